From an optimization exercise on the open Yosys and OpenROAD flow, aimed at small area; shortcuts taken in it are not production practice.
At most, simulation tests tie the RTL to the original design; equivalence was not proved.
Runs are listed by start time; runs that overlapped did not see each other's results, and the first one shown may already differ from the original design.
Not every run is shown, and edits may drop behaviour that the tests do not exercise.
Function not checked in runs 1 and 4: the RTL went through the layout flow alone.
The clock port is modelled as an ideal driver; clocking choices that lean on that would not hold on a real chip.
Power is estimated from default activity; no workload was simulated.

File: constraint.sdc
create_clock -name core_clock -period 10.0 [get_ports {clk}]
set_input_delay 2.0000 -clock core_clock [delete_from_list [all_inputs] [get_ports {clk}]]
set_output_delay 2.0000 -clock core_clock [all_outputs]
set_load 0.01 [all_outputs]
File: design.v
module word_codec (
    input              clk,
    input              rst,
    input              enc_valid,
    input              enc_dram,
    input              enc_poison,
    input      [127:0] enc_data,
    input      [23:0]  enc_addr,
    input      [17:0]  enc_row,
    output reg         enc_out_valid,
    output reg [15:0]  enc_check,
    input              dec_valid,
    input              dec_dram,
    input      [127:0] dec_data,
    input      [15:0]  dec_check,
    input      [23:0]  dec_addr,
    input      [17:0]  dec_row,
    output reg         dec_out_valid,
    output reg [127:0] dec_out_data,
    output reg [8:0]   dec_out_check,
    output reg [2:0]   dec_class,
    output reg         dec_hash_err,
    output reg         dec_ce,
    output reg         dec_ue
);
    localparam CL_CLEAN  = 3'd0;    
    localparam CL_PBIT   = 3'd1;    
    localparam CL_DATA   = 3'd2;    
    localparam CL_CHECK  = 3'd3;    
    localparam CL_MISADR = 3'd4;    
    localparam CL_MULTI  = 3'd5;    
    localparam CL_DOUBLE = 3'd6;    
    localparam [152*8-1:0] COLS = {
        8'hBB, 8'hBA, 8'hB9, 8'hB8, 8'hB7, 8'hB6, 8'hB5, 8'hB4, 8'hB3, 8'hB2, 8'hB1, 8'hB0, 8'hAF, 8'hAE, 8'hAD, 8'hAC,
        8'hAB, 8'hAA, 8'hA9, 8'hA8, 8'hA7, 8'hA6, 8'hA5, 8'hA4, 8'hA3, 8'hA2, 8'hA1, 8'h9F, 8'h9E, 8'h9D, 8'h9C, 8'h9B,
        8'h9A, 8'h99, 8'h98, 8'h97, 8'h96, 8'h95, 8'h94, 8'h93, 8'h92, 8'h91, 8'h8F, 8'h8E, 8'h8D, 8'h8C, 8'h8B, 8'h8A,
        8'h89, 8'h87, 8'h86, 8'h85, 8'h83, 8'h7F, 8'h7E, 8'h7D, 8'h7C, 8'h7B, 8'h7A, 8'h79, 8'h78, 8'h77, 8'h76, 8'h75,
        8'h74, 8'h73, 8'h72, 8'h71, 8'h70, 8'h6F, 8'h6E, 8'h6D, 8'h6C, 8'h6B, 8'h6A, 8'h69, 8'h68, 8'h67, 8'h66, 8'h65,
        8'h64, 8'h63, 8'h62, 8'h61, 8'h5F, 8'h5E, 8'h5D, 8'h5C, 8'h5B, 8'h5A, 8'h59, 8'h58, 8'h57, 8'h56, 8'h55, 8'h54,
        8'h53, 8'h52, 8'h51, 8'h4F, 8'h4E, 8'h4D, 8'h4C, 8'h4B, 8'h4A, 8'h49, 8'h47, 8'h46, 8'h45, 8'h43, 8'h3F, 8'h3E,
        8'h3D, 8'h3C, 8'h3B, 8'h3A, 8'h39, 8'h38, 8'h37, 8'h36, 8'h35, 8'h34, 8'h33, 8'h32, 8'h31, 8'h2F, 8'h2E, 8'h2D,
        8'h2C, 8'h2B, 8'h2A, 8'h29, 8'h27, 8'h26, 8'h25, 8'h23, 8'h1F, 8'h1E, 8'h1D, 8'h1C, 8'h1B, 8'h1A, 8'h19, 8'h17,
        8'h16, 8'h15, 8'h13, 8'h0F, 8'h0E, 8'h0D, 8'h0B, 8'h07
    };
    function [7:0] col;
        input integer k;
        col = COLS[8*k +: 8];
    endfunction
    function [7:0] hamming;
        input [127:0] data;
        input [23:0]  addr;
        integer k;
        begin
            hamming = 8'd0;
            for (k = 0; k < 128; k = k + 1)
                if (data[k])
                    hamming = hamming ^ col(k);
            for (k = 0; k < 24; k = k + 1)
                if (addr[k])
                    hamming = hamming ^ col(128 + k);
        end
    endfunction
    function [6:0] row_hash;
        input [17:0] row;
        integer k;
        reg fb;
        begin
            row_hash = 7'd0;
            for (k = 17; k >= 0; k = k - 1) begin
                fb       = row_hash[6] ^ row[k];
                row_hash = {row_hash[5:0], 1'b0};
                if (fb)
                    row_hash = row_hash ^ 7'h09;
            end
        end
    endfunction
    wire [23:0] e_addr = enc_dram ? 24'd0 : enc_addr;
    wire [7:0]  e_code = hamming(enc_data, e_addr);
    wire [7:0]  e_h    = enc_poison ? ~e_code : e_code;
    wire        e_p    = ^enc_data ^ ^e_addr ^ ^e_h;
    wire [6:0]  e_crc  = enc_dram ? row_hash(enc_row) : 7'd0;
    wire [23:0] d_addr = dec_dram ? 24'd0 : dec_addr;
    wire [7:0]  d_h    = dec_check[7:0];
    wire        d_p    = dec_check[8];
    wire [7:0]  syn    = d_h ^ hamming(dec_data, d_addr);
    wire        par    = d_p ^ ^dec_data ^ ^d_addr ^ ^d_h;
    wire        d_hash = dec_dram && (dec_check[15:9] != row_hash(dec_row));
    reg [127:0] c_data;
    reg [8:0]   c_check;
    reg [2:0]   c_class;
    reg         is_data, is_check, is_addr;
    integer     k;
    always @* begin
        is_data  = 1'b0;
        is_check = 1'b0;
        is_addr  = 1'b0;
        c_data   = dec_data;
        c_check  = {d_p, d_h};
        for (k = 0; k < 128; k = k + 1)
            if (syn == col(k)) begin
                is_data   = 1'b1;
            end
        for (k = 0; k < 8; k = k + 1)
            if (syn == (8'd1 << k))
                is_check = 1'b1;
        for (k = 0; k < 24; k = k + 1)
            if (syn == col(128 + k))
                is_addr = 1'b1;
        if (syn == 8'hFF)
            is_addr = 1'b1;
        if (syn == 8'd0 && !par) begin
            c_class = CL_CLEAN;
        end else if (syn == 8'd0) begin
            c_class    = CL_PBIT;
            c_check[8] = ~d_p;
        end else if ((is_data || is_check) && par) begin
            if (is_data) begin
                c_class = CL_DATA;
                for (k = 0; k < 128; k = k + 1)
                    if (syn == col(k))
                        c_data[k] = ~dec_data[k];
            end else begin
                c_class = CL_CHECK;
                c_check[7:0] = d_h ^ syn;
            end
        end else if (is_addr) begin
            c_class = CL_MISADR;
        end else if (par) begin
            c_class = CL_MULTI;
        end else begin
            c_class = CL_DOUBLE;
        end
    end
    wire c_ce = (c_class == CL_PBIT) || (c_class == CL_DATA) || (c_class == CL_CHECK);
    wire c_ue = (c_class[2]) || d_hash;
    always @(posedge clk) begin
        if (rst) begin
            enc_out_valid <= 1'b0;
            enc_check     <= 16'd0;
            dec_out_valid <= 1'b0;
            dec_out_data  <= 128'd0;
            dec_out_check <= 9'd0;
            dec_class     <= 3'd0;
            dec_hash_err  <= 1'b0;
            dec_ce        <= 1'b0;
            dec_ue        <= 1'b0;
        end else begin
            enc_out_valid <= enc_valid;
            enc_check     <= {e_crc, e_p, e_h};
            dec_out_valid <= dec_valid;
            dec_out_data  <= c_data;
            dec_out_check <= c_check;
            dec_class     <= c_class;
            dec_hash_err  <= d_hash;
            dec_ce        <= c_ce & ~d_hash;
            dec_ue        <= c_ue;
        end
    end
endmodule
File: config.mk
export PLATFORM = sky130hd
export DESIGN_NAME = word_codec
export DESIGN_NICKNAME = word_codec
export VERILOG_FILES = /design/flow/design.v
export SDC_FILE = /design/flow/constraint.sdc
export NUM_CORES = 4
export LEC_CHECK = 0
export CAP_MARGIN = 20
export CORE_MARGIN = 2
export CORE_UTILIZATION = 40
export SLEW_MARGIN = 20
File: run.sh
#!/bin/bash
# synth_recipe.tcl (not shown) runs the flow's synth.tcl, then flattens the netlist and writes it again
# the make line also repeats each setting of config.mk as NAME=value (left out here)
make -C /OpenROAD-flow-scripts/flow DESIGN_CONFIG=/design/flow/config.mk WORK_HOME=/design/flow/orfs CLKGATE_MAP_FILE= SYNTH_SCRIPT=/design/flow/synth_recipe.tcl finish
==> results of run 1 <==
## routing by layer
layer	up-vias	global-route usage, %	share of wire [%]
met5	-	0	0
met4	0	12.1	3.4
met3	106	6.26	6.9
met2	641	56.2	48
met1	6687	42.0	42
li1	6519	-	-
## worst max-delay path, delay by kind of cell
family | cells | cell delay [ns]
XOR/XNOR | 9 | 2.99
AND/OR/NAND/NOR | 3 | 1.36
buffers and inverters | 2 | 0.78
## cells in the final DEF (no fill, tap or decap), types with 30 or more instances in the layout
| master | Yosys | routed |
|---|---|---|
| sky130_fd_sc_hd__a21oi_1 | 73 | 73 |
| sky130_fd_sc_hd__nand2_1 | 43 | 43 |
| sky130_fd_sc_hd__nand3_1 | 30 | 30 |
| sky130_fd_sc_hd__clkdlybuf4s50_1 | 0 | 522 |
| sky130_fd_sc_hd__nor2_1 | 219 | 219 |
| sky130_fd_sc_hd__dfxtp_1 | 161 | 161 |
| sky130_fd_sc_hd__or3_1 | 51 | 51 |
| sky130_fd_sc_hd__xor2_1 | 122 | 121 |
| sky130_fd_sc_hd__xnor2_1 | 645 | 644 |
| sky130_fd_sc_hd__xnor3_1 | 49 | 49 |
| sky130_fd_sc_hd__o21ai_0 | 62 | 62 |
## how the worst min path moves through the flow
stage	to	slack [ns]	cells past startpoint
floorplan	dec_out_valid$_SDFF_PP0_	2.13	1
global placement	enc_out_valid$_SDFF_PP0_	2.56	2
detailed placement	enc_out_valid$_SDFF_PP0_	2.57	2
CTS	enc_out_valid$_SDFF_PP0_	2.08	2
global route	enc_out_valid$_SDFF_PP0_	2.09	2
finish	enc_out_valid$_SDFF_PP0_	2.08	2
## area by class of cell
type / instances / area, um^2
flip-flops and latches: 161 / 3220
repair buffers: 539 / 5360
fillers: 3389 / 15500
clock buffers: 22 / 484
clock inverters: 10 / 90.1
well taps: 468 / 586
multi-input cells: 1452 / 11400
diodes: 2 / 5.00
inverters: 5 / 18.8
## through the flow
stage | util, % | hold WS, ns | std cells | setup slack [ns]
floorplan | - | 2.13 | 1688 | 4.40
global placement | 56.1 | 2.56 | 2624 | 2.67
detailed placement | 56.1 | 2.57 | 2624 | 2.54
CTS | 57.7 | 2.08 | 2656 | 3.00
global route | 57.7 | 2.09 | 2659 | 2.99
finish | 57.7 | 2.08 | 2659 | 3.18
## sequential cells by signal, indices dropped and copies added, names as in the netlist
name           cells
enc_out_valid      1
enc_check         16
dec_ce             1
dec_out_check      9
dec_out_data     128
dec_class          3
dec_hash_err       1
dec_out_valid      1
dec_ue             1
## cell families (layout without fill, tap and decap cells)
family          count (synthesis)  after routing  share of synthesized area, %
buf+inv                        75            576                          2.09
other cells                     0              2                             0
flops                         161            161                          21.7
xor+xnor                      836            836                          55.5
mux                             2              2                         0.135
compound gates                185            185                          7.25
simple gates                  429            429                          13.4
==> flow_summary.json, run 1 <==
{
  "maxCapViolCount": 0,
  "run_status": "no timing/DRC/antenna violations",
  "track_usage_pct": 33.2,
  "yosys.area.top_type": "sky130_fd_sc_hd__xnor2_1",
  "ys_ff_latch": 161,
  "post_synth_main_area_contributors": "sky130_fd_sc_hd__xnor2_1 38%, sky130_fd_sc_hd__dfxtp_1 22%, sky130_fd_sc_hd__xnor3_1 7.4%",
  "worst_ep_required_time_ns": 10.34,
  "drt_iter0_markers": 1211,
  "die-height_um": 197,
  "max-clock-path-buffers": 2,
  "critical_path_class": "in2reg",
  "gpl.final_weighted_congestion": 0.939,
  "synth_top_flop_cell": "sky130_fd_sc_hd__dfxtp_1",
  "detailed_place_hpwl_um": 53400,
  "placed_cell_areas_um2": 20500,
  "cts.sink_count": 161,
  "synth_edf_count": 0,
  "number_of_global_route_vias_before_repair": 14300,
  "floorplan.rows": 70,
  "antenna_found_initial": 2,
  "post_synthesis_cell_area_um2": 14900,
  "number_of_buffers_added_by_the_clock_tree_synthesis_step": 17,
  "endpoint_kind": "flop",
  "floorplan_die_width_um": 197,
  "wire_per_inst_um": 24.3,
  "post-cts-setup-buffers": 0,
  "largest_net_degree_at_the_start_of_global_routing": 86,
  "max_fanout_on_critical_path": 16,
  "crit_path_end": "dec_out_data[7]$_SDFF_PP0_",
  "fin_area_um2": 21100,
  "hp-start": "enc_valid",
  "final_max_slew_viol_count": 0,
  "initial_utilization_pct": 40.7,
  "finalHoldViolCount": 0,
  "yosysMostFrequentCell": "sky130_fd_sc_hd__xnor2_1",
  "htree_num_levels": 4,
  "routed-via-count": 14000,
  "timing.critical_path.slowest_stage_cell": "sky130_fd_sc_hd__nand4_1",
  "nets": 2539,
  "dr.pass1.iters": 5,
  "synth.net_count": 2051,
  "grt_pass1_wl_um": 93800,
  "design.die.area_um2": 38800,
  "clk_root_buffer_cell": "sky130_fd_sc_hd__clkbuf_16",
  "worst_slew_margin_relative_to_its_limit_pct": 26.3,
  "transition_time_at_the_pin_with_the_least_slew_margin_ns": 1.10,
  "overflow": 0,
  "boundaryPins": 524,
  "portBuffers": 523,
  "cts_hold_repair.buffers": 0,
  "crit_path_start": "dec_data[63]",
  "synth.distinct_cells": 55,
  "remaining_antenna_violation_count": 0,
  "clock_tree_from_tritoncts": "done",
  "via_per_inst": 5.25,
  "syn_avg_cell_area_um2": 8.82,
  "post-route-period-util_pct": 68.2,
  "critical_path_arrival_ns": 7.16,
  "crit_path_cell_trace": "clkdlybuf4s50_1 > xnor2_1 > xnor2_1 > xor3_1 > xnor3_1 > xor2_2 > xnor3_1 > xnor2_1 > xnor2_1 > buf_4 > nand4_1 > nor2_1 > xnor2_1 > nor2_1",
  "route.detailed.drc": 0,
  "synth.yosys.warnings": 1,
  "asyncSetResetFlopFracSynth_pct": 0,
  "cell_type_with_the_highest_occurrence_count_on_the_critical_path": "sky130_fd_sc_hd__xnor2_1",
  "portion_of_the_post_synthesis_area_used_by_sequential_elements_pct": 21.7,
  "clk_transition_reported_paths_ns": 0.08,
  "max_freq_mhz": 147,
  "hold_path_class": "in2reg",
  "drive_above_1_share_pct": 3.02,
  "postRouteWirelength_um": 64700,
  "grt_setup_unrepaired": "false",
  "synth_top_cell_area_share_pct": 38.0,
  "synth.cells.most_frequent": "645 x sky130_fd_sc_hd__xnor2_1, 219 x sky130_fd_sc_hd__nor2_1, 161 x sky130_fd_sc_hd__dfxtp_1, 122 x sky130_fd_sc_hd__xor2_1, 73 x sky130_fd_sc_hd__a21oi_1",
  "cts-resized-gates": 0,
  "core_area_um2": 36600,
  "final-setup-viol-count": 0,
  "worst_setup_path_start_kind": "primary input",
  "period_minus_slack_ns": 6.82,
  "critical-path-max-stage-delay_ns": 0.73,
  "final.setup.tns_ns": 0,
  "areaGrowthSynthToFinish_pct": 42.0,
  "postSynthCellCount": 1688
}
Power of run 1 is left out: the tool's default activity adds up to more than one toggle a clock period on the data nets, which glitch-free logic cannot reach.
==> run 2, diff against run 1 <==
==> design.v (replaced) <==
module word_codec (
    input              clk,
    input              rst,
    input              enc_valid,
    input              enc_dram,
    input              enc_poison,
    input      [127:0] enc_data,
    input      [23:0]  enc_addr,
    input      [17:0]  enc_row,
    output reg         enc_out_valid,
    output reg [15:0]  enc_check,
    input              dec_valid,
    input              dec_dram,
    input      [127:0] dec_data,
    input      [15:0]  dec_check,
    input      [23:0]  dec_addr,
    input      [17:0]  dec_row,
    output reg         dec_out_valid,
    output reg [127:0] dec_out_data,
    output reg [8:0]   dec_out_check,
    output reg [2:0]   dec_class,
    output reg         dec_hash_err,
    output reg         dec_ce,
    output reg         dec_ue
);
    wire [23:0] ea = enc_addr & {24{~enc_dram}};
    wire e_g0_0 = enc_data[0] ^ enc_data[1];
    wire e_g0_1 = enc_data[2] ^ enc_data[3];
    wire e_g0_2 = e_g0_0 ^ e_g0_1;
    wire e_g0_3 = e_g0_2 ^ enc_data[4];
    wire e_g1_0 = enc_data[5] ^ enc_data[6];
    wire e_g1_1 = enc_data[7] ^ enc_data[8];
    wire e_g1_2 = enc_data[9] ^ enc_data[10];
    wire e_g1_3 = enc_data[11] ^ enc_data[12];
    wire e_g1_4 = enc_data[13] ^ enc_data[14];
    wire e_g1_5 = e_g1_0 ^ e_g1_1;
    wire e_g1_6 = e_g1_2 ^ e_g1_3;
    wire e_g1_7 = e_g1_4 ^ enc_data[15];
    wire e_g1_8 = e_g1_5 ^ e_g1_6;
    wire e_g1_9 = e_g1_8 ^ e_g1_7;
    wire e_g2_0 = enc_data[16] ^ enc_data[17];
    wire e_g2_1 = enc_data[18] ^ enc_data[19];
    wire e_g2_2 = enc_data[20] ^ enc_data[21];
    wire e_g2_3 = enc_data[22] ^ enc_data[23];
    wire e_g2_4 = enc_data[24] ^ enc_data[25];
    wire e_g2_5 = e_g2_0 ^ e_g2_1;
    wire e_g2_6 = e_g2_2 ^ e_g2_3;
    wire e_g2_7 = e_g2_4 ^ enc_data[26];
    wire e_g2_8 = e_g2_5 ^ e_g2_6;
    wire e_g2_9 = e_g2_8 ^ e_g2_7;
    wire e_g3_0 = enc_data[27] ^ enc_data[28];
    wire e_g3_1 = enc_data[29] ^ enc_data[30];
    wire e_g3_2 = enc_data[31] ^ enc_data[32];
    wire e_g3_3 = enc_data[33] ^ enc_data[34];
    wire e_g3_4 = enc_data[35] ^ enc_data[36];
    wire e_g3_5 = enc_data[37] ^ enc_data[38];
    wire e_g3_6 = enc_data[39] ^ enc_data[40];
    wire e_g3_7 = e_g3_0 ^ e_g3_1;
    wire e_g3_8 = e_g3_2 ^ e_g3_3;
    wire e_g3_9 = e_g3_4 ^ e_g3_5;
    wire e_g3_10 = e_g3_6 ^ enc_data[41];
    wire e_g3_11 = e_g3_7 ^ e_g3_8;
    wire e_g3_12 = e_g3_9 ^ e_g3_10;
    wire e_g3_13 = e_g3_11 ^ e_g3_12;
    wire e_g4_0 = enc_data[42] ^ enc_data[43];
    wire e_g4_1 = enc_data[44] ^ enc_data[45];
    wire e_g4_2 = enc_data[46] ^ enc_data[47];
    wire e_g4_3 = enc_data[48] ^ enc_data[49];
    wire e_g4_4 = enc_data[50] ^ enc_data[51];
    wire e_g4_5 = e_g4_0 ^ e_g4_1;
    wire e_g4_6 = e_g4_2 ^ e_g4_3;
    wire e_g4_7 = e_g4_4 ^ enc_data[52];
    wire e_g4_8 = e_g4_5 ^ e_g4_6;
    wire e_g4_9 = e_g4_8 ^ e_g4_7;
    wire e_g5_0 = enc_data[53] ^ enc_data[54];
    wire e_g5_1 = enc_data[55] ^ enc_data[56];
    wire e_g5_2 = enc_data[57] ^ enc_data[58];
    wire e_g5_3 = enc_data[59] ^ enc_data[60];
    wire e_g5_4 = enc_data[61] ^ enc_data[62];
    wire e_g5_5 = enc_data[63] ^ enc_data[64];
    wire e_g5_6 = enc_data[65] ^ enc_data[66];
    wire e_g5_7 = e_g5_0 ^ e_g5_1;
    wire e_g5_8 = e_g5_2 ^ e_g5_3;
    wire e_g5_9 = e_g5_4 ^ e_g5_5;
    wire e_g5_10 = e_g5_6 ^ enc_data[67];
    wire e_g5_11 = e_g5_7 ^ e_g5_8;
    wire e_g5_12 = e_g5_9 ^ e_g5_10;
    wire e_g5_13 = e_g5_11 ^ e_g5_12;
    wire e_g6_0 = enc_data[68] ^ enc_data[69];
    wire e_g6_1 = enc_data[70] ^ enc_data[71];
    wire e_g6_2 = enc_data[72] ^ enc_data[73];
    wire e_g6_3 = enc_data[74] ^ enc_data[75];
    wire e_g6_4 = enc_data[76] ^ enc_data[77];
    wire e_g6_5 = enc_data[78] ^ enc_data[79];
    wire e_g6_6 = enc_data[80] ^ enc_data[81];
    wire e_g6_7 = e_g6_0 ^ e_g6_1;
    wire e_g6_8 = e_g6_2 ^ e_g6_3;
    wire e_g6_9 = e_g6_4 ^ e_g6_5;
    wire e_g6_10 = e_g6_6 ^ enc_data[82];
    wire e_g6_11 = e_g6_7 ^ e_g6_8;
    wire e_g6_12 = e_g6_9 ^ e_g6_10;
    wire e_g6_13 = e_g6_11 ^ e_g6_12;
    wire e_g7_0 = enc_data[83] ^ enc_data[84];
    wire e_g7_1 = enc_data[85] ^ enc_data[86];
    wire e_g7_2 = enc_data[87] ^ enc_data[88];
    wire e_g7_3 = enc_data[89] ^ enc_data[90];
    wire e_g7_4 = enc_data[91] ^ enc_data[92];
    wire e_g7_5 = enc_data[93] ^ enc_data[94];
    wire e_g7_6 = enc_data[95] ^ enc_data[96];
    wire e_g7_7 = enc_data[97] ^ enc_data[98];
    wire e_g7_8 = e_g7_0 ^ e_g7_1;
    wire e_g7_9 = e_g7_2 ^ e_g7_3;
    wire e_g7_10 = e_g7_4 ^ e_g7_5;
    wire e_g7_11 = e_g7_6 ^ e_g7_7;
    wire e_g7_12 = e_g7_8 ^ e_g7_9;
    wire e_g7_13 = e_g7_10 ^ e_g7_11;
    wire e_g7_14 = e_g7_12 ^ e_g7_13;
    wire e_g8_0 = enc_data[99] ^ enc_data[100];
    wire e_g8_1 = enc_data[101] ^ enc_data[102];
    wire e_g8_2 = enc_data[103] ^ enc_data[104];
    wire e_g8_3 = enc_data[105] ^ enc_data[106];
    wire e_g8_4 = enc_data[107] ^ enc_data[108];
    wire e_g8_5 = e_g8_0 ^ e_g8_1;
    wire e_g8_6 = e_g8_2 ^ e_g8_3;
    wire e_g8_7 = e_g8_4 ^ enc_data[109];
    wire e_g8_8 = e_g8_5 ^ e_g8_6;
    wire e_g8_9 = e_g8_8 ^ e_g8_7;
    wire e_g9_0 = enc_data[110] ^ enc_data[111];
    wire e_g9_1 = enc_data[112] ^ enc_data[113];
    wire e_g9_2 = enc_data[114] ^ enc_data[115];
    wire e_g9_3 = enc_data[116] ^ enc_data[117];
    wire e_g9_4 = enc_data[118] ^ enc_data[119];
    wire e_g9_5 = enc_data[120] ^ enc_data[121];
    wire e_g9_6 = enc_data[122] ^ enc_data[123];
    wire e_g9_7 = e_g9_0 ^ e_g9_1;
    wire e_g9_8 = e_g9_2 ^ e_g9_3;
    wire e_g9_9 = e_g9_4 ^ e_g9_5;
    wire e_g9_10 = e_g9_6 ^ enc_data[124];
    wire e_g9_11 = e_g9_7 ^ e_g9_8;
    wire e_g9_12 = e_g9_9 ^ e_g9_10;
    wire e_g9_13 = e_g9_11 ^ e_g9_12;
    wire e_ga_0 = enc_data[125] ^ enc_data[126];
    wire e_ga_1 = enc_data[127] ^ ea[0];
    wire e_ga_2 = ea[1] ^ ea[2];
    wire e_ga_3 = ea[3] ^ ea[4];
    wire e_ga_4 = ea[5] ^ ea[6];
    wire e_ga_5 = ea[7] ^ ea[8];
    wire e_ga_6 = ea[9] ^ ea[10];
    wire e_ga_7 = e_ga_0 ^ e_ga_1;
    wire e_ga_8 = e_ga_2 ^ e_ga_3;
    wire e_ga_9 = e_ga_4 ^ e_ga_5;
    wire e_ga_10 = e_ga_6 ^ ea[11];
    wire e_ga_11 = e_ga_7 ^ e_ga_8;
    wire e_ga_12 = e_ga_9 ^ e_ga_10;
    wire e_ga_13 = e_ga_11 ^ e_ga_12;
    wire e_gb_0 = ea[12] ^ ea[13];
    wire e_gb_1 = ea[14] ^ ea[15];
    wire e_gb_2 = ea[16] ^ ea[17];
    wire e_gb_3 = ea[18] ^ ea[19];
    wire e_gb_4 = ea[20] ^ ea[21];
    wire e_gb_5 = ea[22] ^ ea[23];
    wire e_gb_6 = e_gb_0 ^ e_gb_1;
    wire e_gb_7 = e_gb_2 ^ e_gb_3;
    wire e_gb_8 = e_gb_4 ^ e_gb_5;
    wire e_gb_9 = e_gb_6 ^ e_gb_7;
    wire e_gb_10 = e_gb_9 ^ e_gb_8;
    wire e_l1_0 = enc_data[27] ^ enc_data[53];
    wire e_l1_1 = enc_data[68] ^ enc_data[84];
    wire e_l1_2 = enc_data[110] ^ enc_data[125];
    wire e_l1_3 = e_l1_0 ^ e_l1_1;
    wire e_l1_4 = e_l1_2 ^ ea[13];
    wire e_l1_5 = e_l1_3 ^ e_l1_4;
    wire e_l2_0 = enc_data[28] ^ enc_data[54];
    wire e_l2_1 = enc_data[69] ^ enc_data[85];
    wire e_l2_2 = enc_data[111] ^ enc_data[126];
    wire e_l2_3 = e_l2_0 ^ e_l2_1;
    wire e_l2_4 = e_l2_2 ^ ea[14];
    wire e_l2_5 = e_l2_3 ^ e_l2_4;
    wire e_l3_0 = enc_data[5] ^ enc_data[16];
    wire e_l3_1 = enc_data[29] ^ enc_data[42];
    wire e_l3_2 = enc_data[55] ^ enc_data[70];
    wire e_l3_3 = enc_data[86] ^ enc_data[99];
    wire e_l3_4 = enc_data[112] ^ enc_data[127];
    wire e_l3_5 = e_l3_0 ^ e_l3_1;
    wire e_l3_6 = e_l3_2 ^ e_l3_3;
    wire e_l3_7 = e_l3_4 ^ ea[15];
    wire e_l3_8 = e_l3_5 ^ e_l3_6;
    wire e_l3_9 = e_l3_8 ^ e_l3_7;
    wire e_l4_0 = enc_data[30] ^ enc_data[56];
    wire e_l4_1 = enc_data[71] ^ enc_data[87];
    wire e_l4_2 = enc_data[113] ^ ea[0];
    wire e_l4_3 = e_l4_0 ^ e_l4_1;
    wire e_l4_4 = e_l4_2 ^ ea[16];
    wire e_l4_5 = e_l4_3 ^ e_l4_4;
    wire e_l5_0 = enc_data[6] ^ enc_data[17];
    wire e_l5_1 = enc_data[31] ^ enc_data[43];
    wire e_l5_2 = enc_data[57] ^ enc_data[72];
    wire e_l5_3 = enc_data[88] ^ enc_data[100];
    wire e_l5_4 = enc_data[114] ^ ea[1];
    wire e_l5_5 = e_l5_0 ^ e_l5_1;
    wire e_l5_6 = e_l5_2 ^ e_l5_3;
    wire e_l5_7 = e_l5_4 ^ ea[17];
    wire e_l5_8 = e_l5_5 ^ e_l5_6;
    wire e_l5_9 = e_l5_8 ^ e_l5_7;
    wire e_l6_0 = enc_data[7] ^ enc_data[18];
    wire e_l6_1 = enc_data[32] ^ enc_data[44];
    wire e_l6_2 = enc_data[58] ^ enc_data[73];
    wire e_l6_3 = enc_data[89] ^ enc_data[101];
    wire e_l6_4 = enc_data[115] ^ ea[2];
    wire e_l6_5 = e_l6_0 ^ e_l6_1;
    wire e_l6_6 = e_l6_2 ^ e_l6_3;
    wire e_l6_7 = e_l6_4 ^ ea[18];
    wire e_l6_8 = e_l6_5 ^ e_l6_6;
    wire e_l6_9 = e_l6_8 ^ e_l6_7;
    wire e_l7_0 = enc_data[0] ^ enc_data[8];
    wire e_l7_1 = enc_data[19] ^ enc_data[33];
    wire e_l7_2 = enc_data[45] ^ enc_data[59];
    wire e_l7_3 = enc_data[74] ^ enc_data[90];
    wire e_l7_4 = enc_data[102] ^ enc_data[116];
    wire e_l7_5 = ea[3] ^ ea[19];
    wire e_l7_6 = e_l7_0 ^ e_l7_1;
    wire e_l7_7 = e_l7_2 ^ e_l7_3;
    wire e_l7_8 = e_l7_4 ^ e_l7_5;
    wire e_l7_9 = e_l7_6 ^ e_l7_7;
    wire e_l7_10 = e_l7_9 ^ e_l7_8;
    wire e_l8_0 = enc_data[34] ^ enc_data[60];
    wire e_l8_1 = enc_data[75] ^ enc_data[91];
    wire e_l8_2 = enc_data[117] ^ ea[4];
    wire e_l8_3 = e_l8_0 ^ e_l8_1;
    wire e_l8_4 = e_l8_2 ^ ea[20];
    wire e_l8_5 = e_l8_3 ^ e_l8_4;
    wire e_l9_0 = enc_data[9] ^ enc_data[20];
    wire e_l9_1 = enc_data[35] ^ enc_data[46];
    wire e_l9_2 = enc_data[61] ^ enc_data[76];
    wire e_l9_3 = enc_data[92] ^ enc_data[103];
    wire e_l9_4 = enc_data[118] ^ ea[5];
    wire e_l9_5 = e_l9_0 ^ e_l9_1;
    wire e_l9_6 = e_l9_2 ^ e_l9_3;
    wire e_l9_7 = e_l9_4 ^ ea[21];
    wire e_l9_8 = e_l9_5 ^ e_l9_6;
    wire e_l9_9 = e_l9_8 ^ e_l9_7;
    wire e_la_0 = enc_data[10] ^ enc_data[21];
    wire e_la_1 = enc_data[36] ^ enc_data[47];
    wire e_la_2 = enc_data[62] ^ enc_data[77];
    wire e_la_3 = enc_data[93] ^ enc_data[104];
    wire e_la_4 = enc_data[119] ^ ea[6];
    wire e_la_5 = e_la_0 ^ e_la_1;
    wire e_la_6 = e_la_2 ^ e_la_3;
    wire e_la_7 = e_la_4 ^ ea[22];
    wire e_la_8 = e_la_5 ^ e_la_6;
    wire e_la_9 = e_la_8 ^ e_la_7;
    wire e_lb_0 = enc_data[1] ^ enc_data[11];
    wire e_lb_1 = enc_data[22] ^ enc_data[37];
    wire e_lb_2 = enc_data[48] ^ enc_data[63];
    wire e_lb_3 = enc_data[78] ^ enc_data[94];
    wire e_lb_4 = enc_data[105] ^ enc_data[120];
    wire e_lb_5 = ea[7] ^ ea[23];
    wire e_lb_6 = e_lb_0 ^ e_lb_1;
    wire e_lb_7 = e_lb_2 ^ e_lb_3;
    wire e_lb_8 = e_lb_4 ^ e_lb_5;
    wire e_lb_9 = e_lb_6 ^ e_lb_7;
    wire e_lb_10 = e_lb_9 ^ e_lb_8;
    wire e_lc_0 = enc_data[12] ^ enc_data[23];
    wire e_lc_1 = enc_data[38] ^ enc_data[49];
    wire e_lc_2 = enc_data[64] ^ enc_data[79];
    wire e_lc_3 = enc_data[95] ^ enc_data[106];
    wire e_lc_4 = enc_data[121] ^ ea[8];
    wire e_lc_5 = e_lc_0 ^ e_lc_1;
    wire e_lc_6 = e_lc_2 ^ e_lc_3;
    wire e_lc_7 = e_lc_5 ^ e_lc_6;
    wire e_lc_8 = e_lc_7 ^ e_lc_4;
    wire e_ld_0 = enc_data[2] ^ enc_data[13];
    wire e_ld_1 = enc_data[24] ^ enc_data[39];
    wire e_ld_2 = enc_data[50] ^ enc_data[65];
    wire e_ld_3 = enc_data[80] ^ enc_data[96];
    wire e_ld_4 = enc_data[107] ^ enc_data[122];
    wire e_ld_5 = e_ld_0 ^ e_ld_1;
    wire e_ld_6 = e_ld_2 ^ e_ld_3;
    wire e_ld_7 = e_ld_4 ^ ea[9];
    wire e_ld_8 = e_ld_5 ^ e_ld_6;
    wire e_ld_9 = e_ld_8 ^ e_ld_7;
    wire e_le_0 = enc_data[3] ^ enc_data[14];
    wire e_le_1 = enc_data[25] ^ enc_data[40];
    wire e_le_2 = enc_data[51] ^ enc_data[66];
    wire e_le_3 = enc_data[81] ^ enc_data[97];
    wire e_le_4 = enc_data[108] ^ enc_data[123];
    wire e_le_5 = e_le_0 ^ e_le_1;
    wire e_le_6 = e_le_2 ^ e_le_3;
    wire e_le_7 = e_le_4 ^ ea[10];
    wire e_le_8 = e_le_5 ^ e_le_6;
    wire e_le_9 = e_le_8 ^ e_le_7;
    wire e_lf_0 = enc_data[4] ^ enc_data[15];
    wire e_lf_1 = enc_data[26] ^ enc_data[41];
    wire e_lf_2 = enc_data[52] ^ enc_data[67];
    wire e_lf_3 = enc_data[82] ^ enc_data[98];
    wire e_lf_4 = enc_data[109] ^ enc_data[124];
    wire e_lf_5 = e_lf_0 ^ e_lf_1;
    wire e_lf_6 = e_lf_2 ^ e_lf_3;
    wire e_lf_7 = e_lf_4 ^ ea[11];
    wire e_lf_8 = e_lf_5 ^ e_lf_6;
    wire e_lf_9 = e_lf_8 ^ e_lf_7;
    wire ep_x0 = e_lf_9 ^ enc_poison;
    wire ep_x1 = e_ld_9 ^ e_le_9;
    wire ep_x2 = e_l7_10 ^ e_lb_10;
    wire ep_x3 = e_gb_10 ^ enc_poison;
    wire ep_x4 = e_l5_9 ^ ep_x0;
    wire ep_x5 = e_g3_13 ^ e_g6_13;
    wire ep_x6 = e_ga_13 ^ ep_x5;
    wire ep_x7 = e_g5_13 ^ e_g7_14;
    wire ep_x8 = e_g9_13 ^ ep_x3;
    wire ep_x9 = e_lc_8 ^ ep_x1;
    wire ep_x10 = e_la_9 ^ ep_x0;
    wire ep_x11 = e_l1_5 ^ ep_x2;
    wire ep_x12 = e_l3_9 ^ e_l9_9;
    wire ep_x13 = e_ld_9 ^ ep_x11;
    wire ep_x14 = ep_x12 ^ ep_x13;
    wire ep_x15 = ep_x14 ^ ep_x4;
    wire ep_x16 = e_l2_5 ^ e_l3_9;
    wire ep_x17 = e_l6_9 ^ e_le_9;
    wire ep_x18 = ep_x10 ^ ep_x2;
    wire ep_x19 = ep_x16 ^ ep_x17;
    wire ep_x20 = ep_x19 ^ ep_x18;
    wire ep_x21 = e_l4_5 ^ e_l6_9;
    wire ep_x22 = e_l7_10 ^ ep_x4;
    wire ep_x23 = ep_x21 ^ ep_x22;
    wire ep_x24 = ep_x23 ^ ep_x9;
    wire ep_x25 = e_l8_5 ^ e_l9_9;
    wire ep_x26 = e_lb_10 ^ ep_x10;
    wire ep_x27 = ep_x25 ^ ep_x26;
    wire ep_x28 = ep_x27 ^ ep_x9;
    wire ep_x29 = e_g1_9 ^ e_g3_13;
    wire ep_x30 = ep_x7 ^ ep_x8;
    wire ep_x31 = ep_x29 ^ ep_x30;
    wire ep_x32 = e_g2_9 ^ e_g7_14;
    wire ep_x33 = ep_x3 ^ ep_x6;
    wire ep_x34 = ep_x32 ^ ep_x33;
    wire ep_x35 = e_g4_9 ^ e_g6_13;
    wire ep_x36 = enc_poison ^ ep_x7;
    wire ep_x37 = ep_x35 ^ ep_x36;
    wire ep_x38 = e_g8_9 ^ e_ga_13;
    wire ep_x39 = ep_x38 ^ ep_x8;
    wire ep_x40 = e_g0_3 ^ e_g5_13;
    wire ep_x41 = e_g9_13 ^ e_l2_5;
    wire ep_x42 = e_l4_5 ^ e_l8_5;
    wire ep_x43 = ep_x1 ^ ep_x11;
    wire ep_x44 = ep_x40 ^ ep_x41;
    wire ep_x45 = ep_x42 ^ ep_x43;
    wire ep_x46 = ep_x44 ^ ep_x45;
    wire ep_x47 = ep_x46 ^ ep_x6;
    wire [8:0] e_code = {ep_x47, ep_x39, ep_x37, ep_x34, ep_x31, ep_x28, ep_x24, ep_x20, ep_x15};
    wire ec_x0 = enc_row[14] ^ enc_row[16];
    wire ec_x1 = enc_row[17] ^ enc_row[9];
    wire ec_x2 = enc_row[13] ^ enc_row[5];
    wire ec_x3 = ec_x0 ^ enc_row[10];
    wire ec_x4 = enc_row[12] ^ enc_row[4];
    wire ec_x5 = ec_x1 ^ ec_x2;
    wire ec_x6 = enc_row[11] ^ enc_row[3];
    wire ec_x7 = ec_x5 ^ enc_row[1];
    wire ec_x8 = enc_row[15] ^ enc_row[7];
    wire ec_x9 = enc_row[0] ^ enc_row[8];
    wire ec_x10 = ec_x4 ^ ec_x9;
    wire ec_x11 = ec_x6 ^ enc_row[17];
    wire ec_x12 = enc_row[2] ^ enc_row[6];
    wire ec_x13 = ec_x12 ^ ec_x3;
    wire ec_x14 = ec_x7 ^ enc_row[15];
    wire ec_x15 = ec_x0 ^ ec_x10;
    wire ec_x16 = ec_x15 ^ ec_x8;
    wire ec_x17 = ec_x14 ^ enc_row[16];
    wire ec_x18 = ec_x17 ^ enc_row[8];
    wire ec_x19 = ec_x1 ^ ec_x13;
    wire ec_x20 = ec_x10 ^ ec_x11;
    wire ec_x21 = ec_x20 ^ ec_x3;
    wire ec_x22 = ec_x14 ^ ec_x4;
    wire ec_x23 = ec_x22 ^ enc_row[11];
    wire ec_x24 = ec_x13 ^ ec_x2;
    wire ec_x25 = ec_x24 ^ enc_row[12];
    wire ec_x26 = ec_x11 ^ ec_x8;
    wire ec_x27 = enc_row[13] ^ enc_row[14];
    wire ec_x28 = ec_x26 ^ ec_x27;
    wire ec_x29 = ec_x28 ^ enc_row[6];
    wire [6:0] e_crc = {ec_x29, ec_x25, ec_x23, ec_x21, ec_x19, ec_x18, ec_x16} & {7{enc_dram}};
    wire [23:0] da = dec_addr & {24{~dec_dram}};
    wire d_g0_0 = dec_data[0] ^ dec_data[1];
    wire d_g0_1 = dec_data[2] ^ dec_data[3];
    wire d_g0_2 = d_g0_0 ^ d_g0_1;
    wire d_g0_3 = d_g0_2 ^ dec_data[4];
    wire d_g1_0 = dec_data[5] ^ dec_data[6];
    wire d_g1_1 = dec_data[7] ^ dec_data[8];
    wire d_g1_2 = dec_data[9] ^ dec_data[10];
    wire d_g1_3 = dec_data[11] ^ dec_data[12];
    wire d_g1_4 = dec_data[13] ^ dec_data[14];
    wire d_g1_5 = d_g1_0 ^ d_g1_1;
    wire d_g1_6 = d_g1_2 ^ d_g1_3;
    wire d_g1_7 = d_g1_4 ^ dec_data[15];
    wire d_g1_8 = d_g1_5 ^ d_g1_6;
    wire d_g1_9 = d_g1_8 ^ d_g1_7;
    wire d_g2_0 = dec_data[16] ^ dec_data[17];
    wire d_g2_1 = dec_data[18] ^ dec_data[19];
    wire d_g2_2 = dec_data[20] ^ dec_data[21];
    wire d_g2_3 = dec_data[22] ^ dec_data[23];
    wire d_g2_4 = dec_data[24] ^ dec_data[25];
    wire d_g2_5 = d_g2_0 ^ d_g2_1;
    wire d_g2_6 = d_g2_2 ^ d_g2_3;
    wire d_g2_7 = d_g2_4 ^ dec_data[26];
    wire d_g2_8 = d_g2_5 ^ d_g2_6;
    wire d_g2_9 = d_g2_8 ^ d_g2_7;
    wire d_g3_0 = dec_data[27] ^ dec_data[28];
    wire d_g3_1 = dec_data[29] ^ dec_data[30];
    wire d_g3_2 = dec_data[31] ^ dec_data[32];
    wire d_g3_3 = dec_data[33] ^ dec_data[34];
    wire d_g3_4 = dec_data[35] ^ dec_data[36];
    wire d_g3_5 = dec_data[37] ^ dec_data[38];
    wire d_g3_6 = dec_data[39] ^ dec_data[40];
    wire d_g3_7 = d_g3_0 ^ d_g3_1;
    wire d_g3_8 = d_g3_2 ^ d_g3_3;
    wire d_g3_9 = d_g3_4 ^ d_g3_5;
    wire d_g3_10 = d_g3_6 ^ dec_data[41];
    wire d_g3_11 = d_g3_7 ^ d_g3_8;
    wire d_g3_12 = d_g3_9 ^ d_g3_10;
    wire d_g3_13 = d_g3_11 ^ d_g3_12;
    wire d_g4_0 = dec_data[42] ^ dec_data[43];
    wire d_g4_1 = dec_data[44] ^ dec_data[45];
    wire d_g4_2 = dec_data[46] ^ dec_data[47];
    wire d_g4_3 = dec_data[48] ^ dec_data[49];
    wire d_g4_4 = dec_data[50] ^ dec_data[51];
    wire d_g4_5 = d_g4_0 ^ d_g4_1;
    wire d_g4_6 = d_g4_2 ^ d_g4_3;
    wire d_g4_7 = d_g4_4 ^ dec_data[52];
    wire d_g4_8 = d_g4_5 ^ d_g4_6;
    wire d_g4_9 = d_g4_8 ^ d_g4_7;
    wire d_g5_0 = dec_data[53] ^ dec_data[54];
    wire d_g5_1 = dec_data[55] ^ dec_data[56];
    wire d_g5_2 = dec_data[57] ^ dec_data[58];
    wire d_g5_3 = dec_data[59] ^ dec_data[60];
    wire d_g5_4 = dec_data[61] ^ dec_data[62];
    wire d_g5_5 = dec_data[63] ^ dec_data[64];
    wire d_g5_6 = dec_data[65] ^ dec_data[66];
    wire d_g5_7 = d_g5_0 ^ d_g5_1;
    wire d_g5_8 = d_g5_2 ^ d_g5_3;
    wire d_g5_9 = d_g5_4 ^ d_g5_5;
    wire d_g5_10 = d_g5_6 ^ dec_data[67];
    wire d_g5_11 = d_g5_7 ^ d_g5_8;
    wire d_g5_12 = d_g5_9 ^ d_g5_10;
    wire d_g5_13 = d_g5_11 ^ d_g5_12;
    wire d_g6_0 = dec_data[68] ^ dec_data[69];
    wire d_g6_1 = dec_data[70] ^ dec_data[71];
    wire d_g6_2 = dec_data[72] ^ dec_data[73];
    wire d_g6_3 = dec_data[74] ^ dec_data[75];
    wire d_g6_4 = dec_data[76] ^ dec_data[77];
    wire d_g6_5 = dec_data[78] ^ dec_data[79];
    wire d_g6_6 = dec_data[80] ^ dec_data[81];
    wire d_g6_7 = d_g6_0 ^ d_g6_1;
    wire d_g6_8 = d_g6_2 ^ d_g6_3;
    wire d_g6_9 = d_g6_4 ^ d_g6_5;
    wire d_g6_10 = d_g6_6 ^ dec_data[82];
    wire d_g6_11 = d_g6_7 ^ d_g6_8;
    wire d_g6_12 = d_g6_9 ^ d_g6_10;
    wire d_g6_13 = d_g6_11 ^ d_g6_12;
    wire d_g7_0 = dec_data[83] ^ dec_data[84];
    wire d_g7_1 = dec_data[85] ^ dec_data[86];
    wire d_g7_2 = dec_data[87] ^ dec_data[88];
    wire d_g7_3 = dec_data[89] ^ dec_data[90];
    wire d_g7_4 = dec_data[91] ^ dec_data[92];
    wire d_g7_5 = dec_data[93] ^ dec_data[94];
    wire d_g7_6 = dec_data[95] ^ dec_data[96];
    wire d_g7_7 = dec_data[97] ^ dec_data[98];
    wire d_g7_8 = d_g7_0 ^ d_g7_1;
    wire d_g7_9 = d_g7_2 ^ d_g7_3;
    wire d_g7_10 = d_g7_4 ^ d_g7_5;
    wire d_g7_11 = d_g7_6 ^ d_g7_7;
    wire d_g7_12 = d_g7_8 ^ d_g7_9;
    wire d_g7_13 = d_g7_10 ^ d_g7_11;
    wire d_g7_14 = d_g7_12 ^ d_g7_13;
    wire d_g8_0 = dec_data[99] ^ dec_data[100];
    wire d_g8_1 = dec_data[101] ^ dec_data[102];
    wire d_g8_2 = dec_data[103] ^ dec_data[104];
    wire d_g8_3 = dec_data[105] ^ dec_data[106];
    wire d_g8_4 = dec_data[107] ^ dec_data[108];
    wire d_g8_5 = d_g8_0 ^ d_g8_1;
    wire d_g8_6 = d_g8_2 ^ d_g8_3;
    wire d_g8_7 = d_g8_4 ^ dec_data[109];
    wire d_g8_8 = d_g8_5 ^ d_g8_6;
    wire d_g8_9 = d_g8_8 ^ d_g8_7;
    wire d_g9_0 = dec_data[110] ^ dec_data[111];
    wire d_g9_1 = dec_data[112] ^ dec_data[113];
    wire d_g9_2 = dec_data[114] ^ dec_data[115];
    wire d_g9_3 = dec_data[116] ^ dec_data[117];
    wire d_g9_4 = dec_data[118] ^ dec_data[119];
    wire d_g9_5 = dec_data[120] ^ dec_data[121];
    wire d_g9_6 = dec_data[122] ^ dec_data[123];
    wire d_g9_7 = d_g9_0 ^ d_g9_1;
    wire d_g9_8 = d_g9_2 ^ d_g9_3;
    wire d_g9_9 = d_g9_4 ^ d_g9_5;
    wire d_g9_10 = d_g9_6 ^ dec_data[124];
    wire d_g9_11 = d_g9_7 ^ d_g9_8;
    wire d_g9_12 = d_g9_9 ^ d_g9_10;
    wire d_g9_13 = d_g9_11 ^ d_g9_12;
    wire d_ga_0 = dec_data[125] ^ dec_data[126];
    wire d_ga_1 = dec_data[127] ^ da[0];
    wire d_ga_2 = da[1] ^ da[2];
    wire d_ga_3 = da[3] ^ da[4];
    wire d_ga_4 = da[5] ^ da[6];
    wire d_ga_5 = da[7] ^ da[8];
    wire d_ga_6 = da[9] ^ da[10];
    wire d_ga_7 = d_ga_0 ^ d_ga_1;
    wire d_ga_8 = d_ga_2 ^ d_ga_3;
    wire d_ga_9 = d_ga_4 ^ d_ga_5;
    wire d_ga_10 = d_ga_6 ^ da[11];
    wire d_ga_11 = d_ga_7 ^ d_ga_8;
    wire d_ga_12 = d_ga_9 ^ d_ga_10;
    wire d_ga_13 = d_ga_11 ^ d_ga_12;
    wire d_gb_0 = da[12] ^ da[13];
    wire d_gb_1 = da[14] ^ da[15];
    wire d_gb_2 = da[16] ^ da[17];
    wire d_gb_3 = da[18] ^ da[19];
    wire d_gb_4 = da[20] ^ da[21];
    wire d_gb_5 = da[22] ^ da[23];
    wire d_gb_6 = d_gb_0 ^ d_gb_1;
    wire d_gb_7 = d_gb_2 ^ d_gb_3;
    wire d_gb_8 = d_gb_4 ^ d_gb_5;
    wire d_gb_9 = d_gb_6 ^ d_gb_7;
    wire d_gb_10 = d_gb_9 ^ d_gb_8;
    wire d_l1_0 = dec_data[27] ^ dec_data[53];
    wire d_l1_1 = dec_data[68] ^ dec_data[84];
    wire d_l1_2 = dec_data[110] ^ dec_data[125];
    wire d_l1_3 = d_l1_0 ^ d_l1_1;
    wire d_l1_4 = d_l1_2 ^ da[13];
    wire d_l1_5 = d_l1_3 ^ d_l1_4;
    wire d_l2_0 = dec_data[28] ^ dec_data[54];
    wire d_l2_1 = dec_data[69] ^ dec_data[85];
    wire d_l2_2 = dec_data[111] ^ dec_data[126];
    wire d_l2_3 = d_l2_0 ^ d_l2_1;
    wire d_l2_4 = d_l2_2 ^ da[14];
    wire d_l2_5 = d_l2_3 ^ d_l2_4;
    wire d_l3_0 = dec_data[5] ^ dec_data[16];
    wire d_l3_1 = dec_data[29] ^ dec_data[42];
    wire d_l3_2 = dec_data[55] ^ dec_data[70];
    wire d_l3_3 = dec_data[86] ^ dec_data[99];
    wire d_l3_4 = dec_data[112] ^ dec_data[127];
    wire d_l3_5 = d_l3_0 ^ d_l3_1;
    wire d_l3_6 = d_l3_2 ^ d_l3_3;
    wire d_l3_7 = d_l3_4 ^ da[15];
    wire d_l3_8 = d_l3_5 ^ d_l3_6;
    wire d_l3_9 = d_l3_8 ^ d_l3_7;
    wire d_l4_0 = dec_data[30] ^ dec_data[56];
    wire d_l4_1 = dec_data[71] ^ dec_data[87];
    wire d_l4_2 = dec_data[113] ^ da[0];
    wire d_l4_3 = d_l4_0 ^ d_l4_1;
    wire d_l4_4 = d_l4_2 ^ da[16];
    wire d_l4_5 = d_l4_3 ^ d_l4_4;
    wire d_l5_0 = dec_data[6] ^ dec_data[17];
    wire d_l5_1 = dec_data[31] ^ dec_data[43];
    wire d_l5_2 = dec_data[57] ^ dec_data[72];
    wire d_l5_3 = dec_data[88] ^ dec_data[100];
    wire d_l5_4 = dec_data[114] ^ da[1];
    wire d_l5_5 = d_l5_0 ^ d_l5_1;
    wire d_l5_6 = d_l5_2 ^ d_l5_3;
    wire d_l5_7 = d_l5_4 ^ da[17];
    wire d_l5_8 = d_l5_5 ^ d_l5_6;
    wire d_l5_9 = d_l5_8 ^ d_l5_7;
    wire d_l6_0 = dec_data[7] ^ dec_data[18];
    wire d_l6_1 = dec_data[32] ^ dec_data[44];
    wire d_l6_2 = dec_data[58] ^ dec_data[73];
    wire d_l6_3 = dec_data[89] ^ dec_data[101];
    wire d_l6_4 = dec_data[115] ^ da[2];
    wire d_l6_5 = d_l6_0 ^ d_l6_1;
    wire d_l6_6 = d_l6_2 ^ d_l6_3;
    wire d_l6_7 = d_l6_4 ^ da[18];
    wire d_l6_8 = d_l6_5 ^ d_l6_6;
    wire d_l6_9 = d_l6_8 ^ d_l6_7;
    wire d_l7_0 = dec_data[0] ^ dec_data[8];
    wire d_l7_1 = dec_data[19] ^ dec_data[33];
    wire d_l7_2 = dec_data[45] ^ dec_data[59];
    wire d_l7_3 = dec_data[74] ^ dec_data[90];
    wire d_l7_4 = dec_data[102] ^ dec_data[116];
    wire d_l7_5 = da[3] ^ da[19];
    wire d_l7_6 = d_l7_0 ^ d_l7_1;
    wire d_l7_7 = d_l7_2 ^ d_l7_3;
    wire d_l7_8 = d_l7_4 ^ d_l7_5;
    wire d_l7_9 = d_l7_6 ^ d_l7_7;
    wire d_l7_10 = d_l7_9 ^ d_l7_8;
    wire d_l8_0 = dec_data[34] ^ dec_data[60];
    wire d_l8_1 = dec_data[75] ^ dec_data[91];
    wire d_l8_2 = dec_data[117] ^ da[4];
    wire d_l8_3 = d_l8_0 ^ d_l8_1;
    wire d_l8_4 = d_l8_2 ^ da[20];
    wire d_l8_5 = d_l8_3 ^ d_l8_4;
    wire d_l9_0 = dec_data[9] ^ dec_data[20];
    wire d_l9_1 = dec_data[35] ^ dec_data[46];
    wire d_l9_2 = dec_data[61] ^ dec_data[76];
    wire d_l9_3 = dec_data[92] ^ dec_data[103];
    wire d_l9_4 = dec_data[118] ^ da[5];
    wire d_l9_5 = d_l9_0 ^ d_l9_1;
    wire d_l9_6 = d_l9_2 ^ d_l9_3;
    wire d_l9_7 = d_l9_4 ^ da[21];
    wire d_l9_8 = d_l9_5 ^ d_l9_6;
    wire d_l9_9 = d_l9_8 ^ d_l9_7;
    wire d_la_0 = dec_data[10] ^ dec_data[21];
    wire d_la_1 = dec_data[36] ^ dec_data[47];
    wire d_la_2 = dec_data[62] ^ dec_data[77];
    wire d_la_3 = dec_data[93] ^ dec_data[104];
    wire d_la_4 = dec_data[119] ^ da[6];
    wire d_la_5 = d_la_0 ^ d_la_1;
    wire d_la_6 = d_la_2 ^ d_la_3;
    wire d_la_7 = d_la_4 ^ da[22];
    wire d_la_8 = d_la_5 ^ d_la_6;
    wire d_la_9 = d_la_8 ^ d_la_7;
    wire d_lb_0 = dec_data[1] ^ dec_data[11];
    wire d_lb_1 = dec_data[22] ^ dec_data[37];
    wire d_lb_2 = dec_data[48] ^ dec_data[63];
    wire d_lb_3 = dec_data[78] ^ dec_data[94];
    wire d_lb_4 = dec_data[105] ^ dec_data[120];
    wire d_lb_5 = da[7] ^ da[23];
    wire d_lb_6 = d_lb_0 ^ d_lb_1;
    wire d_lb_7 = d_lb_2 ^ d_lb_3;
    wire d_lb_8 = d_lb_4 ^ d_lb_5;
    wire d_lb_9 = d_lb_6 ^ d_lb_7;
    wire d_lb_10 = d_lb_9 ^ d_lb_8;
    wire d_lc_0 = dec_data[12] ^ dec_data[23];
    wire d_lc_1 = dec_data[38] ^ dec_data[49];
    wire d_lc_2 = dec_data[64] ^ dec_data[79];
    wire d_lc_3 = dec_data[95] ^ dec_data[106];
    wire d_lc_4 = dec_data[121] ^ da[8];
    wire d_lc_5 = d_lc_0 ^ d_lc_1;
    wire d_lc_6 = d_lc_2 ^ d_lc_3;
    wire d_lc_7 = d_lc_5 ^ d_lc_6;
    wire d_lc_8 = d_lc_7 ^ d_lc_4;
    wire d_ld_0 = dec_data[2] ^ dec_data[13];
    wire d_ld_1 = dec_data[24] ^ dec_data[39];
    wire d_ld_2 = dec_data[50] ^ dec_data[65];
    wire d_ld_3 = dec_data[80] ^ dec_data[96];
    wire d_ld_4 = dec_data[107] ^ dec_data[122];
    wire d_ld_5 = d_ld_0 ^ d_ld_1;
    wire d_ld_6 = d_ld_2 ^ d_ld_3;
    wire d_ld_7 = d_ld_4 ^ da[9];
    wire d_ld_8 = d_ld_5 ^ d_ld_6;
    wire d_ld_9 = d_ld_8 ^ d_ld_7;
    wire d_le_0 = dec_data[3] ^ dec_data[14];
    wire d_le_1 = dec_data[25] ^ dec_data[40];
    wire d_le_2 = dec_data[51] ^ dec_data[66];
    wire d_le_3 = dec_data[81] ^ dec_data[97];
    wire d_le_4 = dec_data[108] ^ dec_data[123];
    wire d_le_5 = d_le_0 ^ d_le_1;
    wire d_le_6 = d_le_2 ^ d_le_3;
    wire d_le_7 = d_le_4 ^ da[10];
    wire d_le_8 = d_le_5 ^ d_le_6;
    wire d_le_9 = d_le_8 ^ d_le_7;
    wire d_lf_0 = dec_data[4] ^ dec_data[15];
    wire d_lf_1 = dec_data[26] ^ dec_data[41];
    wire d_lf_2 = dec_data[52] ^ dec_data[67];
    wire d_lf_3 = dec_data[82] ^ dec_data[98];
    wire d_lf_4 = dec_data[109] ^ dec_data[124];
    wire d_lf_5 = d_lf_0 ^ d_lf_1;
    wire d_lf_6 = d_lf_2 ^ d_lf_3;
    wire d_lf_7 = d_lf_4 ^ da[11];
    wire d_lf_8 = d_lf_5 ^ d_lf_6;
    wire d_lf_9 = d_lf_8 ^ d_lf_7;
    wire dp_x0 = d_l7_10 ^ d_lf_9;
    wire dp_x1 = d_g3_13 ^ d_g7_14;
    wire dp_x2 = d_g9_13 ^ d_gb_10;
    wire dp_x3 = d_l3_9 ^ d_lb_10;
    wire dp_x4 = d_l5_9 ^ d_ld_9;
    wire dp_x5 = dp_x0 ^ dp_x3;
    wire dp_x6 = d_l6_9 ^ d_le_9;
    wire dp_x7 = d_g1_9 ^ d_g5_13;
    wire dp_x8 = dec_check[4] ^ dp_x1;
    wire dp_x9 = dp_x2 ^ dp_x7;
    wire dp_x10 = dp_x8 ^ dp_x9;
    wire dp_x11 = d_g2_9 ^ d_g6_13;
    wire dp_x12 = d_ga_13 ^ dec_check[5];
    wire dp_x13 = dp_x11 ^ dp_x12;
    wire dp_x14 = d_g4_9 ^ dec_check[6];
    wire dp_x15 = d_g8_9 ^ dec_check[7];
    wire dp_x16 = d_l1_5 ^ d_l9_9;
    wire dp_x17 = dec_check[0] ^ dp_x4;
    wire dp_x18 = dp_x16 ^ dp_x17;
    wire dp_x19 = dp_x18 ^ dp_x5;
    wire dp_x20 = d_l2_5 ^ d_la_9;
    wire dp_x21 = dec_check[1] ^ dp_x5;
    wire dp_x22 = dp_x20 ^ dp_x21;
    wire dp_x23 = dp_x22 ^ dp_x6;
    wire dp_x24 = d_l4_5 ^ d_lc_8;
    wire dp_x25 = dec_check[2] ^ dp_x0;
    wire dp_x26 = dp_x4 ^ dp_x6;
    wire dp_x27 = dp_x24 ^ dp_x25;
    wire dp_x28 = dp_x27 ^ dp_x26;
    wire dp_x29 = d_l8_5 ^ d_l9_9;
    wire dp_x30 = d_la_9 ^ d_lb_10;
    wire dp_x31 = d_lc_8 ^ d_ld_9;
    wire dp_x32 = d_le_9 ^ d_lf_9;
    wire dp_x33 = dp_x29 ^ dp_x30;
    wire dp_x34 = dp_x31 ^ dp_x32;
    wire dp_x35 = dp_x33 ^ dp_x34;
    wire dp_x36 = dp_x35 ^ dec_check[3];
    wire dp_x37 = d_gb_10 ^ dp_x1;
    wire dp_x38 = dp_x37 ^ dp_x13;
    wire dp_x39 = d_g5_13 ^ d_g6_13;
    wire dp_x40 = d_g7_14 ^ dp_x14;
    wire dp_x41 = dp_x39 ^ dp_x40;
    wire dp_x42 = d_ga_13 ^ dp_x15;
    wire dp_x43 = dp_x42 ^ dp_x2;
    wire dp_x44 = d_g0_3 ^ dec_check[0];
    wire dp_x45 = dec_check[1] ^ dec_check[2];
    wire dp_x46 = dec_check[3] ^ dec_check[8];
    wire dp_x47 = dp_x10 ^ dp_x13;
    wire dp_x48 = dp_x14 ^ dp_x15;
    wire dp_x49 = dp_x44 ^ dp_x45;
    wire dp_x50 = dp_x46 ^ dp_x47;
    wire dp_x51 = dp_x49 ^ dp_x50;
    wire dp_x52 = dp_x51 ^ dp_x48;
    wire [7:0] syn = {dp_x43, dp_x41, dp_x38, dp_x10, dp_x36, dp_x28, dp_x23, dp_x19};
    wire par = dp_x52;
    wire dc_x0 = dec_row[14] ^ dec_row[16];
    wire dc_x1 = dec_row[17] ^ dec_row[9];
    wire dc_x2 = dec_row[13] ^ dec_row[5];
    wire dc_x3 = dc_x0 ^ dec_row[10];
    wire dc_x4 = dec_row[12] ^ dec_row[4];
    wire dc_x5 = dc_x1 ^ dc_x2;
    wire dc_x6 = dec_row[11] ^ dec_row[3];
    wire dc_x7 = dc_x5 ^ dec_row[1];
    wire dc_x8 = dec_row[15] ^ dec_row[7];
    wire dc_x9 = dec_row[0] ^ dec_row[8];
    wire dc_x10 = dc_x4 ^ dc_x9;
    wire dc_x11 = dc_x6 ^ dec_row[17];
    wire dc_x12 = dec_row[2] ^ dec_row[6];
    wire dc_x13 = dc_x12 ^ dc_x3;
    wire dc_x14 = dc_x7 ^ dec_row[15];
    wire dc_x15 = dc_x0 ^ dc_x10;
    wire dc_x16 = dc_x8 ^ dec_check[9];
    wire dc_x17 = dc_x15 ^ dc_x16;
    wire dc_x18 = dc_x14 ^ dec_check[10];
    wire dc_x19 = dec_row[16] ^ dec_row[8];
    wire dc_x20 = dc_x18 ^ dc_x19;
    wire dc_x21 = dc_x1 ^ dc_x13;
    wire dc_x22 = dc_x21 ^ dec_check[11];
    wire dc_x23 = dc_x10 ^ dc_x11;
    wire dc_x24 = dc_x3 ^ dec_check[12];
    wire dc_x25 = dc_x23 ^ dc_x24;
    wire dc_x26 = dc_x14 ^ dc_x4;
    wire dc_x27 = dec_check[13] ^ dec_row[11];
    wire dc_x28 = dc_x26 ^ dc_x27;
    wire dc_x29 = dc_x13 ^ dc_x2;
    wire dc_x30 = dec_check[14] ^ dec_row[12];
    wire dc_x31 = dc_x29 ^ dc_x30;
    wire dc_x32 = dc_x11 ^ dc_x8;
    wire dc_x33 = dec_check[15] ^ dec_row[13];
    wire dc_x34 = dec_row[14] ^ dec_row[6];
    wire dc_x35 = dc_x32 ^ dc_x33;
    wire dc_x36 = dc_x35 ^ dc_x34;
    wire [6:0] hdiff = {dc_x36, dc_x31, dc_x28, dc_x25, dc_x22, dc_x20, dc_x17};
    wire d_hash = dec_dram & (|hdiff);
    wire [15:0] shi, slo;
    genvar gi;
    generate for (gi = 0; gi < 16; gi = gi + 1) begin : g_pre
        assign shi[gi] = par & (syn[7:4] == gi);
        assign slo[gi] = (syn[3:0] == gi);
    end endgenerate
    wire c_d0 = dec_data[0] ^ (shi[0] & slo[7]);
    wire c_d1 = dec_data[1] ^ (shi[0] & slo[11]);
    wire c_d2 = dec_data[2] ^ (shi[0] & slo[13]);
    wire c_d3 = dec_data[3] ^ (shi[0] & slo[14]);
    wire c_d4 = dec_data[4] ^ (shi[0] & slo[15]);
    wire c_d5 = dec_data[5] ^ (shi[1] & slo[3]);
    wire c_d6 = dec_data[6] ^ (shi[1] & slo[5]);
    wire c_d7 = dec_data[7] ^ (shi[1] & slo[6]);
    wire c_d8 = dec_data[8] ^ (shi[1] & slo[7]);
    wire c_d9 = dec_data[9] ^ (shi[1] & slo[9]);
    wire c_d10 = dec_data[10] ^ (shi[1] & slo[10]);
    wire c_d11 = dec_data[11] ^ (shi[1] & slo[11]);
    wire c_d12 = dec_data[12] ^ (shi[1] & slo[12]);
    wire c_d13 = dec_data[13] ^ (shi[1] & slo[13]);
    wire c_d14 = dec_data[14] ^ (shi[1] & slo[14]);
    wire c_d15 = dec_data[15] ^ (shi[1] & slo[15]);
    wire c_d16 = dec_data[16] ^ (shi[2] & slo[3]);
    wire c_d17 = dec_data[17] ^ (shi[2] & slo[5]);
    wire c_d18 = dec_data[18] ^ (shi[2] & slo[6]);
    wire c_d19 = dec_data[19] ^ (shi[2] & slo[7]);
    wire c_d20 = dec_data[20] ^ (shi[2] & slo[9]);
    wire c_d21 = dec_data[21] ^ (shi[2] & slo[10]);
    wire c_d22 = dec_data[22] ^ (shi[2] & slo[11]);
    wire c_d23 = dec_data[23] ^ (shi[2] & slo[12]);
    wire c_d24 = dec_data[24] ^ (shi[2] & slo[13]);
    wire c_d25 = dec_data[25] ^ (shi[2] & slo[14]);
    wire c_d26 = dec_data[26] ^ (shi[2] & slo[15]);
    wire c_d27 = dec_data[27] ^ (shi[3] & slo[1]);
    wire c_d28 = dec_data[28] ^ (shi[3] & slo[2]);
    wire c_d29 = dec_data[29] ^ (shi[3] & slo[3]);
    wire c_d30 = dec_data[30] ^ (shi[3] & slo[4]);
    wire c_d31 = dec_data[31] ^ (shi[3] & slo[5]);
    wire c_d32 = dec_data[32] ^ (shi[3] & slo[6]);
    wire c_d33 = dec_data[33] ^ (shi[3] & slo[7]);
    wire c_d34 = dec_data[34] ^ (shi[3] & slo[8]);
    wire c_d35 = dec_data[35] ^ (shi[3] & slo[9]);
    wire c_d36 = dec_data[36] ^ (shi[3] & slo[10]);
    wire c_d37 = dec_data[37] ^ (shi[3] & slo[11]);
    wire c_d38 = dec_data[38] ^ (shi[3] & slo[12]);
    wire c_d39 = dec_data[39] ^ (shi[3] & slo[13]);
    wire c_d40 = dec_data[40] ^ (shi[3] & slo[14]);
    wire c_d41 = dec_data[41] ^ (shi[3] & slo[15]);
    wire c_d42 = dec_data[42] ^ (shi[4] & slo[3]);
    wire c_d43 = dec_data[43] ^ (shi[4] & slo[5]);
    wire c_d44 = dec_data[44] ^ (shi[4] & slo[6]);
    wire c_d45 = dec_data[45] ^ (shi[4] & slo[7]);
    wire c_d46 = dec_data[46] ^ (shi[4] & slo[9]);
    wire c_d47 = dec_data[47] ^ (shi[4] & slo[10]);
    wire c_d48 = dec_data[48] ^ (shi[4] & slo[11]);
    wire c_d49 = dec_data[49] ^ (shi[4] & slo[12]);
    wire c_d50 = dec_data[50] ^ (shi[4] & slo[13]);
    wire c_d51 = dec_data[51] ^ (shi[4] & slo[14]);
    wire c_d52 = dec_data[52] ^ (shi[4] & slo[15]);
    wire c_d53 = dec_data[53] ^ (shi[5] & slo[1]);
    wire c_d54 = dec_data[54] ^ (shi[5] & slo[2]);
    wire c_d55 = dec_data[55] ^ (shi[5] & slo[3]);
    wire c_d56 = dec_data[56] ^ (shi[5] & slo[4]);
    wire c_d57 = dec_data[57] ^ (shi[5] & slo[5]);
    wire c_d58 = dec_data[58] ^ (shi[5] & slo[6]);
    wire c_d59 = dec_data[59] ^ (shi[5] & slo[7]);
    wire c_d60 = dec_data[60] ^ (shi[5] & slo[8]);
    wire c_d61 = dec_data[61] ^ (shi[5] & slo[9]);
    wire c_d62 = dec_data[62] ^ (shi[5] & slo[10]);
    wire c_d63 = dec_data[63] ^ (shi[5] & slo[11]);
    wire c_d64 = dec_data[64] ^ (shi[5] & slo[12]);
    wire c_d65 = dec_data[65] ^ (shi[5] & slo[13]);
    wire c_d66 = dec_data[66] ^ (shi[5] & slo[14]);
    wire c_d67 = dec_data[67] ^ (shi[5] & slo[15]);
    wire c_d68 = dec_data[68] ^ (shi[6] & slo[1]);
    wire c_d69 = dec_data[69] ^ (shi[6] & slo[2]);
    wire c_d70 = dec_data[70] ^ (shi[6] & slo[3]);
    wire c_d71 = dec_data[71] ^ (shi[6] & slo[4]);
    wire c_d72 = dec_data[72] ^ (shi[6] & slo[5]);
    wire c_d73 = dec_data[73] ^ (shi[6] & slo[6]);
    wire c_d74 = dec_data[74] ^ (shi[6] & slo[7]);
    wire c_d75 = dec_data[75] ^ (shi[6] & slo[8]);
    wire c_d76 = dec_data[76] ^ (shi[6] & slo[9]);
    wire c_d77 = dec_data[77] ^ (shi[6] & slo[10]);
    wire c_d78 = dec_data[78] ^ (shi[6] & slo[11]);
    wire c_d79 = dec_data[79] ^ (shi[6] & slo[12]);
    wire c_d80 = dec_data[80] ^ (shi[6] & slo[13]);
    wire c_d81 = dec_data[81] ^ (shi[6] & slo[14]);
    wire c_d82 = dec_data[82] ^ (shi[6] & slo[15]);
    wire c_d83 = dec_data[83] ^ (shi[7] & slo[0]);
    wire c_d84 = dec_data[84] ^ (shi[7] & slo[1]);
    wire c_d85 = dec_data[85] ^ (shi[7] & slo[2]);
    wire c_d86 = dec_data[86] ^ (shi[7] & slo[3]);
    wire c_d87 = dec_data[87] ^ (shi[7] & slo[4]);
    wire c_d88 = dec_data[88] ^ (shi[7] & slo[5]);
    wire c_d89 = dec_data[89] ^ (shi[7] & slo[6]);
    wire c_d90 = dec_data[90] ^ (shi[7] & slo[7]);
    wire c_d91 = dec_data[91] ^ (shi[7] & slo[8]);
    wire c_d92 = dec_data[92] ^ (shi[7] & slo[9]);
    wire c_d93 = dec_data[93] ^ (shi[7] & slo[10]);
    wire c_d94 = dec_data[94] ^ (shi[7] & slo[11]);
    wire c_d95 = dec_data[95] ^ (shi[7] & slo[12]);
    wire c_d96 = dec_data[96] ^ (shi[7] & slo[13]);
    wire c_d97 = dec_data[97] ^ (shi[7] & slo[14]);
    wire c_d98 = dec_data[98] ^ (shi[7] & slo[15]);
    wire c_d99 = dec_data[99] ^ (shi[8] & slo[3]);
    wire c_d100 = dec_data[100] ^ (shi[8] & slo[5]);
    wire c_d101 = dec_data[101] ^ (shi[8] & slo[6]);
    wire c_d102 = dec_data[102] ^ (shi[8] & slo[7]);
    wire c_d103 = dec_data[103] ^ (shi[8] & slo[9]);
    wire c_d104 = dec_data[104] ^ (shi[8] & slo[10]);
    wire c_d105 = dec_data[105] ^ (shi[8] & slo[11]);
    wire c_d106 = dec_data[106] ^ (shi[8] & slo[12]);
    wire c_d107 = dec_data[107] ^ (shi[8] & slo[13]);
    wire c_d108 = dec_data[108] ^ (shi[8] & slo[14]);
    wire c_d109 = dec_data[109] ^ (shi[8] & slo[15]);
    wire c_d110 = dec_data[110] ^ (shi[9] & slo[1]);
    wire c_d111 = dec_data[111] ^ (shi[9] & slo[2]);
    wire c_d112 = dec_data[112] ^ (shi[9] & slo[3]);
    wire c_d113 = dec_data[113] ^ (shi[9] & slo[4]);
    wire c_d114 = dec_data[114] ^ (shi[9] & slo[5]);
    wire c_d115 = dec_data[115] ^ (shi[9] & slo[6]);
    wire c_d116 = dec_data[116] ^ (shi[9] & slo[7]);
    wire c_d117 = dec_data[117] ^ (shi[9] & slo[8]);
    wire c_d118 = dec_data[118] ^ (shi[9] & slo[9]);
    wire c_d119 = dec_data[119] ^ (shi[9] & slo[10]);
    wire c_d120 = dec_data[120] ^ (shi[9] & slo[11]);
    wire c_d121 = dec_data[121] ^ (shi[9] & slo[12]);
    wire c_d122 = dec_data[122] ^ (shi[9] & slo[13]);
    wire c_d123 = dec_data[123] ^ (shi[9] & slo[14]);
    wire c_d124 = dec_data[124] ^ (shi[9] & slo[15]);
    wire c_d125 = dec_data[125] ^ (shi[10] & slo[1]);
    wire c_d126 = dec_data[126] ^ (shi[10] & slo[2]);
    wire c_d127 = dec_data[127] ^ (shi[10] & slo[3]);
    wire [127:0] c_data = {c_d127, c_d126, c_d125, c_d124, c_d123, c_d122, c_d121, c_d120, c_d119, c_d118, c_d117, c_d116, c_d115, c_d114, c_d113, c_d112, c_d111, c_d110, c_d109, c_d108, c_d107, c_d106, c_d105, c_d104, c_d103, c_d102, c_d101, c_d100, c_d99, c_d98, c_d97, c_d96, c_d95, c_d94, c_d93, c_d92, c_d91, c_d90, c_d89, c_d88, c_d87, c_d86, c_d85, c_d84, c_d83, c_d82, c_d81, c_d80, c_d79, c_d78, c_d77, c_d76, c_d75, c_d74, c_d73, c_d72, c_d71, c_d70, c_d69, c_d68, c_d67, c_d66, c_d65, c_d64, c_d63, c_d62, c_d61, c_d60, c_d59, c_d58, c_d57, c_d56, c_d55, c_d54, c_d53, c_d52, c_d51, c_d50, c_d49, c_d48, c_d47, c_d46, c_d45, c_d44, c_d43, c_d42, c_d41, c_d40, c_d39, c_d38, c_d37, c_d36, c_d35, c_d34, c_d33, c_d32, c_d31, c_d30, c_d29, c_d28, c_d27, c_d26, c_d25, c_d24, c_d23, c_d22, c_d21, c_d20, c_d19, c_d18, c_d17, c_d16, c_d15, c_d14, c_d13, c_d12, c_d11, c_d10, c_d9, c_d8, c_d7, c_d6, c_d5, c_d4, c_d3, c_d2, c_d1, c_d0};
    wire [7:0] fl_h = {shi[8] & slo[0], shi[4] & slo[0], shi[2] & slo[0], shi[1] & slo[0], shi[0] & slo[8], shi[0] & slo[4], shi[0] & slo[2], shi[0] & slo[1]};
    wire [8:0] c_check = {dec_check[8] ^ (shi[0] & slo[0]), dec_check[7:0] ^ fl_h};
    reg [2:0] c_class;
    always @* begin
        case ({par, syn})
            9'h000: c_class = 3'd0;
            9'h001: c_class = 3'd6;
            9'h002: c_class = 3'd6;
            9'h003: c_class = 3'd6;
            9'h004: c_class = 3'd6;
            9'h005: c_class = 3'd6;
            9'h006: c_class = 3'd6;
            9'h007: c_class = 3'd6;
            9'h008: c_class = 3'd6;
            9'h009: c_class = 3'd6;
            9'h00a: c_class = 3'd6;
            9'h00b: c_class = 3'd6;
            9'h00c: c_class = 3'd6;
            9'h00d: c_class = 3'd6;
            9'h00e: c_class = 3'd6;
            9'h00f: c_class = 3'd6;
            9'h010: c_class = 3'd6;
            9'h011: c_class = 3'd6;
            9'h012: c_class = 3'd6;
            9'h013: c_class = 3'd6;
            9'h014: c_class = 3'd6;
            9'h015: c_class = 3'd6;
            9'h016: c_class = 3'd6;
            9'h017: c_class = 3'd6;
            9'h018: c_class = 3'd6;
            9'h019: c_class = 3'd6;
            9'h01a: c_class = 3'd6;
            9'h01b: c_class = 3'd6;
            9'h01c: c_class = 3'd6;
            9'h01d: c_class = 3'd6;
            9'h01e: c_class = 3'd6;
            9'h01f: c_class = 3'd6;
            9'h020: c_class = 3'd6;
            9'h021: c_class = 3'd6;
            9'h022: c_class = 3'd6;
            9'h023: c_class = 3'd6;
            9'h024: c_class = 3'd6;
            9'h025: c_class = 3'd6;
            9'h026: c_class = 3'd6;
            9'h027: c_class = 3'd6;
            9'h028: c_class = 3'd6;
            9'h029: c_class = 3'd6;
            9'h02a: c_class = 3'd6;
            9'h02b: c_class = 3'd6;
            9'h02c: c_class = 3'd6;
            9'h02d: c_class = 3'd6;
            9'h02e: c_class = 3'd6;
            9'h02f: c_class = 3'd6;
            9'h030: c_class = 3'd6;
            9'h031: c_class = 3'd6;
            9'h032: c_class = 3'd6;
            9'h033: c_class = 3'd6;
            9'h034: c_class = 3'd6;
            9'h035: c_class = 3'd6;
            9'h036: c_class = 3'd6;
            9'h037: c_class = 3'd6;
            9'h038: c_class = 3'd6;
            9'h039: c_class = 3'd6;
            9'h03a: c_class = 3'd6;
            9'h03b: c_class = 3'd6;
            9'h03c: c_class = 3'd6;
            9'h03d: c_class = 3'd6;
            9'h03e: c_class = 3'd6;
            9'h03f: c_class = 3'd6;
            9'h040: c_class = 3'd6;
            9'h041: c_class = 3'd6;
            9'h042: c_class = 3'd6;
            9'h043: c_class = 3'd6;
            9'h044: c_class = 3'd6;
            9'h045: c_class = 3'd6;
            9'h046: c_class = 3'd6;
            9'h047: c_class = 3'd6;
            9'h048: c_class = 3'd6;
            9'h049: c_class = 3'd6;
            9'h04a: c_class = 3'd6;
            9'h04b: c_class = 3'd6;
            9'h04c: c_class = 3'd6;
            9'h04d: c_class = 3'd6;
            9'h04e: c_class = 3'd6;
            9'h04f: c_class = 3'd6;
            9'h050: c_class = 3'd6;
            9'h051: c_class = 3'd6;
            9'h052: c_class = 3'd6;
            9'h053: c_class = 3'd6;
            9'h054: c_class = 3'd6;
            9'h055: c_class = 3'd6;
            9'h056: c_class = 3'd6;
            9'h057: c_class = 3'd6;
            9'h058: c_class = 3'd6;
            9'h059: c_class = 3'd6;
            9'h05a: c_class = 3'd6;
            9'h05b: c_class = 3'd6;
            9'h05c: c_class = 3'd6;
            9'h05d: c_class = 3'd6;
            9'h05e: c_class = 3'd6;
            9'h05f: c_class = 3'd6;
            9'h060: c_class = 3'd6;
            9'h061: c_class = 3'd6;
            9'h062: c_class = 3'd6;
            9'h063: c_class = 3'd6;
            9'h064: c_class = 3'd6;
            9'h065: c_class = 3'd6;
            9'h066: c_class = 3'd6;
            9'h067: c_class = 3'd6;
            9'h068: c_class = 3'd6;
            9'h069: c_class = 3'd6;
            9'h06a: c_class = 3'd6;
            9'h06b: c_class = 3'd6;
            9'h06c: c_class = 3'd6;
            9'h06d: c_class = 3'd6;
            9'h06e: c_class = 3'd6;
            9'h06f: c_class = 3'd6;
            9'h070: c_class = 3'd6;
            9'h071: c_class = 3'd6;
            9'h072: c_class = 3'd6;
            9'h073: c_class = 3'd6;
            9'h074: c_class = 3'd6;
            9'h075: c_class = 3'd6;
            9'h076: c_class = 3'd6;
            9'h077: c_class = 3'd6;
            9'h078: c_class = 3'd6;
            9'h079: c_class = 3'd6;
            9'h07a: c_class = 3'd6;
            9'h07b: c_class = 3'd6;
            9'h07c: c_class = 3'd6;
            9'h07d: c_class = 3'd6;
            9'h07e: c_class = 3'd6;
            9'h07f: c_class = 3'd6;
            9'h080: c_class = 3'd6;
            9'h081: c_class = 3'd6;
            9'h082: c_class = 3'd6;
            9'h083: c_class = 3'd6;
            9'h084: c_class = 3'd6;
            9'h085: c_class = 3'd6;
            9'h086: c_class = 3'd6;
            9'h087: c_class = 3'd6;
            9'h088: c_class = 3'd6;
            9'h089: c_class = 3'd6;
            9'h08a: c_class = 3'd6;
            9'h08b: c_class = 3'd6;
            9'h08c: c_class = 3'd6;
            9'h08d: c_class = 3'd6;
            9'h08e: c_class = 3'd6;
            9'h08f: c_class = 3'd6;
            9'h090: c_class = 3'd6;
            9'h091: c_class = 3'd6;
            9'h092: c_class = 3'd6;
            9'h093: c_class = 3'd6;
            9'h094: c_class = 3'd6;
            9'h095: c_class = 3'd6;
            9'h096: c_class = 3'd6;
            9'h097: c_class = 3'd6;
            9'h098: c_class = 3'd6;
            9'h099: c_class = 3'd6;
            9'h09a: c_class = 3'd6;
            9'h09b: c_class = 3'd6;
            9'h09c: c_class = 3'd6;
            9'h09d: c_class = 3'd6;
            9'h09e: c_class = 3'd6;
            9'h09f: c_class = 3'd6;
            9'h0a0: c_class = 3'd6;
            9'h0a1: c_class = 3'd6;
            9'h0a2: c_class = 3'd6;
            9'h0a3: c_class = 3'd6;
            9'h0a4: c_class = 3'd4;
            9'h0a5: c_class = 3'd4;
            9'h0a6: c_class = 3'd4;
            9'h0a7: c_class = 3'd4;
            9'h0a8: c_class = 3'd4;
            9'h0a9: c_class = 3'd4;
            9'h0aa: c_class = 3'd4;
            9'h0ab: c_class = 3'd4;
            9'h0ac: c_class = 3'd4;
            9'h0ad: c_class = 3'd4;
            9'h0ae: c_class = 3'd4;
            9'h0af: c_class = 3'd4;
            9'h0b0: c_class = 3'd4;
            9'h0b1: c_class = 3'd4;
            9'h0b2: c_class = 3'd4;
            9'h0b3: c_class = 3'd4;
            9'h0b4: c_class = 3'd4;
            9'h0b5: c_class = 3'd4;
            9'h0b6: c_class = 3'd4;
            9'h0b7: c_class = 3'd4;
            9'h0b8: c_class = 3'd4;
            9'h0b9: c_class = 3'd4;
            9'h0ba: c_class = 3'd4;
            9'h0bb: c_class = 3'd4;
            9'h0bc: c_class = 3'd6;
            9'h0bd: c_class = 3'd6;
            9'h0be: c_class = 3'd6;
            9'h0bf: c_class = 3'd6;
            9'h0c0: c_class = 3'd6;
            9'h0c1: c_class = 3'd6;
            9'h0c2: c_class = 3'd6;
            9'h0c3: c_class = 3'd6;
            9'h0c4: c_class = 3'd6;
            9'h0c5: c_class = 3'd6;
            9'h0c6: c_class = 3'd6;
            9'h0c7: c_class = 3'd6;
            9'h0c8: c_class = 3'd6;
            9'h0c9: c_class = 3'd6;
            9'h0ca: c_class = 3'd6;
            9'h0cb: c_class = 3'd6;
            9'h0cc: c_class = 3'd6;
            9'h0cd: c_class = 3'd6;
            9'h0ce: c_class = 3'd6;
            9'h0cf: c_class = 3'd6;
            9'h0d0: c_class = 3'd6;
            9'h0d1: c_class = 3'd6;
            9'h0d2: c_class = 3'd6;
            9'h0d3: c_class = 3'd6;
            9'h0d4: c_class = 3'd6;
            9'h0d5: c_class = 3'd6;
            9'h0d6: c_class = 3'd6;
            9'h0d7: c_class = 3'd6;
            9'h0d8: c_class = 3'd6;
            9'h0d9: c_class = 3'd6;
            9'h0da: c_class = 3'd6;
            9'h0db: c_class = 3'd6;
            9'h0dc: c_class = 3'd6;
            9'h0dd: c_class = 3'd6;
            9'h0de: c_class = 3'd6;
            9'h0df: c_class = 3'd6;
            9'h0e0: c_class = 3'd6;
            9'h0e1: c_class = 3'd6;
            9'h0e2: c_class = 3'd6;
            9'h0e3: c_class = 3'd6;
            9'h0e4: c_class = 3'd6;
            9'h0e5: c_class = 3'd6;
            9'h0e6: c_class = 3'd6;
            9'h0e7: c_class = 3'd6;
            9'h0e8: c_class = 3'd6;
            9'h0e9: c_class = 3'd6;
            9'h0ea: c_class = 3'd6;
            9'h0eb: c_class = 3'd6;
            9'h0ec: c_class = 3'd6;
            9'h0ed: c_class = 3'd6;
            9'h0ee: c_class = 3'd6;
            9'h0ef: c_class = 3'd6;
            9'h0f0: c_class = 3'd6;
            9'h0f1: c_class = 3'd6;
            9'h0f2: c_class = 3'd6;
            9'h0f3: c_class = 3'd6;
            9'h0f4: c_class = 3'd6;
            9'h0f5: c_class = 3'd6;
            9'h0f6: c_class = 3'd6;
            9'h0f7: c_class = 3'd6;
            9'h0f8: c_class = 3'd6;
            9'h0f9: c_class = 3'd6;
            9'h0fa: c_class = 3'd6;
            9'h0fb: c_class = 3'd6;
            9'h0fc: c_class = 3'd6;
            9'h0fd: c_class = 3'd6;
            9'h0fe: c_class = 3'd6;
            9'h0ff: c_class = 3'd4;
            9'h100: c_class = 3'd1;
            9'h101: c_class = 3'd3;
            9'h102: c_class = 3'd3;
            9'h103: c_class = 3'd5;
            9'h104: c_class = 3'd3;
            9'h105: c_class = 3'd5;
            9'h106: c_class = 3'd5;
            9'h107: c_class = 3'd2;
            9'h108: c_class = 3'd3;
            9'h109: c_class = 3'd5;
            9'h10a: c_class = 3'd5;
            9'h10b: c_class = 3'd2;
            9'h10c: c_class = 3'd5;
            9'h10d: c_class = 3'd2;
            9'h10e: c_class = 3'd2;
            9'h10f: c_class = 3'd2;
            9'h110: c_class = 3'd3;
            9'h111: c_class = 3'd5;
            9'h112: c_class = 3'd5;
            9'h113: c_class = 3'd2;
            9'h114: c_class = 3'd5;
            9'h115: c_class = 3'd2;
            9'h116: c_class = 3'd2;
            9'h117: c_class = 3'd2;
            9'h118: c_class = 3'd5;
            9'h119: c_class = 3'd2;
            9'h11a: c_class = 3'd2;
            9'h11b: c_class = 3'd2;
            9'h11c: c_class = 3'd2;
            9'h11d: c_class = 3'd2;
            9'h11e: c_class = 3'd2;
            9'h11f: c_class = 3'd2;
            9'h120: c_class = 3'd3;
            9'h121: c_class = 3'd5;
            9'h122: c_class = 3'd5;
            9'h123: c_class = 3'd2;
            9'h124: c_class = 3'd5;
            9'h125: c_class = 3'd2;
            9'h126: c_class = 3'd2;
            9'h127: c_class = 3'd2;
            9'h128: c_class = 3'd5;
            9'h129: c_class = 3'd2;
            9'h12a: c_class = 3'd2;
            9'h12b: c_class = 3'd2;
            9'h12c: c_class = 3'd2;
            9'h12d: c_class = 3'd2;
            9'h12e: c_class = 3'd2;
            9'h12f: c_class = 3'd2;
            9'h130: c_class = 3'd5;
            9'h131: c_class = 3'd2;
            9'h132: c_class = 3'd2;
            9'h133: c_class = 3'd2;
            9'h134: c_class = 3'd2;
            9'h135: c_class = 3'd2;
            9'h136: c_class = 3'd2;
            9'h137: c_class = 3'd2;
            9'h138: c_class = 3'd2;
            9'h139: c_class = 3'd2;
            9'h13a: c_class = 3'd2;
            9'h13b: c_class = 3'd2;
            9'h13c: c_class = 3'd2;
            9'h13d: c_class = 3'd2;
            9'h13e: c_class = 3'd2;
            9'h13f: c_class = 3'd2;
            9'h140: c_class = 3'd3;
            9'h141: c_class = 3'd5;
            9'h142: c_class = 3'd5;
            9'h143: c_class = 3'd2;
            9'h144: c_class = 3'd5;
            9'h145: c_class = 3'd2;
            9'h146: c_class = 3'd2;
            9'h147: c_class = 3'd2;
            9'h148: c_class = 3'd5;
            9'h149: c_class = 3'd2;
            9'h14a: c_class = 3'd2;
            9'h14b: c_class = 3'd2;
            9'h14c: c_class = 3'd2;
            9'h14d: c_class = 3'd2;
            9'h14e: c_class = 3'd2;
            9'h14f: c_class = 3'd2;
            9'h150: c_class = 3'd5;
            9'h151: c_class = 3'd2;
            9'h152: c_class = 3'd2;
            9'h153: c_class = 3'd2;
            9'h154: c_class = 3'd2;
            9'h155: c_class = 3'd2;
            9'h156: c_class = 3'd2;
            9'h157: c_class = 3'd2;
            9'h158: c_class = 3'd2;
            9'h159: c_class = 3'd2;
            9'h15a: c_class = 3'd2;
            9'h15b: c_class = 3'd2;
            9'h15c: c_class = 3'd2;
            9'h15d: c_class = 3'd2;
            9'h15e: c_class = 3'd2;
            9'h15f: c_class = 3'd2;
            9'h160: c_class = 3'd5;
            9'h161: c_class = 3'd2;
            9'h162: c_class = 3'd2;
            9'h163: c_class = 3'd2;
            9'h164: c_class = 3'd2;
            9'h165: c_class = 3'd2;
            9'h166: c_class = 3'd2;
            9'h167: c_class = 3'd2;
            9'h168: c_class = 3'd2;
            9'h169: c_class = 3'd2;
            9'h16a: c_class = 3'd2;
            9'h16b: c_class = 3'd2;
            9'h16c: c_class = 3'd2;
            9'h16d: c_class = 3'd2;
            9'h16e: c_class = 3'd2;
            9'h16f: c_class = 3'd2;
            9'h170: c_class = 3'd2;
            9'h171: c_class = 3'd2;
            9'h172: c_class = 3'd2;
            9'h173: c_class = 3'd2;
            9'h174: c_class = 3'd2;
            9'h175: c_class = 3'd2;
            9'h176: c_class = 3'd2;
            9'h177: c_class = 3'd2;
            9'h178: c_class = 3'd2;
            9'h179: c_class = 3'd2;
            9'h17a: c_class = 3'd2;
            9'h17b: c_class = 3'd2;
            9'h17c: c_class = 3'd2;
            9'h17d: c_class = 3'd2;
            9'h17e: c_class = 3'd2;
            9'h17f: c_class = 3'd2;
            9'h180: c_class = 3'd3;
            9'h181: c_class = 3'd5;
            9'h182: c_class = 3'd5;
            9'h183: c_class = 3'd2;
            9'h184: c_class = 3'd5;
            9'h185: c_class = 3'd2;
            9'h186: c_class = 3'd2;
            9'h187: c_class = 3'd2;
            9'h188: c_class = 3'd5;
            9'h189: c_class = 3'd2;
            9'h18a: c_class = 3'd2;
            9'h18b: c_class = 3'd2;
            9'h18c: c_class = 3'd2;
            9'h18d: c_class = 3'd2;
            9'h18e: c_class = 3'd2;
            9'h18f: c_class = 3'd2;
            9'h190: c_class = 3'd5;
            9'h191: c_class = 3'd2;
            9'h192: c_class = 3'd2;
            9'h193: c_class = 3'd2;
            9'h194: c_class = 3'd2;
            9'h195: c_class = 3'd2;
            9'h196: c_class = 3'd2;
            9'h197: c_class = 3'd2;
            9'h198: c_class = 3'd2;
            9'h199: c_class = 3'd2;
            9'h19a: c_class = 3'd2;
            9'h19b: c_class = 3'd2;
            9'h19c: c_class = 3'd2;
            9'h19d: c_class = 3'd2;
            9'h19e: c_class = 3'd2;
            9'h19f: c_class = 3'd2;
            9'h1a0: c_class = 3'd5;
            9'h1a1: c_class = 3'd2;
            9'h1a2: c_class = 3'd2;
            9'h1a3: c_class = 3'd2;
            9'h1a4: c_class = 3'd4;
            9'h1a5: c_class = 3'd4;
            9'h1a6: c_class = 3'd4;
            9'h1a7: c_class = 3'd4;
            9'h1a8: c_class = 3'd4;
            9'h1a9: c_class = 3'd4;
            9'h1aa: c_class = 3'd4;
            9'h1ab: c_class = 3'd4;
            9'h1ac: c_class = 3'd4;
            9'h1ad: c_class = 3'd4;
            9'h1ae: c_class = 3'd4;
            9'h1af: c_class = 3'd4;
            9'h1b0: c_class = 3'd4;
            9'h1b1: c_class = 3'd4;
            9'h1b2: c_class = 3'd4;
            9'h1b3: c_class = 3'd4;
            9'h1b4: c_class = 3'd4;
            9'h1b5: c_class = 3'd4;
            9'h1b6: c_class = 3'd4;
            9'h1b7: c_class = 3'd4;
            9'h1b8: c_class = 3'd4;
            9'h1b9: c_class = 3'd4;
            9'h1ba: c_class = 3'd4;
            9'h1bb: c_class = 3'd4;
            9'h1bc: c_class = 3'd5;
            9'h1bd: c_class = 3'd5;
            9'h1be: c_class = 3'd5;
            9'h1bf: c_class = 3'd5;
            9'h1c0: c_class = 3'd5;
            9'h1c1: c_class = 3'd5;
            9'h1c2: c_class = 3'd5;
            9'h1c3: c_class = 3'd5;
            9'h1c4: c_class = 3'd5;
            9'h1c5: c_class = 3'd5;
            9'h1c6: c_class = 3'd5;
            9'h1c7: c_class = 3'd5;
            9'h1c8: c_class = 3'd5;
            9'h1c9: c_class = 3'd5;
            9'h1ca: c_class = 3'd5;
            9'h1cb: c_class = 3'd5;
            9'h1cc: c_class = 3'd5;
            9'h1cd: c_class = 3'd5;
            9'h1ce: c_class = 3'd5;
            9'h1cf: c_class = 3'd5;
            9'h1d0: c_class = 3'd5;
            9'h1d1: c_class = 3'd5;
            9'h1d2: c_class = 3'd5;
            9'h1d3: c_class = 3'd5;
            9'h1d4: c_class = 3'd5;
            9'h1d5: c_class = 3'd5;
            9'h1d6: c_class = 3'd5;
            9'h1d7: c_class = 3'd5;
            9'h1d8: c_class = 3'd5;
            9'h1d9: c_class = 3'd5;
            9'h1da: c_class = 3'd5;
            9'h1db: c_class = 3'd5;
            9'h1dc: c_class = 3'd5;
            9'h1dd: c_class = 3'd5;
            9'h1de: c_class = 3'd5;
            9'h1df: c_class = 3'd5;
            9'h1e0: c_class = 3'd5;
            9'h1e1: c_class = 3'd5;
            9'h1e2: c_class = 3'd5;
            9'h1e3: c_class = 3'd5;
            9'h1e4: c_class = 3'd5;
            9'h1e5: c_class = 3'd5;
            9'h1e6: c_class = 3'd5;
            9'h1e7: c_class = 3'd5;
            9'h1e8: c_class = 3'd5;
            9'h1e9: c_class = 3'd5;
            9'h1ea: c_class = 3'd5;
            9'h1eb: c_class = 3'd5;
            9'h1ec: c_class = 3'd5;
            9'h1ed: c_class = 3'd5;
            9'h1ee: c_class = 3'd5;
            9'h1ef: c_class = 3'd5;
            9'h1f0: c_class = 3'd5;
            9'h1f1: c_class = 3'd5;
            9'h1f2: c_class = 3'd5;
            9'h1f3: c_class = 3'd5;
            9'h1f4: c_class = 3'd5;
            9'h1f5: c_class = 3'd5;
            9'h1f6: c_class = 3'd5;
            9'h1f7: c_class = 3'd5;
            9'h1f8: c_class = 3'd5;
            9'h1f9: c_class = 3'd5;
            9'h1fa: c_class = 3'd5;
            9'h1fb: c_class = 3'd5;
            9'h1fc: c_class = 3'd5;
            9'h1fd: c_class = 3'd5;
            9'h1fe: c_class = 3'd5;
            9'h1ff: c_class = 3'd4;
            default: c_class = 3'd0;
        endcase
    end
    wire c_cor = (c_class == 3'd1) || (c_class == 3'd2) || (c_class == 3'd3);
    always @(posedge clk) begin
        enc_out_valid <= enc_valid & ~rst;
        dec_out_valid <= dec_valid & ~rst;
        enc_check     <= {e_crc, e_code};
        dec_out_data  <= c_data;
        dec_out_check <= c_check;
        dec_class     <= c_class;
        dec_hash_err  <= d_hash;
        dec_ce        <= c_cor & ~d_hash;
        dec_ue        <= c_class[2] | d_hash;
    end
endmodule
==> flow/run.sh (new file) <==
#!/bin/bash
# Standard layout, with every port buffered by the smallest buffer cell.
set -euo pipefail
echo 'export BUFFER_PORTS_ARGS = -buffer_cell sky130_fd_sc_hd__buf_1' >> config.mk
bash standard.sh > standard.log 2>&1
==> standard.sh (new file) <==
#!/bin/bash
# synth_recipe.tcl (not shown) runs the flow's synth.tcl, then flattens the netlist and writes it again
# the make line also repeats each setting of config.mk as NAME=value (left out here)
make -C /OpenROAD-flow-scripts/flow DESIGN_CONFIG=/design/flow/config.mk WORK_HOME=/design/flow/orfs CLKGATE_MAP_FILE= SYNTH_SCRIPT=/design/flow/synth_recipe.tcl "${@:-finish}"
--- a/config.mk
+++ b/config.mk
@@ -9,3 +9,4 @@
 export CORE_MARGIN = 2
 export CORE_UTILIZATION = 40
 export SLEW_MARGIN = 20
+export BUFFER_PORTS_ARGS = -buffer_cell sky130_fd_sc_hd__buf_1
removed: run.sh
==> flow_summary.json, run 2 <==
{
  "run_status": "no timing/DRC/antenna violations",
  "synth.cells.most_frequent": "556 x sky130_fd_sc_hd__xnor2_1, 236 x sky130_fd_sc_hd__xor2_1, 163 x sky130_fd_sc_hd__nor2_1, 161 x sky130_fd_sc_hd__dfxtp_1, 39 x sky130_fd_sc_hd__nand2_1",
  "post-cts-setup-buffers": 0,
  "cell_type_with_the_highest_occurrence_count_on_the_critical_path": "sky130_fd_sc_hd__xnor2_1",
  "route.detailed.drc": 0,
  "synth.net_count": 1700,
  "boundaryPins": 524,
  "ys_ff_latch": 161,
  "nets": 2226,
  "grt_setup_unrepaired": "false",
  "drive_above_1_share_pct": 2.67,
  "worst_setup_path_start_kind": "primary input",
  "overflow": 0,
  "wire_per_inst_um": 21.8,
  "worst_slew_margin_relative_to_its_limit_pct": 33.7,
  "portBuffers": 523,
  "max_flop_register": "dec_out_data",
  "synth.yosys.warnings": 1,
  "final-setup-viol-count": 0,
  "postSynthCellCount": 1331,
  "fraction_of_synthesized_cell_area_in_xor_and_xnor_cells_pct": 61.0,
  "floorplan.rows": 65,
  "compound_cell_area_share_of_the_yosys_netlist_pct": 2.25,
  "max_freq_mhz": 160,
  "max_fanout_on_critical_path": 11,
  "design.die.area_um2": 33000,
  "biggest_registers_after_layout": "dec_out_data: 128 flops, enc_check: 16 flops, dec_out_check: 9 flops",
  "crit_path_cell_trace": "buf_1 > xnor2_1 > xnor2_1 > xnor3_1 > xnor2_1 > xor2_2 > xnor2_1 > nand3_1 > o2111ai_1 > a21oi_1 > o41ai_2 > or2_1 > o21ba_1",
  "htree_num_levels": 4,
  "portion_of_the_post_synthesis_area_used_by_sequential_elements_pct": 25.6,
  "clock_tree_from_tritoncts": "done",
  "cts.sink_count": 161,
  "critical-path-max-stage-delay_ns": 0.76,
  "synth_top_cell_area_share_pct": 38.6,
  "antenna_found_initial": 5,
  "floorplan_die_width_um": 182,
  "final_max_slew_viol_count": 0,
  "synth.distinct_cells": 46,
  "worst_ep_required_time_ns": 10.35,
  "dr.pass1.iters": 5,
  "hold_path_class": "in2reg",
  "dominant_combinational_cell_family_by_area_after_synthesis": "XOR/XNOR gates",
  "largest_net_degree_at_the_start_of_global_routing": 31,
  "synth-simple-area-share_pct": 9.39,
  "critical_path_class": "in2reg",
  "muxShareOfSynthArea_pct": 0.248,
  "number_of_global_route_vias_before_repair": 10900,
  "synth_edf_count": 0,
  "yosys.area.top_type": "sky130_fd_sc_hd__xnor2_1",
  "synth_top_flop_cell": "sky130_fd_sc_hd__dfxtp_1",
  "cts_hold_repair.buffers": 0,
  "timing.critical_path.slowest_stage_cell": "sky130_fd_sc_hd__nand3_1",
  "post-route-period-util_pct": 62.5,
  "core_area_um2": 31300,
  "critical_path_arrival_ns": 6.60,
  "initial_utilization_pct": 40.3,
  "post_synthesis_cell_area_um2": 12600,
  "grt_pass1_wl_um": 69600,
  "most-common-layout-cells": "556 x sky130_fd_sc_hd__xnor2_1, 523 x sky130_fd_sc_hd__buf_1, 236 x sky130_fd_sc_hd__xor2_1, 163 x sky130_fd_sc_hd__nor2_1, 161 x sky130_fd_sc_hd__dfxtp_1",
  "via_per_inst": 4.73,
  "gpl.final_weighted_congestion": 0.979,
  "clk_transition_reported_paths_ns": 0.07,
  "post_synth_fa_ha_maj_area_fraction_pct": 0.595,
  "crit_family": "XOR/XNOR gates",
  "areaGrowthSynthToFinish_pct": 23.5,
  "max-clock-path-buffers": 2,
  "drt_iter0_markers": 587,
  "period_minus_slack_ns": 6.25,
  "final.setup.tns_ns": 0,
  "detailed_place_hpwl_um": 42800,
  "endpoint_kind": "flop",
  "transition_time_at_the_pin_with_the_least_slew_margin_ns": 0.992,
  "yosysMostFrequentCell": "sky130_fd_sc_hd__xnor2_1",
  "syn_avg_cell_area_um2": 9.48,
  "final_common_cell": "sky130_fd_sc_hd__xnor2_1",
  "track_usage_pct": 29.4,
  "worstPathBufferInverterCount": 1,
  "postRouteWirelength_um": 49600,
  "die-height_um": 182,
  "finalHoldViolCount": 0,
  "cts-resized-gates": 0,
  "routed-via-count": 10800,
  "asyncSetResetFlopFracSynth_pct": 0,
  "post_synth_main_area_contributors": "sky130_fd_sc_hd__xnor2_1 39%, sky130_fd_sc_hd__dfxtp_1 26%, sky130_fd_sc_hd__xor2_1 16%",
  "maxCapViolCount": 0,
  "number_of_buffers_added_by_the_clock_tree_synthesis_step": 17,
  "clk_root_buffer_cell": "sky130_fd_sc_hd__clkbuf_16",
  "remaining_antenna_violation_count": 0,
  "largest_register_ffs": 128
}
==> run 2: cell count changes after synthesis, sizes merged, moves of 23 or more <==
cell | before | now
or3 | 51 | 0
a21oi | 73 | 5
xor2 | 125 | 239
xnor2 | 648 | 558
nand4 | 24 | 1
nand3 | 30 | 5
clkbuf | 54 | 14
o21ai | 62 | 6
nor2 | 219 | 163
xnor3 | 52 | 29
==> run 2: path summary, 6_finish.rpt <==
path | cells after the start | to | start
max | 13 | dec_ce$_DFF_P_ | dec_data[2]
min | 2 | enc_out_valid$_DFF_P_ | rst
==> run 2: layer usage <==
layer,GRT usage (%),vias to the layer above,wire (um)
li1,-,5174,-
met1,37.9,5052,21500
met2,48.8,493,23500
met4,9.59,2,1190
met3,6.22,53,3450
met5,0,-,12
==> run 2: per-stage QoR <==
step	cell area (um^2)	hold WS (ns)	utilization (%)	std cells	worst slack (ns)
global route	15600	1.74	49.8	2276	3.56
global placement	15000	2.18	48.0	2240	3.38
finish	15600	1.74	49.8	2276	3.75
detailed placement	15000	2.20	48.0	2240	3.34
CTS	15600	1.72	49.7	2272	3.80
floorplan	12600	2.07	-	1331	4.70
==> run 2: final cells by class <==
cell class              count  area (um^2)
flip-flops and latches    161         3220
diodes                      4         10.0
multi-input cells        1142         9270
clock inverters            14          121
clock buffers              18          429
fillers                  3192        15700
well taps                 402          503
inverters                   8         30.0
repair buffers            527         1990
==> run 2: kinds of logic (layout without fill, tap and decap cells) <==
kind of cell,after synthesis,after routing
fa+ha+maj,6,6
xor+xnor,827,827
buf+inv,28,567
simple gates,271,271
mux,3,3
compound gates,35,35
other cells,0,4
flops,161,161
Power of run 2 is not shown: the default activity estimate is doubtful for this run.
==> run 3, diff against run 2 <==
--- a/config.mk
+++ b/config.mk
@@ -8,5 +8,6 @@
 export CAP_MARGIN = 20
 export CORE_MARGIN = 2
 export CORE_UTILIZATION = 40
+export CTS_BUF_LIST = sky130_fd_sc_hd__clkbuf_8
 export SLEW_MARGIN = 20
 export BUFFER_PORTS_ARGS = -buffer_cell sky130_fd_sc_hd__buf_1
==> flow_summary.json, run 3 <==
{
  "htree_num_levels": 4,
  "synth.cells.most_frequent": "556 x sky130_fd_sc_hd__xnor2_1, 236 x sky130_fd_sc_hd__xor2_1, 163 x sky130_fd_sc_hd__nor2_1, 161 x sky130_fd_sc_hd__dfxtp_1, 39 x sky130_fd_sc_hd__nand2_1",
  "synth.net_count": 1700,
  "final.setup.tns_ns": 0,
  "detailed_place_hpwl_um": 42800,
  "critical-path-max-stage-delay_ns": 0.79,
  "dominant_combinational_cell_family_by_area_after_synthesis": "XOR/XNOR gates",
  "clock_tree_from_tritoncts": "done",
  "critical_path_class": "in2reg",
  "synth_top_flop_cell": "sky130_fd_sc_hd__dfxtp_1",
  "cts_hold_repair.buffers": 0,
  "syn_avg_cell_area_um2": 9.48,
  "endpoint_kind": "flop",
  "yosysMostFrequentCell": "sky130_fd_sc_hd__xnor2_1",
  "post_synthesis_cell_area_um2": 12600,
  "areaGrowthSynthToFinish_pct": 22.0,
  "synth.yosys.warnings": 1,
  "number_of_global_route_vias_before_repair": 10900,
  "wire_per_inst_um": 21.9,
  "postSynthCellCount": 1331,
  "cts-resized-gates": 0,
  "gpl.final_weighted_congestion": 0.979,
  "clk_transition_reported_paths_ns": 0.10,
  "routed-via-count": 10800,
  "worst_setup_path_start_kind": "primary input",
  "most-common-layout-cells": "556 x sky130_fd_sc_hd__xnor2_1, 523 x sky130_fd_sc_hd__buf_1, 236 x sky130_fd_sc_hd__xor2_1, 163 x sky130_fd_sc_hd__nor2_1, 161 x sky130_fd_sc_hd__dfxtp_1",
  "period_minus_slack_ns": 6.17,
  "portion_of_the_post_synthesis_area_used_by_sequential_elements_pct": 25.6,
  "critical_path_arrival_ns": 6.58,
  "compound_cell_area_share_of_the_yosys_netlist_pct": 2.25,
  "route.detailed.drc": 0,
  "portBuffers": 523,
  "die-height_um": 182,
  "max_flop_register": "dec_out_data",
  "worst_ep_required_time_ns": 10.42,
  "transition_time_at_the_pin_with_the_least_slew_margin_ns": 0.964,
  "via_per_inst": 4.74,
  "nets": 2226,
  "floorplan_die_width_um": 182,
  "grt_pass1_wl_um": 69600,
  "core_area_um2": 31300,
  "max_freq_mhz": 162,
  "cts.sink_count": 161,
  "max-clock-path-buffers": 2,
  "final_common_cell": "sky130_fd_sc_hd__xnor2_1",
  "floorplan.rows": 65,
  "hp-start": "rst",
  "antenna_found_initial": 4,
  "final_max_slew_viol_count": 0,
  "remaining_antenna_violation_count": 0,
  "timing.critical_path.slowest_stage_cell": "sky130_fd_sc_hd__nand3_1",
  "yosys.area.top_type": "sky130_fd_sc_hd__xnor2_1",
  "drt_iter0_markers": 598,
  "cell_type_with_the_highest_occurrence_count_on_the_critical_path": "sky130_fd_sc_hd__xnor2_1",
  "number_of_buffers_added_by_the_clock_tree_synthesis_step": 17,
  "clk_root_buffer_cell": "sky130_fd_sc_hd__clkbuf_8",
  "drive_above_1_share_pct": 2.67,
  "boundaryPins": 524,
  "biggest_registers_after_layout": "dec_out_data: 128 flops, enc_check: 16 flops, dec_out_check: 9 flops",
  "largest_net_degree_at_the_start_of_global_routing": 31,
  "post_synth_main_area_contributors": "sky130_fd_sc_hd__xnor2_1 39%, sky130_fd_sc_hd__dfxtp_1 26%, sky130_fd_sc_hd__xor2_1 16%",
  "finalHoldViolCount": 0,
  "synth.distinct_cells": 46,
  "hold_path_class": "in2reg",
  "fraction_of_synthesized_cell_area_in_xor_and_xnor_cells_pct": 61.0,
  "final-setup-viol-count": 0,
  "postRouteWirelength_um": 49800,
  "synth_top_cell_area_share_pct": 38.6,
  "post-cts-setup-buffers": 0,
  "overflow": 0,
  "crit_path_cell_trace": "buf_1 > xnor2_1 > xnor2_1 > xnor3_1 > xnor2_1 > xor2_2 > xnor2_1 > nand3_1 > o2111ai_1 > a21oi_1 > o41ai_2 > or2_1 > o21ba_1",
  "maxCapViolCount": 0,
  "synth-simple-area-share_pct": 9.39,
  "max_fanout_on_critical_path": 11,
  "largest_register_ffs": 128,
  "post_synth_fa_ha_maj_area_fraction_pct": 0.595,
  "dr.pass1.iters": 5,
  "design.die.area_um2": 33000,
  "crit_path_start": "dec_data[2]",
  "ys_ff_latch": 161,
  "track_usage_pct": 29.4,
  "post-route-period-util_pct": 61.7,
  "asyncSetResetFlopFracSynth_pct": 0,
  "grt_setup_unrepaired": "false",
  "initial_utilization_pct": 40.3,
  "synth_edf_count": 0,
  "muxShareOfSynthArea_pct": 0.248,
  "run_status": "no timing/DRC/antenna violations",
  "worst_slew_margin_relative_to_its_limit_pct": 35.5
}
run 3: cell types whose count changed in the layout (fill, tap and decap cells not counted), sizes merged:
cell | before | now
clkbuf | 18 | 17
inv | 16 | 17
diode | 4 | 3
run 3: path summary, 6_finish.rpt:
kind	endpoint	slack, ns	cells past startpoint
min	enc_out_valid$_DFF_P_	1.67	2
max	dec_ce$_DFF_P_	3.83	13
run 3: kinds of logic (layout without fill, tap and decap cells):
kind of cell | after synthesis | after routing
muxes | 3 | 3
adders and majority gates | 6 | 6
AOI/OAI and AO/OA | 35 | 35
xor gates and xnor gates | 827 | 827
other | 0 | 3
buffers and inverters | 28 | 567
and+or+nand+nor | 271 | 271
DFF | 161 | 161
run 3: per-layer routing:
metal | routed length (um) | GRT usage [%] | up-vias | part of all wire [%]
met1 | 21500 | 38.0 | 5031 | 43
li1 | - | - | 5167 | -
met3 | 3520 | 6.58 | 62 | 7.1
met2 | 23500 | 48.9 | 512 | 47
met5 | 12 | 0 | - | 0.024
met4 | 1250 | 9.20 | 2 | 2.5
run 3: worst max-delay path, delay by kind of cell:
| kind | cells | cell delay [ns] |
|---|---|---|
| buffers and inverters | 1 | 0.34 |
| and+or+nand+nor | 2 | 0.99 |
| AOI/OAI and AO/OA | 4 | 1.17 |
| xor gates and xnor gates | 6 | 2.08 |
run 3: layout make-up:
class	instances	area (um^2)
clock inverter	15	125
clock buffer	17	234
fill	3210	15900
multi-input combinational	1142	9270
antenna	3	7.51
sequential	161	3220
timing repair buffer	527	1990
tap	402	503
inverter	8	30.0
run 3: through the flow:
stage	area, um^2	util [%]	hold slack [ns]	worst slack [ns]	std cells
floorplan	12600	-	2.07	4.70	1331
global placement	15000	48.0	2.18	3.38	2240
detailed placement	15000	48.0	2.20	3.34	2240
CTS	15400	49.1	1.64	3.88	2272
global route	15400	49.1	1.66	3.65	2275
finish	15400	49.1	1.67	3.83	2275
Power of run 3 is not shown: the default activity estimate is doubtful for this run.
==> run 4, diff against run 3 <==
--- a/design.v
+++ b/design.v
@@ -20,8 +20,8 @@
     output reg [8:0]   dec_out_check,
     output reg [2:0]   dec_class,
     output reg         dec_hash_err,
-    output reg         dec_ce,
-    output reg         dec_ue
+    output             dec_ce,
+    output             dec_ue
 );
     wire [23:0] ea = enc_addr & {24{~enc_dram}};
     wire e_g0_0 = enc_data[0] ^ enc_data[1];
@@ -1404,7 +1404,6 @@
             default: c_class = 3'd0;
         endcase
     end
-    wire c_cor = (c_class == 3'd1) || (c_class == 3'd2) || (c_class == 3'd3);
     always @(posedge clk) begin
         enc_out_valid <= enc_valid & ~rst;
         dec_out_valid <= dec_valid & ~rst;
@@ -1413,7 +1412,7 @@
         dec_out_check <= c_check;
         dec_class     <= c_class;
         dec_hash_err  <= d_hash;
-        dec_ce        <= c_cor & ~d_hash;
-        dec_ue        <= c_class[2] | d_hash;
     end
+    assign dec_ce = ~dec_class[2] & (dec_class[1] | dec_class[0]) & ~dec_hash_err;
+    assign dec_ue = dec_class[2] | dec_hash_err;
 endmodule
==> flow/run.sh (replaced) <==
#!/bin/bash
# Standard layout with a few changed settings (flow/extra.mk): every port is
# still buffered, by the smallest buffer cell, and the clock tree is built
# without dummy loads.
set -euo pipefail
cat flow/extra.mk >> config.mk
bash standard.sh > standard.log 2>&1
==> flow/extra.mk (new file) <==
export BUFFER_PORTS_ARGS = -buffer_cell sky130_fd_sc_hd__buf_1
export CTS_ARGS = -sink_clustering_enable -repair_clock_nets -dont_use_dummy_load -buf_list sky130_fd_sc_hd__clkbuf_8
--- a/config.mk
+++ b/config.mk
@@ -7,7 +7,7 @@
 export LEC_CHECK = 0
 export CAP_MARGIN = 20
 export CORE_MARGIN = 2
-export CORE_UTILIZATION = 40
-export CTS_BUF_LIST = sky130_fd_sc_hd__clkbuf_8
+export CORE_UTILIZATION = 60
 export SLEW_MARGIN = 20
 export BUFFER_PORTS_ARGS = -buffer_cell sky130_fd_sc_hd__buf_1
+export CTS_ARGS = -sink_clustering_enable -repair_clock_nets -dont_use_dummy_load -buf_list sky130_fd_sc_hd__clkbuf_8
==> flow_summary.json, run 4 <==
{
  "run_status": "no timing/DRC/antenna violations",
  "routed-via-count": 11000,
  "number_of_buffers_added_by_the_clock_tree_synthesis_step": 17,
  "wire_per_inst_um": 20.6,
  "post_synthesis_cell_area_um2": 12600,
  "boundaryPins": 524,
  "number_of_global_route_vias_before_repair": 11100,
  "postSynthCellCount": 1329,
  "yosys.area.top_type": "sky130_fd_sc_hd__xnor2_1",
  "most-common-layout-cells": "564 x sky130_fd_sc_hd__xnor2_1, 523 x sky130_fd_sc_hd__buf_1, 232 x sky130_fd_sc_hd__xor2_1, 162 x sky130_fd_sc_hd__nor2_1, 159 x sky130_fd_sc_hd__dfxtp_1",
  "biggest_registers_after_layout": "dec_out_data: 128 flops, enc_check: 16 flops, dec_out_check: 9 flops",
  "clock_tree_from_tritoncts": "done",
  "fillerInstances": 1701,
  "max_freq_mhz": 179,
  "core_area_um2": 20400,
  "synth_top_cell_area_share_pct": 39.3,
  "route.detailed.drc": 0,
  "final.setup.tns_ns": 0,
  "nets": 2216,
  "final_common_cell": "sky130_fd_sc_hd__xnor2_1",
  "synth.cells.most_frequent": "564 x sky130_fd_sc_hd__xnor2_1, 232 x sky130_fd_sc_hd__xor2_1, 162 x sky130_fd_sc_hd__nor2_1, 159 x sky130_fd_sc_hd__dfxtp_1, 31 x sky130_fd_sc_hd__nor2b_1",
  "final.hold.worst_slack_ns": 1.74,
  "endpoint_kind": "flop",
  "max_flop_register": "dec_out_data",
  "cell_type_with_the_highest_occurrence_count_on_the_critical_path": "sky130_fd_sc_hd__xnor2_1",
  "ys_ff_latch": 159,
  "gpl.final_weighted_congestion": 0.966,
  "synth.net_count": 1698,
  "cp.depth": 12,
  "max-clock-path-buffers": 2,
  "maxCapViolCount": 0,
  "crit_path_cell_trace": "buf_1 > xor2_1 > xnor2_1 > xnor3_1 > xnor2_1 > xnor2_1 > xnor3_1 > nor2_1 > nand2_1 > a21oi_1 > o21ai_0 > o311ai_0",
  "via_per_inst": 5.17,
  "cts_hold_repair.buffers": 0,
  "yosysMostFrequentCell": "sky130_fd_sc_hd__xnor2_1",
  "areaGrowthSynthToFinish_pct": 19.2,
  "crit_path_end": "dec_class[2]$_DFF_P_",
  "crit_path_start": "dec_data[51]",
  "design.die.area_um2": 22100,
  "combined_area_of_the_multi_input_logic_cells_um2": 9230,
  "worst_slew_margin_relative_to_its_limit_pct": 41.4,
  "clk_root_buffer_cell": "sky130_fd_sc_hd__clkbuf_8",
  "synth.distinct_cells": 59,
  "die-height_um": 149,
  "detailed_place_hpwl_um": 37300,
  "floorplan_die_width_um": 149,
  "worst_ep_required_time_ns": 10.31,
  "largest_net_degree_at_the_start_of_global_routing": 31,
  "critical-path-max-stage-delay_ns": 0.65,
  "regArea_um2": 3180,
  "post-route-period-util_pct": 55.8,
  "drt_iter0_markers": 582,
  "worstPathBufferInverterCount": 1,
  "asyncSetResetFlopFracSynth_pct": 0,
  "portion_of_the_post_synthesis_area_used_by_sequential_elements_pct": 25.3,
  "track_usage_pct": 38.4,
  "critical_path_class": "in2reg",
  "transition_time_at_the_pin_with_the_least_slew_margin_ns": 0.872,
  "cts-resized-gates": 0,
  "final_max_slew_viol_count": 0,
  "synth.yosys.warnings": 1,
  "period_minus_slack_ns": 5.58,
  "initial_utilization_pct": 61.6,
  "grt_pass1_wl_um": 63000,
  "grt_setup_unrepaired": "false",
  "worst_setup_path_start_kind": "primary input",
  "drive_above_1_share_pct": 2.33,
  "final-setup-viol-count": 0,
  "remaining_antenna_violation_count": 0,
  "cts.sink_count": 159,
  "postRouteWirelength_um": 43700,
  "hold_path_class": "in2reg",
  "timing.critical_path.slowest_stage_cell": "sky130_fd_sc_hd__nor2_1",
  "post_synth_main_area_contributors": "sky130_fd_sc_hd__xnor2_1 39%, sky130_fd_sc_hd__dfxtp_1 25%, sky130_fd_sc_hd__xor2_1 16%",
  "htree_num_levels": 4,
  "largest_register_ffs": 128,
  "finalHoldViolCount": 0,
  "crit_family": "XOR/XNOR gates",
  "synth_edf_count": 0,
  "overflow": 0,
  "antenna_found_initial": 5,
  "pre_cts_slack_ns": 4.11,
  "portBuffers": 523,
  "floorplan.rows": 52,
  "critical_path_arrival_ns": 5.89,
  "post-cts-setup-buffers": 0,
  "syn_avg_cell_area_um2": 9.46,
  "synth_top_flop_cell": "sky130_fd_sc_hd__dfxtp_1",
  "clk_transition_reported_paths_ns": 0.10,
  "max_fanout_on_critical_path": 11,
  "final_critical_path_setup_slack_ns": 4.42,
  "dr.pass1.iters": 5
}
run 4: cell types whose count changed in the layout (fill, tap and decap cells not counted), sizes merged, moves of 3 or more:
cell / before / now
and2: 7 / 14
xor2: 239 / 234
clkinv: 4 / 0
inv: 17 / 4
nand2: 39 / 31
xnor3: 29 / 25
o41ai: 3 / 0
o31a: 1 / 4
xnor2: 558 / 566
nor4: 3 / 0
run 4: layout make-up:
| cell class | count | share of cell area [%] |
|---|---|---|
| flip-flops and latches | 159 | 21.2 |
| well taps | 270 | 2.25 |
| inverters | 4 | 0.100 |
| diodes | 5 | 0.0835 |
| clock buffers | 17 | 1.56 |
| multi-input cells | 1140 | 61.6 |
| repair buffers | 525 | 13.2 |
run 4: cells by family after synthesis:
logic type	count (synthesis)	share of synthesized area, %
xor gates and xnor gates	826	60.7
buffers and inverters	30	1.27
AOI/OAI and AO/OA	35	2.13
and+or+nand+nor	269	9.64
muxes	4	0.328
DFF	159	25.3
adders and majority gates	6	0.597
run 4: worst min-delay path by stage:
| stage | startpoint | endpoint | slack (ns) | cells after the start |
|---|---|---|---|---|
| floorplan | rst | dec_out_valid$_DFF_P_ | 2.07 | 1 |
| global placement | enc_valid | enc_out_valid$_DFF_P_ | 2.20 | 2 |
| detailed placement | dec_valid | dec_out_valid$_DFF_P_ | 2.23 | 2 |
| CTS | dec_valid | dec_out_valid$_DFF_P_ | 1.73 | 2 |
| global route | dec_valid | dec_out_valid$_DFF_P_ | 1.75 | 2 |
| finish | dec_valid | dec_out_valid$_DFF_P_ | 1.74 | 2 |
run 4: per-layer routing:
metal  global-route usage (%)  wire length (um)  vias to the layer above  share of wire, %
met2                     68.5             22200                      625                51
li1                         -                 -                     5133                 -
met5                        0                 0                        -                 0
met1                     41.4             14800                     5064                34
met3                     8.01              3910                      144               8.9
met4                     24.8              2830                        0               6.5
run 4: per-stage QoR:
| stage | area [um^2] | utilization, % | instances |
|---|---|---|---|
| 2_1_floorplan | 12600 | - | 1329 |
| 3_3_place_gp | 14700 | 72.2 | 2098 |
| 3_5_place_dp | 14700 | 72.2 | 2098 |
| 4_1_cts | 15000 | 73.3 | 2115 |
| 5_1_grt | 15000 | 73.4 | 2119 |
| 6_report | 15000 | 73.4 | 2120 |
Power of run 4 is not shown: the default activity estimate is doubtful for this run.
==> run 5, diff against run 4 <==
--- a/design.v
+++ b/design.v
@@ -886,524 +886,26 @@
     wire [127:0] c_data = {c_d127, c_d126, c_d125, c_d124, c_d123, c_d122, c_d121, c_d120, c_d119, c_d118, c_d117, c_d116, c_d115, c_d114, c_d113, c_d112, c_d111, c_d110, c_d109, c_d108, c_d107, c_d106, c_d105, c_d104, c_d103, c_d102, c_d101, c_d100, c_d99, c_d98, c_d97, c_d96, c_d95, c_d94, c_d93, c_d92, c_d91, c_d90, c_d89, c_d88, c_d87, c_d86, c_d85, c_d84, c_d83, c_d82, c_d81, c_d80, c_d79, c_d78, c_d77, c_d76, c_d75, c_d74, c_d73, c_d72, c_d71, c_d70, c_d69, c_d68, c_d67, c_d66, c_d65, c_d64, c_d63, c_d62, c_d61, c_d60, c_d59, c_d58, c_d57, c_d56, c_d55, c_d54, c_d53, c_d52, c_d51, c_d50, c_d49, c_d48, c_d47, c_d46, c_d45, c_d44, c_d43, c_d42, c_d41, c_d40, c_d39, c_d38, c_d37, c_d36, c_d35, c_d34, c_d33, c_d32, c_d31, c_d30, c_d29, c_d28, c_d27, c_d26, c_d25, c_d24, c_d23, c_d22, c_d21, c_d20, c_d19, c_d18, c_d17, c_d16, c_d15, c_d14, c_d13, c_d12, c_d11, c_d10, c_d9, c_d8, c_d7, c_d6, c_d5, c_d4, c_d3, c_d2, c_d1, c_d0};
     wire [7:0] fl_h = {shi[8] & slo[0], shi[4] & slo[0], shi[2] & slo[0], shi[1] & slo[0], shi[0] & slo[8], shi[0] & slo[4], shi[0] & slo[2], shi[0] & slo[1]};
     wire [8:0] c_check = {dec_check[8] ^ (shi[0] & slo[0]), dec_check[7:0] ^ fl_h};
-    reg [2:0] c_class;
-    always @* begin
-        case ({par, syn})
-            9'h000: c_class = 3'd0;
-            9'h001: c_class = 3'd6;
-            9'h002: c_class = 3'd6;
-            9'h003: c_class = 3'd6;
-            9'h004: c_class = 3'd6;
-            9'h005: c_class = 3'd6;
-            9'h006: c_class = 3'd6;
-            9'h007: c_class = 3'd6;
-            9'h008: c_class = 3'd6;
-            9'h009: c_class = 3'd6;
-            9'h00a: c_class = 3'd6;
-            9'h00b: c_class = 3'd6;
-            9'h00c: c_class = 3'd6;
-            9'h00d: c_class = 3'd6;
-            9'h00e: c_class = 3'd6;
-            9'h00f: c_class = 3'd6;
-            9'h010: c_class = 3'd6;
-            9'h011: c_class = 3'd6;
-            9'h012: c_class = 3'd6;
-            9'h013: c_class = 3'd6;
-            9'h014: c_class = 3'd6;
-            9'h015: c_class = 3'd6;
-            9'h016: c_class = 3'd6;
-            9'h017: c_class = 3'd6;
-            9'h018: c_class = 3'd6;
-            9'h019: c_class = 3'd6;
-            9'h01a: c_class = 3'd6;
-            9'h01b: c_class = 3'd6;
-            9'h01c: c_class = 3'd6;
-            9'h01d: c_class = 3'd6;
-            9'h01e: c_class = 3'd6;
-            9'h01f: c_class = 3'd6;
-            9'h020: c_class = 3'd6;
-            9'h021: c_class = 3'd6;
-            9'h022: c_class = 3'd6;
-            9'h023: c_class = 3'd6;
-            9'h024: c_class = 3'd6;
-            9'h025: c_class = 3'd6;
-            9'h026: c_class = 3'd6;
-            9'h027: c_class = 3'd6;
-            9'h028: c_class = 3'd6;
-            9'h029: c_class = 3'd6;
-            9'h02a: c_class = 3'd6;
-            9'h02b: c_class = 3'd6;
-            9'h02c: c_class = 3'd6;
-            9'h02d: c_class = 3'd6;
-            9'h02e: c_class = 3'd6;
-            9'h02f: c_class = 3'd6;
-            9'h030: c_class = 3'd6;
-            9'h031: c_class = 3'd6;
-            9'h032: c_class = 3'd6;
-            9'h033: c_class = 3'd6;
-            9'h034: c_class = 3'd6;
-            9'h035: c_class = 3'd6;
-            9'h036: c_class = 3'd6;
-            9'h037: c_class = 3'd6;
-            9'h038: c_class = 3'd6;
-            9'h039: c_class = 3'd6;
-            9'h03a: c_class = 3'd6;
-            9'h03b: c_class = 3'd6;
-            9'h03c: c_class = 3'd6;
-            9'h03d: c_class = 3'd6;
-            9'h03e: c_class = 3'd6;
-            9'h03f: c_class = 3'd6;
-            9'h040: c_class = 3'd6;
-            9'h041: c_class = 3'd6;
-            9'h042: c_class = 3'd6;
-            9'h043: c_class = 3'd6;
-            9'h044: c_class = 3'd6;
-            9'h045: c_class = 3'd6;
-            9'h046: c_class = 3'd6;
-            9'h047: c_class = 3'd6;
-            9'h048: c_class = 3'd6;
-            9'h049: c_class = 3'd6;
-            9'h04a: c_class = 3'd6;
-            9'h04b: c_class = 3'd6;
-            9'h04c: c_class = 3'd6;
-            9'h04d: c_class = 3'd6;
-            9'h04e: c_class = 3'd6;
-            9'h04f: c_class = 3'd6;
-            9'h050: c_class = 3'd6;
-            9'h051: c_class = 3'd6;
-            9'h052: c_class = 3'd6;
-            9'h053: c_class = 3'd6;
-            9'h054: c_class = 3'd6;
-            9'h055: c_class = 3'd6;
-            9'h056: c_class = 3'd6;
-            9'h057: c_class = 3'd6;
-            9'h058: c_class = 3'd6;
-            9'h059: c_class = 3'd6;
-            9'h05a: c_class = 3'd6;
-            9'h05b: c_class = 3'd6;
-            9'h05c: c_class = 3'd6;
-            9'h05d: c_class = 3'd6;
-            9'h05e: c_class = 3'd6;
-            9'h05f: c_class = 3'd6;
-            9'h060: c_class = 3'd6;
-            9'h061: c_class = 3'd6;
-            9'h062: c_class = 3'd6;
-            9'h063: c_class = 3'd6;
-            9'h064: c_class = 3'd6;
-            9'h065: c_class = 3'd6;
-            9'h066: c_class = 3'd6;
-            9'h067: c_class = 3'd6;
-            9'h068: c_class = 3'd6;
-            9'h069: c_class = 3'd6;
-            9'h06a: c_class = 3'd6;
-            9'h06b: c_class = 3'd6;
-            9'h06c: c_class = 3'd6;
-            9'h06d: c_class = 3'd6;
-            9'h06e: c_class = 3'd6;
-            9'h06f: c_class = 3'd6;
-            9'h070: c_class = 3'd6;
-            9'h071: c_class = 3'd6;
-            9'h072: c_class = 3'd6;
-            9'h073: c_class = 3'd6;
-            9'h074: c_class = 3'd6;
-            9'h075: c_class = 3'd6;
-            9'h076: c_class = 3'd6;
-            9'h077: c_class = 3'd6;
-            9'h078: c_class = 3'd6;
-            9'h079: c_class = 3'd6;
-            9'h07a: c_class = 3'd6;
-            9'h07b: c_class = 3'd6;
-            9'h07c: c_class = 3'd6;
-            9'h07d: c_class = 3'd6;
-            9'h07e: c_class = 3'd6;
-            9'h07f: c_class = 3'd6;
-            9'h080: c_class = 3'd6;
-            9'h081: c_class = 3'd6;
-            9'h082: c_class = 3'd6;
-            9'h083: c_class = 3'd6;
-            9'h084: c_class = 3'd6;
-            9'h085: c_class = 3'd6;
-            9'h086: c_class = 3'd6;
-            9'h087: c_class = 3'd6;
-            9'h088: c_class = 3'd6;
-            9'h089: c_class = 3'd6;
-            9'h08a: c_class = 3'd6;
-            9'h08b: c_class = 3'd6;
-            9'h08c: c_class = 3'd6;
-            9'h08d: c_class = 3'd6;
-            9'h08e: c_class = 3'd6;
-            9'h08f: c_class = 3'd6;
-            9'h090: c_class = 3'd6;
-            9'h091: c_class = 3'd6;
-            9'h092: c_class = 3'd6;
-            9'h093: c_class = 3'd6;
-            9'h094: c_class = 3'd6;
-            9'h095: c_class = 3'd6;
-            9'h096: c_class = 3'd6;
-            9'h097: c_class = 3'd6;
-            9'h098: c_class = 3'd6;
-            9'h099: c_class = 3'd6;
-            9'h09a: c_class = 3'd6;
-            9'h09b: c_class = 3'd6;
-            9'h09c: c_class = 3'd6;
-            9'h09d: c_class = 3'd6;
-            9'h09e: c_class = 3'd6;
-            9'h09f: c_class = 3'd6;
-            9'h0a0: c_class = 3'd6;
-            9'h0a1: c_class = 3'd6;
-            9'h0a2: c_class = 3'd6;
-            9'h0a3: c_class = 3'd6;
-            9'h0a4: c_class = 3'd4;
-            9'h0a5: c_class = 3'd4;
-            9'h0a6: c_class = 3'd4;
-            9'h0a7: c_class = 3'd4;
-            9'h0a8: c_class = 3'd4;
-            9'h0a9: c_class = 3'd4;
-            9'h0aa: c_class = 3'd4;
-            9'h0ab: c_class = 3'd4;
-            9'h0ac: c_class = 3'd4;
-            9'h0ad: c_class = 3'd4;
-            9'h0ae: c_class = 3'd4;
-            9'h0af: c_class = 3'd4;
-            9'h0b0: c_class = 3'd4;
-            9'h0b1: c_class = 3'd4;
-            9'h0b2: c_class = 3'd4;
-            9'h0b3: c_class = 3'd4;
-            9'h0b4: c_class = 3'd4;
-            9'h0b5: c_class = 3'd4;
-            9'h0b6: c_class = 3'd4;
-            9'h0b7: c_class = 3'd4;
-            9'h0b8: c_class = 3'd4;
-            9'h0b9: c_class = 3'd4;
-            9'h0ba: c_class = 3'd4;
-            9'h0bb: c_class = 3'd4;
-            9'h0bc: c_class = 3'd6;
-            9'h0bd: c_class = 3'd6;
-            9'h0be: c_class = 3'd6;
-            9'h0bf: c_class = 3'd6;
-            9'h0c0: c_class = 3'd6;
-            9'h0c1: c_class = 3'd6;
-            9'h0c2: c_class = 3'd6;
-            9'h0c3: c_class = 3'd6;
-            9'h0c4: c_class = 3'd6;
-            9'h0c5: c_class = 3'd6;
-            9'h0c6: c_class = 3'd6;
-            9'h0c7: c_class = 3'd6;
-            9'h0c8: c_class = 3'd6;
-            9'h0c9: c_class = 3'd6;
-            9'h0ca: c_class = 3'd6;
-            9'h0cb: c_class = 3'd6;
-            9'h0cc: c_class = 3'd6;
-            9'h0cd: c_class = 3'd6;
-            9'h0ce: c_class = 3'd6;
-            9'h0cf: c_class = 3'd6;
-            9'h0d0: c_class = 3'd6;
-            9'h0d1: c_class = 3'd6;
-            9'h0d2: c_class = 3'd6;
-            9'h0d3: c_class = 3'd6;
-            9'h0d4: c_class = 3'd6;
-            9'h0d5: c_class = 3'd6;
-            9'h0d6: c_class = 3'd6;
-            9'h0d7: c_class = 3'd6;
-            9'h0d8: c_class = 3'd6;
-            9'h0d9: c_class = 3'd6;
-            9'h0da: c_class = 3'd6;
-            9'h0db: c_class = 3'd6;
-            9'h0dc: c_class = 3'd6;
-            9'h0dd: c_class = 3'd6;
-            9'h0de: c_class = 3'd6;
-            9'h0df: c_class = 3'd6;
-            9'h0e0: c_class = 3'd6;
-            9'h0e1: c_class = 3'd6;
-            9'h0e2: c_class = 3'd6;
-            9'h0e3: c_class = 3'd6;
-            9'h0e4: c_class = 3'd6;
-            9'h0e5: c_class = 3'd6;
-            9'h0e6: c_class = 3'd6;
-            9'h0e7: c_class = 3'd6;
-            9'h0e8: c_class = 3'd6;
-            9'h0e9: c_class = 3'd6;
-            9'h0ea: c_class = 3'd6;
-            9'h0eb: c_class = 3'd6;
-            9'h0ec: c_class = 3'd6;
-            9'h0ed: c_class = 3'd6;
-            9'h0ee: c_class = 3'd6;
-            9'h0ef: c_class = 3'd6;
-            9'h0f0: c_class = 3'd6;
-            9'h0f1: c_class = 3'd6;
-            9'h0f2: c_class = 3'd6;
-            9'h0f3: c_class = 3'd6;
-            9'h0f4: c_class = 3'd6;
-            9'h0f5: c_class = 3'd6;
-            9'h0f6: c_class = 3'd6;
-            9'h0f7: c_class = 3'd6;
-            9'h0f8: c_class = 3'd6;
-            9'h0f9: c_class = 3'd6;
-            9'h0fa: c_class = 3'd6;
-            9'h0fb: c_class = 3'd6;
-            9'h0fc: c_class = 3'd6;
-            9'h0fd: c_class = 3'd6;
-            9'h0fe: c_class = 3'd6;
-            9'h0ff: c_class = 3'd4;
-            9'h100: c_class = 3'd1;
-            9'h101: c_class = 3'd3;
-            9'h102: c_class = 3'd3;
-            9'h103: c_class = 3'd5;
-            9'h104: c_class = 3'd3;
-            9'h105: c_class = 3'd5;
-            9'h106: c_class = 3'd5;
-            9'h107: c_class = 3'd2;
-            9'h108: c_class = 3'd3;
-            9'h109: c_class = 3'd5;
-            9'h10a: c_class = 3'd5;
-            9'h10b: c_class = 3'd2;
-            9'h10c: c_class = 3'd5;
-            9'h10d: c_class = 3'd2;
-            9'h10e: c_class = 3'd2;
-            9'h10f: c_class = 3'd2;
-            9'h110: c_class = 3'd3;
-            9'h111: c_class = 3'd5;
-            9'h112: c_class = 3'd5;
-            9'h113: c_class = 3'd2;
-            9'h114: c_class = 3'd5;
-            9'h115: c_class = 3'd2;
-            9'h116: c_class = 3'd2;
-            9'h117: c_class = 3'd2;
-            9'h118: c_class = 3'd5;
-            9'h119: c_class = 3'd2;
-            9'h11a: c_class = 3'd2;
-            9'h11b: c_class = 3'd2;
-            9'h11c: c_class = 3'd2;
-            9'h11d: c_class = 3'd2;
-            9'h11e: c_class = 3'd2;
-            9'h11f: c_class = 3'd2;
-            9'h120: c_class = 3'd3;
-            9'h121: c_class = 3'd5;
-            9'h122: c_class = 3'd5;
-            9'h123: c_class = 3'd2;
-            9'h124: c_class = 3'd5;
-            9'h125: c_class = 3'd2;
-            9'h126: c_class = 3'd2;
-            9'h127: c_class = 3'd2;
-            9'h128: c_class = 3'd5;
-            9'h129: c_class = 3'd2;
-            9'h12a: c_class = 3'd2;
-            9'h12b: c_class = 3'd2;
-            9'h12c: c_class = 3'd2;
-            9'h12d: c_class = 3'd2;
-            9'h12e: c_class = 3'd2;
-            9'h12f: c_class = 3'd2;
-            9'h130: c_class = 3'd5;
-            9'h131: c_class = 3'd2;
-            9'h132: c_class = 3'd2;
-            9'h133: c_class = 3'd2;
-            9'h134: c_class = 3'd2;
-            9'h135: c_class = 3'd2;
-            9'h136: c_class = 3'd2;
-            9'h137: c_class = 3'd2;
-            9'h138: c_class = 3'd2;
-            9'h139: c_class = 3'd2;
-            9'h13a: c_class = 3'd2;
-            9'h13b: c_class = 3'd2;
-            9'h13c: c_class = 3'd2;
-            9'h13d: c_class = 3'd2;
-            9'h13e: c_class = 3'd2;
-            9'h13f: c_class = 3'd2;
-            9'h140: c_class = 3'd3;
-            9'h141: c_class = 3'd5;
-            9'h142: c_class = 3'd5;
-            9'h143: c_class = 3'd2;
-            9'h144: c_class = 3'd5;
-            9'h145: c_class = 3'd2;
-            9'h146: c_class = 3'd2;
-            9'h147: c_class = 3'd2;
-            9'h148: c_class = 3'd5;
-            9'h149: c_class = 3'd2;
-            9'h14a: c_class = 3'd2;
-            9'h14b: c_class = 3'd2;
-            9'h14c: c_class = 3'd2;
-            9'h14d: c_class = 3'd2;
-            9'h14e: c_class = 3'd2;
-            9'h14f: c_class = 3'd2;
-            9'h150: c_class = 3'd5;
-            9'h151: c_class = 3'd2;
-            9'h152: c_class = 3'd2;
-            9'h153: c_class = 3'd2;
-            9'h154: c_class = 3'd2;
-            9'h155: c_class = 3'd2;
-            9'h156: c_class = 3'd2;
-            9'h157: c_class = 3'd2;
-            9'h158: c_class = 3'd2;
-            9'h159: c_class = 3'd2;
-            9'h15a: c_class = 3'd2;
-            9'h15b: c_class = 3'd2;
-            9'h15c: c_class = 3'd2;
-            9'h15d: c_class = 3'd2;
-            9'h15e: c_class = 3'd2;
-            9'h15f: c_class = 3'd2;
-            9'h160: c_class = 3'd5;
-            9'h161: c_class = 3'd2;
-            9'h162: c_class = 3'd2;
-            9'h163: c_class = 3'd2;
-            9'h164: c_class = 3'd2;
-            9'h165: c_class = 3'd2;
-            9'h166: c_class = 3'd2;
-            9'h167: c_class = 3'd2;
-            9'h168: c_class = 3'd2;
-            9'h169: c_class = 3'd2;
-            9'h16a: c_class = 3'd2;
-            9'h16b: c_class = 3'd2;
-            9'h16c: c_class = 3'd2;
-            9'h16d: c_class = 3'd2;
-            9'h16e: c_class = 3'd2;
-            9'h16f: c_class = 3'd2;
-            9'h170: c_class = 3'd2;
-            9'h171: c_class = 3'd2;
-            9'h172: c_class = 3'd2;
-            9'h173: c_class = 3'd2;
-            9'h174: c_class = 3'd2;
-            9'h175: c_class = 3'd2;
-            9'h176: c_class = 3'd2;
-            9'h177: c_class = 3'd2;
-            9'h178: c_class = 3'd2;
-            9'h179: c_class = 3'd2;
-            9'h17a: c_class = 3'd2;
-            9'h17b: c_class = 3'd2;
-            9'h17c: c_class = 3'd2;
-            9'h17d: c_class = 3'd2;
-            9'h17e: c_class = 3'd2;
-            9'h17f: c_class = 3'd2;
-            9'h180: c_class = 3'd3;
-            9'h181: c_class = 3'd5;
-            9'h182: c_class = 3'd5;
-            9'h183: c_class = 3'd2;
-            9'h184: c_class = 3'd5;
-            9'h185: c_class = 3'd2;
-            9'h186: c_class = 3'd2;
-            9'h187: c_class = 3'd2;
-            9'h188: c_class = 3'd5;
-            9'h189: c_class = 3'd2;
-            9'h18a: c_class = 3'd2;
-            9'h18b: c_class = 3'd2;
-            9'h18c: c_class = 3'd2;
-            9'h18d: c_class = 3'd2;
-            9'h18e: c_class = 3'd2;
-            9'h18f: c_class = 3'd2;
-            9'h190: c_class = 3'd5;
-            9'h191: c_class = 3'd2;
-            9'h192: c_class = 3'd2;
-            9'h193: c_class = 3'd2;
-            9'h194: c_class = 3'd2;
-            9'h195: c_class = 3'd2;
-            9'h196: c_class = 3'd2;
-            9'h197: c_class = 3'd2;
-            9'h198: c_class = 3'd2;
-            9'h199: c_class = 3'd2;
-            9'h19a: c_class = 3'd2;
-            9'h19b: c_class = 3'd2;
-            9'h19c: c_class = 3'd2;
-            9'h19d: c_class = 3'd2;
-            9'h19e: c_class = 3'd2;
-            9'h19f: c_class = 3'd2;
-            9'h1a0: c_class = 3'd5;
-            9'h1a1: c_class = 3'd2;
-            9'h1a2: c_class = 3'd2;
-            9'h1a3: c_class = 3'd2;
-            9'h1a4: c_class = 3'd4;
-            9'h1a5: c_class = 3'd4;
-            9'h1a6: c_class = 3'd4;
-            9'h1a7: c_class = 3'd4;
-            9'h1a8: c_class = 3'd4;
-            9'h1a9: c_class = 3'd4;
-            9'h1aa: c_class = 3'd4;
-            9'h1ab: c_class = 3'd4;
-            9'h1ac: c_class = 3'd4;
-            9'h1ad: c_class = 3'd4;
-            9'h1ae: c_class = 3'd4;
-            9'h1af: c_class = 3'd4;
-            9'h1b0: c_class = 3'd4;
-            9'h1b1: c_class = 3'd4;
-            9'h1b2: c_class = 3'd4;
-            9'h1b3: c_class = 3'd4;
-            9'h1b4: c_class = 3'd4;
-            9'h1b5: c_class = 3'd4;
-            9'h1b6: c_class = 3'd4;
-            9'h1b7: c_class = 3'd4;
-            9'h1b8: c_class = 3'd4;
-            9'h1b9: c_class = 3'd4;
-            9'h1ba: c_class = 3'd4;
-            9'h1bb: c_class = 3'd4;
-            9'h1bc: c_class = 3'd5;
-            9'h1bd: c_class = 3'd5;
-            9'h1be: c_class = 3'd5;
-            9'h1bf: c_class = 3'd5;
-            9'h1c0: c_class = 3'd5;
-            9'h1c1: c_class = 3'd5;
-            9'h1c2: c_class = 3'd5;
-            9'h1c3: c_class = 3'd5;
-            9'h1c4: c_class = 3'd5;
-            9'h1c5: c_class = 3'd5;
-            9'h1c6: c_class = 3'd5;
-            9'h1c7: c_class = 3'd5;
-            9'h1c8: c_class = 3'd5;
-            9'h1c9: c_class = 3'd5;
-            9'h1ca: c_class = 3'd5;
-            9'h1cb: c_class = 3'd5;
-            9'h1cc: c_class = 3'd5;
-            9'h1cd: c_class = 3'd5;
-            9'h1ce: c_class = 3'd5;
-            9'h1cf: c_class = 3'd5;
-            9'h1d0: c_class = 3'd5;
-            9'h1d1: c_class = 3'd5;
-            9'h1d2: c_class = 3'd5;
-            9'h1d3: c_class = 3'd5;
-            9'h1d4: c_class = 3'd5;
-            9'h1d5: c_class = 3'd5;
-            9'h1d6: c_class = 3'd5;
-            9'h1d7: c_class = 3'd5;
-            9'h1d8: c_class = 3'd5;
-            9'h1d9: c_class = 3'd5;
-            9'h1da: c_class = 3'd5;
-            9'h1db: c_class = 3'd5;
-            9'h1dc: c_class = 3'd5;
-            9'h1dd: c_class = 3'd5;
-            9'h1de: c_class = 3'd5;
-            9'h1df: c_class = 3'd5;
-            9'h1e0: c_class = 3'd5;
-            9'h1e1: c_class = 3'd5;
-            9'h1e2: c_class = 3'd5;
-            9'h1e3: c_class = 3'd5;
-            9'h1e4: c_class = 3'd5;
-            9'h1e5: c_class = 3'd5;
-            9'h1e6: c_class = 3'd5;
-            9'h1e7: c_class = 3'd5;
-            9'h1e8: c_class = 3'd5;
-            9'h1e9: c_class = 3'd5;
-            9'h1ea: c_class = 3'd5;
-            9'h1eb: c_class = 3'd5;
-            9'h1ec: c_class = 3'd5;
-            9'h1ed: c_class = 3'd5;
-            9'h1ee: c_class = 3'd5;
-            9'h1ef: c_class = 3'd5;
-            9'h1f0: c_class = 3'd5;
-            9'h1f1: c_class = 3'd5;
-            9'h1f2: c_class = 3'd5;
-            9'h1f3: c_class = 3'd5;
-            9'h1f4: c_class = 3'd5;
-            9'h1f5: c_class = 3'd5;
-            9'h1f6: c_class = 3'd5;
-            9'h1f7: c_class = 3'd5;
-            9'h1f8: c_class = 3'd5;
-            9'h1f9: c_class = 3'd5;
-            9'h1fa: c_class = 3'd5;
-            9'h1fb: c_class = 3'd5;
-            9'h1fc: c_class = 3'd5;
-            9'h1fd: c_class = 3'd5;
-            9'h1fe: c_class = 3'd5;
-            9'h1ff: c_class = 3'd4;
-            default: c_class = 3'd0;
-        endcase
-    end
+    wire [3:0] sh = syn[7:4];
+    wire [3:0] sl = syn[3:0];
+    wire lz  = (sl == 4'd0);
+    wire lw1 = (sl == 4'd1) | (sl == 4'd2) | (sl == 4'd4) | (sl == 4'd8);
+    wire lge2 = ~lz & ~lw1;
+    wire lge3 = (sl == 4'd7) | (sl == 4'd11) | (sl == 4'd13) | (sl == 4'd14) | (sl == 4'd15);
+    wire hz  = (sh == 4'd0);
+    wire hw1 = (sh == 4'd1) | (sh == 4'd2) | (sh == 4'd4) | (sh == 4'd8);
+    wire hw2 = (sh == 4'd3) | (sh == 4'd5) | (sh == 4'd6) | (sh == 4'd9);
+    wire hA  = (sh == 4'd10);
+    wire hB  = (sh == 4'd11);
+    wire h7  = (sh == 4'd7);
+    wire z   = hz & lz;
+    wire w1  = (hz & lw1) | (hw1 & lz);
+    wire isd = (hz & lge3) | (hw1 & lge2) | (hw2 & ~lz) | (hA & ~lz & ~sl[3] & ~sl[2]) | h7;
+    wire isa = (hA & (sl[3] | sl[2])) | (hB & ~(sl[3] & sl[2])) | (syn == 8'hFF);
+    wire [2:0] c_class;
+    assign c_class[0] = par & ~isd & ~isa;
+    assign c_class[1] = par ? (isd | w1) : ~(z | isa);
+    assign c_class[2] = isa | (~z & (~par | ~(isd | w1)));
     always @(posedge clk) begin
         enc_out_valid <= enc_valid & ~rst;
         dec_out_valid <= dec_valid & ~rst;
==> flow/run.sh (replaced) <==
#!/bin/bash
# Standard synthesis and layout, with:
#  - flow/extra.mk settings: every port still gets a buffer, of the smallest
#    buffer cell; the clock tree is built without dummy loads;
#  - flow/post.py run on the synthesized netlist before floorplanning: an
#    area clean-up of the combinational cells only (registers untouched).
set -euo pipefail
cat flow/extra.mk >> config.mk
R=orfs/results/sky130hd/word_codec/base
bash standard.sh synth > standard_synth.log 2>&1
cp $R/1_2_yosys.v standard_1_2_yosys.v
python3 flow/post.py $R/1_2_yosys.v > post.log 2>&1
rm -f $R/1_synth.odb $R/1_synth.sdc
bash standard.sh > standard.log 2>&1
==> flow/post.py (new file) <==
#!/usr/bin/env python3
"""Area clean-up of the mapped sky130hd netlist that standard synthesis wrote.

The combinational logic is rewritten only into logic of the same function;
registers, their names and cell types are left as they are.
  1. each three-input XOR/XNOR cell becomes two two-input cells (less area);
  2. a gate whose output feeds only XOR/XNOR inputs is replaced by its
     complement when that is smaller (and2 -> nand2, or2 -> nor2, ...), and
     the XOR/XNOR cells it feeds swap type to absorb the inversion;
  3. buffers that synthesis added for fanout are removed (the layout's own
     repair adds what the placed design needs).
usage: post.py netlist.v   (rewritten in place)
"""
import re, sys
from collections import defaultdict

path = sys.argv[1]
src = open(path).read()
P = "sky130_fd_sc_hd__"

m = re.search(r'\bmodule\s+(\w+)\s*\((.*?)\);', src, re.S)
hdr_end = m.end()
end = src.rindex("endmodule")
body = src[hdr_end:end]

# split body into declarations, instances and assigns
inst_re = re.compile(r'(\S+)\s+(\S+)\s*\((\s*\..*?)\);', re.S)
pin_re = re.compile(r'\.(\w+)\(\s*(.*?)\s*\)\s*(?:,|$)', re.S)
items = []          # list of ('text', str) or ('inst', dict)
pos = 0
for mm in re.finditer(r'[^;]*;', body, re.S):
    stmt = mm.group(0)
    s = stmt.strip()
    im = inst_re.fullmatch(s)
    if im and im.group(1).startswith(P):
        pins = dict((a, b) for a, b in pin_re.findall(im.group(3)))
        items.append(['inst', {'cell': im.group(1)[len(P):], 'name': im.group(2), 'pins': pins}])
    else:
        items.append(['text', stmt])
tail = body[sum(len(x[1]) if x[0] == 'text' else 0 for x in items):]  # not used

ports = set()
for mm in re.finditer(r'\b(input|output|inout)\b\s*(\[[^\]]*\])?\s*([^;]*);', body):
    for n in mm.group(3).split(','):
        ports.add(n.strip())
def is_port(net):
    base = net.split('[')[0].strip()
    return base in ports

OUTPINS = {'X', 'Y', 'Q', 'Q_N', 'SUM', 'COUT', 'HI', 'LO'}
def outs(i):
    return [p for p in i['pins'] if p in OUTPINS]

insts = [x[1] for x in items if x[0] == 'inst']
stats = defaultdict(int)
newwires = []
nid = [0]
def newnet():
    nid[0] += 1
    w = f"post_n{nid[0]}"
    newwires.append(w)
    return w

# 1. split 3-input XORs
out_items = []
for x in items:
    if x[0] == 'inst' and re.fullmatch(r'x(n?)or3_\d+', x[1]['cell']):
        i = x[1]; p = i['pins']; t = newnet()
        xn = i['cell'].startswith('xnor')
        a = {'cell': 'xor2_1', 'name': i['name'] + '_a', 'pins': {'A': p['A'], 'B': p['B'], 'X': t}}
        b = {'cell': 'xnor2_1' if xn else 'xor2_1', 'name': i['name'] + '_b',
             'pins': {'A': t, 'B': p['C'], ('Y' if xn else 'X'): p['X']}}
        out_items += [['inst', a], ['inst', b]]
        stats['split xor3'] += 1
    else:
        out_items.append(x)
items = out_items

def build():
    insts = [x[1] for x in items if x[0] == 'inst']
    drv = {}; loads = defaultdict(list)
    for i in insts:
        for p, n in i['pins'].items():
            if p in OUTPINS: drv[n] = (i, p)
            else: loads[n].append((i, p))
    return insts, drv, loads

def is_xor(i):
    return re.fullmatch(r'x(n?)or2_\d+', i['cell']) is not None
def toggle_xor(i):
    p = i['pins']
    if i['cell'].startswith('xor2'):
        i['cell'] = 'xnor2_1'; p['Y'] = p.pop('X')
    else:
        i['cell'] = 'xor2_1'; p['X'] = p.pop('Y')

# 2. polarity absorption
COMP = {  # cell -> (complement cell, out pin before, out pin after)
    'and2_0': ('nand2_1', 'X', 'Y'), 'and2_1': ('nand2_1', 'X', 'Y'),
    'or2_0': ('nor2_1', 'X', 'Y'), 'or2_1': ('nor2_1', 'X', 'Y'),
    'and3_1': ('nand3_1', 'X', 'Y'), 'or3_1': ('nor3_1', 'X', 'Y'),
    'and4_1': ('nand4_1', 'X', 'Y'), 'or4_1': ('nor4_1', 'X', 'Y'),
    'a21o_1': ('a21oi_1', 'X', 'Y'), 'o21a_1': ('o21ai_1', 'X', 'Y'),
    'a22o_1': ('a22oi_1', 'X', 'Y'), 'o22a_1': ('o22ai_1', 'X', 'Y'),
    'a31o_1': ('a31oi_1', 'X', 'Y'), 'o31a_1': ('o31ai_1', 'X', 'Y'),
    'a211o_1': ('a211oi_1', 'X', 'Y'), 'o211a_1': ('o211ai_1', 'X', 'Y'),
}
insts, drv, loads = build()
inv_of = {}
for i in insts:
    o = outs(i)
    if len(o) != 1: continue
    n = i['pins'][o[0]]
    if is_port(n) or not loads[n] or not all(is_xor(li) for li, _ in loads[n]): continue
    c = i['cell']
    if c in COMP:
        nc, po, pn = COMP[c]
        i['cell'] = nc; i['pins'][pn] = i['pins'].pop(po)
    elif re.fullmatch(r'nor2b_\d', c):
        # Y = !A & B_N  ->  !Y = nand2(B_N, !A)
        a = i['pins']['A']
        if a not in inv_of:
            w = newnet(); inv_of[a] = w
            items.append(['inst', {'cell': 'inv_1', 'name': f'post_inv{len(inv_of)}', 'pins': {'A': a, 'Y': w}}])
        i['cell'] = 'nand2_1'; i['pins'] = {'A': i['pins']['B_N'], 'B': inv_of[a], 'Y': n}
    else:
        continue
    stats['complemented ' + c] += 1
    for li, _ in loads[n]:
        toggle_xor(li)

# 3. remove buffers added by synthesis
insts, drv, loads = build()
rename = {}
keep = []
for x in items:
    if x[0] == 'inst' and re.fullmatch(r'(clk)?buf_\d+', x[1]['cell']):
        i = x[1]; a = i['pins']['A']; y = i['pins']['X']
        if not is_port(y) and not is_port(a):
            rename[y] = a; stats['removed buffer'] += 1
            continue
    keep.append(x)
items = keep
def res(n):
    while n in rename: n = rename[n]
    return n
for x in items:
    if x[0] == 'inst':
        for p in x[1]['pins']:
            x[1]['pins'][p] = res(x[1]['pins'][p])

out = [src[:hdr_end]]
out.append("".join(f"\n  wire {w};" for w in newwires))
for x in items:
    if x[0] == 'text': out.append(x[1])
    else:
        i = x[1]
        pins = ",\n".join(f"    .{p}({n}{' ' if n.startswith(chr(92)) else ''})" for p, n in i['pins'].items())
        out.append(f"\n  {P}{i['cell']} {i['name']} (\n{pins}\n  );")
out.append("\n" + src[end:])
open(path, 'w').write("".join(out))
for k, v in sorted(stats.items()): print(f"{k}: {v}")
--- a/config.mk
+++ b/config.mk
@@ -7,7 +7,7 @@
 export LEC_CHECK = 0
 export CAP_MARGIN = 20
 export CORE_MARGIN = 2
-export CORE_UTILIZATION = 60
+export CORE_UTILIZATION = 40
 export SLEW_MARGIN = 20
 export BUFFER_PORTS_ARGS = -buffer_cell sky130_fd_sc_hd__buf_1
 export CTS_ARGS = -sink_clustering_enable -repair_clock_nets -dont_use_dummy_load -buf_list sky130_fd_sc_hd__clkbuf_8
==> flow_summary.json, run 5 <==
{
  "run_status": "no timing/DRC/antenna violations",
  "postSynthCellCount": 1330,
  "cts.sink_count": 159,
  "overflow": 0,
  "number_of_buffers_added_by_the_clock_tree_synthesis_step": 17,
  "placed_cell_areas_um2": 14600,
  "dp.cells": 2246,
  "track_usage_pct": 27.7,
  "final_cells": 2266,
  "routed-via-count": 10400,
  "max-clock-path-buffers": 2,
  "postRouteWirelength_um": 45300,
  "die-height_um": 178,
  "grt_pass1_wl_um": 63300,
  "power_density_nw_per_um2": 373,
  "route.detailed.drc": 0,
  "remaining_antenna_violation_count": 0,
  "portBuffers": 523,
  "transition_time_at_the_pin_with_the_least_slew_margin_ns": 1.08,
  "detailed_place_hpwl_um": 39400,
  "final_common_cell": "sky130_fd_sc_hd__xnor2_1",
  "core_area_um2": 29800,
  "critical-path-max-stage-delay_ns": 0.92,
  "static_leakage_nw": 4.88,
  "htree_num_levels": 4,
  "clk_root_buffer_cell": "sky130_fd_sc_hd__clkbuf_8",
  "regArea_um2": 3180,
  "largest_register_ffs": 128,
  "final.setup.tns_ns": 0,
  "floorplan_die_width_um": 178,
  "crit_path_cell_trace": "buf_1 > inv_1 > nand2_1 > xor2_1 > xor2_1 > xnor2_1 > xor2_1 > xnor2_1 > xor2_1 > xor2_1 > and2_4 > mux2i_4 > nor3_1 > a21oi_1 > o41ai_2 > nor2b_1",
  "number_of_global_route_vias_before_repair": 10500,
  "critical_path_arrival_ns": 6.51,
  "drt_iter0_markers": 450,
  "switchingPower_mw": 3.05,
  "cell_type_with_the_highest_occurrence_count_on_the_critical_path": "sky130_fd_sc_hd__xor2_1",
  "post_synthesis_cell_area_um2": 12100,
  "areaGrowthSynthToFinish_pct": 22.6,
  "synth.net_count": 1693,
  "antenna_found_initial": 3,
  "hold_path_class": "in2reg",
  "dr.pass1.iters": 5,
  "largest_net_degree_at_the_start_of_global_routing": 19,
  "boundaryPins": 524,
  "pwr-share-comb_pct": 78.2,
  "worst_ep_required_time_ns": 10.39,
  "worst_slew_margin_relative_to_its_limit_pct": 27.3,
  "gpl.final_weighted_congestion": 0.934,
  "hp-start": "rst",
  "floorplan.rows": 63,
  "clock_tree_from_tritoncts": "done",
  "most-common-layout-cells": "649 x sky130_fd_sc_hd__xnor2_1, 523 x sky130_fd_sc_hd__buf_1, 205 x sky130_fd_sc_hd__xor2_1, 159 x sky130_fd_sc_hd__dfxtp_1, 120 x sky130_fd_sc_hd__nand2_1",
  "finalHoldViolCount": 0,
  "clockPowerShare_pct": 6.7,
  "drive_above_1_share_pct": 2.13,
  "maxCapViolCount": 0,
  "critical_path_class": "in2reg",
  "biggest_registers_after_layout": "dec_out_data: 128 flops, enc_check: 16 flops, dec_out_check: 9 flops",
  "final_critical_path_setup_slack_ns": 3.89,
  "max_freq_mhz": 164,
  "design.die.area_um2": 31800,
  "timing.critical_path.slowest_stage_cell": "sky130_fd_sc_hd__nor3_1",
  "fillerInstances": 3047,
  "worst_setup_path_start_kind": "primary input",
  "clk_transition_reported_paths_ns": 0.08,
  "synth.yosys.warnings": 1,
  "cts_hold_repair.buffers": 0,
  "crit_path_start": "dec_dram",
  "fraction_of_power_spent_switching_nets_pct": 54.9,
  "syn_avg_cell_area_um2": 9.13,
  "nets": 2239,
  "via_per_inst": 4.59,
  "combined_area_of_the_multi_input_logic_cells_um2": 8920,
  "internal-power_mw": 2.51,
  "max_flop_register": "dec_out_data",
  "period_minus_slack_ns": 6.11,
  "post-cts-setup-buffers": 0,
  "cts-resized-gates": 0,
  "max_fanout_on_critical_path": 18,
  "peakVddDrop_v": 0.000345,
  "endpoint_kind": "flop",
  "seq_power_share_pct": 15.1,
  "final-setup-viol-count": 0,
  "post-route-period-util_pct": 61.1,
  "final_power_mw": 5.56,
  "final_max_slew_viol_count": 0,
  "initial_utilization_pct": 40.8,
  "pre_cts_slack_ns": 3.54,
  "grt_setup_unrepaired": "false",
  "wire_per_inst_um": 20.0,
  "fin_area_um2": 14900
}
run 5: power by group through the flow:
| stage | Combinational [mW] | Clock, mW | Sequential, mW |
|---|---|---|---|
| CTS | 4.29 | 0.382 | 0.841 |
| floorplan | 2.96 | 0 | 0.908 |
| finish | 4.35 | 0.370 | 0.840 |
| detailed placement | 4.27 | 0 | 0.854 |
| global route | 4.69 | 0.404 | 0.850 |
| global placement | 4.25 | 0 | 0.854 |
run 5: worst max-delay path: cells and delay by family:
kind / cells / cell delay (ns)
AOI/OAI and AO/OA: 2 / 0.52
xor gates and xnor gates: 7 / 1.62
buffers and inverters: 2 / 0.78
muxes: 1 / 0.10
and+or+nand+nor: 4 / 1.48
run 5: per-layer routing:
| layer | track usage (%) | wire [um] |
|---|---|---|
| met1 | 28.9 | 16400 |
| met2 | 54.6 | 24700 |
| met3 | 4.45 | 2530 |
| met4 | 11.4 | 1660 |
| met5 | 0 | 16 |
run 5: final timing paths:
kind / endpoint / slack [ns] / depth (start not counted)
worst min-delay path: dec_out_valid$_DFF_P_ / 1.70 / 2
worst max-delay path: dec_class[2]$_DFF_P_ / 3.89 / 16
run 5: layout make-up:
class                   count  area share [%]
well taps                 390            3.28
flip-flops and latches    159            21.4
diodes                      2          0.0336
multi-input cells        1157            59.9
inverters                  11           0.277
repair buffers            530            13.5
clock buffers              17            1.57
run 5: per-stage QoR:
| step | utilization (%) | hold WS (ns) |
|---|---|---|
| after floorplan | - | 2.07 |
| after global placement | 49.1 | 2.19 |
| after detailed placement | 49.1 | 2.19 |
| after CTS | 49.9 | 1.68 |
| after global routing | 49.9 | 1.70 |
| final | 49.9 | 1.70 |
==> run 6, diff against run 5 <==
==> flow/run.sh (replaced) <==
#!/bin/bash
# Standard synthesis and layout, with:
#  - flow/extra.mk settings: every port still gets a buffer, of the smallest
#    buffer cell; the clock tree is built without dummy loads;
#  - flow/post.py run on the synthesized netlist before floorplanning: an
#    area clean-up of the combinational cells only (registers untouched);
#  - flow/post_cts.tcl after CTS: smaller clock buffers where slew allows.
set -euo pipefail
cat flow/extra.mk >> config.mk
echo "export POST_CTS_TCL = $PWD/flow/post_cts.tcl" >> config.mk
R=orfs/results/sky130hd/word_codec/base
bash standard.sh synth > standard_synth.log 2>&1
cp $R/1_2_yosys.v standard_1_2_yosys.v
python3 flow/post.py $R/1_2_yosys.v "$FLOW_HOME/platforms/sky130hd/lib/sky130_fd_sc_hd__tt_025C_1v80.lib" > post.log 2>&1
rm -f $R/1_synth.odb $R/1_synth.sdc
bash standard.sh > standard.log 2>&1
==> flow/clkdown.tcl (new file) <==
# Clock buffers: try each at a smaller size, keep the smaller one when every
# flip-flop clock pin's slew stays under the limit.
proc my_clk_worst_slew {} {
  set worst 0
  foreach pin [get_pins -hierarchical */CLK] {
    set s [get_property $pin slew_max]
    if {$s > $worst} {set worst $s}
  }
  return $worst
}
proc my_clk_downsize {limit} {
  estimate_parasitics -placement
  set sizes {sky130_fd_sc_hd__clkbuf_1 sky130_fd_sc_hd__clkbuf_2 sky130_fd_sc_hd__clkbuf_4 sky130_fd_sc_hd__clkbuf_8 sky130_fd_sc_hd__clkbuf_16}
  set block [ord::get_db_block]
  foreach inst [$block getInsts] {
    set m [[$inst getMaster] getName]
    set k [lsearch $sizes $m]
    if {$k <= 0} continue
    if {![string match "clkbuf*" [$inst getName]]} continue
    for {set j 0} {$j < $k} {incr j} {
      set trial [lindex $sizes $j]
      replace_cell [$inst getName] $trial
      estimate_parasitics -placement
      if {[my_clk_worst_slew] <= $limit} {
        puts "clock buffer [$inst getName]: $m -> $trial"
        set m $trial
        break
      }
      replace_cell [$inst getName] $m
    }
  }
  estimate_parasitics -placement
  puts "clock pins worst slew [my_clk_worst_slew]"
}
--- a/flow/post.py
+++ b/flow/post.py
@@ -9,7 +9,7 @@
      the XOR/XNOR cells it feeds swap type to absorb the inversion;
   3. buffers that synthesis added for fanout are removed (the layout's own
      repair adds what the placed design needs).
-usage: post.py netlist.v   (rewritten in place)
+usage: post.py netlist.v liberty.lib   (netlist rewritten in place)
 """
 import re, sys
 from collections import defaultdict
@@ -129,6 +129,27 @@
     for li, _ in loads[n]:
         toggle_xor(li)
 
+# 2b. a nand2b/nor2b whose inverted input is shared by several such cells
+# becomes a nand2/nor2 fed by one shared inverter
+insts, drv, loads = build()
+groups = defaultdict(list)
+for i in insts:
+    c = i['cell']
+    if re.fullmatch(r'nand2b_1', c): groups[i['pins']['A_N']].append(i)
+    elif re.fullmatch(r'nor2b_1', c): groups[i['pins']['B_N']].append(i)
+for a, g in groups.items():
+    if len(g) < 2 and a not in inv_of: continue
+    if a not in inv_of:
+        w = newnet(); inv_of[a] = w
+        items.append(['inst', {'cell': 'inv_1', 'name': f'post_inv{len(inv_of)}', 'pins': {'A': a, 'Y': w}}])
+    for i in g:
+        p = i['pins']
+        if i['cell'].startswith('nand2b'):
+            i['pins'] = {'A': inv_of[a], 'B': p['B'], 'Y': p['Y']}; i['cell'] = 'nand2_1'
+        else:
+            i['pins'] = {'A': p['A'], 'B': inv_of[a], 'Y': p['Y']}; i['cell'] = 'nor2_1'
+        stats['shared inverter for ' + ('nand2b' if i['cell'] == 'nand2_1' else 'nor2b')] += 1
+
 # 3. remove buffers added by synthesis
 insts, drv, loads = build()
 rename = {}
@@ -149,6 +170,25 @@
         for p in x[1]['pins']:
             x[1]['pins'][p] = res(x[1]['pins'][p])
 
+# 4. smallest drive strength for every combinational cell (the layout's
+# repair sizes up what timing, slew or load needs)
+AREA = {}
+if len(sys.argv) > 2:
+    lib = open(sys.argv[2]).read()
+    for c in re.split(r'\n\s*cell\s*\(', lib)[1:]:
+        mm = re.match(r'\s*"?sky130_fd_sc_hd__(\w+)"?', c)
+        a = re.search(r'\barea\s*:\s*([\d.]+)', c)
+        if mm and a: AREA[mm.group(1)] = float(a.group(1))
+for x in items:
+    if x[0] != 'inst': continue
+    i = x[1]; c = i['cell']
+    mm = re.fullmatch(r'(\w+?)_(\d+)', c)
+    if not mm or c.startswith('df') or c not in AREA: continue
+    base = mm.group(1)
+    best = min((AREA[f"{base}_{d}"], d) for d in ('0', '1', '2', '4') if f"{base}_{d}" in AREA and d in ('0', '1'))  if any(f"{base}_{d}" in AREA for d in ('0', '1')) else None
+    if best and best[0] < AREA[c]:
+        i['cell'] = f"{base}_{best[1]}"; stats['downsized ' + c] += 1
+
 out = [src[:hdr_end]]
 out.append("".join(f"\n  wire {w};" for w in newwires))
 for x in items:
==> flow/post_cts.tcl (new file) <==
source [file join [file dirname [info script]] clkdown.tcl]
my_clk_downsize 0.110
--- a/config.mk
+++ b/config.mk
@@ -11,3 +11,4 @@
 export SLEW_MARGIN = 20
 export BUFFER_PORTS_ARGS = -buffer_cell sky130_fd_sc_hd__buf_1
 export CTS_ARGS = -sink_clustering_enable -repair_clock_nets -dont_use_dummy_load -buf_list sky130_fd_sc_hd__clkbuf_8
+export POST_CTS_TCL = /design/flow/flow/post_cts.tcl
==> flow_summary.json, run 6 <==
{
  "run_status": "no timing/DRC/antenna violations",
  "areaGrowthSynthToFinish_pct": 22.4,
  "core_area_um2": 29600,
  "design.die.area_um2": 31600,
  "drive_above_1_share_pct": 1.55,
  "gpl.final_weighted_congestion": 0.906,
  "transition_time_at_the_pin_with_the_least_slew_margin_ns": 1.05,
  "final-setup-viol-count": 0,
  "antenna_found_initial": 7,
  "route.detailed.drc": 0,
  "final.hold.worst_slack_ns": 1.38,
  "power_density_nw_per_um2": 360,
  "crit_path_cell_trace": "buf_1 > inv_1 > nand2_1 > xor2_1 > xor2_1 > xnor2_1 > xor2_1 > xnor2_1 > xnor2_1 > xnor2_1 > nor2_1 > a2bb2oi_1 > mux2i_1 > o41ai_1 > nor2b_1",
  "finalHoldViolCount": 0,
  "track_usage_pct": 27.9,
  "grt_setup_unrepaired": "false",
  "maxCapViolCount": 0,
  "clock_tree_from_tritoncts": "done",
  "portBuffers": 523,
  "crit_path_start": "dec_dram",
  "largest_net_degree_at_the_start_of_global_routing": 17,
  "remaining_antenna_violation_count": 0,
  "initial_utilization_pct": 40.7,
  "syn_avg_cell_area_um2": 9.06,
  "peakVddDrop_v": 0.000348,
  "combined_area_of_the_multi_input_logic_cells_um2": 8840,
  "max_flop_register": "dec_out_data",
  "worst_ep_required_time_ns": 10.73,
  "routed-via-count": 10400,
  "cts.sink_count": 159,
  "post_synthesis_cell_area_um2": 12100,
  "boundaryPins": 524,
  "endpoint_kind": "flop",
  "critical_path_class": "in2reg",
  "timing.critical_path.slowest_stage_cell": "sky130_fd_sc_hd__xnor2_1",
  "nets": 2236,
  "largest_register_ffs": 128,
  "cell_type_with_the_highest_occurrence_count_on_the_critical_path": "sky130_fd_sc_hd__xnor2_1",
  "wire_per_inst_um": 19.8,
  "hp-start": "rst",
  "regArea_um2": 3180,
  "floorplan.rows": 63,
  "final_critical_path_setup_slack_ns": 4.54,
  "overflow": 0,
  "die-height_um": 178,
  "final.setup.tns_ns": 0,
  "final_max_slew_viol_count": 0,
  "static_leakage_nw": 4.84,
  "via_per_inst": 4.58,
  "postSynthCellCount": 1332,
  "worstPathBufferInverterCount": 2,
  "max_freq_mhz": 183,
  "period_minus_slack_ns": 5.46,
  "fin_area_um2": 14800,
  "critical-path-max-stage-delay_ns": 0.79,
  "dr.pass1.iters": 7,
  "crit_family": "XOR/XNOR gates",
  "most-common-layout-cells": "650 x sky130_fd_sc_hd__xnor2_1, 523 x sky130_fd_sc_hd__buf_1, 205 x sky130_fd_sc_hd__xor2_1, 159 x sky130_fd_sc_hd__dfxtp_1, 133 x sky130_fd_sc_hd__nand2_1",
  "floorplan_die_width_um": 178,
  "postRouteWirelength_um": 44800,
  "post-route-period-util_pct": 54.6,
  "clk_transition_reported_paths_ns": 0.10,
  "pre_cts_slack_ns": 3.81,
  "drt_iter0_markers": 366,
  "placed_cell_areas_um2": 14500,
  "worst_setup_path_start_kind": "primary input",
  "synth.yosys.warnings": 1,
  "detailed_place_hpwl_um": 39300,
  "worst_slew_margin_relative_to_its_limit_pct": 30.2,
  "critical_path_arrival_ns": 6.19,
  "max_fanout_on_critical_path": 14,
  "synth.net_count": 1695,
  "hold_path_class": "in2reg",
  "fillerInstances": 3027,
  "biggest_registers_after_layout": "dec_out_data: 128 flops, enc_check: 16 flops, dec_out_check: 9 flops",
  "final_common_cell": "sky130_fd_sc_hd__xnor2_1",
  "number_of_global_route_vias_before_repair": 10600,
  "grt_pass1_wl_um": 63600
}
run 6: where the power goes:
part | internal, mW | leakage [nW] | switching (mW)
Combinational | 1.46 | 3.38 | 2.67
Sequential | 0.792 | 1.34 | 0.0459
Clock | 0.135 | 0.114 | 0.219
Total | 2.38 | 4.84 | 2.93
run 6: area by class of cell:
type	count	area share, %
Tap cell	390	3.31
Sequential cell	159	21.6
Inverter	13	0.331
Multi-Input combinational cell	1157	59.8
Timing Repair Buffer	525	13.4
Clock buffer	17	1.44
Antenna cell	7	0.119
run 6: path summary, 6_finish.rpt:
check | slack (ns) | cells past startpoint | end
worst max-delay path | 4.54 | 15 | dec_class[2]$_DFF_P_
worst min-delay path | 1.38 | 2 | enc_out_valid$_DFF_P_
run 6: metal layers:
metal / GRT usage [%] / routed length [um] / vias to the layer above
met1: 29.1 / 16500 / 4756
met3: 6.45 / 3070 / 72
met2: 52.2 / 23400 / 415
met4: 13.3 / 1880 / 0
li1: - / - / 5147
met5: 0 / 0 / -
run 6: through the flow:
| stage | util (%) | cells | total power [mW] |
|---|---|---|---|
| floorplan | - | 1332 | 3.74 |
| global placement | 49.0 | 2244 | 4.93 |
| detailed placement | 49.0 | 2244 | 4.97 |
| global route | 49.8 | 2265 | 5.75 |
| finish | 49.8 | 2268 | 5.32 |
==> run 7, diff against run 6 <==
--- a/flow/post.py
+++ b/flow/post.py
@@ -170,6 +170,30 @@
         for p in x[1]['pins']:
             x[1]['pins'][p] = res(x[1]['pins'][p])
 
+# 3b. and2/or2 with inputs available inverted for free (an XOR/XNOR output
+# used only here, whose type can swap, or a net with an inverter already)
+# becomes nor2/nand2 of the inverted inputs
+insts, drv, loads = build()
+invs = {}
+for i in insts:
+    if re.fullmatch(r'(clk)?inv_\d+', i['cell']): invs.setdefault(i['pins']['A'], i['pins']['Y'])
+def inverted(n, dry):
+    if n in invs: return invs[n]
+    d = drv.get(n)
+    if d and is_xor(d[0]) and len(loads[n]) == 1 and not is_port(n):
+        if not dry: toggle_xor(d[0])
+        return n
+    return None
+for i in insts:
+    c = i['cell']
+    if not re.fullmatch(r'(and2|or2)_\d', c): continue
+    a, b, y = i['pins']['A'], i['pins']['B'], i['pins']['X']
+    if a == b or inverted(a, True) is None or inverted(b, True) is None: continue
+    na, nb = inverted(a, False), inverted(b, False)
+    i['cell'] = 'nor2_1' if c.startswith('and') else 'nand2_1'
+    i['pins'] = {'A': na, 'B': nb, 'Y': y}
+    stats['inverted inputs for ' + c] += 1
+
 # 4. smallest drive strength for every combinational cell (the layout's
 # repair sizes up what timing, slew or load needs)
 AREA = {}
==> flow/post_cts.tcl (replaced) <==
source [file join [file dirname [info script]] clkdown.tcl]
my_clk_downsize 0.120
==> flow_summary.json, run 7 <==
{
  "run_status": "no timing/DRC/antenna violations",
  "final_cells": 2266,
  "floorplan_die_width_um": 178,
  "most-common-layout-cells": "646 x sky130_fd_sc_hd__xnor2_1, 523 x sky130_fd_sc_hd__buf_1, 209 x sky130_fd_sc_hd__xor2_1, 159 x sky130_fd_sc_hd__dfxtp_1, 133 x sky130_fd_sc_hd__nand2_1",
  "final_common_cell": "sky130_fd_sc_hd__xnor2_1",
  "final.setup.tns_ns": 0,
  "dp.cells": 2243,
  "route.detailed.drc": 0,
  "detailed_place_hpwl_um": 39200,
  "fillerInstances": 3038,
  "critical_path_class": "in2reg",
  "wire_per_inst_um": 19.7,
  "grt_pass1_wl_um": 63600,
  "die-height_um": 178,
  "final_power_mw": 5.29,
  "final_max_slew_viol_count": 0,
  "synth.yosys.warnings": 1,
  "final.hold.worst_slack_ns": 0.826,
  "pre_cts_slack_ns": 3.79,
  "peakVddDrop_v": 0.000369,
  "finalHoldViolCount": 0,
  "largest_net_degree_at_the_start_of_global_routing": 17,
  "post_synthesis_cell_area_um2": 12100,
  "overflow": 0,
  "drt_iter0_markers": 384,
  "syn_avg_cell_area_um2": 9.05,
  "regArea_um2": 3180,
  "clock_tree_from_tritoncts": "done",
  "nets": 2235,
  "postSynthCellCount": 1332,
  "gpl.final_weighted_congestion": 0.965,
  "period_minus_slack_ns": 4.92,
  "crit_family": "XOR/XNOR gates",
  "critical_path_arrival_ns": 6.18,
  "boundaryPins": 524,
  "worst_ep_required_time_ns": 11.26,
  "max_fanout_on_critical_path": 14,
  "areaGrowthSynthToFinish_pct": 22.3,
  "static_leakage_nw": 4.84,
  "cell_type_with_the_highest_occurrence_count_on_the_critical_path": "sky130_fd_sc_hd__xnor2_1",
  "biggest_registers_after_layout": "dec_out_data: 128 flops, enc_check: 16 flops, dec_out_check: 9 flops",
  "clk_transition_reported_paths_ns": 0.10,
  "routed-via-count": 10400,
  "hold_path_class": "in2reg",
  "crit_path_cell_trace": "buf_1 > inv_1 > nand2_1 > xor2_1 > xor2_1 > xnor2_1 > xor2_1 > xnor2_1 > xnor2_1 > xnor2_1 > nand2_1 > nor2_1 > a21oi_1 > o32ai_1 > o31ai_1",
  "drive_above_1_share_pct": 1.44,
  "portBuffers": 523,
  "core_area_um2": 29600,
  "design.die.area_um2": 31500,
  "critical-path-max-stage-delay_ns": 0.79,
  "max_flop_register": "dec_out_data",
  "worst_slew_margin_relative_to_its_limit_pct": 6.15,
  "dr.pass1.iters": 5,
  "endpoint_kind": "flop",
  "number_of_global_route_vias_before_repair": 10800,
  "postRouteWirelength_um": 44800,
  "via_per_inst": 4.59,
  "timing.critical_path.slowest_stage_cell": "sky130_fd_sc_hd__xnor2_1",
  "combined_area_of_the_multi_input_logic_cells_um2": 8820,
  "initial_utilization_pct": 40.7,
  "remaining_antenna_violation_count": 0,
  "worst_setup_path_start_kind": "primary input",
  "min_delay_path_depth": 2,
  "worst_hold_path.endpoint": "dec_out_valid$_DFF_P_",
  "antenna_found_initial": 7,
  "fin_area_um2": 14700,
  "cts.sink_count": 159,
  "hp-start": "rst",
  "placed_cell_areas_um2": 14500,
  "synth.net_count": 1695,
  "grt_setup_unrepaired": "false",
  "final_critical_path_setup_slack_ns": 5.08,
  "crit_path_start": "dec_dram",
  "fin_util_pct": 49.7,
  "power_density_nw_per_um2": 359,
  "post-route-period-util_pct": 49.2,
  "floorplan.rows": 63,
  "track_usage_pct": 27.9,
  "maxCapViolCount": 0,
  "final-setup-viol-count": 0,
  "largest_register_ffs": 128,
  "max_freq_mhz": 203,
  "transition_time_at_the_pin_with_the_least_slew_margin_ns": 1.41,
  "worstPathBufferInverterCount": 2
}
-- run 7: report_power, final --
group / internal, mW / total [mW] / leakage, nW / switching, mW
clock network: 0.140 / 0.356 / 0.114 / 0.215
logic: 1.44 / 4.10 / 3.38 / 2.66
registers: 0.792 / 0.836 / 1.34 / 0.0443
-- run 7: worst max path at each step --
| stage | endpoint | slack, ns | cells past startpoint |
|---|---|---|---|
| finish | dec_class[1]$_DFF_P_ | 5.08 | 15 |
| global route | dec_class[1]$_DFF_P_ | 4.69 | 15 |
| detailed placement | dec_class[1]$_DFF_P_ | 3.79 | 15 |
| global placement | dec_class[1]$_DFF_P_ | 4.05 | 15 |
| floorplan | dec_class[1]$_DFF_P_ | 4.73 | 15 |
-- run 7: layout make-up --
| type | count | area share [%] |
|---|---|---|
| antenna | 6 | 0.102 |
| clock buffer | 17 | 1.48 |
| tap | 390 | 3.31 |
| timing repair buffer | 524 | 13.4 |
| sequential | 159 | 21.6 |
| inverter | 13 | 0.331 |
| multi-input combinational | 1157 | 59.8 |
-- run 7: layer usage --
metal | GRT usage [%] | routed length, um
met1 | 28.5 | 16200
met2 | 53.0 | 23500
met3 | 6.90 | 3180
met4 | 12.7 | 1890
met5 | 0 | 11
==> run 8, diff against run 7 <==
==> design.v (replaced) <==
module word_codec (
    input              clk,
    input              rst,
    input              enc_valid,
    input              enc_dram,
    input              enc_poison,
    input      [127:0] enc_data,
    input      [23:0]  enc_addr,
    input      [17:0]  enc_row,
    output reg         enc_out_valid,
    output reg [15:0]  enc_check,
    input              dec_valid,
    input              dec_dram,
    input      [127:0] dec_data,
    input      [15:0]  dec_check,
    input      [23:0]  dec_addr,
    input      [17:0]  dec_row,
    output reg         dec_out_valid,
    output reg [127:0] dec_out_data,
    output reg [8:0]   dec_out_check,
    output reg [2:0]   dec_class,
    output reg         dec_hash_err,
    output             dec_ce,
    output             dec_ue
);
    wire [23:0] ea = enc_addr & {24{~enc_dram}};
    wire e_l1_0 = enc_data[27] ^ enc_data[53];
    wire e_l1_1 = enc_data[68] ^ enc_data[84];
    wire e_l1_2 = enc_data[110] ^ enc_data[125];
    wire e_l1_3 = e_l1_0 ^ e_l1_1;
    wire e_l1_4 = e_l1_2 ^ ea[13];
    wire e_l1_5 = e_l1_3 ^ e_l1_4;
    wire e_l3_0 = enc_data[5] ^ enc_data[16];
    wire e_l3_1 = enc_data[29] ^ enc_data[42];
    wire e_l3_2 = enc_data[55] ^ enc_data[70];
    wire e_l3_3 = enc_data[86] ^ enc_data[99];
    wire e_l3_4 = enc_data[112] ^ enc_data[127];
    wire e_l3_5 = e_l3_0 ^ e_l3_1;
    wire e_l3_6 = e_l3_2 ^ e_l3_3;
    wire e_l3_7 = e_l3_4 ^ ea[15];
    wire e_l3_8 = e_l3_5 ^ e_l3_6;
    wire e_l3_9 = e_l3_8 ^ e_l3_7;
    wire e_l5_0 = enc_data[6] ^ enc_data[17];
    wire e_l5_1 = enc_data[31] ^ enc_data[43];
    wire e_l5_2 = enc_data[57] ^ enc_data[72];
    wire e_l5_3 = enc_data[88] ^ enc_data[100];
    wire e_l5_4 = enc_data[114] ^ ea[1];
    wire e_l5_5 = e_l5_0 ^ e_l5_1;
    wire e_l5_6 = e_l5_2 ^ e_l5_3;
    wire e_l5_7 = e_l5_4 ^ ea[17];
    wire e_l5_8 = e_l5_5 ^ e_l5_6;
    wire e_l5_9 = e_l5_8 ^ e_l5_7;
    wire e_l7_0 = enc_data[0] ^ enc_data[8];
    wire e_l7_1 = enc_data[19] ^ enc_data[33];
    wire e_l7_2 = enc_data[45] ^ enc_data[59];
    wire e_l7_3 = enc_data[74] ^ enc_data[90];
    wire e_l7_4 = enc_data[102] ^ enc_data[116];
    wire e_l7_5 = ea[3] ^ ea[19];
    wire e_l7_6 = e_l7_0 ^ e_l7_1;
    wire e_l7_7 = e_l7_2 ^ e_l7_3;
    wire e_l7_8 = e_l7_4 ^ e_l7_5;
    wire e_l7_9 = e_l7_6 ^ e_l7_7;
    wire e_l7_10 = e_l7_9 ^ e_l7_8;
    wire e_l9_0 = enc_data[9] ^ enc_data[20];
    wire e_l9_1 = enc_data[35] ^ enc_data[46];
    wire e_l9_2 = enc_data[61] ^ enc_data[76];
    wire e_l9_3 = enc_data[92] ^ enc_data[103];
    wire e_l9_4 = enc_data[118] ^ ea[5];
    wire e_l9_5 = e_l9_0 ^ e_l9_1;
    wire e_l9_6 = e_l9_2 ^ e_l9_3;
    wire e_l9_7 = e_l9_4 ^ ea[21];
    wire e_l9_8 = e_l9_5 ^ e_l9_6;
    wire e_l9_9 = e_l9_8 ^ e_l9_7;
    wire e_lb_0 = enc_data[1] ^ enc_data[11];
    wire e_lb_1 = enc_data[22] ^ enc_data[37];
    wire e_lb_2 = enc_data[48] ^ enc_data[63];
    wire e_lb_3 = enc_data[78] ^ enc_data[94];
    wire e_lb_4 = enc_data[105] ^ enc_data[120];
    wire e_lb_5 = ea[7] ^ ea[23];
    wire e_lb_6 = e_lb_0 ^ e_lb_1;
    wire e_lb_7 = e_lb_2 ^ e_lb_3;
    wire e_lb_8 = e_lb_4 ^ e_lb_5;
    wire e_lb_9 = e_lb_6 ^ e_lb_7;
    wire e_lb_10 = e_lb_9 ^ e_lb_8;
    wire e_ld_0 = enc_data[2] ^ enc_data[13];
    wire e_ld_1 = enc_data[24] ^ enc_data[39];
    wire e_ld_2 = enc_data[50] ^ enc_data[65];
    wire e_ld_3 = enc_data[80] ^ enc_data[96];
    wire e_ld_4 = enc_data[107] ^ enc_data[122];
    wire e_ld_5 = e_ld_0 ^ e_ld_1;
    wire e_ld_6 = e_ld_2 ^ e_ld_3;
    wire e_ld_7 = e_ld_4 ^ ea[9];
    wire e_ld_8 = e_ld_5 ^ e_ld_6;
    wire e_ld_9 = e_ld_8 ^ e_ld_7;
    wire e_lf_0 = enc_data[4] ^ enc_data[15];
    wire e_lf_1 = enc_data[26] ^ enc_data[41];
    wire e_lf_2 = enc_data[52] ^ enc_data[67];
    wire e_lf_3 = enc_data[82] ^ enc_data[98];
    wire e_lf_4 = enc_data[109] ^ enc_data[124];
    wire e_lf_5 = e_lf_0 ^ e_lf_1;
    wire e_lf_6 = e_lf_2 ^ e_lf_3;
    wire e_lf_7 = e_lf_4 ^ ea[11];
    wire e_lf_8 = e_lf_5 ^ e_lf_6;
    wire e_lf_9 = e_lf_8 ^ e_lf_7;
    wire e_l2_0 = enc_data[28] ^ enc_data[54];
    wire e_l2_1 = enc_data[69] ^ enc_data[85];
    wire e_l2_2 = enc_data[111] ^ enc_data[126];
    wire e_l2_3 = e_l2_0 ^ e_l2_1;
    wire e_l2_4 = e_l2_2 ^ ea[14];
    wire e_l2_5 = e_l2_3 ^ e_l2_4;
    wire e_l6_0 = enc_data[7] ^ enc_data[18];
    wire e_l6_1 = enc_data[32] ^ enc_data[44];
    wire e_l6_2 = enc_data[58] ^ enc_data[73];
    wire e_l6_3 = enc_data[89] ^ enc_data[101];
    wire e_l6_4 = enc_data[115] ^ ea[2];
    wire e_l6_5 = e_l6_0 ^ e_l6_1;
    wire e_l6_6 = e_l6_2 ^ e_l6_3;
    wire e_l6_7 = e_l6_4 ^ ea[18];
    wire e_l6_8 = e_l6_5 ^ e_l6_6;
    wire e_l6_9 = e_l6_8 ^ e_l6_7;
    wire e_la_0 = enc_data[10] ^ enc_data[21];
    wire e_la_1 = enc_data[36] ^ enc_data[47];
    wire e_la_2 = enc_data[62] ^ enc_data[77];
    wire e_la_3 = enc_data[93] ^ enc_data[104];
    wire e_la_4 = enc_data[119] ^ ea[6];
    wire e_la_5 = e_la_0 ^ e_la_1;
    wire e_la_6 = e_la_2 ^ e_la_3;
    wire e_la_7 = e_la_4 ^ ea[22];
    wire e_la_8 = e_la_5 ^ e_la_6;
    wire e_la_9 = e_la_8 ^ e_la_7;
    wire e_le_0 = enc_data[3] ^ enc_data[14];
    wire e_le_1 = enc_data[25] ^ enc_data[40];
    wire e_le_2 = enc_data[51] ^ enc_data[66];
    wire e_le_3 = enc_data[81] ^ enc_data[97];
    wire e_le_4 = enc_data[108] ^ enc_data[123];
    wire e_le_5 = e_le_0 ^ e_le_1;
    wire e_le_6 = e_le_2 ^ e_le_3;
    wire e_le_7 = e_le_4 ^ ea[10];
    wire e_le_8 = e_le_5 ^ e_le_6;
    wire e_le_9 = e_le_8 ^ e_le_7;
    wire e_l4_0 = enc_data[30] ^ enc_data[56];
    wire e_l4_1 = enc_data[71] ^ enc_data[87];
    wire e_l4_2 = enc_data[113] ^ ea[0];
    wire e_l4_3 = e_l4_0 ^ e_l4_1;
    wire e_l4_4 = e_l4_2 ^ ea[16];
    wire e_l4_5 = e_l4_3 ^ e_l4_4;
    wire e_lc_0 = enc_data[12] ^ enc_data[23];
    wire e_lc_1 = enc_data[38] ^ enc_data[49];
    wire e_lc_2 = enc_data[64] ^ enc_data[79];
    wire e_lc_3 = enc_data[95] ^ enc_data[106];
    wire e_lc_4 = enc_data[121] ^ ea[8];
    wire e_lc_5 = e_lc_0 ^ e_lc_1;
    wire e_lc_6 = e_lc_2 ^ e_lc_3;
    wire e_lc_7 = e_lc_5 ^ e_lc_6;
    wire e_lc_8 = e_lc_7 ^ e_lc_4;
    wire e_l8_0 = enc_data[34] ^ enc_data[60];
    wire e_l8_1 = enc_data[75] ^ enc_data[91];
    wire e_l8_2 = enc_data[117] ^ ea[4];
    wire e_l8_3 = e_l8_0 ^ e_l8_1;
    wire e_l8_4 = e_l8_2 ^ ea[20];
    wire e_l8_5 = e_l8_3 ^ e_l8_4;
    wire e_g1_0 = enc_data[5] ^ enc_data[6];
    wire e_g1_1 = enc_data[7] ^ enc_data[8];
    wire e_g1_2 = enc_data[9] ^ enc_data[10];
    wire e_g1_3 = enc_data[11] ^ enc_data[12];
    wire e_g1_4 = enc_data[13] ^ enc_data[14];
    wire e_g1_5 = e_g1_0 ^ e_g1_1;
    wire e_g1_6 = e_g1_2 ^ e_g1_3;
    wire e_g1_7 = e_g1_4 ^ enc_data[15];
    wire e_g1_8 = e_g1_5 ^ e_g1_6;
    wire e_g1_9 = e_g1_8 ^ e_g1_7;
    wire e_g3_0 = enc_data[27] ^ enc_data[28];
    wire e_g3_1 = enc_data[29] ^ enc_data[30];
    wire e_g3_2 = enc_data[31] ^ enc_data[32];
    wire e_g3_3 = enc_data[33] ^ enc_data[34];
    wire e_g3_4 = enc_data[35] ^ enc_data[36];
    wire e_g3_5 = enc_data[37] ^ enc_data[38];
    wire e_g3_6 = enc_data[39] ^ enc_data[40];
    wire e_g3_7 = e_g3_0 ^ e_g3_1;
    wire e_g3_8 = e_g3_2 ^ e_g3_3;
    wire e_g3_9 = e_g3_4 ^ e_g3_5;
    wire e_g3_10 = e_g3_6 ^ enc_data[41];
    wire e_g3_11 = e_g3_7 ^ e_g3_8;
    wire e_g3_12 = e_g3_9 ^ e_g3_10;
    wire e_g3_13 = e_g3_11 ^ e_g3_12;
    wire e_g5_0 = enc_data[53] ^ enc_data[54];
    wire e_g5_1 = enc_data[55] ^ enc_data[56];
    wire e_g5_2 = enc_data[57] ^ enc_data[58];
    wire e_g5_3 = enc_data[59] ^ enc_data[60];
    wire e_g5_4 = enc_data[61] ^ enc_data[62];
    wire e_g5_5 = enc_data[63] ^ enc_data[64];
    wire e_g5_6 = enc_data[65] ^ enc_data[66];
    wire e_g5_7 = e_g5_0 ^ e_g5_1;
    wire e_g5_8 = e_g5_2 ^ e_g5_3;
    wire e_g5_9 = e_g5_4 ^ e_g5_5;
    wire e_g5_10 = e_g5_6 ^ enc_data[67];
    wire e_g5_11 = e_g5_7 ^ e_g5_8;
    wire e_g5_12 = e_g5_9 ^ e_g5_10;
    wire e_g5_13 = e_g5_11 ^ e_g5_12;
    wire e_g7_0 = enc_data[83] ^ enc_data[84];
    wire e_g7_1 = enc_data[85] ^ enc_data[86];
    wire e_g7_2 = enc_data[87] ^ enc_data[88];
    wire e_g7_3 = enc_data[89] ^ enc_data[90];
    wire e_g7_4 = enc_data[91] ^ enc_data[92];
    wire e_g7_5 = enc_data[93] ^ enc_data[94];
    wire e_g7_6 = enc_data[95] ^ enc_data[96];
    wire e_g7_7 = enc_data[97] ^ enc_data[98];
    wire e_g7_8 = e_g7_0 ^ e_g7_1;
    wire e_g7_9 = e_g7_2 ^ e_g7_3;
    wire e_g7_10 = e_g7_4 ^ e_g7_5;
    wire e_g7_11 = e_g7_6 ^ e_g7_7;
    wire e_g7_12 = e_g7_8 ^ e_g7_9;
    wire e_g7_13 = e_g7_10 ^ e_g7_11;
    wire e_g7_14 = e_g7_12 ^ e_g7_13;
    wire e_g9_0 = enc_data[110] ^ enc_data[111];
    wire e_g9_1 = enc_data[112] ^ enc_data[113];
    wire e_g9_2 = enc_data[114] ^ enc_data[115];
    wire e_g9_3 = enc_data[116] ^ enc_data[117];
    wire e_g9_4 = enc_data[118] ^ enc_data[119];
    wire e_g9_5 = enc_data[120] ^ enc_data[121];
    wire e_g9_6 = enc_data[122] ^ enc_data[123];
    wire e_g9_7 = e_g9_0 ^ e_g9_1;
    wire e_g9_8 = e_g9_2 ^ e_g9_3;
    wire e_g9_9 = e_g9_4 ^ e_g9_5;
    wire e_g9_10 = e_g9_6 ^ enc_data[124];
    wire e_g9_11 = e_g9_7 ^ e_g9_8;
    wire e_g9_12 = e_g9_9 ^ e_g9_10;
    wire e_g9_13 = e_g9_11 ^ e_g9_12;
    wire e_gb_0 = ea[12] ^ ea[13];
    wire e_gb_1 = ea[14] ^ ea[15];
    wire e_gb_2 = ea[16] ^ ea[17];
    wire e_gb_3 = ea[18] ^ ea[19];
    wire e_gb_4 = ea[20] ^ ea[21];
    wire e_gb_5 = ea[22] ^ ea[23];
    wire e_gb_6 = e_gb_0 ^ e_gb_1;
    wire e_gb_7 = e_gb_2 ^ e_gb_3;
    wire e_gb_8 = e_gb_4 ^ e_gb_5;
    wire e_gb_9 = e_gb_6 ^ e_gb_7;
    wire e_gb_10 = e_gb_9 ^ e_gb_8;
    wire e_g2_0 = enc_data[16] ^ enc_data[17];
    wire e_g2_1 = enc_data[18] ^ enc_data[19];
    wire e_g2_2 = enc_data[20] ^ enc_data[21];
    wire e_g2_3 = enc_data[22] ^ enc_data[23];
    wire e_g2_4 = enc_data[24] ^ enc_data[25];
    wire e_g2_5 = e_g2_0 ^ e_g2_1;
    wire e_g2_6 = e_g2_2 ^ e_g2_3;
    wire e_g2_7 = e_g2_4 ^ enc_data[26];
    wire e_g2_8 = e_g2_5 ^ e_g2_6;
    wire e_g2_9 = e_g2_8 ^ e_g2_7;
    wire e_g6_0 = enc_data[68] ^ enc_data[69];
    wire e_g6_1 = enc_data[70] ^ enc_data[71];
    wire e_g6_2 = enc_data[72] ^ enc_data[73];
    wire e_g6_3 = enc_data[74] ^ enc_data[75];
    wire e_g6_4 = enc_data[76] ^ enc_data[77];
    wire e_g6_5 = enc_data[78] ^ enc_data[79];
    wire e_g6_6 = enc_data[80] ^ enc_data[81];
    wire e_g6_7 = e_g6_0 ^ e_g6_1;
    wire e_g6_8 = e_g6_2 ^ e_g6_3;
    wire e_g6_9 = e_g6_4 ^ e_g6_5;
    wire e_g6_10 = e_g6_6 ^ enc_data[82];
    wire e_g6_11 = e_g6_7 ^ e_g6_8;
    wire e_g6_12 = e_g6_9 ^ e_g6_10;
    wire e_g6_13 = e_g6_11 ^ e_g6_12;
    wire e_ga_0 = enc_data[125] ^ enc_data[126];
    wire e_ga_1 = enc_data[127] ^ ea[0];
    wire e_ga_2 = ea[1] ^ ea[2];
    wire e_ga_3 = ea[3] ^ ea[4];
    wire e_ga_4 = ea[5] ^ ea[6];
    wire e_ga_5 = ea[7] ^ ea[8];
    wire e_ga_6 = ea[9] ^ ea[10];
    wire e_ga_7 = e_ga_0 ^ e_ga_1;
    wire e_ga_8 = e_ga_2 ^ e_ga_3;
    wire e_ga_9 = e_ga_4 ^ e_ga_5;
    wire e_ga_10 = e_ga_6 ^ ea[11];
    wire e_ga_11 = e_ga_7 ^ e_ga_8;
    wire e_ga_12 = e_ga_9 ^ e_ga_10;
    wire e_ga_13 = e_ga_11 ^ e_ga_12;
    wire e_g4_0 = enc_data[42] ^ enc_data[43];
    wire e_g4_1 = enc_data[44] ^ enc_data[45];
    wire e_g4_2 = enc_data[46] ^ enc_data[47];
    wire e_g4_3 = enc_data[48] ^ enc_data[49];
    wire e_g4_4 = enc_data[50] ^ enc_data[51];
    wire e_g4_5 = e_g4_0 ^ e_g4_1;
    wire e_g4_6 = e_g4_2 ^ e_g4_3;
    wire e_g4_7 = e_g4_4 ^ enc_data[52];
    wire e_g4_8 = e_g4_5 ^ e_g4_6;
    wire e_g4_9 = e_g4_8 ^ e_g4_7;
    wire e_g8_0 = enc_data[99] ^ enc_data[100];
    wire e_g8_1 = enc_data[101] ^ enc_data[102];
    wire e_g8_2 = enc_data[103] ^ enc_data[104];
    wire e_g8_3 = enc_data[105] ^ enc_data[106];
    wire e_g8_4 = enc_data[107] ^ enc_data[108];
    wire e_g8_5 = e_g8_0 ^ e_g8_1;
    wire e_g8_6 = e_g8_2 ^ e_g8_3;
    wire e_g8_7 = e_g8_4 ^ enc_data[109];
    wire e_g8_8 = e_g8_5 ^ e_g8_6;
    wire e_g8_9 = e_g8_8 ^ e_g8_7;
    wire e_l0_0 = enc_data[83] ^ ea[12];
    wire ep_x0 = e_lf_9 ^ enc_poison;
    wire ep_x1 = e_g7_14 ^ e_gb_10;
    wire ep_x2 = e_l7_10 ^ ep_x0;
    wire ep_x3 = e_l6_9 ^ ep_x2;
    wire ep_x4 = e_l5_9 ^ e_l9_9;
    wire ep_x5 = e_g5_13 ^ enc_poison;
    wire ep_x6 = e_g2_9 ^ ep_x1;
    wire ep_x7 = e_le_9 ^ ep_x3;
    wire ep_x8 = e_la_9 ^ e_lc_8;
    wire ep_x9 = e_l3_9 ^ ep_x4;
    wire ep_x10 = e_lb_10 ^ e_ld_9;
    wire ep_x11 = e_ga_13 ^ enc_poison;
    wire ep_x12 = e_l1_5 ^ ep_x10;
    wire ep_x13 = ep_x2 ^ ep_x9;
    wire ep_x14 = ep_x12 ^ ep_x13;
    wire ep_x15 = e_l2_5 ^ e_l3_9;
    wire ep_x16 = e_la_9 ^ e_lb_10;
    wire ep_x17 = ep_x15 ^ ep_x16;
    wire ep_x18 = ep_x17 ^ ep_x7;
    wire ep_x19 = e_l4_5 ^ e_l5_9;
    wire ep_x20 = e_lc_8 ^ e_ld_9;
    wire ep_x21 = ep_x19 ^ ep_x20;
    wire ep_x22 = ep_x21 ^ ep_x7;
    wire ep_x23 = e_l8_5 ^ e_l9_9;
    wire ep_x24 = e_le_9 ^ ep_x0;
    wire ep_x25 = ep_x10 ^ ep_x8;
    wire ep_x26 = ep_x23 ^ ep_x24;
    wire ep_x27 = ep_x26 ^ ep_x25;
    wire ep_x28 = e_g1_9 ^ e_g3_13;
    wire ep_x29 = e_g9_13 ^ ep_x1;
    wire ep_x30 = ep_x28 ^ ep_x29;
    wire ep_x31 = ep_x30 ^ ep_x5;
    wire ep_x32 = e_g3_13 ^ e_g6_13;
    wire ep_x33 = ep_x11 ^ ep_x6;
    wire ep_x34 = ep_x32 ^ ep_x33;
    wire ep_x35 = e_g4_9 ^ e_g6_13;
    wire ep_x36 = e_g7_14 ^ ep_x5;
    wire ep_x37 = ep_x35 ^ ep_x36;
    wire ep_x38 = e_g8_9 ^ e_g9_13;
    wire ep_x39 = e_gb_10 ^ ep_x11;
    wire ep_x40 = ep_x38 ^ ep_x39;
    wire ep_x41 = e_g1_9 ^ e_g4_9;
    wire ep_x42 = e_g8_9 ^ e_l0_0;
    wire ep_x43 = e_l6_9 ^ e_lf_9;
    wire ep_x44 = ep_x6 ^ ep_x8;
    wire ep_x45 = ep_x41 ^ ep_x42;
    wire ep_x46 = ep_x43 ^ ep_x44;
    wire ep_x47 = ep_x45 ^ ep_x46;
    wire ep_x48 = ep_x47 ^ ep_x9;
    wire [8:0] e_code = {ep_x48, ep_x40, ep_x37, ep_x34, ep_x31, ep_x27, ep_x22, ep_x18, ep_x14};
    wire ec_x0 = enc_row[14] ^ enc_row[16];
    wire ec_x1 = enc_row[17] ^ enc_row[9];
    wire ec_x2 = enc_row[13] ^ enc_row[5];
    wire ec_x3 = ec_x0 ^ enc_row[10];
    wire ec_x4 = enc_row[12] ^ enc_row[4];
    wire ec_x5 = ec_x1 ^ ec_x2;
    wire ec_x6 = enc_row[11] ^ enc_row[3];
    wire ec_x7 = ec_x5 ^ enc_row[1];
    wire ec_x8 = enc_row[15] ^ enc_row[7];
    wire ec_x9 = enc_row[0] ^ enc_row[8];
    wire ec_x10 = ec_x4 ^ ec_x9;
    wire ec_x11 = ec_x6 ^ enc_row[17];
    wire ec_x12 = enc_row[2] ^ enc_row[6];
    wire ec_x13 = ec_x12 ^ ec_x3;
    wire ec_x14 = ec_x7 ^ enc_row[15];
    wire ec_x15 = ec_x0 ^ ec_x10;
    wire ec_x16 = ec_x15 ^ ec_x8;
    wire ec_x17 = ec_x14 ^ enc_row[16];
    wire ec_x18 = ec_x17 ^ enc_row[8];
    wire ec_x19 = ec_x1 ^ ec_x13;
    wire ec_x20 = ec_x10 ^ ec_x11;
    wire ec_x21 = ec_x20 ^ ec_x3;
    wire ec_x22 = ec_x14 ^ ec_x4;
    wire ec_x23 = ec_x22 ^ enc_row[11];
    wire ec_x24 = ec_x13 ^ ec_x2;
    wire ec_x25 = ec_x24 ^ enc_row[12];
    wire ec_x26 = ec_x11 ^ ec_x8;
    wire ec_x27 = enc_row[13] ^ enc_row[14];
    wire ec_x28 = ec_x26 ^ ec_x27;
    wire ec_x29 = ec_x28 ^ enc_row[6];
    wire [6:0] e_crc = {ec_x29, ec_x25, ec_x23, ec_x21, ec_x19, ec_x18, ec_x16} & {7{enc_dram}};
    wire [23:0] da = dec_addr & {24{~dec_dram}};
    wire d_l1_0 = dec_data[27] ^ dec_data[53];
    wire d_l1_1 = dec_data[68] ^ dec_data[84];
    wire d_l1_2 = dec_data[110] ^ dec_data[125];
    wire d_l1_3 = d_l1_0 ^ d_l1_1;
    wire d_l1_4 = d_l1_2 ^ da[13];
    wire d_l1_5 = d_l1_3 ^ d_l1_4;
    wire d_l3_0 = dec_data[5] ^ dec_data[16];
    wire d_l3_1 = dec_data[29] ^ dec_data[42];
    wire d_l3_2 = dec_data[55] ^ dec_data[70];
    wire d_l3_3 = dec_data[86] ^ dec_data[99];
    wire d_l3_4 = dec_data[112] ^ dec_data[127];
    wire d_l3_5 = d_l3_0 ^ d_l3_1;
    wire d_l3_6 = d_l3_2 ^ d_l3_3;
    wire d_l3_7 = d_l3_4 ^ da[15];
    wire d_l3_8 = d_l3_5 ^ d_l3_6;
    wire d_l3_9 = d_l3_8 ^ d_l3_7;
    wire d_l5_0 = dec_data[6] ^ dec_data[17];
    wire d_l5_1 = dec_data[31] ^ dec_data[43];
    wire d_l5_2 = dec_data[57] ^ dec_data[72];
    wire d_l5_3 = dec_data[88] ^ dec_data[100];
    wire d_l5_4 = dec_data[114] ^ da[1];
    wire d_l5_5 = d_l5_0 ^ d_l5_1;
    wire d_l5_6 = d_l5_2 ^ d_l5_3;
    wire d_l5_7 = d_l5_4 ^ da[17];
    wire d_l5_8 = d_l5_5 ^ d_l5_6;
    wire d_l5_9 = d_l5_8 ^ d_l5_7;
    wire d_l7_0 = dec_data[0] ^ dec_data[8];
    wire d_l7_1 = dec_data[19] ^ dec_data[33];
    wire d_l7_2 = dec_data[45] ^ dec_data[59];
    wire d_l7_3 = dec_data[74] ^ dec_data[90];
    wire d_l7_4 = dec_data[102] ^ dec_data[116];
    wire d_l7_5 = da[3] ^ da[19];
    wire d_l7_6 = d_l7_0 ^ d_l7_1;
    wire d_l7_7 = d_l7_2 ^ d_l7_3;
    wire d_l7_8 = d_l7_4 ^ d_l7_5;
    wire d_l7_9 = d_l7_6 ^ d_l7_7;
    wire d_l7_10 = d_l7_9 ^ d_l7_8;
    wire d_l9_0 = dec_data[9] ^ dec_data[20];
    wire d_l9_1 = dec_data[35] ^ dec_data[46];
    wire d_l9_2 = dec_data[61] ^ dec_data[76];
    wire d_l9_3 = dec_data[92] ^ dec_data[103];
    wire d_l9_4 = dec_data[118] ^ da[5];
    wire d_l9_5 = d_l9_0 ^ d_l9_1;
    wire d_l9_6 = d_l9_2 ^ d_l9_3;
    wire d_l9_7 = d_l9_4 ^ da[21];
    wire d_l9_8 = d_l9_5 ^ d_l9_6;
    wire d_l9_9 = d_l9_8 ^ d_l9_7;
    wire d_lb_0 = dec_data[1] ^ dec_data[11];
    wire d_lb_1 = dec_data[22] ^ dec_data[37];
    wire d_lb_2 = dec_data[48] ^ dec_data[63];
    wire d_lb_3 = dec_data[78] ^ dec_data[94];
    wire d_lb_4 = dec_data[105] ^ dec_data[120];
    wire d_lb_5 = da[7] ^ da[23];
    wire d_lb_6 = d_lb_0 ^ d_lb_1;
    wire d_lb_7 = d_lb_2 ^ d_lb_3;
    wire d_lb_8 = d_lb_4 ^ d_lb_5;
    wire d_lb_9 = d_lb_6 ^ d_lb_7;
    wire d_lb_10 = d_lb_9 ^ d_lb_8;
    wire d_ld_0 = dec_data[2] ^ dec_data[13];
    wire d_ld_1 = dec_data[24] ^ dec_data[39];
    wire d_ld_2 = dec_data[50] ^ dec_data[65];
    wire d_ld_3 = dec_data[80] ^ dec_data[96];
    wire d_ld_4 = dec_data[107] ^ dec_data[122];
    wire d_ld_5 = d_ld_0 ^ d_ld_1;
    wire d_ld_6 = d_ld_2 ^ d_ld_3;
    wire d_ld_7 = d_ld_4 ^ da[9];
    wire d_ld_8 = d_ld_5 ^ d_ld_6;
    wire d_ld_9 = d_ld_8 ^ d_ld_7;
    wire d_lf_0 = dec_data[4] ^ dec_data[15];
    wire d_lf_1 = dec_data[26] ^ dec_data[41];
    wire d_lf_2 = dec_data[52] ^ dec_data[67];
    wire d_lf_3 = dec_data[82] ^ dec_data[98];
    wire d_lf_4 = dec_data[109] ^ dec_data[124];
    wire d_lf_5 = d_lf_0 ^ d_lf_1;
    wire d_lf_6 = d_lf_2 ^ d_lf_3;
    wire d_lf_7 = d_lf_4 ^ da[11];
    wire d_lf_8 = d_lf_5 ^ d_lf_6;
    wire d_lf_9 = d_lf_8 ^ d_lf_7;
    wire d_l2_0 = dec_data[28] ^ dec_data[54];
    wire d_l2_1 = dec_data[69] ^ dec_data[85];
    wire d_l2_2 = dec_data[111] ^ dec_data[126];
    wire d_l2_3 = d_l2_0 ^ d_l2_1;
    wire d_l2_4 = d_l2_2 ^ da[14];
    wire d_l2_5 = d_l2_3 ^ d_l2_4;
    wire d_l6_0 = dec_data[7] ^ dec_data[18];
    wire d_l6_1 = dec_data[32] ^ dec_data[44];
    wire d_l6_2 = dec_data[58] ^ dec_data[73];
    wire d_l6_3 = dec_data[89] ^ dec_data[101];
    wire d_l6_4 = dec_data[115] ^ da[2];
    wire d_l6_5 = d_l6_0 ^ d_l6_1;
    wire d_l6_6 = d_l6_2 ^ d_l6_3;
    wire d_l6_7 = d_l6_4 ^ da[18];
    wire d_l6_8 = d_l6_5 ^ d_l6_6;
    wire d_l6_9 = d_l6_8 ^ d_l6_7;
    wire d_la_0 = dec_data[10] ^ dec_data[21];
    wire d_la_1 = dec_data[36] ^ dec_data[47];
    wire d_la_2 = dec_data[62] ^ dec_data[77];
    wire d_la_3 = dec_data[93] ^ dec_data[104];
    wire d_la_4 = dec_data[119] ^ da[6];
    wire d_la_5 = d_la_0 ^ d_la_1;
    wire d_la_6 = d_la_2 ^ d_la_3;
    wire d_la_7 = d_la_4 ^ da[22];
    wire d_la_8 = d_la_5 ^ d_la_6;
    wire d_la_9 = d_la_8 ^ d_la_7;
    wire d_le_0 = dec_data[3] ^ dec_data[14];
    wire d_le_1 = dec_data[25] ^ dec_data[40];
    wire d_le_2 = dec_data[51] ^ dec_data[66];
    wire d_le_3 = dec_data[81] ^ dec_data[97];
    wire d_le_4 = dec_data[108] ^ dec_data[123];
    wire d_le_5 = d_le_0 ^ d_le_1;
    wire d_le_6 = d_le_2 ^ d_le_3;
    wire d_le_7 = d_le_4 ^ da[10];
    wire d_le_8 = d_le_5 ^ d_le_6;
    wire d_le_9 = d_le_8 ^ d_le_7;
    wire d_l4_0 = dec_data[30] ^ dec_data[56];
    wire d_l4_1 = dec_data[71] ^ dec_data[87];
    wire d_l4_2 = dec_data[113] ^ da[0];
    wire d_l4_3 = d_l4_0 ^ d_l4_1;
    wire d_l4_4 = d_l4_2 ^ da[16];
    wire d_l4_5 = d_l4_3 ^ d_l4_4;
    wire d_lc_0 = dec_data[12] ^ dec_data[23];
    wire d_lc_1 = dec_data[38] ^ dec_data[49];
    wire d_lc_2 = dec_data[64] ^ dec_data[79];
    wire d_lc_3 = dec_data[95] ^ dec_data[106];
    wire d_lc_4 = dec_data[121] ^ da[8];
    wire d_lc_5 = d_lc_0 ^ d_lc_1;
    wire d_lc_6 = d_lc_2 ^ d_lc_3;
    wire d_lc_7 = d_lc_5 ^ d_lc_6;
    wire d_lc_8 = d_lc_7 ^ d_lc_4;
    wire d_l8_0 = dec_data[34] ^ dec_data[60];
    wire d_l8_1 = dec_data[75] ^ dec_data[91];
    wire d_l8_2 = dec_data[117] ^ da[4];
    wire d_l8_3 = d_l8_0 ^ d_l8_1;
    wire d_l8_4 = d_l8_2 ^ da[20];
    wire d_l8_5 = d_l8_3 ^ d_l8_4;
    wire d_g1_0 = dec_data[5] ^ dec_data[6];
    wire d_g1_1 = dec_data[7] ^ dec_data[8];
    wire d_g1_2 = dec_data[9] ^ dec_data[10];
    wire d_g1_3 = dec_data[11] ^ dec_data[12];
    wire d_g1_4 = dec_data[13] ^ dec_data[14];
    wire d_g1_5 = d_g1_0 ^ d_g1_1;
    wire d_g1_6 = d_g1_2 ^ d_g1_3;
    wire d_g1_7 = d_g1_4 ^ dec_data[15];
    wire d_g1_8 = d_g1_5 ^ d_g1_6;
    wire d_g1_9 = d_g1_8 ^ d_g1_7;
    wire d_g3_0 = dec_data[27] ^ dec_data[28];
    wire d_g3_1 = dec_data[29] ^ dec_data[30];
    wire d_g3_2 = dec_data[31] ^ dec_data[32];
    wire d_g3_3 = dec_data[33] ^ dec_data[34];
    wire d_g3_4 = dec_data[35] ^ dec_data[36];
    wire d_g3_5 = dec_data[37] ^ dec_data[38];
    wire d_g3_6 = dec_data[39] ^ dec_data[40];
    wire d_g3_7 = d_g3_0 ^ d_g3_1;
    wire d_g3_8 = d_g3_2 ^ d_g3_3;
    wire d_g3_9 = d_g3_4 ^ d_g3_5;
    wire d_g3_10 = d_g3_6 ^ dec_data[41];
    wire d_g3_11 = d_g3_7 ^ d_g3_8;
    wire d_g3_12 = d_g3_9 ^ d_g3_10;
    wire d_g3_13 = d_g3_11 ^ d_g3_12;
    wire d_g5_0 = dec_data[53] ^ dec_data[54];
    wire d_g5_1 = dec_data[55] ^ dec_data[56];
    wire d_g5_2 = dec_data[57] ^ dec_data[58];
    wire d_g5_3 = dec_data[59] ^ dec_data[60];
    wire d_g5_4 = dec_data[61] ^ dec_data[62];
    wire d_g5_5 = dec_data[63] ^ dec_data[64];
    wire d_g5_6 = dec_data[65] ^ dec_data[66];
    wire d_g5_7 = d_g5_0 ^ d_g5_1;
    wire d_g5_8 = d_g5_2 ^ d_g5_3;
    wire d_g5_9 = d_g5_4 ^ d_g5_5;
    wire d_g5_10 = d_g5_6 ^ dec_data[67];
    wire d_g5_11 = d_g5_7 ^ d_g5_8;
    wire d_g5_12 = d_g5_9 ^ d_g5_10;
    wire d_g5_13 = d_g5_11 ^ d_g5_12;
    wire d_g7_0 = dec_data[83] ^ dec_data[84];
    wire d_g7_1 = dec_data[85] ^ dec_data[86];
    wire d_g7_2 = dec_data[87] ^ dec_data[88];
    wire d_g7_3 = dec_data[89] ^ dec_data[90];
    wire d_g7_4 = dec_data[91] ^ dec_data[92];
    wire d_g7_5 = dec_data[93] ^ dec_data[94];
    wire d_g7_6 = dec_data[95] ^ dec_data[96];
    wire d_g7_7 = dec_data[97] ^ dec_data[98];
    wire d_g7_8 = d_g7_0 ^ d_g7_1;
    wire d_g7_9 = d_g7_2 ^ d_g7_3;
    wire d_g7_10 = d_g7_4 ^ d_g7_5;
    wire d_g7_11 = d_g7_6 ^ d_g7_7;
    wire d_g7_12 = d_g7_8 ^ d_g7_9;
    wire d_g7_13 = d_g7_10 ^ d_g7_11;
    wire d_g7_14 = d_g7_12 ^ d_g7_13;
    wire d_g9_0 = dec_data[110] ^ dec_data[111];
    wire d_g9_1 = dec_data[112] ^ dec_data[113];
    wire d_g9_2 = dec_data[114] ^ dec_data[115];
    wire d_g9_3 = dec_data[116] ^ dec_data[117];
    wire d_g9_4 = dec_data[118] ^ dec_data[119];
    wire d_g9_5 = dec_data[120] ^ dec_data[121];
    wire d_g9_6 = dec_data[122] ^ dec_data[123];
    wire d_g9_7 = d_g9_0 ^ d_g9_1;
    wire d_g9_8 = d_g9_2 ^ d_g9_3;
    wire d_g9_9 = d_g9_4 ^ d_g9_5;
    wire d_g9_10 = d_g9_6 ^ dec_data[124];
    wire d_g9_11 = d_g9_7 ^ d_g9_8;
    wire d_g9_12 = d_g9_9 ^ d_g9_10;
    wire d_g9_13 = d_g9_11 ^ d_g9_12;
    wire d_gb_0 = da[12] ^ da[13];
    wire d_gb_1 = da[14] ^ da[15];
    wire d_gb_2 = da[16] ^ da[17];
    wire d_gb_3 = da[18] ^ da[19];
    wire d_gb_4 = da[20] ^ da[21];
    wire d_gb_5 = da[22] ^ da[23];
    wire d_gb_6 = d_gb_0 ^ d_gb_1;
    wire d_gb_7 = d_gb_2 ^ d_gb_3;
    wire d_gb_8 = d_gb_4 ^ d_gb_5;
    wire d_gb_9 = d_gb_6 ^ d_gb_7;
    wire d_gb_10 = d_gb_9 ^ d_gb_8;
    wire d_g2_0 = dec_data[16] ^ dec_data[17];
    wire d_g2_1 = dec_data[18] ^ dec_data[19];
    wire d_g2_2 = dec_data[20] ^ dec_data[21];
    wire d_g2_3 = dec_data[22] ^ dec_data[23];
    wire d_g2_4 = dec_data[24] ^ dec_data[25];
    wire d_g2_5 = d_g2_0 ^ d_g2_1;
    wire d_g2_6 = d_g2_2 ^ d_g2_3;
    wire d_g2_7 = d_g2_4 ^ dec_data[26];
    wire d_g2_8 = d_g2_5 ^ d_g2_6;
    wire d_g2_9 = d_g2_8 ^ d_g2_7;
    wire d_g6_0 = dec_data[68] ^ dec_data[69];
    wire d_g6_1 = dec_data[70] ^ dec_data[71];
    wire d_g6_2 = dec_data[72] ^ dec_data[73];
    wire d_g6_3 = dec_data[74] ^ dec_data[75];
    wire d_g6_4 = dec_data[76] ^ dec_data[77];
    wire d_g6_5 = dec_data[78] ^ dec_data[79];
    wire d_g6_6 = dec_data[80] ^ dec_data[81];
    wire d_g6_7 = d_g6_0 ^ d_g6_1;
    wire d_g6_8 = d_g6_2 ^ d_g6_3;
    wire d_g6_9 = d_g6_4 ^ d_g6_5;
    wire d_g6_10 = d_g6_6 ^ dec_data[82];
    wire d_g6_11 = d_g6_7 ^ d_g6_8;
    wire d_g6_12 = d_g6_9 ^ d_g6_10;
    wire d_g6_13 = d_g6_11 ^ d_g6_12;
    wire d_ga_0 = dec_data[125] ^ dec_data[126];
    wire d_ga_1 = dec_data[127] ^ da[0];
    wire d_ga_2 = da[1] ^ da[2];
    wire d_ga_3 = da[3] ^ da[4];
    wire d_ga_4 = da[5] ^ da[6];
    wire d_ga_5 = da[7] ^ da[8];
    wire d_ga_6 = da[9] ^ da[10];
    wire d_ga_7 = d_ga_0 ^ d_ga_1;
    wire d_ga_8 = d_ga_2 ^ d_ga_3;
    wire d_ga_9 = d_ga_4 ^ d_ga_5;
    wire d_ga_10 = d_ga_6 ^ da[11];
    wire d_ga_11 = d_ga_7 ^ d_ga_8;
    wire d_ga_12 = d_ga_9 ^ d_ga_10;
    wire d_ga_13 = d_ga_11 ^ d_ga_12;
    wire d_g4_0 = dec_data[42] ^ dec_data[43];
    wire d_g4_1 = dec_data[44] ^ dec_data[45];
    wire d_g4_2 = dec_data[46] ^ dec_data[47];
    wire d_g4_3 = dec_data[48] ^ dec_data[49];
    wire d_g4_4 = dec_data[50] ^ dec_data[51];
    wire d_g4_5 = d_g4_0 ^ d_g4_1;
    wire d_g4_6 = d_g4_2 ^ d_g4_3;
    wire d_g4_7 = d_g4_4 ^ dec_data[52];
    wire d_g4_8 = d_g4_5 ^ d_g4_6;
    wire d_g4_9 = d_g4_8 ^ d_g4_7;
    wire d_g8_0 = dec_data[99] ^ dec_data[100];
    wire d_g8_1 = dec_data[101] ^ dec_data[102];
    wire d_g8_2 = dec_data[103] ^ dec_data[104];
    wire d_g8_3 = dec_data[105] ^ dec_data[106];
    wire d_g8_4 = dec_data[107] ^ dec_data[108];
    wire d_g8_5 = d_g8_0 ^ d_g8_1;
    wire d_g8_6 = d_g8_2 ^ d_g8_3;
    wire d_g8_7 = d_g8_4 ^ dec_data[109];
    wire d_g8_8 = d_g8_5 ^ d_g8_6;
    wire d_g8_9 = d_g8_8 ^ d_g8_7;
    wire d_l0_0 = dec_data[83] ^ da[12];
    wire dp_x0 = d_l7_10 ^ d_lf_9;
    wire dp_x1 = d_l3_9 ^ d_lb_10;
    wire dp_x2 = d_l5_9 ^ d_ld_9;
    wire dp_x3 = dp_x0 ^ dp_x1;
    wire dp_x4 = d_l6_9 ^ d_le_9;
    wire dp_x5 = d_l1_5 ^ d_l9_9;
    wire dp_x6 = dec_check[0] ^ dp_x2;
    wire dp_x7 = dp_x3 ^ dp_x5;
    wire dp_x8 = dp_x6 ^ dp_x7;
    wire dp_x9 = d_l2_5 ^ d_la_9;
    wire dp_x10 = dec_check[1] ^ dp_x4;
    wire dp_x11 = dp_x10 ^ dp_x9;
    wire dp_x12 = d_l4_5 ^ d_lc_8;
    wire dp_x13 = dec_check[2] ^ dp_x12;
    wire dp_x14 = d_l8_5 ^ dec_check[3];
    wire dp_x15 = d_g3_13 ^ d_g7_14;
    wire dp_x16 = d_g9_13 ^ d_gb_10;
    wire dp_x17 = dp_x11 ^ dp_x3;
    wire dp_x18 = dp_x0 ^ dp_x13;
    wire dp_x19 = dp_x2 ^ dp_x4;
    wire dp_x20 = dp_x18 ^ dp_x19;
    wire dp_x21 = d_l9_9 ^ d_la_9;
    wire dp_x22 = d_lb_10 ^ d_lc_8;
    wire dp_x23 = d_ld_9 ^ d_le_9;
    wire dp_x24 = d_lf_9 ^ dp_x14;
    wire dp_x25 = dp_x21 ^ dp_x22;
    wire dp_x26 = dp_x23 ^ dp_x24;
    wire dp_x27 = dp_x25 ^ dp_x26;
    wire dp_x28 = d_g1_9 ^ d_g5_13;
    wire dp_x29 = dec_check[4] ^ dp_x15;
    wire dp_x30 = dp_x28 ^ dp_x29;
    wire dp_x31 = dp_x30 ^ dp_x16;
    wire dp_x32 = d_g2_9 ^ d_g6_13;
    wire dp_x33 = d_ga_13 ^ d_gb_10;
    wire dp_x34 = dec_check[5] ^ dp_x15;
    wire dp_x35 = dp_x32 ^ dp_x33;
    wire dp_x36 = dp_x35 ^ dp_x34;
    wire dp_x37 = d_g4_9 ^ d_g5_13;
    wire dp_x38 = d_g6_13 ^ d_g7_14;
    wire dp_x39 = dp_x37 ^ dp_x38;
    wire dp_x40 = dp_x39 ^ dec_check[6];
    wire dp_x41 = d_g8_9 ^ d_ga_13;
    wire dp_x42 = dec_check[7] ^ dp_x16;
    wire dp_x43 = dp_x41 ^ dp_x42;
    wire dp_x44 = d_l0_0 ^ dec_check[4];
    wire dp_x45 = dec_check[5] ^ dec_check[6];
    wire dp_x46 = dec_check[7] ^ dec_check[8];
    wire dp_x47 = dp_x11 ^ dp_x13;
    wire dp_x48 = dp_x14 ^ dp_x8;
    wire dp_x49 = dp_x44 ^ dp_x45;
    wire dp_x50 = dp_x46 ^ dp_x47;
    wire dp_x51 = dp_x49 ^ dp_x50;
    wire dp_x52 = dp_x51 ^ dp_x48;
    wire [7:0] syn = {dp_x43, dp_x40, dp_x36, dp_x31, dp_x27, dp_x20, dp_x17, dp_x8};
    wire par = dp_x52;
    wire dc_x0 = dec_row[14] ^ dec_row[16];
    wire dc_x1 = dec_row[17] ^ dec_row[9];
    wire dc_x2 = dec_row[13] ^ dec_row[5];
    wire dc_x3 = dc_x0 ^ dec_row[10];
    wire dc_x4 = dec_row[12] ^ dec_row[4];
    wire dc_x5 = dc_x1 ^ dc_x2;
    wire dc_x6 = dec_row[11] ^ dec_row[3];
    wire dc_x7 = dc_x5 ^ dec_row[1];
    wire dc_x8 = dec_row[15] ^ dec_row[7];
    wire dc_x9 = dec_row[0] ^ dec_row[8];
    wire dc_x10 = dc_x4 ^ dc_x9;
    wire dc_x11 = dc_x6 ^ dec_row[17];
    wire dc_x12 = dec_row[2] ^ dec_row[6];
    wire dc_x13 = dc_x12 ^ dc_x3;
    wire dc_x14 = dc_x7 ^ dec_row[15];
    wire dc_x15 = dc_x0 ^ dc_x10;
    wire dc_x16 = dc_x8 ^ dec_check[9];
    wire dc_x17 = dc_x15 ^ dc_x16;
    wire dc_x18 = dc_x14 ^ dec_check[10];
    wire dc_x19 = dec_row[16] ^ dec_row[8];
    wire dc_x20 = dc_x18 ^ dc_x19;
    wire dc_x21 = dc_x1 ^ dc_x13;
    wire dc_x22 = dc_x21 ^ dec_check[11];
    wire dc_x23 = dc_x10 ^ dc_x11;
    wire dc_x24 = dc_x3 ^ dec_check[12];
    wire dc_x25 = dc_x23 ^ dc_x24;
    wire dc_x26 = dc_x14 ^ dc_x4;
    wire dc_x27 = dec_check[13] ^ dec_row[11];
    wire dc_x28 = dc_x26 ^ dc_x27;
    wire dc_x29 = dc_x13 ^ dc_x2;
    wire dc_x30 = dec_check[14] ^ dec_row[12];
    wire dc_x31 = dc_x29 ^ dc_x30;
    wire dc_x32 = dc_x11 ^ dc_x8;
    wire dc_x33 = dec_check[15] ^ dec_row[13];
    wire dc_x34 = dec_row[14] ^ dec_row[6];
    wire dc_x35 = dc_x32 ^ dc_x33;
    wire dc_x36 = dc_x35 ^ dc_x34;
    wire [6:0] hdiff = {dc_x36, dc_x31, dc_x28, dc_x25, dc_x22, dc_x20, dc_x17};
    wire d_hash = dec_dram & (|hdiff);
    wire [15:0] shi, slo;
    genvar gi;
    generate for (gi = 0; gi < 16; gi = gi + 1) begin : g_pre
        assign shi[gi] = par & (syn[7:4] == gi);
        assign slo[gi] = (syn[3:0] == gi);
    end endgenerate
    wire c_d0 = dec_data[0] ^ (shi[0] & slo[7]);
    wire c_d1 = dec_data[1] ^ (shi[0] & slo[11]);
    wire c_d2 = dec_data[2] ^ (shi[0] & slo[13]);
    wire c_d3 = dec_data[3] ^ (shi[0] & slo[14]);
    wire c_d4 = dec_data[4] ^ (shi[0] & slo[15]);
    wire c_d5 = dec_data[5] ^ (shi[1] & slo[3]);
    wire c_d6 = dec_data[6] ^ (shi[1] & slo[5]);
    wire c_d7 = dec_data[7] ^ (shi[1] & slo[6]);
    wire c_d8 = dec_data[8] ^ (shi[1] & slo[7]);
    wire c_d9 = dec_data[9] ^ (shi[1] & slo[9]);
    wire c_d10 = dec_data[10] ^ (shi[1] & slo[10]);
    wire c_d11 = dec_data[11] ^ (shi[1] & slo[11]);
    wire c_d12 = dec_data[12] ^ (shi[1] & slo[12]);
    wire c_d13 = dec_data[13] ^ (shi[1] & slo[13]);
    wire c_d14 = dec_data[14] ^ (shi[1] & slo[14]);
    wire c_d15 = dec_data[15] ^ (shi[1] & slo[15]);
    wire c_d16 = dec_data[16] ^ (shi[2] & slo[3]);
    wire c_d17 = dec_data[17] ^ (shi[2] & slo[5]);
    wire c_d18 = dec_data[18] ^ (shi[2] & slo[6]);
    wire c_d19 = dec_data[19] ^ (shi[2] & slo[7]);
    wire c_d20 = dec_data[20] ^ (shi[2] & slo[9]);
    wire c_d21 = dec_data[21] ^ (shi[2] & slo[10]);
    wire c_d22 = dec_data[22] ^ (shi[2] & slo[11]);
    wire c_d23 = dec_data[23] ^ (shi[2] & slo[12]);
    wire c_d24 = dec_data[24] ^ (shi[2] & slo[13]);
    wire c_d25 = dec_data[25] ^ (shi[2] & slo[14]);
    wire c_d26 = dec_data[26] ^ (shi[2] & slo[15]);
    wire c_d27 = dec_data[27] ^ (shi[3] & slo[1]);
    wire c_d28 = dec_data[28] ^ (shi[3] & slo[2]);
    wire c_d29 = dec_data[29] ^ (shi[3] & slo[3]);
    wire c_d30 = dec_data[30] ^ (shi[3] & slo[4]);
    wire c_d31 = dec_data[31] ^ (shi[3] & slo[5]);
    wire c_d32 = dec_data[32] ^ (shi[3] & slo[6]);
    wire c_d33 = dec_data[33] ^ (shi[3] & slo[7]);
    wire c_d34 = dec_data[34] ^ (shi[3] & slo[8]);
    wire c_d35 = dec_data[35] ^ (shi[3] & slo[9]);
    wire c_d36 = dec_data[36] ^ (shi[3] & slo[10]);
    wire c_d37 = dec_data[37] ^ (shi[3] & slo[11]);
    wire c_d38 = dec_data[38] ^ (shi[3] & slo[12]);
    wire c_d39 = dec_data[39] ^ (shi[3] & slo[13]);
    wire c_d40 = dec_data[40] ^ (shi[3] & slo[14]);
    wire c_d41 = dec_data[41] ^ (shi[3] & slo[15]);
    wire c_d42 = dec_data[42] ^ (shi[4] & slo[3]);
    wire c_d43 = dec_data[43] ^ (shi[4] & slo[5]);
    wire c_d44 = dec_data[44] ^ (shi[4] & slo[6]);
    wire c_d45 = dec_data[45] ^ (shi[4] & slo[7]);
    wire c_d46 = dec_data[46] ^ (shi[4] & slo[9]);
    wire c_d47 = dec_data[47] ^ (shi[4] & slo[10]);
    wire c_d48 = dec_data[48] ^ (shi[4] & slo[11]);
    wire c_d49 = dec_data[49] ^ (shi[4] & slo[12]);
    wire c_d50 = dec_data[50] ^ (shi[4] & slo[13]);
    wire c_d51 = dec_data[51] ^ (shi[4] & slo[14]);
    wire c_d52 = dec_data[52] ^ (shi[4] & slo[15]);
    wire c_d53 = dec_data[53] ^ (shi[5] & slo[1]);
    wire c_d54 = dec_data[54] ^ (shi[5] & slo[2]);
    wire c_d55 = dec_data[55] ^ (shi[5] & slo[3]);
    wire c_d56 = dec_data[56] ^ (shi[5] & slo[4]);
    wire c_d57 = dec_data[57] ^ (shi[5] & slo[5]);
    wire c_d58 = dec_data[58] ^ (shi[5] & slo[6]);
    wire c_d59 = dec_data[59] ^ (shi[5] & slo[7]);
    wire c_d60 = dec_data[60] ^ (shi[5] & slo[8]);
    wire c_d61 = dec_data[61] ^ (shi[5] & slo[9]);
    wire c_d62 = dec_data[62] ^ (shi[5] & slo[10]);
    wire c_d63 = dec_data[63] ^ (shi[5] & slo[11]);
    wire c_d64 = dec_data[64] ^ (shi[5] & slo[12]);
    wire c_d65 = dec_data[65] ^ (shi[5] & slo[13]);
    wire c_d66 = dec_data[66] ^ (shi[5] & slo[14]);
    wire c_d67 = dec_data[67] ^ (shi[5] & slo[15]);
    wire c_d68 = dec_data[68] ^ (shi[6] & slo[1]);
    wire c_d69 = dec_data[69] ^ (shi[6] & slo[2]);
    wire c_d70 = dec_data[70] ^ (shi[6] & slo[3]);
    wire c_d71 = dec_data[71] ^ (shi[6] & slo[4]);
    wire c_d72 = dec_data[72] ^ (shi[6] & slo[5]);
    wire c_d73 = dec_data[73] ^ (shi[6] & slo[6]);
    wire c_d74 = dec_data[74] ^ (shi[6] & slo[7]);
    wire c_d75 = dec_data[75] ^ (shi[6] & slo[8]);
    wire c_d76 = dec_data[76] ^ (shi[6] & slo[9]);
    wire c_d77 = dec_data[77] ^ (shi[6] & slo[10]);
    wire c_d78 = dec_data[78] ^ (shi[6] & slo[11]);
    wire c_d79 = dec_data[79] ^ (shi[6] & slo[12]);
    wire c_d80 = dec_data[80] ^ (shi[6] & slo[13]);
    wire c_d81 = dec_data[81] ^ (shi[6] & slo[14]);
    wire c_d82 = dec_data[82] ^ (shi[6] & slo[15]);
    wire c_d83 = dec_data[83] ^ (shi[7] & slo[0]);
    wire c_d84 = dec_data[84] ^ (shi[7] & slo[1]);
    wire c_d85 = dec_data[85] ^ (shi[7] & slo[2]);
    wire c_d86 = dec_data[86] ^ (shi[7] & slo[3]);
    wire c_d87 = dec_data[87] ^ (shi[7] & slo[4]);
    wire c_d88 = dec_data[88] ^ (shi[7] & slo[5]);
    wire c_d89 = dec_data[89] ^ (shi[7] & slo[6]);
    wire c_d90 = dec_data[90] ^ (shi[7] & slo[7]);
    wire c_d91 = dec_data[91] ^ (shi[7] & slo[8]);
    wire c_d92 = dec_data[92] ^ (shi[7] & slo[9]);
    wire c_d93 = dec_data[93] ^ (shi[7] & slo[10]);
    wire c_d94 = dec_data[94] ^ (shi[7] & slo[11]);
    wire c_d95 = dec_data[95] ^ (shi[7] & slo[12]);
    wire c_d96 = dec_data[96] ^ (shi[7] & slo[13]);
    wire c_d97 = dec_data[97] ^ (shi[7] & slo[14]);
    wire c_d98 = dec_data[98] ^ (shi[7] & slo[15]);
    wire c_d99 = dec_data[99] ^ (shi[8] & slo[3]);
    wire c_d100 = dec_data[100] ^ (shi[8] & slo[5]);
    wire c_d101 = dec_data[101] ^ (shi[8] & slo[6]);
    wire c_d102 = dec_data[102] ^ (shi[8] & slo[7]);
    wire c_d103 = dec_data[103] ^ (shi[8] & slo[9]);
    wire c_d104 = dec_data[104] ^ (shi[8] & slo[10]);
    wire c_d105 = dec_data[105] ^ (shi[8] & slo[11]);
    wire c_d106 = dec_data[106] ^ (shi[8] & slo[12]);
    wire c_d107 = dec_data[107] ^ (shi[8] & slo[13]);
    wire c_d108 = dec_data[108] ^ (shi[8] & slo[14]);
    wire c_d109 = dec_data[109] ^ (shi[8] & slo[15]);
    wire c_d110 = dec_data[110] ^ (shi[9] & slo[1]);
    wire c_d111 = dec_data[111] ^ (shi[9] & slo[2]);
    wire c_d112 = dec_data[112] ^ (shi[9] & slo[3]);
    wire c_d113 = dec_data[113] ^ (shi[9] & slo[4]);
    wire c_d114 = dec_data[114] ^ (shi[9] & slo[5]);
    wire c_d115 = dec_data[115] ^ (shi[9] & slo[6]);
    wire c_d116 = dec_data[116] ^ (shi[9] & slo[7]);
    wire c_d117 = dec_data[117] ^ (shi[9] & slo[8]);
    wire c_d118 = dec_data[118] ^ (shi[9] & slo[9]);
    wire c_d119 = dec_data[119] ^ (shi[9] & slo[10]);
    wire c_d120 = dec_data[120] ^ (shi[9] & slo[11]);
    wire c_d121 = dec_data[121] ^ (shi[9] & slo[12]);
    wire c_d122 = dec_data[122] ^ (shi[9] & slo[13]);
    wire c_d123 = dec_data[123] ^ (shi[9] & slo[14]);
    wire c_d124 = dec_data[124] ^ (shi[9] & slo[15]);
    wire c_d125 = dec_data[125] ^ (shi[10] & slo[1]);
    wire c_d126 = dec_data[126] ^ (shi[10] & slo[2]);
    wire c_d127 = dec_data[127] ^ (shi[10] & slo[3]);
    wire [127:0] c_data = {c_d127, c_d126, c_d125, c_d124, c_d123, c_d122, c_d121, c_d120, c_d119, c_d118, c_d117, c_d116, c_d115, c_d114, c_d113, c_d112, c_d111, c_d110, c_d109, c_d108, c_d107, c_d106, c_d105, c_d104, c_d103, c_d102, c_d101, c_d100, c_d99, c_d98, c_d97, c_d96, c_d95, c_d94, c_d93, c_d92, c_d91, c_d90, c_d89, c_d88, c_d87, c_d86, c_d85, c_d84, c_d83, c_d82, c_d81, c_d80, c_d79, c_d78, c_d77, c_d76, c_d75, c_d74, c_d73, c_d72, c_d71, c_d70, c_d69, c_d68, c_d67, c_d66, c_d65, c_d64, c_d63, c_d62, c_d61, c_d60, c_d59, c_d58, c_d57, c_d56, c_d55, c_d54, c_d53, c_d52, c_d51, c_d50, c_d49, c_d48, c_d47, c_d46, c_d45, c_d44, c_d43, c_d42, c_d41, c_d40, c_d39, c_d38, c_d37, c_d36, c_d35, c_d34, c_d33, c_d32, c_d31, c_d30, c_d29, c_d28, c_d27, c_d26, c_d25, c_d24, c_d23, c_d22, c_d21, c_d20, c_d19, c_d18, c_d17, c_d16, c_d15, c_d14, c_d13, c_d12, c_d11, c_d10, c_d9, c_d8, c_d7, c_d6, c_d5, c_d4, c_d3, c_d2, c_d1, c_d0};
    wire [7:0] fl_h = {shi[8] & slo[0], shi[4] & slo[0], shi[2] & slo[0], shi[1] & slo[0], shi[0] & slo[8], shi[0] & slo[4], shi[0] & slo[2], shi[0] & slo[1]};
    wire [8:0] c_check = {dec_check[8] ^ (shi[0] & slo[0]), dec_check[7:0] ^ fl_h};
    wire [3:0] sh = syn[7:4];
    wire [3:0] sl = syn[3:0];
    wire lz  = (sl == 4'd0);
    wire lw1 = (sl == 4'd1) | (sl == 4'd2) | (sl == 4'd4) | (sl == 4'd8);
    wire lge2 = ~lz & ~lw1;
    wire lge3 = (sl == 4'd7) | (sl == 4'd11) | (sl == 4'd13) | (sl == 4'd14) | (sl == 4'd15);
    wire hz  = (sh == 4'd0);
    wire hw1 = (sh == 4'd1) | (sh == 4'd2) | (sh == 4'd4) | (sh == 4'd8);
    wire hw2 = (sh == 4'd3) | (sh == 4'd5) | (sh == 4'd6) | (sh == 4'd9);
    wire hA  = (sh == 4'd10);
    wire hB  = (sh == 4'd11);
    wire h7  = (sh == 4'd7);
    wire z   = hz & lz;
    wire w1  = (hz & lw1) | (hw1 & lz);
    wire isd = (hz & lge3) | (hw1 & lge2) | (hw2 & ~lz) | (hA & ~lz & ~sl[3] & ~sl[2]) | h7;
    wire isa = (hA & (sl[3] | sl[2])) | (hB & ~(sl[3] & sl[2])) | (syn == 8'hFF);
    wire [2:0] c_class;
    assign c_class[0] = par & ~isd & ~isa;
    assign c_class[1] = par ? (isd | w1) : ~(z | isa);
    assign c_class[2] = isa | (~z & (~par | ~(isd | w1)));
    always @(posedge clk) begin
        enc_out_valid <= enc_valid & ~rst;
        dec_out_valid <= dec_valid & ~rst;
        enc_check     <= {e_crc, e_code};
        dec_out_data  <= c_data;
        dec_out_check <= c_check;
        dec_class     <= c_class;
        dec_hash_err  <= d_hash;
    end
    assign dec_ce = ~dec_class[2] & (dec_class[1] | dec_class[0]) & ~dec_hash_err;
    assign dec_ue = dec_class[2] | dec_hash_err;
endmodule
==> flow/run.sh (replaced) <==
#!/bin/bash
# Standard synthesis and layout, with:
#  - flow/extra.mk settings: every port still gets a buffer, of the smallest
#    buffer cell; the clock tree is built without dummy loads;
#  - the standard synthesis's combinational cells replaced by a gate-level
#    netlist (flow/mknet.py): the RTL's XOR networks gate for gate, the
#    syndrome decode and corrections as nand/nor/xor cells, and the class
#    logic from flow/cls_net.v; the standard synthesis's flip-flops (names,
#    cells, clock and outputs) are kept;
#  - flow/post_cts.tcl after CTS: smaller clock buffers where slew allows.
set -euo pipefail
cat flow/extra.mk >> config.mk
echo "export POST_CTS_TCL = $PWD/flow/post_cts.tcl" >> config.mk
R=orfs/results/sky130hd/word_codec/base
bash standard.sh synth > standard_synth.log 2>&1
cp $R/1_2_yosys.v standard_1_2_yosys.v
python3 flow/mknet.py design.v standard_1_2_yosys.v flow/cls_net.v $R/1_2_yosys.v > mknet.log 2>&1
rm -f $R/1_synth.odb $R/1_synth.sdc
bash standard.sh > standard.log 2>&1
==> flow/cls.v (new file) <==
module cls(input [7:0] s, input [7:0] sn, input par, input npar, input [3:0] da, input [3:0] db, input [3:0] dc, input [3:0] de,
           output [2:0] c_class);
    wire [15:0] slo, shn;
    genvar gi;
    generate for (gi = 0; gi < 16; gi = gi + 1) begin : g
        assign slo[gi] = da[gi % 4] & db[gi / 4];
        assign shn[gi] = dc[gi % 4] & de[gi / 4];
    end endgenerate
    wire lz   = slo[0];
    wire lw1  = slo[1] | slo[2] | slo[4] | slo[8];
    wire lge3 = slo[7] | slo[11] | slo[13] | slo[14] | slo[15];
    wire hz   = shn[0];
    wire hw1  = shn[1] | shn[2] | shn[4] | shn[8];
    wire hw2  = shn[3] | shn[5] | shn[6] | shn[9];
    wire z    = hz & lz;
    wire w1   = (hz & lw1) | (hw1 & lz);
    wire isd  = (hz & lge3) | (hw1 & ~lz & ~lw1) | (hw2 & ~lz) | shn[7] | (shn[10] & ~lz & ~s[3] & ~s[2]);
    wire isa  = (shn[10] & (s[3] | s[2])) | (shn[11] & ~(s[3] & s[2])) | (shn[15] & slo[15]);
    assign c_class[0] = par & ~isd & ~isa;
    assign c_class[1] = par ? (isd | w1) : ~(z | isa);
    assign c_class[2] = isa | (~z & (~par | ~(isd | w1)));
endmodule
==> flow/cls_net.v (new file) <==
/* Generated by Yosys 0.63+post (git sha1 UNKNOWN-dirty, g++ 11.4.0-1ubuntu1~22.04.3 -fPIC -O3) */

module cls(s, sn, par, npar, da, db, dc, de, c_class);
  input [7:0] s;
  wire [7:0] s;
  input [7:0] sn;
  wire [7:0] sn;
  input par;
  wire par;
  input npar;
  wire npar;
  input [3:0] da;
  wire [3:0] da;
  input [3:0] db;
  wire [3:0] db;
  input [3:0] dc;
  wire [3:0] dc;
  input [3:0] de;
  wire [3:0] de;
  output [2:0] c_class;
  wire [2:0] c_class;
  wire _00_;
  wire _01_;
  wire _02_;
  wire _03_;
  wire _04_;
  wire _05_;
  wire _06_;
  wire _07_;
  wire _08_;
  wire _09_;
  wire _10_;
  wire _11_;
  wire _12_;
  wire _13_;
  wire _14_;
  wire _15_;
  wire _16_;
  wire _17_;
  wire _18_;
  wire _19_;
  wire _20_;
  wire _21_;
  wire _22_;
  wire _23_;
  wire _24_;
  wire _25_;
  wire _26_;
  sky130_fd_sc_hd__nand2_1 _27_ (
    .A(db[0]),
    .B(da[0]),
    .Y(_00_)
  );
  sky130_fd_sc_hd__o21a_1 _28_ (
    .A1(dc[2]),
    .A2(dc[1]),
    .B1(de[0]),
    .X(_01_)
  );
  sky130_fd_sc_hd__o21a_1 _29_ (
    .A1(de[2]),
    .A2(de[1]),
    .B1(dc[0]),
    .X(_02_)
  );
  sky130_fd_sc_hd__nor2_1 _30_ (
    .A(_01_),
    .B(_02_),
    .Y(_03_)
  );
  sky130_fd_sc_hd__o21ai_0 _31_ (
    .A1(da[1]),
    .A2(da[2]),
    .B1(db[0]),
    .Y(_04_)
  );
  sky130_fd_sc_hd__o21ai_0 _32_ (
    .A1(db[1]),
    .A2(db[2]),
    .B1(da[0]),
    .Y(_05_)
  );
  sky130_fd_sc_hd__o211ai_1 _33_ (
    .A1(_01_),
    .A2(_02_),
    .B1(_04_),
    .C1(_05_),
    .Y(_06_)
  );
  sky130_fd_sc_hd__o21a_1 _34_ (
    .A1(dc[2]),
    .A2(dc[1]),
    .B1(de[1]),
    .X(_07_)
  );
  sky130_fd_sc_hd__nor3b_1 _35_ (
    .A(s[2]),
    .B(s[3]),
    .C_N(dc[2]),
    .Y(_08_)
  );
  sky130_fd_sc_hd__o21ai_0 _36_ (
    .A1(dc[1]),
    .A2(_08_),
    .B1(de[2]),
    .Y(_09_)
  );
  sky130_fd_sc_hd__a21oi_1 _37_ (
    .A1(dc[3]),
    .A2(de[0]),
    .B1(_07_),
    .Y(_10_)
  );
  sky130_fd_sc_hd__a32oi_1 _38_ (
    .A1(_06_),
    .A2(_09_),
    .A3(_10_),
    .B1(da[0]),
    .B2(db[0]),
    .Y(_11_)
  );
  sky130_fd_sc_hd__nand2_1 _39_ (
    .A(de[0]),
    .B(dc[0]),
    .Y(_12_)
  );
  sky130_fd_sc_hd__o21ai_0 _40_ (
    .A1(db[1]),
    .A2(db[2]),
    .B1(da[3]),
    .Y(_13_)
  );
  sky130_fd_sc_hd__o31ai_1 _41_ (
    .A1(da[3]),
    .A2(da[1]),
    .A3(da[2]),
    .B1(db[3]),
    .Y(_14_)
  );
  sky130_fd_sc_hd__a21oi_1 _42_ (
    .A1(_13_),
    .A2(_14_),
    .B1(_12_),
    .Y(_15_)
  );
  sky130_fd_sc_hd__a21o_1 _43_ (
    .A1(dc[3]),
    .A2(de[1]),
    .B1(_15_),
    .X(_16_)
  );
  sky130_fd_sc_hd__nor2_1 _44_ (
    .A(_00_),
    .B(_03_),
    .Y(_17_)
  );
  sky130_fd_sc_hd__a21oi_1 _45_ (
    .A1(_04_),
    .A2(_05_),
    .B1(_12_),
    .Y(_18_)
  );
  sky130_fd_sc_hd__o41a_1 _46_ (
    .A1(_11_),
    .A2(_16_),
    .A3(_17_),
    .A4(_18_),
    .B1(par),
    .X(_19_)
  );
  sky130_fd_sc_hd__nor2_1 _47_ (
    .A(_00_),
    .B(_12_),
    .Y(_20_)
  );
  sky130_fd_sc_hd__o211a_1 _48_ (
    .A1(s[2]),
    .A2(s[3]),
    .B1(dc[2]),
    .C1(de[2]),
    .X(_21_)
  );
  sky130_fd_sc_hd__nand2_1 _49_ (
    .A(s[2]),
    .B(s[3]),
    .Y(_22_)
  );
  sky130_fd_sc_hd__a32o_1 _50_ (
    .A1(de[3]),
    .A2(da[3]),
    .A3(db[3]),
    .B1(_22_),
    .B2(de[2]),
    .X(_23_)
  );
  sky130_fd_sc_hd__a21oi_1 _51_ (
    .A1(dc[3]),
    .A2(_23_),
    .B1(_21_),
    .Y(_24_)
  );
  sky130_fd_sc_hd__o21ai_0 _52_ (
    .A1(_19_),
    .A2(_20_),
    .B1(_24_),
    .Y(c_class[2])
  );
  sky130_fd_sc_hd__o21ai_0 _53_ (
    .A1(_00_),
    .A2(_12_),
    .B1(_24_),
    .Y(_25_)
  );
  sky130_fd_sc_hd__o21bai_1 _54_ (
    .A1(par),
    .A2(_25_),
    .B1_N(_19_),
    .Y(c_class[1])
  );
  sky130_fd_sc_hd__nand2_1 _55_ (
    .A(par),
    .B(_24_),
    .Y(_26_)
  );
  sky130_fd_sc_hd__nor3_1 _56_ (
    .A(_11_),
    .B(_16_),
    .C(_26_),
    .Y(c_class[0])
  );
endmodule
==> flow/mknet.py (new file) <==
#!/usr/bin/env python3
"""Gate-level netlist of word_codec, written in place of the standard
synthesis's combinational logic.

usage: mknet.py design.v std_netlist.v cls_net.v out.v

- design.v: the RTL; its XOR networks are written out one `wire X = A ^ B;`
  per gate, and are taken over gate for gate (each as xor2 or xnor2).
- std_netlist.v: the standard synthesis's netlist; its module header, port
  declarations and flip-flops (names, cells, clock and Q nets) are kept as
  they are; only the nets on their D pins are replaced.
- cls_net.v: the mapped class logic (syndrome class from the nibble decodes).
"""
import re, sys
from collections import defaultdict

rtl_path, std_path, cls_path, out_path = sys.argv[1:5]
rtl = open(rtl_path).read()
std = open(std_path).read()
P = "sky130_fd_sc_hd__"

cells = []          # (cell, name, {pin: net})
wires = []
def net(name):
    wires.append(name); return name
def cell(c, pins, name=None):
    name = name or f"g{len(cells)}"
    cells.append((c, name, pins))
def ref(s):
    """net name for an RTL signal reference (port bit or wire)"""
    s = s.strip()
    m = re.fullmatch(r'(\w+)\[(\d+)\]', s)
    if m and m.group(1) in PORTS: return s
    if s in PORTS: return s
    return "n_" + re.sub(r'\W', '_', s)

PORTS = set(re.findall(r'\b(?:input|output)\s+(?:reg\s+)?(?:\[[^\]]*\]\s*)?(\w+)', rtl))

# ---- XOR networks from the RTL ----------------------------------------
xors = []   # (out, a, b) in RTL order (topological)
for m in re.finditer(r'wire\s+(\w+)\s*=\s*([\w\[\]]+)\s*\^\s*([\w\[\]]+)\s*;', rtl):
    xors.append((m.group(1), m.group(2), m.group(3)))
xor_names = {o for o, _, _ in xors}
def concat(name):
    m = re.search(r'wire\s+\[\d+:0\]\s+' + name + r'\s*=\s*\{([^}]*)\}', rtl)
    return [x.strip() for x in m.group(1).split(',')][::-1]     # index 0 = lsb
e_code = concat('e_code'); e_crc = concat('e_crc'); syn = concat('syn'); hdiff = concat('hdiff')
par = re.search(r'wire\s+par\s*=\s*(\w+)\s*;', rtl).group(1)

# leaves: inputs masked by the format bit are made as nand2 (inverted value)
flag = {}          # net -> 1 when the net carries the complement of the RTL value
ndram = {'e': net('n_ndram_e'), 'd': net('n_ndram_d')}
cell('inv_1', {'A': 'enc_dram', 'Y': ndram['e']})
cell('inv_1', {'A': 'dec_dram', 'Y': ndram['d']})
for side, port, w in (('e', 'enc_addr', 'ea'), ('d', 'dec_addr', 'da')):
    for j in range(24):
        n = net(ref(f"{w}[{j}]"))
        cell('nand2_1', {'A': f"{port}[{j}]", 'B': ndram[side], 'Y': n})
        flag[n] = 1
def sref(s):
    s = s.strip()
    m = re.fullmatch(r'(ea|da)\[(\d+)\]', s)
    return ref(s)

# sinks: RTL signal -> wanted polarity (0 true, 1 complement)
want = defaultdict(set)
for s in e_code + syn: want[s].add(0)
want[par].add(0)
for s in e_crc: want[s].add(1)       # e_crc = crc & dram made as nor2(~crc, ~dram)
for s in hdiff: want[s].add(0)
gate_of = {}
for o, a, b in xors:
    na, nb = sref(a), sref(b)
    f = flag.get(na, 0) ^ flag.get(nb, 0)
    n = net(ref(o))
    pol = f
    if want[o]:
        w = min(want[o])
        pol = w
    typ = 'xor2_1' if pol == f else 'xnor2_1'
    outpin = 'X' if typ == 'xor2_1' else 'Y'
    cell(typ, {'A': na, 'B': nb, outpin: n})
    flag[n] = pol
def get(s, pol):
    """net carrying RTL signal s with polarity pol"""
    n = sref(s)
    if flag.get(n, 0) == pol: return n
    key = n + ("_inv" if pol else "_pos")
    if key not in wires:
        net(key); cell('inv_1', {'A': n, 'Y': key})
    return key

# ---- encoder ----------------------------------------------------------
D = {}             # flop register bit -> D net
for j in range(9): D[('enc_check', j)] = get(e_code[j], 0)
for j in range(7):
    n = net(f"n_ecrc{j}")
    cell('nor2_1', {'A': get(e_crc[j], 1), 'B': ndram['e'], 'Y': n})
    D[('enc_check', 9 + j)] = n
for side in ('enc', 'dec'):
    n = net(f"n_{side}_v")
    cell('nor2b_1', {'A': 'rst', 'B_N': f"{side}_valid", 'Y': n})
    D[(f"{side}_out_valid", None)] = n

s = [get(syn[b], 0) for b in range(8)]
sn = [get(syn[b], 1) for b in range(8)]
pr = get(par, 0); npr = get(par, 1)
def dec2(hi, lo, name):
    out = []
    for k in range(4):
        n = net(f"n_{name}{k}")
        cell('nor2_1', {'A': sn[hi] if k & 2 else s[hi], 'B': sn[lo] if k & 1 else s[lo], 'Y': n})
        out.append(n)
    return out
da = dec2(1, 0, 'da'); db = dec2(3, 2, 'db'); dc = dec2(5, 4, 'dc'); de = dec2(7, 6, 'de')
dd = []
for k in range(4):
    n = net(f"n_dd{k}")
    cell('nor3_1', {'A': sn[7] if k & 2 else s[7], 'B': sn[6] if k & 1 else s[6], 'C': npr, 'Y': n})
    dd.append(n)
nslo = {}; nshi = {}
def NSLO(l):
    if l not in nslo:
        n = net(f"n_nslo{l}"); cell('nand2_1', {'A': da[l % 4], 'B': db[l // 4], 'Y': n}); nslo[l] = n
    return nslo[l]
def NSHI(h):
    if h not in nshi:
        n = net(f"n_nshi{h}"); cell('nand2_1', {'A': dc[h % 4], 'B': dd[h // 4], 'Y': n}); nshi[h] = n
    return nshi[h]
def flip(data, h, l, name):
    e = net(f"n_fl_{name}")
    cell('nor2_1', {'A': NSHI(h), 'B': NSLO(l), 'Y': e})
    o = net(f"n_c_{name}")
    cell('xor2_1', {'A': data, 'B': e, 'X': o})
    return o
cols = [v for v in range(256) if bin(v).count('1') >= 3][:128]
for k in range(128):
    D[('dec_out_data', k)] = flip(f"dec_data[{k}]", cols[k] >> 4, cols[k] & 15, f"d{k}")
for j in range(8):
    h, l = (0, 1 << j) if j < 4 else (1 << (j - 4), 0)
    D[('dec_out_check', j)] = flip(f"dec_check[{j}]", h, l, f"h{j}")
D[('dec_out_check', 8)] = flip("dec_check[8]", 0, 0, "p")

# class logic (mapped netlist)
cl = open(cls_path).read()
portmap = {}
for i in range(8): portmap[f"s[{i}]"] = s[i]; portmap[f"sn[{i}]"] = sn[i]
for i in range(4):
    for nm, v in (('da', da), ('db', db), ('dc', dc), ('de', de)): portmap[f"{nm}[{i}]"] = v[i]
portmap['par'] = pr; portmap['npar'] = npr
for i in range(3):
    portmap[f"c_class[{i}]"] = net(f"n_class{i}"); D[('dec_class', i)] = portmap[f"c_class[{i}]"]
def cmap(x):
    x = x.strip()
    if x in portmap: return portmap[x]
    n = "n_cls" + re.sub(r'\W', '_', x)
    if n not in wires: net(n)
    return n
for m in re.finditer(r'sky130_fd_sc_hd__(\w+)\s+(\S+)\s*\((.*?)\);', cl, re.S):
    pins = {p: cmap(v) for p, v in re.findall(r'\.(\w+)\(([^()]*)\)', m.group(3))}
    cell(m.group(1), pins)

# hash error: dram & (stored hash != crc of the row)
ha = net("n_hash_a"); hb = net("n_hash_b"); hh = net("n_hash")
cell('nor4_1', {'A': get(hdiff[0], 0), 'B': get(hdiff[1], 0), 'C': get(hdiff[2], 0), 'D': get(hdiff[3], 0), 'Y': ha})
cell('nor3_1', {'A': get(hdiff[4], 0), 'B': get(hdiff[5], 0), 'C': get(hdiff[6], 0), 'Y': hb})
cell('a21oi_1', {'A1': ha, 'A2': hb, 'B1': ndram['d'], 'Y': hh})
D[('dec_hash_err', None)] = hh

# flags after the registers
t = net("n_ce_t")
cell('or2_1', {'A': 'dec_class[2]', 'B': 'dec_hash_err', 'X': 'dec_ue'})
cell('nor2_1', {'A': 'dec_class[1]', 'B': 'dec_class[0]', 'Y': t})
cell('nor2_1', {'A': 'dec_ue', 'B': t, 'Y': 'dec_ce'})

# ---- assemble with the standard synthesis's header and flip-flops ------
hm = re.search(r'module\s+word_codec\s*\(.*?\);', std, re.S)
decls = re.findall(r'^\s*(?:input|output)\b[^;]*;\s*$', std, re.M)
portwires = re.findall(r'^\s*wire\s+(?:\[[^\]]*\]\s*)?(\w+)\s*;\s*$', std, re.M)
out = [hm.group(0)]
out += ["  " + d.strip() for d in decls]
pnames = set(re.findall(r'(?:input|output)\s+(?:\[[^\]]*\]\s*)?(\w+)', "\n".join(decls)))
for d in re.findall(r'^\s*wire\s+(\[[^\]]*\]\s*)?(\w+)\s*;\s*$', std, re.M):
    if d[1] in pnames: out.append(f"  wire {d[0]}{d[1]};")
for w in dict.fromkeys(wires): out.append(f"  wire {w};")
nflops = 0
for m in re.finditer(r'sky130_fd_sc_hd__(df\w+)\s+(\\\S+|\S+)\s*\((.*?)\);', std, re.S):
    c, name, body = m.groups()
    pins = dict(re.findall(r'\.(\w+)\(\s*(.*?)\s*\)\s*(?:,|$)', body, re.S))
    rm = re.match(r'\\?(\w+)(?:\[(\d+)\])?\$', name)
    reg, bit = rm.group(1), (int(rm.group(2)) if rm.group(2) else None)
    pins['D'] = D.pop((reg, bit))
    nflops += 1
    ps = ",\n".join(f"    .{p}({v}{' ' if v.startswith(chr(92)) else ''})" for p, v in pins.items())
    out.append(f"  {P}{c} {name} (\n{ps}\n  );")
assert not D, f"registers without a flip-flop: {sorted(D)[:5]}"
for c, name, pins in cells:
    ps = ",\n".join(f"    .{p}({v})" for p, v in pins.items())
    out.append(f"  {P}{c} {name} (\n{ps}\n  );")
out.append("endmodule")
open(out_path, 'w').write("\n".join(out) + "\n")
print(f"{len(cells)} logic cells, {nflops} flip-flops")
removed: flow/post.py
==> flow_summary.json, run 8 <==
{
  "run_status": "no timing/DRC/antenna violations",
  "dr.pass1.iters": 6,
  "grt_util_met1_pct": 28.5,
  "post-route-period-util_pct": 63.3,
  "nets": 2201,
  "routed-via-count": 10100,
  "period_minus_slack_ns": 6.33,
  "finalHoldViolCount": 0,
  "final_max_slew_viol_count": 0,
  "largest_net_degree_at_the_start_of_global_routing": 32,
  "endpoint_kind": "flop",
  "fin_util_pct": 50.0,
  "syn_avg_cell_area_um2": 9.10,
  "number_of_global_route_vias_before_repair": 10200,
  "worst_ep_required_time_ns": 10.47,
  "cts.sink_count": 159,
  "grt_most_used_layer": "met2",
  "remaining_antenna_violation_count": 0,
  "worst_slew_margin_relative_to_its_limit_pct": 39.8,
  "final_cells": 2226,
  "final_critical_path_setup_slack_ns": 3.67,
  "biggest_registers_after_layout": "dec_out_data: 128 flops, enc_check: 16 flops, dec_out_check: 9 flops",
  "floorplan.rows": 62,
  "via_per_inst": 4.53,
  "gpl.final_weighted_congestion": 0.879,
  "maxCapViolCount": 0,
  "floorplan_die_width_um": 176,
  "synth.yosys.warnings": 1,
  "final_common_cell": "sky130_fd_sc_hd__xor2_1",
  "detailed_place_hpwl_um": 36300,
  "areaGrowthSynthToFinish_pct": 22.3,
  "max_flop_register": "dec_out_data",
  "worst_setup_path_start_kind": "primary input",
  "largest_register_ffs": 128,
  "dp.cells": 2203,
  "design.die.area_um2": 30900,
  "final-setup-viol-count": 0,
  "critical_path_class": "in2reg",
  "drive_above_1_share_pct": 0.926,
  "drt_iter0_markers": 441,
  "critical_path_arrival_ns": 6.80,
  "clk_transition_reported_paths_ns": 0.11,
  "final.setup.tns_ns": 0,
  "initial_utilization_pct": 40.9,
  "max_freq_mhz": 158,
  "die-height_um": 176,
  "grt_setup_unrepaired": "false",
  "transition_time_at_the_pin_with_the_least_slew_margin_ns": 0.900,
  "grt_pass1_wl_um": 60500,
  "portBuffers": 523,
  "global_route.usage.met3_pct": 5.48,
  "hold_path_class": "in2reg",
  "route.detailed.drc": 0,
  "postSynthCellCount": 1296,
  "overflow": 0,
  "grt.met2_usage_pct": 51.5,
  "clock_tree_from_tritoncts": "done",
  "postRouteWirelength_um": 42700,
  "synth.net_count": 1659,
  "core_area_um2": 28900,
  "boundaryPins": 524,
  "most-common-layout-cells": "843 x sky130_fd_sc_hd__xor2_1, 523 x sky130_fd_sc_hd__buf_1, 165 x sky130_fd_sc_hd__nor2_1, 159 x sky130_fd_sc_hd__dfxtp_1, 79 x sky130_fd_sc_hd__nand2_1",
  "pre_cts_slack_ns": 3.29,
  "post_synthesis_cell_area_um2": 11800,
  "track_usage_pct": 26.6,
  "antenna_found_initial": 5,
  "wire_per_inst_um": 19.2,
  "max_fanout_on_critical_path": 25
}
run 8: layout make-up:
| class | instances | area [um^2] |
|---|---|---|
| fillers | 2945 | 14400 |
| multi-input cells | 1126 | 8570 |
| flip-flops and latches | 159 | 3180 |
| repair buffers | 523 | 1960 |
| well taps | 384 | 480 |
| clock buffers | 17 | 171 |
| inverters | 11 | 41.3 |
| diodes | 6 | 15.0 |
run 8: critical path, cell delays in order:
cell,delay (ns)
sky130_fd_sc_hd__buf_1,0.07
sky130_fd_sc_hd__inv_1,0.54
sky130_fd_sc_hd__nand2_1,0.22
sky130_fd_sc_hd__xor2_1,0.25
sky130_fd_sc_hd__xor2_1,0.19
sky130_fd_sc_hd__xor2_1,0.34
sky130_fd_sc_hd__xor2_1,0.20
sky130_fd_sc_hd__xor2_1,0.25
sky130_fd_sc_hd__xor2_1,0.20
sky130_fd_sc_hd__xor2_1,0.35
sky130_fd_sc_hd__xor2_1,0.22
sky130_fd_sc_hd__xor2_1,0.30
sky130_fd_sc_hd__inv_1,0.13
sky130_fd_sc_hd__nor3_1,0.32
sky130_fd_sc_hd__nand2_1,0.64
sky130_fd_sc_hd__nor2_1,0.38
sky130_fd_sc_hd__xor2_1,0.20
run 8: stage by stage:
| step | hold slack, ns | cell area [um^2] |
|---|---|---|
| 3_5_place_dp | 2.20 | 14200 |
| 6_report | 1.62 | 14400 |
| 5_1_grt | 1.59 | 14400 |
| 2_1_floorplan | 2.07 | 11800 |
| 3_3_place_gp | 2.19 | 14200 |
run 8: routing by layer:
layer | vias to the layer above | part of all wire [%]
met1 | 4610 | 37
met2 | 406 | 54
met4 | 2 | 2.4
met5 | - | 0.026
met3 | 47 | 6.3
li1 | 5018 | -
run 8: worst paths after layout:
check                start                        to  slack (ns)  cells past startpoint
hold / removal         rst     dec_out_valid$_DFF_P_        1.62                      2
setup / recovery  dec_dram  dec_out_data[98]$_DFF_P_        3.67                     17
Power of run 8 is not shown: the default activity estimate is doubtful for this run.
==> run 9, diff against run 8 <==
--- a/design.v
+++ b/design.v
@@ -23,13 +23,14 @@
     output             dec_ce,
     output             dec_ue
 );
-    wire [23:0] ea = enc_addr & {24{~enc_dram}};
+    wire e_l1m = enc_addr[13] & ~enc_dram;
     wire e_l1_0 = enc_data[27] ^ enc_data[53];
     wire e_l1_1 = enc_data[68] ^ enc_data[84];
     wire e_l1_2 = enc_data[110] ^ enc_data[125];
     wire e_l1_3 = e_l1_0 ^ e_l1_1;
-    wire e_l1_4 = e_l1_2 ^ ea[13];
+    wire e_l1_4 = e_l1_2 ^ e_l1m;
     wire e_l1_5 = e_l1_3 ^ e_l1_4;
+    wire e_l3m = enc_addr[15] & ~enc_dram;
     wire e_l3_0 = enc_data[5] ^ enc_data[16];
     wire e_l3_1 = enc_data[29] ^ enc_data[42];
     wire e_l3_2 = enc_data[55] ^ enc_data[70];
@@ -37,51 +38,56 @@
     wire e_l3_4 = enc_data[112] ^ enc_data[127];
     wire e_l3_5 = e_l3_0 ^ e_l3_1;
     wire e_l3_6 = e_l3_2 ^ e_l3_3;
-    wire e_l3_7 = e_l3_4 ^ ea[15];
+    wire e_l3_7 = e_l3_4 ^ e_l3m;
     wire e_l3_8 = e_l3_5 ^ e_l3_6;
     wire e_l3_9 = e_l3_8 ^ e_l3_7;
+    wire e_l5a_0 = enc_addr[1] ^ enc_addr[17];
+    wire e_l5m = e_l5a_0 & ~enc_dram;
     wire e_l5_0 = enc_data[6] ^ enc_data[17];
     wire e_l5_1 = enc_data[31] ^ enc_data[43];
     wire e_l5_2 = enc_data[57] ^ enc_data[72];
     wire e_l5_3 = enc_data[88] ^ enc_data[100];
-    wire e_l5_4 = enc_data[114] ^ ea[1];
+    wire e_l5_4 = enc_data[114] ^ e_l5m;
     wire e_l5_5 = e_l5_0 ^ e_l5_1;
     wire e_l5_6 = e_l5_2 ^ e_l5_3;
-    wire e_l5_7 = e_l5_4 ^ ea[17];
-    wire e_l5_8 = e_l5_5 ^ e_l5_6;
-    wire e_l5_9 = e_l5_8 ^ e_l5_7;
+    wire e_l5_7 = e_l5_5 ^ e_l5_6;
+    wire e_l5_8 = e_l5_7 ^ e_l5_4;
+    wire e_l7a_0 = enc_addr[3] ^ enc_addr[19];
+    wire e_l7m = e_l7a_0 & ~enc_dram;
     wire e_l7_0 = enc_data[0] ^ enc_data[8];
     wire e_l7_1 = enc_data[19] ^ enc_data[33];
     wire e_l7_2 = enc_data[45] ^ enc_data[59];
     wire e_l7_3 = enc_data[74] ^ enc_data[90];
     wire e_l7_4 = enc_data[102] ^ enc_data[116];
-    wire e_l7_5 = ea[3] ^ ea[19];
-    wire e_l7_6 = e_l7_0 ^ e_l7_1;
-    wire e_l7_7 = e_l7_2 ^ e_l7_3;
-    wire e_l7_8 = e_l7_4 ^ e_l7_5;
-    wire e_l7_9 = e_l7_6 ^ e_l7_7;
-    wire e_l7_10 = e_l7_9 ^ e_l7_8;
+    wire e_l7_5 = e_l7_0 ^ e_l7_1;
+    wire e_l7_6 = e_l7_2 ^ e_l7_3;
+    wire e_l7_7 = e_l7_4 ^ e_l7m;
+    wire e_l7_8 = e_l7_5 ^ e_l7_6;
+    wire e_l7_9 = e_l7_8 ^ e_l7_7;
+    wire e_l9a_0 = enc_addr[5] ^ enc_addr[21];
+    wire e_l9m = e_l9a_0 & ~enc_dram;
     wire e_l9_0 = enc_data[9] ^ enc_data[20];
     wire e_l9_1 = enc_data[35] ^ enc_data[46];
     wire e_l9_2 = enc_data[61] ^ enc_data[76];
     wire e_l9_3 = enc_data[92] ^ enc_data[103];
-    wire e_l9_4 = enc_data[118] ^ ea[5];
+    wire e_l9_4 = enc_data[118] ^ e_l9m;
     wire e_l9_5 = e_l9_0 ^ e_l9_1;
     wire e_l9_6 = e_l9_2 ^ e_l9_3;
-    wire e_l9_7 = e_l9_4 ^ ea[21];
-    wire e_l9_8 = e_l9_5 ^ e_l9_6;
-    wire e_l9_9 = e_l9_8 ^ e_l9_7;
+    wire e_l9_7 = e_l9_5 ^ e_l9_6;
+    wire e_l9_8 = e_l9_7 ^ e_l9_4;
+    wire e_lba_0 = enc_addr[7] ^ enc_addr[23];
+    wire e_lbm = e_lba_0 & ~enc_dram;
     wire e_lb_0 = enc_data[1] ^ enc_data[11];
     wire e_lb_1 = enc_data[22] ^ enc_data[37];
     wire e_lb_2 = enc_data[48] ^ enc_data[63];
     wire e_lb_3 = enc_data[78] ^ enc_data[94];
     wire e_lb_4 = enc_data[105] ^ enc_data[120];
-    wire e_lb_5 = ea[7] ^ ea[23];
-    wire e_lb_6 = e_lb_0 ^ e_lb_1;
-    wire e_lb_7 = e_lb_2 ^ e_lb_3;
-    wire e_lb_8 = e_lb_4 ^ e_lb_5;
-    wire e_lb_9 = e_lb_6 ^ e_lb_7;
-    wire e_lb_10 = e_lb_9 ^ e_lb_8;
+    wire e_lb_5 = e_lb_0 ^ e_lb_1;
+    wire e_lb_6 = e_lb_2 ^ e_lb_3;
+    wire e_lb_7 = e_lb_4 ^ e_lbm;
+    wire e_lb_8 = e_lb_5 ^ e_lb_6;
+    wire e_lb_9 = e_lb_8 ^ e_lb_7;
+    wire e_ldm = enc_addr[9] & ~enc_dram;
     wire e_ld_0 = enc_data[2] ^ enc_data[13];
     wire e_ld_1 = enc_data[24] ^ enc_data[39];
     wire e_ld_2 = enc_data[50] ^ enc_data[65];
@@ -89,9 +95,10 @@
     wire e_ld_4 = enc_data[107] ^ enc_data[122];
     wire e_ld_5 = e_ld_0 ^ e_ld_1;
     wire e_ld_6 = e_ld_2 ^ e_ld_3;
-    wire e_ld_7 = e_ld_4 ^ ea[9];
+    wire e_ld_7 = e_ld_4 ^ e_ldm;
     wire e_ld_8 = e_ld_5 ^ e_ld_6;
     wire e_ld_9 = e_ld_8 ^ e_ld_7;
+    wire e_lfm = enc_addr[11] & ~enc_dram;
     wire e_lf_0 = enc_data[4] ^ enc_data[15];
     wire e_lf_1 = enc_data[26] ^ enc_data[41];
     wire e_lf_2 = enc_data[52] ^ enc_data[67];
@@ -99,35 +106,39 @@
     wire e_lf_4 = enc_data[109] ^ enc_data[124];
     wire e_lf_5 = e_lf_0 ^ e_lf_1;
     wire e_lf_6 = e_lf_2 ^ e_lf_3;
-    wire e_lf_7 = e_lf_4 ^ ea[11];
+    wire e_lf_7 = e_lf_4 ^ e_lfm;
     wire e_lf_8 = e_lf_5 ^ e_lf_6;
     wire e_lf_9 = e_lf_8 ^ e_lf_7;
+    wire e_l2m = enc_addr[14] & ~enc_dram;
     wire e_l2_0 = enc_data[28] ^ enc_data[54];
     wire e_l2_1 = enc_data[69] ^ enc_data[85];
     wire e_l2_2 = enc_data[111] ^ enc_data[126];
     wire e_l2_3 = e_l2_0 ^ e_l2_1;
-    wire e_l2_4 = e_l2_2 ^ ea[14];
+    wire e_l2_4 = e_l2_2 ^ e_l2m;
     wire e_l2_5 = e_l2_3 ^ e_l2_4;
+    wire e_l6a_0 = enc_addr[2] ^ enc_addr[18];
+    wire e_l6m = e_l6a_0 & ~enc_dram;
     wire e_l6_0 = enc_data[7] ^ enc_data[18];
     wire e_l6_1 = enc_data[32] ^ enc_data[44];
     wire e_l6_2 = enc_data[58] ^ enc_data[73];
     wire e_l6_3 = enc_data[89] ^ enc_data[101];
-    wire e_l6_4 = enc_data[115] ^ ea[2];
+    wire e_l6_4 = enc_data[115] ^ e_l6m;
     wire e_l6_5 = e_l6_0 ^ e_l6_1;
     wire e_l6_6 = e_l6_2 ^ e_l6_3;
-    wire e_l6_7 = e_l6_4 ^ ea[18];
-    wire e_l6_8 = e_l6_5 ^ e_l6_6;
-    wire e_l6_9 = e_l6_8 ^ e_l6_7;
+    wire e_l6_7 = e_l6_5 ^ e_l6_6;
+    wire e_l6_8 = e_l6_7 ^ e_l6_4;
+    wire e_laa_0 = enc_addr[6] ^ enc_addr[22];
+    wire e_lam = e_laa_0 & ~enc_dram;
     wire e_la_0 = enc_data[10] ^ enc_data[21];
     wire e_la_1 = enc_data[36] ^ enc_data[47];
     wire e_la_2 = enc_data[62] ^ enc_data[77];
     wire e_la_3 = enc_data[93] ^ enc_data[104];
-    wire e_la_4 = enc_data[119] ^ ea[6];
+    wire e_la_4 = enc_data[119] ^ e_lam;
     wire e_la_5 = e_la_0 ^ e_la_1;
     wire e_la_6 = e_la_2 ^ e_la_3;
-    wire e_la_7 = e_la_4 ^ ea[22];
-    wire e_la_8 = e_la_5 ^ e_la_6;
-    wire e_la_9 = e_la_8 ^ e_la_7;
+    wire e_la_7 = e_la_5 ^ e_la_6;
+    wire e_la_8 = e_la_7 ^ e_la_4;
+    wire e_lem = enc_addr[10] & ~enc_dram;
     wire e_le_0 = enc_data[3] ^ enc_data[14];
     wire e_le_1 = enc_data[25] ^ enc_data[40];
     wire e_le_2 = enc_data[51] ^ enc_data[66];
@@ -135,30 +146,33 @@
     wire e_le_4 = enc_data[108] ^ enc_data[123];
     wire e_le_5 = e_le_0 ^ e_le_1;
     wire e_le_6 = e_le_2 ^ e_le_3;
-    wire e_le_7 = e_le_4 ^ ea[10];
+    wire e_le_7 = e_le_4 ^ e_lem;
     wire e_le_8 = e_le_5 ^ e_le_6;
     wire e_le_9 = e_le_8 ^ e_le_7;
+    wire e_l4a_0 = enc_addr[0] ^ enc_addr[16];
+    wire e_l4m = e_l4a_0 & ~enc_dram;
     wire e_l4_0 = enc_data[30] ^ enc_data[56];
     wire e_l4_1 = enc_data[71] ^ enc_data[87];
-    wire e_l4_2 = enc_data[113] ^ ea[0];
+    wire e_l4_2 = enc_data[113] ^ e_l4m;
     wire e_l4_3 = e_l4_0 ^ e_l4_1;
-    wire e_l4_4 = e_l4_2 ^ ea[16];
-    wire e_l4_5 = e_l4_3 ^ e_l4_4;
+    wire e_l4_4 = e_l4_3 ^ e_l4_2;
+    wire e_lcm = enc_addr[8] & ~enc_dram;
     wire e_lc_0 = enc_data[12] ^ enc_data[23];
     wire e_lc_1 = enc_data[38] ^ enc_data[49];
     wire e_lc_2 = enc_data[64] ^ enc_data[79];
     wire e_lc_3 = enc_data[95] ^ enc_data[106];
-    wire e_lc_4 = enc_data[121] ^ ea[8];
+    wire e_lc_4 = enc_data[121] ^ e_lcm;
     wire e_lc_5 = e_lc_0 ^ e_lc_1;
     wire e_lc_6 = e_lc_2 ^ e_lc_3;
     wire e_lc_7 = e_lc_5 ^ e_lc_6;
     wire e_lc_8 = e_lc_7 ^ e_lc_4;
+    wire e_l8a_0 = enc_addr[4] ^ enc_addr[20];
+    wire e_l8m = e_l8a_0 & ~enc_dram;
     wire e_l8_0 = enc_data[34] ^ enc_data[60];
     wire e_l8_1 = enc_data[75] ^ enc_data[91];
-    wire e_l8_2 = enc_data[117] ^ ea[4];
+    wire e_l8_2 = enc_data[117] ^ e_l8m;
     wire e_l8_3 = e_l8_0 ^ e_l8_1;
-    wire e_l8_4 = e_l8_2 ^ ea[20];
-    wire e_l8_5 = e_l8_3 ^ e_l8_4;
+    wire e_l8_4 = e_l8_3 ^ e_l8_2;
     wire e_g1_0 = enc_data[5] ^ enc_data[6];
     wire e_g1_1 = enc_data[7] ^ enc_data[8];
     wire e_g1_2 = enc_data[9] ^ enc_data[10];
@@ -226,17 +240,18 @@
     wire e_g9_11 = e_g9_7 ^ e_g9_8;
     wire e_g9_12 = e_g9_9 ^ e_g9_10;
     wire e_g9_13 = e_g9_11 ^ e_g9_12;
-    wire e_gb_0 = ea[12] ^ ea[13];
-    wire e_gb_1 = ea[14] ^ ea[15];
-    wire e_gb_2 = ea[16] ^ ea[17];
-    wire e_gb_3 = ea[18] ^ ea[19];
-    wire e_gb_4 = ea[20] ^ ea[21];
-    wire e_gb_5 = ea[22] ^ ea[23];
-    wire e_gb_6 = e_gb_0 ^ e_gb_1;
-    wire e_gb_7 = e_gb_2 ^ e_gb_3;
-    wire e_gb_8 = e_gb_4 ^ e_gb_5;
-    wire e_gb_9 = e_gb_6 ^ e_gb_7;
-    wire e_gb_10 = e_gb_9 ^ e_gb_8;
+    wire e_gba_0 = enc_addr[12] ^ enc_addr[13];
+    wire e_gba_1 = enc_addr[14] ^ enc_addr[15];
+    wire e_gba_2 = enc_addr[16] ^ enc_addr[17];
+    wire e_gba_3 = enc_addr[18] ^ enc_addr[19];
+    wire e_gba_4 = enc_addr[20] ^ enc_addr[21];
+    wire e_gba_5 = enc_addr[22] ^ enc_addr[23];
+    wire e_gba_6 = e_gba_0 ^ e_gba_1;
+    wire e_gba_7 = e_gba_2 ^ e_gba_3;
+    wire e_gba_8 = e_gba_4 ^ e_gba_5;
+    wire e_gba_9 = e_gba_6 ^ e_gba_7;
+    wire e_gba_10 = e_gba_9 ^ e_gba_8;
+    wire e_gbm = e_gba_10 & ~enc_dram;
     wire e_g2_0 = enc_data[16] ^ enc_data[17];
     wire e_g2_1 = enc_data[18] ^ enc_data[19];
     wire e_g2_2 = enc_data[20] ^ enc_data[21];
@@ -261,20 +276,21 @@
     wire e_g6_11 = e_g6_7 ^ e_g6_8;
     wire e_g6_12 = e_g6_9 ^ e_g6_10;
     wire e_g6_13 = e_g6_11 ^ e_g6_12;
+    wire e_gaa_0 = enc_addr[0] ^ enc_addr[1];
+    wire e_gaa_1 = enc_addr[2] ^ enc_addr[3];
+    wire e_gaa_2 = enc_addr[4] ^ enc_addr[5];
+    wire e_gaa_3 = enc_addr[6] ^ enc_addr[7];
+    wire e_gaa_4 = enc_addr[8] ^ enc_addr[9];
+    wire e_gaa_5 = enc_addr[10] ^ enc_addr[11];
+    wire e_gaa_6 = e_gaa_0 ^ e_gaa_1;
+    wire e_gaa_7 = e_gaa_2 ^ e_gaa_3;
+    wire e_gaa_8 = e_gaa_4 ^ e_gaa_5;
+    wire e_gaa_9 = e_gaa_6 ^ e_gaa_7;
+    wire e_gaa_10 = e_gaa_9 ^ e_gaa_8;
+    wire e_gam = e_gaa_10 & ~enc_dram;
     wire e_ga_0 = enc_data[125] ^ enc_data[126];
-    wire e_ga_1 = enc_data[127] ^ ea[0];
-    wire e_ga_2 = ea[1] ^ ea[2];
-    wire e_ga_3 = ea[3] ^ ea[4];
-    wire e_ga_4 = ea[5] ^ ea[6];
-    wire e_ga_5 = ea[7] ^ ea[8];
-    wire e_ga_6 = ea[9] ^ ea[10];
-    wire e_ga_7 = e_ga_0 ^ e_ga_1;
-    wire e_ga_8 = e_ga_2 ^ e_ga_3;
-    wire e_ga_9 = e_ga_4 ^ e_ga_5;
-    wire e_ga_10 = e_ga_6 ^ ea[11];
-    wire e_ga_11 = e_ga_7 ^ e_ga_8;
-    wire e_ga_12 = e_ga_9 ^ e_ga_10;
-    wire e_ga_13 = e_ga_11 ^ e_ga_12;
+    wire e_ga_1 = enc_data[127] ^ e_gam;
+    wire e_ga_2 = e_ga_0 ^ e_ga_1;
     wire e_g4_0 = enc_data[42] ^ enc_data[43];
     wire e_g4_1 = enc_data[44] ^ enc_data[45];
     wire e_g4_2 = enc_data[46] ^ enc_data[47];
@@ -295,31 +311,32 @@
     wire e_g8_7 = e_g8_4 ^ enc_data[109];
     wire e_g8_8 = e_g8_5 ^ e_g8_6;
     wire e_g8_9 = e_g8_8 ^ e_g8_7;
-    wire e_l0_0 = enc_data[83] ^ ea[12];
+    wire e_l0m = enc_addr[12] & ~enc_dram;
+    wire e_l0_0 = enc_data[83] ^ e_l0m;
     wire ep_x0 = e_lf_9 ^ enc_poison;
-    wire ep_x1 = e_g7_14 ^ e_gb_10;
-    wire ep_x2 = e_l7_10 ^ ep_x0;
-    wire ep_x3 = e_l6_9 ^ ep_x2;
-    wire ep_x4 = e_l5_9 ^ e_l9_9;
+    wire ep_x1 = e_g7_14 ^ e_gbm;
+    wire ep_x2 = e_l7_9 ^ ep_x0;
+    wire ep_x3 = e_l6_8 ^ ep_x2;
+    wire ep_x4 = e_l5_8 ^ e_l9_8;
     wire ep_x5 = e_g5_13 ^ enc_poison;
     wire ep_x6 = e_g2_9 ^ ep_x1;
     wire ep_x7 = e_le_9 ^ ep_x3;
-    wire ep_x8 = e_la_9 ^ e_lc_8;
+    wire ep_x8 = e_la_8 ^ e_lc_8;
     wire ep_x9 = e_l3_9 ^ ep_x4;
-    wire ep_x10 = e_lb_10 ^ e_ld_9;
-    wire ep_x11 = e_ga_13 ^ enc_poison;
+    wire ep_x10 = e_lb_9 ^ e_ld_9;
+    wire ep_x11 = e_ga_2 ^ enc_poison;
     wire ep_x12 = e_l1_5 ^ ep_x10;
     wire ep_x13 = ep_x2 ^ ep_x9;
     wire ep_x14 = ep_x12 ^ ep_x13;
     wire ep_x15 = e_l2_5 ^ e_l3_9;
-    wire ep_x16 = e_la_9 ^ e_lb_10;
+    wire ep_x16 = e_la_8 ^ e_lb_9;
     wire ep_x17 = ep_x15 ^ ep_x16;
     wire ep_x18 = ep_x17 ^ ep_x7;
-    wire ep_x19 = e_l4_5 ^ e_l5_9;
+    wire ep_x19 = e_l4_4 ^ e_l5_8;
     wire ep_x20 = e_lc_8 ^ e_ld_9;
     wire ep_x21 = ep_x19 ^ ep_x20;
     wire ep_x22 = ep_x21 ^ ep_x7;
-    wire ep_x23 = e_l8_5 ^ e_l9_9;
+    wire ep_x23 = e_l8_4 ^ e_l9_8;
     wire ep_x24 = e_le_9 ^ ep_x0;
     wire ep_x25 = ep_x10 ^ ep_x8;
     wire ep_x26 = ep_x23 ^ ep_x24;
@@ -335,11 +352,11 @@
     wire ep_x36 = e_g7_14 ^ ep_x5;
     wire ep_x37 = ep_x35 ^ ep_x36;
     wire ep_x38 = e_g8_9 ^ e_g9_13;
-    wire ep_x39 = e_gb_10 ^ ep_x11;
+    wire ep_x39 = e_gbm ^ ep_x11;
     wire ep_x40 = ep_x38 ^ ep_x39;
     wire ep_x41 = e_g1_9 ^ e_g4_9;
     wire ep_x42 = e_g8_9 ^ e_l0_0;
-    wire ep_x43 = e_l6_9 ^ e_lf_9;
+    wire ep_x43 = e_l6_8 ^ e_lf_9;
     wire ep_x44 = ep_x6 ^ ep_x8;
     wire ep_x45 = ep_x41 ^ ep_x42;
     wire ep_x46 = ep_x43 ^ ep_x44;
@@ -377,13 +394,14 @@
     wire ec_x28 = ec_x26 ^ ec_x27;
     wire ec_x29 = ec_x28 ^ enc_row[6];
     wire [6:0] e_crc = {ec_x29, ec_x25, ec_x23, ec_x21, ec_x19, ec_x18, ec_x16} & {7{enc_dram}};
-    wire [23:0] da = dec_addr & {24{~dec_dram}};
+    wire d_l1m = dec_addr[13] & ~dec_dram;
     wire d_l1_0 = dec_data[27] ^ dec_data[53];
     wire d_l1_1 = dec_data[68] ^ dec_data[84];
     wire d_l1_2 = dec_data[110] ^ dec_data[125];
     wire d_l1_3 = d_l1_0 ^ d_l1_1;
-    wire d_l1_4 = d_l1_2 ^ da[13];
+    wire d_l1_4 = d_l1_2 ^ d_l1m;
     wire d_l1_5 = d_l1_3 ^ d_l1_4;
+    wire d_l3m = dec_addr[15] & ~dec_dram;
     wire d_l3_0 = dec_data[5] ^ dec_data[16];
     wire d_l3_1 = dec_data[29] ^ dec_data[42];
     wire d_l3_2 = dec_data[55] ^ dec_data[70];
@@ -391,51 +409,56 @@
     wire d_l3_4 = dec_data[112] ^ dec_data[127];
     wire d_l3_5 = d_l3_0 ^ d_l3_1;
     wire d_l3_6 = d_l3_2 ^ d_l3_3;
-    wire d_l3_7 = d_l3_4 ^ da[15];
+    wire d_l3_7 = d_l3_4 ^ d_l3m;
     wire d_l3_8 = d_l3_5 ^ d_l3_6;
     wire d_l3_9 = d_l3_8 ^ d_l3_7;
+    wire d_l5a_0 = dec_addr[1] ^ dec_addr[17];
+    wire d_l5m = d_l5a_0 & ~dec_dram;
     wire d_l5_0 = dec_data[6] ^ dec_data[17];
     wire d_l5_1 = dec_data[31] ^ dec_data[43];
     wire d_l5_2 = dec_data[57] ^ dec_data[72];
     wire d_l5_3 = dec_data[88] ^ dec_data[100];
-    wire d_l5_4 = dec_data[114] ^ da[1];
+    wire d_l5_4 = dec_data[114] ^ d_l5m;
     wire d_l5_5 = d_l5_0 ^ d_l5_1;
     wire d_l5_6 = d_l5_2 ^ d_l5_3;
-    wire d_l5_7 = d_l5_4 ^ da[17];
-    wire d_l5_8 = d_l5_5 ^ d_l5_6;
-    wire d_l5_9 = d_l5_8 ^ d_l5_7;
+    wire d_l5_7 = d_l5_5 ^ d_l5_6;
+    wire d_l5_8 = d_l5_7 ^ d_l5_4;
+    wire d_l7a_0 = dec_addr[3] ^ dec_addr[19];
+    wire d_l7m = d_l7a_0 & ~dec_dram;
     wire d_l7_0 = dec_data[0] ^ dec_data[8];
     wire d_l7_1 = dec_data[19] ^ dec_data[33];
     wire d_l7_2 = dec_data[45] ^ dec_data[59];
     wire d_l7_3 = dec_data[74] ^ dec_data[90];
     wire d_l7_4 = dec_data[102] ^ dec_data[116];
-    wire d_l7_5 = da[3] ^ da[19];
-    wire d_l7_6 = d_l7_0 ^ d_l7_1;
-    wire d_l7_7 = d_l7_2 ^ d_l7_3;
-    wire d_l7_8 = d_l7_4 ^ d_l7_5;
-    wire d_l7_9 = d_l7_6 ^ d_l7_7;
-    wire d_l7_10 = d_l7_9 ^ d_l7_8;
+    wire d_l7_5 = d_l7_0 ^ d_l7_1;
+    wire d_l7_6 = d_l7_2 ^ d_l7_3;
+    wire d_l7_7 = d_l7_4 ^ d_l7m;
+    wire d_l7_8 = d_l7_5 ^ d_l7_6;
+    wire d_l7_9 = d_l7_8 ^ d_l7_7;
+    wire d_l9a_0 = dec_addr[5] ^ dec_addr[21];
+    wire d_l9m = d_l9a_0 & ~dec_dram;
     wire d_l9_0 = dec_data[9] ^ dec_data[20];
     wire d_l9_1 = dec_data[35] ^ dec_data[46];
     wire d_l9_2 = dec_data[61] ^ dec_data[76];
     wire d_l9_3 = dec_data[92] ^ dec_data[103];
-    wire d_l9_4 = dec_data[118] ^ da[5];
+    wire d_l9_4 = dec_data[118] ^ d_l9m;
     wire d_l9_5 = d_l9_0 ^ d_l9_1;
     wire d_l9_6 = d_l9_2 ^ d_l9_3;
-    wire d_l9_7 = d_l9_4 ^ da[21];
-    wire d_l9_8 = d_l9_5 ^ d_l9_6;
-    wire d_l9_9 = d_l9_8 ^ d_l9_7;
+    wire d_l9_7 = d_l9_5 ^ d_l9_6;
+    wire d_l9_8 = d_l9_7 ^ d_l9_4;
+    wire d_lba_0 = dec_addr[7] ^ dec_addr[23];
+    wire d_lbm = d_lba_0 & ~dec_dram;
     wire d_lb_0 = dec_data[1] ^ dec_data[11];
     wire d_lb_1 = dec_data[22] ^ dec_data[37];
     wire d_lb_2 = dec_data[48] ^ dec_data[63];
     wire d_lb_3 = dec_data[78] ^ dec_data[94];
     wire d_lb_4 = dec_data[105] ^ dec_data[120];
-    wire d_lb_5 = da[7] ^ da[23];
-    wire d_lb_6 = d_lb_0 ^ d_lb_1;
-    wire d_lb_7 = d_lb_2 ^ d_lb_3;
-    wire d_lb_8 = d_lb_4 ^ d_lb_5;
-    wire d_lb_9 = d_lb_6 ^ d_lb_7;
-    wire d_lb_10 = d_lb_9 ^ d_lb_8;
+    wire d_lb_5 = d_lb_0 ^ d_lb_1;
+    wire d_lb_6 = d_lb_2 ^ d_lb_3;
+    wire d_lb_7 = d_lb_4 ^ d_lbm;
+    wire d_lb_8 = d_lb_5 ^ d_lb_6;
+    wire d_lb_9 = d_lb_8 ^ d_lb_7;
+    wire d_ldm = dec_addr[9] & ~dec_dram;
     wire d_ld_0 = dec_data[2] ^ dec_data[13];
     wire d_ld_1 = dec_data[24] ^ dec_data[39];
     wire d_ld_2 = dec_data[50] ^ dec_data[65];
@@ -443,9 +466,10 @@
     wire d_ld_4 = dec_data[107] ^ dec_data[122];
     wire d_ld_5 = d_ld_0 ^ d_ld_1;
     wire d_ld_6 = d_ld_2 ^ d_ld_3;
-    wire d_ld_7 = d_ld_4 ^ da[9];
+    wire d_ld_7 = d_ld_4 ^ d_ldm;
     wire d_ld_8 = d_ld_5 ^ d_ld_6;
     wire d_ld_9 = d_ld_8 ^ d_ld_7;
+    wire d_lfm = dec_addr[11] & ~dec_dram;
     wire d_lf_0 = dec_data[4] ^ dec_data[15];
     wire d_lf_1 = dec_data[26] ^ dec_data[41];
     wire d_lf_2 = dec_data[52] ^ dec_data[67];
@@ -453,35 +477,39 @@
     wire d_lf_4 = dec_data[109] ^ dec_data[124];
     wire d_lf_5 = d_lf_0 ^ d_lf_1;
     wire d_lf_6 = d_lf_2 ^ d_lf_3;
-    wire d_lf_7 = d_lf_4 ^ da[11];
+    wire d_lf_7 = d_lf_4 ^ d_lfm;
     wire d_lf_8 = d_lf_5 ^ d_lf_6;
     wire d_lf_9 = d_lf_8 ^ d_lf_7;
+    wire d_l2m = dec_addr[14] & ~dec_dram;
     wire d_l2_0 = dec_data[28] ^ dec_data[54];
     wire d_l2_1 = dec_data[69] ^ dec_data[85];
     wire d_l2_2 = dec_data[111] ^ dec_data[126];
     wire d_l2_3 = d_l2_0 ^ d_l2_1;
-    wire d_l2_4 = d_l2_2 ^ da[14];
+    wire d_l2_4 = d_l2_2 ^ d_l2m;
     wire d_l2_5 = d_l2_3 ^ d_l2_4;
+    wire d_l6a_0 = dec_addr[2] ^ dec_addr[18];
+    wire d_l6m = d_l6a_0 & ~dec_dram;
     wire d_l6_0 = dec_data[7] ^ dec_data[18];
     wire d_l6_1 = dec_data[32] ^ dec_data[44];
     wire d_l6_2 = dec_data[58] ^ dec_data[73];
     wire d_l6_3 = dec_data[89] ^ dec_data[101];
-    wire d_l6_4 = dec_data[115] ^ da[2];
+    wire d_l6_4 = dec_data[115] ^ d_l6m;
     wire d_l6_5 = d_l6_0 ^ d_l6_1;
     wire d_l6_6 = d_l6_2 ^ d_l6_3;
-    wire d_l6_7 = d_l6_4 ^ da[18];
-    wire d_l6_8 = d_l6_5 ^ d_l6_6;
-    wire d_l6_9 = d_l6_8 ^ d_l6_7;
+    wire d_l6_7 = d_l6_5 ^ d_l6_6;
+    wire d_l6_8 = d_l6_7 ^ d_l6_4;
+    wire d_laa_0 = dec_addr[6] ^ dec_addr[22];
+    wire d_lam = d_laa_0 & ~dec_dram;
     wire d_la_0 = dec_data[10] ^ dec_data[21];
     wire d_la_1 = dec_data[36] ^ dec_data[47];
     wire d_la_2 = dec_data[62] ^ dec_data[77];
     wire d_la_3 = dec_data[93] ^ dec_data[104];
-    wire d_la_4 = dec_data[119] ^ da[6];
+    wire d_la_4 = dec_data[119] ^ d_lam;
     wire d_la_5 = d_la_0 ^ d_la_1;
     wire d_la_6 = d_la_2 ^ d_la_3;
-    wire d_la_7 = d_la_4 ^ da[22];
-    wire d_la_8 = d_la_5 ^ d_la_6;
-    wire d_la_9 = d_la_8 ^ d_la_7;
+    wire d_la_7 = d_la_5 ^ d_la_6;
+    wire d_la_8 = d_la_7 ^ d_la_4;
+    wire d_lem = dec_addr[10] & ~dec_dram;
     wire d_le_0 = dec_data[3] ^ dec_data[14];
     wire d_le_1 = dec_data[25] ^ dec_data[40];
     wire d_le_2 = dec_data[51] ^ dec_data[66];
@@ -489,30 +517,33 @@
     wire d_le_4 = dec_data[108] ^ dec_data[123];
     wire d_le_5 = d_le_0 ^ d_le_1;
     wire d_le_6 = d_le_2 ^ d_le_3;
-    wire d_le_7 = d_le_4 ^ da[10];
+    wire d_le_7 = d_le_4 ^ d_lem;
     wire d_le_8 = d_le_5 ^ d_le_6;
     wire d_le_9 = d_le_8 ^ d_le_7;
+    wire d_l4a_0 = dec_addr[0] ^ dec_addr[16];
+    wire d_l4m = d_l4a_0 & ~dec_dram;
     wire d_l4_0 = dec_data[30] ^ dec_data[56];
     wire d_l4_1 = dec_data[71] ^ dec_data[87];
-    wire d_l4_2 = dec_data[113] ^ da[0];
+    wire d_l4_2 = dec_data[113] ^ d_l4m;
     wire d_l4_3 = d_l4_0 ^ d_l4_1;
-    wire d_l4_4 = d_l4_2 ^ da[16];
-    wire d_l4_5 = d_l4_3 ^ d_l4_4;
+    wire d_l4_4 = d_l4_3 ^ d_l4_2;
+    wire d_lcm = dec_addr[8] & ~dec_dram;
     wire d_lc_0 = dec_data[12] ^ dec_data[23];
     wire d_lc_1 = dec_data[38] ^ dec_data[49];
     wire d_lc_2 = dec_data[64] ^ dec_data[79];
     wire d_lc_3 = dec_data[95] ^ dec_data[106];
-    wire d_lc_4 = dec_data[121] ^ da[8];
+    wire d_lc_4 = dec_data[121] ^ d_lcm;
     wire d_lc_5 = d_lc_0 ^ d_lc_1;
     wire d_lc_6 = d_lc_2 ^ d_lc_3;
     wire d_lc_7 = d_lc_5 ^ d_lc_6;
     wire d_lc_8 = d_lc_7 ^ d_lc_4;
+    wire d_l8a_0 = dec_addr[4] ^ dec_addr[20];
+    wire d_l8m = d_l8a_0 & ~dec_dram;
     wire d_l8_0 = dec_data[34] ^ dec_data[60];
     wire d_l8_1 = dec_data[75] ^ dec_data[91];
-    wire d_l8_2 = dec_data[117] ^ da[4];
+    wire d_l8_2 = dec_data[117] ^ d_l8m;
     wire d_l8_3 = d_l8_0 ^ d_l8_1;
-    wire d_l8_4 = d_l8_2 ^ da[20];
-    wire d_l8_5 = d_l8_3 ^ d_l8_4;
+    wire d_l8_4 = d_l8_3 ^ d_l8_2;
     wire d_g1_0 = dec_data[5] ^ dec_data[6];
     wire d_g1_1 = dec_data[7] ^ dec_data[8];
     wire d_g1_2 = dec_data[9] ^ dec_data[10];
@@ -580,17 +611,18 @@
     wire d_g9_11 = d_g9_7 ^ d_g9_8;
     wire d_g9_12 = d_g9_9 ^ d_g9_10;
     wire d_g9_13 = d_g9_11 ^ d_g9_12;
-    wire d_gb_0 = da[12] ^ da[13];
-    wire d_gb_1 = da[14] ^ da[15];
-    wire d_gb_2 = da[16] ^ da[17];
-    wire d_gb_3 = da[18] ^ da[19];
-    wire d_gb_4 = da[20] ^ da[21];
-    wire d_gb_5 = da[22] ^ da[23];
-    wire d_gb_6 = d_gb_0 ^ d_gb_1;
-    wire d_gb_7 = d_gb_2 ^ d_gb_3;
-    wire d_gb_8 = d_gb_4 ^ d_gb_5;
-    wire d_gb_9 = d_gb_6 ^ d_gb_7;
-    wire d_gb_10 = d_gb_9 ^ d_gb_8;
+    wire d_gba_0 = dec_addr[12] ^ dec_addr[13];
+    wire d_gba_1 = dec_addr[14] ^ dec_addr[15];
+    wire d_gba_2 = dec_addr[16] ^ dec_addr[17];
+    wire d_gba_3 = dec_addr[18] ^ dec_addr[19];
+    wire d_gba_4 = dec_addr[20] ^ dec_addr[21];
+    wire d_gba_5 = dec_addr[22] ^ dec_addr[23];
+    wire d_gba_6 = d_gba_0 ^ d_gba_1;
+    wire d_gba_7 = d_gba_2 ^ d_gba_3;
+    wire d_gba_8 = d_gba_4 ^ d_gba_5;
+    wire d_gba_9 = d_gba_6 ^ d_gba_7;
+    wire d_gba_10 = d_gba_9 ^ d_gba_8;
+    wire d_gbm = d_gba_10 & ~dec_dram;
     wire d_g2_0 = dec_data[16] ^ dec_data[17];
     wire d_g2_1 = dec_data[18] ^ dec_data[19];
     wire d_g2_2 = dec_data[20] ^ dec_data[21];
@@ -615,20 +647,21 @@
     wire d_g6_11 = d_g6_7 ^ d_g6_8;
     wire d_g6_12 = d_g6_9 ^ d_g6_10;
     wire d_g6_13 = d_g6_11 ^ d_g6_12;
+    wire d_gaa_0 = dec_addr[0] ^ dec_addr[1];
+    wire d_gaa_1 = dec_addr[2] ^ dec_addr[3];
+    wire d_gaa_2 = dec_addr[4] ^ dec_addr[5];
+    wire d_gaa_3 = dec_addr[6] ^ dec_addr[7];
+    wire d_gaa_4 = dec_addr[8] ^ dec_addr[9];
+    wire d_gaa_5 = dec_addr[10] ^ dec_addr[11];
+    wire d_gaa_6 = d_gaa_0 ^ d_gaa_1;
+    wire d_gaa_7 = d_gaa_2 ^ d_gaa_3;
+    wire d_gaa_8 = d_gaa_4 ^ d_gaa_5;
+    wire d_gaa_9 = d_gaa_6 ^ d_gaa_7;
+    wire d_gaa_10 = d_gaa_9 ^ d_gaa_8;
+    wire d_gam = d_gaa_10 & ~dec_dram;
     wire d_ga_0 = dec_data[125] ^ dec_data[126];
-    wire d_ga_1 = dec_data[127] ^ da[0];
-    wire d_ga_2 = da[1] ^ da[2];
-    wire d_ga_3 = da[3] ^ da[4];
-    wire d_ga_4 = da[5] ^ da[6];
-    wire d_ga_5 = da[7] ^ da[8];
-    wire d_ga_6 = da[9] ^ da[10];
-    wire d_ga_7 = d_ga_0 ^ d_ga_1;
-    wire d_ga_8 = d_ga_2 ^ d_ga_3;
-    wire d_ga_9 = d_ga_4 ^ d_ga_5;
-    wire d_ga_10 = d_ga_6 ^ da[11];
-    wire d_ga_11 = d_ga_7 ^ d_ga_8;
-    wire d_ga_12 = d_ga_9 ^ d_ga_10;
-    wire d_ga_13 = d_ga_11 ^ d_ga_12;
+    wire d_ga_1 = dec_data[127] ^ d_gam;
+    wire d_ga_2 = d_ga_0 ^ d_ga_1;
     wire d_g4_0 = dec_data[42] ^ dec_data[43];
     wire d_g4_1 = dec_data[44] ^ dec_data[45];
     wire d_g4_2 = dec_data[46] ^ dec_data[47];
@@ -649,30 +682,31 @@
     wire d_g8_7 = d_g8_4 ^ dec_data[109];
     wire d_g8_8 = d_g8_5 ^ d_g8_6;
     wire d_g8_9 = d_g8_8 ^ d_g8_7;
-    wire d_l0_0 = dec_data[83] ^ da[12];
-    wire dp_x0 = d_l7_10 ^ d_lf_9;
-    wire dp_x1 = d_l3_9 ^ d_lb_10;
-    wire dp_x2 = d_l5_9 ^ d_ld_9;
+    wire d_l0m = dec_addr[12] & ~dec_dram;
+    wire d_l0_0 = dec_data[83] ^ d_l0m;
+    wire dp_x0 = d_l7_9 ^ d_lf_9;
+    wire dp_x1 = d_l3_9 ^ d_lb_9;
+    wire dp_x2 = d_l5_8 ^ d_ld_9;
     wire dp_x3 = dp_x0 ^ dp_x1;
-    wire dp_x4 = d_l6_9 ^ d_le_9;
-    wire dp_x5 = d_l1_5 ^ d_l9_9;
+    wire dp_x4 = d_l6_8 ^ d_le_9;
+    wire dp_x5 = d_l1_5 ^ d_l9_8;
     wire dp_x6 = dec_check[0] ^ dp_x2;
     wire dp_x7 = dp_x3 ^ dp_x5;
     wire dp_x8 = dp_x6 ^ dp_x7;
-    wire dp_x9 = d_l2_5 ^ d_la_9;
+    wire dp_x9 = d_l2_5 ^ d_la_8;
     wire dp_x10 = dec_check[1] ^ dp_x4;
     wire dp_x11 = dp_x10 ^ dp_x9;
-    wire dp_x12 = d_l4_5 ^ d_lc_8;
+    wire dp_x12 = d_l4_4 ^ d_lc_8;
     wire dp_x13 = dec_check[2] ^ dp_x12;
-    wire dp_x14 = d_l8_5 ^ dec_check[3];
+    wire dp_x14 = d_l8_4 ^ dec_check[3];
     wire dp_x15 = d_g3_13 ^ d_g7_14;
-    wire dp_x16 = d_g9_13 ^ d_gb_10;
+    wire dp_x16 = d_g9_13 ^ d_gbm;
     wire dp_x17 = dp_x11 ^ dp_x3;
     wire dp_x18 = dp_x0 ^ dp_x13;
     wire dp_x19 = dp_x2 ^ dp_x4;
     wire dp_x20 = dp_x18 ^ dp_x19;
-    wire dp_x21 = d_l9_9 ^ d_la_9;
-    wire dp_x22 = d_lb_10 ^ d_lc_8;
+    wire dp_x21 = d_l9_8 ^ d_la_8;
+    wire dp_x22 = d_lb_9 ^ d_lc_8;
     wire dp_x23 = d_ld_9 ^ d_le_9;
     wire dp_x24 = d_lf_9 ^ dp_x14;
     wire dp_x25 = dp_x21 ^ dp_x22;
@@ -683,7 +717,7 @@
     wire dp_x30 = dp_x28 ^ dp_x29;
     wire dp_x31 = dp_x30 ^ dp_x16;
     wire dp_x32 = d_g2_9 ^ d_g6_13;
-    wire dp_x33 = d_ga_13 ^ d_gb_10;
+    wire dp_x33 = d_ga_2 ^ d_gbm;
     wire dp_x34 = dec_check[5] ^ dp_x15;
     wire dp_x35 = dp_x32 ^ dp_x33;
     wire dp_x36 = dp_x35 ^ dp_x34;
@@ -691,7 +725,7 @@
     wire dp_x38 = d_g6_13 ^ d_g7_14;
     wire dp_x39 = dp_x37 ^ dp_x38;
     wire dp_x40 = dp_x39 ^ dec_check[6];
-    wire dp_x41 = d_g8_9 ^ d_ga_13;
+    wire dp_x41 = d_g8_9 ^ d_ga_2;
     wire dp_x42 = dec_check[7] ^ dp_x16;
     wire dp_x43 = dp_x41 ^ dp_x42;
     wire dp_x44 = d_l0_0 ^ dec_check[4];
--- a/flow/mknet.py
+++ b/flow/mknet.py
@@ -47,40 +47,23 @@
 e_code = concat('e_code'); e_crc = concat('e_crc'); syn = concat('syn'); hdiff = concat('hdiff')
 par = re.search(r'wire\s+par\s*=\s*(\w+)\s*;', rtl).group(1)
 
-# leaves: inputs masked by the format bit are made as nand2 (inverted value)
+# masks: `wire M = X & ~<fmt>_dram;` made as nand2(X, ~dram), i.e. the
+# complement of M (absorbed by the XOR gates that use it)
 flag = {}          # net -> 1 when the net carries the complement of the RTL value
 ndram = {'e': net('n_ndram_e'), 'd': net('n_ndram_d')}
 cell('inv_1', {'A': 'enc_dram', 'Y': ndram['e']})
 cell('inv_1', {'A': 'dec_dram', 'Y': ndram['d']})
-for side, port, w in (('e', 'enc_addr', 'ea'), ('d', 'dec_addr', 'da')):
-    for j in range(24):
-        n = net(ref(f"{w}[{j}]"))
-        cell('nand2_1', {'A': f"{port}[{j}]", 'B': ndram[side], 'Y': n})
-        flag[n] = 1
+masks = [(m.group(1), m.group(2), m.group(3)) for m in
+         re.finditer(r'wire\s+(\w+)\s*=\s*([\w\[\]]+)\s*&\s*~\s*(enc|dec)_dram\s*;', rtl)]
+mask_of = {o: (x, side[0]) for o, x, side in masks}
 def sref(s):
-    s = s.strip()
-    m = re.fullmatch(r'(ea|da)\[(\d+)\]', s)
     return ref(s)
-
 # sinks: RTL signal -> wanted polarity (0 true, 1 complement)
 want = defaultdict(set)
 for s in e_code + syn: want[s].add(0)
 want[par].add(0)
 for s in e_crc: want[s].add(1)       # e_crc = crc & dram made as nor2(~crc, ~dram)
 for s in hdiff: want[s].add(0)
-gate_of = {}
-for o, a, b in xors:
-    na, nb = sref(a), sref(b)
-    f = flag.get(na, 0) ^ flag.get(nb, 0)
-    n = net(ref(o))
-    pol = f
-    if want[o]:
-        w = min(want[o])
-        pol = w
-    typ = 'xor2_1' if pol == f else 'xnor2_1'
-    outpin = 'X' if typ == 'xor2_1' else 'Y'
-    cell(typ, {'A': na, 'B': nb, outpin: n})
-    flag[n] = pol
 def get(s, pol):
     """net carrying RTL signal s with polarity pol"""
     n = sref(s)
@@ -90,6 +73,27 @@
         net(key); cell('inv_1', {'A': n, 'Y': key})
     return key
 
+for o, x, side in masks: want[x].add(0)
+stmts = sorted([(m.start(), 'x', m.group(1), m.group(2), m.group(3)) for m in
+                re.finditer(r'wire\s+(\w+)\s*=\s*([\w\[\]]+)\s*\^\s*([\w\[\]]+)\s*;', rtl)] +
+               [(m.start(), 'm', m.group(1), m.group(2), m.group(3)) for m in
+                re.finditer(r'wire\s+(\w+)\s*=\s*([\w\[\]]+)\s*&\s*~\s*(enc|dec)_dram\s*;', rtl)])
+for _, kind, o, a, b in stmts:
+    if kind == 'm':
+        n = net(ref(o))
+        cell('nand2_1', {'A': get(a, 0), 'B': ndram[b[0]], 'Y': n})
+        flag[n] = 1
+        continue
+    na, nb = sref(a), sref(b)
+    f = flag.get(na, 0) ^ flag.get(nb, 0)
+    n = net(ref(o))
+    pol = f
+    if want[o]:
+        pol = min(want[o])
+    typ = 'xor2_1' if pol == f else 'xnor2_1'
+    outpin = 'X' if typ == 'xor2_1' else 'Y'
+    cell(typ, {'A': na, 'B': nb, outpin: n})
+    flag[n] = pol
 # ---- encoder ----------------------------------------------------------
 D = {}             # flop register bit -> D net
 for j in range(9): D[('enc_check', j)] = get(e_code[j], 0)
==> flow/post_cts.tcl (replaced) <==
source [file join [file dirname [info script]] clkdown.tcl]
my_clk_downsize 0.115
==> flow_summary.json, run 9 <==
{
  "final.hold.worst_slack_ns": 1.40,
  "max_flop_register": "dec_out_data",
  "clock_tree_from_tritoncts": "done",
  "detailed_place_hpwl_um": 36200,
  "grt_pass1_wl_um": 60000,
  "drive_above_1_share_pct": 0.932,
  "static_leakage_nw": 6.18,
  "final_max_slew_viol_count": 0,
  "min_delay_path_depth": 2,
  "postRouteWirelength_um": 42300,
  "track_usage_pct": 26.5,
  "hold_path_class": "in2reg",
  "cts.sink_count": 159,
  "nets": 2189,
  "finalHoldViolCount": 0,
  "via_per_inst": 4.55,
  "crit_path_cell_trace": "buf_1 > xor2_1 > xor2_1 > xor2_1 > xor2_1 > xor2_1 > xor2_1 > xor2_1 > xor2_1 > xor2_1 > xor2_1 > inv_1 > nor3_1 > nand2_1 > nor2_1 > xor2_1",
  "run_status": "no timing/DRC/antenna violations",
  "syn_avg_cell_area_um2": 9.15,
  "placed_cell_areas_um2": 14200,
  "largest_register_ffs": 128,
  "gpl.final_weighted_congestion": 0.886,
  "overflow": 0,
  "fillerInstances": 2888,
  "fin_util_pct": 50.0,
  "crit_path_start": "dec_data[16]",
  "endpoint_kind": "flop",
  "wire_per_inst_um": 19.1,
  "largest_net_degree_at_the_start_of_global_routing": 26,
  "dr.pass1.iters": 5,
  "timing.critical_path.slowest_stage_cell": "sky130_fd_sc_hd__nand2_1",
  "max_freq_mhz": 171,
  "worst_hold_path.endpoint": "enc_out_valid$_DFF_P_",
  "period_minus_slack_ns": 5.85,
  "hp-start": "rst",
  "transition_time_at_the_pin_with_the_least_slew_margin_ns": 0.962,
  "worst_setup_path_start_kind": "primary input",
  "post-route-period-util_pct": 58.5,
  "synth.yosys.warnings": 1,
  "biggest_registers_after_layout": "dec_out_data: 128 flops, enc_check: 16 flops, dec_out_check: 9 flops",
  "synth.net_count": 1647,
  "final-setup-viol-count": 0,
  "floorplan.rows": 62,
  "critical_path_arrival_ns": 6.55,
  "drt_iter0_markers": 483,
  "peakVddDrop_v": 0.000524,
  "final.setup.tns_ns": 0,
  "worst_slew_margin_relative_to_its_limit_pct": 35.7,
  "floorplan_die_width_um": 175,
  "fin_area_um2": 14400,
  "cell_type_with_the_highest_occurrence_count_on_the_critical_path": "sky130_fd_sc_hd__xor2_1",
  "most-common-layout-cells": "840 x sky130_fd_sc_hd__xor2_1, 523 x sky130_fd_sc_hd__buf_1, 165 x sky130_fd_sc_hd__nor2_1, 159 x sky130_fd_sc_hd__dfxtp_1, 67 x sky130_fd_sc_hd__nand2_1",
  "final_cells": 2209,
  "postSynthCellCount": 1284,
  "dp.cells": 2191,
  "route.detailed.drc": 0,
  "design.die.area_um2": 30700,
  "remaining_antenna_violation_count": 0,
  "areaGrowthSynthToFinish_pct": 22.6,
  "core_area_um2": 28800,
  "final_critical_path_setup_slack_ns": 4.15,
  "final_power_mw": 5.02,
  "post_synthesis_cell_area_um2": 11700,
  "critical_path_class": "in2reg",
  "clk_transition_reported_paths_ns": 0.10,
  "power_density_nw_per_um2": 349,
  "worst_ep_required_time_ns": 10.70,
  "pre_cts_slack_ns": 3.28,
  "routed-via-count": 10100,
  "final_common_cell": "sky130_fd_sc_hd__xor2_1",
  "boundaryPins": 524,
  "initial_utilization_pct": 40.8,
  "max_fanout_on_critical_path": 15,
  "die-height_um": 175,
  "maxCapViolCount": 0,
  "antenna_found_initial": 1,
  "critical-path-max-stage-delay_ns": 0.67,
  "grt_setup_unrepaired": "false",
  "portBuffers": 523,
  "number_of_global_route_vias_before_repair": 10200
}
run 9: metal layers:
layer | vias up | track usage [%] | wire, um
li1 | 4979 | - | -
met1 | 4611 | 29.9 | 16400
met2 | 406 | 48.8 | 21800
met3 | 65 | 5.17 | 2640
met4 | 0 | 10.3 | 1510
met5 | - | 0 | 0
run 9: cell type report:
| class | instances | area, um^2 | share of cell area (%) |
|---|---|---|---|
| multi-input cells | 1114 | 8520 | 59.2 |
| inverters | 11 | 41.3 | 0.287 |
| repair buffers | 523 | 1960 | 13.6 |
| well taps | 384 | 480 | 3.34 |
| clock buffers | 17 | 206 | 1.43 |
| diodes | 1 | 2.50 | 0.0174 |
| flip-flops and latches | 159 | 3180 | 22.1 |
run 9: report_power, final:
part           internal [mW]  switching [mW]
Clock                  0.131           0.222
Sequential             0.809          0.0526
Combinational           1.03            2.77
run 9: worst max-delay path by stage:
stage                                     to  slack (ns)  cells past startpoint
global route        dec_out_data[67]$_DFF_P_        3.82                     16
detailed placement  dec_out_data[66]$_DFF_P_        3.28                     16
finish              dec_out_data[58]$_DFF_P_        4.15                     16
floorplan           dec_out_data[83]$_DFF_P_        4.67                     16
global placement    dec_out_data[77]$_DFF_P_        3.35                     16
run 9: critical path: cells and delay by family:
kind                      cells  cell delay, ns
xor gates and xnor gates     11            2.91
and+or+nand+nor               3            1.30
buffers and inverters         2            0.31
==> run 10, diff against run 9 <==
==> flow/cls_net.v (replaced) <==
/* Generated by Yosys 0.63+post (git sha1 UNKNOWN-dirty, g++ 11.4.0-1ubuntu1~22.04.3 -fPIC -O3) */

module cls(s, sn, par, npar, da, db, dc, de, c_class);
  input [7:0] s;
  wire [7:0] s;
  input [7:0] sn;
  wire [7:0] sn;
  input par;
  wire par;
  input npar;
  wire npar;
  input [3:0] da;
  wire [3:0] da;
  input [3:0] db;
  wire [3:0] db;
  input [3:0] dc;
  wire [3:0] dc;
  input [3:0] de;
  wire [3:0] de;
  output [2:0] c_class;
  wire [2:0] c_class;
  wire _00_;
  wire _01_;
  wire _02_;
  wire _03_;
  wire _04_;
  wire _05_;
  wire _06_;
  wire _07_;
  wire _08_;
  wire _09_;
  wire _10_;
  wire _11_;
  wire _12_;
  wire _13_;
  wire _14_;
  wire _15_;
  wire _16_;
  wire _17_;
  wire _18_;
  wire _19_;
  wire _20_;
  wire _21_;
  wire _22_;
  wire _23_;
  wire _24_;
  wire _25_;
  wire _26_;
  wire _27_;
  wire _28_;
  sky130_fd_sc_hd__nand2_1 _29_ (
    .A(db[0]),
    .B(da[0]),
    .Y(_00_)
  );
  sky130_fd_sc_hd__o21ai_0 _30_ (
    .A1(da[1]),
    .A2(da[2]),
    .B1(db[0]),
    .Y(_01_)
  );
  sky130_fd_sc_hd__o21ai_0 _31_ (
    .A1(db[1]),
    .A2(db[2]),
    .B1(da[0]),
    .Y(_02_)
  );
  sky130_fd_sc_hd__and2_0 _32_ (
    .A(_01_),
    .B(_02_),
    .X(_03_)
  );
  sky130_fd_sc_hd__o21ai_0 _33_ (
    .A1(dc[2]),
    .A2(dc[1]),
    .B1(de[0]),
    .Y(_04_)
  );
  sky130_fd_sc_hd__o21ai_0 _34_ (
    .A1(de[2]),
    .A2(de[1]),
    .B1(dc[0]),
    .Y(_05_)
  );
  sky130_fd_sc_hd__nand2_1 _35_ (
    .A(_04_),
    .B(_05_),
    .Y(_06_)
  );
  sky130_fd_sc_hd__nand2_1 _36_ (
    .A(_03_),
    .B(_06_),
    .Y(_07_)
  );
  sky130_fd_sc_hd__o21ai_0 _37_ (
    .A1(dc[2]),
    .A2(dc[1]),
    .B1(de[1]),
    .Y(_08_)
  );
  sky130_fd_sc_hd__nand2_1 _38_ (
    .A(dc[2]),
    .B(de[2]),
    .Y(_09_)
  );
  sky130_fd_sc_hd__nor2_1 _39_ (
    .A(s[2]),
    .B(s[3]),
    .Y(_10_)
  );
  sky130_fd_sc_hd__nor3_1 _40_ (
    .A(s[2]),
    .B(s[3]),
    .C(_09_),
    .Y(_11_)
  );
  sky130_fd_sc_hd__a221oi_1 _41_ (
    .A1(dc[3]),
    .A2(de[0]),
    .B1(dc[1]),
    .B2(de[2]),
    .C1(_11_),
    .Y(_12_)
  );
  sky130_fd_sc_hd__nand3_1 _42_ (
    .A(_07_),
    .B(_08_),
    .C(_12_),
    .Y(_13_)
  );
  sky130_fd_sc_hd__nand2_1 _43_ (
    .A(de[0]),
    .B(dc[0]),
    .Y(_14_)
  );
  sky130_fd_sc_hd__o21ai_0 _44_ (
    .A1(da[1]),
    .A2(da[2]),
    .B1(db[3]),
    .Y(_15_)
  );
  sky130_fd_sc_hd__o31ai_1 _45_ (
    .A1(db[3]),
    .A2(db[1]),
    .A3(db[2]),
    .B1(da[3]),
    .Y(_16_)
  );
  sky130_fd_sc_hd__a21oi_1 _46_ (
    .A1(_15_),
    .A2(_16_),
    .B1(_14_),
    .Y(_17_)
  );
  sky130_fd_sc_hd__a221o_1 _47_ (
    .A1(dc[3]),
    .A2(de[1]),
    .B1(_00_),
    .B2(_13_),
    .C1(_17_),
    .X(_18_)
  );
  sky130_fd_sc_hd__a21oi_1 _48_ (
    .A1(_04_),
    .A2(_05_),
    .B1(_00_),
    .Y(_19_)
  );
  sky130_fd_sc_hd__nor2_1 _49_ (
    .A(_03_),
    .B(_14_),
    .Y(_20_)
  );
  sky130_fd_sc_hd__o31ai_1 _50_ (
    .A1(_18_),
    .A2(_19_),
    .A3(_20_),
    .B1(par),
    .Y(_21_)
  );
  sky130_fd_sc_hd__o21ai_0 _51_ (
    .A1(_00_),
    .A2(_14_),
    .B1(_21_),
    .Y(_22_)
  );
  sky130_fd_sc_hd__nor2_1 _52_ (
    .A(_09_),
    .B(_10_),
    .Y(_23_)
  );
  sky130_fd_sc_hd__nand2_1 _53_ (
    .A(s[2]),
    .B(s[3]),
    .Y(_24_)
  );
  sky130_fd_sc_hd__a32o_1 _54_ (
    .A1(de[3]),
    .A2(da[3]),
    .A3(db[3]),
    .B1(_24_),
    .B2(de[2]),
    .X(_25_)
  );
  sky130_fd_sc_hd__a21oi_1 _55_ (
    .A1(dc[3]),
    .A2(_25_),
    .B1(_23_),
    .Y(_26_)
  );
  sky130_fd_sc_hd__nand2_1 _56_ (
    .A(_22_),
    .B(_26_),
    .Y(c_class[2])
  );
  sky130_fd_sc_hd__o21ai_0 _57_ (
    .A1(_00_),
    .A2(_14_),
    .B1(_26_),
    .Y(_27_)
  );
  sky130_fd_sc_hd__o21ai_0 _58_ (
    .A1(par),
    .A2(_27_),
    .B1(_21_),
    .Y(c_class[1])
  );
  sky130_fd_sc_hd__nand2_1 _59_ (
    .A(par),
    .B(_26_),
    .Y(_28_)
  );
  sky130_fd_sc_hd__nor2_1 _60_ (
    .A(_18_),
    .B(_28_),
    .Y(c_class[0])
  );
endmodule
==> flow/post_cts.tcl (replaced) <==
source [file join [file dirname [info script]] clkdown.tcl]
my_clk_downsize 0.120
==> flow_summary.json, run 10 <==
{
  "pwr-share-comb_pct": 76.1,
  "design.die.area_um2": 30700,
  "internal-power_mw": 1.93,
  "wire_per_inst_um": 19.4,
  "gpl.final_weighted_congestion": 0.911,
  "drt_iter0_markers": 372,
  "fraction_of_power_spent_switching_nets_pct": 61.0,
  "route.detailed.drc": 0,
  "biggest_registers_after_layout": "dec_out_data: 128 flops, enc_check: 16 flops, dec_out_check: 9 flops",
  "final-setup-viol-count": 0,
  "remaining_antenna_violation_count": 0,
  "static_leakage_nw": 6.17,
  "transition_time_at_the_pin_with_the_least_slew_margin_ns": 0.931,
  "largest_net_degree_at_the_start_of_global_routing": 26,
  "final_common_cell": "sky130_fd_sc_hd__xor2_1",
  "via_per_inst": 4.59,
  "period_minus_slack_ns": 6.04,
  "worst_ep_required_time_ns": 10.45,
  "postRouteWirelength_um": 42900,
  "grt_setup_unrepaired": "false",
  "grt_pass1_wl_um": 61600,
  "track_usage_pct": 27.0,
  "boundaryPins": 524,
  "fillerInstances": 2879,
  "hold_path_class": "in2reg",
  "seq_power_share_pct": 17.4,
  "power_density_nw_per_um2": 345,
  "maxCapViolCount": 0,
  "endpoint_kind": "flop",
  "clockPowerShare_pct": 6.5,
  "most-common-layout-cells": "840 x sky130_fd_sc_hd__xor2_1, 523 x sky130_fd_sc_hd__buf_1, 166 x sky130_fd_sc_hd__nor2_1, 159 x sky130_fd_sc_hd__dfxtp_1, 71 x sky130_fd_sc_hd__nand2_1",
  "cts.sink_count": 159,
  "drive_above_1_share_pct": 0.985,
  "critical_path_class": "in2reg",
  "finalHoldViolCount": 0,
  "postSynthCellCount": 1286,
  "max_flop_register": "dec_out_data",
  "core_area_um2": 28800,
  "peakVddDrop_v": 0.000391,
  "portBuffers": 523,
  "run_status": "no timing/DRC/antenna violations",
  "areaGrowthSynthToFinish_pct": 22.4,
  "clock_tree_from_tritoncts": "done",
  "post_synthesis_cell_area_um2": 11700,
  "antenna_found_initial": 2,
  "floorplan_die_width_um": 175,
  "dr.pass1.iters": 5,
  "number_of_global_route_vias_before_repair": 10600,
  "nets": 2192,
  "syn_avg_cell_area_um2": 9.12,
  "max_fanout_on_critical_path": 15,
  "max_freq_mhz": 166,
  "critical_path_arrival_ns": 6.49,
  "worst_slew_margin_relative_to_its_limit_pct": 37.8,
  "switchingPower_mw": 3.02,
  "floorplan.rows": 62,
  "initial_utilization_pct": 40.8,
  "overflow": 0,
  "synth.yosys.warnings": 1,
  "largest_register_ffs": 128,
  "final_max_slew_viol_count": 0,
  "die-height_um": 175,
  "final.hold.worst_slack_ns": 1.66,
  "final.setup.tns_ns": 0,
  "clk_transition_reported_paths_ns": 0.12,
  "worst_setup_path_start_kind": "primary input",
  "synth.net_count": 1649,
  "post-route-period-util_pct": 60.4,
  "detailed_place_hpwl_um": 36500,
  "routed-via-count": 10200
}
## run 10: per-layer routing
metal	share of wire, %	vias to the layer above	routed length [um]	global-route usage [%]
met4	2.6	0	1120	8.40
met2	53	443	22700	52.0
met3	6.2	60	2660	4.66
met5	0	-	0	0
li1	-	4978	-	-
met1	38	4680	16400	29.9
## run 10: critical path, cell delays in order
cell and delay (ns):
sky130_fd_sc_hd__buf_1 0.22, sky130_fd_sc_hd__xor2_1 0.21, sky130_fd_sc_hd__xor2_1 0.19, sky130_fd_sc_hd__xor2_1 0.27
sky130_fd_sc_hd__xor2_1 0.37, sky130_fd_sc_hd__xor2_1 0.28, sky130_fd_sc_hd__xor2_1 0.20, sky130_fd_sc_hd__xor2_1 0.28
sky130_fd_sc_hd__xor2_1 0.21, sky130_fd_sc_hd__xor2_1 0.18, sky130_fd_sc_hd__xor2_1 0.19, sky130_fd_sc_hd__xor2_1 0.27
sky130_fd_sc_hd__inv_1 0.11, sky130_fd_sc_hd__nor3_1 0.32, sky130_fd_sc_hd__nand2_1 0.66, sky130_fd_sc_hd__nor2_1 0.31
sky130_fd_sc_hd__xor2_1 0.20
## run 10: area by class of cell
cell class / count / area (um^2) / share of cell area [%]
diodes: 2 / 5.00 / 0.0349
inverters: 11 / 41.3 / 0.288
multi-input cells: 1116 / 8500 / 59.2
well taps: 384 / 480 / 3.35
clock buffers: 17 / 169 / 1.18
repair buffers: 524 / 1970 / 13.7
flip-flops and latches: 159 / 3180 / 22.2
## run 10: power by group through the flow
stage	clock [mW]	sequential (mW)	combinational (mW)
global placement	0	0.873	3.69
finish	0.322	0.860	3.77
detailed placement	0	0.873	3.72
floorplan	0	0.940	2.41
global route	0.355	0.871	4.12
## run 10: worst paths after layout
path / cells past startpoint / from / slack [ns] / to
worst min-delay path: 2 / rst / 1.66 / enc_out_valid$_DFF_P_
worst max-delay path: 17 / dec_data[81] / 3.96 / dec_out_data[33]$_DFF_P_
## run 10: per-stage QoR
| stage | power [mW] | utilization, % | setup slack [ns] | instance area (um^2) | std cells |
|---|---|---|---|---|---|
| detailed placement | 4.59 | 49.3 | 3.45 | 14200 | 2194 |
| floorplan | 3.35 | - | 4.68 | 11700 | 1286 |
| global placement | 4.56 | 49.3 | 3.54 | 14200 | 2194 |
| finish | 4.95 | 49.9 | 3.96 | 14400 | 2213 |
| global route | 5.35 | 49.9 | 3.47 | 14400 | 2213 |
==> run 11, diff against run 10 <==
==> flow/post_cts.tcl (replaced) <==
source [file join [file dirname [info script]] clkdown.tcl]
my_clk_downsize 0.112
==> flow_summary.json, run 11 <==
{
  "most-common-layout-cells": "840 x sky130_fd_sc_hd__xor2_1, 523 x sky130_fd_sc_hd__buf_1, 166 x sky130_fd_sc_hd__nor2_1, 159 x sky130_fd_sc_hd__dfxtp_1, 71 x sky130_fd_sc_hd__nand2_1",
  "critical-path-max-stage-delay_ns": 0.66,
  "dp.cells": 2194,
  "largest_net_degree_at_the_start_of_global_routing": 26,
  "drt_iter0_markers": 387,
  "critical_path_class": "in2reg",
  "largest_register_ffs": 128,
  "via_per_inst": 4.58,
  "antenna_found_initial": 1,
  "switchingPower_mw": 3.02,
  "cell_type_with_the_highest_occurrence_count_on_the_critical_path": "sky130_fd_sc_hd__xor2_1",
  "overflow": 0,
  "final.setup.tns_ns": 0,
  "cp.depth": 16,
  "period_minus_slack_ns": 6.13,
  "drive_above_1_share_pct": 0.985,
  "clockPowerShare_pct": 7.5,
  "grt_setup_unrepaired": "false",
  "cts.sink_count": 159,
  "endpoint_kind": "flop",
  "worstPathBufferInverterCount": 2,
  "clk_transition_reported_paths_ns": 0.11,
  "post_synthesis_cell_area_um2": 11700,
  "biggest_registers_after_layout": "dec_out_data: 128 flops, enc_check: 16 flops, dec_out_check: 9 flops",
  "pwr-share-comb_pct": 75.3,
  "min_delay_path_depth": 2,
  "timing.critical_path.slowest_stage_cell": "sky130_fd_sc_hd__nand2_1",
  "postRouteWirelength_um": 42900,
  "detailed_place_hpwl_um": 36500,
  "critical_path_arrival_ns": 6.46,
  "route.detailed.drc": 0,
  "grt_pass1_wl_um": 61700,
  "worst_setup_path_start_kind": "primary input",
  "synth.net_count": 1649,
  "design.die.area_um2": 30700,
  "syn_avg_cell_area_um2": 9.12,
  "worst_slew_margin_relative_to_its_limit_pct": 37.2,
  "worst_ep_required_time_ns": 10.34,
  "number_of_global_route_vias_before_repair": 10600,
  "die-height_um": 175,
  "max_freq_mhz": 163,
  "gpl.final_weighted_congestion": 0.911,
  "portBuffers": 523,
  "floorplan.rows": 62,
  "seq_power_share_pct": 17.2,
  "final_max_slew_viol_count": 0,
  "fillerInstances": 2867,
  "hold_path_class": "in2reg",
  "final-setup-viol-count": 0,
  "run_status": "no timing/DRC/antenna violations",
  "maxCapViolCount": 0,
  "peakVddDrop_v": 0.000393,
  "wire_per_inst_um": 19.4,
  "final_critical_path_setup_slack_ns": 3.87,
  "areaGrowthSynthToFinish_pct": 22.9,
  "synth.yosys.warnings": 1,
  "transition_time_at_the_pin_with_the_least_slew_margin_ns": 0.940,
  "fraction_of_power_spent_switching_nets_pct": 60.5,
  "track_usage_pct": 27.0,
  "post-route-period-util_pct": 61.3,
  "remaining_antenna_violation_count": 0,
  "floorplan_die_width_um": 175,
  "postSynthCellCount": 1286,
  "met2_wirelength_um": 22700,
  "internal-power_mw": 1.98,
  "boundaryPins": 524,
  "final_cells": 2212,
  "dr.pass1.iters": 7,
  "dr.max_layer_used": "met4",
  "final_common_cell": "sky130_fd_sc_hd__xor2_1",
  "power_density_nw_per_um2": 347,
  "crit_family": "XOR/XNOR gates",
  "max_fanout_on_critical_path": 15,
  "routed-via-count": 10100,
  "pre_cts_slack_ns": 3.45,
  "finalHoldViolCount": 0,
  "max_flop_register": "dec_out_data",
  "core_area_um2": 28800,
  "clock_tree_from_tritoncts": "done",
  "crit_path_cell_trace": "buf_1 > xor2_1 > xor2_1 > xor2_1 > xor2_1 > xor2_1 > xor2_1 > xor2_1 > xor2_1 > xor2_1 > xor2_1 > inv_1 > nor3_1 > nand2_1 > nor2_1 > xor2_1",
  "drt-met1-wl_um": 16400,
  "nets": 2192,
  "static_leakage_nw": 6.19,
  "initial_utilization_pct": 40.8,
  "wl_met3_um": 2660
}
## run 11: layout make-up
type	instances	area [um^2]	share of cell area [%]
multi-input combinational	1116	8500	59.0
sequential	159	3180	22.1
tap	384	480	3.33
inverter	11	41.3	0.286
antenna	1	2.50	0.0174
timing repair buffer	524	1970	13.7
clock buffer	17	234	1.62
## run 11: through the flow
stage / power [mW] / cell area (um^2) / util, % / hold WS (ns)
global route: 5.40 / 14400 / 50.1 / 1.71
floorplan: 3.35 / 11700 / - / 2.07
global placement: 4.56 / 14200 / 49.3 / 2.19
detailed placement: 4.59 / 14200 / 49.3 / 2.20
finish: 5.00 / 14400 / 50.1 / 1.74
## run 11: worst paths after layout
path | end | from
hold / removal | enc_out_valid$_DFF_P_ | rst
setup / recovery | dec_out_data[33]$_DFF_P_ | dec_data[15]
## run 11: power groups by stage
stage | logic [mW] | clock network [mW] | registers, mW
after global routing | 4.12 | 0.407 | 0.871
after global placement | 3.69 | 0 | 0.873
final | 3.77 | 0.373 | 0.860
after detailed placement | 3.72 | 0 | 0.873
after floorplan | 2.41 | 0 | 0.940
## run 11: layer usage
layer / GRT usage (%) / vias up
met4: 8.23 / 0
li1: - / 4974
met1: 29.9 / 4660
met3: 4.70 / 58
met2: 52.1 / 428
met5: 0 / -
==> run 12, diff against run 11 <==
--- a/flow/clkdown.tcl
+++ b/flow/clkdown.tcl
@@ -1,4 +1,4 @@
-# Clock buffers: try each at a smaller size, keep the smaller one when every
+# Leaf clock buffers: try each at a smaller size, keep the smaller one when every
 # flip-flop clock pin's slew stays under the limit.
 proc my_clk_worst_slew {} {
   set worst 0
@@ -17,6 +17,8 @@
     set k [lsearch $sizes $m]
     if {$k <= 0} continue
     if {![string match "clkbuf*" [$inst getName]]} continue
+    # the root buffer keeps its size: it sets the input slew of every leaf
+    if {[$inst getName] eq "clkbuf_0_clk"} continue
     for {set j 0} {$j < $k} {incr j} {
       set trial [lindex $sizes $j]
       replace_cell [$inst getName] $trial
==> flow/post_cts.tcl (replaced) <==
source [file join [file dirname [info script]] clkdown.tcl]
my_clk_downsize 0.114
==> flow_summary.json, run 12 <==
{
  "syn_avg_cell_area_um2": 9.12,
  "most-common-layout-cells": "840 x sky130_fd_sc_hd__xor2_1, 523 x sky130_fd_sc_hd__buf_1, 166 x sky130_fd_sc_hd__nor2_1, 159 x sky130_fd_sc_hd__dfxtp_1, 71 x sky130_fd_sc_hd__nand2_1",
  "period_minus_slack_ns": 6.13,
  "clk_transition_reported_paths_ns": 0.11,
  "static_leakage_nw": 6.19,
  "biggest_registers_after_layout": "dec_out_data: 128 flops, enc_check: 16 flops, dec_out_check: 9 flops",
  "post_synthesis_cell_area_um2": 11700,
  "max_fanout_on_critical_path": 15,
  "routed-via-count": 10100,
  "critical_path_arrival_ns": 6.46,
  "pre_cts_slack_ns": 3.45,
  "transition_time_at_the_pin_with_the_least_slew_margin_ns": 0.940,
  "initial_utilization_pct": 40.8,
  "clock_tree_from_tritoncts": "done",
  "final-setup-viol-count": 0,
  "final.setup.tns_ns": 0,
  "final_cells": 2212,
  "die-height_um": 175,
  "grt_pass1_wl_um": 61700,
  "antenna_found_initial": 1,
  "worst_slew_margin_relative_to_its_limit_pct": 37.2,
  "postRouteWirelength_um": 42900,
  "gpl.final_weighted_congestion": 0.911,
  "core_area_um2": 28800,
  "route.detailed.drc": 0,
  "largest_net_degree_at_the_start_of_global_routing": 26,
  "floorplan.rows": 62,
  "detailed_place_hpwl_um": 36500,
  "timing.critical_path.slowest_stage_cell": "sky130_fd_sc_hd__nand2_1",
  "nets": 2192,
  "track_usage_pct": 27.0,
  "crit_path_cell_trace": "buf_1 > xor2_1 > xor2_1 > xor2_1 > xor2_1 > xor2_1 > xor2_1 > xor2_1 > xor2_1 > xor2_1 > xor2_1 > inv_1 > nor3_1 > nand2_1 > nor2_1 > xor2_1",
  "postSynthCellCount": 1286,
  "final_critical_path_setup_slack_ns": 3.87,
  "critical-path-max-stage-delay_ns": 0.66,
  "via_per_inst": 4.58,
  "portBuffers": 523,
  "endpoint_kind": "flop",
  "final_common_cell": "sky130_fd_sc_hd__xor2_1",
  "drt_iter0_markers": 387,
  "maxCapViolCount": 0,
  "final_power_mw": 5.00,
  "global_route.usage.met3_pct": 4.70,
  "max_flop_register": "dec_out_data",
  "design.die.area_um2": 30700,
  "wire_per_inst_um": 19.4,
  "post-route-period-util_pct": 61.3,
  "crit_family": "XOR/XNOR gates",
  "cell_type_with_the_highest_occurrence_count_on_the_critical_path": "sky130_fd_sc_hd__xor2_1",
  "hold_path_class": "in2reg",
  "final_max_slew_viol_count": 0,
  "drive_above_1_share_pct": 0.985,
  "power_density_nw_per_um2": 347,
  "floorplan_die_width_um": 175,
  "cts.sink_count": 159,
  "finalHoldViolCount": 0,
  "run_status": "no timing/DRC/antenna violations",
  "synth.net_count": 1649,
  "worst_ep_required_time_ns": 10.34,
  "critical_path_class": "in2reg",
  "remaining_antenna_violation_count": 0,
  "grt_setup_unrepaired": "false",
  "worst_setup_path_start_kind": "primary input",
  "boundaryPins": 524,
  "grt_util_met1_pct": 29.9,
  "grt.met2_usage_pct": 52.1,
  "largest_register_ffs": 128,
  "worstPathBufferInverterCount": 2,
  "grt_most_used_layer": "met2",
  "number_of_global_route_vias_before_repair": 10600,
  "dp.cells": 2194,
  "overflow": 0,
  "final.hold.worst_slack_ns": 1.74,
  "peakVddDrop_v": 0.000393,
  "dr.pass1.iters": 7,
  "max_freq_mhz": 163,
  "synth.yosys.warnings": 1,
  "areaGrowthSynthToFinish_pct": 22.9
}
==> run 12: final cells by class <==
class	instances	area (um^2)
sequential	159	3180
antenna	1	2.50
timing repair buffer	524	1970
fill	2867	14400
multi-input combinational	1116	8500
clock buffer	17	234
tap	384	480
inverter	11	41.3
==> run 12: worst paths after layout <==
kind,start,endpoint,cells past startpoint
min,rst,enc_out_valid$_DFF_P_,2
max,dec_data[15],dec_out_data[33]$_DFF_P_,16
==> run 12: stage by stage <==
step                util [%]  area (um^2)
finish                  50.1        14400
global route            50.1        14400
detailed placement      49.3        14200
global placement        49.3        14200
floorplan                  -        11700
==> run 12: metal layers <==
| layer | part of all wire (%) | wire length [um] |
|---|---|---|
| met2 | 53 | 22700 |
| met1 | 38 | 16400 |
| met5 | 0 | 0 |
| met4 | 2.6 | 1110 |
| met3 | 6.2 | 2660 |
==> run 12: power by group <==
| group | switching, mW | leakage (nW) | internal, mW | total (mW) |
|---|---|---|---|---|
| logic | 2.75 | 4.73 | 1.01 | 3.77 |
| clock network | 0.222 | 0.122 | 0.151 | 0.373 |
| registers | 0.0503 | 1.34 | 0.810 | 0.860 |
==> run 13, diff against run 12 <==
==> flow/clkdown.tcl (replaced) <==
# Leaf clock buffers: try each at a smaller size, and keep the smaller one
# when the slew at every flip-flop clock pin it drives stays under the limit
# (or, where it was already over, does not grow). The root buffer keeps its
# size: it sets the input slew of every leaf.
proc my_clk_worst_slew {} {
  set worst 0
  foreach pin [get_pins -hierarchical */CLK] {
    set s [get_property $pin slew_max]
    if {$s > $worst} {set worst $s}
  }
  return $worst
}
proc my_clk_sink_slew {inst} {
  set worst 0
  set onet [[$inst findITerm X] getNet]
  foreach it [$onet getITerms] {
    if {[$it isOutputSignal]} continue
    set pin [get_pins [[$it getInst] getName]/[[$it getMTerm] getName]]
    set s [get_property $pin slew_max]
    if {$s > $worst} {set worst $s}
  }
  return $worst
}
proc my_clk_downsize {limit} {
  estimate_parasitics -placement
  set sizes {sky130_fd_sc_hd__clkbuf_1 sky130_fd_sc_hd__clkbuf_2 sky130_fd_sc_hd__clkbuf_4 sky130_fd_sc_hd__clkbuf_8 sky130_fd_sc_hd__clkbuf_16}
  set block [ord::get_db_block]
  set base [my_clk_worst_slew]
  foreach inst [$block getInsts] {
    set m [[$inst getMaster] getName]
    set k [lsearch $sizes $m]
    if {$k <= 0} continue
    if {![string match "clkbuf*" [$inst getName]]} continue
    if {[$inst getName] eq "clkbuf_0_clk"} continue
    set own [expr {max($limit, [my_clk_sink_slew $inst])}]
    for {set j 0} {$j < $k} {incr j} {
      set trial [lindex $sizes $j]
      replace_cell [$inst getName] $trial
      estimate_parasitics -placement
      if {[my_clk_sink_slew $inst] <= $own && [my_clk_worst_slew] <= max($limit, $base)} {
        puts "clock buffer [$inst getName]: $m -> $trial"
        set m $trial
        break
      }
      replace_cell [$inst getName] $m
    }
  }
  estimate_parasitics -placement
  puts "clock pins worst slew [my_clk_worst_slew]"
}
==> flow/post_cts.tcl (replaced) <==
source [file join [file dirname [info script]] clkdown.tcl]
my_clk_downsize 0.113
==> flow_summary.json, run 13 <==
{
  "final_critical_path_setup_slack_ns": 3.87,
  "post-route-period-util_pct": 61.3,
  "placed_cell_areas_um2": 14200,
  "postRouteWirelength_um": 42900,
  "power_density_nw_per_um2": 347,
  "track_usage_pct": 27.0,
  "boundaryPins": 524,
  "critical_path_class": "in2reg",
  "worst_setup_path_start_kind": "primary input",
  "most-common-layout-cells": "840 x sky130_fd_sc_hd__xor2_1, 523 x sky130_fd_sc_hd__buf_1, 166 x sky130_fd_sc_hd__nor2_1, 159 x sky130_fd_sc_hd__dfxtp_1, 71 x sky130_fd_sc_hd__nand2_1",
  "grt_setup_unrepaired": "false",
  "run_status": "no timing/DRC/antenna violations",
  "antenna_found_initial": 1,
  "via_per_inst": 4.60,
  "routed-via-count": 10200,
  "grt_pass1_wl_um": 61700,
  "final_cells": 2212,
  "final.hold.worst_slack_ns": 1.76,
  "hold_path_class": "in2reg",
  "final_max_slew_viol_count": 0,
  "drive_above_1_share_pct": 0.985,
  "largest_net_degree_at_the_start_of_global_routing": 26,
  "gpl.final_weighted_congestion": 0.911,
  "max_fanout_on_critical_path": 15,
  "dr.pass1.iters": 5,
  "wire_per_inst_um": 19.4,
  "floorplan.rows": 62,
  "maxCapViolCount": 0,
  "dp.cells": 2194,
  "number_of_global_route_vias_before_repair": 10600,
  "die-height_um": 175,
  "final_common_cell": "sky130_fd_sc_hd__xor2_1",
  "critical_path_arrival_ns": 6.48,
  "drt_iter0_markers": 432,
  "clock_tree_from_tritoncts": "done",
  "finalHoldViolCount": 0,
  "endpoint_kind": "flop",
  "max_freq_mhz": 163,
  "floorplan_die_width_um": 175,
  "biggest_registers_after_layout": "dec_out_data: 128 flops, enc_check: 16 flops, dec_out_check: 9 flops",
  "fin_area_um2": 14400,
  "cts.sink_count": 159,
  "route.detailed.drc": 0,
  "worst_slew_margin_relative_to_its_limit_pct": 37.3,
  "syn_avg_cell_area_um2": 9.12,
  "synth.net_count": 1649,
  "synth.yosys.warnings": 1,
  "peakVddDrop_v": 0.000404,
  "overflow": 0,
  "static_leakage_nw": 6.17,
  "largest_register_ffs": 128,
  "design.die.area_um2": 30700,
  "worst_ep_required_time_ns": 10.35,
  "initial_utilization_pct": 40.8,
  "period_minus_slack_ns": 6.13,
  "final.setup.tns_ns": 0,
  "portBuffers": 523,
  "pre_cts_slack_ns": 3.45,
  "detailed_place_hpwl_um": 36500,
  "core_area_um2": 28800,
  "remaining_antenna_violation_count": 0,
  "nets": 2192,
  "post_synthesis_cell_area_um2": 11700,
  "max_flop_register": "dec_out_data",
  "clk_transition_reported_paths_ns": 0.12,
  "postSynthCellCount": 1286,
  "transition_time_at_the_pin_with_the_least_slew_margin_ns": 0.938,
  "final-setup-viol-count": 0,
  "areaGrowthSynthToFinish_pct": 22.5
}
==> run 13: per-layer routing <==
layer | up-vias | routed length [um] | GRT usage (%)
met5 | - | 0 | 0
met4 | 0 | 1110 | 8.23
met3 | 59 | 2700 | 4.70
met2 | 454 | 22700 | 52.0
met1 | 4680 | 16400 | 29.9
li1 | 4977 | - | -
==> run 13: critical path, cell delays in order <==
cell                      delay, ns
sky130_fd_sc_hd__buf_1         0.23
sky130_fd_sc_hd__xor2_1        0.21
sky130_fd_sc_hd__xor2_1        0.19
sky130_fd_sc_hd__xor2_1        0.26
sky130_fd_sc_hd__xor2_1        0.35
sky130_fd_sc_hd__xor2_1        0.28
sky130_fd_sc_hd__xor2_1        0.20
sky130_fd_sc_hd__xor2_1        0.28
sky130_fd_sc_hd__xor2_1        0.22
sky130_fd_sc_hd__xor2_1        0.19
sky130_fd_sc_hd__xor2_1        0.19
sky130_fd_sc_hd__xor2_1        0.27
sky130_fd_sc_hd__inv_1         0.11
sky130_fd_sc_hd__nor3_1        0.32
sky130_fd_sc_hd__nand2_1       0.66
sky130_fd_sc_hd__nor2_1        0.31
sky130_fd_sc_hd__xor2_1        0.20
==> run 13: final timing paths <==
path / startpoint / endpoint / depth (start not counted)
max: dec_data[81] / dec_out_data[33]$_DFF_P_ / 17
min: rst / enc_out_valid$_DFF_P_ / 2
==> run 13: through the flow <==
step / power [mW] / utilization [%]
6_report: 4.98 / 49.9
5_1_grt: 5.36 / 49.9
3_5_place_dp: 4.59 / 49.3
3_3_place_gp: 4.56 / 49.3
2_1_floorplan: 3.35 / -
==> run 13: layout make-up <==
cell class / count / area (um^2)
Tap cell: 384 / 480
Timing Repair Buffer: 524 / 1970
Fill cell: 2876 / 14400
Sequential cell: 159 / 3180
Inverter: 11 / 41.3
Multi-Input combinational cell: 1116 / 8500
Clock buffer: 17 / 188
Antenna cell: 1 / 2.50
==> run 13: where the power goes <==
group	total, mW	switching, mW	internal [mW]
Combinational	3.78	2.77	1.01
Clock	0.339	0.219	0.120
Sequential	0.860	0.0506	0.809
Total	4.98	3.03	1.94

[what the ideal ports hide]
How much do the figures lean on ideal ports? The routed layouts below were timed once more, with nothing changed but the port constraints.
Step 1 sets driving cells, clkbuf_16 on the clock port and buf_2 on the other inputs (assumed; they add their load-dependent delay and slew).
Step 2 moves the port delays by t, midway between the first and last clock arrival at a register: inputs arrive t later, outputs are due t later. That takes back most of the time a late clock gives input paths.
a / b / c = ideal ports / drivers / drivers and shift; a / b = the first two.
run	t, ns	slack for setup (ns)	worst setup path after step 2	latest minus earliest clock arrival (ns)	worst register clock-pin slew, ns
run 1	0.514	3.177 / 3.199 / 2.686	input to register	0.021 / 0.021	0.08 / 0.08
run 2	0.496	3.750 / 3.729 / 3.232	input to register	0.015 / 0.015	0.08 / 0.08
run 3	0.551	3.834 / 3.801 / 3.250	input to register	0.026 / 0.026	0.11 / 0.11
run 4	0.495	4.423 / 4.439 / 3.944	input to register	0.036 / 0.036	0.10 / 0.10
run 5	0.507	3.887 / 3.876 / 3.369	input to register	0.028 / 0.028	0.09 / 0.09
run 6	0.846	4.538 / 4.553 / 3.707	input to register	0.023 / 0.024	0.10 / 0.10
run 7	1.455	5.077 / 5.112 / 3.657	input to register	0.042 / 0.042	0.11 / 0.11
run 8	0.587	3.666 / 3.690 / 3.103	input to register	0.034 / 0.035	0.11 / 0.11
run 9	0.823	4.154 / 4.165 / 3.342	input to register	0.040 / 0.040	0.11 / 0.11
run 10	0.567	3.964 / 3.986 / 3.419	input to register	0.052 / 0.052	0.12 / 0.12
run 11	0.479	3.872 / 3.900 / 3.422	input to register	0.055 / 0.055	0.11 / 0.11
run 12	0.479	3.872 / 3.900 / 3.422	input to register	0.055 / 0.055	0.11 / 0.11
run 13	0.466	3.873 / 3.897 / 3.431	input to register	0.040 / 0.040	0.12 / 0.12
After both steps setup and hold are still met in every run listed. The setup slack of run 7, which loses most, moves by +0.035 ns with the drivers and by -1.420 ns with both steps.
